Source: an optimization exercise on an open RTL-to-GDS flow (aim: small area, a short achievable clock period and few clock cycles). Production flows keep margins and buffers that such runs may drop. Where RTL was checked, it was by simulation tests only, not by an equivalence proof against the original. Runs are listed by start time; runs that overlapped did not see each other's results, and the first one shown may already differ from the original design. Some runs may be left out. An edit can pass the tests and still lose a function that they never use. No functional check of the RTL was part of run 8. No activity file was given, so power comes from the tool's default toggle rates.

==> design/flow/design.v <==
module mcv_div #(
    parameter NW = 35,    
    parameter DW = 21     
) (
    input  wire          clk,
    input  wire          rst,
    input  wire          start,
    input  wire [NW-1:0] dividend,
    input  wire [DW-1:0] divisor,
    output reg           done,
    output reg  [NW-1:0] quotient,
    output reg  [DW:0]   remainder
);
    reg [DW-1:0] dsr;
    reg [6:0]    cnt;
    reg          busy;
    wire [DW+1:0] trial = {remainder, quotient[NW-1]} - {2'b00, dsr};
    always @(posedge clk) begin
        if (rst) begin
            busy <= 1'b0;
            done <= 1'b0;
            cnt  <= 7'd0;
        end else begin
            done <= 1'b0;
            if (start) begin
                busy      <= 1'b1;
                cnt       <= NW[6:0];
                dsr       <= divisor;
                quotient  <= dividend;
                remainder <= {(DW+1){1'b0}};
            end else if (busy) begin
                if (trial[DW+1]) begin
                    remainder <= {remainder[DW-1:0], quotient[NW-1]};
                    quotient  <= {quotient[NW-2:0], 1'b0};
                end else begin
                    remainder <= trial[DW:0];
                    quotient  <= {quotient[NW-2:0], 1'b1};
                end
                cnt <= cnt - 7'd1;
                if (cnt == 7'd1) begin
                    busy <= 1'b0;
                    done <= 1'b1;
                end
            end
        end
    end
endmodule
module mcv_cal (
    input  wire        clk,
    input  wire        rst,
    input  wire        s_valid,
    output wire        s_ready,
    input  wire [1:0]  s_op,       
    input  wire [2:0]  s_conv,
    input  wire [27:0] s_data,
    output reg         o_valid,
    output reg         o_kind,     
    output reg  [2:0]  o_conv,
    output reg  [11:0] o_raw,
    output reg         o_clamp,
    output reg         o_ok,
    output reg  [15:0] o_gain,
    output reg  [11:0] o_offset
);
    localparam OP_MEAS    = 2'd0;
    localparam OP_CAL     = 2'd1;
    localparam OP_RESTART = 2'd2;
    localparam OP_LOAD    = 2'd3;
    localparam ST_IDLE  = 3'd0;
    localparam ST_MUL   = 3'd1;
    localparam ST_ODIV  = 3'd2;
    localparam ST_GDIV  = 3'd3;
    localparam ST_DONE  = 3'd4;
    localparam [34:0] GAIN_NUM = 35'd30064771072;    
    localparam [15:0] GAIN_MIN = 16'd31785;          
    localparam [15:0] GAIN_MAX = 16'd33751;          
    reg [2:0] state;
    reg signed [11:0] cal_off  [0:7];
    reg        [15:0] cal_gain [0:7];
    reg [5:0]  cal_cnt [0:7];
    reg [16:0] sum_lo  [0:7];
    reg [16:0] sum_hi  [0:7];
    reg [2:0]          w_conv;
    reg [11:0]         w_u;
    reg signed [11:0]  w_off;
    reg [15:0]         w_gain;
    reg signed [17:0]  w_d;          
    reg signed [21:0]  w_n;          
    reg signed [22:0]  r_off;        
    reg [34:0]         r_gain;       
    assign s_ready = (state == ST_IDLE);
    wire accept = s_valid && s_ready;
    wire signed [18:0] m_x    = $signed({3'b000, w_u, 4'b0000}) - w_off;
    wire signed [36:0] m_prod = m_x * $signed({1'b0, w_gain});
    wire signed [36:0] m_rnd  = m_prod + 37'sd262144;
    wire signed [17:0] m_val  = m_rnd[36:19];
    wire m_low  = m_val < 0;
    wire m_high = m_val > 18'sd4095;
    reg         div_start;
    reg  [34:0] div_num;
    reg  [20:0] div_den;
    wire        div_done;
    wire [34:0] div_q;
    wire [21:0] div_r;
    mcv_div #(.NW(35), .DW(21)) u_div (
        .clk      (clk),
        .rst      (rst),
        .start    (div_start),
        .dividend (div_num),
        .divisor  (div_den),
        .done     (div_done),
        .quotient (div_q),
        .remainder(div_r)
    );
    wire [16:0] cur_lo = sum_lo[s_conv];
    wire [16:0] cur_hi = sum_hi[s_conv];
    wire [16:0] new_hi = cur_hi + {5'd0, s_data[11:0]};
    wire        d_pos    = (w_d > 0);
    wire        gain_ok  = (r_gain >= {19'd0, GAIN_MIN}) && (r_gain <= {19'd0, GAIN_MAX});
    wire        off_ok   = (r_off >= -23'sd512) && (r_off <= 23'sd512);
    wire        cal_pass = d_pos && gain_ok && off_ok;
    integer i;
    always @(posedge clk) begin
        if (rst) begin
            state     <= ST_IDLE;
            o_valid   <= 1'b0;
            div_start <= 1'b0;
            for (i = 0; i < 8; i = i + 1) begin
                cal_off[i]  <= 12'sd0;
                cal_gain[i] <= 16'h8000;
                cal_cnt[i]  <= 6'd0;
                sum_lo[i]   <= 17'd0;
                sum_hi[i]   <= 17'd0;
            end
        end else begin
            o_valid   <= 1'b0;
            div_start <= 1'b0;
            case (state)
            ST_IDLE: begin
                if (accept) begin
                    case (s_op)
                    OP_MEAS: begin
                        w_conv <= s_conv;
                        w_u    <= s_data[11:0];
                        w_off  <= cal_off[s_conv];
                        w_gain <= cal_gain[s_conv];
                        state  <= ST_MUL;
                    end
                    OP_CAL: begin
                        if (cal_cnt[s_conv][0] == 1'b0) begin
                            sum_lo[s_conv]  <= cur_lo + {5'd0, s_data[11:0]};
                            cal_cnt[s_conv] <= cal_cnt[s_conv] + 6'd1;
                        end else if (cal_cnt[s_conv] != 6'd63) begin
                            sum_hi[s_conv]  <= new_hi;
                            cal_cnt[s_conv] <= cal_cnt[s_conv] + 6'd1;
                        end else begin
                            w_conv          <= s_conv;
                            w_d             <= $signed({1'b0, new_hi}) - $signed({1'b0, cur_lo});
                            w_n             <= $signed({2'b00, cur_lo, 3'b000})
                                               - $signed({5'b00000, new_hi}) + 22'sd7;
                            sum_lo[s_conv]  <= 17'd0;
                            sum_hi[s_conv]  <= 17'd0;
                            cal_cnt[s_conv] <= 6'd0;
                            state           <= ST_ODIV;
                            div_start       <= 1'b1;
                        end
                    end
                    OP_RESTART: begin
                        sum_lo[s_conv]  <= 17'd0;
                        sum_hi[s_conv]  <= 17'd0;
                        cal_cnt[s_conv] <= 6'd0;
                    end
                    OP_LOAD: begin
                        cal_off[s_conv]  <= s_data[11:0];
                        cal_gain[s_conv] <= s_data[27:12];
                    end
                    endcase
                end
            end
            ST_MUL: begin
                o_valid  <= 1'b1;
                o_kind   <= 1'b0;
                o_conv   <= w_conv;
                o_raw    <= m_low ? 12'd0 : (m_high ? 12'd4095 : m_val[11:0]);
                o_clamp  <= m_low || m_high;
                state    <= ST_IDLE;
            end
            ST_ODIV: begin
                if (div_done) begin
                    if (w_n < 0)
                        r_off <= -$signed({1'b0, div_q[21:0]});
                    else
                        r_off <= $signed({1'b0, div_q[21:0]});
                    if (d_pos) begin
                        state     <= ST_GDIV;
                        div_start <= 1'b1;
                    end else begin
                        state <= ST_DONE;
                    end
                end
            end
            ST_GDIV: begin
                if (div_done) begin
                    r_gain <= div_q;
                    state  <= ST_DONE;
                end
            end
            ST_DONE: begin
                o_valid  <= 1'b1;
                o_kind   <= 1'b1;
                o_conv   <= w_conv;
                o_ok     <= cal_pass;
                o_gain   <= r_gain[15:0];
                o_offset <= r_off[11:0];
                if (cal_pass) begin
                    cal_off[w_conv]  <= r_off[11:0];
                    cal_gain[w_conv] <= r_gain[15:0];
                end
                state <= ST_IDLE;
            end
            default: state <= ST_IDLE;
            endcase
        end
    end
    wire [21:0] n_mag   = w_n[21] ? (22'd0 - w_n[21:0] + 22'd13) : w_n[21:0];
    wire [16:0] d_mag   = w_d[16:0];
    wire [20:0] d_x10   = {d_mag, 3'b000} + {3'b000, d_mag, 1'b0};
    wire [34:0] d_x5    = {16'd0, d_mag, 2'b00} + {18'd0, d_mag};
    always @(*) begin
        if (state == ST_ODIV) begin
            div_num = {13'd0, n_mag};
            div_den = 21'd14;
        end else begin
            div_num = GAIN_NUM + d_x5;
            div_den = d_x10;
        end
    end
endmodule
==> design/flow/run.sh <==
#!/bin/bash
# synth_recipe.tcl (not shown) runs the flow's synth.tcl, then flattens the netlist and writes it again
# the make line also repeats each setting of config.mk as NAME=value (left out here)
make -C /OpenROAD-flow-scripts/flow DESIGN_CONFIG=/design/flow/config.mk WORK_HOME=/design/flow/orfs CLKGATE_MAP_FILE= SYNTH_SCRIPT=/design/flow/synth_recipe.tcl finish
==> design/flow/config.mk <==
export PLATFORM = sky130hd
export DESIGN_NAME = mcv_cal
export DESIGN_NICKNAME = mcv_cal
export VERILOG_FILES = /design/flow/design.v
export SDC_FILE = /design/flow/constraint.sdc
export NUM_CORES = 4
export LEC_CHECK = 0
export CAP_MARGIN = 20
export CORE_MARGIN = 2
export CORE_UTILIZATION = 40
export SLEW_MARGIN = 20
==> design/flow/constraint.sdc <==
create_clock -name core_clock -period 12.0 [get_ports {clk}]
set_input_delay 2.4000 -clock core_clock [delete_from_list [all_inputs] [get_ports {clk}]]
set_output_delay 2.4000 -clock core_clock [all_outputs]
set_load 0.01 [all_outputs]
==> results of run 1 <==
[worst max path at each step]
stage / endpoint / cells after the start / from
after floorplan: o_raw[10]$_SDFFCE_PN0P_ / 29 / w_off[11]$_DFFE_PP_
after global placement: o_clamp$_DFFE_PP_ / 24 / w_off[11]$_DFFE_PP_
after CTS: o_clamp$_DFFE_PP_ / 24 / w_off[11]$_DFFE_PP_
final: o_clamp$_DFFE_PP_ / 24 / w_off[11]$_DFFE_PP_
after global routing: o_clamp$_DFFE_PP_ / 24 / w_off[11]$_DFFE_PP_
after detailed placement: o_clamp$_DFFE_PP_ / 24 / w_off[11]$_DFFE_PP_
[critical path, stage by stage, from the launching register on]
cell and delay, ps:
edfxtp_1 770, inv_1 210, ha_1 640, or2_2 440
nor3_1 100, a311oi_2 610, nand3_1 360, nor2b_1 410
fa_1 570, fa_1 620, xnor2_1 660, xnor2_1 220
fa_1 470, fa_1 550, inv_1 50, fa_1 520
inv_1 40, ha_1 350, a21o_1 200, a21o_1 170
a221oi_1 280, and2_1 230, o21ai_0 130, xnor2_1 780
nand2b_1 90
[per-stage QoR]
stage	cells	total power, uW	worst slack, ps	hold WS, ps
after floorplan	4622	7687	3013	418.0
after global placement	6248	8823	2133	423.0
after detailed placement	6248	8934	1867	426.6
after CTS	6414	11700	1855	443.4
after global routing	6417	12540	1487	455.4
final	6420	11620	2245	440.8
[power by group]
group | internal [uW] | switching (uW) | leakage (uW)
clock network | 1540 | 1230 | 0.00142
registers | 3420 | 43.4 | 0.00809
logic | 2250 | 3140 | 0.0127
[Yosys cell counts, drive strengths merged (12+ instances only)]
master	number
nor2b	46
buf	49
xor2	50
o21bai	26
nand4	37
ha	212
or4	14
clkbuf	156
a22oi	128
or3	34
inv	506
a221oi	45
and3	25
dfxtp	14
a21boi	12
mux4	12
o22ai	19
nand2	309
nor3	83
a22o	33
xnor2	139
a21oi	117
mux2	12
edfxtp	808
nand2b	55
o211ai	14
a31oi	39
fa	293
o21a	26
nor4	24
and2	167
a21o	37
nand3	66
o21ai	114
mux2i	71
a211oi	21
nor2	677
[cell families after synthesis]
family                   Yosys count
AND/OR/NAND/NOR                 1567
flip-flops                       822
AO/OA/AOI/OAI                    727
buffers and inverters            714
adder cells (fa/ha/maj)          508
XOR/XNOR                         189
multiplexers                      95
[final cells by class]
cell class | count | area, sq um
Tap cell | 1662 | 2079
Sequential cell | 822 | 24540
Clock buffer | 105 | 2317
Fill cell | 11780 | 70110
Timing Repair Buffer | 171 | 1496
Multi-Input combinational cell | 3086 | 23930
Clock inverter | 61 | 631.9
Inverter | 509 | 1911
Antenna cell | 4 | 10.01
[sequential cells by signal, indices dropped and copies added, names as in the netlist, 3 cells and up]
name	count
r_off	23
u_div.quotient	35
w_conv	3
cal_cnt	48
u_div.cnt	7
o_raw	12
cal_gain	128
o_gain	16
w_gain	16
u_div.dsr	20
u_div.remainder	22
w_d	18
sum_lo	136
state	3
cal_off	96
r_gain	35
o_offset	12
w_n	22
w_off	12
o_conv	3
w_u	12
sum_hi	136
[per-layer routing]
layer	routed length [um]	up-vias	track usage [%]
li1	-	16260	-
met3	10950	237	3.863
met5	16	-	0
met2	68990	1305	36.89
met4	5186	2	8.040
met1	61070	17910	29.74
==> results.json, run 1 <==
{
  "status": "complete, no violations",
  "synth-xor-area-share_pct": 3.275,
  "max_freq_mhz": 102.5,
  "synth_cells": 4622,
  "slew-limit-headroom_pct": 23.34,
  "ys_top_cells_by_area": "edfxtp_1 (48%), fa_1 (12%), ha_1 (5.2%)",
  "yosysUniqueCellTypes": 89,
  "hold_path_class": "register to register",
  "yosys.area_share.simple_pct": 14.24,
  "rsz0062_at_grt": "no",
  "cts_resized": 0,
  "mostFrequentLayoutCells": "edfxtp_1 (808), nor2_1 (668), inv_1 (505)",
  "clkTransAtPathRegs_ps": 60,
  "leakage_uw": 0.02223,
  "coreArea_sq_mm": 0.1270,
  "hold_path_depth": 0,
  "post_cts_buffers": 0,
  "syn_avg_cell_area_sq_um": 11.03,
  "drv_cap": 0,
  "gr-total-overflow": 0,
  "antenna_found_initial": 4,
  "final_cell_area_sq_mm": 0.05692,
  "syn_area_sq_mm": 0.05100,
  "dieArea_sq_mm": 0.1304,
  "ctsHtreeMaxLevel": 3,
  "arrival_ps": 10130,
  "dp_hpwl_um": 100700,
  "synth_comb_area_leader": "adder cells",
  "place_congestion": 0.8737,
  "netlist.area_leader.share_pct": 47.58,
  "finalSetupViolations": 0,
  "clk_latency_ps": 720,
  "finalCritPeriodShare_pct": 81.29,
  "ys_warn_count": 2,
  "drive_gt1_share_pct": 6.857,
  "numClockSinks": 822,
  "ir_drop_v": 0.0003861,
  "synth-main-ff-cell": "edfxtp_1",
  "worst_slew_pin_slew_ps": 1150,
  "r2r-start": "w_off[11]$_DFFE_PP_",
  "initial_core_util_pct": 40.15,
  "grt_pass1_vias": 35960,
  "synthAdderAreaFrac_pct": 16.76,
  "power_density_mw_per_mm2": 204.2,
  "clockRootBuffer": "clkbuf_16",
  "grt_pass1_wl_um": 222000,
  "min_from": "u_div.quotient[24]$_SDFFCE_PP0P_",
  "period_minus_slack_ps": 9755,
  "ctsHoldBuffers": 0,
  "routed_wirelength_um": 146200,
  "slew_viol_final": 0,
  "antenna_left": 0,
  "ys_seq_elements": 822,
  "cts_tree": "built",
  "mostFrequentLayoutCell": "edfxtp_1",
  "rows": 131,
  "rrSetupSlack_ps": 2240,
  "critPathKind": "register to register",
  "ys_seq_area_share_pct": 48.13,
  "grt_max_degree": 58,
  "crit_path_end_kind": "register",
  "crit_path_start_kind": "register",
  "muxShareOfSynthArea_pct": 2.196,
  "fin_nets": 5220,
  "vias": 35710,
  "die_x_um": 361.1,
  "worstPathRequired_ps": 12370,
  "rr_endpoint": "o_clamp$_DFFE_PP_",
  "setup_tns_ps": 0,
  "drt-vias-per-instance": 5.563,
  "synth-async-reset-ratio_pct": 0,
  "hold-path-endpoint": "r_gain[24]$_DFFE_PP_",
  "fin_worst_skew_ps": 55.69,
  "wl_per_cell_um": 22.77,
  "drtPass1Iterations": 6,
  "globalRouteTotalUtil_pct": 22.39,
  "yosys.area.top_type": "edfxtp_1",
  "io_buffers": 83,
  "rr_worst_depth": 24,
  "pin_count": 84,
  "syn_to_final_growth_pct": 11.62,
  "die_h_um": 361.1,
  "synth-edff-count": 808,
  "fin_util_pct": 44.81,
  "postPlaceCellArea_sq_mm": 0.05390,
  "finalHoldViolCount": 0,
  "drc": 0,
  "synth_compound_area_share_pct": 10.03,
  "drtIter0Drc": 3529,
  "cts_buffers": 89,
  "syn-num-nets": 5163,
  "cts.path.max_buffers": 3,
  "cp_max_fo": 33
}
Testbench counts, summed over its fixed seeds: cycles 36,708.
==> inputs of run 2 (changes only) <==
==> design/flow/design.v (replaced) <==
module mcv_cal (
    input  wire        clk,
    input  wire        rst,
    input  wire        s_valid,
    output wire        s_ready,
    input  wire [1:0]  s_op,       
    input  wire [2:0]  s_conv,
    input  wire [27:0] s_data,
    output reg         o_valid,
    output reg         o_kind,     
    output reg  [2:0]  o_conv,
    output reg  [11:0] o_raw,
    output reg         o_clamp,
    output reg         o_ok,
    output reg  [15:0] o_gain,
    output reg  [11:0] o_offset
);
    localparam OP_MEAS    = 2'd0;
    localparam OP_CAL     = 2'd1;
    localparam OP_RESTART = 2'd2;
    localparam OP_LOAD    = 2'd3;
    reg        busy;             
    reg        a_v;
    reg [1:0]  a_op;
    reg [2:0]  a_conv;
    reg [27:0] a_data;
    assign s_ready = ~busy;
    always @(posedge clk) begin
        if (rst)
            a_v <= 1'b0;
        else if (!busy)
            a_v <= s_valid;
        if (!busy) begin
            a_op   <= s_op;
            a_conv <= s_conv;
            a_data <= s_data;
        end
    end
    reg        [11:0] cal_off  [0:7];
    reg        [15:0] cal_gain [0:7];
    reg        [5:0]  cal_cnt  [0:7];
    reg        [16:0] sum_lo   [0:7];
    reg        [16:0] sum_hi   [0:7];
    reg        [7:0]  ld;
    reg        [7:0]  em;
    wire go = a_v & ~busy;
    wire [11:0] a_u = a_data[11:0];
    wire        r_ld   = ld[a_conv];
    wire        r_em   = em[a_conv];
    wire [11:0] r_off  = r_ld ? cal_off[a_conv]  : 12'd0;
    wire [15:0] r_gain = r_ld ? cal_gain[a_conv] : 16'h8000;
    wire [5:0]  r_cnt  = cal_cnt[a_conv];
    wire [16:0] r_lo   = sum_lo[a_conv];
    wire [16:0] r_hi   = sum_hi[a_conv];
    wire        c_odd  = ~r_em & r_cnt[0];                  
    wire        c_new  = r_em | (r_cnt[5:1] == 5'd0);       
    wire        c_last = ~r_em & (r_cnt == 6'd63);          
    wire [5:0]  c_cnt1 = r_em ? 6'd1 : r_cnt + 6'd1;
    wire [16:0] c_op   = c_new ? 17'd0 : (c_odd ? r_hi : r_lo);
    wire [16:0] c_sum  = c_op + {5'd0, a_u};
    wire [17:0] k_d    = {1'b0, r_hi} + {6'd0, a_u} - {1'b0, r_lo};             
    wire [17:0] k_l    = {1'b0, r_hi} + {6'd0, a_u} - {1'b0, r_lo} + 18'h6666;
    wire [21:0] k_m    = {2'b00, r_lo, 3'b000} - {5'd0, r_hi} - {10'd0, a_u} + 22'd28679;
    wire        k_okm  = (k_m >= 22'd21504) && (k_m <= 22'd35853);
    reg [17:0] dv_d;
    reg [16:0] dv_r;
    reg [3:0]  dv_ro;
    reg [3:0]  dv_n;
    reg        dv_okm;
    reg [2:0]  dv_conv;
    wire [17:0] g_t   = {dv_r, o_gain[15]};
    wire [18:0] g_s   = {1'b0, g_t} - {1'b0, dv_d};
    wire        g_q   = ~g_s[18];
    wire [15:0] g_nxt = {o_gain[14:0], g_q};
    wire [4:0]  f_t   = {dv_ro, o_offset[11]};
    wire        f_q   = (f_t >= 5'd14);
    wire        f_on  = (dv_n >= 4'd4);
    wire [11:0] f_nxt = {o_offset[10:0], f_q ^ (dv_n == 4'd4)};
    wire        dv_last = (dv_n == 4'd15);
    wire        dv_ok = dv_okm && (dv_d >= 18'd89077) && (dv_d <= 18'd94589);
    reg               m_v;
    reg        [2:0]  m_conv;
    reg signed [17:0] m_x;
    reg        [15:0] m_g;
    wire signed [34:0] m_p   = m_x * $signed({1'b0, m_g});
    wire signed [34:0] m_q   = m_p + 35'sd262144;
    wire               m_neg = m_q[34];
    wire               m_big = ~m_q[34] & (m_q[33:31] != 3'd0);
    integer i;
    always @(posedge clk) begin
        if (go && a_op == OP_MEAS) begin
            m_conv <= a_conv;
            m_x    <= {2'b00, a_u, 4'b0000} - {{6{r_off[11]}}, r_off};
            m_g    <= r_gain;
        end
        if (go && a_op == OP_CAL) begin
            if (!c_odd) begin
                sum_lo[a_conv]  <= c_sum;
                cal_cnt[a_conv] <= c_cnt1;
            end else if (!c_last) begin
                sum_hi[a_conv]  <= c_sum;
                cal_cnt[a_conv] <= c_cnt1;
            end
        end
        if (go && a_op == OP_LOAD) begin
            cal_off[a_conv]  <= a_data[11:0];
            cal_gain[a_conv] <= a_data[27:12];
        end
        if (go && a_op == OP_CAL && c_last) begin
            dv_d     <= k_d;
            dv_r     <= 17'h0B333;
            dv_ro    <= k_m[15:12];
            o_offset <= k_m[11:0];
            o_gain   <= k_l[16:1];
            dv_okm   <= k_okm;
            dv_conv  <= a_conv;
            dv_n     <= 4'd0;
        end
        if (busy) begin
            dv_r   <= g_q ? g_s[16:0] : g_t[16:0];
            o_gain <= g_nxt;
            if (f_on) begin
                dv_ro    <= f_q ? (f_t - 5'd14) : f_t[3:0];
                o_offset <= f_nxt;
            end
            dv_n <= dv_n + 4'd1;
            if (dv_last && dv_ok) begin
                cal_off[dv_conv]  <= f_nxt;
                cal_gain[dv_conv] <= g_nxt;
            end
        end
        if (m_v) begin
            o_kind  <= 1'b0;
            o_conv  <= m_conv;
            o_raw   <= m_neg ? 12'd0 : (m_big ? 12'd4095 : m_q[30:19]);
            o_clamp <= m_neg | m_big;
        end
        if (busy && dv_last) begin
            o_kind <= 1'b1;
            o_conv <= dv_conv;
            o_ok   <= dv_ok;
        end
        if (rst) begin
            busy    <= 1'b0;
            m_v     <= 1'b0;
            o_valid <= 1'b0;
            ld      <= 8'd0;
            em      <= 8'hFF;
        end else begin
            m_v     <= go && a_op == OP_MEAS;
            o_valid <= m_v | (busy & dv_last);
            if (go && a_op == OP_CAL) begin
                if (!c_odd)
                    em[a_conv] <= 1'b0;
                else if (c_last) begin
                    em[a_conv] <= 1'b1;
                    busy       <= 1'b1;
                end
            end
            if (go && a_op == OP_RESTART)
                em[a_conv] <= 1'b1;
            if (go && a_op == OP_LOAD)
                ld[a_conv] <= 1'b1;
            if (busy && dv_last) begin
                busy <= 1'b0;
                if (dv_ok)
                    ld[dv_conv] <= 1'b1;
            end
        end
    end
endmodule
==> results.json, run 2 <==
{
  "drv_cap": 0,
  "dp_hpwl_um": 75370,
  "rsz0062_at_grt": "no",
  "finalSetupViolations": 0,
  "globalRouteTotalUtil_pct": 19.23,
  "yosys.area.top_type": "edfxtp_1",
  "status": "complete, no violations",
  "place_congestion": 0.8495,
  "setup_tns_ps": 0,
  "ys_top_cells_by_area": "edfxtp_1 (47%), fa_1 (14%), ha_1 (6.4%)",
  "mostFrequentLayoutCells": "edfxtp_1 (690), inv_1 (518), fa_1 (307)",
  "syn_area_sq_mm": 0.04447,
  "grt_max_degree": 87,
  "reg.largest.list": "sum_hi: 136 flops, sum_lo: 136 flops, cal_gain: 128 flops",
  "critPathSlowestCell": "a221oi_1",
  "cts_resized": 0,
  "die_h_um": 337.4,
  "synth-async-reset-ratio_pct": 0,
  "cp_num_buf_inv": 4,
  "setup_ws_ps": 3800,
  "slew-limit-headroom_pct": 22.92,
  "fin_worst_skew_ps": 53.41,
  "ir_drop_v": 0.0001645,
  "crit_path_start_kind": "register",
  "dp_slack_ps": 3819,
  "arrival_ps": 8510,
  "worst_slew_pin_slew_ps": 1144,
  "r2r-start": "m_x[6]$_DFFE_PP_",
  "syn-num-nets": 4104,
  "cts_buffers": 79,
  "synth_cells": 3535,
  "cpMostUsedCell": "fa_1",
  "initial_core_util_pct": 40.24,
  "grt_pass1_wl_um": 165500,
  "yosysMostFrequentCell": "edfxtp_1",
  "yosys-top-cells-count": "edfxtp_1 (690), inv_1 (519), fa_1 (307), nand2_1 (300), ha_1 (226)",
  "io_buffers": 83,
  "ctsHtreeMaxLevel": 3,
  "max_stage_delay_ps": 880,
  "die_x_um": 337.4,
  "cp_max_fo": 16,
  "crit_family": "adder cells",
  "antenna_found_initial": 6,
  "power_density_mw_per_mm2": 172.4,
  "grt_pass1_vias": 27770,
  "max_freq_mhz": 122.0,
  "gr-total-overflow": 0,
  "path_cells": "and2_1, fa_1, inv_1, fa_1, fa_1, inv_1, fa_1, fa_1, inv_1, fa_1, inv_1, ha_1, a21o_1, a211oi_1, nand2_1, o211ai_1, a31oi_1, a221oi_1, o311ai_0, a311oi_1, o21bai_1, xnor2_1, nand2b_1",
  "clk_latency_ps": 640,
  "drc": 0,
  "ctsHoldBuffers": 0,
  "period_minus_slack_ps": 8200,
  "syn_avg_cell_area_sq_um": 12.58,
  "post_cts_buffers": 0,
  "pin_count": 84,
  "drt-vias-per-instance": 5.227,
  "leakage_uw": 0.01937,
  "synth-edff-count": 690,
  "netlist.area_leader.share_pct": 46.60,
  "fin_nets": 4186,
  "drtPass1Iterations": 5,
  "clockRootBuffer": "clkbuf_16",
  "slew_viol_final": 0,
  "numClockSinks": 730,
  "finalCritPeriodShare_pct": 68.33,
  "dieArea_sq_mm": 0.1138,
  "antenna_left": 0,
  "drtIter0Drc": 1954,
  "drive_gt1_share_pct": 9.168,
  "routed_wirelength_um": 107600,
  "synth-main-ff-cell": "edfxtp_1",
  "syn_to_final_growth_pct": 12.17,
  "wl_per_cell_um": 20.84,
  "critPathKind": "register to register",
  "vias": 26990,
  "cts.path.max_buffers": 3,
  "cts_tree": "built",
  "min_from": "o_kind$_SDFFE_PP1P_",
  "yosysUniqueCellTypes": 74,
  "finalHoldViolCount": 0,
  "rows": 122,
  "ys_warn_count": 1,
  "ys_seq_elements": 730,
  "mostFrequentLayoutCell": "edfxtp_1",
  "crit_path_start": "m_x[6]$_DFFE_PP_",
  "ys_seq_area_share_pct": 48.40,
  "coreArea_sq_mm": 0.1105,
  "clkTransAtPathRegs_ps": 60,
  "crit_path_end_kind": "register",
  "hold_path_class": "register to register",
  "n_antenna_cell": 0,
  "worstPathRequired_ps": 12310
}
==> run 2: final cells by class <==
class                           instances  area (sq um)
Clock inverter                         36         421.7
Timing Repair Buffer                  125          1271
Inverter                              521          1956
Fill cell                           10090         60640
Multi-Input combinational cell       2160         20760
Tap cell                             1488          1862
Sequential cell                       730         21530
Clock buffer                          104          2081
==> run 2: power by group <==
group	leakage, uW	internal (uW)	switching, uW
logic	0.0116	1360	1850
clock network	0.00120	1340	1020
registers	0.00659	2990	37.5
==> run 2: worst paths after layout <==
path / to / slack [ps] / cells after the start
setup / recovery: o_clamp$_DFFE_PP_ / 3800 / 23
hold / removal: o_kind$_SDFFE_PP1P_ / 480 / 2
setup reg to reg: o_clamp$_DFFE_PP_ / 3800 / 23
hold reg to reg: o_kind$_SDFFE_PP1P_ / 480 / 2
==> run 2: layer usage <==
metal	vias up	wire length [um]	track usage, %
li1	12460	-	-
met1	13720	47680	26.37
met2	640	52220	32.19
met3	169	4856	2.386
met4	2	2879	5.447
met5	-	10	0
==> run 2: logic make-up after synthesis <==
kind of cell | Yosys count | share of synthesized area [%]
and+or+nand+nor | 851 | 9.159
AOI/OAI and AO/OA | 464 | 6.984
muxes | 185 | 7.251
adders and majority gates | 533 | 20.18
xor gates and xnor gates | 127 | 2.501
buffers and inverters | 645 | 5.526
DFF | 730 | 48.40
==> run 2: worst register-to-register path, cell delays in order (launching register included) <==
cell      delay [ps]
edfxtp_1         610
and2_1           290
fa_1             530
inv_1             50
fa_1             490
fa_1             520
inv_1             60
fa_1             470
fa_1             540
inv_1             50
fa_1             530
inv_1             40
ha_1             310
a21o_1           200
a211oi_1         290
nand2_1           90
o211ai_1          90
a31oi_1          170
a221oi_1         880
o311ai_0         370
a311oi_1         330
o21bai_1         100
xnor2_1          790
nand2b_1         100
==> run 2: through the flow <==
stage | hold slack, ps | total power, uW | area [sq um] | instances | utilization, %
after floorplan | 440.5 | 5525 | 44470 | 3535 | -
final | 481.0 | 8597 | 49880 | 5164 | 45.13
after CTS | 481.4 | 8701 | 49690 | 5159 | 44.96
after global routing | 500.2 | 9245 | 49880 | 5164 | 45.13
after detailed placement | 463.3 | 6330 | 47190 | 5019 | 42.70
after global placement | 463.8 | 6286 | 47160 | 5018 | 42.67
Testbench counts for the RTL of run 2, summed over its fixed seeds: cycles 19,078.
==> inputs of run 3 (changes only) <==
==> design/flow/design.v (replaced) <==
module mcv_mul (
    input  wire [17:0] x,
    input  wire [15:0] g,
    output wire [34:0] ra,
    output wire [34:0] rb
);
    wire w0 = g[0] ^ 1'b0;
    wire w1 = (g[1] & ~g[0] & ~1'b0) | (~g[1] & g[0] & 1'b0);
    wire w2 = g[1] & ~(g[0] & 1'b0);
    wire w3 = ((x[0] & w0) | (1'b0 & w1)) ^ w2;
    wire w4 = ((x[1] & w0) | (x[0] & w1)) ^ w2;
    wire w5 = ((x[2] & w0) | (x[1] & w1)) ^ w2;
    wire w6 = ((x[3] & w0) | (x[2] & w1)) ^ w2;
    wire w7 = ((x[4] & w0) | (x[3] & w1)) ^ w2;
    wire w8 = ((x[5] & w0) | (x[4] & w1)) ^ w2;
    wire w9 = ((x[6] & w0) | (x[5] & w1)) ^ w2;
    wire w10 = ((x[7] & w0) | (x[6] & w1)) ^ w2;
    wire w11 = ((x[8] & w0) | (x[7] & w1)) ^ w2;
    wire w12 = ((x[9] & w0) | (x[8] & w1)) ^ w2;
    wire w13 = ((x[10] & w0) | (x[9] & w1)) ^ w2;
    wire w14 = ((x[11] & w0) | (x[10] & w1)) ^ w2;
    wire w15 = ((x[12] & w0) | (x[11] & w1)) ^ w2;
    wire w16 = ((x[13] & w0) | (x[12] & w1)) ^ w2;
    wire w17 = ((x[14] & w0) | (x[13] & w1)) ^ w2;
    wire w18 = ((x[15] & w0) | (x[14] & w1)) ^ w2;
    wire w19 = ((x[16] & w0) | (x[15] & w1)) ^ w2;
    wire w20 = ((x[17] & w0) | (x[16] & w1)) ^ w2;
    wire w21 = ((x[17] & w0) | (x[17] & w1)) ^ w2;
    wire w22 = ~w21;
    wire w23 = g[2] ^ g[1];
    wire w24 = (g[3] & ~g[2] & ~g[1]) | (~g[3] & g[2] & g[1]);
    wire w25 = g[3] & ~(g[2] & g[1]);
    wire w26 = ((x[0] & w23) | (1'b0 & w24)) ^ w25;
    wire w27 = ((x[1] & w23) | (x[0] & w24)) ^ w25;
    wire w28 = ((x[2] & w23) | (x[1] & w24)) ^ w25;
    wire w29 = ((x[3] & w23) | (x[2] & w24)) ^ w25;
    wire w30 = ((x[4] & w23) | (x[3] & w24)) ^ w25;
    wire w31 = ((x[5] & w23) | (x[4] & w24)) ^ w25;
    wire w32 = ((x[6] & w23) | (x[5] & w24)) ^ w25;
    wire w33 = ((x[7] & w23) | (x[6] & w24)) ^ w25;
    wire w34 = ((x[8] & w23) | (x[7] & w24)) ^ w25;
    wire w35 = ((x[9] & w23) | (x[8] & w24)) ^ w25;
    wire w36 = ((x[10] & w23) | (x[9] & w24)) ^ w25;
    wire w37 = ((x[11] & w23) | (x[10] & w24)) ^ w25;
    wire w38 = ((x[12] & w23) | (x[11] & w24)) ^ w25;
    wire w39 = ((x[13] & w23) | (x[12] & w24)) ^ w25;
    wire w40 = ((x[14] & w23) | (x[13] & w24)) ^ w25;
    wire w41 = ((x[15] & w23) | (x[14] & w24)) ^ w25;
    wire w42 = ((x[16] & w23) | (x[15] & w24)) ^ w25;
    wire w43 = ((x[17] & w23) | (x[16] & w24)) ^ w25;
    wire w44 = ((x[17] & w23) | (x[17] & w24)) ^ w25;
    wire w45 = ~w44;
    wire w46 = g[4] ^ g[3];
    wire w47 = (g[5] & ~g[4] & ~g[3]) | (~g[5] & g[4] & g[3]);
    wire w48 = g[5] & ~(g[4] & g[3]);
    wire w49 = ((x[0] & w46) | (1'b0 & w47)) ^ w48;
    wire w50 = ((x[1] & w46) | (x[0] & w47)) ^ w48;
    wire w51 = ((x[2] & w46) | (x[1] & w47)) ^ w48;
    wire w52 = ((x[3] & w46) | (x[2] & w47)) ^ w48;
    wire w53 = ((x[4] & w46) | (x[3] & w47)) ^ w48;
    wire w54 = ((x[5] & w46) | (x[4] & w47)) ^ w48;
    wire w55 = ((x[6] & w46) | (x[5] & w47)) ^ w48;
    wire w56 = ((x[7] & w46) | (x[6] & w47)) ^ w48;
    wire w57 = ((x[8] & w46) | (x[7] & w47)) ^ w48;
    wire w58 = ((x[9] & w46) | (x[8] & w47)) ^ w48;
    wire w59 = ((x[10] & w46) | (x[9] & w47)) ^ w48;
    wire w60 = ((x[11] & w46) | (x[10] & w47)) ^ w48;
    wire w61 = ((x[12] & w46) | (x[11] & w47)) ^ w48;
    wire w62 = ((x[13] & w46) | (x[12] & w47)) ^ w48;
    wire w63 = ((x[14] & w46) | (x[13] & w47)) ^ w48;
    wire w64 = ((x[15] & w46) | (x[14] & w47)) ^ w48;
    wire w65 = ((x[16] & w46) | (x[15] & w47)) ^ w48;
    wire w66 = ((x[17] & w46) | (x[16] & w47)) ^ w48;
    wire w67 = ((x[17] & w46) | (x[17] & w47)) ^ w48;
    wire w68 = ~w67;
    wire w69 = g[6] ^ g[5];
    wire w70 = (g[7] & ~g[6] & ~g[5]) | (~g[7] & g[6] & g[5]);
    wire w71 = g[7] & ~(g[6] & g[5]);
    wire w72 = ((x[0] & w69) | (1'b0 & w70)) ^ w71;
    wire w73 = ((x[1] & w69) | (x[0] & w70)) ^ w71;
    wire w74 = ((x[2] & w69) | (x[1] & w70)) ^ w71;
    wire w75 = ((x[3] & w69) | (x[2] & w70)) ^ w71;
    wire w76 = ((x[4] & w69) | (x[3] & w70)) ^ w71;
    wire w77 = ((x[5] & w69) | (x[4] & w70)) ^ w71;
    wire w78 = ((x[6] & w69) | (x[5] & w70)) ^ w71;
    wire w79 = ((x[7] & w69) | (x[6] & w70)) ^ w71;
    wire w80 = ((x[8] & w69) | (x[7] & w70)) ^ w71;
    wire w81 = ((x[9] & w69) | (x[8] & w70)) ^ w71;
    wire w82 = ((x[10] & w69) | (x[9] & w70)) ^ w71;
    wire w83 = ((x[11] & w69) | (x[10] & w70)) ^ w71;
    wire w84 = ((x[12] & w69) | (x[11] & w70)) ^ w71;
    wire w85 = ((x[13] & w69) | (x[12] & w70)) ^ w71;
    wire w86 = ((x[14] & w69) | (x[13] & w70)) ^ w71;
    wire w87 = ((x[15] & w69) | (x[14] & w70)) ^ w71;
    wire w88 = ((x[16] & w69) | (x[15] & w70)) ^ w71;
    wire w89 = ((x[17] & w69) | (x[16] & w70)) ^ w71;
    wire w90 = ((x[17] & w69) | (x[17] & w70)) ^ w71;
    wire w91 = ~w90;
    wire w92 = g[8] ^ g[7];
    wire w93 = (g[9] & ~g[8] & ~g[7]) | (~g[9] & g[8] & g[7]);
    wire w94 = g[9] & ~(g[8] & g[7]);
    wire w95 = ((x[0] & w92) | (1'b0 & w93)) ^ w94;
    wire w96 = ((x[1] & w92) | (x[0] & w93)) ^ w94;
    wire w97 = ((x[2] & w92) | (x[1] & w93)) ^ w94;
    wire w98 = ((x[3] & w92) | (x[2] & w93)) ^ w94;
    wire w99 = ((x[4] & w92) | (x[3] & w93)) ^ w94;
    wire w100 = ((x[5] & w92) | (x[4] & w93)) ^ w94;
    wire w101 = ((x[6] & w92) | (x[5] & w93)) ^ w94;
    wire w102 = ((x[7] & w92) | (x[6] & w93)) ^ w94;
    wire w103 = ((x[8] & w92) | (x[7] & w93)) ^ w94;
    wire w104 = ((x[9] & w92) | (x[8] & w93)) ^ w94;
    wire w105 = ((x[10] & w92) | (x[9] & w93)) ^ w94;
    wire w106 = ((x[11] & w92) | (x[10] & w93)) ^ w94;
    wire w107 = ((x[12] & w92) | (x[11] & w93)) ^ w94;
    wire w108 = ((x[13] & w92) | (x[12] & w93)) ^ w94;
    wire w109 = ((x[14] & w92) | (x[13] & w93)) ^ w94;
    wire w110 = ((x[15] & w92) | (x[14] & w93)) ^ w94;
    wire w111 = ((x[16] & w92) | (x[15] & w93)) ^ w94;
    wire w112 = ((x[17] & w92) | (x[16] & w93)) ^ w94;
    wire w113 = ((x[17] & w92) | (x[17] & w93)) ^ w94;
    wire w114 = ~w113;
    wire w115 = g[10] ^ g[9];
    wire w116 = (g[11] & ~g[10] & ~g[9]) | (~g[11] & g[10] & g[9]);
    wire w117 = g[11] & ~(g[10] & g[9]);
    wire w118 = ((x[0] & w115) | (1'b0 & w116)) ^ w117;
    wire w119 = ((x[1] & w115) | (x[0] & w116)) ^ w117;
    wire w120 = ((x[2] & w115) | (x[1] & w116)) ^ w117;
    wire w121 = ((x[3] & w115) | (x[2] & w116)) ^ w117;
    wire w122 = ((x[4] & w115) | (x[3] & w116)) ^ w117;
    wire w123 = ((x[5] & w115) | (x[4] & w116)) ^ w117;
    wire w124 = ((x[6] & w115) | (x[5] & w116)) ^ w117;
    wire w125 = ((x[7] & w115) | (x[6] & w116)) ^ w117;
    wire w126 = ((x[8] & w115) | (x[7] & w116)) ^ w117;
    wire w127 = ((x[9] & w115) | (x[8] & w116)) ^ w117;
    wire w128 = ((x[10] & w115) | (x[9] & w116)) ^ w117;
    wire w129 = ((x[11] & w115) | (x[10] & w116)) ^ w117;
    wire w130 = ((x[12] & w115) | (x[11] & w116)) ^ w117;
    wire w131 = ((x[13] & w115) | (x[12] & w116)) ^ w117;
    wire w132 = ((x[14] & w115) | (x[13] & w116)) ^ w117;
    wire w133 = ((x[15] & w115) | (x[14] & w116)) ^ w117;
    wire w134 = ((x[16] & w115) | (x[15] & w116)) ^ w117;
    wire w135 = ((x[17] & w115) | (x[16] & w116)) ^ w117;
    wire w136 = ((x[17] & w115) | (x[17] & w116)) ^ w117;
    wire w137 = ~w136;
    wire w138 = g[12] ^ g[11];
    wire w139 = (g[13] & ~g[12] & ~g[11]) | (~g[13] & g[12] & g[11]);
    wire w140 = g[13] & ~(g[12] & g[11]);
    wire w141 = ((x[0] & w138) | (1'b0 & w139)) ^ w140;
    wire w142 = ((x[1] & w138) | (x[0] & w139)) ^ w140;
    wire w143 = ((x[2] & w138) | (x[1] & w139)) ^ w140;
    wire w144 = ((x[3] & w138) | (x[2] & w139)) ^ w140;
    wire w145 = ((x[4] & w138) | (x[3] & w139)) ^ w140;
    wire w146 = ((x[5] & w138) | (x[4] & w139)) ^ w140;
    wire w147 = ((x[6] & w138) | (x[5] & w139)) ^ w140;
    wire w148 = ((x[7] & w138) | (x[6] & w139)) ^ w140;
    wire w149 = ((x[8] & w138) | (x[7] & w139)) ^ w140;
    wire w150 = ((x[9] & w138) | (x[8] & w139)) ^ w140;
    wire w151 = ((x[10] & w138) | (x[9] & w139)) ^ w140;
    wire w152 = ((x[11] & w138) | (x[10] & w139)) ^ w140;
    wire w153 = ((x[12] & w138) | (x[11] & w139)) ^ w140;
    wire w154 = ((x[13] & w138) | (x[12] & w139)) ^ w140;
    wire w155 = ((x[14] & w138) | (x[13] & w139)) ^ w140;
    wire w156 = ((x[15] & w138) | (x[14] & w139)) ^ w140;
    wire w157 = ((x[16] & w138) | (x[15] & w139)) ^ w140;
    wire w158 = ((x[17] & w138) | (x[16] & w139)) ^ w140;
    wire w159 = ((x[17] & w138) | (x[17] & w139)) ^ w140;
    wire w160 = ~w159;
    wire w161 = g[14] ^ g[13];
    wire w162 = (g[15] & ~g[14] & ~g[13]) | (~g[15] & g[14] & g[13]);
    wire w163 = g[15] & ~(g[14] & g[13]);
    wire w164 = ((x[0] & w161) | (1'b0 & w162)) ^ w163;
    wire w165 = ((x[1] & w161) | (x[0] & w162)) ^ w163;
    wire w166 = ((x[2] & w161) | (x[1] & w162)) ^ w163;
    wire w167 = ((x[3] & w161) | (x[2] & w162)) ^ w163;
    wire w168 = ((x[4] & w161) | (x[3] & w162)) ^ w163;
    wire w169 = ((x[5] & w161) | (x[4] & w162)) ^ w163;
    wire w170 = ((x[6] & w161) | (x[5] & w162)) ^ w163;
    wire w171 = ((x[7] & w161) | (x[6] & w162)) ^ w163;
    wire w172 = ((x[8] & w161) | (x[7] & w162)) ^ w163;
    wire w173 = ((x[9] & w161) | (x[8] & w162)) ^ w163;
    wire w174 = ((x[10] & w161) | (x[9] & w162)) ^ w163;
    wire w175 = ((x[11] & w161) | (x[10] & w162)) ^ w163;
    wire w176 = ((x[12] & w161) | (x[11] & w162)) ^ w163;
    wire w177 = ((x[13] & w161) | (x[12] & w162)) ^ w163;
    wire w178 = ((x[14] & w161) | (x[13] & w162)) ^ w163;
    wire w179 = ((x[15] & w161) | (x[14] & w162)) ^ w163;
    wire w180 = ((x[16] & w161) | (x[15] & w162)) ^ w163;
    wire w181 = ((x[17] & w161) | (x[16] & w162)) ^ w163;
    wire w182 = ((x[17] & w161) | (x[17] & w162)) ^ w163;
    wire w183 = ~w182;
    wire w184 = g[15] & x[0];
    wire w185 = g[15] & x[1];
    wire w186 = g[15] & x[2];
    wire w187 = g[15] & x[3];
    wire w188 = g[15] & x[4];
    wire w189 = g[15] & x[5];
    wire w190 = g[15] & x[6];
    wire w191 = g[15] & x[7];
    wire w192 = g[15] & x[8];
    wire w193 = g[15] & x[9];
    wire w194 = g[15] & x[10];
    wire w195 = g[15] & x[11];
    wire w196 = g[15] & x[12];
    wire w197 = g[15] & x[13];
    wire w198 = g[15] & x[14];
    wire w199 = g[15] & x[15];
    wire w200 = g[15] & x[16];
    wire w201 = ~(g[15] & x[17]);
    wire w202 = w13 ^ w34;
    wire w203 = w13 & w34;
    wire w204 = w14 ^ w35;
    wire w205 = w14 & w35;
    wire w206 = w15 ^ w36 ^ w57;
    wire w207 = (w15 & w36) | (w15 & w57) | (w36 & w57);
    wire w208 = w78 ^ w99;
    wire w209 = w78 & w99;
    wire w210 = w16 ^ w37 ^ w58;
    wire w211 = (w16 & w37) | (w16 & w58) | (w37 & w58);
    wire w212 = w79 ^ w100;
    wire w213 = w79 & w100;
    wire w214 = w17 ^ w38 ^ w59;
    wire w215 = (w17 & w38) | (w17 & w59) | (w38 & w59);
    wire w216 = w80 ^ w101 ^ w122;
    wire w217 = (w80 & w101) | (w80 & w122) | (w101 & w122);
    wire w218 = w143 ^ w164;
    wire w219 = w143 & w164;
    wire w220 = w18 ^ w39 ^ w60;
    wire w221 = (w18 & w39) | (w18 & w60) | (w39 & w60);
    wire w222 = w81 ^ w102 ^ w123;
    wire w223 = (w81 & w102) | (w81 & w123) | (w102 & w123);
    wire w224 = w144 ^ w165;
    wire w225 = w144 & w165;
    wire w226 = w19 ^ w40 ^ w61;
    wire w227 = (w19 & w40) | (w19 & w61) | (w40 & w61);
    wire w228 = w82 ^ w103 ^ w124;
    wire w229 = (w82 & w103) | (w82 & w124) | (w103 & w124);
    wire w230 = w145 ^ w166 ^ w184;
    wire w231 = (w145 & w166) | (w145 & w184) | (w166 & w184);
    wire w232 = w20 ^ w41 ^ w62;
    wire w233 = (w20 & w41) | (w20 & w62) | (w41 & w62);
    wire w234 = w83 ^ w104 ^ w125;
    wire w235 = (w83 & w104) | (w83 & w125) | (w104 & w125);
    wire w236 = w146 ^ w167 ^ w185;
    wire w237 = (w146 & w167) | (w146 & w185) | (w167 & w185);
    wire w238 = w22 ^ w42 ^ w63;
    wire w239 = (w22 & w42) | (w22 & w63) | (w42 & w63);
    wire w240 = w84 ^ w105 ^ w126;
    wire w241 = (w84 & w105) | (w84 & w126) | (w105 & w126);
    wire w242 = w147 ^ w168 ^ w186;
    wire w243 = (w147 & w168) | (w147 & w186) | (w168 & w186);
    wire w244 = w43 ^ w64 ^ w85;
    wire w245 = (w43 & w64) | (w43 & w85) | (w64 & w85);
    wire w246 = w106 ^ w127 ^ w148;
    wire w247 = (w106 & w127) | (w106 & w148) | (w127 & w148);
    wire w248 = w169 ^ w187;
    wire w249 = w169 & w187;
    wire w250 = w45 ^ w65 ^ w86;
    wire w251 = (w45 & w65) | (w45 & w86) | (w65 & w86);
    wire w252 = w107 ^ w128 ^ w149;
    wire w253 = (w107 & w128) | (w107 & w149) | (w128 & w149);
    wire w254 = w170 ^ w188 ^ 1'b1;
    wire w255 = (w170 & w188) | (w170 & 1'b1) | (w188 & 1'b1);
    wire w256 = w66 ^ w87 ^ w108;
    wire w257 = (w66 & w87) | (w66 & w108) | (w87 & w108);
    wire w258 = w129 ^ w150 ^ w171;
    wire w259 = (w129 & w150) | (w129 & w171) | (w150 & w171);
    wire w260 = w189 ^ 1'b1;
    wire w261 = w189 & 1'b1;
    wire w262 = w68 ^ w88 ^ w109;
    wire w263 = (w68 & w88) | (w68 & w109) | (w88 & w109);
    wire w264 = w130 ^ w151 ^ w172;
    wire w265 = (w130 & w151) | (w130 & w172) | (w151 & w172);
    wire w266 = w89 ^ w110 ^ w131;
    wire w267 = (w89 & w110) | (w89 & w131) | (w110 & w131);
    wire w268 = w152 ^ w173;
    wire w269 = w152 & w173;
    wire w270 = w91 ^ w111 ^ w132;
    wire w271 = (w91 & w111) | (w91 & w132) | (w111 & w132);
    wire w272 = w112 ^ w133;
    wire w273 = w112 & w133;
    wire w274 = w9 ^ w30;
    wire w275 = w9 & w30;
    wire w276 = w10 ^ w31;
    wire w277 = w10 & w31;
    wire w278 = w11 ^ w32 ^ w53;
    wire w279 = (w11 & w32) | (w11 & w53) | (w32 & w53);
    wire w280 = w74 ^ w95;
    wire w281 = w74 & w95;
    wire w282 = w12 ^ w33 ^ w54;
    wire w283 = (w12 & w33) | (w12 & w54) | (w33 & w54);
    wire w284 = w75 ^ w96;
    wire w285 = w75 & w96;
    wire w286 = w202 ^ w55 ^ w76;
    wire w287 = (w202 & w55) | (w202 & w76) | (w55 & w76);
    wire w288 = w97 ^ w118 ^ w117;
    wire w289 = (w97 & w118) | (w97 & w117) | (w118 & w117);
    wire w290 = w203 ^ w204 ^ w56;
    wire w291 = (w203 & w204) | (w203 & w56) | (w204 & w56);
    wire w292 = w77 ^ w98 ^ w119;
    wire w293 = (w77 & w98) | (w77 & w119) | (w98 & w119);
    wire w294 = w205 ^ w206 ^ w208;
    wire w295 = (w205 & w206) | (w205 & w208) | (w206 & w208);
    wire w296 = w120 ^ w141 ^ w140;
    wire w297 = (w120 & w141) | (w120 & w140) | (w141 & w140);
    wire w298 = w207 ^ w209 ^ w210;
    wire w299 = (w207 & w209) | (w207 & w210) | (w209 & w210);
    wire w300 = w212 ^ w121 ^ w142;
    wire w301 = (w212 & w121) | (w212 & w142) | (w121 & w142);
    wire w302 = w211 ^ w213 ^ w214;
    wire w303 = (w211 & w213) | (w211 & w214) | (w213 & w214);
    wire w304 = w216 ^ w218 ^ w163;
    wire w305 = (w216 & w218) | (w216 & w163) | (w218 & w163);
    wire w306 = w215 ^ w217 ^ w219;
    wire w307 = (w215 & w217) | (w215 & w219) | (w217 & w219);
    wire w308 = w220 ^ w222 ^ w224;
    wire w309 = (w220 & w222) | (w220 & w224) | (w222 & w224);
    wire w310 = w221 ^ w223 ^ w225;
    wire w311 = (w221 & w223) | (w221 & w225) | (w223 & w225);
    wire w312 = w226 ^ w228 ^ w230;
    wire w313 = (w226 & w228) | (w226 & w230) | (w228 & w230);
    wire w314 = w227 ^ w229 ^ w231;
    wire w315 = (w227 & w229) | (w227 & w231) | (w229 & w231);
    wire w316 = w232 ^ w234 ^ w236;
    wire w317 = (w232 & w234) | (w232 & w236) | (w234 & w236);
    wire w318 = w233 ^ w235 ^ w237;
    wire w319 = (w233 & w235) | (w233 & w237) | (w235 & w237);
    wire w320 = w238 ^ w240 ^ w242;
    wire w321 = (w238 & w240) | (w238 & w242) | (w240 & w242);
    wire w322 = w239 ^ w241 ^ w243;
    wire w323 = (w239 & w241) | (w239 & w243) | (w241 & w243);
    wire w324 = w244 ^ w246 ^ w248;
    wire w325 = (w244 & w246) | (w244 & w248) | (w246 & w248);
    wire w326 = w245 ^ w247 ^ w249;
    wire w327 = (w245 & w247) | (w245 & w249) | (w247 & w249);
    wire w328 = w250 ^ w252 ^ w254;
    wire w329 = (w250 & w252) | (w250 & w254) | (w252 & w254);
    wire w330 = w251 ^ w253 ^ w255;
    wire w331 = (w251 & w253) | (w251 & w255) | (w253 & w255);
    wire w332 = w256 ^ w258 ^ w260;
    wire w333 = (w256 & w258) | (w256 & w260) | (w258 & w260);
    wire w334 = w257 ^ w259 ^ w261;
    wire w335 = (w257 & w259) | (w257 & w261) | (w259 & w261);
    wire w336 = w262 ^ w264 ^ w190;
    wire w337 = (w262 & w264) | (w262 & w190) | (w264 & w190);
    wire w338 = w263 ^ w265 ^ w266;
    wire w339 = (w263 & w265) | (w263 & w266) | (w265 & w266);
    wire w340 = w268 ^ w191 ^ 1'b1;
    wire w341 = (w268 & w191) | (w268 & 1'b1) | (w191 & 1'b1);
    wire w342 = w267 ^ w269 ^ w270;
    wire w343 = (w267 & w269) | (w267 & w270) | (w269 & w270);
    wire w344 = w153 ^ w174 ^ w192;
    wire w345 = (w153 & w174) | (w153 & w192) | (w174 & w192);
    wire w346 = w271 ^ w272 ^ w154;
    wire w347 = (w271 & w272) | (w271 & w154) | (w272 & w154);
    wire w348 = w175 ^ w193 ^ 1'b1;
    wire w349 = (w175 & w193) | (w175 & 1'b1) | (w193 & 1'b1);
    wire w350 = w273 ^ w114 ^ w134;
    wire w351 = (w273 & w114) | (w273 & w134) | (w114 & w134);
    wire w352 = w155 ^ w176 ^ w194;
    wire w353 = (w155 & w176) | (w155 & w194) | (w176 & w194);
    wire w354 = w135 ^ w156 ^ w177;
    wire w355 = (w135 & w156) | (w135 & w177) | (w156 & w177);
    wire w356 = w195 ^ 1'b1;
    wire w357 = w195 & 1'b1;
    wire w358 = w137 ^ w157 ^ w178;
    wire w359 = (w137 & w157) | (w137 & w178) | (w157 & w178);
    wire w360 = w158 ^ w179;
    wire w361 = w158 & w179;
    wire w362 = w7 ^ w28;
    wire w363 = w7 & w28;
    wire w364 = w8 ^ w29;
    wire w365 = w8 & w29;
    wire w366 = w274 ^ w51 ^ w72;
    wire w367 = (w274 & w51) | (w274 & w72) | (w51 & w72);
    wire w368 = w275 ^ w276 ^ w52;
    wire w369 = (w275 & w276) | (w275 & w52) | (w276 & w52);
    wire w370 = w277 ^ w278 ^ w280;
    wire w371 = (w277 & w278) | (w277 & w280) | (w278 & w280);
    wire w372 = w279 ^ w281 ^ w282;
    wire w373 = (w279 & w281) | (w279 & w282) | (w281 & w282);
    wire w374 = w283 ^ w285 ^ w286;
    wire w375 = (w283 & w285) | (w283 & w286) | (w285 & w286);
    wire w376 = w287 ^ w289 ^ w290;
    wire w377 = (w287 & w289) | (w287 & w290) | (w289 & w290);
    wire w378 = w291 ^ w293 ^ w294;
    wire w379 = (w291 & w293) | (w291 & w294) | (w293 & w294);
    wire w380 = w295 ^ w297 ^ w298;
    wire w381 = (w295 & w297) | (w295 & w298) | (w297 & w298);
    wire w382 = w299 ^ w301 ^ w302;
    wire w383 = (w299 & w301) | (w299 & w302) | (w301 & w302);
    wire w384 = w303 ^ w305 ^ w306;
    wire w385 = (w303 & w305) | (w303 & w306) | (w305 & w306);
    wire w386 = w307 ^ w309 ^ w310;
    wire w387 = (w307 & w309) | (w307 & w310) | (w309 & w310);
    wire w388 = w311 ^ w313 ^ w314;
    wire w389 = (w311 & w313) | (w311 & w314) | (w313 & w314);
    wire w390 = w315 ^ w317 ^ w318;
    wire w391 = (w315 & w317) | (w315 & w318) | (w317 & w318);
    wire w392 = w319 ^ w321 ^ w322;
    wire w393 = (w319 & w321) | (w319 & w322) | (w321 & w322);
    wire w394 = w323 ^ w325 ^ w326;
    wire w395 = (w323 & w325) | (w323 & w326) | (w325 & w326);
    wire w396 = w327 ^ w329 ^ w330;
    wire w397 = (w327 & w329) | (w327 & w330) | (w329 & w330);
    wire w398 = w331 ^ w333 ^ w334;
    wire w399 = (w331 & w333) | (w331 & w334) | (w333 & w334);
    wire w400 = w335 ^ w337 ^ w338;
    wire w401 = (w335 & w337) | (w335 & w338) | (w337 & w338);
    wire w402 = w339 ^ w341 ^ w342;
    wire w403 = (w339 & w341) | (w339 & w342) | (w341 & w342);
    wire w404 = w343 ^ w345 ^ w346;
    wire w405 = (w343 & w345) | (w343 & w346) | (w345 & w346);
    wire w406 = w347 ^ w349 ^ w350;
    wire w407 = (w347 & w349) | (w347 & w350) | (w349 & w350);
    wire w408 = w351 ^ w353 ^ w354;
    wire w409 = (w351 & w353) | (w351 & w354) | (w353 & w354);
    wire w410 = w355 ^ w357 ^ w358;
    wire w411 = (w355 & w357) | (w355 & w358) | (w357 & w358);
    wire w412 = w359 ^ w360 ^ w197;
    wire w413 = (w359 & w360) | (w359 & w197) | (w360 & w197);
    wire w414 = w361 ^ w160 ^ w180;
    wire w415 = (w361 & w160) | (w361 & w180) | (w160 & w180);
    wire w416 = w181 ^ w199;
    wire w417 = w181 & w199;
    wire w418 = w5 ^ w26;
    wire w419 = w5 & w26;
    wire w420 = w6 ^ w27;
    wire w421 = w6 & w27;
    wire w422 = w362 ^ w49 ^ w48;
    wire w423 = (w362 & w49) | (w362 & w48) | (w49 & w48);
    wire w424 = w363 ^ w364 ^ w50;
    wire w425 = (w363 & w364) | (w363 & w50) | (w364 & w50);
    wire w426 = w365 ^ w366 ^ w71;
    wire w427 = (w365 & w366) | (w365 & w71) | (w366 & w71);
    wire w428 = w367 ^ w368 ^ w73;
    wire w429 = (w367 & w368) | (w367 & w73) | (w368 & w73);
    wire w430 = w369 ^ w370 ^ w94;
    wire w431 = (w369 & w370) | (w369 & w94) | (w370 & w94);
    wire w432 = w371 ^ w372 ^ w284;
    wire w433 = (w371 & w372) | (w371 & w284) | (w372 & w284);
    wire w434 = w373 ^ w374 ^ w288;
    wire w435 = (w373 & w374) | (w373 & w288) | (w374 & w288);
    wire w436 = w375 ^ w376 ^ w292;
    wire w437 = (w375 & w376) | (w375 & w292) | (w376 & w292);
    wire w438 = w377 ^ w378 ^ w296;
    wire w439 = (w377 & w378) | (w377 & w296) | (w378 & w296);
    wire w440 = w379 ^ w380 ^ w300;
    wire w441 = (w379 & w380) | (w379 & w300) | (w380 & w300);
    wire w442 = w381 ^ w382 ^ w304;
    wire w443 = (w381 & w382) | (w381 & w304) | (w382 & w304);
    wire w444 = w383 ^ w384 ^ w308;
    wire w445 = (w383 & w384) | (w383 & w308) | (w384 & w308);
    wire w446 = w385 ^ w386 ^ w312;
    wire w447 = (w385 & w386) | (w385 & w312) | (w386 & w312);
    wire w448 = w387 ^ w388 ^ w316;
    wire w449 = (w387 & w388) | (w387 & w316) | (w388 & w316);
    wire w450 = w389 ^ w390 ^ w320;
    wire w451 = (w389 & w390) | (w389 & w320) | (w390 & w320);
    wire w452 = w391 ^ w392 ^ w324;
    wire w453 = (w391 & w392) | (w391 & w324) | (w392 & w324);
    wire w454 = w393 ^ w394 ^ w328;
    wire w455 = (w393 & w394) | (w393 & w328) | (w394 & w328);
    wire w456 = w395 ^ w396 ^ w332;
    wire w457 = (w395 & w396) | (w395 & w332) | (w396 & w332);
    wire w458 = w397 ^ w398 ^ w336;
    wire w459 = (w397 & w398) | (w397 & w336) | (w398 & w336);
    wire w460 = w399 ^ w400 ^ w340;
    wire w461 = (w399 & w400) | (w399 & w340) | (w400 & w340);
    wire w462 = w401 ^ w402 ^ w344;
    wire w463 = (w401 & w402) | (w401 & w344) | (w402 & w344);
    wire w464 = w403 ^ w404 ^ w348;
    wire w465 = (w403 & w404) | (w403 & w348) | (w404 & w348);
    wire w466 = w405 ^ w406 ^ w352;
    wire w467 = (w405 & w406) | (w405 & w352) | (w406 & w352);
    wire w468 = w407 ^ w408 ^ w356;
    wire w469 = (w407 & w408) | (w407 & w356) | (w408 & w356);
    wire w470 = w409 ^ w410 ^ w196;
    wire w471 = (w409 & w410) | (w409 & w196) | (w410 & w196);
    wire w472 = w411 ^ w412 ^ 1'b1;
    wire w473 = (w411 & w412) | (w411 & 1'b1) | (w412 & 1'b1);
    wire w474 = w413 ^ w414 ^ w198;
    wire w475 = (w413 & w414) | (w413 & w198) | (w414 & w198);
    wire w476 = w415 ^ w416 ^ 1'b1;
    wire w477 = (w415 & w416) | (w415 & 1'b1) | (w416 & 1'b1);
    wire w478 = w417 ^ w183 ^ w200;
    wire w479 = (w417 & w183) | (w417 & w200) | (w183 & w200);
    assign ra = {1'b1, w479, w477, w475, w473, w471, w469, w467, w465, w463, w461, w459, w457, w455, w453, w451, w449, w447, w445, w443, w441, w439, w437, w435, w433, w431, w429, w427, w425, w423, w421, w419, w418, w4, w3};
    assign rb = {1'b0, w201, w478, w476, w474, w472, w470, w468, w466, w464, w462, w460, w458, w456, w454, w452, w450, w448, w446, w444, w442, w440, w438, w436, w434, w432, w430, w428, w426, w424, w422, w420, w25, 1'b0, w2};
endmodule
module mcv_cal (
    input  wire        clk,
    input  wire        rst,
    input  wire        s_valid,
    output wire        s_ready,
    input  wire [1:0]  s_op,       
    input  wire [2:0]  s_conv,
    input  wire [27:0] s_data,
    output reg         o_valid,
    output reg         o_kind,     
    output reg  [2:0]  o_conv,
    output reg  [11:0] o_raw,
    output reg         o_clamp,
    output reg         o_ok,
    output reg  [15:0] o_gain,
    output reg  [11:0] o_offset
);
    localparam OP_MEAS    = 2'd0;
    localparam OP_CAL     = 2'd1;
    localparam OP_RESTART = 2'd2;
    localparam OP_LOAD    = 2'd3;
    integer i;
    reg        busy;             
    reg        a_v;
    reg [1:0]  a_op;
    reg [2:0]  a_conv;
    reg [7:0]  a_sel;            
    reg [27:0] a_data;
    assign s_ready = ~busy;
    always @(posedge clk) begin
        if (rst)
            a_v <= 1'b0;
        else if (!busy)
            a_v <= s_valid;
        if (!busy) begin
            a_op   <= s_op;
            a_conv <= s_conv;
            a_sel  <= 8'd1 << s_conv;
            a_data <= s_data;
        end
    end
    reg [11:0] cal_off  [0:7];
    reg [15:0] cal_gain [0:7];
    reg [5:0]  cal_cnt  [0:7];
    reg [16:0] sum_lo   [0:7];
    reg [16:0] sum_hi   [0:7];
    reg [7:0]  ld;
    reg [7:0]  em;
    wire        go   = a_v & ~busy;
    wire [11:0] a_u  = a_data[11:0];
    reg         r_ld, r_em;
    reg  [11:0] r_off0;
    reg  [15:0] r_gain0;
    reg  [5:0]  r_cnt;
    reg  [16:0] r_lo, r_hi;
    always @(*) begin
        r_ld = 1'b0; r_em = 1'b0; r_off0 = 12'd0; r_gain0 = 16'd0;
        r_cnt = 6'd0; r_lo = 17'd0; r_hi = 17'd0;
        for (i = 0; i < 8; i = i + 1) begin
            r_ld    = r_ld    | (a_sel[i] & ld[i]);
            r_em    = r_em    | (a_sel[i] & em[i]);
            r_off0  = r_off0  | ({12{a_sel[i]}} & cal_off[i]);
            r_gain0 = r_gain0 | ({16{a_sel[i]}} & cal_gain[i]);
            r_cnt   = r_cnt   | ({6{a_sel[i]}}  & cal_cnt[i]);
            r_lo    = r_lo    | ({17{a_sel[i]}} & sum_lo[i]);
            r_hi    = r_hi    | ({17{a_sel[i]}} & sum_hi[i]);
        end
    end
    wire [11:0] r_off  = r_ld ? r_off0  : 12'd0;
    wire [15:0] r_gain = r_ld ? r_gain0 : 16'h8000;
    wire        c_odd  = ~r_em & r_cnt[0];                  
    wire        c_new  = r_em | (r_cnt[5:1] == 5'd0);       
    wire        c_last = ~r_em & (r_cnt == 6'd63);          
    wire [5:0]  c_cnt1 = r_em ? 6'd1 : r_cnt + 6'd1;
    wire [16:0] c_op   = c_new ? 17'd0 : (c_odd ? r_hi : r_lo);
    wire [16:0] c_sum  = c_op + {5'd0, a_u};
    wire do_cal  = go & (a_op == OP_CAL);
    wire do_lo   = do_cal & ~c_odd;
    wire do_hi   = do_cal & c_odd & ~c_last;
    wire do_last = do_cal & c_last;
    wire do_rst  = go & (a_op == OP_RESTART);
    wire do_load = go & (a_op == OP_LOAD);
    reg [17:0] dv_d;
    reg [16:0] dv_r;
    reg [3:0]  dv_ro;
    reg [4:0]  dv_n;
    reg        dv_okm;
    reg [2:0]  dv_conv;
    reg [7:0]  dv_sel;
    wire        dv_k1   = (dv_n == 5'd0);
    wire [17:0] k_d     = dv_d - {1'b0, dv_r};
    wire [17:0] k_l     = dv_d - {1'b0, dv_r} + 18'h6666;
    wire [21:0] k_m     = {2'b00, dv_r, 3'b000} - {4'd0, dv_d} + 22'd28679;
    wire [17:0] g_t   = {dv_r, o_gain[15]};
    wire [18:0] g_s   = {1'b0, g_t} - {1'b0, dv_d};
    wire        g_q   = ~g_s[18];
    wire [15:0] g_nxt = {o_gain[14:0], g_q};
    wire [4:0]  f_t   = {dv_ro, o_offset[11]};
    wire        f_q   = (f_t >= 5'd14);
    wire        f_on  = (dv_n >= 5'd5);
    wire [11:0] f_nxt = {o_offset[10:0], f_q ^ (dv_n == 5'd5)};
    wire        dv_last = (dv_n == 5'd16);
    wire        f_ok  = (f_nxt[11:9] == 3'b000) || (f_nxt[11:9] == 3'b111) ||
                        (f_nxt == 12'h200);
    wire        dv_ok = dv_okm && f_ok && (dv_d >= 18'd89077) && (dv_d <= 18'd94589);
    reg        m_v;
    reg [2:0]  m_conv;
    reg [17:0] m_x;
    reg [15:0] m_g;
    reg        p_v;
    reg [2:0]  p_conv;
    reg [16:0] p_a;
    reg [16:0] p_b;
    reg        p_c;
    wire [34:0] m_ra, m_rb;
    mcv_mul u_mul (.x(m_x), .g(m_g), .ra(m_ra), .rb(m_rb));
    wire [18:0] m_lo  = {1'b0, m_ra[17:0]} + {1'b0, m_rb[17:0]};
    wire [16:0] q_hi  = p_a + p_b + {16'd0, p_c};       
    wire        m_neg = q_hi[16];
    wire        m_big = ~q_hi[16] & (q_hi[15:13] != 3'd0);
    always @(posedge clk) begin
        m_conv <= a_conv;
        m_x    <= {2'b00, a_u, 4'b0000} - {{6{r_off[11]}}, r_off};
        m_g    <= r_gain;
        p_conv <= m_conv;
        p_a    <= m_ra[34:18];
        p_b    <= m_rb[34:18];
        p_c    <= m_lo[18];
        for (i = 0; i < 8; i = i + 1) begin
            if (do_lo & a_sel[i]) begin
                sum_lo[i]  <= c_sum;
                cal_cnt[i] <= c_cnt1;
            end
            if (do_hi & a_sel[i]) begin
                sum_hi[i]  <= c_sum;
                cal_cnt[i] <= c_cnt1;
            end
            if (busy ? (dv_last & dv_ok & dv_sel[i]) : (do_load & a_sel[i])) begin
                cal_off[i]  <= busy ? f_nxt : a_data[11:0];
                cal_gain[i] <= busy ? g_nxt : a_data[27:12];
            end
        end
        if (do_last) begin
            dv_d    <= {1'b0, c_sum};
            dv_r    <= r_lo;
            dv_conv <= a_conv;
            dv_sel  <= a_sel;
            dv_n    <= 5'd0;
        end
        if (busy) begin
            dv_n <= dv_n + 5'd1;
            if (dv_k1) begin
                dv_d     <= k_d;
                dv_r     <= 17'h0B333;
                o_gain   <= k_l[16:1];
                dv_ro    <= k_m[15:12];
                o_offset <= k_m[11:0];
                dv_okm   <= (k_m[21:12] <= 10'd8);
            end else begin
                dv_r   <= g_q ? g_s[16:0] : g_t[16:0];
                o_gain <= g_nxt;
                if (f_on) begin
                    dv_ro    <= f_q ? (f_t - 5'd14) : f_t[3:0];
                    o_offset <= f_nxt;
                end
            end
        end
        o_kind  <= ~p_v;
        o_conv  <= p_v ? p_conv : dv_conv;
        o_raw   <= m_neg ? 12'd0 : (m_big ? 12'd4095 : q_hi[12:1]);
        o_clamp <= m_neg | m_big;
        o_ok    <= dv_ok;
        if (rst) begin
            busy    <= 1'b0;
            m_v     <= 1'b0;
            p_v     <= 1'b0;
            o_valid <= 1'b0;
            ld      <= 8'd0;
            em      <= 8'hFF;
        end else begin
            m_v     <= go & (a_op == OP_MEAS);
            p_v     <= m_v;
            o_valid <= p_v | (busy & dv_last);
            if (do_last)
                busy <= 1'b1;
            else if (busy & dv_last)
                busy <= 1'b0;
            for (i = 0; i < 8; i = i + 1) begin
                if ((do_lo | do_rst | do_last) & a_sel[i])
                    em[i] <= ~do_lo;
                if ((busy ? (dv_last & dv_ok & dv_sel[i]) : (do_load & a_sel[i])))
                    ld[i] <= 1'b1;
            end
        end
    end
endmodule
==> results.json, run 3 <==
{
  "globalRouteTotalUtil_pct": 21.72,
  "arrival_ps": 6850,
  "cts_resized": 0,
  "crit_path_end_kind": "register",
  "worst_slew_pin_slew_ps": 1058,
  "crit_path_start_kind": "register",
  "setup_tns_ps": 0,
  "power_density_mw_per_mm2": 147.8,
  "clockRootBuffer": "clkbuf_16",
  "vias": 26610,
  "drc": 0,
  "grt_pass1_vias": 25980,
  "die_h_um": 318.5,
  "fin_nets": 3553,
  "post_cts_buffers": 0,
  "hold-worst-slack_ps": 328.6,
  "synth-edff-count": 651,
  "grt_max_degree": 57,
  "fin_worst_skew_ps": 39.98,
  "netlist.area_leader.share_pct": 49.40,
  "dieArea_sq_mm": 0.1015,
  "ir_drop_v": 0.0001106,
  "slew-limit-headroom_pct": 28.85,
  "leakage_uw": 0.01609,
  "routed_wirelength_um": 111600,
  "wl_per_cell_um": 24.19,
  "gr-total-overflow": 0,
  "ys_seq_area_share_pct": 55.98,
  "critPathKind": "register to register",
  "status": "complete, no violations",
  "rows": 115,
  "hold_path_depth": 0,
  "synth_cells": 3194,
  "rr_worst_depth": 19,
  "syn_to_final_growth_pct": 13.23,
  "antenna_left": 0,
  "numClockSinks": 781,
  "cts.path.max_buffers": 3,
  "rsz0062_at_grt": "no",
  "reg.largest.list": "sum_hi: 136 flops, sum_lo: 136 flops, cal_gain: 128 flops",
  "drt-vias-per-instance": 5.770,
  "max_freq_mhz": 158.5,
  "fillCellCount": 8883,
  "cts_buffers": 84,
  "coreArea_sq_mm": 0.09828,
  "grt_pass1_wl_um": 167300,
  "drv_cap": 0,
  "clkTransAtPathRegs_ps": 60,
  "worstPathRequired_ps": 12540,
  "antenna_found_initial": 9,
  "place_congestion": 0.9208,
  "ctsHtreeMaxLevel": 3,
  "synth-main-ff-cell": "edfxtp_1",
  "multiInputGateArea_sq_mm": 0.01599,
  "ctsHoldBuffers": 0,
  "drtPass1Iterations": 5,
  "mostFrequentLayoutCells": "edfxtp_1 (651), a22oi_1 (332), inv_1 (213)",
  "initial_core_util_pct": 40.26,
  "syn_avg_cell_area_sq_um": 12.39,
  "n_antenna_cell": 0,
  "hold_path_class": "register to register",
  "synth-async-reset-ratio_pct": 0,
  "ys_top_cells_by_area": "edfxtp_1 (49%), dfxtp_1 (6.6%), a22oi_1 (6.3%)",
  "drtIter0Drc": 2656,
  "syn-num-nets": 3491,
  "dp_hpwl_um": 72460,
  "finalCritPeriodShare_pct": 52.59,
  "io_buffers": 83,
  "finalSetupViolations": 0,
  "seq_area_sq_mm": 0.02216,
  "slew_viol_final": 0,
  "yosys-top-cells-count": "edfxtp_1 (651), a22oi_1 (332), inv_1 (213), nand2_1 (175), ha_1 (147)",
  "yosysMostFrequentCell": "edfxtp_1",
  "drive_gt1_share_pct": 9.023,
  "mostFrequentLayoutCell": "edfxtp_1",
  "yosysUniqueCellTypes": 88,
  "yosys.area.top_type": "edfxtp_1",
  "ys_warn_count": 6,
  "pin_count": 84,
  "finalHoldViolCount": 0,
  "clk_latency_ps": 670,
  "cp_max_fo": 39,
  "die_x_um": 318.5,
  "cts_tree": "built",
  "period_minus_slack_ps": 6310,
  "ys_seq_elements": 781,
  "syn_area_sq_mm": 0.03957
}
run 3: kinds of logic after synthesis:
family	synth area share (%)
xor gates and xnor gates	5.442
AOI/OAI and AO/OA	15.04
DFF	55.98
and+or+nand+nor	7.573
buffers and inverters	3.870
muxes	1.682
adders and majority gates	10.42
run 3: per-stage QoR:
stage	instance area [sq um]	total power (uW)	setup slack (ps)	utilization [%]	std cells
after floorplan	39570	3731	7194	-	3194
after global placement	41930	3997	5829	42.67	4457
after detailed placement	41930	4006	5751	42.67	4457
after CTS	44740	6651	5723	45.53	4612
after global routing	44810	6876	5181	45.59	4612
final	44810	6620	5690	45.59	4612
run 3: worst paths after layout:
path,to,start,slack (ps)
min,p_conv[1]$_DFF_P_,m_conv[1]$_DFF_P_,330
max,dv_d[11]$_DFF_P_,a_sel[5]$_SDFFCE_PN0N_,5690
min reg2reg,p_conv[1]$_DFF_P_,m_conv[1]$_DFF_P_,330
max reg2reg,dv_d[11]$_DFF_P_,a_sel[5]$_SDFFCE_PN0N_,5690
run 3: layout make-up:
class / count / share of cell area (%)
flip-flops and latches: 781 / 49.45
multi-input cells: 2011 / 35.69
clock buffers: 102 / 4.909
well taps: 1287 / 3.594
repair buffers: 163 / 3.195
inverters: 215 / 1.804
clock inverters: 53 / 1.360
run 3: power by group:
part           leakage [uW]  internal, uW  switching [uW]
sequential          0.00703          3080            67.3
clock               0.00138          1550            1110
combinational       0.00768           328             487
total                0.0161          4960            1660
run 3: routing by layer:
metal  routed length [um]  vias to the layer above  part of all wire (%)  track usage (%)
met5                   13                        -                 0.012                0
met4                 3012                        2                   2.7            6.130
met3                 8018                      174                   7.2            3.320
met2                51030                     1032                    46            34.53
met1                49510                    13350                    44            30.85
li1                     -                    12050                     -                -
run 3: critical path, cell delays in order (launching register included):
cell and delay [ps]:
edfxtp_1 350, buf_4 300, buf_4 410, a22oi_1 240
nand4_1 230, or4_1 570, o21bai_2 720, a211o_1 230
inv_1 60, ha_1 270, a21o_1 160, a21oi_1 210
o21ai_0 150, a2111oi_0 660, o31ai_1 260, a21oi_1 200
o21bai_1 90, xor2_1 790, nand2_1 100, o311ai_0 130
Testbench counts for the RTL of run 3, summed over its fixed seeds: cycles 19,150.
==> inputs of run 4 (changes only) <==
==> design/flow/design.v (replaced) <==
module mcv_mul (
    input  wire [17:0] x,
    input  wire [15:0] g,      
    input  wire [7:0]  bo,     
    input  wire [7:0]  bt,     
    input  wire [7:0]  bn,     
    output wire [34:0] ra,
    output wire [34:0] rb
);
    wire w0 = ((x[0] & bo[0]) | (1'b0 & bt[0])) ^ bn[0];
    wire w1 = ((x[1] & bo[0]) | (x[0] & bt[0])) ^ bn[0];
    wire w2 = ((x[2] & bo[0]) | (x[1] & bt[0])) ^ bn[0];
    wire w3 = ((x[3] & bo[0]) | (x[2] & bt[0])) ^ bn[0];
    wire w4 = ((x[4] & bo[0]) | (x[3] & bt[0])) ^ bn[0];
    wire w5 = ((x[5] & bo[0]) | (x[4] & bt[0])) ^ bn[0];
    wire w6 = ((x[6] & bo[0]) | (x[5] & bt[0])) ^ bn[0];
    wire w7 = ((x[7] & bo[0]) | (x[6] & bt[0])) ^ bn[0];
    wire w8 = ((x[8] & bo[0]) | (x[7] & bt[0])) ^ bn[0];
    wire w9 = ((x[9] & bo[0]) | (x[8] & bt[0])) ^ bn[0];
    wire w10 = ((x[10] & bo[0]) | (x[9] & bt[0])) ^ bn[0];
    wire w11 = ((x[11] & bo[0]) | (x[10] & bt[0])) ^ bn[0];
    wire w12 = ((x[12] & bo[0]) | (x[11] & bt[0])) ^ bn[0];
    wire w13 = ((x[13] & bo[0]) | (x[12] & bt[0])) ^ bn[0];
    wire w14 = ((x[14] & bo[0]) | (x[13] & bt[0])) ^ bn[0];
    wire w15 = ((x[15] & bo[0]) | (x[14] & bt[0])) ^ bn[0];
    wire w16 = ((x[16] & bo[0]) | (x[15] & bt[0])) ^ bn[0];
    wire w17 = ((x[17] & bo[0]) | (x[16] & bt[0])) ^ bn[0];
    wire w18 = ((x[17] & bo[0]) | (x[17] & bt[0])) ^ bn[0];
    wire w19 = ~w18;
    wire w20 = ((x[0] & bo[1]) | (1'b0 & bt[1])) ^ bn[1];
    wire w21 = ((x[1] & bo[1]) | (x[0] & bt[1])) ^ bn[1];
    wire w22 = ((x[2] & bo[1]) | (x[1] & bt[1])) ^ bn[1];
    wire w23 = ((x[3] & bo[1]) | (x[2] & bt[1])) ^ bn[1];
    wire w24 = ((x[4] & bo[1]) | (x[3] & bt[1])) ^ bn[1];
    wire w25 = ((x[5] & bo[1]) | (x[4] & bt[1])) ^ bn[1];
    wire w26 = ((x[6] & bo[1]) | (x[5] & bt[1])) ^ bn[1];
    wire w27 = ((x[7] & bo[1]) | (x[6] & bt[1])) ^ bn[1];
    wire w28 = ((x[8] & bo[1]) | (x[7] & bt[1])) ^ bn[1];
    wire w29 = ((x[9] & bo[1]) | (x[8] & bt[1])) ^ bn[1];
    wire w30 = ((x[10] & bo[1]) | (x[9] & bt[1])) ^ bn[1];
    wire w31 = ((x[11] & bo[1]) | (x[10] & bt[1])) ^ bn[1];
    wire w32 = ((x[12] & bo[1]) | (x[11] & bt[1])) ^ bn[1];
    wire w33 = ((x[13] & bo[1]) | (x[12] & bt[1])) ^ bn[1];
    wire w34 = ((x[14] & bo[1]) | (x[13] & bt[1])) ^ bn[1];
    wire w35 = ((x[15] & bo[1]) | (x[14] & bt[1])) ^ bn[1];
    wire w36 = ((x[16] & bo[1]) | (x[15] & bt[1])) ^ bn[1];
    wire w37 = ((x[17] & bo[1]) | (x[16] & bt[1])) ^ bn[1];
    wire w38 = ((x[17] & bo[1]) | (x[17] & bt[1])) ^ bn[1];
    wire w39 = ~w38;
    wire w40 = ((x[0] & bo[2]) | (1'b0 & bt[2])) ^ bn[2];
    wire w41 = ((x[1] & bo[2]) | (x[0] & bt[2])) ^ bn[2];
    wire w42 = ((x[2] & bo[2]) | (x[1] & bt[2])) ^ bn[2];
    wire w43 = ((x[3] & bo[2]) | (x[2] & bt[2])) ^ bn[2];
    wire w44 = ((x[4] & bo[2]) | (x[3] & bt[2])) ^ bn[2];
    wire w45 = ((x[5] & bo[2]) | (x[4] & bt[2])) ^ bn[2];
    wire w46 = ((x[6] & bo[2]) | (x[5] & bt[2])) ^ bn[2];
    wire w47 = ((x[7] & bo[2]) | (x[6] & bt[2])) ^ bn[2];
    wire w48 = ((x[8] & bo[2]) | (x[7] & bt[2])) ^ bn[2];
    wire w49 = ((x[9] & bo[2]) | (x[8] & bt[2])) ^ bn[2];
    wire w50 = ((x[10] & bo[2]) | (x[9] & bt[2])) ^ bn[2];
    wire w51 = ((x[11] & bo[2]) | (x[10] & bt[2])) ^ bn[2];
    wire w52 = ((x[12] & bo[2]) | (x[11] & bt[2])) ^ bn[2];
    wire w53 = ((x[13] & bo[2]) | (x[12] & bt[2])) ^ bn[2];
    wire w54 = ((x[14] & bo[2]) | (x[13] & bt[2])) ^ bn[2];
    wire w55 = ((x[15] & bo[2]) | (x[14] & bt[2])) ^ bn[2];
    wire w56 = ((x[16] & bo[2]) | (x[15] & bt[2])) ^ bn[2];
    wire w57 = ((x[17] & bo[2]) | (x[16] & bt[2])) ^ bn[2];
    wire w58 = ((x[17] & bo[2]) | (x[17] & bt[2])) ^ bn[2];
    wire w59 = ~w58;
    wire w60 = ((x[0] & bo[3]) | (1'b0 & bt[3])) ^ bn[3];
    wire w61 = ((x[1] & bo[3]) | (x[0] & bt[3])) ^ bn[3];
    wire w62 = ((x[2] & bo[3]) | (x[1] & bt[3])) ^ bn[3];
    wire w63 = ((x[3] & bo[3]) | (x[2] & bt[3])) ^ bn[3];
    wire w64 = ((x[4] & bo[3]) | (x[3] & bt[3])) ^ bn[3];
    wire w65 = ((x[5] & bo[3]) | (x[4] & bt[3])) ^ bn[3];
    wire w66 = ((x[6] & bo[3]) | (x[5] & bt[3])) ^ bn[3];
    wire w67 = ((x[7] & bo[3]) | (x[6] & bt[3])) ^ bn[3];
    wire w68 = ((x[8] & bo[3]) | (x[7] & bt[3])) ^ bn[3];
    wire w69 = ((x[9] & bo[3]) | (x[8] & bt[3])) ^ bn[3];
    wire w70 = ((x[10] & bo[3]) | (x[9] & bt[3])) ^ bn[3];
    wire w71 = ((x[11] & bo[3]) | (x[10] & bt[3])) ^ bn[3];
    wire w72 = ((x[12] & bo[3]) | (x[11] & bt[3])) ^ bn[3];
    wire w73 = ((x[13] & bo[3]) | (x[12] & bt[3])) ^ bn[3];
    wire w74 = ((x[14] & bo[3]) | (x[13] & bt[3])) ^ bn[3];
    wire w75 = ((x[15] & bo[3]) | (x[14] & bt[3])) ^ bn[3];
    wire w76 = ((x[16] & bo[3]) | (x[15] & bt[3])) ^ bn[3];
    wire w77 = ((x[17] & bo[3]) | (x[16] & bt[3])) ^ bn[3];
    wire w78 = ((x[17] & bo[3]) | (x[17] & bt[3])) ^ bn[3];
    wire w79 = ~w78;
    wire w80 = ((x[0] & bo[4]) | (1'b0 & bt[4])) ^ bn[4];
    wire w81 = ((x[1] & bo[4]) | (x[0] & bt[4])) ^ bn[4];
    wire w82 = ((x[2] & bo[4]) | (x[1] & bt[4])) ^ bn[4];
    wire w83 = ((x[3] & bo[4]) | (x[2] & bt[4])) ^ bn[4];
    wire w84 = ((x[4] & bo[4]) | (x[3] & bt[4])) ^ bn[4];
    wire w85 = ((x[5] & bo[4]) | (x[4] & bt[4])) ^ bn[4];
    wire w86 = ((x[6] & bo[4]) | (x[5] & bt[4])) ^ bn[4];
    wire w87 = ((x[7] & bo[4]) | (x[6] & bt[4])) ^ bn[4];
    wire w88 = ((x[8] & bo[4]) | (x[7] & bt[4])) ^ bn[4];
    wire w89 = ((x[9] & bo[4]) | (x[8] & bt[4])) ^ bn[4];
    wire w90 = ((x[10] & bo[4]) | (x[9] & bt[4])) ^ bn[4];
    wire w91 = ((x[11] & bo[4]) | (x[10] & bt[4])) ^ bn[4];
    wire w92 = ((x[12] & bo[4]) | (x[11] & bt[4])) ^ bn[4];
    wire w93 = ((x[13] & bo[4]) | (x[12] & bt[4])) ^ bn[4];
    wire w94 = ((x[14] & bo[4]) | (x[13] & bt[4])) ^ bn[4];
    wire w95 = ((x[15] & bo[4]) | (x[14] & bt[4])) ^ bn[4];
    wire w96 = ((x[16] & bo[4]) | (x[15] & bt[4])) ^ bn[4];
    wire w97 = ((x[17] & bo[4]) | (x[16] & bt[4])) ^ bn[4];
    wire w98 = ((x[17] & bo[4]) | (x[17] & bt[4])) ^ bn[4];
    wire w99 = ~w98;
    wire w100 = ((x[0] & bo[5]) | (1'b0 & bt[5])) ^ bn[5];
    wire w101 = ((x[1] & bo[5]) | (x[0] & bt[5])) ^ bn[5];
    wire w102 = ((x[2] & bo[5]) | (x[1] & bt[5])) ^ bn[5];
    wire w103 = ((x[3] & bo[5]) | (x[2] & bt[5])) ^ bn[5];
    wire w104 = ((x[4] & bo[5]) | (x[3] & bt[5])) ^ bn[5];
    wire w105 = ((x[5] & bo[5]) | (x[4] & bt[5])) ^ bn[5];
    wire w106 = ((x[6] & bo[5]) | (x[5] & bt[5])) ^ bn[5];
    wire w107 = ((x[7] & bo[5]) | (x[6] & bt[5])) ^ bn[5];
    wire w108 = ((x[8] & bo[5]) | (x[7] & bt[5])) ^ bn[5];
    wire w109 = ((x[9] & bo[5]) | (x[8] & bt[5])) ^ bn[5];
    wire w110 = ((x[10] & bo[5]) | (x[9] & bt[5])) ^ bn[5];
    wire w111 = ((x[11] & bo[5]) | (x[10] & bt[5])) ^ bn[5];
    wire w112 = ((x[12] & bo[5]) | (x[11] & bt[5])) ^ bn[5];
    wire w113 = ((x[13] & bo[5]) | (x[12] & bt[5])) ^ bn[5];
    wire w114 = ((x[14] & bo[5]) | (x[13] & bt[5])) ^ bn[5];
    wire w115 = ((x[15] & bo[5]) | (x[14] & bt[5])) ^ bn[5];
    wire w116 = ((x[16] & bo[5]) | (x[15] & bt[5])) ^ bn[5];
    wire w117 = ((x[17] & bo[5]) | (x[16] & bt[5])) ^ bn[5];
    wire w118 = ((x[17] & bo[5]) | (x[17] & bt[5])) ^ bn[5];
    wire w119 = ~w118;
    wire w120 = ((x[0] & bo[6]) | (1'b0 & bt[6])) ^ bn[6];
    wire w121 = ((x[1] & bo[6]) | (x[0] & bt[6])) ^ bn[6];
    wire w122 = ((x[2] & bo[6]) | (x[1] & bt[6])) ^ bn[6];
    wire w123 = ((x[3] & bo[6]) | (x[2] & bt[6])) ^ bn[6];
    wire w124 = ((x[4] & bo[6]) | (x[3] & bt[6])) ^ bn[6];
    wire w125 = ((x[5] & bo[6]) | (x[4] & bt[6])) ^ bn[6];
    wire w126 = ((x[6] & bo[6]) | (x[5] & bt[6])) ^ bn[6];
    wire w127 = ((x[7] & bo[6]) | (x[6] & bt[6])) ^ bn[6];
    wire w128 = ((x[8] & bo[6]) | (x[7] & bt[6])) ^ bn[6];
    wire w129 = ((x[9] & bo[6]) | (x[8] & bt[6])) ^ bn[6];
    wire w130 = ((x[10] & bo[6]) | (x[9] & bt[6])) ^ bn[6];
    wire w131 = ((x[11] & bo[6]) | (x[10] & bt[6])) ^ bn[6];
    wire w132 = ((x[12] & bo[6]) | (x[11] & bt[6])) ^ bn[6];
    wire w133 = ((x[13] & bo[6]) | (x[12] & bt[6])) ^ bn[6];
    wire w134 = ((x[14] & bo[6]) | (x[13] & bt[6])) ^ bn[6];
    wire w135 = ((x[15] & bo[6]) | (x[14] & bt[6])) ^ bn[6];
    wire w136 = ((x[16] & bo[6]) | (x[15] & bt[6])) ^ bn[6];
    wire w137 = ((x[17] & bo[6]) | (x[16] & bt[6])) ^ bn[6];
    wire w138 = ((x[17] & bo[6]) | (x[17] & bt[6])) ^ bn[6];
    wire w139 = ~w138;
    wire w140 = ((x[0] & bo[7]) | (1'b0 & bt[7])) ^ bn[7];
    wire w141 = ((x[1] & bo[7]) | (x[0] & bt[7])) ^ bn[7];
    wire w142 = ((x[2] & bo[7]) | (x[1] & bt[7])) ^ bn[7];
    wire w143 = ((x[3] & bo[7]) | (x[2] & bt[7])) ^ bn[7];
    wire w144 = ((x[4] & bo[7]) | (x[3] & bt[7])) ^ bn[7];
    wire w145 = ((x[5] & bo[7]) | (x[4] & bt[7])) ^ bn[7];
    wire w146 = ((x[6] & bo[7]) | (x[5] & bt[7])) ^ bn[7];
    wire w147 = ((x[7] & bo[7]) | (x[6] & bt[7])) ^ bn[7];
    wire w148 = ((x[8] & bo[7]) | (x[7] & bt[7])) ^ bn[7];
    wire w149 = ((x[9] & bo[7]) | (x[8] & bt[7])) ^ bn[7];
    wire w150 = ((x[10] & bo[7]) | (x[9] & bt[7])) ^ bn[7];
    wire w151 = ((x[11] & bo[7]) | (x[10] & bt[7])) ^ bn[7];
    wire w152 = ((x[12] & bo[7]) | (x[11] & bt[7])) ^ bn[7];
    wire w153 = ((x[13] & bo[7]) | (x[12] & bt[7])) ^ bn[7];
    wire w154 = ((x[14] & bo[7]) | (x[13] & bt[7])) ^ bn[7];
    wire w155 = ((x[15] & bo[7]) | (x[14] & bt[7])) ^ bn[7];
    wire w156 = ((x[16] & bo[7]) | (x[15] & bt[7])) ^ bn[7];
    wire w157 = ((x[17] & bo[7]) | (x[16] & bt[7])) ^ bn[7];
    wire w158 = ((x[17] & bo[7]) | (x[17] & bt[7])) ^ bn[7];
    wire w159 = ~w158;
    wire w160 = g[15] & x[0];
    wire w161 = g[15] & x[1];
    wire w162 = g[15] & x[2];
    wire w163 = g[15] & x[3];
    wire w164 = g[15] & x[4];
    wire w165 = g[15] & x[5];
    wire w166 = g[15] & x[6];
    wire w167 = g[15] & x[7];
    wire w168 = g[15] & x[8];
    wire w169 = g[15] & x[9];
    wire w170 = g[15] & x[10];
    wire w171 = g[15] & x[11];
    wire w172 = g[15] & x[12];
    wire w173 = g[15] & x[13];
    wire w174 = g[15] & x[14];
    wire w175 = g[15] & x[15];
    wire w176 = g[15] & x[16];
    wire w177 = ~(g[15] & x[17]);
    wire w178 = w10 ^ w28;
    wire w179 = w10 & w28;
    wire w180 = w11 ^ w29;
    wire w181 = w11 & w29;
    wire w182 = w12 ^ w30 ^ w48;
    wire w183 = (w12 & w30) | (w12 & w48) | (w30 & w48);
    wire w184 = w66 ^ w84;
    wire w185 = w66 & w84;
    wire w186 = w13 ^ w31 ^ w49;
    wire w187 = (w13 & w31) | (w13 & w49) | (w31 & w49);
    wire w188 = w67 ^ w85;
    wire w189 = w67 & w85;
    wire w190 = w14 ^ w32 ^ w50;
    wire w191 = (w14 & w32) | (w14 & w50) | (w32 & w50);
    wire w192 = w68 ^ w86 ^ w104;
    wire w193 = (w68 & w86) | (w68 & w104) | (w86 & w104);
    wire w194 = w122 ^ w140;
    wire w195 = w122 & w140;
    wire w196 = w15 ^ w33 ^ w51;
    wire w197 = (w15 & w33) | (w15 & w51) | (w33 & w51);
    wire w198 = w69 ^ w87 ^ w105;
    wire w199 = (w69 & w87) | (w69 & w105) | (w87 & w105);
    wire w200 = w123 ^ w141;
    wire w201 = w123 & w141;
    wire w202 = w16 ^ w34 ^ w52;
    wire w203 = (w16 & w34) | (w16 & w52) | (w34 & w52);
    wire w204 = w70 ^ w88 ^ w106;
    wire w205 = (w70 & w88) | (w70 & w106) | (w88 & w106);
    wire w206 = w124 ^ w142 ^ w160;
    wire w207 = (w124 & w142) | (w124 & w160) | (w142 & w160);
    wire w208 = w17 ^ w35 ^ w53;
    wire w209 = (w17 & w35) | (w17 & w53) | (w35 & w53);
    wire w210 = w71 ^ w89 ^ w107;
    wire w211 = (w71 & w89) | (w71 & w107) | (w89 & w107);
    wire w212 = w125 ^ w143 ^ w161;
    wire w213 = (w125 & w143) | (w125 & w161) | (w143 & w161);
    wire w214 = w19 ^ w36 ^ w54;
    wire w215 = (w19 & w36) | (w19 & w54) | (w36 & w54);
    wire w216 = w72 ^ w90 ^ w108;
    wire w217 = (w72 & w90) | (w72 & w108) | (w90 & w108);
    wire w218 = w126 ^ w144 ^ w162;
    wire w219 = (w126 & w144) | (w126 & w162) | (w144 & w162);
    wire w220 = w37 ^ w55 ^ w73;
    wire w221 = (w37 & w55) | (w37 & w73) | (w55 & w73);
    wire w222 = w91 ^ w109 ^ w127;
    wire w223 = (w91 & w109) | (w91 & w127) | (w109 & w127);
    wire w224 = w145 ^ w163;
    wire w225 = w145 & w163;
    wire w226 = w39 ^ w56 ^ w74;
    wire w227 = (w39 & w56) | (w39 & w74) | (w56 & w74);
    wire w228 = w92 ^ w110 ^ w128;
    wire w229 = (w92 & w110) | (w92 & w128) | (w110 & w128);
    wire w230 = w146 ^ w164 ^ 1'b1;
    wire w231 = (w146 & w164) | (w146 & 1'b1) | (w164 & 1'b1);
    wire w232 = w57 ^ w75 ^ w93;
    wire w233 = (w57 & w75) | (w57 & w93) | (w75 & w93);
    wire w234 = w111 ^ w129 ^ w147;
    wire w235 = (w111 & w129) | (w111 & w147) | (w129 & w147);
    wire w236 = w165 ^ 1'b1;
    wire w237 = w165 & 1'b1;
    wire w238 = w59 ^ w76 ^ w94;
    wire w239 = (w59 & w76) | (w59 & w94) | (w76 & w94);
    wire w240 = w112 ^ w130 ^ w148;
    wire w241 = (w112 & w130) | (w112 & w148) | (w130 & w148);
    wire w242 = w77 ^ w95 ^ w113;
    wire w243 = (w77 & w95) | (w77 & w113) | (w95 & w113);
    wire w244 = w131 ^ w149;
    wire w245 = w131 & w149;
    wire w246 = w79 ^ w96 ^ w114;
    wire w247 = (w79 & w96) | (w79 & w114) | (w96 & w114);
    wire w248 = w97 ^ w115;
    wire w249 = w97 & w115;
    wire w250 = w6 ^ w24;
    wire w251 = w6 & w24;
    wire w252 = w7 ^ w25;
    wire w253 = w7 & w25;
    wire w254 = w8 ^ w26 ^ w44;
    wire w255 = (w8 & w26) | (w8 & w44) | (w26 & w44);
    wire w256 = w62 ^ w80;
    wire w257 = w62 & w80;
    wire w258 = w9 ^ w27 ^ w45;
    wire w259 = (w9 & w27) | (w9 & w45) | (w27 & w45);
    wire w260 = w63 ^ w81;
    wire w261 = w63 & w81;
    wire w262 = w178 ^ w46 ^ w64;
    wire w263 = (w178 & w46) | (w178 & w64) | (w46 & w64);
    wire w264 = w82 ^ w100 ^ bn[5];
    wire w265 = (w82 & w100) | (w82 & bn[5]) | (w100 & bn[5]);
    wire w266 = w179 ^ w180 ^ w47;
    wire w267 = (w179 & w180) | (w179 & w47) | (w180 & w47);
    wire w268 = w65 ^ w83 ^ w101;
    wire w269 = (w65 & w83) | (w65 & w101) | (w83 & w101);
    wire w270 = w181 ^ w182 ^ w184;
    wire w271 = (w181 & w182) | (w181 & w184) | (w182 & w184);
    wire w272 = w102 ^ w120 ^ bn[6];
    wire w273 = (w102 & w120) | (w102 & bn[6]) | (w120 & bn[6]);
    wire w274 = w183 ^ w185 ^ w186;
    wire w275 = (w183 & w185) | (w183 & w186) | (w185 & w186);
    wire w276 = w188 ^ w103 ^ w121;
    wire w277 = (w188 & w103) | (w188 & w121) | (w103 & w121);
    wire w278 = w187 ^ w189 ^ w190;
    wire w279 = (w187 & w189) | (w187 & w190) | (w189 & w190);
    wire w280 = w192 ^ w194 ^ bn[7];
    wire w281 = (w192 & w194) | (w192 & bn[7]) | (w194 & bn[7]);
    wire w282 = w191 ^ w193 ^ w195;
    wire w283 = (w191 & w193) | (w191 & w195) | (w193 & w195);
    wire w284 = w196 ^ w198 ^ w200;
    wire w285 = (w196 & w198) | (w196 & w200) | (w198 & w200);
    wire w286 = w197 ^ w199 ^ w201;
    wire w287 = (w197 & w199) | (w197 & w201) | (w199 & w201);
    wire w288 = w202 ^ w204 ^ w206;
    wire w289 = (w202 & w204) | (w202 & w206) | (w204 & w206);
    wire w290 = w203 ^ w205 ^ w207;
    wire w291 = (w203 & w205) | (w203 & w207) | (w205 & w207);
    wire w292 = w208 ^ w210 ^ w212;
    wire w293 = (w208 & w210) | (w208 & w212) | (w210 & w212);
    wire w294 = w209 ^ w211 ^ w213;
    wire w295 = (w209 & w211) | (w209 & w213) | (w211 & w213);
    wire w296 = w214 ^ w216 ^ w218;
    wire w297 = (w214 & w216) | (w214 & w218) | (w216 & w218);
    wire w298 = w215 ^ w217 ^ w219;
    wire w299 = (w215 & w217) | (w215 & w219) | (w217 & w219);
    wire w300 = w220 ^ w222 ^ w224;
    wire w301 = (w220 & w222) | (w220 & w224) | (w222 & w224);
    wire w302 = w221 ^ w223 ^ w225;
    wire w303 = (w221 & w223) | (w221 & w225) | (w223 & w225);
    wire w304 = w226 ^ w228 ^ w230;
    wire w305 = (w226 & w228) | (w226 & w230) | (w228 & w230);
    wire w306 = w227 ^ w229 ^ w231;
    wire w307 = (w227 & w229) | (w227 & w231) | (w229 & w231);
    wire w308 = w232 ^ w234 ^ w236;
    wire w309 = (w232 & w234) | (w232 & w236) | (w234 & w236);
    wire w310 = w233 ^ w235 ^ w237;
    wire w311 = (w233 & w235) | (w233 & w237) | (w235 & w237);
    wire w312 = w238 ^ w240 ^ w166;
    wire w313 = (w238 & w240) | (w238 & w166) | (w240 & w166);
    wire w314 = w239 ^ w241 ^ w242;
    wire w315 = (w239 & w241) | (w239 & w242) | (w241 & w242);
    wire w316 = w244 ^ w167 ^ 1'b1;
    wire w317 = (w244 & w167) | (w244 & 1'b1) | (w167 & 1'b1);
    wire w318 = w243 ^ w245 ^ w246;
    wire w319 = (w243 & w245) | (w243 & w246) | (w245 & w246);
    wire w320 = w132 ^ w150 ^ w168;
    wire w321 = (w132 & w150) | (w132 & w168) | (w150 & w168);
    wire w322 = w247 ^ w248 ^ w133;
    wire w323 = (w247 & w248) | (w247 & w133) | (w248 & w133);
    wire w324 = w151 ^ w169 ^ 1'b1;
    wire w325 = (w151 & w169) | (w151 & 1'b1) | (w169 & 1'b1);
    wire w326 = w249 ^ w99 ^ w116;
    wire w327 = (w249 & w99) | (w249 & w116) | (w99 & w116);
    wire w328 = w134 ^ w152 ^ w170;
    wire w329 = (w134 & w152) | (w134 & w170) | (w152 & w170);
    wire w330 = w117 ^ w135 ^ w153;
    wire w331 = (w117 & w135) | (w117 & w153) | (w135 & w153);
    wire w332 = w171 ^ 1'b1;
    wire w333 = w171 & 1'b1;
    wire w334 = w119 ^ w136 ^ w154;
    wire w335 = (w119 & w136) | (w119 & w154) | (w136 & w154);
    wire w336 = w137 ^ w155;
    wire w337 = w137 & w155;
    wire w338 = w4 ^ w22;
    wire w339 = w4 & w22;
    wire w340 = w5 ^ w23;
    wire w341 = w5 & w23;
    wire w342 = w250 ^ w42 ^ w60;
    wire w343 = (w250 & w42) | (w250 & w60) | (w42 & w60);
    wire w344 = w251 ^ w252 ^ w43;
    wire w345 = (w251 & w252) | (w251 & w43) | (w252 & w43);
    wire w346 = w253 ^ w254 ^ w256;
    wire w347 = (w253 & w254) | (w253 & w256) | (w254 & w256);
    wire w348 = w255 ^ w257 ^ w258;
    wire w349 = (w255 & w257) | (w255 & w258) | (w257 & w258);
    wire w350 = w259 ^ w261 ^ w262;
    wire w351 = (w259 & w261) | (w259 & w262) | (w261 & w262);
    wire w352 = w263 ^ w265 ^ w266;
    wire w353 = (w263 & w265) | (w263 & w266) | (w265 & w266);
    wire w354 = w267 ^ w269 ^ w270;
    wire w355 = (w267 & w269) | (w267 & w270) | (w269 & w270);
    wire w356 = w271 ^ w273 ^ w274;
    wire w357 = (w271 & w273) | (w271 & w274) | (w273 & w274);
    wire w358 = w275 ^ w277 ^ w278;
    wire w359 = (w275 & w277) | (w275 & w278) | (w277 & w278);
    wire w360 = w279 ^ w281 ^ w282;
    wire w361 = (w279 & w281) | (w279 & w282) | (w281 & w282);
    wire w362 = w283 ^ w285 ^ w286;
    wire w363 = (w283 & w285) | (w283 & w286) | (w285 & w286);
    wire w364 = w287 ^ w289 ^ w290;
    wire w365 = (w287 & w289) | (w287 & w290) | (w289 & w290);
    wire w366 = w291 ^ w293 ^ w294;
    wire w367 = (w291 & w293) | (w291 & w294) | (w293 & w294);
    wire w368 = w295 ^ w297 ^ w298;
    wire w369 = (w295 & w297) | (w295 & w298) | (w297 & w298);
    wire w370 = w299 ^ w301 ^ w302;
    wire w371 = (w299 & w301) | (w299 & w302) | (w301 & w302);
    wire w372 = w303 ^ w305 ^ w306;
    wire w373 = (w303 & w305) | (w303 & w306) | (w305 & w306);
    wire w374 = w307 ^ w309 ^ w310;
    wire w375 = (w307 & w309) | (w307 & w310) | (w309 & w310);
    wire w376 = w311 ^ w313 ^ w314;
    wire w377 = (w311 & w313) | (w311 & w314) | (w313 & w314);
    wire w378 = w315 ^ w317 ^ w318;
    wire w379 = (w315 & w317) | (w315 & w318) | (w317 & w318);
    wire w380 = w319 ^ w321 ^ w322;
    wire w381 = (w319 & w321) | (w319 & w322) | (w321 & w322);
    wire w382 = w323 ^ w325 ^ w326;
    wire w383 = (w323 & w325) | (w323 & w326) | (w325 & w326);
    wire w384 = w327 ^ w329 ^ w330;
    wire w385 = (w327 & w329) | (w327 & w330) | (w329 & w330);
    wire w386 = w331 ^ w333 ^ w334;
    wire w387 = (w331 & w333) | (w331 & w334) | (w333 & w334);
    wire w388 = w335 ^ w336 ^ w173;
    wire w389 = (w335 & w336) | (w335 & w173) | (w336 & w173);
    wire w390 = w337 ^ w139 ^ w156;
    wire w391 = (w337 & w139) | (w337 & w156) | (w139 & w156);
    wire w392 = w157 ^ w175;
    wire w393 = w157 & w175;
    wire w394 = w2 ^ w20;
    wire w395 = w2 & w20;
    wire w396 = w3 ^ w21;
    wire w397 = w3 & w21;
    wire w398 = w338 ^ w40 ^ bn[2];
    wire w399 = (w338 & w40) | (w338 & bn[2]) | (w40 & bn[2]);
    wire w400 = w339 ^ w340 ^ w41;
    wire w401 = (w339 & w340) | (w339 & w41) | (w340 & w41);
    wire w402 = w341 ^ w342 ^ bn[3];
    wire w403 = (w341 & w342) | (w341 & bn[3]) | (w342 & bn[3]);
    wire w404 = w343 ^ w344 ^ w61;
    wire w405 = (w343 & w344) | (w343 & w61) | (w344 & w61);
    wire w406 = w345 ^ w346 ^ bn[4];
    wire w407 = (w345 & w346) | (w345 & bn[4]) | (w346 & bn[4]);
    wire w408 = w347 ^ w348 ^ w260;
    wire w409 = (w347 & w348) | (w347 & w260) | (w348 & w260);
    wire w410 = w349 ^ w350 ^ w264;
    wire w411 = (w349 & w350) | (w349 & w264) | (w350 & w264);
    wire w412 = w351 ^ w352 ^ w268;
    wire w413 = (w351 & w352) | (w351 & w268) | (w352 & w268);
    wire w414 = w353 ^ w354 ^ w272;
    wire w415 = (w353 & w354) | (w353 & w272) | (w354 & w272);
    wire w416 = w355 ^ w356 ^ w276;
    wire w417 = (w355 & w356) | (w355 & w276) | (w356 & w276);
    wire w418 = w357 ^ w358 ^ w280;
    wire w419 = (w357 & w358) | (w357 & w280) | (w358 & w280);
    wire w420 = w359 ^ w360 ^ w284;
    wire w421 = (w359 & w360) | (w359 & w284) | (w360 & w284);
    wire w422 = w361 ^ w362 ^ w288;
    wire w423 = (w361 & w362) | (w361 & w288) | (w362 & w288);
    wire w424 = w363 ^ w364 ^ w292;
    wire w425 = (w363 & w364) | (w363 & w292) | (w364 & w292);
    wire w426 = w365 ^ w366 ^ w296;
    wire w427 = (w365 & w366) | (w365 & w296) | (w366 & w296);
    wire w428 = w367 ^ w368 ^ w300;
    wire w429 = (w367 & w368) | (w367 & w300) | (w368 & w300);
    wire w430 = w369 ^ w370 ^ w304;
    wire w431 = (w369 & w370) | (w369 & w304) | (w370 & w304);
    wire w432 = w371 ^ w372 ^ w308;
    wire w433 = (w371 & w372) | (w371 & w308) | (w372 & w308);
    wire w434 = w373 ^ w374 ^ w312;
    wire w435 = (w373 & w374) | (w373 & w312) | (w374 & w312);
    wire w436 = w375 ^ w376 ^ w316;
    wire w437 = (w375 & w376) | (w375 & w316) | (w376 & w316);
    wire w438 = w377 ^ w378 ^ w320;
    wire w439 = (w377 & w378) | (w377 & w320) | (w378 & w320);
    wire w440 = w379 ^ w380 ^ w324;
    wire w441 = (w379 & w380) | (w379 & w324) | (w380 & w324);
    wire w442 = w381 ^ w382 ^ w328;
    wire w443 = (w381 & w382) | (w381 & w328) | (w382 & w328);
    wire w444 = w383 ^ w384 ^ w332;
    wire w445 = (w383 & w384) | (w383 & w332) | (w384 & w332);
    wire w446 = w385 ^ w386 ^ w172;
    wire w447 = (w385 & w386) | (w385 & w172) | (w386 & w172);
    wire w448 = w387 ^ w388 ^ 1'b1;
    wire w449 = (w387 & w388) | (w387 & 1'b1) | (w388 & 1'b1);
    wire w450 = w389 ^ w390 ^ w174;
    wire w451 = (w389 & w390) | (w389 & w174) | (w390 & w174);
    wire w452 = w391 ^ w392 ^ 1'b1;
    wire w453 = (w391 & w392) | (w391 & 1'b1) | (w392 & 1'b1);
    wire w454 = w393 ^ w159 ^ w176;
    wire w455 = (w393 & w159) | (w393 & w176) | (w159 & w176);
    assign ra = {1'b1, w455, w453, w451, w449, w447, w445, w443, w441, w439, w437, w435, w433, w431, w429, w427, w425, w423, w421, w419, w417, w415, w413, w411, w409, w407, w405, w403, w401, w399, w397, w395, w394, w1, w0};
    assign rb = {1'b0, w177, w454, w452, w450, w448, w446, w444, w442, w440, w438, w436, w434, w432, w430, w428, w426, w424, w422, w420, w418, w416, w414, w412, w410, w408, w406, w404, w402, w400, w398, w396, bn[1], 1'b0, bn[0]};
endmodule
module mcv_cal (
    input  wire        clk,
    input  wire        rst,
    input  wire        s_valid,
    output wire        s_ready,
    input  wire [1:0]  s_op,       
    input  wire [2:0]  s_conv,
    input  wire [27:0] s_data,
    output reg         o_valid,
    output reg         o_kind,     
    output reg  [2:0]  o_conv,
    output reg  [11:0] o_raw,
    output reg         o_clamp,
    output reg         o_ok,
    output reg  [15:0] o_gain,
    output reg  [11:0] o_offset
);
    localparam OP_MEAS    = 2'd0;
    localparam OP_CAL     = 2'd1;
    localparam OP_RESTART = 2'd2;
    localparam OP_LOAD    = 2'd3;
    integer i;
    reg        busy;             
    reg        rdy;              
    reg        a_v;
    reg [1:0]  a_op;
    reg [2:0]  a_conv;
    reg [7:0]  a_sel;            
    reg [27:0] a_data;
    assign s_ready = rdy;
    always @(posedge clk) begin
        if (rst)
            a_v <= 1'b0;
        else if (!busy)
            a_v <= s_valid;
        if (!busy) begin
            a_op   <= s_op;
            a_conv <= s_conv;
            a_sel  <= 8'd1 << s_conv;
            a_data <= s_data;
        end
    end
    reg [11:0] cal_off  [0:7];
    reg [15:0] cal_gain [0:7];
    reg [5:0]  cal_cnt  [0:7];
    reg [16:0] sum_lo   [0:7];
    reg [16:0] sum_hi   [0:7];
    reg [7:0]  ld;
    reg [7:0]  em;
    wire        go   = a_v & ~busy;
    wire [11:0] a_u  = a_data[11:0];
    reg         r_ld, r_em;
    reg  [11:0] r_off0;
    reg  [15:0] r_gain0;
    reg  [5:0]  r_cnt;
    reg  [16:0] r_lo, r_hi;
    always @(*) begin
        r_ld = 1'b0; r_em = 1'b0; r_off0 = 12'd0; r_gain0 = 16'd0;
        r_cnt = 6'd0; r_lo = 17'd0; r_hi = 17'd0;
        for (i = 0; i < 8; i = i + 1) begin
            r_ld    = r_ld    | (a_sel[i] & ld[i]);
            r_em    = r_em    | (a_sel[i] & em[i]);
            r_off0  = r_off0  | ({12{a_sel[i]}} & cal_off[i]);
            r_gain0 = r_gain0 | ({16{a_sel[i]}} & cal_gain[i]);
            r_cnt   = r_cnt   | ({6{a_sel[i]}}  & cal_cnt[i]);
            r_lo    = r_lo    | ({17{a_sel[i]}} & sum_lo[i]);
            r_hi    = r_hi    | ({17{a_sel[i]}} & sum_hi[i]);
        end
    end
    wire [11:0] r_off  = r_ld ? r_off0  : 12'd0;
    wire [15:0] r_gain = r_ld ? r_gain0 : 16'h8000;
    wire        c_odd  = ~r_em & r_cnt[0];                  
    wire        c_last = ~r_em & (r_cnt == 6'd63);          
    wire [5:0]  c_cnt1 = r_em ? 6'd1 : r_cnt + 6'd1;
    wire [16:0] c_lo0  = r_lo + {5'd0, a_u};
    wire [16:0] c_hi0  = r_hi + {5'd0, a_u};
    wire [16:0] c_lo   = r_em ? {5'd0, a_u} : c_lo0;                    
    wire [16:0] c_hi   = (r_cnt[5:1] == 5'd0) ? {5'd0, a_u} : c_hi0;   
    wire do_cal  = go & (a_op == OP_CAL);
    wire do_lo   = do_cal & ~c_odd;
    wire do_hi   = do_cal & c_odd & ~c_last;
    wire do_last = do_cal & c_last;
    wire do_rst  = go & (a_op == OP_RESTART);
    wire do_load = go & (a_op == OP_LOAD);
    reg [17:0] dv_d;
    reg [16:0] dv_r;
    reg [3:0]  dv_ro;
    reg [4:0]  dv_n;
    reg        dv_okm;
    reg [2:0]  dv_conv;
    reg [7:0]  dv_sel;
    wire        dv_k1   = (dv_n == 5'd0);
    wire [17:0] k_d     = dv_d - {1'b0, dv_r};
    wire [17:0] k_l     = dv_d - {1'b0, dv_r} + 18'h6666;
    wire [21:0] k_m     = {2'b00, dv_r, 3'b000} - {4'd0, dv_d} + 22'd28679;
    wire [17:0] g_t   = {dv_r, o_gain[15]};
    wire [18:0] g_s   = {1'b0, g_t} - {1'b0, dv_d};
    wire        g_q   = ~g_s[18];
    wire [15:0] g_nxt = {o_gain[14:0], g_q};
    wire [4:0]  f_t   = {dv_ro, o_offset[11]};
    wire        f_q   = (f_t >= 5'd14);
    wire        f_on  = (dv_n >= 5'd5);
    wire [11:0] f_nxt = {o_offset[10:0], f_q ^ (dv_n == 5'd5)};
    wire        dv_last = (dv_n == 5'd16);
    wire        f_ok  = (f_nxt[11:9] == 3'b000) || (f_nxt[11:9] == 3'b111) ||
                        (f_nxt == 12'h200);
    wire        dv_ok = dv_okm && f_ok && (dv_d >= 18'd89077) && (dv_d <= 18'd94589);
    reg        m_v;
    reg [2:0]  m_conv;
    reg [17:0] m_x;
    reg        m_g15;
    reg [7:0]  m_bo, m_bt, m_bn;     
    reg        p_v;
    reg [2:0]  p_conv;
    reg [16:0] p_a;
    reg [16:0] p_b;
    reg        p_c;
    wire [34:0] m_ra, m_rb;
    mcv_mul u_mul (.x(m_x), .g({m_g15, 15'd0}), .bo(m_bo), .bt(m_bt), .bn(m_bn),
                   .ra(m_ra), .rb(m_rb));
    wire [16:0] r_gx = {r_gain, 1'b0};
    reg  [7:0]  r_bo, r_bt, r_bn;
    always @(*) begin
        for (i = 0; i < 8; i = i + 1) begin
            r_bo[i] = r_gx[2*i+1] ^ r_gx[2*i];
            r_bt[i] = (r_gx[2*i+2] & ~r_gx[2*i+1] & ~r_gx[2*i]) |
                      (~r_gx[2*i+2] & r_gx[2*i+1] & r_gx[2*i]);
            r_bn[i] = r_gx[2*i+2] & ~(r_gx[2*i+1] & r_gx[2*i]);
        end
    end
    wire [18:0] m_lo  = {1'b0, m_ra[17:0]} + {1'b0, m_rb[17:0]};
    wire [16:0] q_hi  = p_a + p_b + {16'd0, p_c};       
    wire        m_neg = q_hi[16];
    wire        m_big = ~q_hi[16] & (q_hi[15:13] != 3'd0);
    always @(posedge clk) begin
        m_conv <= a_conv;
        m_x    <= {2'b00, a_u, 4'b0000} - {{6{r_off[11]}}, r_off};
        m_g15  <= r_gain[15];
        m_bo   <= r_bo;
        m_bt   <= r_bt;
        m_bn   <= r_bn;
        p_conv <= m_conv;
        p_a    <= m_ra[34:18];
        p_b    <= m_rb[34:18];
        p_c    <= m_lo[18];
        for (i = 0; i < 8; i = i + 1) begin
            if (do_lo & a_sel[i]) begin
                sum_lo[i]  <= c_lo;
                cal_cnt[i] <= c_cnt1;
            end
            if (do_hi & a_sel[i]) begin
                sum_hi[i]  <= c_hi;
                cal_cnt[i] <= c_cnt1;
            end
            if (busy ? (dv_last & dv_ok & dv_sel[i]) : (do_load & a_sel[i])) begin
                cal_off[i]  <= busy ? f_nxt : a_data[11:0];
                cal_gain[i] <= busy ? g_nxt : a_data[27:12];
            end
        end
        if (do_last) begin
            dv_d    <= {1'b0, c_hi0};
            dv_r    <= r_lo;
            dv_conv <= a_conv;
            dv_sel  <= a_sel;
            dv_n    <= 5'd0;
        end
        if (busy) begin
            dv_n <= dv_n + 5'd1;
            if (dv_k1) begin
                dv_d     <= k_d;
                dv_r     <= 17'h0B333;
                o_gain   <= k_l[16:1];
                dv_ro    <= k_m[15:12];
                o_offset <= k_m[11:0];
                dv_okm   <= (k_m[21:12] <= 10'd8);
            end else begin
                dv_r   <= g_q ? g_s[16:0] : g_t[16:0];
                o_gain <= g_nxt;
                if (f_on) begin
                    dv_ro    <= f_q ? (f_t - 5'd14) : f_t[3:0];
                    o_offset <= f_nxt;
                end
            end
        end
        o_kind  <= ~p_v;
        o_conv  <= p_v ? p_conv : dv_conv;
        o_raw   <= m_neg ? 12'd0 : (m_big ? 12'd4095 : q_hi[12:1]);
        o_clamp <= m_neg | m_big;
        o_ok    <= dv_ok;
        if (rst) begin
            busy    <= 1'b0;
            rdy     <= 1'b1;
            m_v     <= 1'b0;
            p_v     <= 1'b0;
            o_valid <= 1'b0;
            ld      <= 8'd0;
            em      <= 8'hFF;
        end else begin
            m_v     <= go & (a_op == OP_MEAS);
            p_v     <= m_v;
            o_valid <= p_v | (busy & dv_last);
            if (do_last) begin
                busy <= 1'b1;
                rdy  <= 1'b0;
            end else if (busy & dv_last) begin
                busy <= 1'b0;
                rdy  <= 1'b1;
            end
            for (i = 0; i < 8; i = i + 1) begin
                if ((do_lo | do_rst | do_last) & a_sel[i])
                    em[i] <= ~do_lo;
                if ((busy ? (dv_last & dv_ok & dv_sel[i]) : (do_load & a_sel[i])))
                    ld[i] <= 1'b1;
            end
        end
    end
endmodule
==> results.json, run 4 <==
{
  "netlist.area_leader.share_pct": 48.62,
  "synth-async-reset-ratio_pct": 0,
  "critPathSlowestCell": "nor3b_1",
  "fillCellCount": 9052,
  "fin_nets": 3580,
  "ys_top_cells_by_area": "edfxtp_1 (49%), a22oi_1 (7.7%), dfxtp_1 (7.0%)",
  "die_h_um": 321.0,
  "place_congestion": 0.8835,
  "fin_worst_skew_ps": 29.32,
  "post_cts_buffers": 0,
  "syn_to_final_growth_pct": 12.40,
  "die_x_um": 321.0,
  "drv_cap": 0,
  "cts_tree": "built",
  "drtPass1Iterations": 6,
  "synth_cells": 3235,
  "wl_per_cell_um": 22.95,
  "ctsHoldBuffers": 0,
  "reg.largest.list": "sum_hi: 136 flops, sum_lo: 136 flops, cal_gain: 128 flops",
  "grt_max_degree": 76,
  "drtIter0Drc": 2324,
  "ir_drop_v": 0.0001113,
  "ys_seq_area_share_pct": 55.59,
  "yosys-top-cells-count": "edfxtp_1 (651), a22oi_1 (415), inv_1 (217), xnor2_1 (163), ha_1 (160)",
  "period_minus_slack_ps": 5077,
  "synth-edff-count": 651,
  "clkTransAtPathRegs_ps": 60,
  "leakage_uw": 0.01616,
  "drc": 0,
  "cp_num_buf_inv": 2,
  "hold_path_class": "register to register",
  "ctsHtreeMaxLevel": 3,
  "rsz0062_at_grt": "no",
  "io_buffers": 83,
  "yosys.area.top_type": "edfxtp_1",
  "drive_gt1_share_pct": 8.303,
  "pin_count": 84,
  "cp_max_fo": 47,
  "status": "complete, no violations",
  "antenna_left": 0,
  "cts.path.max_buffers": 3,
  "arrival_ps": 5400,
  "max_stage_delay_ps": 690,
  "mostFrequentLayoutCell": "edfxtp_1",
  "max_freq_mhz": 197.0,
  "ys_seq_elements": 791,
  "numClockSinks": 791,
  "antenna_found_initial": 1,
  "cts_buffers": 83,
  "crit_family": "compound AO/OA/AOI/OAI gates",
  "mostFrequentLayoutCells": "edfxtp_1 (651), a22oi_1 (415), inv_1 (216)",
  "seq_area_sq_mm": 0.02235,
  "syn-num-nets": 3546,
  "worstPathRequired_ps": 12330,
  "slew-limit-headroom_pct": 25.95,
  "cts_resized": 0,
  "finalSetupViolations": 0,
  "postPlaceCellArea_sq_mm": 0.04241,
  "grt_pass1_vias": 26670,
  "clk_latency_ps": 660,
  "clockRootBuffer": "clkbuf_16",
  "crit_path_start_kind": "register",
  "setup_tns_ps": 0,
  "power_density_mw_per_mm2": 147.2,
  "syn_avg_cell_area_sq_um": 12.43,
  "dp_hpwl_um": 69840,
  "crit_path_end_kind": "register",
  "syn_area_sq_mm": 0.04021,
  "path_cells": "buf_4, buf_4, a22oi_1, nand4_1, ha_1, a21o_1, a21oi_1, o21ai_0, a2111o_1, a41oi_1, nand2b_1, a21oi_1, mux2i_1, nor3b_1",
  "routed_wirelength_um": 106400,
  "dieArea_sq_mm": 0.1031,
  "finalHoldViolCount": 0,
  "globalRouteTotalUtil_pct": 20.63,
  "multiInputGateArea_sq_mm": 0.01632,
  "ys_warn_count": 6,
  "coreArea_sq_mm": 0.09986,
  "drt-vias-per-instance": 5.697,
  "vias": 26410,
  "initial_core_util_pct": 40.27,
  "worst_slew_pin_slew_ps": 1111,
  "grt_pass1_wl_um": 162500,
  "critPathKind": "register to register",
  "rows": 116,
  "yosysUniqueCellTypes": 82,
  "yosysMostFrequentCell": "edfxtp_1",
  "gr-total-overflow": 0,
  "finalCritPeriodShare_pct": 42.31,
  "synth-main-ff-cell": "edfxtp_1",
  "slew_viol_final": 0,
  "final_cell_area_sq_mm": 0.04519
}
-- run 4: cell count changes in the layout (fill, tap and decap cells not counted), sizes merged, moves of 13 or more --
cell    change
a22oi      +83
a221oi     -34
a22o       -33
nor2       -25
xnor2      +22
nand2      -21
a31oi      -20
buf        -20
and4       +17
nand4      +15
mux2       +14
nand3      -14
ha         +13
o21ai      -13
-- run 4: logic make-up (layout without fill, tap and decap cells) --
kind of cell	after synthesis	count (layout)	share of synthesized area, %
muxes	68	68	1.824
AOI/OAI and AO/OA	833	833	14.59
and+or+nand+nor	587	587	7.562
xor gates and xnor gates	269	269	5.860
DFF	791	791	55.59
adders and majority gates	275	275	10.70
buffers and inverters	412	513	3.871
other	0	1	0
-- run 4: worst paths after layout --
check,start,end,slack (ps),cells after the start
setup / recovery,a_sel[0]$_SDFFCE_PP0N_,sum_hi[5][15]$_DFFE_PP_,6920,14
hold / removal,m_conv[1]$_DFF_P_,p_conv[1]$_DFF_P_,330,0
setup reg to reg,a_sel[0]$_SDFFCE_PP0N_,sum_hi[5][15]$_DFFE_PP_,6920,14
hold reg to reg,m_conv[1]$_DFF_P_,p_conv[1]$_DFF_P_,330,0
-- run 4: area by class of cell --
type | count | area share [%]
sequential | 791 | 49.46
multi-input combinational | 2032 | 36.12
clock buffer | 106 | 5.014
tap | 1298 | 3.594
timing repair buffer | 143 | 2.863
inverter | 218 | 1.811
clock inverter | 46 | 1.138
antenna | 1 | 0.005537
-- run 4: stage by stage --
stage | hold slack [ps] | cells | setup WS [ps] | power, uW | util, %
after floorplan | 309.6 | 3235 | 7382 | 3788 | -
after global placement | 310.6 | 4481 | 7048 | 4066 | 42.46
after detailed placement | 314.7 | 4482 | 6977 | 4076 | 42.47
after CTS | 326.8 | 4634 | 6911 | 6698 | 45.25
after global routing | 331.6 | 4634 | 6492 | 6903 | 45.26
final | 326.1 | 4635 | 6923 | 6652 | 45.26
-- run 4: where the power goes --
group | switching [uW] | total (uW) | internal [uW]
sequential | 73.4 | 3180 | 3110
clock | 1120 | 2640 | 1520
combinational | 497 | 834 | 337
-- run 4: per-layer routing --
metal,GRT usage (%),vias to the layer above,routed length (um)
li1,-,12150,-
met1,27.98,13250,46470
met2,33.40,824,49750
met3,3.287,184,6491
met4,7.664,0,3669
met5,0,-,0
Testbench counts for the RTL of run 4, summed over its fixed seeds: cycles 19,150.
==> inputs of run 5 (changes only) <==
--- a/design/flow/design.v
+++ b/design/flow/design.v
@@ -494,4 +494,5 @@
     reg [1:0]  a_op;
-    reg [2:0]  a_conv;
-    reg [7:0]  a_sel;            
+    reg [7:0]  a_sm;             
+    reg [7:0]  a_sc;             
+    reg [7:0]  a_sx;             
     reg [27:0] a_data;
@@ -505,4 +506,5 @@
             a_op   <= s_op;
-            a_conv <= s_conv;
-            a_sel  <= 8'd1 << s_conv;
+            a_sm   <= (s_op == OP_MEAS) ? (8'd1 << s_conv) : 8'd0;
+            a_sc   <= (s_op == OP_CAL)  ? (8'd1 << s_conv) : 8'd0;
+            a_sx   <= (s_op[1])         ? (8'd1 << s_conv) : 8'd0;
             a_data <= s_data;
@@ -517,7 +519,14 @@
     reg [7:0]  em;
+    reg [7:0]  hv;
     wire        go   = a_v & ~busy;
+    wire [7:0]  a_sel = a_sm | a_sc | a_sx;
+    wire [2:0]  a_conv = {|a_sel[7:4], a_sel[7] | a_sel[6] | a_sel[3] | a_sel[2],
+                          a_sel[7] | a_sel[5] | a_sel[3] | a_sel[1]};
     wire [11:0] a_u  = a_data[11:0];
-    reg         r_ld, r_em;
-    reg  [11:0] r_off0;
-    reg  [15:0] r_gain0;
+    wire [7:0]  sel_m  = a_sm & ld;          
+    wire [7:0]  sel_d  = a_sm & ~ld;         
+    wire [7:0]  sel_c  = a_sc & ~em;         
+    wire [7:0]  sel_h  = a_sc & hv;          
+    reg  [11:0] r_off;
+    reg  [15:0] r_gain;
     reg  [5:0]  r_cnt;
@@ -525,24 +534,22 @@
     always @(*) begin
-        r_ld = 1'b0; r_em = 1'b0; r_off0 = 12'd0; r_gain0 = 16'd0;
+        r_off = 12'd0; r_gain = {|sel_d, 15'd0};
         r_cnt = 6'd0; r_lo = 17'd0; r_hi = 17'd0;
         for (i = 0; i < 8; i = i + 1) begin
-            r_ld    = r_ld    | (a_sel[i] & ld[i]);
-            r_em    = r_em    | (a_sel[i] & em[i]);
-            r_off0  = r_off0  | ({12{a_sel[i]}} & cal_off[i]);
-            r_gain0 = r_gain0 | ({16{a_sel[i]}} & cal_gain[i]);
-            r_cnt   = r_cnt   | ({6{a_sel[i]}}  & cal_cnt[i]);
-            r_lo    = r_lo    | ({17{a_sel[i]}} & sum_lo[i]);
-            r_hi    = r_hi    | ({17{a_sel[i]}} & sum_hi[i]);
+            r_off   = r_off   | ({12{sel_m[i]}} & cal_off[i]);
+            r_gain  = r_gain  | ({16{sel_m[i]}} & cal_gain[i]);
+            r_cnt   = r_cnt   | ({6{sel_c[i]}}  & cal_cnt[i]);
+            r_lo    = r_lo    | ({17{sel_c[i]}} & sum_lo[i]);
+            r_hi    = r_hi    | ({17{sel_h[i]}} & sum_hi[i]);
         end
     end
-    wire [11:0] r_off  = r_ld ? r_off0  : 12'd0;
-    wire [15:0] r_gain = r_ld ? r_gain0 : 16'h8000;
-    wire        c_odd  = ~r_em & r_cnt[0];                  
-    wire        c_last = ~r_em & (r_cnt == 6'd63);          
-    wire [5:0]  c_cnt1 = r_em ? 6'd1 : r_cnt + 6'd1;
-    wire [16:0] c_lo0  = r_lo + {5'd0, a_u};
-    wire [16:0] c_hi0  = r_hi + {5'd0, a_u};
-    wire [16:0] c_lo   = r_em ? {5'd0, a_u} : c_lo0;                    
-    wire [16:0] c_hi   = (r_cnt[5:1] == 5'd0) ? {5'd0, a_u} : c_hi0;   
-    wire do_cal  = go & (a_op == OP_CAL);
+    wire        c_odd  = r_cnt[0];                          
+    wire        c_last = (r_cnt == 6'd63);                  
+    wire [5:0]  c_cnt1 = r_cnt + 6'd1;
+    wire [12:0] c_lo12 = {1'b0, r_lo[11:0]} + {1'b0, a_u};
+    wire [12:0] c_hi12 = {1'b0, r_hi[11:0]} + {1'b0, a_u};
+    wire [4:0]  c_lo5  = r_lo[16:12] + 5'd1;
+    wire [4:0]  c_hi5  = r_hi[16:12] + 5'd1;
+    wire [16:0] c_lo   = {c_lo12[12] ? c_lo5 : r_lo[16:12], c_lo12[11:0]};
+    wire [16:0] c_hi   = {c_hi12[12] ? c_hi5 : r_hi[16:12], c_hi12[11:0]};
+    wire do_cal  = go & (a_op == OP_CAL);      
     wire do_lo   = do_cal & ~c_odd;
@@ -550,4 +557,4 @@
     wire do_last = do_cal & c_last;
-    wire do_rst  = go & (a_op == OP_RESTART);
-    wire do_load = go & (a_op == OP_LOAD);
+    wire do_rst  = go & (a_op == OP_RESTART);  
+    wire do_load = go & (a_op == OP_LOAD);     
     reg [17:0] dv_d;
@@ -556,3 +563,3 @@
     reg [4:0]  dv_n;
-    reg        dv_okm;
+    reg        dv_okm;           
     reg [2:0]  dv_conv;
@@ -561,3 +568,3 @@
     wire [17:0] k_d     = dv_d - {1'b0, dv_r};
-    wire [17:0] k_l     = dv_d - {1'b0, dv_r} + 18'h6666;
+    wire [17:0] k_l     = k_d + 18'h6666;
     wire [21:0] k_m     = {2'b00, dv_r, 3'b000} - {4'd0, dv_d} + 22'd28679;
@@ -572,5 +579,3 @@
     wire        dv_last = (dv_n == 5'd16);
-    wire        f_ok  = (f_nxt[11:9] == 3'b000) || (f_nxt[11:9] == 3'b111) ||
-                        (f_nxt == 12'h200);
-    wire        dv_ok = dv_okm && f_ok && (dv_d >= 18'd89077) && (dv_d <= 18'd94589);
+    wire        dv_ok = dv_okm;
     reg        m_v;
@@ -614,3 +619,3 @@
         for (i = 0; i < 8; i = i + 1) begin
-            if (do_lo & a_sel[i]) begin
+            if (do_lo & a_sc[i]) begin
                 sum_lo[i]  <= c_lo;
@@ -618,3 +623,3 @@
             end
-            if (do_hi & a_sel[i]) begin
+            if (do_hi & a_sc[i]) begin
                 sum_hi[i]  <= c_hi;
@@ -622,3 +627,3 @@
             end
-            if (busy ? (dv_last & dv_ok & dv_sel[i]) : (do_load & a_sel[i])) begin
+            if (busy ? (dv_last & dv_ok & dv_sel[i]) : (do_load & a_sx[i])) begin
                 cal_off[i]  <= busy ? f_nxt : a_data[11:0];
@@ -628,6 +633,6 @@
         if (do_last) begin
-            dv_d    <= {1'b0, c_hi0};
+            dv_d    <= {1'b0, c_hi};
             dv_r    <= r_lo;
             dv_conv <= a_conv;
-            dv_sel  <= a_sel;
+            dv_sel  <= a_sc;
             dv_n    <= 5'd0;
@@ -642,3 +647,4 @@
                 o_offset <= k_m[11:0];
-                dv_okm   <= (k_m[21:12] <= 10'd8);
+                dv_okm   <= (k_m >= 22'd21504) && (k_m <= 22'd35853) &&
+                            (k_d >= 18'd89077) && (k_d <= 18'd94589);
             end else begin
@@ -665,2 +671,3 @@
             em      <= 8'hFF;
+            hv      <= 8'd0;
         end else begin
@@ -677,5 +684,7 @@
             for (i = 0; i < 8; i = i + 1) begin
-                if ((do_lo | do_rst | do_last) & a_sel[i])
+                if (((do_lo | do_last) & a_sc[i]) | (do_rst & a_sx[i]))
                     em[i] <= ~do_lo;
-                if ((busy ? (dv_last & dv_ok & dv_sel[i]) : (do_load & a_sel[i])))
+                if (((do_hi | do_last) & a_sc[i]) | (do_rst & a_sx[i]))
+                    hv[i] <= do_hi;
+                if ((busy ? (dv_last & dv_ok & dv_sel[i]) : (do_load & a_sx[i])))
                     ld[i] <= 1'b1;
==> results.json, run 5 <==
{
  "setup_tns_ps": 0,
  "fillCellCount": 9128,
  "yosys-top-cells-count": "edfxtp_1 (664), a22oi_1 (380), inv_1 (227), xnor2_1 (165), ha_1 (163)",
  "cp_num_buf_inv": 2,
  "power_density_mw_per_mm2": 139.8,
  "yosysUniqueCellTypes": 81,
  "drive_gt1_share_pct": 7.717,
  "critPathSlowestCell": "and2_1",
  "critPathKind": "register to register",
  "arrival_ps": 5070,
  "yosysMostFrequentCell": "edfxtp_1",
  "syn_area_sq_mm": 0.04076,
  "final_cell_area_sq_mm": 0.04591,
  "finalSetupViolations": 0,
  "ys_top_cells_by_area": "edfxtp_1 (49%), dfxtp_1 (7.3%), a22oi_1 (7.0%)",
  "cts_tree": "built",
  "netlist.area_leader.share_pct": 48.92,
  "syn_to_final_growth_pct": 12.65,
  "synth-main-ff-cell": "edfxtp_1",
  "io_buffers": 83,
  "gr-total-overflow": 0,
  "dieArea_sq_mm": 0.1045,
  "die_h_um": 323.2,
  "dp_slack_ps": 7314,
  "cp_max_fo": 23,
  "finalPower_uw": 6417,
  "globalRouteTotalUtil_pct": 20.80,
  "finalCritPeriodShare_pct": 39.20,
  "drv_cap": 0,
  "die_x_um": 323.2,
  "period_minus_slack_ps": 4704,
  "synth-async-reset-ratio_pct": 0,
  "cpMostUsedCell": "nor3b_1",
  "ys_seq_area_share_pct": 56.19,
  "numClockSinks": 812,
  "antenna_found_initial": 5,
  "synth_comb_area_leader": "compound AO/OA/AOI/OAI gates",
  "postPlaceCellArea_sq_mm": 0.04301,
  "muxShareOfSynthArea_pct": 1.111,
  "mostFrequentLayoutCells": "edfxtp_1 (664), a22oi_1 (380), inv_1 (226)",
  "wl_per_cell_um": 22.89,
  "synthAdderAreaFrac_pct": 10.65,
  "coreArea_sq_mm": 0.1014,
  "grt_max_degree": 51,
  "max_stage_delay_ps": 960,
  "ctsHtreeMaxLevel": 3,
  "hold_path_class": "register to register",
  "place_congestion": 0.9084,
  "ys_seq_elements": 812,
  "clk_latency_ps": 680,
  "reg.largest.list": "sum_hi: 136 flops, sum_lo: 136 flops, cal_gain: 128 flops",
  "synth_cells": 3288,
  "cts_buffers": 87,
  "syn_avg_cell_area_sq_um": 12.40,
  "routed_wirelength_um": 109100,
  "fin_nets": 3639,
  "grt_pass1_wl_um": 163800,
  "clkTransAtPathRegs_ps": 60,
  "pin_count": 84,
  "ir_drop_v": 0.0001297,
  "fin_util_pct": 45.25,
  "yosys.area.top_type": "edfxtp_1",
  "slew-limit-headroom_pct": 24.69,
  "grt_pass1_vias": 26020,
  "ys_warn_count": 6,
  "initial_core_util_pct": 40.17,
  "worstPathRequired_ps": 12370,
  "crit_path_start_kind": "register",
  "mostFrequentLayoutCell": "edfxtp_1",
  "cts_resized": 0,
  "setup_ws_ps": 7296,
  "rows": 117,
  "vias": 26720,
  "leakage_uw": 0.01646,
  "crit_path_end_kind": "register",
  "worst_slew_pin_slew_ps": 1130,
  "ctsHoldBuffers": 0,
  "fin_worst_skew_ps": 46.76,
  "path_cells": "nor2b_2, buf_4, a22oi_1, and4_1, inv_1, ha_1, nor3b_1, nor3b_1, nor4_2, and2_1, or2_2",
  "crit_family": "simple AND/OR/NAND/NOR gates",
  "post_cts_buffers": 0,
  "cts.path.max_buffers": 3,
  "antenna_left": 0,
  "syn-num-nets": 3602,
  "rsz0062_at_grt": "no",
  "clockRootBuffer": "clkbuf_16",
  "max_freq_mhz": 212.6,
  "synth-edff-count": 664,
  "status": "complete, no violations",
  "drc": 0,
  "synth-xor-area-share_pct": 5.885,
  "synth_compound_area_share_pct": 14.08,
  "dp_hpwl_um": 73420,
  "finalHoldViolCount": 0,
  "slew_viol_final": 0,
  "yosys.area_share.simple_pct": 8.221,
  "drt-vias-per-instance": 5.608,
  "drtIter0Drc": 2708,
  "drtPass1Iterations": 6
}
[run 5: changes by cell type after synthesis, sizes merged, moves of 13 or more]
| cell | previous run | this run |
|---|---|---|
| a21o | 23 | 47 |
| nor2 | 114 | 157 |
| nand4 | 61 | 48 |
| nand3 | 28 | 62 |
| a22o | 10 | 37 |
| mux2i | 26 | 7 |
| edfxtp | 651 | 664 |
| a22oi | 415 | 380 |
| buf | 43 | 30 |
[run 5: final cells by class]
| class | count | area, sq um | share of cell area [%] |
|---|---|---|---|
| multi-input cells | 2063 | 16330 | 35.56 |
| repair buffers | 133 | 1214 | 2.644 |
| diodes | 2 | 5.005 | 0.01090 |
| flip-flops and latches | 812 | 22910 | 49.89 |
| clock buffers | 107 | 2292 | 4.993 |
| well taps | 1368 | 1712 | 3.728 |
| clock inverters | 52 | 600.6 | 1.308 |
| inverters | 228 | 855.8 | 1.864 |
[run 5: cells by family after synthesis]
logic type,after synthesis
DFF,812
and+or+nand+nor,662
muxes,41
xor gates and xnor gates,273
adders and majority gates,278
buffers and inverters,413
AOI/OAI and AO/OA,809
[run 5: power by group]
part	switching [uW]	total, uW	internal [uW]
Clock	1150	2720	1570
Sequential	66.5	3180	3110
Combinational	289	519	230
Total	1510	6420	4910
[run 5: routing by layer]
metal	share of wire [%]	GRT usage (%)	up-vias
met4	2.6	6.202	0
met1	44	29.06	13320
met2	47	33.28	1011
met5	0	0	-
met3	7.2	3.481	147
li1	-	-	12250
[run 5: stage by stage]
stage / cells / hold WS, ps
after floorplan: 3288 / 309.6
after global placement: 4603 / 311.6
after detailed placement: 4604 / 313.2
after CTS: 4763 / 327.2
after global routing: 4763 / 332.3
final: 4765 / 327.1
[run 5: path summary, 6_finish.rpt]
kind	from	endpoint	slack [ps]	cells after the start
setup / recovery	a_sc[4]$_SDFFCE_PP0N_	cal_cnt[0][0]$_DFFE_PP_	7300	11
hold / removal	m_conv[0]$_DFF_P_	p_conv[0]$_DFF_P_	330	0
setup reg to reg	a_sc[4]$_SDFFCE_PP0N_	cal_cnt[0][0]$_DFFE_PP_	7300	11
hold reg to reg	m_conv[0]$_DFF_P_	p_conv[0]$_DFF_P_	330	0
[run 5: worst register-to-register path: stages (launching register included)]
cell and delay, ps:
edfxtp_1 480, nor2b_2 200, buf_4 240, a22oi_1 240, and4_1 450, inv_1 110, ha_1 240, nor3b_1 170
nor3b_1 170, nor4_2 800, and2_1 960, or2_2 350
Testbench counts for the RTL of run 5, summed over its fixed seeds: cycles 19,150.
==> inputs of run 6 (changes only) <==
==> design/flow/flow/run.sh (new file) <==
#!/bin/bash
# The standard layout (standard.sh: the standard synthesis and the ORFS
# steps with the standard flow's config.mk and constraint.sdc, unchanged), with ORFS's
# repair_timing asked to leave more setup slack than the default, so that it
# also shortens paths that already meet the design's clock period.
set -euo pipefail
MARGIN=${MARGIN:-7.5}
bash standard.sh SETUP_SLACK_MARGIN=$MARGIN finish > run_make.log 2>&1
==> design/flow/standard.sh (new file) <==
#!/bin/bash
# synth_recipe.tcl (not shown) runs the flow's synth.tcl, then flattens the netlist and writes it again
# the make line also repeats each setting of config.mk as NAME=value (left out here)
make -C /OpenROAD-flow-scripts/flow DESIGN_CONFIG=/design/flow/config.mk WORK_HOME=/design/flow/orfs CLKGATE_MAP_FILE= SYNTH_SCRIPT=/design/flow/synth_recipe.tcl "${@:-finish}"
removed: design/flow/run.sh
==> results.json, run 6 <==
{
  "leakage_uw": 0.01652,
  "wl_per_cell_um": 22.92,
  "finalPower_uw": 6420,
  "cts.path.max_buffers": 3,
  "crit_path_end_kind": "register",
  "hold_path_class": "register to register",
  "cts_tree": "built",
  "reg.largest.list": "sum_hi: 136 flops, sum_lo: 136 flops, cal_gain: 128 flops",
  "finalCritPeriodShare_pct": 36.04,
  "rrSetupSlack_ps": 7670,
  "coreArea_sq_mm": 0.1014,
  "synth-main-ff-cell": "edfxtp_1",
  "critPathKind": "register to register",
  "ys_seq_elements": 812,
  "cp_max_fo": 23,
  "ir_drop_v": 0.0001303,
  "yosysMostFrequentCell": "edfxtp_1",
  "min_from": "m_conv[0]$_DFF_P_",
  "worst_slew_pin_slew_ps": 1115,
  "drtIter0Drc": 2776,
  "finalSetupViolations": 0,
  "ys_top_cells_by_area": "edfxtp_1 (49%), dfxtp_1 (7.3%), a22oi_1 (7.0%)",
  "yosys.area.top_type": "edfxtp_1",
  "rows": 117,
  "synth_cells": 3288,
  "fillCellCount": 9112,
  "mostFrequentLayoutCells": "edfxtp_1 (664), a22oi_1 (380), inv_1 (218)",
  "ctsHtreeMaxLevel": 3,
  "setup_ws_ps": 7675,
  "yosys-top-cells-count": "edfxtp_1 (664), a22oi_1 (380), inv_1 (227), xnor2_1 (165), ha_1 (163)",
  "mostFrequentLayoutCell": "edfxtp_1",
  "dp_hpwl_um": 73420,
  "globalRouteTotalUtil_pct": 20.82,
  "numClockSinks": 812,
  "syn_to_final_growth_pct": 13.31,
  "ctsHoldBuffers": 0,
  "period_minus_slack_ps": 4325,
  "rr_worst_depth": 11,
  "clkTransAtPathRegs_ps": 60,
  "status": "complete, no violations",
  "arrival_ps": 4700,
  "max_freq_mhz": 231.2,
  "cts_buffers": 87,
  "setup_tns_ps": 0,
  "antenna_found_initial": 5,
  "syn_area_sq_mm": 0.04076,
  "fin_nets": 3651,
  "r2r-start": "a_sc[6]$_SDFFCE_PP0N_",
  "crit_path_end": "cal_cnt[0][0]$_DFFE_PP_",
  "grt_max_degree": 51,
  "ys_seq_area_share_pct": 56.19,
  "dieArea_sq_mm": 0.1045,
  "die_h_um": 323.2,
  "dp_slack_ps": 7314,
  "slew_viol_final": 0,
  "synth-edff-count": 664,
  "syn_avg_cell_area_sq_um": 12.40,
  "clk_latency_ps": 680,
  "rsz0062_at_grt": "yes",
  "initial_core_util_pct": 40.17,
  "vias": 26760,
  "synth-async-reset-ratio_pct": 0,
  "place_inst": 4604,
  "die_x_um": 323.2,
  "crit_path_start": "a_sc[6]$_SDFFCE_PP0N_",
  "clockRootBuffer": "clkbuf_16",
  "pin_count": 84,
  "drt-vias-per-instance": 5.601,
  "final_cell_count_no_fill": 4778,
  "drive_gt1_share_pct": 9.715,
  "syn-num-nets": 3602,
  "crit_path_start_kind": "register",
  "drv_cap": 0,
  "yosysUniqueCellTypes": 81,
  "finalHoldViolCount": 0,
  "power_density_mw_per_mm2": 139.0,
  "rr_endpoint": "cal_cnt[0][0]$_DFFE_PP_",
  "gr-total-overflow": 0,
  "io_buffers": 83,
  "grt_pass1_wl_um": 164000,
  "drtPass1Iterations": 6,
  "grt_pass1_vias": 26030,
  "place_congestion": 0.9084,
  "fin_worst_skew_ps": 49.36,
  "routed_wirelength_um": 109500,
  "worstPathRequired_ps": 12370,
  "netlist.area_leader.share_pct": 48.92,
  "ys_warn_count": 6,
  "drc": 0,
  "fin_util_pct": 45.52,
  "hold_path_depth": 0,
  "antenna_left": 0,
  "slew-limit-headroom_pct": 25.68
}
==> run 6: how the worst min path moves through the flow <==
stage	endpoint	slack, ps
5_1_grt	p_conv[1]$_DFF_P_	330
3_5_place_dp	p_conv[1]$_DFF_P_	310
4_1_cts	p_conv[0]$_DFF_P_	330
3_3_place_gp	p_conv[2]$_DFF_P_	310
6_report	p_conv[0]$_DFF_P_	330
2_1_floorplan	p_conv[0]$_DFF_P_	310
==> run 6: cell families (layout without fill, tap and decap cells) <==
logic type	after synthesis	after routing	synth area share [%]
flip-flops	812	812	56.19
AO/OA/AOI/OAI	809	809	14.08
AND/OR/NAND/NOR	662	662	8.221
buffers and inverters	413	532	3.862
adder cells (fa/ha/maj)	278	278	10.65
XOR/XNOR	273	273	5.885
multiplexers	41	41	1.111
other	0	3	0
==> run 6: power by group <==
| group | internal (uW) | switching, uW |
|---|---|---|
| clock | 1570 | 1150 |
| combinational | 231 | 291 |
| sequential | 3110 | 66.2 |
==> run 6: metrics by stage <==
stage,hold slack (ps),area (sq um)
detailed placement,313.2,43010
CTS,327.2,45960
finish,327.2,46180
global placement,311.6,42990
floorplan,309.6,40760
global route,332.3,46170
==> run 6: layer usage <==
layer | share of wire (%) | GRT usage, %
met1 | 44 | 29.10
met2 | 47 | 33.31
met3 | 6.9 | 3.481
met4 | 2.5 | 6.202
met5 | 0 | 0
==> run 6: what timing repair did <==
| action | 4_1_cts | 5_1_grt |
|---|---|---|
| cloned | 0 | 0 |
| pin swaps | 1 | 3 |
| setup endpoints to repair | 63 | 222 |
| setup buffers | 4 | 8 |
| gates resized for setup | 10 | 50 |
==> run 6: layout make-up <==
type                       instances  area (sq um)  share of cell area, %
antenna                            3         7.507                0.01626
clock buffer                     107          2292                  4.964
clock inverter                    52         600.6                  1.301
inverter                         228         885.9                  1.918
multi-input combinational       2063         16430                  35.58
sequential                       812         22940                  49.68
tap                             1368          1712                  3.707
timing repair buffer             145          1308                  2.831
==> run 6: critical path, stage by stage (launching register included) <==
cell      delay, ps
edfxtp_1        470
nor2b_2         190
buf_4           230
a22oi_1         210
and4_1          450
inv_1           110
ha_1            240
nor3b_1         170
nor3b_1         190
nor4_2          790
and2_2          660
or2_2           310
==> inputs of run 7 (changes only) <==
--- a/design/flow/flow/run.sh
+++ b/design/flow/flow/run.sh
@@ -6,3 +6,3 @@
 set -euo pipefail
-MARGIN=${MARGIN:-7.5}
+MARGIN=${MARGIN:-9}
 bash standard.sh SETUP_SLACK_MARGIN=$MARGIN finish > run_make.log 2>&1
==> results.json, run 7 <==
{
  "synthAdderAreaFrac_pct": 10.65,
  "hold_path_class": "register to register",
  "clk_latency_ps": 700,
  "finalCritPeriodShare_pct": 33.12,
  "grt_pass1_vias": 28430,
  "max_stage_delay_ps": 460,
  "wl_per_cell_um": 24.66,
  "cp_max_fo": 8,
  "muxShareOfSynthArea_pct": 1.111,
  "synth_compound_area_share_pct": 14.08,
  "wl_met2_um": 60970,
  "arrival_ps": 4420,
  "met1Wirelength_um": 52650,
  "synth_comb_area_leader": "compound AO/OA/AOI/OAI gates",
  "synth-async-reset-ratio_pct": 0,
  "rows": 117,
  "die_x_um": 323.2,
  "drt-vias-per-instance": 5.700,
  "finalSetupViolations": 0,
  "ir_drop_v": 0.0001167,
  "finalHoldViolCount": 0,
  "yosys.area.top_type": "edfxtp_1",
  "status": "complete, no violations",
  "dp_hpwl_um": 73430,
  "ctsHoldBuffers": 0,
  "dieArea_sq_mm": 0.1045,
  "dr.max_layer_used": "met4",
  "ys_top_cells_by_area": "edfxtp_1 (49%), dfxtp_1 (7.3%), a22oi_1 (7.0%)",
  "clkTransAtPathRegs_ps": 60,
  "coreArea_sq_mm": 0.1014,
  "initial_core_util_pct": 40.17,
  "mostFrequentLayoutCell": "edfxtp_1",
  "drtIter0Drc": 2936,
  "gr-total-overflow": 0,
  "critPathKind": "register to register",
  "vias": 29680,
  "rsz0062_at_grt": "yes",
  "routed_wirelength_um": 128400,
  "syn_to_final_growth_pct": 32.25,
  "fin_nets": 4077,
  "io_buffers": 83,
  "crit_path_end_kind": "register",
  "clockRootBuffer": "clkbuf_16",
  "period_minus_slack_ps": 3975,
  "crit_path_start_kind": "register",
  "drc": 0,
  "antenna_found_initial": 5,
  "slew_viol_final": 0,
  "die_h_um": 323.2,
  "drtPass1Iterations": 5,
  "syn-num-nets": 3602,
  "path_cells": "buf_6, buf_6, and2_4, buf_12, a22oi_1, nand4_1, ha_1, a21oi_2, o21bai_1, a21o_1, a21oi_2, o211ai_1, buf_4, buf_6, nand3_4, or3b_4, xnor2_4, buf_6",
  "yosysMostFrequentCell": "edfxtp_1",
  "slew-limit-headroom_pct": 34.09,
  "reg.largest.list": "sum_hi: 136 flops, sum_lo: 136 flops, cal_gain: 128 flops",
  "yosys-top-cells-count": "edfxtp_1 (664), a22oi_1 (380), inv_1 (227), xnor2_1 (165), ha_1 (163)",
  "globalRouteTotalUtil_pct": 23.22,
  "leakage_uw": 0.01981,
  "cts_tree": "built",
  "worstPathRequired_ps": 12450,
  "ys_seq_elements": 812,
  "yosysUniqueCellTypes": 81,
  "ys_seq_area_share_pct": 56.19,
  "power_density_mw_per_mm2": 121.5,
  "syn_avg_cell_area_sq_um": 12.40,
  "worst_slew_pin_slew_ps": 985.0,
  "numClockSinks": 812,
  "syn_area_sq_mm": 0.04076,
  "synth_cells": 3288,
  "yosys.area_share.simple_pct": 8.221,
  "setup_tns_ps": 0,
  "rrSetupSlack_ps": 8030,
  "antenna_left": 0,
  "ctsHtreeMaxLevel": 3,
  "cpMostUsedCell": "buf_6",
  "max_freq_mhz": 251.6,
  "place_congestion": 0.8904,
  "cts_buffers": 88,
  "finalPower_uw": 6550,
  "fillCellCount": 8257,
  "pin_count": 84,
  "synth-edff-count": 664,
  "synth-xor-area-share_pct": 5.885,
  "dr_wl_met3_um": 9135,
  "drive_gt1_share_pct": 32.91,
  "netlist.area_leader.share_pct": 48.92,
  "mostFrequentLayoutCells": "edfxtp_1 (664), a22oi_1 (307), buf_4 (302)",
  "fin_util_pct": 53.13,
  "drv_cap": 0,
  "grt_max_degree": 51,
  "ys_warn_count": 6,
  "synth-main-ff-cell": "edfxtp_1",
  "grt_pass1_wl_um": 181200,
  "fin_worst_skew_ps": 71.69,
  "critPathSlowestCell": "or3b_4",
  "cts.path.max_buffers": 3
}
[run 7: layout make-up]
class                      count  area, sq um  share of cell area (%)
antenna                        1        2.502                0.004643
sequential                   812        23070                   42.81
inverter                     228        940.9                   1.746
clock buffer                 122         2489                   4.617
clock inverter                43        490.5                  0.9100
multi-input combinational   2075        19510                   36.20
timing repair buffer         558         5680                   10.54
tap                         1368         1712                   3.176
[run 7: metal layers]
layer,global-route usage (%),vias to the layer above
met5,0,-
met4,9.023,0
met3,3.669,319
met2,38.26,1323
met1,30.79,14880
li1,-,13160
[run 7: repair_timing]
item	in CTS	in global routing
gates resized for setup	804	234
endpoints found under the setup margin	977	802
pin swaps	247	150
cloned	27	10
setup buffers	303	110
[run 7: cell families (layout without fill, tap and decap cells)]
kind of cell	Yosys count	after routing
DFF	812	812
adders and majority gates	278	278
muxes	41	42
and+or+nand+nor	662	671
other	0	1
AOI/OAI and AO/OA	809	810
buffers and inverters	413	951
xor gates and xnor gates	273	274
[run 7: final timing paths]
check	start	endpoint	cells after the start
worst max-delay path	a_sc[7]$_SDFFCE_PP0N_	sum_hi[3][16]$_DFFE_PP_	18
worst min-delay path	m_conv[2]$_DFF_P_	p_conv[2]$_DFF_P_	0
worst min register to register	m_conv[2]$_DFF_P_	p_conv[2]$_DFF_P_	0
worst max register to register	a_sc[7]$_SDFFCE_PP0N_	sum_hi[3][16]$_DFFE_PP_	18
[run 7: worst max-delay path, delay by kind of cell (launching register included)]
kind | cells | cell delay [ps]
compound gates | 6 | 1050
xor+xnor | 1 | 190
fa+ha+maj | 1 | 390
buf+inv | 6 | 840
flops | 1 | 440
simple gates | 4 | 790
[run 7: report_power, final]
part / internal [uW] / leakage (uW) / switching (uW)
Clock: 1600 / 0.00145 / 1170
Sequential: 3110 / 0.00722 / 57.7
Combinational: 281 / 0.0111 / 334
Total: 4990 / 0.0198 / 1560
[run 7: through the flow]
| stage | instance area, sq um | setup WS, ps | hold slack [ps] | instances |
|---|---|---|---|---|
| floorplan | 42080 | 8194 | 309.6 | 3288 |
| CTS | 51610 | 8178 | 326.7 | 5086 |
| global route | 53900 | 7948 | 331.1 | 5206 |
| global placement | 43540 | 7583 | 312.4 | 4591 |
| detailed placement | 43540 | 7451 | 313.5 | 4591 |
| finish | 53900 | 8025 | 326.5 | 5207 |
==> inputs of run 8 (changes only) <==
--- a/design/flow/design.v
+++ b/design/flow/design.v
@@ -468,2 +468,50 @@
 endmodule
+module mcv_add12 (
+    input  wire [11:0] a,
+    input  wire [11:0] b,
+    output wire [12:0] s
+);
+    wire [11:0] p = a ^ b;
+    wire g0_1 = (a[1] & b[1]) | (p[1] & (a[0] & b[0]));
+    wire q0_1 = p[1] & p[0];
+    wire g0_3 = (a[3] & b[3]) | (p[3] & (a[2] & b[2]));
+    wire q0_3 = p[3] & p[2];
+    wire g0_5 = (a[5] & b[5]) | (p[5] & (a[4] & b[4]));
+    wire q0_5 = p[5] & p[4];
+    wire g0_7 = (a[7] & b[7]) | (p[7] & (a[6] & b[6]));
+    wire q0_7 = p[7] & p[6];
+    wire g0_9 = (a[9] & b[9]) | (p[9] & (a[8] & b[8]));
+    wire q0_9 = p[9] & p[8];
+    wire g0_11 = (a[11] & b[11]) | (p[11] & (a[10] & b[10]));
+    wire q0_11 = p[11] & p[10];
+    wire g1_2 = (a[2] & b[2]) | (p[2] & g0_1);
+    wire q1_2 = p[2] & q0_1;
+    wire g1_3 = g0_3 | (q0_3 & g0_1);
+    wire q1_3 = q0_3 & q0_1;
+    wire g1_6 = (a[6] & b[6]) | (p[6] & g0_5);
+    wire q1_6 = p[6] & q0_5;
+    wire g1_7 = g0_7 | (q0_7 & g0_5);
+    wire q1_7 = q0_7 & q0_5;
+    wire g1_10 = (a[10] & b[10]) | (p[10] & g0_9);
+    wire q1_10 = p[10] & q0_9;
+    wire g1_11 = g0_11 | (q0_11 & g0_9);
+    wire q1_11 = q0_11 & q0_9;
+    wire g2_4 = (a[4] & b[4]) | (p[4] & g1_3);
+    wire q2_4 = p[4] & q1_3;
+    wire g2_5 = g0_5 | (q0_5 & g1_3);
+    wire q2_5 = q0_5 & q1_3;
+    wire g2_6 = g1_6 | (q1_6 & g1_3);
+    wire q2_6 = q1_6 & q1_3;
+    wire g2_7 = g1_7 | (q1_7 & g1_3);
+    wire q2_7 = q1_7 & q1_3;
+    wire g3_8 = (a[8] & b[8]) | (p[8] & g2_7);
+    wire q3_8 = p[8] & q2_7;
+    wire g3_9 = g0_9 | (q0_9 & g2_7);
+    wire q3_9 = q0_9 & q2_7;
+    wire g3_10 = g1_10 | (q1_10 & g2_7);
+    wire q3_10 = q1_10 & q2_7;
+    wire g3_11 = g1_11 | (q1_11 & g2_7);
+    wire q3_11 = q1_11 & q2_7;
+    assign s = {g3_11, p[11] ^ g3_10, p[10] ^ g3_9, p[9] ^ g3_8, p[8] ^ g2_7, p[7] ^ g2_6, p[6] ^ g2_5, p[5] ^ g2_4, p[4] ^ g1_3, p[3] ^ g1_2, p[2] ^ g0_1, p[1] ^ (a[0] & b[0]), p[0]};
+endmodule
 module mcv_cal (
@@ -547,4 +595,5 @@
     wire [5:0]  c_cnt1 = r_cnt + 6'd1;
-    wire [12:0] c_lo12 = {1'b0, r_lo[11:0]} + {1'b0, a_u};
-    wire [12:0] c_hi12 = {1'b0, r_hi[11:0]} + {1'b0, a_u};
+    wire [12:0] c_lo12, c_hi12;
+    mcv_add12 u_alo (.a(r_lo[11:0]), .b(a_u), .s(c_lo12));
+    mcv_add12 u_ahi (.a(r_hi[11:0]), .b(a_u), .s(c_hi12));
     wire [4:0]  c_lo5  = r_lo[16:12] + 5'd1;
@@ -555,3 +604,3 @@
     wire do_lo   = do_cal & ~c_odd;
-    wire do_hi   = do_cal & c_odd & ~c_last;
+    wire do_hi   = do_cal & c_odd;              
     wire do_last = do_cal & c_last;
@@ -564,4 +613,6 @@
     reg        dv_okm;           
-    reg [2:0]  dv_conv;
     reg [7:0]  dv_sel;
+    reg        dv_kz;            
+    wire [2:0] dv_conv = {|dv_sel[7:4], dv_sel[7] | dv_sel[6] | dv_sel[3] | dv_sel[2],
+                          dv_sel[7] | dv_sel[5] | dv_sel[3] | dv_sel[1]};
     wire        dv_k1   = (dv_n == 5'd0);
@@ -632,10 +683,8 @@
         end
-        if (do_last) begin
+        if (!busy) begin
             dv_d    <= {1'b0, c_hi};
             dv_r    <= r_lo;
-            dv_conv <= a_conv;
             dv_sel  <= a_sc;
             dv_n    <= 5'd0;
-        end
-        if (busy) begin
+        end else begin
             dv_n <= dv_n + 5'd1;
@@ -647,5 +696,8 @@
                 o_offset <= k_m[11:0];
-                dv_okm   <= (k_m >= 22'd21504) && (k_m <= 22'd35853) &&
-                            (k_d >= 18'd89077) && (k_d <= 18'd94589);
+                dv_kz    <= (k_m[21:16] == 6'd0);
             end else begin
+                if (dv_n == 5'd1)
+                    dv_okm <= dv_kz && ({dv_ro, o_offset} >= 16'd21504) &&
+                              ({dv_ro, o_offset} <= 16'd35853) &&
+                              (dv_d >= 18'd89077) && (dv_d <= 18'd94589);
                 dv_r   <= g_q ? g_s[16:0] : g_t[16:0];
@@ -686,4 +738,4 @@
                     em[i] <= ~do_lo;
-                if (((do_hi | do_last) & a_sc[i]) | (do_rst & a_sx[i]))
-                    hv[i] <= do_hi;
+                if ((do_hi & a_sc[i]) | (do_rst & a_sx[i]))
+                    hv[i] <= do_hi & ~c_last;
                 if ((busy ? (dv_last & dv_ok & dv_sel[i]) : (do_load & a_sx[i])))
--- a/design/flow/flow/run.sh
+++ b/design/flow/flow/run.sh
@@ -6,3 +6,3 @@
 set -euo pipefail
-MARGIN=${MARGIN:-9}
+MARGIN=${MARGIN:-8}
 bash standard.sh SETUP_SLACK_MARGIN=$MARGIN finish > run_make.log 2>&1
==> results.json, run 8 <==
{
  "synth_cells": 3279,
  "drive_gt1_share_pct": 13.87,
  "syn-num-nets": 3599,
  "wl_per_cell_um": 22.87,
  "yosysUniqueCellTypes": 91,
  "die_h_um": 323.6,
  "place_congestion": 0.8623,
  "drt-vias-per-instance": 5.534,
  "synthAdderAreaFrac_pct": 10.92,
  "rows": 117,
  "syn_area_sq_mm": 0.04085,
  "fillCellCount": 9153,
  "hold_path_class": "register to register",
  "coreArea_sq_mm": 0.1016,
  "grt_pass1_wl_um": 166600,
  "pin_count": 84,
  "synth-main-ff-cell": "edfxtp_1",
  "power_density_mw_per_mm2": 136.1,
  "syn_to_final_growth_pct": 16.43,
  "ys_seq_area_share_pct": 55.79,
  "die_x_um": 323.6,
  "cp_max_fo": 17,
  "worst_slew_pin_slew_ps": 1106,
  "critPathKind": "register to register",
  "synth-edff-count": 657,
  "yosysMostFrequentCell": "edfxtp_1",
  "fin_worst_skew_ps": 20.99,
  "fin_util_pct": 46.82,
  "cts_tree": "built",
  "cts_buffers": 86,
  "rr_endpoint": "dv_d[15]$_DFFE_PN_",
  "cts.path.max_buffers": 3,
  "vias": 27050,
  "grt_max_degree": 67,
  "ys_top_cells_by_area": "edfxtp_1 (48%), dfxtp_1 (7.5%), a22oi_1 (7.0%)",
  "r2r-start": "a_sc[7]$_SDFFCE_PP0N_",
  "antenna_left": 0,
  "syn_avg_cell_area_sq_um": 12.46,
  "slew_viol_final": 0,
  "ys_warn_count": 6,
  "postPlaceCellArea_sq_mm": 0.04322,
  "initial_core_util_pct": 40.21,
  "dieArea_sq_mm": 0.1047,
  "finalCritPeriodShare_pct": 33.30,
  "final_cell_count_no_fill": 4887,
  "status": "complete, no violations",
  "clkTransAtPathRegs_ps": 60,
  "final_cell_area_sq_mm": 0.04757,
  "yosys.area_share.simple_pct": 8.435,
  "min_from": "m_conv[0]$_DFF_P_",
  "place_inst": 4610,
  "ir_drop_v": 0.0001315,
  "crit_path_end_kind": "register",
  "n_antenna_cell": 0,
  "arrival_ps": 4400,
  "finalHoldViolCount": 0,
  "rr_worst_depth": 17,
  "clockRootBuffer": "clkbuf_16",
  "max_freq_mhz": 250.3,
  "finalSetupViolations": 0,
  "ctsHtreeMaxLevel": 3,
  "yosys-top-cells-count": "edfxtp_1 (657), a22oi_1 (379), inv_1 (251), xnor2_1 (169), ha_1 (163)",
  "rsz0062_at_grt": "yes",
  "muxShareOfSynthArea_pct": 1.479,
  "reg.largest.list": "sum_hi: 136 flops, sum_lo: 136 flops, cal_gain: 128 flops",
  "routed_wirelength_um": 111800,
  "ys_seq_elements": 810,
  "period_minus_slack_ps": 3996,
  "synth-async-reset-ratio_pct": 0,
  "antenna_found_initial": 9,
  "mostFrequentLayoutCells": "edfxtp_1 (657), a22oi_1 (367), inv_1 (248)",
  "leakage_uw": 0.01707,
  "fin_nets": 3773,
  "yosys.area.top_type": "edfxtp_1",
  "io_buffers": 83,
  "drtIter0Drc": 2222,
  "mostFrequentLayoutCell": "edfxtp_1",
  "netlist.area_leader.share_pct": 48.29,
  "rrSetupSlack_ps": 8000,
  "ctsHoldBuffers": 0,
  "synth_compound_area_share_pct": 13.84,
  "hold-path-endpoint": "p_conv[0]$_DFF_P_",
  "hold_path_depth": 0,
  "multiInputGateArea_sq_mm": 0.01683,
  "finalPower_uw": 6474,
  "globalRouteTotalUtil_pct": 21.17,
  "grt_pass1_vias": 26440,
  "drtPass1Iterations": 6,
  "crit_path_start_kind": "register",
  "worstPathRequired_ps": 12400,
  "numClockSinks": 810,
  "clk_latency_ps": 660,
  "gr-total-overflow": 0,
  "slew-limit-headroom_pct": 26.27,
  "synth-xor-area-share_pct": 5.531,
  "synth_comb_area_leader": "compound AO/OA/AOI/OAI gates",
  "setup_tns_ps": 0,
  "dp_hpwl_um": 72960,
  "seq_area_sq_mm": 0.02291,
  "drc": 0,
  "drv_cap": 0
}
## run 8: changes by cell type after synthesis, sizes merged, moves of 9 or more
cell,change
a211oi,+12
a21o,-22
a21oi,-25
and2,+24
and3,+12
inv,+25
mux2i,+14
nand2,-34
nand3,-11
o21a,+9
xor2,-18
## run 8: worst max-delay path by stage
stage / startpoint / to / depth (start not counted)
after CTS: a_sc[7]$_SDFFCE_PP0N_ / dv_d[14]$_DFFE_PN_ / 13
after detailed placement: a_sc[4]$_SDFFCE_PP0N_ / dv_d[15]$_DFFE_PN_ / 13
final: a_sc[7]$_SDFFCE_PP0N_ / dv_d[15]$_DFFE_PN_ / 17
after global placement: a_sc[4]$_SDFFCE_PP0N_ / dv_d[15]$_DFFE_PN_ / 13
after floorplan: m_bt[2]$_DFF_P_ / p_c$_DFF_P_ / 14
after global routing: a_sc[2]$_SDFFCE_PP0N_ / dv_d[15]$_DFFE_PN_ / 15
## run 8: metal layers
metal  part of all wire [%]  vias to the layer above  GRT usage (%)  routed length (um)
li1                       -                    12520              -                   -
met1                     43                    13510          28.60               48360
met2                     48                      852          35.51               53660
met3                    6.1                      165          3.428                6862
met4                    2.5                        6          5.412                2836
met5                  0.034                        -              0                  38
## run 8: timing repair
action                     in CTS  in global routing
pin swaps                       6                 33
setup buffers                  44                 77
gates cloned                    0                  2
gates resized for setup       111                 85
setup endpoints to repair     179                136
## run 8: area by class of cell
| type | instances | area share (%) |
|---|---|---|
| Clock buffer | 111 | 4.937 |
| Clock inverter | 43 | 0.9759 |
| Inverter | 254 | 2.010 |
| Multi-Input combinational cell | 2035 | 35.38 |
| Sequential cell | 810 | 48.16 |
| Tap cell | 1368 | 3.598 |
| Timing Repair Buffer | 266 | 4.945 |
## run 8: report_power, final
| part | total (uW) | switching (uW) | internal, uW |
|---|---|---|---|
| registers | 3170 | 63.4 | 3110 |
| logic | 640 | 359 | 281 |
| clock network | 2660 | 1120 | 1540 |
## run 8: worst max-delay path, stage by stage, from the launching register on
cell and delay [ps]:
edfxtp_1 420, and2_1 190, buf_8 170, a22oi_1 180, nand4_1 130, ha_2 190
inv_2 60, fa_2 210, nor2b_2 40, o21a_1 210, o21a_1 200, o41a_1 420
a41o_1 310, o41ai_4 240, buf_4 180, nor4b_2 60, xnor2_2 210, mux2_2 290
## run 8: kinds of logic after synthesis
family          count (synthesis)
compound gates                780
mux                            56
xor+xnor                      258
flops                         810
buf+inv                       434
fa+ha+maj                     284
simple gates                  657
## run 8: per-stage QoR
step | hold WS, ps | setup WS [ps]
CTS | 328.5 | 7991
global placement | 310.8 | 7494
global route | 332.0 | 7848
floorplan | 309.6 | 7941
detailed placement | 317.9 | 7445
finish | 324.6 | 8004
==> inputs of run 9 (changes only) <==
--- a/design/flow/design.v
+++ b/design/flow/design.v
@@ -540,22 +540,3 @@
     reg        rdy;              
-    reg        a_v;
-    reg [1:0]  a_op;
-    reg [7:0]  a_sm;             
-    reg [7:0]  a_sc;             
-    reg [7:0]  a_sx;             
-    reg [27:0] a_data;
     assign s_ready = rdy;
-    always @(posedge clk) begin
-        if (rst)
-            a_v <= 1'b0;
-        else if (!busy)
-            a_v <= s_valid;
-        if (!busy) begin
-            a_op   <= s_op;
-            a_sm   <= (s_op == OP_MEAS) ? (8'd1 << s_conv) : 8'd0;
-            a_sc   <= (s_op == OP_CAL)  ? (8'd1 << s_conv) : 8'd0;
-            a_sx   <= (s_op[1])         ? (8'd1 << s_conv) : 8'd0;
-            a_data <= s_data;
-        end
-    end
     reg [11:0] cal_off  [0:7];
@@ -568,11 +549,33 @@
     reg [7:0]  hv;
-    wire        go   = a_v & ~busy;
-    wire [7:0]  a_sel = a_sm | a_sc | a_sx;
-    wire [2:0]  a_conv = {|a_sel[7:4], a_sel[7] | a_sel[6] | a_sel[3] | a_sel[2],
-                          a_sel[7] | a_sel[5] | a_sel[3] | a_sel[1]};
-    wire [11:0] a_u  = a_data[11:0];
-    wire [7:0]  sel_m  = a_sm & ld;          
-    wire [7:0]  sel_d  = a_sm & ~ld;         
-    wire [7:0]  sel_c  = a_sc & ~em;         
-    wire [7:0]  sel_h  = a_sc & hv;          
+    reg [7:0]  lt;
+    reg [7:0]  ld_nx, em_nx, hv_nx, lt_nx;      
+    reg        a_v;
+    reg [1:0]  a_op;
+    reg [2:0]  a_conv;
+    reg [27:0] a_data;
+    reg [7:0]  a_sc;             
+    reg [7:0]  a_sx;             
+    reg [7:0]  a_sm;             
+    reg        a_md;             
+    reg [7:0]  a_gc;             
+    reg [7:0]  a_gh;             
+    wire [7:0] s_dec  = 8'd1 << s_conv;
+    wire       s_take = s_valid & rdy;
+    wire       s_meas = s_op == OP_MEAS;
+    wire       s_cal  = s_op == OP_CAL;
+    wire       s_last = s_take & s_cal & |(s_dec & lt_nx);
+    always @(posedge clk) begin
+        a_v    <= s_take & ~rst;
+        a_op   <= s_op;
+        a_conv <= s_conv;
+        a_data <= s_data;
+        a_sc   <= s_cal   ? s_dec : 8'd0;
+        a_sx   <= s_op[1] ? s_dec : 8'd0;
+        a_sm   <= s_meas  ? (s_dec & ld_nx) : 8'd0;
+        a_md   <= s_meas & ~|(s_dec & ld_nx);
+        a_gc   <= s_cal   ? (s_dec & ~em_nx) : 8'd0;
+        a_gh   <= s_cal   ? (s_dec & hv_nx) : 8'd0;
+    end
+    wire        go     = a_v;
+    wire [11:0] a_u    = a_data[11:0];
     reg  [11:0] r_off;
@@ -582,10 +585,10 @@
     always @(*) begin
-        r_off = 12'd0; r_gain = {|sel_d, 15'd0};
+        r_off = 12'd0; r_gain = {a_md, 15'd0};
         r_cnt = 6'd0; r_lo = 17'd0; r_hi = 17'd0;
         for (i = 0; i < 8; i = i + 1) begin
-            r_off   = r_off   | ({12{sel_m[i]}} & cal_off[i]);
-            r_gain  = r_gain  | ({16{sel_m[i]}} & cal_gain[i]);
-            r_cnt   = r_cnt   | ({6{sel_c[i]}}  & cal_cnt[i]);
-            r_lo    = r_lo    | ({17{sel_c[i]}} & sum_lo[i]);
-            r_hi    = r_hi    | ({17{sel_h[i]}} & sum_hi[i]);
+            r_off   = r_off   | ({12{a_sm[i]}} & cal_off[i]);
+            r_gain  = r_gain  | ({16{a_sm[i]}} & cal_gain[i]);
+            r_cnt   = r_cnt   | ({6{a_gc[i]}}  & cal_cnt[i]);
+            r_lo    = r_lo    | ({17{a_gc[i]}} & sum_lo[i]);
+            r_hi    = r_hi    | ({17{a_gh[i]}} & sum_hi[i]);
         end
@@ -593,3 +596,2 @@
     wire        c_odd  = r_cnt[0];                          
-    wire        c_last = (r_cnt == 6'd63);                  
     wire [5:0]  c_cnt1 = r_cnt + 6'd1;
@@ -604,4 +606,4 @@
     wire do_lo   = do_cal & ~c_odd;
-    wire do_hi   = do_cal & c_odd;              
-    wire do_last = do_cal & c_last;
+    wire do_hi   = do_cal & c_odd;             
+    wire do_last = do_cal & |(a_sc & lt);      
     wire do_rst  = go & (a_op == OP_RESTART);  
@@ -630,3 +632,3 @@
     wire        dv_last = (dv_n == 5'd16);
-    wire        dv_ok = dv_okm;
+    wire        dv_wr   = busy & dv_last & dv_okm;
     reg        m_v;
@@ -638,4 +640,4 @@
     reg [2:0]  p_conv;
-    reg [16:0] p_a;
-    reg [16:0] p_b;
+    reg [22:0] p_a;
+    reg [22:0] p_b;
     reg        p_c;
@@ -654,6 +656,24 @@
     end
-    wire [18:0] m_lo  = {1'b0, m_ra[17:0]} + {1'b0, m_rb[17:0]};
-    wire [16:0] q_hi  = p_a + p_b + {16'd0, p_c};       
+    wire [12:0] m_lo  = {1'b0, m_ra[11:0]} + {1'b0, m_rb[11:0]};
+    wire [22:0] q_up  = p_a + p_b + {22'd0, p_c};       
+    wire [16:0] q_hi  = q_up[22:6];                     
     wire        m_neg = q_hi[16];
     wire        m_big = ~q_hi[16] & (q_hi[15:13] != 3'd0);
+    always @(*) begin
+        for (i = 0; i < 8; i = i + 1) begin
+            ld_nx[i] = ld[i] | (do_load & a_sx[i]) | (dv_wr & dv_sel[i]);
+            em_nx[i] = ((do_lo & a_sc[i]) ? 1'b0 : em[i]) |
+                       (do_last & a_sc[i]) | (do_rst & a_sx[i]);
+            hv_nx[i] = ((do_hi & a_sc[i]) | hv[i]) &
+                       ~((do_last & a_sc[i]) | (do_rst & a_sx[i]));
+            lt_nx[i] = ((do_cal & a_sc[i]) ? (c_cnt1 == 6'd63) : lt[i]) &
+                       ~((do_last & a_sc[i]) | (do_rst & a_sx[i]));
+            if (rst) begin
+                ld_nx[i] = 1'b0;
+                em_nx[i] = 1'b1;
+                hv_nx[i] = 1'b0;
+                lt_nx[i] = 1'b0;
+            end
+        end
+    end
     always @(posedge clk) begin
@@ -666,5 +686,5 @@
         p_conv <= m_conv;
-        p_a    <= m_ra[34:18];
-        p_b    <= m_rb[34:18];
-        p_c    <= m_lo[18];
+        p_a    <= m_ra[34:12];
+        p_b    <= m_rb[34:12];
+        p_c    <= m_lo[12];
         for (i = 0; i < 8; i = i + 1) begin
@@ -678,3 +698,3 @@
             end
-            if (busy ? (dv_last & dv_ok & dv_sel[i]) : (do_load & a_sx[i])) begin
+            if (busy ? (dv_wr & dv_sel[i]) : (do_load & a_sx[i])) begin
                 cal_off[i]  <= busy ? f_nxt : a_data[11:0];
@@ -714,3 +734,7 @@
         o_clamp <= m_neg | m_big;
-        o_ok    <= dv_ok;
+        o_ok    <= dv_okm;
+        ld <= ld_nx;
+        em <= em_nx;
+        hv <= hv_nx;
+        lt <= lt_nx;
         if (rst) begin
@@ -721,5 +745,2 @@
             o_valid <= 1'b0;
-            ld      <= 8'd0;
-            em      <= 8'hFF;
-            hv      <= 8'd0;
         end else begin
@@ -728,17 +749,10 @@
             o_valid <= p_v | (busy & dv_last);
-            if (do_last) begin
+            if (s_last)
+                rdy <= 1'b0;
+            else if (busy & (dv_n == 5'd15))
+                rdy <= 1'b1;
+            if (do_last)
                 busy <= 1'b1;
-                rdy  <= 1'b0;
-            end else if (busy & dv_last) begin
+            else if (busy & dv_last)
                 busy <= 1'b0;
-                rdy  <= 1'b1;
-            end
-            for (i = 0; i < 8; i = i + 1) begin
-                if (((do_lo | do_last) & a_sc[i]) | (do_rst & a_sx[i]))
-                    em[i] <= ~do_lo;
-                if ((do_hi & a_sc[i]) | (do_rst & a_sx[i]))
-                    hv[i] <= do_hi & ~c_last;
-                if ((busy ? (dv_last & dv_ok & dv_sel[i]) : (do_load & a_sx[i])))
-                    ld[i] <= 1'b1;
-            end
         end
==> results.json, run 9 <==
{
  "status": "complete, no violations",
  "rows": 117,
  "clk_latency_ps": 690,
  "wl_per_cell_um": 22.93,
  "ys_seq_area_share_pct": 56.29,
  "fin_nets": 3702,
  "finalHoldViolCount": 0,
  "mostFrequentLayoutCell": "edfxtp_1",
  "syn_area_sq_mm": 0.04095,
  "numClockSinks": 850,
  "dieArea_sq_mm": 0.1050,
  "max_freq_mhz": 252.8,
  "reg.largest.list": "sum_hi: 136 flops, sum_lo: 136 flops, cal_gain: 128 flops",
  "yosysUniqueCellTypes": 95,
  "pin_count": 84,
  "syn_avg_cell_area_sq_um": 12.39,
  "period_minus_slack_ps": 3955,
  "netlist.area_leader.share_pct": 44.22,
  "ctsHtreeMaxLevel": 3,
  "drtPass1Iterations": 5,
  "yosys.area.top_type": "edfxtp_1",
  "crit_path_start_kind": "register",
  "max_stage_delay_ps": 440,
  "synth-edff-count": 603,
  "syn-num-nets": 3625,
  "routed_wirelength_um": 110800,
  "synth-async-reset-ratio_pct": 0,
  "critPathKind": "register to register",
  "ys_seq_elements": 850,
  "seq_area_sq_mm": 0.02306,
  "yosys-top-cells-count": "edfxtp_1 (603), a22oi_1 (411), dfxtp_1 (247), inv_1 (244), xnor2_1 (172)",
  "io_buffers": 83,
  "path_cells": "inv_1, ha_1, nor4b_4, o21ai_2, a311o_1, xor2_1, nor2_1, and3b_1, or4_4, or3_1, a211o_1, a22oi_1",
  "grt_pass1_wl_um": 168700,
  "mostFrequentLayoutCells": "edfxtp_1 (603), a22oi_1 (408), inv_1 (243), dfxtp_1 (243)",
  "critPathSlowestCell": "ha_1",
  "clkTransAtPathRegs_ps": 60,
  "finalCritPeriodShare_pct": 32.96,
  "hold-worst-slack_ps": 321.2,
  "finalSetupViolations": 0,
  "drc": 0,
  "ctsHoldBuffers": 0,
  "fin_worst_skew_ps": 28.06,
  "finalPower_uw": 6673,
  "rr_worst_depth": 12,
  "die_h_um": 324.0,
  "globalRouteTotalUtil_pct": 21.27,
  "final_cell_area_sq_mm": 0.04675,
  "ys_warn_count": 6,
  "worstPathRequired_ps": 12500,
  "rsz0062_at_grt": "yes",
  "hold_path_class": "register to register",
  "leakage_uw": 0.01677,
  "synth-main-ff-cell": "edfxtp_1",
  "multiInputGateArea_sq_mm": 0.01649,
  "ir_drop_v": 0.0001092,
  "drt-vias-per-instance": 5.631,
  "drive_gt1_share_pct": 9.934,
  "yosysMostFrequentCell": "edfxtp_1",
  "setup_tns_ps": 0,
  "antenna_found_initial": 2,
  "die_x_um": 324.0,
  "worst_slew_pin_slew_ps": 1100,
  "cts.path.max_buffers": 3,
  "grt_pass1_vias": 26960,
  "slew-limit-headroom_pct": 26.69,
  "crit_path_end_kind": "register",
  "syn_to_final_growth_pct": 14.15,
  "coreArea_sq_mm": 0.1016,
  "dp_hpwl_um": 72820,
  "cts_buffers": 93,
  "cts_tree": "built",
  "grt_max_degree": 60,
  "antenna_left": 0,
  "drtIter0Drc": 2428,
  "initial_core_util_pct": 40.31,
  "hold_path_depth": 0,
  "postPlaceCellArea_sq_mm": 0.04328,
  "synth_cells": 3305,
  "slew_viol_final": 0,
  "power_density_mw_per_mm2": 142.8,
  "gr-total-overflow": 0,
  "place_congestion": 0.8861,
  "clockRootBuffer": "clkbuf_16",
  "ys_top_cells_by_area": "edfxtp_1 (44%), dfxtp_1 (12%), a22oi_1 (7.5%)",
  "cp_max_fo": 9,
  "arrival_ps": 4460,
  "vias": 27210,
  "drv_cap": 0,
  "fillCellCount": 9163
}
==> run 9: cell count changes in the layout (fill, tap and decap cells not counted), sizes merged, moves of 14 or more <==
cell / delta
and2: -33
dfxtp: +94
clkbuf: +21
nand2: +22
buf: -99
a22oi: +32
nand3: -14
a22o: -20
edfxtp: -54
a21oi: +37
nand4: +19
==> run 9: layout make-up <==
type | count | share of cell area (%)
well taps | 1368 | 3.662
clock inverters | 42 | 1.025
diodes | 1 | 0.005353
flip-flops and latches | 850 | 49.33
inverters | 248 | 1.991
repair buffers | 166 | 3.070
clock buffers | 134 | 5.642
multi-input cells | 2023 | 35.27
==> run 9: critical path, delay by kind of cell, from the launching register on <==
kind / cells / cell delay (ps)
AND/OR/NAND/NOR: 5 / 1460
AO/OA/AOI/OAI: 4 / 980
adder cells (fa/ha/maj): 1 / 440
flip-flops: 1 / 400
XOR/XNOR: 1 / 390
buffers and inverters: 1 / 110
==> run 9: power breakdown <==
group	internal (uW)	switching [uW]	total, uW
registers	3210	57.1	3260
logic	223	287	509
clock network	1710	1190	2900
total	5140	1530	6670
==> run 9: layer usage <==
metal  wire length [um]  global-route usage (%)  vias to the layer above  part of all wire [%]
met5                 13                       0                        -                 0.012
met4               3345                   6.811                        2                   3.0
met3               7290                   3.353                      172                   6.6
met2              50940                   33.93                      905                    46
met1              49180                   29.68                    13730                    44
li1                   -                       -                    12400                     -
==> run 9: final timing paths <==
path | from | endpoint | slack [ps]
hold reg to reg | a_conv[1]$_DFF_P_ | m_conv[1]$_DFF_P_ | 320
hold / removal | a_conv[1]$_DFF_P_ | m_conv[1]$_DFF_P_ | 320
setup reg to reg | dv_d[3]$_DFFE_PN_ | dv_kz$_DFFE_PP_ | 8050
setup / recovery | dv_d[3]$_DFFE_PN_ | dv_kz$_DFFE_PP_ | 8050
==> run 9: logic make-up (layout without fill, tap and decap cells) <==
group | count (synthesis) | in the layout | share of synthesized area [%]
adders and majority gates | 284 | 284 | 10.88
AOI/OAI and AO/OA | 815 | 815 | 14.24
muxes | 53 | 53 | 1.430
buffers and inverters | 433 | 590 | 4.021
xor gates and xnor gates | 260 | 260 | 5.561
DFF | 850 | 850 | 56.29
other | 0 | 1 | 0
and+or+nand+nor | 610 | 611 | 7.584
==> run 9: repair_timing <==
| action | CTS | global route |
|---|---|---|
| endpoints found under the setup margin | 76 | 95 |
| resized for setup | 39 | 27 |
| gates cloned | 1 | 0 |
| setup buffers | 15 | 7 |
| pin swaps | 1 | 3 |
==> run 9: stage by stage <==
| step | worst slack (ps) | cells | utilization, % |
|---|---|---|---|
| floorplan | 8151 | 3305 | - |
| global placement | 7318 | 4632 | 42.60 |
| detailed placement | 7241 | 4632 | 42.60 |
| CTS | 8009 | 4824 | 45.78 |
| global route | 7826 | 4831 | 46.01 |
| finish | 8045 | 4832 | 46.01 |
Testbench counts for the RTL of run 9, summed over its fixed seeds: cycles 19,150.
==> inputs of run 10 (changes only) <==
--- a/design/flow/config.mk
+++ b/design/flow/config.mk
@@ -9,3 +9,3 @@
 export CORE_MARGIN = 2
-export CORE_UTILIZATION = 40
+export CORE_UTILIZATION = 65
 export SLEW_MARGIN = 20
==> results.json, run 10 <==
{
  "io_buffers": 83,
  "multiInputGateArea_sq_mm": 0.01655,
  "slew-limit-headroom_pct": 30.31,
  "rr_worst_depth": 13,
  "synth-edff-count": 603,
  "hold_path_depth": 0,
  "routed_wirelength_um": 110200,
  "max_freq_mhz": 247.2,
  "rsz0062_at_grt": "yes",
  "worst_slew_pin_slew_ps": 1044,
  "hold-path-endpoint": "p_conv[2]$_DFF_P_",
  "syn_to_final_growth_pct": 12.43,
  "finalHoldViolCount": 0,
  "rows": 92,
  "netlist.area_leader.share_pct": 44.22,
  "antenna_found_initial": 3,
  "place_congestion": 0.9534,
  "pin_count": 84,
  "power_density_mw_per_mm2": 142.3,
  "grt_pass1_vias": 27720,
  "yosys.area.top_type": "edfxtp_1",
  "ys_top_cells_by_area": "edfxtp_1 (44%), dfxtp_1 (12%), a22oi_1 (7.5%)",
  "numClockSinks": 850,
  "critPathKind": "register to register",
  "finalSetupViolations": 0,
  "yosys-top-cells-count": "edfxtp_1 (603), a22oi_1 (411), dfxtp_1 (247), inv_1 (244), xnor2_1 (172)",
  "ys_seq_elements": 850,
  "gr-total-overflow": 0,
  "globalRouteTotalUtil_pct": 34.11,
  "cp_max_fo": 23,
  "initial_core_util_pct": 65.28,
  "cts_tree": "built",
  "vias": 27920,
  "finalCritPeriodShare_pct": 33.71,
  "mostFrequentLayoutCells": "edfxtp_1 (603), a22oi_1 (411), inv_1 (243)",
  "clkTransAtPathRegs_ps": 60,
  "cts.path.max_buffers": 3,
  "drive_gt1_share_pct": 10.50,
  "synth-main-ff-cell": "edfxtp_1",
  "grt_pass1_wl_um": 165500,
  "die_h_um": 255,
  "drtPass1Iterations": 6,
  "grt_max_degree": 60,
  "drtIter0Drc": 2688,
  "dp_hpwl_um": 70690,
  "ir_drop_v": 0.0001713,
  "setup_ws_ps": 7955,
  "fillCellCount": 4221,
  "clk_latency_ps": 650,
  "coreArea_sq_mm": 0.06274,
  "fin_util_pct": 73.39,
  "die_x_um": 255,
  "worstPathRequired_ps": 12550,
  "dieArea_sq_mm": 0.06503,
  "rrSetupSlack_ps": 7950,
  "mostFrequentLayoutCell": "edfxtp_1",
  "cts_buffers": 85,
  "synth-async-reset-ratio_pct": 0,
  "ys_warn_count": 6,
  "slew_viol_final": 0,
  "clockRootBuffer": "clkbuf_16",
  "syn_area_sq_mm": 0.04095,
  "leakage_uw": 0.01675,
  "min_from": "m_conv[2]$_DFF_P_",
  "hold-worst-slack_ps": 326.2,
  "rr_endpoint": "rdy$_SDFFE_PP1P_",
  "drc": 0,
  "ys_seq_area_share_pct": 56.29,
  "drt-vias-per-instance": 6.498,
  "arrival_ps": 4590,
  "wl_per_cell_um": 25.65,
  "crit_path_start_kind": "register",
  "yosysMostFrequentCell": "edfxtp_1",
  "period_minus_slack_ps": 4045,
  "status": "complete, no violations",
  "crit_path_end_kind": "register",
  "seq_area_sq_mm": 0.02309,
  "dp_slack_ps": 6937,
  "setup_tns_ps": 0,
  "drv_cap": 0,
  "fin_nets": 3700,
  "synth_cells": 3305,
  "antenna_left": 0,
  "ctsHtreeMaxLevel": 3,
  "syn_avg_cell_area_sq_um": 12.39,
  "syn-num-nets": 3625,
  "yosysUniqueCellTypes": 95,
  "reg.largest.list": "sum_hi: 136 flops, sum_lo: 136 flops, cal_gain: 128 flops",
  "fin_worst_skew_ps": 42.45,
  "r2r-start": "a_gc[2]$_SDFF_PP0_",
  "hold_path_class": "register to register"
}
[run 10: stage by stage]
stage | instance area (sq um) | instances | power [uW]
after detailed placement | 42550 | 4102 | 3835
final | 46040 | 4296 | 6553
after global routing | 46040 | 4294 | 6756
after floorplan | 40950 | 3305 | 3661
after CTS | 45760 | 4287 | 6565
after global placement | 42550 | 4102 | 3820
[run 10: cell families after synthesis]
logic type | Yosys count | synth area share, %
AO/OA/AOI/OAI | 815 | 14.24
XOR/XNOR | 260 | 5.561
adder cells (fa/ha/maj) | 284 | 10.88
buffers and inverters | 433 | 4.021
flip-flops | 850 | 56.29
multiplexers | 53 | 1.430
AND/OR/NAND/NOR | 610 | 7.584
[run 10: per-layer routing]
layer | part of all wire (%) | routed length [um] | global-route usage [%]
met1 | 38 | 42040 | 44.74
met2 | 48 | 53140 | 55.96
met3 | 8.4 | 9289 | 4.993
met4 | 5.2 | 5694 | 17.09
met5 | 0.012 | 13 | 0
[run 10: how the worst max path moves through the flow]
| stage | start | to | slack [ps] | cells past startpoint |
|---|---|---|---|---|
| 6_report | a_gc[2]$_SDFF_PP0_ | rdy$_SDFFE_PP1P_ | 7950 | 13 |
| 5_1_grt | a_gc[2]$_SDFF_PP0_ | rdy$_SDFFE_PP1P_ | 7810 | 13 |
| 4_1_cts | rst | rdy$_SDFFE_PP1P_ | 7740 | 8 |
| 3_5_place_dp | rst | rdy$_SDFFE_PP1P_ | 6940 | 8 |
| 3_3_place_gp | rst | rdy$_SDFFE_PP1P_ | 6870 | 8 |
| 2_1_floorplan | a_gc[0]$_SDFF_PP0_ | sum_lo[0][13]$_DFFE_PP_ | 8150 | 14 |
[run 10: worst max-delay path, stage by stage, from the launching register on]
cell,delay [ps]
dfxtp_1,300
buf_4,260
a22oi_1,380
nand4_1,300
ha_1,330
inv_1,110
nand2_1,60
o32ai_1,610
nand4_1,330
or3_1,380
a221oi_1,340
a221o_1,220
a41o_1,170
o21ba_2,150
[run 10: repair_timing]
action / 4_1_cts / 5_1_grt
gates resized for setup: 42 / 51
hold buffers: 0 / 0
gates cloned: 1 / 0
setup buffers: 29 / 7
pin swaps: 4 / 5
endpoints found under the setup margin: 145 / 121
[run 10: layout make-up]
| class | instances | share of cell area (%) |
|---|---|---|
| tap | 846 | 2.299 |
| clock inverter | 50 | 1.359 |
| antenna | 2 | 0.01087 |
| timing repair buffer | 172 | 3.215 |
| multi-input combinational | 2023 | 35.94 |
| sequential | 850 | 50.14 |
| clock buffer | 105 | 5.011 |
| inverter | 248 | 2.022 |
[run 10: power breakdown]
part	leakage, uW	total, uW	internal (uW)	switching (uW)
combinational	0.00783	511	223	288
sequential	0.00750	3280	3210	74.0
clock	0.00143	2760	1620	1140
==> inputs of run 11 (changes only) <==
--- a/design/flow/design.v
+++ b/design/flow/design.v
@@ -616,3 +616,5 @@
     reg [7:0]  dv_sel;
-    reg        dv_kz;            
+    reg [5:0]  dv_km;            
+    reg [15:0] dv_qg;            
+    reg [11:0] dv_qo;            
     wire [2:0] dv_conv = {|dv_sel[7:4], dv_sel[7] | dv_sel[6] | dv_sel[3] | dv_sel[2],
@@ -623,10 +625,10 @@
     wire [21:0] k_m     = {2'b00, dv_r, 3'b000} - {4'd0, dv_d} + 22'd28679;
-    wire [17:0] g_t   = {dv_r, o_gain[15]};
+    wire [17:0] g_t   = {dv_r, dv_qg[15]};
     wire [18:0] g_s   = {1'b0, g_t} - {1'b0, dv_d};
     wire        g_q   = ~g_s[18];
-    wire [15:0] g_nxt = {o_gain[14:0], g_q};
-    wire [4:0]  f_t   = {dv_ro, o_offset[11]};
+    wire [15:0] g_nxt = {dv_qg[14:0], g_q};
+    wire [4:0]  f_t   = {dv_ro, dv_qo[11]};
     wire        f_q   = (f_t >= 5'd14);
     wire        f_on  = (dv_n >= 5'd5);
-    wire [11:0] f_nxt = {o_offset[10:0], f_q ^ (dv_n == 5'd5)};
+    wire [11:0] f_nxt = {dv_qo[10:0], f_q ^ (dv_n == 5'd5)};
     wire        dv_last = (dv_n == 5'd16);
@@ -713,16 +715,16 @@
                 dv_r     <= 17'h0B333;
-                o_gain   <= k_l[16:1];
+                dv_qg    <= k_l[16:1];
                 dv_ro    <= k_m[15:12];
-                o_offset <= k_m[11:0];
-                dv_kz    <= (k_m[21:16] == 6'd0);
+                dv_qo    <= k_m[11:0];
+                dv_km    <= k_m[21:16];
             end else begin
                 if (dv_n == 5'd1)
-                    dv_okm <= dv_kz && ({dv_ro, o_offset} >= 16'd21504) &&
-                              ({dv_ro, o_offset} <= 16'd35853) &&
+                    dv_okm <= (dv_km == 6'd0) && ({dv_ro, dv_qo} >= 16'd21504) &&
+                              ({dv_ro, dv_qo} <= 16'd35853) &&
                               (dv_d >= 18'd89077) && (dv_d <= 18'd94589);
                 dv_r   <= g_q ? g_s[16:0] : g_t[16:0];
-                o_gain <= g_nxt;
+                dv_qg  <= g_nxt;
                 if (f_on) begin
-                    dv_ro    <= f_q ? (f_t - 5'd14) : f_t[3:0];
-                    o_offset <= f_nxt;
+                    dv_ro <= f_q ? (f_t - 5'd14) : f_t[3:0];
+                    dv_qo <= f_nxt;
                 end
@@ -735,2 +737,4 @@
         o_ok    <= dv_okm;
+        o_gain  <= g_nxt;
+        o_offset <= f_nxt;
         ld <= ld_nx;
==> design/flow/flow/run.sh (replaced) <==
#!/bin/bash
# The standard layout (standard.sh: the standard synthesis and the ORFS
# steps with the standard flow's config.mk and constraint.sdc, unchanged), with two
# changes to how ORFS builds it:
# - repair_timing is asked to leave more setup slack than the default, so
#   that it also shortens paths that already meet the design's clock period;
# - the buffers that ORFS puts on every input and output port are buf_4
#   cells instead of the slow delay cells it picks by default.
set -euo pipefail
bash standard.sh SETUP_SLACK_MARGIN=8.5 \
    "BUFFER_PORTS_ARGS=-buffer_cell sky130_fd_sc_hd__buf_4" finish > run_make.log 2>&1
--- a/design/flow/config.mk
+++ b/design/flow/config.mk
@@ -9,3 +9,3 @@
 export CORE_MARGIN = 2
-export CORE_UTILIZATION = 65
+export CORE_UTILIZATION = 40
 export SLEW_MARGIN = 20
==> results.json, run 11 <==
{
  "io_buffers": 83,
  "crit_path_end_kind": "output port",
  "r2r-start": "a_gc[0]$_SDFF_PP0_",
  "crit_path_end": "o_gain[0]",
  "syn_avg_cell_area_sq_um": 12.27,
  "path_depth": 1,
  "final_cell_count_no_fill": 4990,
  "gr-total-overflow": 0,
  "rsz0062_at_grt": "yes",
  "worst_slew_pin_slew_ps": 1044,
  "grt_pass1_vias": 26920,
  "crit_family": "flip-flops",
  "slew-limit-headroom_pct": 30.37,
  "netlist.area_leader.share_pct": 43.75,
  "hold_path_class": "register to register",
  "finalCritPeriodShare_pct": 30.09,
  "fin_worst_skew_ps": 64.03,
  "ys_seq_elements": 883,
  "vias": 27700,
  "syn-num-nets": 3721,
  "mostFrequentLayoutCells": "edfxtp_1 (608), a22oi_1 (402), inv_1 (251)",
  "cts.path.max_buffers": 3,
  "yosys.area.top_type": "edfxtp_1",
  "drtIter0Drc": 2598,
  "power_density_mw_per_mm2": 138.6,
  "max_stage_delay_ps": 400,
  "crit_path_start": "o_gain[0]$_DFF_P_",
  "grt_max_degree": 67,
  "synth-async-reset-ratio_pct": 0,
  "critPathSlowestCell": "dfxtp_4",
  "wl_per_cell_um": 22.66,
  "ys_warn_count": 6,
  "synth-main-ff-cell": "edfxtp_1",
  "crit_path_start_kind": "register",
  "fin_nets": 3850,
  "rows": 118,
  "cp_max_fo": 1,
  "setup_tns_ps": 0,
  "clk_latency_ps": 700,
  "coreArea_sq_mm": 0.1035,
  "status": "complete, no violations",
  "drt-vias-per-instance": 5.550,
  "routed_wirelength_um": 113100,
  "drc": 0,
  "mostFrequentLayoutCell": "edfxtp_1",
  "antenna_left": 0,
  "yosysMostFrequentCell": "edfxtp_1",
  "max_freq_mhz": 276.9,
  "synth-edff-count": 608,
  "path_cells": "buf_6",
  "rr_endpoint": "sum_lo[1][16]$_DFFE_PP_",
  "critPathKind": "register to output port",
  "place_inst": 4731,
  "ys_top_cells_by_area": "edfxtp_1 (44%), dfxtp_1 (13%), a22oi_1 (7.3%)",
  "ir_drop_v": 0.0001213,
  "ys_seq_area_share_pct": 56.94,
  "period_minus_slack_ps": 3611,
  "finalSetupViolations": 0,
  "cp_num_buf_inv": 1,
  "cts_buffers": 93,
  "clockRootBuffer": "clkbuf_16",
  "slew_viol_final": 0,
  "cts_tree": "built",
  "ctsHoldBuffers": 0,
  "synth_cells": 3401,
  "worstPathRequired_ps": 9600,
  "antenna_found_initial": 5,
  "syn_area_sq_mm": 0.04173,
  "dp_hpwl_um": 72850,
  "globalRouteTotalUtil_pct": 20.57,
  "grt_pass1_wl_um": 167300,
  "drv_cap": 0,
  "clkTransAtPathRegs_ps": 60,
  "rrSetupSlack_ps": 8560,
  "syn_to_final_growth_pct": 16.77,
  "place_congestion": 0.9209,
  "arrival_ps": 1210,
  "ctsHtreeMaxLevel": 3,
  "leakage_uw": 0.01763,
  "finalHoldViolCount": 0,
  "finalPower_uw": 6755,
  "drtPass1Iterations": 6,
  "rr_worst_depth": 16,
  "reg.largest.list": "sum_hi: 136 flops, sum_lo: 136 flops, cal_gain: 128 flops",
  "yosys-top-cells-count": "edfxtp_1 (608), a22oi_1 (408), dfxtp_1 (275), inv_1 (254), xnor2_1 (183)",
  "yosysUniqueCellTypes": 86,
  "initial_core_util_pct": 40.32,
  "pin_count": 84,
  "die_h_um": 327.0,
  "dieArea_sq_mm": 0.1069,
  "die_x_um": 327.0,
  "numClockSinks": 883,
  "drive_gt1_share_pct": 16.46
}
-- run 11: cell types whose count changed in the layout (fill, tap and decap cells not counted), moves of 15 or more --
cell	change
nand2_1	+29
dfxtp_1	-37
dlygate4sd2_1	-28
buf_4	+53
clkdlybuf4s50_1	-53
dfxtp_4	+24
nor3_1	-18
clkbuf_16	+15
buf_6	+54
nor2_1	+18
o21ai_1	+16
dfxtp_2	+41
-- run 11: routing by layer --
| metal | track usage [%] | vias up | part of all wire [%] |
|---|---|---|---|
| met3 | 3.809 | 161 | 6.9 |
| li1 | - | 12740 | - |
| met5 | 0 | - | 0 |
| met4 | 7.280 | 0 | 3.2 |
| met1 | 28.43 | 13850 | 44 |
| met2 | 32.46 | 949 | 46 |
-- run 11: worst min-delay path by stage --
stage	from	end	slack, ps	depth (start not counted)
2_1_floorplan	a_conv[0]$_DFF_P_	m_conv[0]$_DFF_P_	310	0
3_3_place_gp	m_conv[1]$_DFF_P_	p_conv[1]$_DFF_P_	310	0
3_5_place_dp	a_conv[2]$_DFF_P_	m_conv[2]$_DFF_P_	310	0
4_1_cts	a_conv[2]$_DFF_P_	m_conv[2]$_DFF_P_	330	0
5_1_grt	m_conv[1]$_DFF_P_	p_conv[1]$_DFF_P_	330	0
6_report	m_conv[1]$_DFF_P_	p_conv[1]$_DFF_P_	320	0
-- run 11: logic make-up (layout without fill, tap and decap cells) --
group,count (synthesis),in the layout,synth area share (%)
muxes,38,38,1.013
and+or+nand+nor,652,652,7.732
AOI/OAI and AO/OA,830,830,13.93
buffers and inverters,442,650,4.002
other,0,1,0
adders and majority gates,284,284,10.67
xor gates and xnor gates,272,272,5.708
DFF,883,883,56.94
-- run 11: area by class of cell --
type / instances / area (sq um)
multi-input cells: 2076 / 16840
well taps: 1380 / 1727
repair buffers: 220 / 2163
flip-flops and latches: 883 / 23940
clock inverters: 53 / 549.3
clock buffers: 121 / 2546
inverters: 256 / 962.2
fillers: 9176 / 54770
diodes: 1 / 2.502
-- run 11: what timing repair did --
item                                    in CTS  in global routing
pin swaps                                    9                 39
gates resized for setup                    165                122
endpoints found under the setup margin     280                263
setup buffers                               14                 61
gates cloned                                 0                  8
-- run 11: stage by stage --
stage               worst slack (ps)  utilization [%]  area [sq um]  hold WS [ps]
detailed placement              7963            42.38         43860         313.5
global route                    8380            47.08         48730         332.4
CTS                             8369            45.94         47550         327.3
finish                          8389            47.08         48730         325.0
floorplan                       8453                -         41790         309.6
global placement                8038            42.37         43860         309.7
-- run 11: report_power, final --
part | leakage, uW | switching (uW) | internal [uW]
logic | 0.00852 | 261 | 213
clock network | 0.00151 | 1240 | 1660
registers | 0.00761 | 65.4 | 3310
Testbench counts for the RTL of run 11, summed over its fixed seeds: cycles 19,150.
==> inputs of run 12 (changes only) <==
--- a/design/flow/flow/run.sh
+++ b/design/flow/flow/run.sh
@@ -9,3 +9,3 @@
 set -euo pipefail
-bash standard.sh SETUP_SLACK_MARGIN=8.5 \
+bash standard.sh SETUP_SLACK_MARGIN=8 \
     "BUFFER_PORTS_ARGS=-buffer_cell sky130_fd_sc_hd__buf_4" finish > run_make.log 2>&1
==> results.json, run 12 <==
{
  "status": "complete, no violations",
  "fin_nets": 3774,
  "ctsHtreeMaxLevel": 3,
  "use_met3_pct": 3.664,
  "crit_path_end_kind": "output port",
  "period_minus_slack_ps": 3816,
  "drtIter0Drc": 2614,
  "path_depth": 1,
  "setup_tns_ps": 0,
  "clk_latency_ps": 700,
  "mostFrequentLayoutCells": "edfxtp_1 (608), a22oi_1 (408), dfxtp_1 (267)",
  "cts_tree": "built",
  "coreArea_sq_mm": 0.1035,
  "cp_max_fo": 1,
  "syn_to_final_growth_pct": 13.56,
  "worst_slew_pin_slew_ps": 1150,
  "ys_warn_count": 6,
  "clockRootBuffer": "clkbuf_16",
  "slew-limit-headroom_pct": 23.31,
  "grt_max_degree": 61,
  "fillCellCount": 9324,
  "syn_area_sq_mm": 0.04173,
  "io_buffers": 83,
  "syn_avg_cell_area_sq_um": 12.27,
  "hold_path_depth": 0,
  "synth-main-ff-cell": "edfxtp_1",
  "max_stage_delay_ps": 520,
  "critPathKind": "register to output port",
  "netlist.area_leader.share_pct": 43.75,
  "grt_pass1_vias": 27550,
  "mostFrequentLayoutCell": "edfxtp_1",
  "arrival_ps": 1420,
  "yosys-top-cells-count": "edfxtp_1 (608), a22oi_1 (408), dfxtp_1 (275), inv_1 (254), xnor2_1 (183)",
  "drt-vias-per-instance": 5.563,
  "antenna_found_initial": 6,
  "yosys.area.top_type": "edfxtp_1",
  "antenna_left": 0,
  "cts.path.max_buffers": 3,
  "crit_path_start_kind": "register",
  "pin_count": 84,
  "clkTransAtPathRegs_ps": 60,
  "synth-async-reset-ratio_pct": 0,
  "critPathSlowestCell": "dfxtp_1",
  "hold_path_class": "register to register",
  "crit_family": "flip-flops",
  "ir_drop_v": 0.0001329,
  "slew_viol_final": 0,
  "vias": 27360,
  "dp_slack_ps": 7983,
  "grt_util_met2_pct": 33.72,
  "dieArea_sq_mm": 0.1069,
  "setup_ws_ps": 8184,
  "gr-total-overflow": 0,
  "finalHoldViolCount": 0,
  "rsz0062_at_grt": "no",
  "power_density_mw_per_mm2": 147.3,
  "rr_worst_depth": 12,
  "leakage_uw": 0.01711,
  "finalCritPeriodShare_pct": 31.80,
  "yosysMostFrequentCell": "edfxtp_1",
  "finalSetupViolations": 0,
  "yosysUniqueCellTypes": 86,
  "ys_top_cells_by_area": "edfxtp_1 (44%), dfxtp_1 (13%), a22oi_1 (7.3%)",
  "synth_cells": 3401,
  "dp_hpwl_um": 73600,
  "ys_seq_elements": 883,
  "worstPathRequired_ps": 9600,
  "grt_busiest_layer": "met2",
  "fin_worst_skew_ps": 48.44,
  "routed_wirelength_um": 111700,
  "numClockSinks": 883,
  "cts_buffers": 95,
  "cp_num_buf_inv": 1,
  "ys_seq_area_share_pct": 56.94,
  "drv_cap": 0,
  "globalRouteTotalUtil_pct": 20.84,
  "drc": 0,
  "place_congestion": 0.9090,
  "wl_per_cell_um": 22.72,
  "synth-edff-count": 608,
  "path_cells": "buf_4",
  "reg.largest.list": "sum_hi: 136 flops, sum_lo: 136 flops, cal_gain: 128 flops",
  "die_x_um": 327.0,
  "max_freq_mhz": 262.1,
  "grt_pass1_wl_um": 170400,
  "grt.met1_usage_pct": 29.01,
  "drtPass1Iterations": 6,
  "drive_gt1_share_pct": 11.00,
  "syn-num-nets": 3721,
  "initial_core_util_pct": 40.32,
  "die_h_um": 327.0,
  "rows": 118
}
run 12: worst paths after layout:
kind	slack (ps)	startpoint	to
worst min register to register	330	m_conv[2]$_DFF_P_	p_conv[2]$_DFF_P_
worst min-delay path	330	m_conv[2]$_DFF_P_	p_conv[2]$_DFF_P_
worst max register to register	8250	m_bo[0]$_DFF_P_	p_c$_DFF_P_
worst max-delay path	8180	o_gain[0]$_DFF_P_	o_gain[0]
run 12: cell type report:
type | instances | area [sq um] | share of cell area (%)
inverter | 256 | 960.9 | 2.028
timing repair buffer | 142 | 1079 | 2.276
tap | 1380 | 1727 | 3.643
clock inverter | 59 | 808.3 | 1.706
sequential | 883 | 23780 | 50.17
antenna | 1 | 2.502 | 0.005280
clock buffer | 121 | 2610 | 5.507
multi-input combinational | 2076 | 16430 | 34.67
run 12: cell families (layout without fill, tap and decap cells):
family          count (synthesis)  in the layout  share of synthesized area, %
flops                         883            883                         56.94
simple gates                  652            652                         7.732
fa+ha+maj                     284            284                         10.67
compound gates                830            830                         13.93
mux                            38             38                         1.013
other cells                     0              1                             0
xor+xnor                      272            272                         5.708
buf+inv                       442            578                         4.002
run 12: report_power, final:
part	internal (uW)	switching (uW)
Combinational	184	251
Sequential	3310	59.9
Clock	1900	1270
run 12: what timing repair did:
action                     4_1_cts  5_1_grt
setup buffers                    0        5
pin swaps                        0        3
hold buffers                     0        0
gates resized for setup          3       16
setup endpoints to repair       11       57
run 12: metal layers:
metal	part of all wire (%)	routed length (um)	vias up
met3	7.0	7809	156
met4	2.2	2413	2
met2	46	51910	889
li1	-	-	12580
met5	0.0090	10	-
met1	44	49580	13730
run 12: metrics by stage:
step                util [%]  hold slack (ps)  cell area [sq um]  total power (uW)  instances
floorplan                  -            309.6              41730              3721       3401
global placement       42.35            311.6              43830              3866       4731
detailed placement     42.35            312.1              43830              3871       4731
CTS                    45.66            325.6              47260              7041       4911
global route           45.79            332.0              47390              7225       4917
finish                 45.79            325.8              47390              6982       4918
==> inputs of run 13 (changes only) <==
--- a/design/flow/flow/run.sh
+++ b/design/flow/flow/run.sh
@@ -9,3 +9,3 @@
 set -euo pipefail
-bash standard.sh SETUP_SLACK_MARGIN=8 \
+bash standard.sh SETUP_SLACK_MARGIN=8.5 \
     "BUFFER_PORTS_ARGS=-buffer_cell sky130_fd_sc_hd__buf_4" finish > run_make.log 2>&1
--- a/design/flow/config.mk
+++ b/design/flow/config.mk
@@ -9,3 +9,3 @@
 export CORE_MARGIN = 2
-export CORE_UTILIZATION = 40
+export CORE_UTILIZATION = 60
 export SLEW_MARGIN = 20
==> results.json, run 13 <==
{
  "ctsHoldBuffers": 0,
  "reg.largest.list": "sum_hi: 136 flops, sum_lo: 136 flops, cal_gain: 128 flops",
  "grt_max_degree": 64,
  "globalRouteTotalUtil_pct": 31.68,
  "leakage_uw": 0.01781,
  "cp_max_fo": 1,
  "worstPathRequired_ps": 9600,
  "drtIter0Drc": 2693,
  "clk_latency_ps": 670,
  "ys_top_cells_by_area": "edfxtp_1 (44%), dfxtp_1 (13%), a22oi_1 (7.3%)",
  "die_h_um": 267.7,
  "ys_seq_elements": 883,
  "gr-total-overflow": 0,
  "hold_path_depth": 0,
  "synth-async-reset-ratio_pct": 0,
  "mostFrequentLayoutCells": "edfxtp_1 (608), a22oi_1 (401), inv_1 (251)",
  "synthAdderAreaFrac_pct": 10.67,
  "worst_slew_pin_slew_ps": 1088,
  "dp_hpwl_um": 73260,
  "n_antenna_cell": 0,
  "critPathKind": "register to output port",
  "syn-num-nets": 3721,
  "rows": 96,
  "period_minus_slack_ps": 3538,
  "finalCritPeriodShare_pct": 29.48,
  "cts_buffers": 88,
  "power_density_mw_per_mm2": 136.4,
  "routed_wirelength_um": 114600,
  "crit_path_end_kind": "output port",
  "netlist.area_leader.share_pct": 43.75,
  "yosys-top-cells-count": "edfxtp_1 (608), a22oi_1 (408), dfxtp_1 (275), inv_1 (254), xnor2_1 (183)",
  "cp_num_buf_inv": 1,
  "postPlaceCellArea_sq_mm": 0.04330,
  "antenna_found_initial": 2,
  "ir_drop_v": 0.0001545,
  "yosys.area.top_type": "edfxtp_1",
  "drt-vias-per-instance": 6.255,
  "mostFrequentLayoutCell": "edfxtp_1",
  "initial_core_util_pct": 60.74,
  "clockRootBuffer": "clkbuf_16",
  "arrival_ps": 1140,
  "synth_cells": 3401,
  "crit_path_start_kind": "register",
  "ctsHtreeMaxLevel": 3,
  "finalHoldViolCount": 0,
  "grt_pass1_wl_um": 169700,
  "dieArea_sq_mm": 0.07168,
  "drc": 0,
  "hold_path_class": "register to register",
  "critPathSlowestCell": "dfxtp_4",
  "r2r-start": "a_gc[0]$_SDFF_PP0_",
  "hold-worst-slack_ps": 323.3,
  "place_congestion": 0.9424,
  "min_from": "m_conv[0]$_DFF_P_",
  "numClockSinks": 883,
  "rr_worst_depth": 17,
  "max_stage_delay_ps": 360,
  "cts.path.max_buffers": 3,
  "ys_seq_area_share_pct": 56.94,
  "path_cells": "buf_6",
  "drive_gt1_share_pct": 17.05,
  "rsz0062_at_grt": "yes",
  "syn_avg_cell_area_sq_um": 12.27,
  "synth-main-ff-cell": "edfxtp_1",
  "fillCellCount": 4857,
  "setup_ws_ps": 8462,
  "status": "complete, no violations",
  "fin_nets": 3884,
  "ys_warn_count": 6,
  "coreArea_sq_mm": 0.06871,
  "synth_comb_area_leader": "compound AO/OA/AOI/OAI gates",
  "vias": 28570,
  "synth_compound_area_share_pct": 13.93,
  "yosys.area_share.simple_pct": 7.732,
  "clkTransAtPathRegs_ps": 60,
  "setup_tns_ps": 0,
  "max_freq_mhz": 282.6,
  "synth-xor-area-share_pct": 5.708,
  "drv_cap": 0,
  "wl_per_cell_um": 25.09,
  "die_x_um": 267.7,
  "drtPass1Iterations": 6,
  "rr_endpoint": "sum_lo[5][15]$_DFFE_PP_",
  "grt_pass1_vias": 28090,
  "synth-edff-count": 608,
  "pin_count": 84,
  "slew-limit-headroom_pct": 26.72,
  "finalSetupViolations": 0,
  "muxShareOfSynthArea_pct": 1.013,
  "antenna_left": 0,
  "io_buffers": 83,
  "yosysUniqueCellTypes": 86,
  "slew_viol_final": 0,
  "finalPower_uw": 6603,
  "crit_family": "flip-flops",
  "yosysMostFrequentCell": "edfxtp_1",
  "cts_tree": "built",
  "dp_slack_ps": 7992,
  "hold-path-endpoint": "p_conv[0]$_DFF_P_",
  "rrSetupSlack_ps": 8480,
  "syn_to_final_growth_pct": 16.03,
  "final_cell_area_sq_mm": 0.04842,
  "syn_area_sq_mm": 0.04173,
  "fin_worst_skew_ps": 42.90
}
-- run 13: cell counts after synthesis --
Identical to the previous run, type by type.
-- run 13: per-stage QoR --
step / cells / utilization, %
after global placement: 4286 / 63.02
after detailed placement: 4286 / 63.02
after CTS: 4487 / 68.69
after floorplan: 3401 / -
after global routing: 4567 / 70.48
final: 4567 / 70.48
-- run 13: cells by family (layout without fill, tap and decap cells) --
| logic type | Yosys count | count (layout) |
|---|---|---|
| buf+inv | 442 | 676 |
| mux | 38 | 38 |
| flops | 883 | 883 |
| simple gates | 652 | 652 |
| compound gates | 830 | 830 |
| xor+xnor | 272 | 273 |
| fa+ha+maj | 284 | 284 |
-- run 13: how the worst max path moves through the flow --
stage | start | to | slack [ps] | cells after the start
final | o_offset[4]$_DFF_P_ | o_offset[4] | 8460 | 1
after global routing | a_gc[0]$_SDFF_PP0_ | sum_lo[3][15]$_DFFE_PP_ | 8370 | 17
after CTS | a_gc[6]$_SDFF_PP0_ | dv_r[0]$_DFF_P_ | 8370 | 25
after detailed placement | a_gh[5]$_SDFF_PP0_ | dv_d[16]$_DFFE_PN_ | 7990 | 15
after global placement | a_gh[5]$_SDFF_PP0_ | dv_d[16]$_DFFE_PN_ | 8100 | 15
after floorplan | m_bn[0]$_DFF_P_ | p_c$_DFF_P_ | 8450 | 13
-- run 13: metal layers --
metal	GRT usage [%]	up-vias	routed length, um
li1	-	12800	-
met1	41.67	14220	45600
met2	51.74	1250	54760
met3	4.591	295	8079
met4	16.07	2	6152
met5	0	-	13
-- run 13: power by group --
| part | internal, uW | leakage (uW) | switching, uW |
|---|---|---|---|
| clock network | 1550 | 0.00140 | 1180 |
| logic | 209 | 0.00879 | 283 |
| registers | 3310 | 0.00761 | 65.3 |
-- run 13: repair_timing --
action / CTS / global route
pin swaps: 12 / 37
gates cloned: 5 / 5
setup buffers: 34 / 75
gates resized for setup: 170 / 150
setup endpoints to repair: 246 / 230
-- run 13: area by class of cell --
cell class | instances | area, sq um | area share, %
Clock buffer | 129 | 2585 | 5.338
Clock inverter | 33 | 322.8 | 0.6667
Inverter | 256 | 960.9 | 1.984
Multi-Input combinational cell | 2077 | 16890 | 34.88
Sequential cell | 883 | 23950 | 49.45
Tap cell | 931 | 1165 | 2.406
Timing Repair Buffer | 258 | 2555 | 5.276
==> inputs of run 14 (changes only) <==
--- a/design/flow/flow/run.sh
+++ b/design/flow/flow/run.sh
@@ -9,3 +9,3 @@
 set -euo pipefail
-bash standard.sh SETUP_SLACK_MARGIN=8.5 \
+bash standard.sh SETUP_SLACK_MARGIN=8.8 \
     "BUFFER_PORTS_ARGS=-buffer_cell sky130_fd_sc_hd__buf_4" finish > run_make.log 2>&1
--- a/design/flow/config.mk
+++ b/design/flow/config.mk
@@ -9,3 +9,3 @@
 export CORE_MARGIN = 2
-export CORE_UTILIZATION = 60
+export CORE_UTILIZATION = 40
 export SLEW_MARGIN = 20
==> results.json, run 14 <==
{
  "status": "complete, no violations",
  "drt-vias-per-instance": 5.600,
  "cp_max_fo": 1,
  "gr-total-overflow": 0,
  "fin_worst_skew_ps": 29.52,
  "ys_top_cells_by_area": "edfxtp_1 (44%), dfxtp_1 (13%), a22oi_1 (7.3%)",
  "wl_per_cell_um": 22.85,
  "critPathSlowestCell": "dfxtp_4",
  "drive_gt1_share_pct": 21.66,
  "synth-main-ff-cell": "edfxtp_1",
  "numClockSinks": 883,
  "p_sw_share_pct": 23.11,
  "drtIter0Drc": 2451,
  "syn_to_final_growth_pct": 20.76,
  "worstPathRequired_ps": 9600,
  "place_congestion": 0.8893,
  "clockPowerShare_pct": 42.9,
  "yosysMostFrequentCell": "edfxtp_1",
  "io_buffers": 83,
  "syn_area_sq_mm": 0.04173,
  "crit_path_start": "o_gain[0]$_DFF_P_",
  "mostFrequentLayoutCell": "edfxtp_1",
  "worst_slew_pin_slew_ps": 1107,
  "clk_latency_ps": 680,
  "antenna_found_initial": 6,
  "dieArea_sq_mm": 0.1069,
  "power.switching_uw": 1575,
  "place_inst": 4732,
  "drtPass1Iterations": 6,
  "ctsHtreeMaxLevel": 3,
  "critPathKind": "register to output port",
  "p_comb_share_pct": 7.7,
  "slew_viol_final": 0,
  "path_depth": 1,
  "drv_cap": 0,
  "fillCellCount": 8960,
  "syn-num-nets": 3721,
  "clockRootBuffer": "clkbuf_16",
  "rr_endpoint": "sum_lo[5][13]$_DFFE_PP_",
  "p_int_uw": 5239,
  "setup_tns_ps": 0,
  "mostFrequentLayoutCells": "edfxtp_1 (608), a22oi_1 (379), inv_1 (243)",
  "ys_seq_elements": 883,
  "initial_core_util_pct": 40.32,
  "leakage_uw": 0.01832,
  "coreArea_sq_mm": 0.1035,
  "synth-edff-count": 608,
  "rows": 118,
  "path_cells": "buf_6",
  "reg.largest.list": "sum_hi: 136 flops, sum_lo: 136 flops, cal_gain: 128 flops",
  "antenna_left": 0,
  "finalCritPeriodShare_pct": 29.85,
  "crit_family": "flip-flops",
  "pwr-share-seq_pct": 49.4,
  "r2r-start": "a_gc[6]$_SDFF_PP0_",
  "synth_cells": 3401,
  "hold-worst-slack_ps": 326.0,
  "grt_pass1_vias": 27800,
  "die_h_um": 327.0,
  "dp_hpwl_um": 72470,
  "die_x_um": 327.0,
  "n_antenna_cell": 0,
  "crit_path_end_kind": "output port",
  "netlist.area_leader.share_pct": 43.75,
  "period_minus_slack_ps": 3582,
  "crit_path_end": "o_gain[0]",
  "globalRouteTotalUtil_pct": 21.23,
  "max_freq_mhz": 279.2,
  "arrival_ps": 1180,
  "routed_wirelength_um": 116000,
  "dp_slack_ps": 8053,
  "synth-async-reset-ratio_pct": 0,
  "drc": 0,
  "fin_nets": 3935,
  "grt_pass1_wl_um": 172900,
  "power_density_mw_per_mm2": 135.2,
  "syn_avg_cell_area_sq_um": 12.27,
  "slew-limit-headroom_pct": 26.17,
  "final_cell_count_no_fill": 5074,
  "hold_path_class": "register to register",
  "ys_seq_area_share_pct": 56.94,
  "rrSetupSlack_ps": 8510,
  "yosys-top-cells-count": "edfxtp_1 (608), a22oi_1 (408), dfxtp_1 (275), inv_1 (254), xnor2_1 (183)",
  "ys_warn_count": 6,
  "cts_buffers": 93,
  "setup_ws_ps": 8418,
  "ir_drop_v": 0.0001415,
  "crit_path_start_kind": "register",
  "finalSetupViolations": 0,
  "vias": 28420,
  "max_stage_delay_ps": 390,
  "fin_util_pct": 48.69,
  "cts.path.max_buffers": 3,
  "grt_max_degree": 72,
  "finalHoldViolCount": 0,
  "yosys.area.top_type": "edfxtp_1",
  "rr_worst_depth": 14,
  "yosysUniqueCellTypes": 86,
  "pin_count": 84,
  "clkTransAtPathRegs_ps": 60,
  "rsz0062_at_grt": "yes",
  "cts_tree": "built",
  "cp_num_buf_inv": 1
}
run 14: cell type report:
class,instances,area (sq um),share of cell area (%)
multi-input combinational,2077,17560,34.84
sequential,883,23980,47.58
timing repair buffer,304,3064,6.080
clock inverter,59,628.1,1.246
clock buffer,115,2472,4.906
tap,1380,1727,3.426
inverter,256,968.4,1.922
run 14: worst min-delay path by stage:
stage	end	depth (start not counted)	startpoint
3_5_place_dp	m_conv[1]$_DFF_P_	0	a_conv[1]$_DFF_P_
5_1_grt	p_conv[0]$_DFF_P_	0	m_conv[0]$_DFF_P_
4_1_cts	m_conv[1]$_DFF_P_	0	a_conv[1]$_DFF_P_
3_3_place_gp	p_conv[2]$_DFF_P_	0	m_conv[2]$_DFF_P_
6_report	m_conv[1]$_DFF_P_	0	a_conv[1]$_DFF_P_
2_1_floorplan	m_conv[0]$_DFF_P_	0	a_conv[0]$_DFF_P_
run 14: per-stage QoR:
step / cell area, sq um / total power, uW
global placement: 44000 / 3869
CTS: 49120 / 6833
detailed placement: 44020 / 3874
floorplan: 42210 / 3728
finish: 50390 / 6814
global route: 50390 / 7038
run 14: timing repair:
action / 4_1_cts / 5_1_grt
hold buffers: 0 / 0
cloned: 6 / 3
setup buffers: 100 / 59
endpoints found under the setup margin: 470 / 276
pin swaps: 64 / 83
resized for setup: 271 / 196
run 14: cells by family after synthesis:
kind of cell	Yosys count	share of synthesized area, %
compound gates	830	13.93
xor+xnor	272	5.708
simple gates	652	7.732
buf+inv	442	4.002
flops	883	56.94
mux	38	1.013
fa+ha+maj	284	10.67
run 14: power groups by stage:
| stage | logic [uW] | registers [uW] | clock network, uW |
|---|---|---|---|
| 2_1_floorplan | 320 | 3410 | 0 |
| 3_3_place_gp | 436 | 3430 | 0 |
| 3_5_place_dp | 440 | 3430 | 0 |
| 4_1_cts | 499 | 3370 | 2970 |
| 5_1_grt | 582 | 3370 | 3080 |
| 6_report | 524 | 3370 | 2920 |
run 14: metal layers:
| layer | GRT usage [%] | share of wire [%] | vias up |
|---|---|---|---|
| li1 | - | - | 12920 |
| met1 | 29.57 | 44 | 14280 |
| met2 | 34.17 | 47 | 1024 |
| met3 | 2.985 | 6.4 | 194 |
| met4 | 7.060 | 3.2 | 2 |
| met5 | 0 | 0.010 | - |
==> inputs of run 15 (changes only) <==
--- a/design/flow/design.v
+++ b/design/flow/design.v
@@ -555,4 +555,2 @@
     reg [27:0] a_data;
-    reg [7:0]  a_sc;             
-    reg [7:0]  a_sx;             
     reg [7:0]  a_sm;             
@@ -571,4 +569,2 @@
         a_data <= s_data;
-        a_sc   <= s_cal   ? s_dec : 8'd0;
-        a_sx   <= s_op[1] ? s_dec : 8'd0;
         a_sm   <= s_meas  ? (s_dec & ld_nx) : 8'd0;
@@ -579,2 +575,5 @@
     wire        go     = a_v;
+    wire [7:0]  a_dec  = 8'd1 << a_conv;
+    wire [7:0]  a_sc   = (a_op == OP_CAL) ? a_dec : 8'd0;    
+    wire [7:0]  a_sx   = a_op[1] ? a_dec : 8'd0;             
     wire [11:0] a_u    = a_data[11:0];
@@ -615,3 +614,4 @@
     reg        dv_okm;           
-    reg [7:0]  dv_sel;
+    reg [2:0]  dv_conv;
+    wire [7:0] dv_sel = 8'd1 << dv_conv;
     reg [5:0]  dv_km;            
@@ -619,4 +619,2 @@
     reg [11:0] dv_qo;            
-    wire [2:0] dv_conv = {|dv_sel[7:4], dv_sel[7] | dv_sel[6] | dv_sel[3] | dv_sel[2],
-                          dv_sel[7] | dv_sel[5] | dv_sel[3] | dv_sel[1]};
     wire        dv_k1   = (dv_n == 5'd0);
@@ -670,3 +668,3 @@
                        ~((do_last & a_sc[i]) | (do_rst & a_sx[i]));
-            lt_nx[i] = ((do_cal & a_sc[i]) ? (c_cnt1 == 6'd63) : lt[i]) &
+            lt_nx[i] = ((do_cal & a_sc[i]) ? (~em[i] & (cal_cnt[i] == 6'd62)) : lt[i]) &
                        ~((do_last & a_sc[i]) | (do_rst & a_sx[i]));
@@ -708,3 +706,3 @@
             dv_r    <= r_lo;
-            dv_sel  <= a_sc;
+            dv_conv <= a_conv;
             dv_n    <= 5'd0;
--- a/design/flow/flow/run.sh
+++ b/design/flow/flow/run.sh
@@ -9,3 +9,3 @@
 set -euo pipefail
-bash standard.sh SETUP_SLACK_MARGIN=8.8 \
+bash standard.sh SETUP_SLACK_MARGIN=8.5 \
     "BUFFER_PORTS_ARGS=-buffer_cell sky130_fd_sc_hd__buf_4" finish > run_make.log 2>&1
==> results.json, run 15 <==
{
  "grt_max_degree": 63,
  "synth-main-ff-cell": "edfxtp_1",
  "slew-limit-headroom_pct": 29.84,
  "critPathKind": "register to output port",
  "numClockSinks": 862,
  "fillCellCount": 9380,
  "place_congestion": 0.8817,
  "critPathSlowestCell": "dfxtp_2",
  "crit_path_start_kind": "register",
  "globalRouteTotalUtil_pct": 20.89,
  "leakage_uw": 0.01725,
  "syn_avg_cell_area_sq_um": 12.30,
  "cts_buffers": 92,
  "drt-vias-per-instance": 5.645,
  "path_cells": "buf_6",
  "ys_top_cells_by_area": "edfxtp_1 (44%), dfxtp_1 (13%), a22oi_1 (7.4%)",
  "gr-total-overflow": 0,
  "antenna_found_initial": 4,
  "wl_per_cell_um": 22.90,
  "ir_drop_v": 0.0001222,
  "synth-edff-count": 603,
  "drtPass1Iterations": 6,
  "hold-worst-slack_ps": 327.2,
  "die_h_um": 325.7,
  "clk_latency_ps": 680,
  "power.switching_uw": 1571,
  "die_x_um": 325.7,
  "synth-async-reset-ratio_pct": 0,
  "vias": 27690,
  "slew_viol_final": 0,
  "clockRootBuffer": "clkbuf_16",
  "p_comb_share_pct": 8.1,
  "postPlaceCellArea_sq_mm": 0.04364,
  "dieArea_sq_mm": 0.1061,
  "finalHoldViolCount": 0,
  "max_stage_delay_ps": 350,
  "syn_to_final_growth_pct": 15.14,
  "ctsHtreeMaxLevel": 3,
  "ys_seq_area_share_pct": 56.25,
  "routed_wirelength_um": 112300,
  "pwr-share-seq_pct": 49.5,
  "fin_worst_skew_ps": 31.71,
  "hold_path_class": "register to register",
  "syn_area_sq_mm": 0.04141,
  "fin_nets": 3768,
  "drc": 0,
  "syn-num-nets": 3687,
  "power_density_mw_per_mm2": 140.4,
  "max_freq_mhz": 282.2,
  "yosys.area.top_type": "edfxtp_1",
  "netlist.area_leader.share_pct": 43.73,
  "p_sw_share_pct": 23.46,
  "arrival_ps": 1140,
  "drv_cap": 0,
  "grt_pass1_wl_um": 168600,
  "crit_path_end_kind": "output port",
  "status": "complete, no violations",
  "drtIter0Drc": 2589,
  "setup_tns_ps": 0,
  "initial_core_util_pct": 40.18,
  "drive_gt1_share_pct": 14.87,
  "multiInputGateArea_sq_mm": 0.01692,
  "ys_warn_count": 6,
  "rsz0062_at_grt": "yes",
  "final_cell_area_sq_mm": 0.04768,
  "cts.path.max_buffers": 3,
  "finalSetupViolations": 0,
  "grt_pass1_vias": 27090,
  "synth_cells": 3367,
  "cts_tree": "built",
  "finalCritPeriodShare_pct": 29.53,
  "cp_num_buf_inv": 1,
  "pin_count": 84,
  "worst_slew_pin_slew_ps": 1046,
  "crit_family": "flip-flops",
  "n_antenna_cell": 0,
  "cp_max_fo": 1,
  "p_int_uw": 5125,
  "yosysUniqueCellTypes": 87,
  "clockPowerShare_pct": 42.4,
  "coreArea_sq_mm": 0.1031,
  "seq_area_sq_mm": 0.02344,
  "yosys-top-cells-count": "edfxtp_1 (603), a22oi_1 (406), dfxtp_1 (259), inv_1 (230), xnor2_1 (169)",
  "io_buffers": 83,
  "clkTransAtPathRegs_ps": 60,
  "mostFrequentLayoutCells": "edfxtp_1 (603), a22oi_1 (405), inv_1 (228)",
  "rows": 118,
  "period_minus_slack_ps": 3544,
  "ctsHoldBuffers": 0,
  "worstPathRequired_ps": 9600,
  "mostFrequentLayoutCell": "edfxtp_1",
  "reg.largest.list": "sum_hi: 136 flops, sum_lo: 136 flops, cal_gain: 128 flops",
  "yosysMostFrequentCell": "edfxtp_1",
  "dp_hpwl_um": 73270,
  "antenna_left": 0,
  "ys_seq_elements": 862
}
run 15: cell types whose count changed after synthesis, moves of 14 or more:
cell | previous run | this run
inv_1 | 254 | 230
nand2_1 | 178 | 159
nor2_1 | 175 | 157
dfxtp_1 | 275 | 259
o21ai_0 | 95 | 111
xnor2_1 | 183 | 169
run 15: final cells by class:
type                       count  share of cell area (%)
sequential                   862                   49.17
multi-input combinational   2083                   35.49
clock buffer                 118                   5.096
tap                         1380                   3.622
timing repair buffer         178                   3.585
inverter                     231                   1.819
clock inverter                53                   1.223
run 15: path summary, 6_finish.rpt:
path / from / endpoint / slack (ps) / cells past startpoint
worst max-delay path: o_gain[0]$_DFF_P_ / o_gain[0] / 8460 / 1
worst min-delay path: m_conv[0]$_DFF_P_ / p_conv[0]$_DFF_P_ / 330 / 0
worst max register to register: dv_d[0]$_DFFE_PN_ / dv_qg[11]$_DFFE_PP_ / 8590 / 13
worst min register to register: m_conv[0]$_DFF_P_ / p_conv[0]$_DFF_P_ / 330 / 0
run 15: cells by family (layout without fill, tap and decap cells):
family | count (synthesis) | in the layout | share of synthesized area (%)
multiplexers | 47 | 47 | 1.266
XOR/XNOR | 270 | 270 | 5.747
adder cells (fa/ha/maj) | 284 | 284 | 10.76
buffers and inverters | 422 | 580 | 3.877
AND/OR/NAND/NOR | 650 | 650 | 8.116
flip-flops | 862 | 862 | 56.25
AO/OA/AOI/OAI | 832 | 832 | 13.99
run 15: stage by stage:
stage / utilization (%) / setup WS [ps] / total power, uW / instances
after floorplan: - / 8442 / 3703 / 3367
after global placement: 42.35 / 7991 / 3869 / 4704
after detailed placement: 42.35 / 7887 / 3875 / 4704
after CTS: 45.75 / 8394 / 6731 / 4883
after global routing: 46.26 / 8418 / 6936 / 4905
final: 46.26 / 8456 / 6696 / 4905
run 15: repair_timing:
action	in CTS	in global routing
cloned	0	2
setup buffers	8	20
gates resized for setup	139	96
pin swaps	7	14
setup endpoints to repair	238	232
run 15: metal layers:
metal	wire length (um)	track usage [%]	up-vias
li1	-	-	12610
met1	49490	29.12	13860
met2	50980	32.59	1013
met3	8031	3.855	205
met4	3810	7.614	0
met5	0	0	-
run 15: power by group through the flow:
stage / Sequential, uW / Combinational, uW / Clock (uW)
after detailed placement: 3370 / 506 / 0
after floorplan: 3340 / 361 / 0
after CTS: 3310 / 527 / 2890
final: 3310 / 543 / 2840
after global routing: 3320 / 607 / 3010
after global placement: 3370 / 500 / 0
Testbench counts for the RTL of run 15, summed over its fixed seeds: cycles 19,150.
==> inputs of run 16 (changes only) <==
--- a/design/flow/flow/run.sh
+++ b/design/flow/flow/run.sh
@@ -9,3 +9,3 @@
 set -euo pipefail
-bash standard.sh SETUP_SLACK_MARGIN=8.5 \
+bash standard.sh SETUP_SLACK_MARGIN=8.3 \
     "BUFFER_PORTS_ARGS=-buffer_cell sky130_fd_sc_hd__buf_4" finish > run_make.log 2>&1
==> results.json, run 16 <==
{
  "dp_hpwl_um": 73180,
  "io_buffers": 83,
  "leakage_uw": 0.01697,
  "min_from": "m_conv[2]$_DFF_P_",
  "grt_pass1_vias": 27010,
  "dieArea_sq_mm": 0.1061,
  "hold_path_class": "register to register",
  "power_density_mw_per_mm2": 139.7,
  "finalSetupViolations": 0,
  "cts.path.max_buffers": 3,
  "globalRouteTotalUtil_pct": 20.69,
  "postPlaceCellArea_sq_mm": 0.04363,
  "critPathSlowestCell": "dfxtp_1",
  "mostFrequentLayoutCell": "edfxtp_1",
  "pin_count": 84,
  "antenna_left": 0,
  "crit_family": "flip-flops",
  "vias": 27440,
  "rsz0062_at_grt": "no",
  "grt_max_degree": 63,
  "cts_tree": "built",
  "syn_to_final_growth_pct": 13.17,
  "drtPass1Iterations": 6,
  "crit_path_start": "rdy$_SDFFE_PP1P_",
  "syn_area_sq_mm": 0.04141,
  "ctsHtreeMaxLevel": 3,
  "die_x_um": 325.7,
  "clockRootBuffer": "clkbuf_16",
  "path_cells": "buf_4",
  "period_minus_slack_ps": 3629,
  "hold-worst-slack_ps": 326.1,
  "yosys.area.top_type": "edfxtp_1",
  "fin_util_pct": 45.47,
  "routed_wirelength_um": 111300,
  "ctsHoldBuffers": 0,
  "finalHoldViolCount": 0,
  "synth_cells": 3367,
  "rows": 118,
  "hold_path_depth": 0,
  "finalCritPeriodShare_pct": 30.24,
  "final_cell_area_sq_mm": 0.04686,
  "crit_path_start_kind": "register",
  "gr-total-overflow": 0,
  "ys_top_cells_by_area": "edfxtp_1 (44%), dfxtp_1 (13%), a22oi_1 (7.4%)",
  "arrival_ps": 1230,
  "rr_worst_depth": 8,
  "cp_num_buf_inv": 1,
  "synth-async-reset-ratio_pct": 0,
  "drt-vias-per-instance": 5.617,
  "numClockSinks": 862,
  "ys_seq_elements": 862,
  "netlist.area_leader.share_pct": 43.73,
  "ys_warn_count": 6,
  "mostFrequentLayoutCells": "edfxtp_1 (603), a22oi_1 (406), dfxtp_1 (233)",
  "drive_gt1_share_pct": 11.96,
  "ys_seq_area_share_pct": 56.25,
  "cp_max_fo": 4,
  "slew-limit-headroom_pct": 30.40,
  "antenna_found_initial": 4,
  "worstPathRequired_ps": 9600,
  "yosysMostFrequentCell": "edfxtp_1",
  "reg.largest.list": "sum_hi: 136 flops, sum_lo: 136 flops, cal_gain: 128 flops",
  "syn_avg_cell_area_sq_um": 12.30,
  "rrSetupSlack_ps": 8420,
  "grt_pass1_wl_um": 168700,
  "max_stage_delay_ps": 400,
  "die_h_um": 325.7,
  "coreArea_sq_mm": 0.1031,
  "crit_path_end_kind": "output port",
  "setup_tns_ps": 0,
  "syn-num-nets": 3687,
  "drv_cap": 0,
  "path_depth": 1,
  "clk_latency_ps": 680,
  "r2r-start": "m_bt[5]$_DFF_P_",
  "clkTransAtPathRegs_ps": 60,
  "synth-edff-count": 603,
  "drc": 0,
  "fin_nets": 3746,
  "drtIter0Drc": 2742,
  "cts_buffers": 92,
  "critPathKind": "register to output port",
  "status": "complete, no violations",
  "ir_drop_v": 0.0001629,
  "max_freq_mhz": 275.6,
  "yosysUniqueCellTypes": 87,
  "initial_core_util_pct": 40.18,
  "place_congestion": 0.8818,
  "worst_slew_pin_slew_ps": 1038,
  "yosys-top-cells-count": "edfxtp_1 (603), a22oi_1 (406), dfxtp_1 (259), inv_1 (230), xnor2_1 (169)",
  "fin_worst_skew_ps": 36.28,
  "slew_viol_final": 0,
  "wl_per_cell_um": 22.78,
  "synth-main-ff-cell": "edfxtp_1"
}
[run 16: cell counts after synthesis]
Identical to the previous run, type by type.
[run 16: final timing paths]
check                       to
max                    s_ready
max reg2reg    p_b[10]$_DFF_P_
min reg2reg  p_conv[2]$_DFF_P_
min          p_conv[2]$_DFF_P_
[run 16: cell type report]
type / count / area (sq um)
Multi-Input combinational cell: 2083 / 16810
Timing Repair Buffer: 156 / 1205
Antenna cell: 1 / 2.502
Inverter: 231 / 867.1
Clock buffer: 130 / 2587
Sequential cell: 862 / 23330
Clock inverter: 42 / 324.1
Fill cell: 9443 / 56190
Tap cell: 1380 / 1727
[run 16: power breakdown]
part | switching (uW) | internal (uW)
Sequential | 61.1 | 3250
Combinational | 298 | 212
Clock | 1190 | 1540
Total | 1550 | 4990
[run 16: logic make-up after synthesis]
kind of cell,count (synthesis),share of synthesized area [%]
buf+inv,422,3.877
mux,47,1.266
flops,862,56.25
xor+xnor,270,5.747
simple gates,650,8.116
compound gates,832,13.99
fa+ha+maj,284,10.76
[run 16: metrics by stage]
step,setup WS (ps),std cells,power [uW]
global placement,8057,4702,3867
global route,8297,4884,6783
CTS,8270,4879,6594
floorplan,8308,3367,3703
detailed placement,7910,4702,3872
finish,8371,4885,6545
[run 16: metal layers]
metal | global-route usage, % | up-vias | routed length (um)
met5 | 0 | - | 32
met1 | 29.07 | 13810 | 49640
met3 | 3.325 | 149 | 7364
met4 | 6.071 | 4 | 2593
li1 | - | 12560 | -
met2 | 33.04 | 917 | 51660
[run 16: what timing repair did]
| action | in CTS | in global routing |
|---|---|---|
| pin swaps | 3 | 4 |
| endpoints found under the setup margin | 100 | 131 |
| gates cloned | 0 | 0 |
| setup buffers | 5 | 5 |
| gates resized for setup | 25 | 39 |
==> inputs of run 17 (changes only) <==
==> design/flow/run.sh (new file) <==
#!/bin/bash
# synth_recipe.tcl (not shown) runs the flow's synth.tcl, then flattens the netlist and writes it again
# the make line also repeats each setting of config.mk as NAME=value (left out here)
make -C /OpenROAD-flow-scripts/flow DESIGN_CONFIG=/design/flow/config.mk WORK_HOME=/design/flow/orfs CLKGATE_MAP_FILE= SYNTH_SCRIPT=/design/flow/synth_recipe.tcl finish
removed: design/flow/flow/run.sh
removed: design/flow/standard.sh
==> results.json, run 17 <==
{
  "worstPathRequired_ps": 12570,
  "fin_worst_skew_ps": 106.7,
  "rsz0062_at_grt": "no",
  "yosys-top-cells-count": "edfxtp_1 (603), a22oi_1 (406), dfxtp_1 (259), inv_1 (230), xnor2_1 (169)",
  "worst_slew_pin_slew_ps": 1054,
  "io_buffers": 83,
  "netlist.area_leader.share_pct": 43.73,
  "antenna_found_initial": 2,
  "drive_gt1_share_pct": 8.314,
  "setup_tns_ps": 0,
  "grt_pass1_vias": 26770,
  "place_congestion": 0.9003,
  "arrival_ps": 4720,
  "cp_max_fo": 17,
  "drv_cap": 0,
  "initial_core_util_pct": 40.18,
  "syn_avg_cell_area_sq_um": 12.30,
  "dp_hpwl_um": 72000,
  "drtIter0Drc": 2412,
  "clk_latency_ps": 710,
  "drt-vias-per-instance": 5.590,
  "wl_per_cell_um": 22.70,
  "fillCellCount": 9414,
  "critPathKind": "register to register",
  "mostFrequentLayoutCell": "edfxtp_1",
  "cts.path.max_buffers": 3,
  "hold-worst-slack_ps": 320.7,
  "mostFrequentLayoutCells": "edfxtp_1 (603), a22oi_1 (406), dfxtp_1 (257)",
  "period_minus_slack_ps": 4155,
  "synth-edff-count": 603,
  "hold_path_depth": 0,
  "reg.largest.list": "sum_hi: 136 flops, sum_lo: 136 flops, cal_gain: 128 flops",
  "syn_to_final_growth_pct": 13.52,
  "drtPass1Iterations": 5,
  "finalHoldViolCount": 0,
  "yosysMostFrequentCell": "edfxtp_1",
  "n_antenna_cell": 0,
  "cts_tree": "built",
  "ys_seq_area_share_pct": 56.25,
  "pin_count": 84,
  "vias": 27280,
  "max_freq_mhz": 240.7,
  "cts_buffers": 94,
  "antenna_left": 0,
  "ys_warn_count": 6,
  "finalCritPeriodShare_pct": 34.62,
  "ys_top_cells_by_area": "edfxtp_1 (44%), dfxtp_1 (13%), a22oi_1 (7.4%)",
  "coreArea_sq_mm": 0.1031,
  "ctsHtreeMaxLevel": 3,
  "rr_worst_depth": 14,
  "synth_cells": 3367,
  "numClockSinks": 862,
  "crit_path_start_kind": "register",
  "ctsHoldBuffers": 0,
  "synth-main-ff-cell": "edfxtp_1",
  "routed_wirelength_um": 110800,
  "dieArea_sq_mm": 0.1061,
  "final_cell_area_sq_mm": 0.04701,
  "leakage_uw": 0.01685,
  "slew-limit-headroom_pct": 29.67,
  "synth-async-reset-ratio_pct": 0,
  "syn-num-nets": 3687,
  "cts_resized": 0,
  "syn_area_sq_mm": 0.04141,
  "slew_viol_final": 0,
  "grt_max_degree": 63,
  "hold_path_class": "register to register",
  "gr-total-overflow": 0,
  "drc": 0,
  "clockRootBuffer": "clkbuf_16",
  "ys_seq_elements": 862,
  "rows": 118,
  "die_h_um": 325.7,
  "power_density_mw_per_mm2": 143.6,
  "post_cts_buffers": 0,
  "status": "complete, no violations",
  "crit_path_end_kind": "register",
  "grt_pass1_wl_um": 167700,
  "postPlaceCellArea_sq_mm": 0.04386,
  "clkTransAtPathRegs_ps": 60,
  "fin_nets": 3740,
  "finalSetupViolations": 0,
  "globalRouteTotalUtil_pct": 20.59,
  "ir_drop_v": 0.0001255,
  "yosysUniqueCellTypes": 87,
  "die_x_um": 325.7,
  "yosys.area.top_type": "edfxtp_1"
}
-- run 17: through the flow --
stage	setup slack (ps)	std cells	util [%]	total power, uW
after detailed placement	7693	4704	42.56	3884
after floorplan	8200	3367	-	3703
final	7845	4880	45.61	6749
after global routing	7547	4880	45.61	6981
after global placement	7658	4704	42.55	3879
after CTS	7855	4880	45.61	6797
-- run 17: routing by layer --
metal / vias up / global-route usage [%] / part of all wire, %
li1: 12560 / - / -
met1: 13710 / 29.29 / 46
met2: 867 / 33.31 / 46
met3: 143 / 3.063 / 6.0
met4: 2 / 4.618 / 1.8
met5: - / 0 / 0.012
-- run 17: final cells by class --
class,count,area [sq um],share of cell area (%)
clock buffers,120,2474,5.262
clock inverters,56,670.6,1.427
inverters,231,867.1,1.845
multi-input cells,2083,16650,35.42
flip-flops and latches,862,23300,49.56
well taps,1380,1727,3.673
repair buffers,148,1319,2.806
-- run 17: path summary, 6_finish.rpt --
path                                    startpoint            endpoint  slack (ps)
worst min register to register   m_conv[2]$_DFF_P_   p_conv[2]$_DFF_P_         320
worst min-delay path             m_conv[2]$_DFF_P_   p_conv[2]$_DFF_P_         320
worst max register to register  a_gh[7]$_SDFF_PP0_  dv_d[15]$_DFFE_PN_        7850
worst max-delay path            a_gh[7]$_SDFF_PP0_  dv_d[15]$_DFFE_PN_        7850
-- run 17: cell families after synthesis --
logic type / count (synthesis) / synth area share, %
mux: 47 / 1.266
compound gates: 832 / 13.99
flops: 862 / 56.25
fa+ha+maj: 284 / 10.76
xor+xnor: 270 / 5.747
buf+inv: 422 / 3.877
simple gates: 650 / 8.116
-- run 17: where the power goes --
part	total, uW	switching, uW	internal, uW
Sequential	3310	61.4	3250
Combinational	514	294	221
Clock	2930	1250	1680
Total	6750	1610	5140
-- run 17: worst max-delay path: stages, from the launching register on --
cell and delay (ps):
dfxtp_1 940, a22oi_1 180, nand4_1 130, ha_1 150, inv_1 50, fa_1 380
nor2b_1 130, o21ai_0 90, a21boi_0 260, o41ai_1 100, a21oi_1 290, a31oi_1 250
and4b_1 320, xor2_1 480, mux2_2 260
==> inputs of run 18 (changes only) <==
==> design/flow/flow/run.sh (new file) <==
#!/bin/bash
# The standard layout (standard.sh: the standard synthesis and the ORFS
# steps with the standard flow's config.mk and constraint.sdc, unchanged), with two
# changes to how ORFS builds it:
# - repair_timing is asked to leave more setup slack than the default, so
#   that it also shortens paths that already meet the design's clock period;
# - the buffers that ORFS puts on every input and output port are buf_4
#   cells instead of the slow delay cells it picks by default.
set -euo pipefail
bash standard.sh SETUP_SLACK_MARGIN=8.5 \
    "BUFFER_PORTS_ARGS=-buffer_cell sky130_fd_sc_hd__buf_4" finish > run_make.log 2>&1
==> design/flow/standard.sh (new file) <==
#!/bin/bash
# synth_recipe.tcl (not shown) runs the flow's synth.tcl, then flattens the netlist and writes it again
# the make line also repeats each setting of config.mk as NAME=value (left out here)
make -C /OpenROAD-flow-scripts/flow DESIGN_CONFIG=/design/flow/config.mk WORK_HOME=/design/flow/orfs CLKGATE_MAP_FILE= SYNTH_SCRIPT=/design/flow/synth_recipe.tcl "${@:-finish}"
--- a/design/flow/config.mk
+++ b/design/flow/config.mk
@@ -10,2 +10,3 @@
 export CORE_UTILIZATION = 40
+export CTS_BUF_LIST = sky130_fd_sc_hd__clkbuf_8
 export SLEW_MARGIN = 20
removed: design/flow/run.sh
==> results.json, run 18 <==
{
  "status": "complete, no violations",
  "max_freq_mhz": 270.4,
  "finalSetupViolations": 0,
  "crit_path_start_kind": "register",
  "fillCellCount": 9453,
  "arrival_ps": 1300,
  "slew_viol_final": 0,
  "coreArea_sq_mm": 0.1031,
  "finalCritPeriodShare_pct": 30.82,
  "fin_nets": 3813,
  "final_cell_area_sq_mm": 0.04744,
  "yosys-top-cells-count": "edfxtp_1 (603), a22oi_1 (406), dfxtp_1 (259), inv_1 (230), xnor2_1 (169)",
  "period_minus_slack_ps": 3698,
  "netlist.area_leader.share_pct": 43.73,
  "yosysMostFrequentCell": "edfxtp_1",
  "syn_area_sq_mm": 0.04141,
  "ys_seq_area_share_pct": 56.25,
  "ys_seq_elements": 862,
  "drv_cap": 0,
  "cp_num_buf_inv": 1,
  "wl_met2_um": 51270,
  "clkTransAtPathRegs_ps": 60,
  "initial_core_util_pct": 40.18,
  "yosys.area.top_type": "edfxtp_1",
  "pin_count": 84,
  "power_density_mw_per_mm2": 135.4,
  "drt-vias-per-instance": 5.594,
  "synth-edff-count": 603,
  "grt_pass1_wl_um": 170300,
  "yosysUniqueCellTypes": 87,
  "clockRootBuffer": "clkbuf_8",
  "path_cells": "buf_6",
  "finalHoldViolCount": 0,
  "routed_wirelength_um": 113000,
  "synth-async-reset-ratio_pct": 0,
  "ys_warn_count": 6,
  "critPathKind": "register to output port",
  "ys_top_cells_by_area": "edfxtp_1 (44%), dfxtp_1 (13%), a22oi_1 (7.4%)",
  "drtIter0Drc": 2364,
  "synth_cells": 3367,
  "rsz0062_at_grt": "yes",
  "drive_gt1_share_pct": 15.73,
  "cts_buffers": 146,
  "met1Wirelength_um": 49560,
  "finalPower_uw": 6422,
  "slew-limit-headroom_pct": 30.88,
  "grt_max_degree": 63,
  "dp_hpwl_um": 73270,
  "hold-worst-slack_ps": 329.9,
  "ctsHtreeMaxLevel": 4,
  "mostFrequentLayoutCell": "edfxtp_1",
  "antenna_left": 0,
  "cts_tree": "built",
  "ir_drop_v": 0.00009559,
  "synth-main-ff-cell": "edfxtp_1",
  "grt_pass1_vias": 27710,
  "syn-num-nets": 3687,
  "worstPathRequired_ps": 9600,
  "leakage_uw": 0.01740,
  "fin_worst_skew_ps": 67.20,
  "gr-total-overflow": 0,
  "cts.path.max_buffers": 3,
  "cp_max_fo": 2,
  "io_buffers": 83,
  "max_stage_delay_ps": 350,
  "dieArea_sq_mm": 0.1061,
  "ctsHoldBuffers": 0,
  "syn_avg_cell_area_sq_um": 12.30,
  "vias": 27940,
  "die_x_um": 325.7,
  "reg.largest.list": "sum_hi: 136 flops, sum_lo: 136 flops, cal_gain: 128 flops",
  "dr.max_layer_used": "met4",
  "antenna_found_initial": 6,
  "wl_per_cell_um": 22.63,
  "drc": 0,
  "setup_tns_ps": 0,
  "dr_wl_met3_um": 8518,
  "place_congestion": 0.8817,
  "numClockSinks": 862,
  "hold_path_class": "register to register",
  "clk_latency_ps": 840,
  "critPathSlowestCell": "dfxtp_2",
  "drtPass1Iterations": 5,
  "globalRouteTotalUtil_pct": 21.17,
  "postPlaceCellArea_sq_mm": 0.04364,
  "rows": 118,
  "die_h_um": 325.7,
  "crit_family": "flip-flops",
  "syn_to_final_growth_pct": 14.57,
  "worst_slew_pin_slew_ps": 1031,
  "crit_path_end_kind": "output port",
  "mostFrequentLayoutCells": "edfxtp_1 (603), a22oi_1 (404), inv_1 (288)"
}
==> run 18: cell count changes in the layout (fill, tap and decap cells not counted), moves of 14 or more <==
| cell | change |
|---|---|
| clkbuf_8 | +158 |
| clkbuf_16 | -93 |
| clkdlybuf4s50_1 | -83 |
| dfxtp_1 | -83 |
| dfxtp_2 | +69 |
| buf_6 | +62 |
| inv_1 | +58 |
| buf_4 | +32 |
| clkbuf_1 | -23 |
| dfxtp_4 | +14 |
==> run 18: cell families (layout without fill, tap and decap cells) <==
group           count (synthesis)  count (layout)  share of synthesized area (%)
mux                            47              47                          1.266
simple gates                  650             650                          8.116
fa+ha+maj                     284             284                          10.76
flops                         862             862                          56.25
compound gates                832             832                          13.99
other cells                     0               2                              0
xor+xnor                      270             271                          5.747
buf+inv                       422             666                          3.877
==> run 18: worst paths after layout <==
kind                startpoint                  end  slack (ps)  cells past startpoint
max           rdy$_SDFFE_PP1P_              s_ready        8300                      1
min          m_conv[0]$_DFF_P_    p_conv[0]$_DFF_P_         330                      0
max reg2reg  dv_d[0]$_DFFE_PN_  dv_qg[15]$_DFFE_PP_        8620                     14
min reg2reg  m_conv[0]$_DFF_P_    p_conv[0]$_DFF_P_         330                      0
==> run 18: final cells by class <==
cell class                      instances  area [sq um]  share of cell area [%]
Tap cell                             1380          1727                   3.640
Antenna cell                            2         5.005                 0.01055
Sequential cell                       862         23440                   49.40
Clock inverter                        107         646.9                   1.364
Clock buffer                          160          2202                   4.642
Multi-Input combinational cell       2084         16950                   35.72
Timing Repair Buffer                  168          1612                   3.397
Inverter                              231         867.1                   1.828
==> run 18: metrics by stage <==
step | utilization [%] | instances | setup slack [ps]
2_1_floorplan | - | 3367 | 8442
3_3_place_gp | 42.35 | 4704 | 7991
3_5_place_dp | 42.35 | 4704 | 7887
4_1_cts | 45.57 | 4979 | 8221
5_1_grt | 46.04 | 4994 | 8258
6_report | 46.04 | 4994 | 8302
==> run 18: worst reg2reg max path: stages (launching register included) <==
cell	delay [ps]
edfxtp_1	450
inv_2	120
ha_1	160
inv_1	50
fa_1	420
a21o_1	200
a311o_1	340
o21ai_0	90
xor2_1	240
buf_4	180
nand3b_1	140
a21oi_2	250
o211ai_1	170
a211o_1	340
nand3_1	80
==> run 18: metal layers <==
metal	vias to the layer above	GRT usage (%)
met5	-	0
met4	0	8.856
met3	195	4.342
met2	1043	32.84
met1	13950	28.92
li1	12750	-
==> run 18: repair_timing <==
| item | CTS | global route |
|---|---|---|
| cloned | 0 | 2 |
| resized for setup | 138 | 100 |
| pin swaps | 7 | 15 |
| setup endpoints to repair | 238 | 246 |
| setup buffers | 8 | 11 |
==> run 18: where the power goes <==
part / internal (uW) / total (uW) / switching (uW) / leakage (uW)
logic: 236 / 541 / 305 / 0.00811
registers: 3250 / 3310 / 64.2 / 0.00762
clock network: 1350 / 2570 / 1220 / 0.00167
==> inputs of run 19 (changes only) <==
--- a/design/flow/flow/run.sh
+++ b/design/flow/flow/run.sh
@@ -9,3 +9,3 @@
 set -euo pipefail
-bash standard.sh SETUP_SLACK_MARGIN=8.5 \
+bash standard.sh SETUP_SLACK_MARGIN=8.4 \
     "BUFFER_PORTS_ARGS=-buffer_cell sky130_fd_sc_hd__buf_4" finish > run_make.log 2>&1
--- a/design/flow/config.mk
+++ b/design/flow/config.mk
@@ -10,3 +10,2 @@
 export CORE_UTILIZATION = 40
-export CTS_BUF_LIST = sky130_fd_sc_hd__clkbuf_8
 export SLEW_MARGIN = 20
==> results.json, run 19 <==
{
  "grt_pass1_wl_um": 169000,
  "ir_drop_v": 0.0001405,
  "pin_count": 84,
  "finalHoldViolCount": 0,
  "mostFrequentLayoutCell": "edfxtp_1",
  "final_cell_count_no_fill": 4892,
  "mostFrequentLayoutCells": "edfxtp_1 (603), a22oi_1 (406), inv_1 (229)",
  "ys_warn_count": 6,
  "finalSetupViolations": 0,
  "yosys-top-cells-count": "edfxtp_1 (603), a22oi_1 (406), dfxtp_1 (259), inv_1 (230), xnor2_1 (169)",
  "crit_path_start_kind": "register",
  "die_h_um": 325.7,
  "power_density_mw_per_mm2": 142.4,
  "synth-async-reset-ratio_pct": 0,
  "drc": 0,
  "synth_cells": 3367,
  "critPathSlowestCell": "dfxtp_1",
  "synth_compound_area_share_pct": 13.99,
  "worst_slew_pin_slew_ps": 1003,
  "fin_util_pct": 45.76,
  "ys_top_cells_by_area": "edfxtp_1 (44%), dfxtp_1 (13%), a22oi_1 (7.4%)",
  "crit_path_end_kind": "output port",
  "clockRootBuffer": "clkbuf_16",
  "synth-xor-area-share_pct": 5.747,
  "dieArea_sq_mm": 0.1061,
  "syn_avg_cell_area_sq_um": 12.30,
  "yosysMostFrequentCell": "edfxtp_1",
  "die_x_um": 325.7,
  "clk_latency_ps": 680,
  "cp_max_fo": 1,
  "rsz0062_at_grt": "yes",
  "ys_seq_elements": 862,
  "synth-main-ff-cell": "edfxtp_1",
  "syn-num-nets": 3687,
  "grt_pass1_vias": 26840,
  "place_inst": 4706,
  "finalCritPeriodShare_pct": 29.76,
  "drt-vias-per-instance": 5.614,
  "ctsHtreeMaxLevel": 3,
  "critPathKind": "register to output port",
  "crit_family": "flip-flops",
  "reg.largest.list": "sum_hi: 136 flops, sum_lo: 136 flops, cal_gain: 128 flops",
  "dp_hpwl_um": 73830,
  "grt_max_degree": 63,
  "fin_nets": 3752,
  "numClockSinks": 862,
  "cts_buffers": 92,
  "syn_area_sq_mm": 0.04141,
  "yosysUniqueCellTypes": 87,
  "antenna_left": 0,
  "max_stage_delay_ps": 370,
  "syn_to_final_growth_pct": 13.88,
  "cts.path.max_buffers": 3,
  "period_minus_slack_ps": 3572,
  "max_freq_mhz": 280.0,
  "synthAdderAreaFrac_pct": 10.76,
  "slew_viol_final": 0,
  "globalRouteTotalUtil_pct": 20.75,
  "netlist.area_leader.share_pct": 43.73,
  "gr-total-overflow": 0,
  "muxShareOfSynthArea_pct": 1.266,
  "place_congestion": 0.9043,
  "synth-edff-count": 603,
  "rows": 118,
  "vias": 27460,
  "cts_tree": "built",
  "ctsHoldBuffers": 0,
  "wl_per_cell_um": 22.65,
  "routed_wirelength_um": 110800,
  "finalPower_uw": 6713,
  "worstPathRequired_ps": 9600,
  "leakage_uw": 0.01712,
  "initial_core_util_pct": 40.18,
  "drtIter0Drc": 2462,
  "fin_worst_skew_ps": 35.60,
  "setup_tns_ps": 0,
  "slew-limit-headroom_pct": 32.73,
  "cp_num_buf_inv": 1,
  "hold_path_class": "register to register",
  "clkTransAtPathRegs_ps": 60,
  "status": "complete, no violations",
  "ys_seq_area_share_pct": 56.25,
  "arrival_ps": 1170,
  "path_cells": "buf_4",
  "synth_comb_area_leader": "compound AO/OA/AOI/OAI gates",
  "coreArea_sq_mm": 0.1031,
  "yosys.area_share.simple_pct": 8.116,
  "io_buffers": 83,
  "yosys.area.top_type": "edfxtp_1",
  "antenna_found_initial": 7,
  "drive_gt1_share_pct": 12.82,
  "drtPass1Iterations": 6,
  "drv_cap": 0
}
## run 19: cell counts after synthesis
No cell type changed its count.
## run 19: where the power goes
part / switching [uW] / total (uW) / internal (uW) / leakage, uW
clock: 1220 / 2900 / 1680 / 0.00152
combinational: 298 / 511 / 213 / 0.00798
sequential: 58.9 / 3310 / 3250 / 0.00761
total: 1570 / 6710 / 5140 / 0.0171
## run 19: area by class of cell
type / count / area [sq um]
fillers: 9408 / 55900
flip-flops and latches: 862 / 23340
multi-input cells: 2083 / 16810
clock buffers: 124 / 2567
well taps: 1380 / 1727
repair buffers: 162 / 1261
inverters: 231 / 867.1
clock inverters: 48 / 574.3
diodes: 2 / 5.005
## run 19: cell families after synthesis
family                     after synthesis
AOI/OAI and AO/OA                      832
adders and majority gates              284
DFF                                    862
xor gates and xnor gates               270
muxes                                   47
and+or+nand+nor                        650
buffers and inverters                  422
## run 19: what timing repair did
| item | CTS | global route |
|---|---|---|
| setup buffers | 5 | 7 |
| setup endpoints to repair | 158 | 137 |
| pin swaps | 5 | 6 |
| gates resized for setup | 43 | 33 |
| endpoints found under the hold margin | 0 | 0 |
## run 19: path summary, 6_finish.rpt
kind / start / endpoint / slack [ps] / cells after the start
worst min-delay path: m_conv[0]$_DFF_P_ / p_conv[0]$_DFF_P_ / 330 / 0
worst max register to register: dv_r[4]$_DFF_P_ / dv_qg[11]$_DFFE_PP_ / 8530 / 11
worst max-delay path: o_offset[3]$_DFF_P_ / o_offset[3] / 8430 / 1
worst min register to register: m_conv[0]$_DFF_P_ / p_conv[0]$_DFF_P_ / 330 / 0
## run 19: per-layer routing
layer | routed length [um] | global-route usage (%) | share of wire (%)
met1 | 49320 | 29.31 | 45
met2 | 51010 | 32.89 | 46
met3 | 7220 | 3.148 | 6.5
met4 | 3269 | 6.592 | 2.9
met5 | 0 | 0 | 0
## run 19: through the flow
| stage | hold slack [ps] | worst slack, ps | area (sq um) |
|---|---|---|---|
| 2_1_floorplan | 309.6 | 8364 | 41410 |
| 3_3_place_gp | 311.2 | 8131 | 43660 |
| 3_5_place_dp | 312.1 | 8058 | 43660 |
| 4_1_cts | 327.1 | 8396 | 46960 |
| 5_1_grt | 335.3 | 8322 | 47150 |
| 6_report | 326.2 | 8428 | 47150 |
==> inputs of run 20 (changes only) <==
--- a/design/flow/flow/run.sh
+++ b/design/flow/flow/run.sh
@@ -9,3 +9,3 @@
 set -euo pipefail
-bash standard.sh SETUP_SLACK_MARGIN=8.4 \
+bash standard.sh SETUP_SLACK_MARGIN=8.6 \
     "BUFFER_PORTS_ARGS=-buffer_cell sky130_fd_sc_hd__buf_4" finish > run_make.log 2>&1
==> results.json, run 20 <==
{
  "status": "complete, no violations",
  "initial_core_util_pct": 40.18,
  "crit_path_end_kind": "output port",
  "ir_drop_v": 0.0001111,
  "grt_pass1_vias": 27630,
  "drive_gt1_share_pct": 16.60,
  "globalRouteTotalUtil_pct": 21.07,
  "fin_nets": 3785,
  "final_cell_area_sq_mm": 0.04824,
  "rows": 118,
  "dieArea_sq_mm": 0.1061,
  "yosys.area.top_type": "edfxtp_1",
  "ys_seq_elements": 862,
  "period_minus_slack_ps": 3569,
  "p_int_uw": 5212,
  "max_stage_delay_ps": 360,
  "hold-worst-slack_ps": 329.0,
  "postPlaceCellArea_sq_mm": 0.04369,
  "worst_slew_pin_slew_ps": 902.9,
  "antenna_left": 0,
  "leakage_uw": 0.01743,
  "grt_max_degree": 63,
  "path_cells": "buf_6",
  "arrival_ps": 1170,
  "finalHoldViolCount": 0,
  "slew-limit-headroom_pct": 39.37,
  "pwr-share-seq_pct": 48.6,
  "synth-main-ff-cell": "edfxtp_1",
  "cts_buffers": 91,
  "wl_per_cell_um": 23.00,
  "syn_to_final_growth_pct": 16.50,
  "antenna_found_initial": 1,
  "crit_family": "flip-flops",
  "grt_pass1_wl_um": 171500,
  "io_buffers": 83,
  "power_density_mw_per_mm2": 141.2,
  "netlist.area_leader.share_pct": 43.73,
  "mostFrequentLayoutCells": "edfxtp_1 (603), a22oi_1 (389), inv_1 (226)",
  "rsz0062_at_grt": "yes",
  "place_congestion": 0.9053,
  "worstPathRequired_ps": 9600,
  "yosys-top-cells-count": "edfxtp_1 (603), a22oi_1 (406), dfxtp_1 (259), inv_1 (230), xnor2_1 (169)",
  "cts.path.max_buffers": 3,
  "p_comb_share_pct": 8.2,
  "gr-total-overflow": 0,
  "ys_seq_area_share_pct": 56.25,
  "syn_avg_cell_area_sq_um": 12.30,
  "cp_num_buf_inv": 1,
  "drtPass1Iterations": 5,
  "fin_worst_skew_ps": 65.48,
  "finalCritPeriodShare_pct": 29.74,
  "yosysUniqueCellTypes": 87,
  "clk_latency_ps": 710,
  "pin_count": 84,
  "drt-vias-per-instance": 5.600,
  "hold_path_class": "register to register",
  "setup_tns_ps": 0,
  "synth-async-reset-ratio_pct": 0,
  "synth_cells": 3367,
  "drc": 0,
  "ys_warn_count": 6,
  "drv_cap": 0,
  "vias": 27570,
  "clkTransAtPathRegs_ps": 60,
  "crit_path_start_kind": "register",
  "mostFrequentLayoutCell": "edfxtp_1",
  "critPathSlowestCell": "dfxtp_4",
  "drtIter0Drc": 2555,
  "power.switching_uw": 1598,
  "max_freq_mhz": 280.2,
  "die_h_um": 325.7,
  "routed_wirelength_um": 113200,
  "finalSetupViolations": 0,
  "reg.largest.list": "sum_hi: 136 flops, sum_lo: 136 flops, cal_gain: 128 flops",
  "clockPowerShare_pct": 43.2,
  "cp_max_fo": 1,
  "coreArea_sq_mm": 0.1031,
  "ys_top_cells_by_area": "edfxtp_1 (44%), dfxtp_1 (13%), a22oi_1 (7.4%)",
  "numClockSinks": 862,
  "critPathKind": "register to output port",
  "ctsHtreeMaxLevel": 3,
  "die_x_um": 325.7,
  "syn-num-nets": 3687,
  "synth-edff-count": 603,
  "dp_hpwl_um": 74030,
  "yosysMostFrequentCell": "edfxtp_1",
  "p_sw_share_pct": 23.46,
  "clockRootBuffer": "clkbuf_16",
  "fin_util_pct": 46.81,
  "syn_area_sq_mm": 0.04141,
  "cts_tree": "built",
  "slew_viol_final": 0
}
[run 20: power groups by stage]
stage	clock network, uW	logic, uW	registers [uW]
after global routing	3090	625	3320
after global placement	0	500	3370
after detailed placement	0	504	3370
final	2940	559	3310
after floorplan	0	362	3340
after CTS	2980	532	3310
[run 20: per-stage QoR]
step           power [uW]  worst slack [ps]  std cells
2_1_floorplan        3704              8442       3367
3_5_place_dp         3873              8005       4704
3_3_place_gp         3869              8055       4704
6_report             6809              8431       4923
5_1_grt              7036              8398       4922
4_1_cts              6822              8391       4889
[run 20: metal layers]
layer,global-route usage [%],routed length [um],vias up,part of all wire [%]
li1,-,-,12650,-
met3,3.033,6677,164,5.9
met2,34.14,53320,881,47
met5,0,0,-,0
met1,29.50,50310,13880,44
met4,6.031,2907,0,2.6
[run 20: worst paths after layout]
kind,from,endpoint,slack [ps],depth (start not counted)
max,o_gain[0]$_DFF_P_,o_gain[0],8430,1
min,m_conv[1]$_DFF_P_,p_conv[1]$_DFF_P_,330,0
max reg2reg,m_x[10]$_DFF_P_,p_c$_DFF_P_,8710,12
min reg2reg,m_conv[1]$_DFF_P_,p_conv[1]$_DFF_P_,330,0
[run 20: cells by family after synthesis]
group                    Yosys count  share of synthesized area [%]
flip-flops                       862                          56.25
XOR/XNOR                         270                          5.747
AO/OA/AOI/OAI                    832                          13.99
buffers and inverters            422                          3.877
AND/OR/NAND/NOR                  650                          8.116
adder cells (fa/ha/maj)          284                          10.76
multiplexers                      47                          1.266
[run 20: final cells by class]
class | count | area [sq um]
Inverter | 231 | 867.1
Fill cell | 9279 | 54810
Antenna cell | 1 | 2.502
Clock inverter | 56 | 753.2
Tap cell | 1380 | 1727
Timing Repair Buffer | 196 | 1874
Multi-Input combinational cell | 2083 | 17170
Sequential cell | 862 | 23450
Clock buffer | 114 | 2394
[run 20: timing repair]
item / in CTS / in global routing
pin swaps: 12 / 45
resized for setup: 170 / 135
endpoints found under the hold margin: 0 / 0
setup buffers: 15 / 32
hold buffers: 0 / 0
gates cloned: 0 / 1
endpoints found under the setup margin: 273 / 284
==> inputs of run 21 (changes only) <==
--- a/design/flow/design.v
+++ b/design/flow/design.v
@@ -617,4 +617,3 @@
     reg [5:0]  dv_km;            
-    reg [15:0] dv_qg;            
-    reg [11:0] dv_qo;            
+    reg [3:0]  dv_mh;            
     wire        dv_k1   = (dv_n == 5'd0);
@@ -623,10 +622,10 @@
     wire [21:0] k_m     = {2'b00, dv_r, 3'b000} - {4'd0, dv_d} + 22'd28679;
-    wire [17:0] g_t   = {dv_r, dv_qg[15]};
+    wire [17:0] g_t   = {dv_r, o_gain[15]};
     wire [18:0] g_s   = {1'b0, g_t} - {1'b0, dv_d};
     wire        g_q   = ~g_s[18];
-    wire [15:0] g_nxt = {dv_qg[14:0], g_q};
-    wire [4:0]  f_t   = {dv_ro, dv_qo[11]};
+    wire [15:0] g_nxt = {o_gain[14:0], g_q};
+    wire [4:0]  f_t   = {dv_ro, dv_mh[3]};
     wire        f_q   = (f_t >= 5'd14);
-    wire        f_on  = (dv_n >= 5'd5);
-    wire [11:0] f_nxt = {dv_qo[10:0], f_q ^ (dv_n == 5'd5)};
+    wire [11:0] f_nxt = {o_offset[10:0], f_q ^ (dv_n == 5'd5)};
+    wire        dv_k1b  = busy & dv_k1;
     wire        dv_last = (dv_n == 5'd16);
@@ -713,5 +712,2 @@
                 dv_r     <= 17'h0B333;
-                dv_qg    <= k_l[16:1];
-                dv_ro    <= k_m[15:12];
-                dv_qo    <= k_m[11:0];
                 dv_km    <= k_m[21:16];
@@ -719,11 +715,6 @@
                 if (dv_n == 5'd1)
-                    dv_okm <= (dv_km == 6'd0) && ({dv_ro, dv_qo} >= 16'd21504) &&
-                              ({dv_ro, dv_qo} <= 16'd35853) &&
+                    dv_okm <= (dv_km == 6'd0) && ({dv_mh, o_offset} >= 16'd21504) &&
+                              ({dv_mh, o_offset} <= 16'd35853) &&
                               (dv_d >= 18'd89077) && (dv_d <= 18'd94589);
                 dv_r   <= g_q ? g_s[16:0] : g_t[16:0];
-                dv_qg  <= g_nxt;
-                if (f_on) begin
-                    dv_ro <= f_q ? (f_t - 5'd14) : f_t[3:0];
-                    dv_qo <= f_nxt;
-                end
             end
@@ -735,4 +726,13 @@
         o_ok    <= dv_okm;
-        o_gain  <= g_nxt;
-        o_offset <= f_nxt;
+        if (dv_k1b) begin
+            o_gain   <= k_l[16:1];
+            dv_ro    <= 4'd0;
+            dv_mh    <= k_m[15:12];
+            o_offset <= k_m[11:0];
+        end else begin
+            o_gain   <= g_nxt;
+            dv_ro    <= f_q ? (f_t - 5'd14) : f_t[3:0];
+            dv_mh    <= {dv_mh[2:0], o_offset[11]};
+            o_offset <= f_nxt;
+        end
         ld <= ld_nx;
--- a/design/flow/flow/run.sh
+++ b/design/flow/flow/run.sh
@@ -9,3 +9,3 @@
 set -euo pipefail
-bash standard.sh SETUP_SLACK_MARGIN=8.6 \
+bash standard.sh SETUP_SLACK_MARGIN=8.4 \
     "BUFFER_PORTS_ARGS=-buffer_cell sky130_fd_sc_hd__buf_4" finish > run_make.log 2>&1
==> results.json, run 21 <==
{
  "syn_to_final_growth_pct": 15.46,
  "crit_family": "flip-flops",
  "mostFrequentLayoutCells": "edfxtp_1 (571), a22oi_1 (401), inv_1 (225)",
  "rsz0062_at_grt": "yes",
  "power_density_mw_per_mm2": 143.8,
  "die_h_um": 322.0,
  "clockRootBuffer": "clkbuf_16",
  "netlist.area_leader.share_pct": 42.40,
  "io_buffers": 83,
  "globalRouteTotalUtil_pct": 21.29,
  "drtPass1Iterations": 5,
  "drv_cap": 0,
  "routed_wirelength_um": 110500,
  "cp_max_fo": 2,
  "critPathSlowestCell": "dfxtp_4",
  "max_freq_mhz": 278.7,
  "synth_cells": 3328,
  "p_int_uw": 5030,
  "gr-total-overflow": 0,
  "grt_pass1_wl_um": 167400,
  "rrSetupSlack_ps": 8490,
  "met1Wirelength_um": 50410,
  "syn-num-nets": 3645,
  "pin_count": 84,
  "final_cell_count_no_fill": 4817,
  "syn_avg_cell_area_sq_um": 12.15,
  "cts_tree": "built",
  "reg.largest.list": "sum_hi: 136 flops, sum_lo: 136 flops, cal_gain: 128 flops",
  "wl_per_cell_um": 22.95,
  "slew_viol_final": 0,
  "numClockSinks": 838,
  "antenna_found_initial": 4,
  "critPathKind": "register to output port",
  "period_minus_slack_ps": 3589,
  "ys_seq_elements": 838,
  "finalSetupViolations": 0,
  "drc": 0,
  "leakage_uw": 0.01691,
  "seq_area_sq_mm": 0.02267,
  "crit_path_start_kind": "register",
  "arrival_ps": 1190,
  "n_antenna_cell": 0,
  "finalCritPeriodShare_pct": 29.91,
  "hold_path_class": "register to register",
  "cp_num_buf_inv": 1,
  "ys_seq_area_share_pct": 55.62,
  "drt-vias-per-instance": 5.616,
  "place_congestion": 0.9196,
  "ir_drop_v": 0.00009851,
  "fin_worst_skew_ps": 37.41,
  "synth-main-ff-cell": "edfxtp_1",
  "p_comb_share_pct": 10.6,
  "yosysUniqueCellTypes": 92,
  "crit_path_end_kind": "output port",
  "pwr-share-seq_pct": 49.6,
  "ctsHtreeMaxLevel": 3,
  "worst_slew_pin_slew_ps": 1032,
  "drive_gt1_share_pct": 15.63,
  "ys_warn_count": 6,
  "antenna_left": 0,
  "initial_core_util_pct": 40.38,
  "path_cells": "buf_6",
  "syn_area_sq_mm": 0.04044,
  "synth-async-reset-ratio_pct": 0,
  "clkTransAtPathRegs_ps": 60,
  "finalHoldViolCount": 0,
  "place_inst": 4590,
  "die_x_um": 322.0,
  "mostFrequentLayoutCell": "edfxtp_1",
  "slew-limit-headroom_pct": 31.03,
  "grt_pass1_vias": 26540,
  "clk_latency_ps": 670,
  "p_sw_share_pct": 25.07,
  "dr_wl_met3_um": 8182,
  "coreArea_sq_mm": 0.1001,
  "dieArea_sq_mm": 0.1037,
  "yosys.area.top_type": "edfxtp_1",
  "worstPathRequired_ps": 9600,
  "grt_max_degree": 57,
  "setup_tns_ps": 0,
  "multiInputGateArea_sq_mm": 0.01691,
  "fin_nets": 3763,
  "max_stage_delay_ps": 400,
  "yosys-top-cells-count": "edfxtp_1 (571), a22oi_1 (407), dfxtp_1 (267), inv_1 (226), nand2_1 (188)",
  "vias": 27050,
  "cts_buffers": 89,
  "ys_top_cells_by_area": "edfxtp_1 (42%), dfxtp_1 (13%), a22oi_1 (7.6%)",
  "dr.max_layer_used": "met4",
  "rows": 116,
  "power.switching_uw": 1683,
  "dp_hpwl_um": 73550,
  "wl_met2_um": 49380,
  "synth-edff-count": 571,
  "fillCellCount": 8953,
  "ctsHoldBuffers": 0,
  "drtIter0Drc": 2506,
  "cts.path.max_buffers": 3,
  "clockPowerShare_pct": 39.7,
  "yosysMostFrequentCell": "edfxtp_1",
  "status": "complete, no violations"
}
-- run 21: changes by cell type after synthesis, moves of 14 or more --
cell      change
nand2_1      +29
a21o_1       -21
edfxtp_1     -32
o21ai_0      -16
clkbuf_1     +15
a31oi_1      -14
-- run 21: cells by family (layout without fill, tap and decap cells) --
group / count (synthesis) / in the layout / synth area share, %
mux: 57 / 57 / 1.590
simple gates: 675 / 675 / 8.319
fa+ha+maj: 281 / 281 / 10.92
flops: 838 / 838 / 55.62
compound gates: 793 / 793 / 13.87
xor+xnor: 269 / 269 / 5.826
buf+inv: 415 / 606 / 3.858
-- run 21: through the flow --
step | hold WS (ps) | util [%] | power, uW | setup WS (ps) | cell area [sq um]
after floorplan | 309.6 | - | 3743 | 8376 | 40500
after global placement | 311.7 | 42.54 | 4009 | 7975 | 42600
after global routing | 329.0 | 46.62 | 6969 | 8321 | 46690
after detailed placement | 312.1 | 42.56 | 4014 | 7915 | 42620
after CTS | 321.2 | 46.01 | 6759 | 8363 | 46080
final | 323.9 | 46.62 | 6714 | 8411 | 46690
-- run 21: final cells by class --
| type | instances | share of cell area [%] |
|---|---|---|
| inverters | 229 | 1.844 |
| repair buffers | 213 | 3.843 |
| clock buffers | 105 | 4.963 |
| flip-flops and latches | 838 | 48.56 |
| multi-input cells | 2075 | 36.22 |
| clock inverters | 59 | 1.091 |
| well taps | 1298 | 3.478 |
-- run 21: power groups by stage --
| stage | registers [uW] | clock network (uW) | logic [uW] |
|---|---|---|---|
| detailed placement | 3400 | 0 | 612 |
| global placement | 3400 | 0 | 606 |
| CTS | 3340 | 2730 | 696 |
| global route | 3340 | 2840 | 791 |
| floorplan | 3320 | 0 | 420 |
| finish | 3330 | 2670 | 715 |
-- run 21: routing by layer --
| metal | track usage [%] | vias to the layer above |
|---|---|---|
| li1 | - | 12500 |
| met1 | 30.59 | 13470 |
| met2 | 32.60 | 933 |
| met3 | 4.339 | 149 |
| met4 | 5.929 | 0 |
| met5 | 0 | - |
-- run 21: final timing paths --
kind | start | cells past startpoint | end
worst min-delay path | m_conv[0]$_DFF_P_ | 0 | p_conv[0]$_DFF_P_
worst max register to register | dv_d[3]$_DFFE_PN_ | 11 | dv_km[4]$_DFFE_PP_
worst min register to register | m_conv[0]$_DFF_P_ | 0 | p_conv[0]$_DFF_P_
worst max-delay path | o_gain[13]$_DFF_P_ | 1 | o_gain[13]
-- run 21: what timing repair did --
item	in CTS	in global routing
hold endpoints to repair	0	0
setup buffers	32	30
setup endpoints to repair	190	180
gates resized for setup	145	76
pin swaps	3	10
Testbench counts for the RTL of run 21, summed over its fixed seeds: cycles 19,150.
==> inputs of run 22 (changes only) <==
--- a/design/flow/flow/run.sh
+++ b/design/flow/flow/run.sh
@@ -9,3 +9,3 @@
 set -euo pipefail
-bash standard.sh SETUP_SLACK_MARGIN=8.4 \
+bash standard.sh SETUP_SLACK_MARGIN=8.5 \
     "BUFFER_PORTS_ARGS=-buffer_cell sky130_fd_sc_hd__buf_4" finish > run_make.log 2>&1
==> results.json, run 22 <==
{
  "ys_seq_area_share_pct": 55.62,
  "drv_cap": 0,
  "grt_pass1_vias": 26610,
  "rr_worst_depth": 11,
  "synth-main-ff-cell": "edfxtp_1",
  "ys_warn_count": 6,
  "grt_pass1_wl_um": 169300,
  "drc": 0,
  "place_congestion": 0.9277,
  "finalCritPeriodShare_pct": 29.97,
  "synth_cells": 3328,
  "max_freq_mhz": 278.0,
  "wl_per_cell_um": 23.49,
  "gr-total-overflow": 0,
  "worst_slew_pin_slew_ps": 1088,
  "netlist.area_leader.share_pct": 42.40,
  "yosysUniqueCellTypes": 92,
  "drive_gt1_share_pct": 18.85,
  "clockRootBuffer": "clkbuf_16",
  "ctsHoldBuffers": 0,
  "io_buffers": 83,
  "place_inst": 4591,
  "antenna_found_initial": 3,
  "fin_nets": 3822,
  "die_h_um": 322.0,
  "fin_worst_skew_ps": 37.14,
  "initial_core_util_pct": 40.38,
  "crit_path_start_kind": "register",
  "min_from": "m_conv[1]$_DFF_P_",
  "crit_path_end_kind": "output port",
  "leakage_uw": 0.01743,
  "slew-limit-headroom_pct": 27.33,
  "hold_path_class": "register to register",
  "final_cell_count_no_fill": 4879,
  "rows": 116,
  "dieArea_sq_mm": 0.1037,
  "pin_count": 84,
  "rrSetupSlack_ps": 8470,
  "dr_wl_met3_um": 9066,
  "globalRouteTotalUtil_pct": 21.75,
  "drt-vias-per-instance": 5.640,
  "n_antenna_cell": 0,
  "synth-async-reset-ratio_pct": 0,
  "ys_seq_elements": 838,
  "cp_num_buf_inv": 1,
  "critPathSlowestCell": "dfxtp_4",
  "cts.path.max_buffers": 3,
  "finalSetupViolations": 0,
  "die_x_um": 322.0,
  "syn_to_final_growth_pct": 18.07,
  "clkTransAtPathRegs_ps": 60,
  "dp_hpwl_um": 74350,
  "cp_max_fo": 2,
  "drtPass1Iterations": 5,
  "syn_avg_cell_area_sq_um": 12.15,
  "arrival_ps": 1200,
  "yosysMostFrequentCell": "edfxtp_1",
  "rr_endpoint": "dv_km[4]$_DFFE_PP_",
  "antenna_left": 0,
  "yosys-top-cells-count": "edfxtp_1 (571), a22oi_1 (407), dfxtp_1 (267), inv_1 (226), nand2_1 (188)",
  "crit_family": "flip-flops",
  "ctsHtreeMaxLevel": 3,
  "coreArea_sq_mm": 0.1001,
  "grt_max_degree": 57,
  "mostFrequentLayoutCell": "edfxtp_1",
  "cts_buffers": 90,
  "syn-num-nets": 3645,
  "synth-edff-count": 571,
  "mostFrequentLayoutCells": "edfxtp_1 (571), a22oi_1 (399), inv_1 (223)",
  "critPathKind": "register to output port",
  "wl_met2_um": 50550,
  "clk_latency_ps": 680,
  "rsz0062_at_grt": "yes",
  "hold-path-endpoint": "p_conv[1]$_DFF_P_",
  "hold_path_depth": 0,
  "max_stage_delay_ps": 410,
  "setup_tns_ps": 0,
  "path_cells": "buf_6",
  "syn_area_sq_mm": 0.04044,
  "ys_top_cells_by_area": "edfxtp_1 (42%), dfxtp_1 (13%), a22oi_1 (7.6%)",
  "routed_wirelength_um": 114600,
  "ir_drop_v": 0.0001159,
  "vias": 27520,
  "drtIter0Drc": 2347,
  "yosys.area.top_type": "edfxtp_1",
  "cts_tree": "built",
  "reg.largest.list": "sum_hi: 136 flops, sum_lo: 136 flops, cal_gain: 128 flops",
  "status": "complete, no violations",
  "slew_viol_final": 0,
  "finalHoldViolCount": 0,
  "worstPathRequired_ps": 9600,
  "r2r-start": "dv_d[3]$_DFFE_PN_",
  "period_minus_slack_ps": 3597,
  "met1Wirelength_um": 51340,
  "dr.max_layer_used": "met4",
  "numClockSinks": 838,
  "power_density_mw_per_mm2": 144.1
}
[run 22: per-stage QoR]
step	instance area [sq um]	hold slack, ps	util [%]	setup WS, ps	total power [uW]
floorplan	40510	309.6	-	8376	3743
global placement	42610	310.1	42.54	7927	4020
detailed placement	42620	313.5	42.55	7836	4029
CTS	46610	328.2	46.54	8370	6903
global route	47750	329.7	47.68	8374	7140
finish	47750	325.9	47.68	8403	6880
[run 22: routing by layer]
layer / track usage (%) / vias to the layer above
li1: - / 12630
met2: 33.06 / 966
met3: 4.295 / 178
met1: 30.87 / 13740
met4: 7.726 / 0
met5: 0 / -
[run 22: report_power, final]
group | internal [uW] | switching [uW] | total (uW) | leakage [uW]
registers | 3210 | 134 | 3340 | 0.00734
clock network | 1620 | 1160 | 2780 | 0.00147
logic | 351 | 411 | 761 | 0.00862
[run 22: how the worst max path moves through the flow]
stage | from | endpoint | cells past startpoint
final | o_gain[10]$_DFF_P_ | o_gain[10] | 1
after CTS | o_gain[6]$_DFF_P_ | o_gain[6] | 1
after global routing | dv_d[3]$_DFFE_PN_ | dv_km[4]$_DFFE_PP_ | 11
after global placement | a_gh[1]$_SDFF_PP0_ | dv_d[16]$_DFFE_PN_ | 14
after detailed placement | a_gh[1]$_SDFF_PP0_ | dv_d[16]$_DFFE_PN_ | 14
after floorplan | rst | rdy$_SDFFE_PP1P_ | 6
[run 22: area by class of cell]
class / instances / area (sq um)
inverter: 229 / 863.3
multi-input combinational: 2075 / 17100
sequential: 838 / 22740
fill: 8885 / 52400
clock inverter: 43 / 432.9
timing repair buffer: 271 / 2451
tap: 1298 / 1624
clock buffer: 125 / 2542
[run 22: cells by family (layout without fill, tap and decap cells)]
group	after synthesis	in the layout	share of synthesized area, %
DFF	838	838	55.62
AOI/OAI and AO/OA	793	793	13.87
and+or+nand+nor	675	675	8.319
buffers and inverters	415	668	3.858
adders and majority gates	281	281	10.92
xor gates and xnor gates	269	269	5.826
muxes	57	57	1.590
[run 22: timing repair]
item,CTS,global route
pin swaps,8,33
gates resized for setup,202,136
setup buffers,56,59
endpoints found under the setup margin,267,214
gates cloned,0,4
==> inputs of run 23 (changes only) <==
==> design/flow/run.sh (new file) <==
#!/bin/bash
# synth_recipe.tcl (not shown) runs the flow's synth.tcl, then flattens the netlist and writes it again
# the make line also repeats each setting of config.mk as NAME=value (left out here)
make -C /OpenROAD-flow-scripts/flow DESIGN_CONFIG=/design/flow/config.mk WORK_HOME=/design/flow/orfs CLKGATE_MAP_FILE= SYNTH_SCRIPT=/design/flow/synth_recipe.tcl finish
removed: design/flow/flow/run.sh
removed: design/flow/standard.sh
==> results.json, run 23 <==
{
  "use_met3_pct": 3.200,
  "clk_latency_ps": 680,
  "worst_slew_pin_slew_ps": 1150,
  "grt.met1_usage_pct": 30.18,
  "pin_count": 84,
  "io_buffers": 83,
  "synth-main-ff-cell": "edfxtp_1",
  "cts_tree": "built",
  "seq_area_sq_mm": 0.02250,
  "grt_max_degree": 65,
  "fin_worst_skew_ps": 32.67,
  "rows": 116,
  "ys_seq_area_share_pct": 55.62,
  "ys_top_cells_by_area": "edfxtp_1 (42%), dfxtp_1 (13%), a22oi_1 (7.6%)",
  "critPathKind": "input port to register",
  "grt_busiest_layer": "met2",
  "leakage_uw": 0.01642,
  "power_density_mw_per_mm2": 148.2,
  "grt_pass1_wl_um": 163100,
  "synth_cells": 3328,
  "pwr-share-seq_pct": 49.1,
  "finalSetupViolations": 0,
  "drt-vias-per-instance": 5.635,
  "drv_cap": 0,
  "wl_per_cell_um": 22.58,
  "worstPathRequired_ps": 12560,
  "arrival_ps": 5190,
  "cp_max_fo": 25,
  "reg.largest.list": "sum_hi: 136 flops, sum_lo: 136 flops, cal_gain: 128 flops",
  "die_x_um": 322.0,
  "mostFrequentLayoutCells": "edfxtp_1 (571), a22oi_1 (407), dfxtp_1 (266)",
  "cts_buffers": 90,
  "globalRouteTotalUtil_pct": 20.74,
  "coreArea_sq_mm": 0.1001,
  "setup_tns_ps": 0,
  "drtPass1Iterations": 5,
  "place_congestion": 0.9185,
  "synth-edff-count": 571,
  "vias": 26820,
  "cts_resized": 0,
  "clkTransAtPathRegs_ps": 60,
  "clockRootBuffer": "clkbuf_16",
  "p_comb_share_pct": 9.3,
  "synth-async-reset-ratio_pct": 0,
  "ctsHoldBuffers": 0,
  "grt_pass1_vias": 26180,
  "syn_avg_cell_area_sq_um": 12.15,
  "antenna_found_initial": 2,
  "gr-total-overflow": 0,
  "ys_seq_elements": 838,
  "die_h_um": 322.0,
  "multiInputGateArea_sq_mm": 0.01650,
  "dp_hpwl_um": 72350,
  "syn_to_final_growth_pct": 13.45,
  "ir_drop_v": 0.0001078,
  "postPlaceCellArea_sq_mm": 0.04282,
  "period_minus_slack_ps": 4635,
  "ys_warn_count": 6,
  "finalCritPeriodShare_pct": 38.63,
  "fin_nets": 3702,
  "post_cts_buffers": 0,
  "yosys-top-cells-count": "edfxtp_1 (571), a22oi_1 (407), dfxtp_1 (267), inv_1 (226), nand2_1 (188)",
  "crit_path_start_kind": "input port",
  "antenna_left": 0,
  "yosysMostFrequentCell": "edfxtp_1",
  "mostFrequentLayoutCell": "edfxtp_1",
  "slew-limit-headroom_pct": 23.16,
  "p_int_uw": 5150,
  "grt_util_met2_pct": 31.51,
  "crit_path_end_kind": "register",
  "final_cell_area_sq_mm": 0.04588,
  "drtIter0Drc": 2525,
  "cts.path.max_buffers": 3,
  "numClockSinks": 838,
  "p_sw_share_pct": 24.26,
  "dp_slack_ps": 6753,
  "finalHoldViolCount": 0,
  "yosysUniqueCellTypes": 92,
  "ctsHtreeMaxLevel": 3,
  "netlist.area_leader.share_pct": 42.40,
  "slew_viol_final": 0,
  "power.switching_uw": 1649,
  "initial_core_util_pct": 40.38,
  "n_antenna_cell": 0,
  "status": "complete, no violations",
  "yosys.area.top_type": "edfxtp_1",
  "syn_area_sq_mm": 0.04044,
  "clockPowerShare_pct": 41.6,
  "drc": 0,
  "routed_wirelength_um": 107500,
  "dieArea_sq_mm": 0.1037,
  "rsz0062_at_grt": "no",
  "drive_gt1_share_pct": 8.550,
  "hold_path_class": "register to register",
  "fillCellCount": 9046,
  "setup_ws_ps": 7365,
  "syn-num-nets": 3645,
  "max_freq_mhz": 215.7
}
[run 23: cell counts after synthesis]
Identical to the previous run, type by type.
[run 23: logic make-up after synthesis]
family	share of synthesized area, %
AO/OA/AOI/OAI	13.87
XOR/XNOR	5.826
adder cells (fa/ha/maj)	10.92
buffers and inverters	3.858
flip-flops	55.62
multiplexers	1.590
AND/OR/NAND/NOR	8.319
[run 23: worst max-delay path: stages]
cell	delay, ps
clkdlybuf4s50_1	900
nor3_1	1000
a41o_1	310
mux4_2	240
nor2_1	40
o31a_1	300
[run 23: layout make-up]
type	instances	share of cell area, %
clock buffers	123	5.514
inverters	229	1.873
multi-input cells	2075	35.96
flip-flops and latches	838	49.03
repair buffers	151	2.940
clock inverters	46	1.140
well taps	1298	3.540
[run 23: final timing paths]
check                     start                      end  slack (ps)  depth (start not counted)
max                         rst         rdy$_SDFFE_PP1P_        7360                          6
min           m_conv[2]$_DFF_P_        p_conv[2]$_DFF_P_         330                          0
max reg2reg  a_gc[7]$_SDFF_PP0_  sum_lo[7][16]$_DFFE_PP_        7910                         15
min reg2reg   m_conv[2]$_DFF_P_        p_conv[2]$_DFF_P_         330                          0
[run 23: per-stage QoR]
stage | hold slack (ps) | total power (uW) | utilization (%) | cells
floorplan | 309.6 | 3741 | - | 3328
global placement | 310.5 | 4029 | 42.74 | 4590
detailed placement | 312.1 | 4039 | 42.76 | 4591
CTS | 326.3 | 6859 | 45.80 | 4760
global route | 333.8 | 7065 | 45.81 | 4760
finish | 329.7 | 6799 | 45.81 | 4760
[run 23: power by group through the flow]
| stage | combinational (uW) | sequential, uW | clock, uW |
|---|---|---|---|
| after floorplan | 418 | 3320 | 0 |
| after global placement | 631 | 3400 | 0 |
| after detailed placement | 638 | 3400 | 0 |
| after CTS | 643 | 3340 | 2880 |
| after global routing | 722 | 3350 | 2990 |
| final | 634 | 3340 | 2830 |
[run 23: per-layer routing]
| metal | up-vias | wire length [um] |
|---|---|---|
| li1 | 12380 | - |
| met1 | 13380 | 49440 |
| met2 | 904 | 47400 |
| met3 | 160 | 7382 |
| met4 | 0 | 3266 |
| met5 | - | 0 |
==> inputs of run 24 (changes only) <==
==> design/flow/flow/run.sh (new file) <==
#!/bin/bash
# The standard layout (standard.sh: the standard synthesis and the ORFS
# steps with the standard flow's config.mk and constraint.sdc, unchanged), with two
# changes to how ORFS builds it:
# - repair_timing is asked to leave more setup slack than the default, so
#   that it also shortens paths that already meet the design's clock period;
# - the buffers that ORFS puts on every input and output port are buf_4
#   cells instead of the slow delay cells it picks by default.
set -euo pipefail
bash standard.sh SETUP_SLACK_MARGIN=8.4 \
    "BUFFER_PORTS_ARGS=-buffer_cell sky130_fd_sc_hd__buf_4" finish > run_make.log 2>&1
==> design/flow/standard.sh (new file) <==
#!/bin/bash
# synth_recipe.tcl (not shown) runs the flow's synth.tcl, then flattens the netlist and writes it again
# the make line also repeats each setting of config.mk as NAME=value (left out here)
make -C /OpenROAD-flow-scripts/flow DESIGN_CONFIG=/design/flow/config.mk WORK_HOME=/design/flow/orfs CLKGATE_MAP_FILE= SYNTH_SCRIPT=/design/flow/synth_recipe.tcl "${@:-finish}"
--- a/design/flow/config.mk
+++ b/design/flow/config.mk
@@ -10,2 +10,3 @@
 export CORE_UTILIZATION = 40
+export CTS_CLUSTER_SIZE = 25
 export SLEW_MARGIN = 20
removed: design/flow/run.sh
==> results.json, run 24 <==
{
  "wl_met2_um": 49380,
  "dieArea_sq_mm": 0.1037,
  "p_sw_share_pct": 25.07,
  "synth-async-reset-ratio_pct": 0,
  "crit_path_start_kind": "register",
  "rows": 116,
  "p_comb_share_pct": 10.6,
  "synth-main-ff-cell": "edfxtp_1",
  "dr.max_layer_used": "met4",
  "postPlaceCellArea_sq_mm": 0.04262,
  "ys_seq_elements": 838,
  "worstPathRequired_ps": 9600,
  "drtPass1Iterations": 5,
  "r2r-start": "dv_d[3]$_DFFE_PN_",
  "critPathSlowestCell": "dfxtp_4",
  "grt_max_degree": 57,
  "ys_warn_count": 6,
  "clkTransAtPathRegs_ps": 60,
  "min_from": "m_conv[0]$_DFF_P_",
  "ctsHtreeMaxLevel": 3,
  "slew-limit-headroom_pct": 31.03,
  "path_cells": "buf_6",
  "syn_to_final_growth_pct": 15.46,
  "io_buffers": 83,
  "hold-path-endpoint": "p_conv[0]$_DFF_P_",
  "fillCellCount": 8953,
  "mostFrequentLayoutCell": "edfxtp_1",
  "rsz0062_at_grt": "yes",
  "synth_cells": 3328,
  "synth-edff-count": 571,
  "numClockSinks": 838,
  "dp_hpwl_um": 73550,
  "cts.path.max_buffers": 3,
  "setup_tns_ps": 0,
  "syn-num-nets": 3645,
  "yosysMostFrequentCell": "edfxtp_1",
  "finalHoldViolCount": 0,
  "ir_drop_v": 0.00009851,
  "antenna_left": 0,
  "setup_ws_ps": 8411,
  "slew_viol_final": 0,
  "yosys.area.top_type": "edfxtp_1",
  "fin_nets": 3763,
  "reg.largest.list": "sum_hi: 136 flops, sum_lo: 136 flops, cal_gain: 128 flops",
  "clockRootBuffer": "clkbuf_16",
  "routed_wirelength_um": 110500,
  "leakage_uw": 0.01691,
  "drive_gt1_share_pct": 15.63,
  "dr_wl_met3_um": 8182,
  "hold_path_depth": 0,
  "dp_slack_ps": 7915,
  "pin_count": 84,
  "yosys-top-cells-count": "edfxtp_1 (571), a22oi_1 (407), dfxtp_1 (267), inv_1 (226), nand2_1 (188)",
  "rrSetupSlack_ps": 8490,
  "syn_area_sq_mm": 0.04044,
  "initial_core_util_pct": 40.38,
  "ys_top_cells_by_area": "edfxtp_1 (42%), dfxtp_1 (13%), a22oi_1 (7.6%)",
  "rr_endpoint": "dv_km[4]$_DFFE_PP_",
  "hold_path_class": "register to register",
  "yosysUniqueCellTypes": 92,
  "worst_slew_pin_slew_ps": 1032,
  "met1Wirelength_um": 50410,
  "antenna_found_initial": 4,
  "rr_worst_depth": 11,
  "critPathKind": "register to output port",
  "arrival_ps": 1190,
  "die_h_um": 322.0,
  "finalSetupViolations": 0,
  "drt-vias-per-instance": 5.616,
  "globalRouteTotalUtil_pct": 21.29,
  "drc": 0,
  "place_congestion": 0.9196,
  "period_minus_slack_ps": 3589,
  "status": "complete, no violations",
  "cp_max_fo": 2,
  "syn_avg_cell_area_sq_um": 12.15,
  "grt_pass1_wl_um": 167400,
  "crit_path_end_kind": "output port",
  "fin_worst_skew_ps": 37.41,
  "cts_buffers": 89,
  "netlist.area_leader.share_pct": 42.40,
  "n_antenna_cell": 0,
  "drtIter0Drc": 2506,
  "pwr-share-seq_pct": 49.6,
  "hold-worst-slack_ps": 323.9,
  "die_x_um": 322.0,
  "grt_pass1_vias": 26540,
  "power.switching_uw": 1683,
  "cts_tree": "built",
  "finalCritPeriodShare_pct": 29.91,
  "p_int_uw": 5030,
  "clk_latency_ps": 670,
  "wl_per_cell_um": 22.95,
  "final_cell_area_sq_mm": 0.04669,
  "drv_cap": 0,
  "max_freq_mhz": 278.7,
  "power_density_mw_per_mm2": 143.8,
  "coreArea_sq_mm": 0.1001,
  "ys_seq_area_share_pct": 55.62,
  "max_stage_delay_ps": 400,
  "crit_family": "flip-flops",
  "gr-total-overflow": 0,
  "vias": 27050,
  "cp_num_buf_inv": 1,
  "mostFrequentLayoutCells": "edfxtp_1 (571), a22oi_1 (401), inv_1 (225)",
  "clockPowerShare_pct": 39.7
}
==> run 24: cell counts after synthesis <==
Identical to the previous run, type by type.
==> run 24: per-layer routing <==
layer / track usage [%] / up-vias
met4: 5.929 / 0
met2: 32.60 / 933
met5: 0 / -
li1: - / 12500
met1: 30.59 / 13470
met3: 4.339 / 149
==> run 24: cell families (layout without fill, tap and decap cells) <==
group	after synthesis	in the layout	share of synthesized area [%]
AND/OR/NAND/NOR	675	675	8.319
multiplexers	57	57	1.590
XOR/XNOR	269	269	5.826
flip-flops	838	838	55.62
adder cells (fa/ha/maj)	281	281	10.92
AO/OA/AOI/OAI	793	793	13.87
buffers and inverters	415	606	3.858
==> run 24: worst max-delay path by stage <==
stage,startpoint,to,slack [ps],cells past startpoint
3_3_place_gp,a_gc[1]$_SDFF_PP0_,sum_lo[2][15]$_DFFE_PP_,7980,15
5_1_grt,a_gh[2]$_SDFF_PP0_,dv_d[12]$_DFFE_PN_,8320,15
2_1_floorplan,rst,rdy$_SDFFE_PP1P_,8380,6
6_report,o_gain[13]$_DFF_P_,o_gain[13],8410,1
4_1_cts,o_gain[4]$_DFF_P_,o_gain[4],8360,1
3_5_place_dp,a_gc[0]$_SDFF_PP0_,sum_lo[5][15]$_DFFE_PP_,7910,15
==> run 24: timing repair <==
item	CTS	global route
cloned	0	0
setup endpoints to repair	190	180
hold buffers	0	0
pin swaps	3	10
setup buffers	32	30
resized for setup	145	76
==> run 24: area by class of cell <==
class	instances	area (sq um)	share of cell area (%)
timing repair buffer	213	1794	3.843
multi-input combinational	2075	16910	36.22
inverter	229	860.8	1.844
tap	1298	1624	3.478
clock buffer	105	2317	4.963
clock inverter	59	509.2	1.091
sequential	838	22670	48.56
==> run 24: through the flow <==
step                utilization, %  instances  total power (uW)
floorplan                        -       3328              3743
global placement             42.54       4590              4009
detailed placement           42.56       4590              4014
CTS                          46.01       4786              6759
global route                 46.62       4817              6969
finish                       46.62       4817              6714
==> run 24: power by group through the flow <==
stage / Sequential (uW) / Clock (uW) / Combinational (uW)
after floorplan: 3320 / 0 / 420
after global placement: 3400 / 0 / 606
after detailed placement: 3400 / 0 / 612
after CTS: 3340 / 2730 / 696
after global routing: 3340 / 2840 / 791
final: 3330 / 2670 / 715

==> what the ideal ports hide <==
In the flow no input, the clock included, has a driving cell. The finished layouts below were timed again as built, in two steps.
Step 1, drivers: a clkbuf_16 drives clk and a buf_2 each remaining input, both assumed.
Step 2, shift: input delay + t, output delay - t, t = (earliest + latest rising clock arrival at the registers) / 2. This alone moves slack from input paths to output paths.
Slacks: ideal ports / drivers / drivers and shift; pairs: ideal ports / drivers.
run	t (ns)	slack for setup (ns)	worst hold slack (ns)
run 1	0.761	2.245 / 2.245 / 2.245	0.441 / 0.441 / 0.441
run 2	0.678	3.800 / 3.800 / 3.800	0.481 / 0.481 / 0.481
run 3	0.717	5.690 / 5.690 / 5.690	0.329 / 0.329 / 0.329
run 4	0.718	6.923 / 6.923 / 6.923	0.326 / 0.326 / 0.326
run 5	0.724	7.296 / 7.296 / 7.296	0.327 / 0.327 / 0.327
run 6	0.726	7.675 / 7.675 / 7.675	0.327 / 0.327 / 0.327
run 7	0.731	8.025 / 8.025 / 8.025	0.326 / 0.326 / 0.326
run 8	0.720	8.004 / 7.975 / 7.918	0.325 / 0.325 / 0.325
run 9	0.738	8.045 / 7.991 / 7.420	0.321 / 0.321 / 0.321
run 10	0.695	7.955 / 7.955 / 7.452	0.326 / 0.326 / 0.326
run 11	0.733	8.389 / 8.321 / 8.109	0.325 / 0.325 / 0.325
run 12	0.746	8.184 / 8.117 / 8.028	0.326 / 0.326 / 0.326
run 13	0.714	8.462 / 8.395 / 8.055	0.323 / 0.323 / 0.323
run 14	0.732	8.418 / 8.351 / 8.248	0.326 / 0.326 / 0.326
run 15	0.736	8.456 / 8.387 / 8.216	0.327 / 0.327 / 0.327
run 16	0.727	8.371 / 8.304 / 8.227	0.326 / 0.326 / 0.326
run 17	0.720	7.845 / 7.836 / 7.649	0.321 / 0.321 / 0.321
run 18	0.872	8.302 / 8.236 / 8.263	0.330 / 0.330 / 0.330
run 19	0.732	8.428 / 8.363 / 8.151	0.326 / 0.326 / 0.326
run 20	0.736	8.431 / 8.368 / 8.106	0.329 / 0.329 / 0.329
run 21	0.726	8.411 / 8.340 / 7.945	0.324 / 0.324 / 0.324
run 22	0.734	8.403 / 8.336 / 7.963	0.326 / 0.326 / 0.326
run 23	0.727	7.365 / 7.411 / 6.684	0.330 / 0.330 / 0.330
run 24	0.726	8.411 / 8.340 / 7.945	0.324 / 0.324 / 0.324
After both steps setup and hold are still met in every run listed. For run 23, which loses most, drivers alone change the setup slack by +0.046 ns; drivers and shift together by -0.681 ns.
